Background: an optimization exercise with open tools, aiming at small area, a short achievable clock period and few clock cycles per item. Do not read the settings as production practice. At most, simulation tests tie the RTL to the original design; equivalence was not proved. Runs are listed by start time; runs that overlapped did not see each other's results, and the first one shown may already differ from the original design. Not every run is shown, and edits may drop behaviour that the tests do not exercise. Only the layout flow was run in runs 1, 2, 4 to 11, 13, 17 and 26; the RTL was not checked for function there.

$ cat design/flow/config.mk
export PLATFORM = sky130hd
export DESIGN_NAME = sx_tag_engine
export DESIGN_NICKNAME = sx_tag_engine
export VERILOG_FILES = /design/flow/design.v
export SDC_FILE = /design/flow/constraint.sdc
export NUM_CORES = 8
export LEC_CHECK = 0
export CAP_MARGIN = 20
export CORE_MARGIN = 2
export CORE_UTILIZATION = 25
export PLACE_DENSITY = 0.45
export SLEW_MARGIN = 20
export SYNTH_HIERARCHICAL = 1
export SYNTH_MINIMUM_KEEP_SIZE = 0
$ cat design/flow/constraint.sdc
create_clock -name core_clock -period 8.0 [get_ports {clk}]
set_input_delay 1.6000 -clock core_clock [delete_from_list [all_inputs] [get_ports {clk}]]
set_output_delay 1.6000 -clock core_clock [all_outputs]
set_load 0.01 [all_outputs]
$ cat design/flow/design.v
module sb_xor  (input wire a, input wire b, output wire y); assign y = a ^ b;    endmodule
module sb_xnor (input wire a, input wire b, output wire y); assign y = ~(a ^ b); endmodule
module sb_nand (input wire a, input wire b, output wire y); assign y = ~(a & b); endmodule
module sb_nandb (input wire a, input wire b_n, output wire y); assign y = ~(a & ~b_n); endmodule
module aes_sbox (
  input  wire [7:0] a,
  output wire [7:0] y
);
  wire U0 = a[7], U1 = a[6], U2 = a[5], U3 = a[4];
  wire U4 = a[3], U5 = a[2], U6 = a[1], U7 = a[0];
  wire T1, T2, T3, T4, T5, T6, T7, T8, T9, T10, T11, T12, T13, T14, T15, T16, T17, T18, T19, T20, T21, T22, T23, T24, T25, T26, T27, n_M1, n_M2, M3, n_M4, M5, n_M6, n_M7, M8, n_M9, M10, n_M11, n_M12, M13, n_M14, M15, M16, M17, M18, M19, M20, M21, M22, M23, M24, n_M25, M26, M27, M28, n_M29, n_M30, n_M31, n_M32, M33, n_M34, n_M35, M36, M37, M38, M39, M40, M41, M42, M43, M44, M45, n_M46, n_M47, n_M48, n_M49, n_M50, n_M51, n_M52, n_M53, n_M54, n_M55, n_M56, n_M57, n_M58, n_M59, n_M60, n_M61, n_M62, n_M63, L0, L1, L2, L3, L4, L5, L6, L7, L8, L9, L10, L11, L12, L13, L14, L15, L16, L17, L18, L19, L20, L21, L22, L23, L24, L25, L26, L27, L28, L29;
  wire S0, S1, S2, S3, S4, S5, S6, S7;
  sb_xor g0 (.a(U0), .b(U3), .y(T1));
  sb_xor g1 (.a(U0), .b(U5), .y(T2));
  sb_xor g2 (.a(U0), .b(U6), .y(T3));
  sb_xor g3 (.a(U3), .b(U5), .y(T4));
  sb_xor g4 (.a(U4), .b(U6), .y(T5));
  sb_xor g5 (.a(T1), .b(T5), .y(T6));
  sb_xor g6 (.a(U1), .b(U2), .y(T7));
  sb_xor g7 (.a(U7), .b(T6), .y(T8));
  sb_xor g8 (.a(U7), .b(T7), .y(T9));
  sb_xor g9 (.a(T6), .b(T7), .y(T10));
  sb_xor g10 (.a(U1), .b(U5), .y(T11));
  sb_xor g11 (.a(U2), .b(U5), .y(T12));
  sb_xor g12 (.a(T3), .b(T4), .y(T13));
  sb_xor g13 (.a(T6), .b(T11), .y(T14));
  sb_xor g14 (.a(T5), .b(T11), .y(T15));
  sb_xor g15 (.a(T5), .b(T12), .y(T16));
  sb_xor g16 (.a(T9), .b(T16), .y(T17));
  sb_xor g17 (.a(U3), .b(U7), .y(T18));
  sb_xor g18 (.a(T7), .b(T18), .y(T19));
  sb_xor g19 (.a(T1), .b(T19), .y(T20));
  sb_xor g20 (.a(U6), .b(U7), .y(T21));
  sb_xor g21 (.a(T7), .b(T21), .y(T22));
  sb_xor g22 (.a(T2), .b(T22), .y(T23));
  sb_xor g23 (.a(T2), .b(T10), .y(T24));
  sb_xor g24 (.a(T20), .b(T17), .y(T25));
  sb_xor g25 (.a(T3), .b(T16), .y(T26));
  sb_xor g26 (.a(T1), .b(T12), .y(T27));
  sb_nand g27 (.a(T13), .b(T6), .y(n_M1));
  sb_nand g28 (.a(T23), .b(T8), .y(n_M2));
  sb_xnor g29 (.a(T14), .b(n_M1), .y(M3));
  sb_nand g30 (.a(T19), .b(U7), .y(n_M4));
  sb_xor g31 (.a(n_M4), .b(n_M1), .y(M5));
  sb_nand g32 (.a(T3), .b(T16), .y(n_M6));
  sb_nand g33 (.a(T22), .b(T9), .y(n_M7));
  sb_xnor g34 (.a(T26), .b(n_M6), .y(M8));
  sb_nand g35 (.a(T20), .b(T17), .y(n_M9));
  sb_xor g36 (.a(n_M9), .b(n_M6), .y(M10));
  sb_nand g37 (.a(T1), .b(T15), .y(n_M11));
  sb_nand g38 (.a(T4), .b(T27), .y(n_M12));
  sb_xor g39 (.a(n_M12), .b(n_M11), .y(M13));
  sb_nand g40 (.a(T2), .b(T10), .y(n_M14));
  sb_xor g41 (.a(n_M14), .b(n_M11), .y(M15));
  sb_xnor g42 (.a(M3), .b(n_M2), .y(M16));
  sb_xor g43 (.a(M5), .b(T24), .y(M17));
  sb_xnor g44 (.a(M8), .b(n_M7), .y(M18));
  sb_xor g45 (.a(M10), .b(M15), .y(M19));
  sb_xor g46 (.a(M16), .b(M13), .y(M20));
  sb_xor g47 (.a(M17), .b(M15), .y(M21));
  sb_xor g48 (.a(M18), .b(M13), .y(M22));
  sb_xor g49 (.a(M19), .b(T25), .y(M23));
  sb_xor g50 (.a(M22), .b(M23), .y(M24));
  sb_nand g51 (.a(M22), .b(M20), .y(n_M25));
  sb_xnor g52 (.a(M21), .b(n_M25), .y(M26));
  sb_xor g53 (.a(M20), .b(M21), .y(M27));
  sb_xnor g54 (.a(M23), .b(n_M25), .y(M28));
  sb_nand g55 (.a(M28), .b(M27), .y(n_M29));
  sb_nand g56 (.a(M26), .b(M24), .y(n_M30));
  sb_nand g57 (.a(M20), .b(M23), .y(n_M31));
  sb_nandb g58 (.a(M27), .b_n(n_M31), .y(n_M32));
  sb_xnor g59 (.a(M27), .b(n_M25), .y(M33));
  sb_nand g60 (.a(M21), .b(M22), .y(n_M34));
  sb_nandb g61 (.a(M24), .b_n(n_M34), .y(n_M35));
  sb_xnor g62 (.a(M24), .b(n_M25), .y(M36));
  sb_xnor g63 (.a(M21), .b(n_M29), .y(M37));
  sb_xnor g64 (.a(n_M32), .b(M33), .y(M38));
  sb_xnor g65 (.a(M23), .b(n_M30), .y(M39));
  sb_xnor g66 (.a(n_M35), .b(M36), .y(M40));
  sb_xor g67 (.a(M38), .b(M40), .y(M41));
  sb_xor g68 (.a(M37), .b(M39), .y(M42));
  sb_xor g69 (.a(M37), .b(M38), .y(M43));
  sb_xor g70 (.a(M39), .b(M40), .y(M44));
  sb_xor g71 (.a(M42), .b(M41), .y(M45));
  sb_nand g72 (.a(M44), .b(T6), .y(n_M46));
  sb_nand g73 (.a(M40), .b(T8), .y(n_M47));
  sb_nand g74 (.a(M39), .b(U7), .y(n_M48));
  sb_nand g75 (.a(M43), .b(T16), .y(n_M49));
  sb_nand g76 (.a(M38), .b(T9), .y(n_M50));
  sb_nand g77 (.a(M37), .b(T17), .y(n_M51));
  sb_nand g78 (.a(M42), .b(T15), .y(n_M52));
  sb_nand g79 (.a(M45), .b(T27), .y(n_M53));
  sb_nand g80 (.a(M41), .b(T10), .y(n_M54));
  sb_nand g81 (.a(M44), .b(T13), .y(n_M55));
  sb_nand g82 (.a(M40), .b(T23), .y(n_M56));
  sb_nand g83 (.a(M39), .b(T19), .y(n_M57));
  sb_nand g84 (.a(M43), .b(T3), .y(n_M58));
  sb_nand g85 (.a(M38), .b(T22), .y(n_M59));
  sb_nand g86 (.a(M37), .b(T20), .y(n_M60));
  sb_nand g87 (.a(M42), .b(T1), .y(n_M61));
  sb_nand g88 (.a(M45), .b(T4), .y(n_M62));
  sb_nand g89 (.a(M41), .b(T2), .y(n_M63));
  sb_xor g90 (.a(n_M61), .b(n_M62), .y(L0));
  sb_xor g91 (.a(n_M50), .b(n_M56), .y(L1));
  sb_xor g92 (.a(n_M46), .b(n_M48), .y(L2));
  sb_xor g93 (.a(n_M47), .b(n_M55), .y(L3));
  sb_xor g94 (.a(n_M54), .b(n_M58), .y(L4));
  sb_xor g95 (.a(n_M49), .b(n_M61), .y(L5));
  sb_xnor g96 (.a(n_M62), .b(L5), .y(L6));
  sb_xnor g97 (.a(n_M46), .b(L3), .y(L7));
  sb_xor g98 (.a(n_M51), .b(n_M59), .y(L8));
  sb_xor g99 (.a(n_M52), .b(n_M53), .y(L9));
  sb_xnor g100 (.a(n_M53), .b(L4), .y(L10));
  sb_xnor g101 (.a(n_M60), .b(L2), .y(L11));
  sb_xor g102 (.a(n_M48), .b(n_M51), .y(L12));
  sb_xnor g103 (.a(n_M50), .b(L0), .y(L13));
  sb_xor g104 (.a(n_M52), .b(n_M61), .y(L14));
  sb_xnor g105 (.a(n_M55), .b(L1), .y(L15));
  sb_xnor g106 (.a(n_M56), .b(L0), .y(L16));
  sb_xnor g107 (.a(n_M57), .b(L1), .y(L17));
  sb_xnor g108 (.a(n_M58), .b(L8), .y(L18));
  sb_xnor g109 (.a(n_M63), .b(L4), .y(L19));
  sb_xor g110 (.a(L0), .b(L1), .y(L20));
  sb_xor g111 (.a(L1), .b(L7), .y(L21));
  sb_xor g112 (.a(L3), .b(L12), .y(L22));
  sb_xor g113 (.a(L18), .b(L2), .y(L23));
  sb_xor g114 (.a(L15), .b(L9), .y(L24));
  sb_xor g115 (.a(L6), .b(L10), .y(L25));
  sb_xor g116 (.a(L7), .b(L9), .y(L26));
  sb_xor g117 (.a(L8), .b(L10), .y(L27));
  sb_xor g118 (.a(L11), .b(L14), .y(L28));
  sb_xor g119 (.a(L11), .b(L17), .y(L29));
  sb_xor g120 (.a(L6), .b(L24), .y(S0));
  sb_xnor g121 (.a(L16), .b(L26), .y(S1));
  sb_xnor g122 (.a(L19), .b(L28), .y(S2));
  sb_xor g123 (.a(L6), .b(L21), .y(S3));
  sb_xor g124 (.a(L20), .b(L22), .y(S4));
  sb_xor g125 (.a(L25), .b(L29), .y(S5));
  sb_xnor g126 (.a(L13), .b(L27), .y(S6));
  sb_xnor g127 (.a(L6), .b(L23), .y(S7));
  assign y = {S0, S1, S2, S3, S4, S5, S6, S7};
endmodule
module aes_round (
  input  wire [127:0] st,
  input  wire [127:0] rk,
  input  wire [7:0]   rcon,
  input  wire         last,
  output wire [127:0] next_st,
  output wire [127:0] next_rk
);
  function [7:0] xtime(input [7:0] b);
    xtime = {b[6:0], 1'b0} ^ (b[7] ? 8'h1b : 8'h00);
  endfunction
  wire [31:0] w0 = rk[127:96];
  wire [31:0] w1 = rk[95:64];
  wire [31:0] w2 = rk[63:32];
  wire [31:0] w3 = rk[31:0];
  wire [31:0] sw;                        
  aes_sbox ks0 (.a(w3[23:16]), .y(sw[31:24]));
  aes_sbox ks1 (.a(w3[15:8]),  .y(sw[23:16]));
  aes_sbox ks2 (.a(w3[7:0]),   .y(sw[15:8]));
  aes_sbox ks3 (.a(w3[31:24]), .y(sw[7:0]));
  wire [31:0] swc = sw ^ {rcon, 24'h0};
  wire [31:0] p1  = w0 ^ w1;
  wire [31:0] p3  = p1 ^ (w2 ^ w3);
  wire [31:0] n0  = w0 ^ swc;
  wire [31:0] n1  = p1 ^ swc;
  wire [31:0] n2  = (p1 ^ w2) ^ swc;
  wire [31:0] n3  = p3 ^ swc;
  assign next_rk = {n0, n1, n2, n3};
  wire [7:0] sb [0:15];
  genvar i;
  generate
    for (i = 0; i < 16; i = i + 1) begin : g_sub
      aes_sbox sbx (.a(st[127 - 8*i -: 8]), .y(sb[i]));
    end
  endgenerate
  wire [7:0] sr [0:15];
  generate
    for (i = 0; i < 16; i = i + 1) begin : g_shift
      assign sr[i] = sb[(i % 4) + 4 * (((i / 4) + (i % 4)) % 4)];
    end
  endgenerate
  generate
    for (i = 0; i < 4; i = i + 1) begin : g_mix
      wire [7:0] a0 = sr[4*i];
      wire [7:0] a1 = sr[4*i+1];
      wire [7:0] a2 = sr[4*i+2];
      wire [7:0] a3 = sr[4*i+3];
      wire [31:0] mixed = {xtime(a0 ^ a1) ^ a1 ^ (a2 ^ a3),
                           xtime(a1 ^ a2) ^ a2 ^ (a3 ^ a0),
                           xtime(a2 ^ a3) ^ a3 ^ (a0 ^ a1),
                           xtime(a3 ^ a0) ^ a0 ^ (a1 ^ a2)};
      wire [31:0] col   = last ? {a0, a1, a2, a3} : mixed;
      assign next_st[127 - 32*i -: 32] = col ^ next_rk[127 - 32*i -: 32];
    end
  endgenerate
endmodule
module sx_tag_engine (
  input  wire         clk,
  input  wire         rst,         
  input  wire         start,
  output wire         ready,
  input  wire [127:0] key,
  input  wire [63:0]  uid,
  input  wire [15:0]  acmd,
  input  wire [31:0]  acnt,
  input  wire [15:0]  alen,
  input  wire [63:0]  atag,
  input  wire         in_valid,
  output wire         in_ready,
  input  wire [15:0]  in_data,
  output reg          done,
  output wire [63:0]  tag,
  output reg          match
);
  localparam [1:0] P_IDLE = 2'd0,    
                   P_MSG  = 2'd1,    
                   P_L    = 2'd2,    
                   P_FIN  = 2'd3;    
  reg  [1:0]   ph;
  reg  [127:0] st;         
  reg  [127:0] rk;         
  reg  [127:0] blk;        
  reg  [3:0]   rnd;        
  reg          last;       
  reg  [15:0]  wrem;       
  reg          wz;         
  reg  [2:0]   wpos;       
  reg          bfull;      
  reg  [7:0] rcon;
  always @(*) begin
    case (rnd)
      4'd1:    rcon = 8'h01;
      4'd2:    rcon = 8'h02;
      4'd3:    rcon = 8'h04;
      4'd4:    rcon = 8'h08;
      4'd5:    rcon = 8'h10;
      4'd6:    rcon = 8'h20;
      4'd7:    rcon = 8'h40;
      4'd8:    rcon = 8'h80;
      4'd9:    rcon = 8'h1b;
      default: rcon = 8'h36;
    endcase
  end
  wire [127:0] round_st, round_rk;
  aes_round u_round (
    .st(st), .rk(rk), .rcon(rcon), .last(last),
    .next_st(round_st), .next_rk(round_rk)
  );
  wire [127:0] hdr  = {uid, acmd, acnt, alen};
  wire         full = (alen[3:0] == 4'd0);   
  wire [127:0] mask = full ? {128{1'b1}} : ~({128{1'b1}} >> (8 * alen[3:0]));
  wire [127:0] pad  = full ? 128'd0 : ({8'h80, 120'd0} >> (8 * alen[3:0]));
  wire [127:0] k1   = {round_st[126:0], 1'b0} ^ (round_st[127] ? 128'h87 : 128'h0);
  wire [127:0] k2   = {k1[126:0], 1'b0} ^ (k1[127] ? 128'h87 : 128'h0);
  wire [127:0] kx   = full ? k1 : k2;
  wire   idle     = (ph == P_IDLE);
  wire   go       = idle && start;
  wire   alen0    = (alen == 16'd0);
  assign ready    = idle;
  assign in_ready = !idle && !wz && !bfull;
  wire   take     = in_valid && in_ready;
  wire   adv      = !idle && (!last || ph != P_MSG || bfull);
  wire   lastmsg  = last && ph == P_MSG;       
  wire   lastl    = last && ph == P_L;
  wire   use_r    = !go && !lastl && !(lastmsg && wz);
  wire   use_k    = go || lastmsg || lastl;
  wire   use_b    = (lastmsg && !wz) || (lastl && !alen0);
  wire   use_h    = (go && !alen0) || (lastl && alen0);
  wire   use_x    = lastl;
  wire [127:0] st_d = ({128{use_r}} & round_st) ^ ({128{use_k}} & key)
                    ^ (({128{use_b}} & blk) | ({128{use_h}} & hdr))
                    ^ ({128{use_x}} & kx);
  assign tag = st[127:64];
  always @(posedge clk) begin
    if (rst) begin
      ph   <= P_IDLE;
      done <= 1'b0;
    end else begin
      done <= 1'b0;
      if (go) begin
        rnd   <= 4'd1;
        last  <= 1'b0;
        wrem  <= {1'b0, alen[15:1]} + {15'd0, alen[0]};
        wz    <= alen0;
        wpos  <= 3'd0;
        bfull <= 1'b0;
        ph    <= alen0 ? P_L : P_MSG;
      end else if (adv) begin
        rnd  <= last ? 4'd1 : rnd + 4'd1;
        last <= (rnd == 4'd9);
        if (last) begin
          case (ph)
            P_MSG: begin
              bfull <= 1'b0;
              if (wz) ph <= P_L;
            end
            P_L:   ph <= P_FIN;
            default: begin              
              match <= (round_st[127:64] == atag);
              done  <= 1'b1;
              ph    <= P_IDLE;
            end
          endcase
        end
      end
      if (take) begin
        wpos <= wpos + 3'd1;
        wrem <= wrem - 16'd1;
        wz   <= (wrem == 16'd1);
        if (wpos == 3'd7 || wrem == 16'd1) bfull <= 1'b1;
      end
    end
  end
  always @(posedge clk) begin
    if (go || adv) begin
      st <= st_d;
      rk <= (go || last) ? key : round_rk;
    end
    if (take)
      blk[127 - 16*wpos -: 16] <= {in_data[7:0], in_data[15:8]};
    else if (adv && lastmsg && wz)
      blk <= (blk & mask) ^ pad ^ round_st;
  end
endmodule
$ cat design/flow/run.sh
#!/bin/bash
# synth_recipe.tcl (not shown) runs the flow's synth.tcl, then flattens the netlist and writes it again
# the make line also repeats each setting of config.mk as NAME=value (left out here)
make -C /OpenROAD-flow-scripts/flow DESIGN_CONFIG=/design/flow/config.mk WORK_HOME=/design/flow/orfs CLKGATE_MAP_FILE= SYNTH_SCRIPT=/design/flow/synth_recipe.tcl finish
==> reports/metrics.cfg, run 1 <==
[outcome]
status = timing/DRC/antenna clean

[routing]
vias = 48257
routed_via_density = 4.82
first_pass_iters = 6
postRouteAntennaNets = 0
met2WireLength_mm = 123
wl_per_cell_um = 27.4
routed_wl_mm = 274
post-route-drc-count = 0
drt-met1-wl_mm = 115
top_layer = met5
wl_met3_mm = 17.5
drtIter0Drc = 4587

[finish]
nets = 7282
drive_above_1_share_pct = 10.9
syn2layout_area_growth_pct = 20.4
finish.utilization_pct = 30.3
fill_cells = 24325
final_common_cell = xor2_1
layout_common_cells = xor2_1, nand2_1, xnor2_1

[global_route]
antenna_found_initial = 29
first_global_vias = 47782
grt_pass1_wl_mm = 376
overflow = 0
grt_usage_pct = 22.4
grt_max_degree = 143

[logic_synthesis]
ys_ff_latch = 422
synth_enable_flop_cells = 411
ys.flop_type = edfxtp_1
synth_area_mm2 = 0.0578
synthDistinctLibCells = 70
synthCells = 6435
syn_area_per_cell_um2 = 8.98
yosysWarnings = 8
synthArstFlopShare_pct = 0
yosysSeqAreaShare_pct = 21.7
syn_nets = 6801

[clocking]
clk_pin_slew_ns = 0.06
htreeDepth = 2
insertion_delay_ns = 0.71
cts_buffers = 60
tritoncts = built
clock_sinks = 422
cts_root_buffer = clkbuf_16
clock_path_buffers = 3
hold_buffers = 0

[worst_setup_path]
arrival_ns = 8.11
cp_slowest_cell = edfxtp_1
required_ns = 8.48
crit_fanout = 5
endpoint_kind = flip-flop
path_buf_inv = 3
crit_type = reg2reg
cp_top_family = XOR/XNOR gates
start_kind = flip-flop
cp_common_cell = xor2_1
slowest_delay_ns = 0.50

[sta]
period_share_pct = 95.4
setup_ws_ns = 0.369
slew_headroom_pct = 18.7
hold_violations = 0
max_freq_mhz = 131
maxSlewViolCount = 0
min_period_ns = 7.63
fin_worst_skew_ns = 0.0373
timing_worst_slew_pin_value_ns = 1.21
setup_viol = 0

[floorplanning]
die_h_um = 485
start_util_pct = 25.1
fp.dieArea_mm2 = 0.235
core_area_mm2 = 0.230
ios = 408
die_w_um = 485
rows = 176

[flow_run]
maxCapViolations = 0

[placed_design]
portBuffers = 407
place.gp.congestion = 0.976
dpl.hpwl_mm = 224
dpl_worst_slack_ns = 0.0671

[worst_hold_path]
hold_path.class = reg2reg

-- registers in the layout, indices dropped and copies added (netlist names) --
name and count:
wpos 3, wrem 16, st 128, done 1, bfull 1, wz 1, rk 128, blk 128
ph 2, last 1, match 1, rnd 4, rcon 8
-- worst min-delay path, delay by kind of cell (launching register included) --
kind	cells	cell delay, ns
flip-flops	1	0.33
AO/OA/AOI/OAI	1	0.09
multiplexers	1	0.14
-- timing repair --
item                       4_1_cts  5_1_grt
hold endpoints to repair         0        0
gates resized for setup          0       97
setup endpoints to repair        0       85
setup buffers                    0        9
-- metrics by stage --
step / hold WS, ns / TNS (ns) / area (um2) / instances
floorplan: 0.540 / 0 / 57800 / 6435
finish: 0.608 / 0 / 69600 / 10004
global route: 0.624 / -0.0910 / 69600 / 10000
global placement: 0.574 / 0 / 66700 / 9869
detailed placement: 0.587 / 0 / 66800 / 9871
CTS: 0.604 / 0 / 68700 / 9983
-- modules after synthesis (local to each module, per instance) --
module	times used	area, um2	flops+latches
aes_round	1	9530	0
sb_nandb	40	6.26	0
sx_tag_engine	1	28000	422
sb_xor	1360	8.76	0
aes_sbox	20	60.1	0
sb_xnor	520	8.76	0
sb_nand	640	3.75	0
-- final timing paths --
kind | from | endpoint | slack (ns) | cells past startpoint
max | rk[17] | st[2] | 0.37 | 27
min | ph[0] | ph[0] | 0.61 | 2
max reg2reg | rk[17] | st[2] | 0.37 | 27
min reg2reg | ph[0] | ph[0] | 0.61 | 2
-- cell type report --
class / instances / area [um2] / area share (%)
inverters: 45 / 169 / 0.243
flip-flops and latches: 422 / 12600 / 18.1
well taps: 3026 / 3790 / 5.44
repair buffers: 903 / 7960 / 11.4
clock inverters: 46 / 442 / 0.635
multi-input cells: 5484 / 43100 / 61.9
clock buffers: 66 / 1520 / 2.19
diodes: 12 / 30.0 / 0.0432
-- cell usage after synthesis (5+ instances only) --
master     instances  share of area (%)
nor3_1            19               0.16
nand3_1           38               0.33
a31oi_1            5              0.054
clkbuf_1         168                1.1
xor2_2            20               0.56
nand3b_1           5              0.065
and2_1            10               0.11
a21oi_1          126                1.1
nand2_1         1420                9.2
nand2b_1          56               0.61
o211ai_1           9               0.12
nor2b_1           25               0.27
mux2i_1          163                2.8
xnor3_1          176                6.9
a22oi_1          135                1.8
ha_1              26               0.56
buf_1             21               0.14
inv_1             45               0.29
nor4_1            24               0.26
nor2_1            53               0.34
edfxtp_1         411                 21
and3_1             6              0.065
a211oi_1          16               0.21
xnor2_1          912                 14
xor3_2            10               0.43
a221oi_1          78                1.2
o21ai_1           20               0.17
o22ai_1            9              0.097
buf_2             47               0.41
o211a_1            8               0.14
o21ai_0          140                1.2
xnor2_2           16               0.45
xor3_1            17               0.70
dfxtp_1           11               0.38
buf_6              7               0.14
buf_4            238                3.1
nand4_1           15               0.16
o2bb2ai_1        124                1.9
xor2_1          1745                 26
or3_1              7              0.076
-- cells by family (layout without fill, tap and decap cells) --
| kind of cell | count (synthesis) | in the layout | synth area share (%) |
|---|---|---|---|
| flip-flops | 422 | 422 | 21.7 |
| multiplexers | 164 | 164 | 2.84 |
| buffers and inverters | 529 | 1060 | 5.18 |
| XOR/XNOR | 2898 | 2898 | 49.4 |
| adder cells (fa/ha/maj) | 27 | 27 | 0.580 |
| AO/OA/AOI/OAI | 701 | 701 | 8.37 |
| AND/OR/NAND/NOR | 1694 | 1694 | 11.9 |
| other | 0 | 12 | 0 |
-- per-layer routing --
layer	vias up	GRT usage, %
li1	22060	-
met1	23804	29.3
met4	10	13.0
met5	-	0
met2	1943	35.5
met3	440	2.84
Power of run 1 is not shown: default switching activity piles up to over one toggle a cycle in this logic, so the estimate is an artifact.
==> run 2, diff against run 1 <==
--- a/design/flow/design.v
+++ b/design/flow/design.v
@@ -144,13 +144,13 @@
   input  wire [127:0] st,
   input  wire [127:0] rk,
   input  wire [7:0]   rcon,
-  input  wire         last,
-  output wire [127:0] next_st,
-  output wire [127:0] next_rk
+  output wire [127:0] sr,
+  output wire [127:0] mc,
+  output wire [127:0] next_rk,
+  output wire [127:0] kp,        
+  output wire [31:0]  ksw        
 );
-  function [7:0] xtime(input [7:0] b);
-    xtime = {b[6:0], 1'b0} ^ (b[7] ? 8'h1b : 8'h00);
-  endfunction
+  genvar i, j;
   wire [31:0] w0 = rk[127:96];
   wire [31:0] w1 = rk[95:64];
   wire [31:0] w2 = rk[63:32];
@@ -160,39 +160,75 @@
   aes_sbox ks1 (.a(w3[15:8]),  .y(sw[23:16]));
   aes_sbox ks2 (.a(w3[7:0]),   .y(sw[15:8]));
   aes_sbox ks3 (.a(w3[31:24]), .y(sw[7:0]));
-  wire [31:0] swc = sw ^ {rcon, 24'h0};
-  wire [31:0] p1  = w0 ^ w1;
-  wire [31:0] p3  = p1 ^ (w2 ^ w3);
-  wire [31:0] n0  = w0 ^ swc;
-  wire [31:0] n1  = p1 ^ swc;
-  wire [31:0] n2  = (p1 ^ w2) ^ swc;
-  wire [31:0] n3  = p3 ^ swc;
-  assign next_rk = {n0, n1, n2, n3};
+  wire [31:0] p0  = w0 ^ {rcon, 24'h0};
+  wire [31:0] p1  = p0 ^ w1;
+  wire [31:0] p2  = p0 ^ (w1 ^ w2);
+  wire [31:0] p3  = (p0 ^ w1) ^ (w2 ^ w3);
+  assign kp = {p0, p1, p2, p3};
+  assign ksw = sw;
+  generate
+    for (i = 0; i < 128; i = i + 1) begin : g_ks
+      sb_xor xk (.a(kp[i]), .b(sw[i % 32]), .y(next_rk[i]));
+    end
+  endgenerate
   wire [7:0] sb [0:15];
-  genvar i;
   generate
     for (i = 0; i < 16; i = i + 1) begin : g_sub
       aes_sbox sbx (.a(st[127 - 8*i -: 8]), .y(sb[i]));
+      assign sr[127 - 8*i -: 8] = sb[(i % 4) + 4 * (((i / 4) + (i % 4)) % 4)];
     end
   endgenerate
-  wire [7:0] sr [0:15];
+  genvar k, b;
   generate
-    for (i = 0; i < 16; i = i + 1) begin : g_shift
-      assign sr[i] = sb[(i % 4) + 4 * (((i / 4) + (i % 4)) % 4)];
+    for (i = 0; i < 4; i = i + 1) begin : g_mix
+      wire [31:0] a = sr[127 - 32*i -: 32];
+      wire [31:0] d;                           
+      wire [31:0] t;                           
+      wire [31:0] x;                           
+      wire [31:0] o;                           
+      for (k = 0; k < 4; k = k + 1) begin : g_byte
+        for (b = 0; b < 8; b = b + 1) begin : g_bit
+          sb_xor xd (.a(a[8*(3-k) + b]), .b(a[8*(3-(k+1)%4) + b]), .y(d[8*(3-k) + b]));
+          sb_xor xt (.a(a[8*(3-(k+1)%4) + b]), .b(d[8*(3-(k+2)%4) + b]), .y(t[8*(3-k) + b]));
+          if (b == 0) begin : g_x0
+            assign x[8*(3-k)] = d[8*(3-k) + 7];
+          end else if (b == 1 || b == 3 || b == 4) begin : g_xr
+            sb_xor xr (.a(d[8*(3-k) + b - 1]), .b(d[8*(3-k) + 7]), .y(x[8*(3-k) + b]));
+          end else begin : g_xs
+            assign x[8*(3-k) + b] = d[8*(3-k) + b - 1];
+          end
+          sb_xor xo (.a(x[8*(3-k) + b]), .b(t[8*(3-k) + b]), .y(o[8*(3-k) + b]));
+        end
+      end
+      assign mc[127 - 32*i -: 32] = o;
     end
   endgenerate
+endmodule
+module kx_sel (
+  input  wire [127:0] v,
+  input  wire         s0,      
+  input  wire         s1,      
+  input  wire         s2,      
+  output wire [127:0] y
+);
+  wire [127:0] d1 = {v[126:0], 1'b0} ^ (v[127] ? 128'h87 : 128'h0);
+  wire [127:0] d2 = {d1[126:0], 1'b0} ^ (d1[127] ? 128'h87 : 128'h0);
+  assign y = ({128{s0}} & v) | ({128{s1}} & d1) | ({128{s2}} & d2);
+endmodule
+module st_next (
+  input  wire         g,
+  input  wire [127:0] m,
+  input  wire [127:0] r,
+  input  wire [127:0] q,
+  output wire [127:0] y
+);
+  wire [127:0] f, nm;
+  genvar i;
   generate
-    for (i = 0; i < 4; i = i + 1) begin : g_mix
-      wire [7:0] a0 = sr[4*i];
-      wire [7:0] a1 = sr[4*i+1];
-      wire [7:0] a2 = sr[4*i+2];
-      wire [7:0] a3 = sr[4*i+3];
-      wire [31:0] mixed = {xtime(a0 ^ a1) ^ a1 ^ (a2 ^ a3),
-                           xtime(a1 ^ a2) ^ a2 ^ (a3 ^ a0),
-                           xtime(a2 ^ a3) ^ a3 ^ (a0 ^ a1),
-                           xtime(a3 ^ a0) ^ a0 ^ (a1 ^ a2)};
-      wire [31:0] col   = last ? {a0, a1, a2, a3} : mixed;
-      assign next_st[127 - 32*i -: 32] = col ^ next_rk[127 - 32*i -: 32];
+    for (i = 0; i < 128; i = i + 1) begin : g_bit
+      sb_xor  xf (.a(r[i]), .b(q[i]), .y(f[i]));
+      sb_nand gm (.a(g), .b(m[i]), .y(nm[i]));
+      sb_xnor xy (.a(nm[i]), .b(f[i]), .y(y[i]));
     end
   endgenerate
 endmodule
@@ -243,18 +279,15 @@
       default: rcon = 8'h36;
     endcase
   end
-  wire [127:0] round_st, round_rk;
-  aes_round u_round (
-    .st(st), .rk(rk), .rcon(rcon), .last(last),
-    .next_st(round_st), .next_rk(round_rk)
-  );
+  wire [127:0] sr, mc, nrk, kp;
+  wire [31:0]  ksw;
+  aes_round u_round (.st(st), .rk(rk), .rcon(rcon), .sr(sr), .mc(mc), .next_rk(nrk),
+                     .kp(kp), .ksw(ksw));
+  wire [127:0] rn = sr ^ nrk;              
   wire [127:0] hdr  = {uid, acmd, acnt, alen};
   wire         full = (alen[3:0] == 4'd0);   
   wire [127:0] mask = full ? {128{1'b1}} : ~({128{1'b1}} >> (8 * alen[3:0]));
   wire [127:0] pad  = full ? 128'd0 : ({8'h80, 120'd0} >> (8 * alen[3:0]));
-  wire [127:0] k1   = {round_st[126:0], 1'b0} ^ (round_st[127] ? 128'h87 : 128'h0);
-  wire [127:0] k2   = {k1[126:0], 1'b0} ^ (k1[127] ? 128'h87 : 128'h0);
-  wire [127:0] kx   = full ? k1 : k2;
   wire   idle     = (ph == P_IDLE);
   wire   go       = idle && start;
   wire   alen0    = (alen == 16'd0);
@@ -262,17 +295,34 @@
   assign in_ready = !idle && !wz && !bfull;
   wire   take     = in_valid && in_ready;
   wire   adv      = !idle && (!last || ph != P_MSG || bfull);
-  wire   lastmsg  = last && ph == P_MSG;       
+  wire   lastmsg  = last && ph == P_MSG;
   wire   lastl    = last && ph == P_L;
-  wire   use_r    = !go && !lastl && !(lastmsg && wz);
-  wire   use_k    = go || lastmsg || lastl;
-  wire   use_b    = (lastmsg && !wz) || (lastl && !alen0);
-  wire   use_h    = (go && !alen0) || (lastl && alen0);
-  wire   use_x    = lastl;
-  wire [127:0] st_d = ({128{use_r}} & round_st) ^ ({128{use_k}} & key)
-                    ^ (({128{use_b}} & blk) | ({128{use_h}} & hdr))
-                    ^ ({128{use_x}} & kx);
+  wire   hold     = !idle && !adv;
+  wire   use_mc   = adv && !last;
+  wire   use_rn   = adv && last && (ph == P_FIN || (ph == P_MSG && !wz));
+  wire   use_k1   = adv && lastl && full;
+  wire   use_k2   = adv && lastl && !full;
+  wire   use_k    = go || (adv && (lastmsg || lastl));
+  wire   use_b    = adv && ((lastmsg && !wz) || (lastl && !alen0));
+  wire   use_h    = (go && !alen0) || (adv && lastl && alen0);
+  wire [127:0] rk_term, sr_term, st_d;
+  kx_sel u_kr (.v(nrk), .s0(use_mc || use_rn), .s1(use_k1), .s2(use_k2), .y(rk_term));
+  kx_sel u_ks (.v(sr),  .s0(use_rn),           .s1(use_k1), .s2(use_k2), .y(sr_term));
+  wire [127:0] early = ({128{use_k}} & key)
+                     ^ (({128{use_b}} & blk) | ({128{use_h}} & hdr) | ({128{hold}} & st));
+  wire [127:0] q = sr_term ^ early;
+  st_next u_next (.g(use_mc), .m(mc), .r(rk_term), .q(q), .y(st_d));
   assign tag = st[127:64];
+  wire [63:0] pa = kp[127:64] ^ atag;
+  wire [63:0] m1, m2;
+  genvar i;
+  generate
+    for (i = 0; i < 64; i = i + 1) begin : g_eq
+      sb_xor  xm (.a(sr[64 + i]), .b(ksw[i % 32]), .y(m1[i]));
+      sb_xnor xe (.a(m1[i]), .b(pa[i]), .y(m2[i]));
+    end
+  endgenerate
+  wire eq = &m2;
   always @(posedge clk) begin
     if (rst) begin
       ph   <= P_IDLE;
@@ -298,7 +348,7 @@
             end
             P_L:   ph <= P_FIN;
             default: begin              
-              match <= (round_st[127:64] == atag);
+              match <= eq;
               done  <= 1'b1;
               ph    <= P_IDLE;
             end
@@ -314,13 +364,12 @@
     end
   end
   always @(posedge clk) begin
-    if (go || adv) begin
-      st <= st_d;
-      rk <= (go || last) ? key : round_rk;
-    end
+    st <= st_d;
+    rk <= ({128{go || (adv && last)}} & key) | ({128{adv && !last}} & nrk)
+        | ({128{hold}} & rk);
     if (take)
       blk[127 - 16*wpos -: 16] <= {in_data[7:0], in_data[15:8]};
     else if (adv && lastmsg && wz)
-      blk <= (blk & mask) ^ pad ^ round_st;
+      blk <= (blk & mask) ^ pad ^ rn;
   end
 endmodule
==> run 2 against run 1 <==
Net effect: still clean on timing, DRC and antenna; setup slack better by 0.020 ns; design area increased by 3.6%; global-route usage rose by 2.3 points.
==> reports/metrics.cfg, run 2 <==
[logic_synthesis]
synth_enable_flop_cells = 155  ; was 411
yosysTopAreaCellShare_pct = 31.3  ; was 26.4%
yosys-top-cells-count = xor2_1, xnor2_1, nand2_1  ; was xor2_1, nand2_1, xnor2_1
yosysSeqAreaShare_pct = 16.1  ; was 21.7%
ys.flop_type = dfxtp_1  ; was edfxtp_1
yosysTopAreaCell = xor2_1  ; unchanged
synth.area.top_cells = xor2_1, xnor2_1, dfxtp_1  ; was xor2_1, edfxtp_1, xnor2_1
ys_ff_latch = 422  ; unchanged
synthCells = 7471  ; was 6435
syn_area_per_cell_um2 = 8.32  ; was 8.98 um2
syn_nets = 7841  ; was 6801
synthDistinctLibCells = 75  ; was 70
synth_area_mm2 = 0.0622  ; was 0.0578 mm2
yosysWarnings = 8  ; unchanged
synthArstFlopShare_pct = 0  ; unchanged
yosysMostFrequentCell = xor2_1  ; unchanged

[worst_setup_path]
start_kind = flip-flop  ; unchanged
cp_slowest_cell = xnor2_1  ; was edfxtp_1
arrival_ns = 8.24  ; was 8.11 ns
endpoint_kind = flip-flop  ; unchanged
r2r_setup_slack_ns = 0.39  ; was 0.37 ns
crit_type = reg2reg  ; unchanged
crit_fanout = 5  ; unchanged
worstPathCellList = xor2_1 -> xor2_1 -> xor2_1 -> nand2_1 -> xor2_1 -> xor2_1 -> xor2_1 -> xor2_1 -> xnor2_1 -> xnor2_1 -> xor2_1 -> nand2_1 -> xor2_1 -> xnor2_1 -> xor2_1 -> xnor2_1 -> buf_4 -> xor2_1 -> xnor2_1 -> nand4_1 -> nor4_1 -> buf_4 -> and4_1
cp_common_cell = xor2_1  ; unchanged
required_ns = 8.63  ; was 8.48 ns
slowest_delay_ns = 0.86  ; was 0.50 ns

[routing]
routed_via_density = 5.08  ; was 4.82
routed_wl_mm = 326  ; was 274 mm
first_pass_iters = 17  ; was 6
wl_per_cell_um = 29.3  ; was 27.4 um
postRouteAntennaNets = 0  ; unchanged
post-route-drc-count = 0  ; unchanged
drtIter0Drc = 8041  ; was 4587
vias = 56441  ; was 48257

[clocking]
insertion_delay_ns = 0.76  ; was 0.71 ns
htreeDepth = 2  ; unchanged
clock_sinks = 422  ; unchanged
clk_pin_slew_ns = 0.07  ; was 0.06 ns
clock_path_buffers = 3  ; unchanged
cts_buffers = 61  ; was 60
cts_root_buffer = clkbuf_16  ; unchanged
hold_buffers = 0  ; unchanged
tritoncts = built  ; unchanged

[placed_design]
place.gp.congestion = 0.963  ; was 0.976
portBuffers = 407  ; unchanged
dpl.hpwl_mm = 256  ; was 224 mm

[flow_run]
maxCapViolations = 0  ; unchanged

[finish]
syn2layout_area_growth_pct = 16.0  ; was 20.4%
drive_above_1_share_pct = 7.58  ; was 10.9%
reg.largest.list = blk x128, rk x128, st x128  ; unchanged
layout_common_cells = xor2_1, xnor2_1, nand2_1  ; was xor2_1, nand2_1, xnor2_1
final_common_cell = xor2_1  ; unchanged
nets = 8086  ; was 7282

[sta]
max_freq_mhz = 131  ; about the same
period_share_pct = 95.1  ; was 95.4%
rsz0062_at_grt = false
maxSlewViolCount = 0  ; unchanged
finalSetupTns_ns = 0  ; unchanged
min_period_ns = 7.61  ; was 7.63 ns
slew_headroom_pct = 14.3  ; was 18.7%
timing_worst_slew_pin_value_ns = 1.28  ; was 1.21 ns
fin_worst_skew_ns = 0.0673  ; was 0.0373 ns
setup_viol = 0  ; unchanged
hold_violations = 0  ; unchanged

[floorplanning]
core_area_mm2 = 0.248  ; was 0.230 mm2
rows = 183  ; was 176
fp.dieArea_mm2 = 0.253  ; was 0.235 mm2
start_util_pct = 25.1  ; about the same
ios = 408  ; unchanged
die_w_um = 503  ; was 485 um
die_h_um = 503  ; was 485 um

[global_route]
overflow = 0  ; unchanged
grt_pass1_wl_mm = 442  ; was 376 mm
grt_max_degree = 134  ; was 143
first_global_vias = 54982  ; was 47782
antenna_found_initial = 27  ; was 29
grt_usage_pct = 24.7  ; was 22.4%

[outcome]
status = timing/DRC/antenna clean  ; unchanged

[worst_hold_path]
hold_path.class = reg2reg  ; unchanged

run 2: through the flow:
step | hold slack (ns) | setup WS (ns) | util, % | instance area (um2) | cells
after CTS | 0.488 | 0.369 | 29.1 | 72000 | 11097
after global placement | 0.469 | 0.319 | 28.2 | 69900 | 10979
after detailed placement | 0.473 | 0.447 | 28.2 | 70000 | 10982
after floorplan | 0.456 | 1.76 | - | 62200 | 7471
final | 0.487 | 0.388 | 29.1 | 72100 | 11111
after global routing | 0.521 | 0.0997 | 29.1 | 72100 | 11105
run 2: cell families (layout without fill, tap and decap cells):
group | count (synthesis) | in the layout | synth area share, %
compound gates | 955 | 955 | 14.0
xor+xnor | 3519 | 3519 | 50.4
fa+ha+maj | 31 | 31 | 0.620
buf+inv | 1079 | 1376 | 8.69
flops | 422 | 422 | 16.1
mux | 51 | 51 | 0.825
other cells | 0 | 13 | 0
simple gates | 1414 | 1414 | 9.40
run 2: Yosys stat by module, one instance, submodules excluded, a selection:
module	flops+latches	times used
sb_xor	0	2112
kx_sel	0	2
sb_nand	0	768
sb_xnor	0	712
sb_nandb	0	40
sx_tag_engine	422	1
aes_sbox	0	20
aes_round	0	1
run 2: worst paths after layout:
path,from,endpoint,cells past startpoint
worst max-delay path,rk[28],match,23
worst min-delay path,rk[65],rk[65],2
worst max register to register,rk[28],match,23
worst min register to register,rk[65],rk[65],2
run 2: per-layer routing:
layer / track usage [%] / vias up / wire length, um
met5: 0 / - / 174
met4: 13.9 / 28 / 21700
met3: 5.07 / 597 / 29200
met2: 37.9 / 2939 / 140000
met1: 32.1 / 27733 / 135000
li1: - / 25144 / -
run 2: cell type report:
| cell class | count | area [um2] |
|---|---|---|
| repair buffers | 720 | 6610 |
| clock buffers | 86 | 1740 |
| multi-input cells | 5970 | 47200 |
| diodes | 13 | 32.5 |
| clock inverters | 29 | 317 |
| flip-flops and latches | 422 | 10000 |
| inverters | 541 | 2050 |
| well taps | 3330 | 4170 |
| fillers | 26444 | 176000 |
run 2: what timing repair did:
action / CTS / global route
setup buffers: 0 / 0
setup endpoints to repair: 0 / 1
endpoints found under the hold margin: 0 / 0
gates resized for setup: 0 / 1
run 2: critical path, delay by kind of cell, from the launching register on:
family | cells | cell delay (ns)
simple gates | 5 | 1.20
buf+inv | 2 | 0.57
flops | 1 | 0.46
xor+xnor | 16 | 5.31
Power of run 2 is left out for the same reason.
==> run 3, diff against run 2 <==
--- a/design/flow/design.v
+++ b/design/flow/design.v
@@ -146,11 +146,8 @@
   input  wire [7:0]   rcon,
   output wire [127:0] sr,
   output wire [127:0] mc,
-  output wire [127:0] next_rk,
-  output wire [127:0] kp,        
-  output wire [31:0]  ksw        
+  output wire [127:0] next_rk
 );
-  genvar i, j;
   wire [31:0] w0 = rk[127:96];
   wire [31:0] w1 = rk[95:64];
   wire [31:0] w2 = rk[63:32];
@@ -160,18 +157,16 @@
   aes_sbox ks1 (.a(w3[15:8]),  .y(sw[23:16]));
   aes_sbox ks2 (.a(w3[7:0]),   .y(sw[15:8]));
   aes_sbox ks3 (.a(w3[31:24]), .y(sw[7:0]));
-  wire [31:0] p0  = w0 ^ {rcon, 24'h0};
-  wire [31:0] p1  = p0 ^ w1;
-  wire [31:0] p2  = p0 ^ (w1 ^ w2);
-  wire [31:0] p3  = (p0 ^ w1) ^ (w2 ^ w3);
-  assign kp = {p0, p1, p2, p3};
-  assign ksw = sw;
-  generate
-    for (i = 0; i < 128; i = i + 1) begin : g_ks
-      sb_xor xk (.a(kp[i]), .b(sw[i % 32]), .y(next_rk[i]));
-    end
-  endgenerate
+  wire [31:0] swc = sw ^ {rcon, 24'h0};
+  wire [31:0] p1  = w0 ^ w1;
+  wire [31:0] p3  = p1 ^ (w2 ^ w3);
+  wire [31:0] n0  = w0 ^ swc;
+  wire [31:0] n1  = p1 ^ swc;
+  wire [31:0] n2  = (p1 ^ w2) ^ swc;
+  wire [31:0] n3  = p3 ^ swc;
+  assign next_rk = {n0, n1, n2, n3};
   wire [7:0] sb [0:15];
+  genvar i, j;
   generate
     for (i = 0; i < 16; i = i + 1) begin : g_sub
       aes_sbox sbx (.a(st[127 - 8*i -: 8]), .y(sb[i]));
@@ -279,10 +274,8 @@
       default: rcon = 8'h36;
     endcase
   end
-  wire [127:0] sr, mc, nrk, kp;
-  wire [31:0]  ksw;
-  aes_round u_round (.st(st), .rk(rk), .rcon(rcon), .sr(sr), .mc(mc), .next_rk(nrk),
-                     .kp(kp), .ksw(ksw));
+  wire [127:0] sr, mc, nrk;
+  aes_round u_round (.st(st), .rk(rk), .rcon(rcon), .sr(sr), .mc(mc), .next_rk(nrk));
   wire [127:0] rn = sr ^ nrk;              
   wire [127:0] hdr  = {uid, acmd, acnt, alen};
   wire         full = (alen[3:0] == 4'd0);   
@@ -313,16 +306,6 @@
   wire [127:0] q = sr_term ^ early;
   st_next u_next (.g(use_mc), .m(mc), .r(rk_term), .q(q), .y(st_d));
   assign tag = st[127:64];
-  wire [63:0] pa = kp[127:64] ^ atag;
-  wire [63:0] m1, m2;
-  genvar i;
-  generate
-    for (i = 0; i < 64; i = i + 1) begin : g_eq
-      sb_xor  xm (.a(sr[64 + i]), .b(ksw[i % 32]), .y(m1[i]));
-      sb_xnor xe (.a(m1[i]), .b(pa[i]), .y(m2[i]));
-    end
-  endgenerate
-  wire eq = &m2;
   always @(posedge clk) begin
     if (rst) begin
       ph   <= P_IDLE;
@@ -348,7 +331,7 @@
             end
             P_L:   ph <= P_FIN;
             default: begin              
-              match <= eq;
+              match <= (rn[127:64] == atag);
               done  <= 1'b1;
               ph    <= P_IDLE;
             end
@@ -365,8 +348,8 @@
   end
   always @(posedge clk) begin
     st <= st_d;
-    rk <= ({128{go || (adv && last)}} & key) | ({128{adv && !last}} & nrk)
-        | ({128{hold}} & rk);
+    if (go || adv)
+      rk <= (go || last) ? key : nrk;
     if (take)
       blk[127 - 16*wpos -: 16] <= {in_data[7:0], in_data[15:8]};
     else if (adv && lastmsg && wz)
==> run 3 against run 2 <==
Net effect: design area is 3.8% lower; first-iteration DRC count up 5.9%; highest routed layer unchanged; routed wire length is 2.5% lower; setup slack worse by 0.014 ns; sequential cell count is the same; via count decreased by 3.1%.
==> reports/metrics.cfg, run 3 <==
[sta]
rsz0062_at_grt = false  ; unchanged
maxSlewViolCount = 0  ; unchanged
timing_worst_slew_pin_value_ns = 1.26  ; was 1.28 ns
min_period_ns = 7.63  ; was 7.61 ns
hold_violations = 0  ; unchanged
max_freq_mhz = 131  ; about the same
fin_worst_skew_ns = 0.0311  ; was 0.0673 ns
setup_ws_ns = 0.374  ; was 0.388 ns
setup_viol = 0  ; unchanged
period_share_pct = 95.3  ; was 95.1%
finalSetupTns_ns = 0  ; unchanged
slew_headroom_pct = 15.5  ; was 14.3%

[clocking]
insertion_delay_ns = 0.72  ; was 0.76 ns
hold_buffers = 0  ; unchanged
clk_pin_slew_ns = 0.06  ; was 0.07 ns
ctsResizeCount = 0  ; unchanged
cts_root_buffer = clkbuf_16  ; unchanged
post_cts_buffers = 0  ; unchanged
clock_path_buffers = 3  ; unchanged
tritoncts = built  ; unchanged
htreeDepth = 2  ; unchanged
cts_buffers = 60  ; was 61
clock_sinks = 422  ; unchanged

[logic_synthesis]
synthCells = 7105  ; was 7471
yosys-top-cells-count = xor2_1, nand2_1, xnor2_1  ; was xor2_1, xnor2_1, nand2_1
yosysTopAreaCell = xor2_1  ; unchanged
ys_ff_latch = 422  ; unchanged
yosysTopAreaCellShare_pct = 30.9  ; was 31.3%
yosysWarnings = 8  ; unchanged
synthDistinctLibCells = 66  ; was 75
yosysMostFrequentCell = xor2_1  ; unchanged
synth_enable_flop_cells = 283  ; was 155
synth_area_mm2 = 0.0596  ; was 0.0622 mm2
syn_nets = 7476  ; was 7841
syn_area_per_cell_um2 = 8.38  ; was 8.32 um2
synthArstFlopShare_pct = 0  ; unchanged
ys.flop_type = edfxtp_1  ; was dfxtp_1
synth.area.top_cells = xor2_1, xnor2_1, edfxtp_1  ; was xor2_1, xnor2_1, dfxtp_1
yosysSeqAreaShare_pct = 18.9  ; was 16.1%

[worst_setup_path]
timing.rr.start = rk[1]  ; was rk[28]
crit_path_start = rk[1]  ; was rk[28]
endpoint_kind = flip-flop  ; unchanged
crit_fanout = 6  ; was 5
required_ns = 8.51  ; was 8.63 ns
arrival_ns = 8.14  ; was 8.24 ns
crit_type = reg2reg  ; unchanged
start_kind = flip-flop  ; unchanged

[floorplanning]
ios = 408  ; unchanged
start_util_pct = 25.1  ; about the same
die_h_um = 492  ; was 503 um
rows = 179  ; was 183
fp.dieArea_mm2 = 0.242  ; was 0.253 mm2
core_area_mm2 = 0.237  ; was 0.248 mm2
die_w_um = 492  ; was 503 um

[global_route]
grt_max_degree = 133  ; was 134
overflow = 0  ; unchanged
grt_pass1_wl_mm = 430  ; was 442 mm
grt_usage_pct = 25.0  ; was 24.7%
first_global_vias = 52194  ; was 54982
antenna_found_initial = 11  ; was 27

[placed_design]
dpl_worst_slack_ns = 0.438  ; was 0.447 ns
post_dp_cell_area_mm2 = 0.0673  ; was 0.0700 mm2
place.gp.congestion = 0.975  ; was 0.963
dpl.hpwl_mm = 252  ; was 256 mm
portBuffers = 407  ; unchanged

[finish]
reg.largest.list = blk x128, rk x128, st x128  ; unchanged
design_area_mm2 = 0.0694  ; was 0.0721 mm2
layout_common_cells = xor2_1, nand2_1, xnor2_1  ; was xor2_1, xnor2_1, nand2_1
nets = 7733  ; was 8086
drive_above_1_share_pct = 6.70  ; was 7.58%
final_common_cell = xor2_1  ; unchanged
syn2layout_area_growth_pct = 16.5  ; was 16.0%

[routing]
routed_wl_mm = 318  ; was 326 mm
postRouteAntennaNets = 0  ; unchanged
post-route-drc-count = 0  ; unchanged
first_pass_iters = 14  ; was 17
routed_via_density = 5.17  ; was 5.08
wl_per_cell_um = 30.0  ; was 29.3 um
drtIter0Drc = 8516  ; was 8041
vias = 54716  ; was 56441

[worst_hold_path]
hold_path.class = reg2reg  ; unchanged
min-delay-start = ph[1]  ; was rk[65]

[outcome]
status = timing/DRC/antenna clean  ; unchanged

[flow_run]
maxCapViolations = 0  ; unchanged

run 3: critical path, stage by stage (launching register included):
cell,delay (ns)
edfxtp_1,0.48
xor2_1,0.41
xor2_1,0.19
buf_4,0.17
xor2_1,0.31
nand2_1,0.11
xor2_1,0.26
xor2_1,0.41
xor2_1,0.32
xnor2_1,0.13
xnor2_1,0.46
xor2_1,0.38
xor2_1,0.23
nand2_1,0.12
xor2_1,0.38
xnor2_1,0.17
xnor2_1,0.49
xor3_2,0.75
xnor2_1,0.41
xnor2_1,0.12
nor4_1,0.56
nand4_1,0.24
nor4_1,0.32
run 3: worst paths after layout:
check,end,slack [ns],cells past startpoint
max,match,0.37,22
min,ph[1],0.59,2
max reg2reg,match,0.37,22
min reg2reg,ph[1],0.59,2
run 3: final cells by class:
| class | instances | area [um2] |
|---|---|---|
| Fill cell | 25507 | 168000 |
| Multi-Input combinational cell | 5907 | 44700 |
| Sequential cell | 422 | 11300 |
| Timing Repair Buffer | 696 | 6390 |
| Tap cell | 3167 | 3960 |
| Clock buffer | 82 | 1700 |
| Inverter | 275 | 1030 |
| Clock inverter | 31 | 343 |
| Antenna cell | 10 | 25.0 |
run 3: cell families (layout without fill, tap and decap cells):
group                      count (synthesis)  in the layout  share of synthesized area [%]
xor gates and xnor gates                3327           3327                           49.9
other                                      0             10                              0
buffers and inverters                    776           1084                           6.83
AOI/OAI and AO/OA                        859            859                           12.0
muxes                                     16             16                          0.271
and+or+nand+nor                         1673           1673                           11.4
adders and majority gates                 32             32                          0.668
DFF                                      422            422                           18.9
run 3: stage by stage:
stage / std cells / hold slack, ns / utilization, %
3_3_place_gp: 10464 / 0.559 / 28.3
3_5_place_dp: 10466 / 0.576 / 28.3
4_1_cts: 10579 / 0.583 / 29.2
2_1_floorplan: 7105 / 0.531 / -
5_1_grt: 10580 / 0.609 / 29.2
6_report: 10590 / 0.588 / 29.2
run 3: per-module statistics from Yosys, one instance, submodules excluded, excerpt:
module,area [um2],cells inside,copies in the design
kx_sel,2120,308,2
sb_nandb,6.26,1,40
sb_nand,3.75,1,768
sx_tag_engine,26600,2801,1
aes_round,1900,152,1
sb_xnor,8.76,1,648
aes_sbox,60.1,8,20
sb_xor,8.76,1,1920
run 3: metal layers:
layer / vias up / part of all wire, % / track usage, %
met1: 26810 / 42 / 33.9
li1: 24036 / - / -
met5: - / 0.018 / 0
met4: 8 / 6.1 / 13.2
met3: 538 / 9.5 / 4.88
met2: 3324 / 42 / 37.2
Testbench counts for the RTL of run 3, summed over its fixed seeds: cycles 13,264, items 256.
Power of run 3 is left out for the same reason.
==> run 4, diff against run 3 <==
==> design/flow/design.v: back to that of run 2 <==
--- a/design/flow/config.mk
+++ b/design/flow/config.mk
@@ -7,8 +7,8 @@
 export LEC_CHECK = 0
 export CAP_MARGIN = 20
 export CORE_MARGIN = 2
-export CORE_UTILIZATION = 25
-export PLACE_DENSITY = 0.45
+export CORE_UTILIZATION = 50
+export PLACE_DENSITY = 0.65
 export SLEW_MARGIN = 20
 export SYNTH_HIERARCHICAL = 1
 export SYNTH_MINIMUM_KEEP_SIZE = 0
==> run 4 against run 3 <==
Net effect: still clean; setup slack better by 0.17 ns; clock skew increased by 0.0049 ns; cell count decreased by 12%; clock-buffer cell count shrank 10; maximum frequency rose by 2.2%; die area fell by 47%; register-to-register slack gained 0.17 ns; via count rose by 5.9%.
==> reports/metrics.cfg, run 4 <==
[outcome]
status = timing/DRC/antenna clean  ; unchanged

[worst_setup_path]
crit_type = reg2reg  ; unchanged
start_kind = flip-flop  ; unchanged
cp_slowest_cell = xor2_1  ; was xor3_2
worstPathCellList = xor2_1 -> xor2_1 -> xor2_1 -> nand2_1 -> xor2_1 -> xor2_1 -> xor2_1 -> xor2_1 -> nand2_1 -> xnor2_1 -> xor2_1 -> nand2_1 -> xor2_1 -> xnor2_1 -> xor2_1 -> xor2_1 -> buf_4 -> xor2_1 -> xor2_1 -> o21ai_0 -> a221o_1  ; was xor2_1 -> xor2_1 -> buf_4 -> xor2_1 -> nand2_1 -> xor2_1 -> xor2_1 -> xor2_1 -> xnor2_1 -> xnor2_1 -> xor2_1 -> xor2_1 -> nand2_1 -> xor2_1 -> xnor2_1 -> xnor2_1 -> xor3_2 -> xnor2_1 -> xnor2_1 -> nor4_1 -> nand4_1 -> nor4_1
slowest_delay_ns = 0.68  ; was 0.75 ns
required_ns = 8.41  ; was 8.51 ns
arrival_ns = 7.87  ; was 8.14 ns
endpoint_kind = flip-flop  ; unchanged
reg2regPathDepth = 21  ; was 22
crit_fanout = 5  ; was 6
cp_common_cell = xor2_1  ; unchanged

[logic_synthesis]
synthDistinctLibCells = 75  ; was 66
synth_comb_area_leader = XOR/XNOR gates  ; unchanged
yosysWarnings = 8  ; unchanged
synth_compound_area_share_pct = 14.0  ; was 12.0%
synth_enable_flop_cells = 155  ; was 283
synthXorXnorAreaFrac_pct = 50.4  ; was 49.9%
synth_area_mm2 = 0.0622  ; was 0.0596 mm2
ys_ff_latch = 422  ; unchanged
synthAdderAreaFrac_pct = 0.620  ; was 0.668%
yosysTopAreaCellShare_pct = 31.3  ; was 30.9%
yosysTopAreaCell = xor2_1  ; unchanged
muxShareOfSynthArea_pct = 0.825  ; was 0.271%
yosys-top-cells-count = xor2_1, xnor2_1, nand2_1  ; was xor2_1, nand2_1, xnor2_1
syn_area_per_cell_um2 = 8.32  ; was 8.38 um2
yosysSeqAreaShare_pct = 16.1  ; was 18.9%
yosysMostFrequentCell = xor2_1  ; unchanged
syn_nets = 7841  ; was 7476
synthArstFlopShare_pct = 0  ; unchanged
ys.flop_type = dfxtp_1  ; was edfxtp_1
synth_simple_gate_area_share_pct = 9.40  ; was 11.4%
synthCells = 7471  ; was 7105
synth.area.top_cells = xor2_1, xnor2_1, dfxtp_1  ; was xor2_1, xnor2_1, edfxtp_1

[routing]
first_pass_iters = 22  ; was 14
routed_wl_mm = 286  ; was 318 mm
wl_per_cell_um = 30.6  ; was 30.0 um
routed_via_density = 6.19  ; was 5.17
post-route-drc-count = 0  ; unchanged
drtIter0Drc = 10783  ; was 8516
vias = 57919  ; was 54716
postRouteAntennaNets = 0  ; unchanged

[sta]
period_share_pct = 93.2  ; was 95.3%
timing_worst_slew_pin_value_ns = 1.35  ; was 1.26 ns
hold_violations = 0  ; unchanged
fin_worst_skew_ns = 0.0360  ; was 0.0311 ns
slew_headroom_pct = 9.86  ; was 15.5%
min_period_ns = 7.46  ; was 7.63 ns
finalSetupTns_ns = 0  ; unchanged
maxSlewViolCount = 0  ; unchanged
max_freq_mhz = 134  ; was 131 MHz
setup_viol = 0  ; unchanged
rsz0062_at_grt = false  ; unchanged

[clocking]
cts_root_buffer = clkbuf_16  ; unchanged
clock_sinks = 422  ; unchanged
clock_path_buffers = 3  ; unchanged
insertion_delay_ns = 0.69  ; was 0.72 ns
tritoncts = built  ; unchanged
post_cts_buffers = 0  ; unchanged
ctsResizeCount = 0  ; unchanged
hold_buffers = 0  ; unchanged
clk_pin_slew_ns = 0.07  ; was 0.06 ns
cts_buffers = 55  ; was 60
htreeDepth = 2  ; unchanged

[global_route]
grt_usage_pct = 42.8  ; was 25.0%
grt_pass1_wl_mm = 393  ; was 430 mm
grt_max_degree = 121  ; was 133
antenna_found_initial = 15  ; was 11
overflow = 0  ; unchanged
first_global_vias = 53830  ; was 52194

[flow_run]
maxCapViolations = 0  ; unchanged

[floorplanning]
start_util_pct = 50.4  ; was 25.1%
die_w_um = 357  ; was 492 um
die_h_um = 357  ; was 492 um
ios = 408  ; unchanged
core_area_mm2 = 0.123  ; was 0.237 mm2
fp.dieArea_mm2 = 0.127  ; was 0.242 mm2
rows = 129  ; was 179

[finish]
final_common_cell = xor2_1  ; unchanged
drive_above_1_share_pct = 6.67  ; was 6.70%
nets = 8016  ; was 7733
reg.largest.list = blk x128, rk x128, st x128  ; unchanged
layout_common_cells = xor2_1, xnor2_1, nand2_1  ; was xor2_1, nand2_1, xnor2_1
syn2layout_area_growth_pct = 11.3  ; was 16.5%
design_area_mm2 = 0.0692  ; was 0.0694 mm2

[worst_hold_path]
hold_depth = 2  ; unchanged
hold_path.class = reg2reg  ; unchanged

[placed_design]
portBuffers = 407  ; unchanged
dpl.hpwl_mm = 219  ; was 252 mm
place.gp.congestion = 1.04  ; was 0.975
post_dp_cell_area_mm2 = 0.0673  ; about the same

==> run 4: cell count changes after synthesis, moves of 124 or more <==
cell / previous run / this run
edfxtp_1: 283 / 155
a221oi_1: 193 / 32
xor2_1: 2100 / 2224
dfxtp_1: 139 / 267
nand2_1: 1424 / 1177
inv_1: 272 / 537
a222oi_1: 260 / 388
==> run 4: modules after synthesis, one instance, submodules excluded, a selection <==
module         cells  copies in the design  flip-flops and latches
aes_round        160                     1                       0
aes_sbox           8                    20                       0
kx_sel           308                     2                       0
sb_nand            1                   768                       0
sb_xnor            1                   712                       0
sb_xor             1                  2112                       0
sb_nandb           1                    40                       0
sx_tag_engine   2903                     1                     422
==> run 4: cell families after synthesis <==
logic type / count (synthesis)
AOI/OAI and AO/OA: 955
xor gates and xnor gates: 3519
adders and majority gates: 31
buffers and inverters: 1079
DFF: 422
muxes: 51
and+or+nand+nor: 1414
==> run 4: metal layers <==
layer / GRT usage [%] / wire [um]
met1: 56.6 / 112000
met2: 62.0 / 116000
met3: 11.4 / 37000
met4: 25.5 / 20300
met5: 0 / 132
==> run 4: worst paths after layout <==
path                              from  endpoint  slack, ns
worst max register to register   rk[7]   blk[42]       0.54
worst min-delay path            rk[60]    rk[60]       0.50
worst max-delay path             rk[7]   blk[42]       0.54
worst min register to register  rk[60]    rk[60]       0.50
==> run 4: layout make-up <==
cell class / instances / area (um2)
Multi-Input combinational cell: 5970 / 47100
Clock inverter: 30 / 310
Timing Repair Buffer: 656 / 6110
Fill cell: 11607 / 54300
Antenna cell: 27 / 67.6
Inverter: 541 / 2050
Tap cell: 1637 / 2050
Sequential cell: 422 / 10000
Clock buffer: 72 / 1530
==> run 4: per-stage QoR <==
| step | std cells | hold slack (ns) | utilization (%) | setup slack (ns) |
|---|---|---|---|---|
| floorplan | 7471 | 0.456 | - | 1.76 |
| global placement | 9225 | 0.471 | 54.5 | 0.910 |
| detailed placement | 9225 | 0.477 | 54.5 | 0.927 |
| CTS | 9327 | 0.491 | 56.0 | 0.844 |
| global route | 9334 | 0.508 | 56.0 | 0.254 |
| finish | 9355 | 0.497 | 56.1 | 0.541 |
==> run 4: critical path, delay by kind of cell (launching register included) <==
family	cells	cell delay (ns)
XOR/XNOR	15	5.58
flip-flops	1	0.49
AO/OA/AOI/OAI	2	0.43
AND/OR/NAND/NOR	3	0.40
buffers and inverters	1	0.28
Power of run 4 is left out for the same reason.
==> run 5, diff against run 4 <==
--- a/design/flow/config.mk
+++ b/design/flow/config.mk
@@ -7,8 +7,9 @@
 export LEC_CHECK = 0
 export CAP_MARGIN = 20
 export CORE_MARGIN = 2
-export CORE_UTILIZATION = 50
-export PLACE_DENSITY = 0.65
+export CORE_UTILIZATION = 25
+export PLACE_DENSITY = 0.45
+export SETUP_SLACK_MARGIN = 1.5
 export SLEW_MARGIN = 20
 export SYNTH_HIERARCHICAL = 1
 export SYNTH_MINIMUM_KEEP_SIZE = 0
==> run 5 against run 4 <==
Net effect: maximum frequency increased by 18%; die area increased by 99%; global-route usage decreased by 18 points; clock-buffer cell count increased by 14; register-to-register slack improved by 1.1 ns; area after synthesis unchanged; critical path type unchanged; highest routed layer unchanged.
==> reports/metrics.cfg, run 5 <==
[outcome]
status = timing/DRC/antenna clean  ; unchanged

[routing]
routed_wl_mm = 328  ; was 286 mm
wl_per_cell_um = 29.4  ; was 30.6 um
routed_via_density = 5.08  ; was 6.19
first_pass_iters = 12  ; was 22
post-route-drc-count = 0  ; unchanged
vias = 56765  ; was 57919
drtIter0Drc = 8148  ; was 10783
postRouteAntennaNets = 0  ; unchanged

[global_route]
grt_max_degree = 134  ; was 121
grt_usage_pct = 24.8  ; was 42.8%
grt_pass1_wl_mm = 443  ; was 393 mm
antenna_found_initial = 29  ; was 15
overflow = 0  ; unchanged
first_global_vias = 55238  ; was 53830

[floorplanning]
core_area_mm2 = 0.248  ; was 0.123 mm2
fp.dieArea_mm2 = 0.253  ; was 0.127 mm2
ios = 408  ; unchanged
die_h_um = 503  ; was 357 um
rows = 183  ; was 129
start_util_pct = 25.1  ; was 50.4%
die_w_um = 503  ; was 357 um

[clocking]
tritoncts = built  ; unchanged
clock_path_buffers = 3  ; unchanged
clk_pin_slew_ns = 0.07  ; about the same
insertion_delay_ns = 0.76  ; was 0.69 ns
cts_buffers = 61  ; was 55
htreeDepth = 2  ; unchanged
cts_root_buffer = clkbuf_16  ; unchanged
clock_sinks = 422  ; unchanged

[worst_setup_path]
r2r_end = st[96]  ; was blk[42]
endpoint_kind = flip-flop  ; unchanged
timing.rr.start = rk[29]  ; was rk[7]
reg2regPathDepth = 22  ; was 21
endpoint = st[96]  ; was blk[42]
crit_type = reg2reg  ; unchanged
arrival_ns = 6.96  ; was 7.87 ns
start_kind = flip-flop  ; unchanged
crit_fanout = 5  ; unchanged
required_ns = 8.64  ; was 8.41 ns
r2r_setup_slack_ns = 1.68  ; was 0.54 ns
crit_path_start = rk[29]  ; was rk[7]

[finish]
fill_cells = 26069  ; was 11607
layout_common_cells = xor2_1, nand2_1, xnor2_1  ; was xor2_1, xnor2_1, nand2_1
final_common_cell = xor2_1  ; unchanged
finish.utilization_pct = 30.8  ; was 56.1%
drive_above_1_share_pct = 13.9  ; was 6.67%
nets = 8133  ; was 8016
multi_input_comb_area_mm2 = 0.0510  ; was 0.0471 mm2
syn2layout_area_growth_pct = 23.0  ; was 11.3%
regArea_mm2 = 0.0101  ; was 0.0100 mm2
reg.largest.list = blk x128, rk x128, st x128  ; unchanged

[logic_synthesis]
syn_area_per_cell_um2 = 8.32  ; unchanged
syn_nets = 7841  ; unchanged
synthCells = 7471  ; unchanged
ys_ff_latch = 422  ; unchanged
synth_enable_flop_cells = 155  ; unchanged
synthDistinctLibCells = 75  ; unchanged
yosysWarnings = 8  ; unchanged
synthArstFlopShare_pct = 0  ; unchanged
synth.area.top_cells = xor2_1, xnor2_1, dfxtp_1  ; unchanged
yosysMostFrequentCell = xor2_1  ; unchanged
ys.flop_type = dfxtp_1  ; unchanged
yosysSeqAreaShare_pct = 16.1  ; unchanged
yosysTopAreaCell = xor2_1  ; unchanged
yosysTopAreaCellShare_pct = 31.3  ; unchanged
synth_area_mm2 = 0.0622  ; unchanged
yosys-top-cells-count = xor2_1, xnor2_1, nand2_1  ; unchanged

[placed_design]
place.gp.congestion = 0.963  ; was 1.04
dpl.hpwl_mm = 256  ; was 219 mm
portBuffers = 407  ; unchanged

[sta]
maxSlewViolCount = 0  ; unchanged
rsz0062_at_grt = true  ; was false
fin_worst_skew_ns = 0.0688  ; was 0.0360 ns
slew_headroom_pct = 20.5  ; was 9.86%
hold_violations = 0  ; unchanged
min_period_ns = 6.32  ; was 7.46 ns
finalSetupTns_ns = 0  ; unchanged
period_share_pct = 79.0  ; was 93.2%
timing_worst_slew_pin_value_ns = 1.19  ; was 1.35 ns
setup_viol = 0  ; unchanged
max_freq_mhz = 158  ; was 134 MHz

[flow_run]
maxCapViolations = 0  ; unchanged

[worst_hold_path]
hold_path.class = reg2reg  ; unchanged

## run 5: worst max-delay path, cell delays in order, from the launching register on
cell	delay, ns
dfxtp_1	0.45
xor2_2	0.34
xor2_1	0.32
xor2_1	0.31
nand2_1	0.11
xor2_1	0.16
xor2_1	0.24
xor2_2	0.31
xor2_1	0.30
nand2_1	0.14
xnor2_2	0.29
xor2_1	0.29
nand2_1	0.24
xor2_2	0.33
xnor2_4	0.14
buf_4	0.16
xnor2_2	0.50
buf_4	0.28
xor2_1	0.63
a222oi_1	0.27
inv_1	0.12
xor2_1	0.21
xnor2_1	0.09
## run 5: metal layers
| layer | GRT usage [%] | up-vias | wire length (um) |
|---|---|---|---|
| met5 | 0 | - | 161 |
| met4 | 13.9 | 26 | 21500 |
| met3 | 5.21 | 646 | 29600 |
| met2 | 38.1 | 3055 | 143000 |
| met1 | 32.1 | 28009 | 134000 |
| li1 | - | 25029 | - |
## run 5: cells by family (layout without fill, tap and decap cells)
kind of cell | after synthesis | count (layout) | synth area share (%)
compound gates | 955 | 955 | 14.0
xor+xnor | 3519 | 3519 | 50.4
fa+ha+maj | 31 | 31 | 0.620
buf+inv | 1079 | 1423 | 8.69
flops | 422 | 422 | 16.1
mux | 51 | 51 | 0.825
other cells | 0 | 26 | 0
simple gates | 1414 | 1414 | 9.40
## run 5: worst min path at each step
stage          depth (start not counted)     end    from  slack (ns)
2_1_floorplan                          2  rk[56]  rk[56]        0.46
3_3_place_gp                           2  rk[66]  rk[66]        0.47
3_5_place_dp                           2  rk[62]  rk[62]        0.47
4_1_cts                                2  rk[62]  rk[62]        0.49
5_1_grt                                2  rk[58]  rk[58]        0.52
6_report                               2  rk[65]  rk[65]        0.49
## run 5: final cells by class
cell class	instances	area share (%)
inverters	541	2.68
diodes	26	0.0851
repair buffers	767	9.19
clock buffers	86	2.28
well taps	3330	5.45
flip-flops and latches	422	13.2
clock inverters	29	0.414
multi-input cells	5970	66.7
## run 5: through the flow
step	worst slack, ns	area (um2)	hold slack [ns]	instances
final	1.68	76500	0.487	11171
after global placement	0.319	69900	0.469	10979
after detailed placement	0.447	70000	0.473	10982
after floorplan	1.76	62200	0.456	7471
after global routing	1.38	76400	0.521	11152
after CTS	1.30	73300	0.488	11102
## run 5: per-module statistics from Yosys, one instance, submodules excluded, excerpt
| module | flip-flops and latches | cells inside |
|---|---|---|
| aes_round | 0 | 160 |
| kx_sel | 0 | 308 |
| aes_sbox | 0 | 8 |
| sb_xnor | 0 | 1 |
| sb_nandb | 0 | 1 |
| sb_xor | 0 | 1 |
| sx_tag_engine | 422 | 2903 |
| sb_nand | 0 | 1 |
## run 5: repair_timing
action | CTS | global route
gates cloned | 0 | 0
gates resized for setup | 168 | 373
setup endpoints to repair | 235 | 251
endpoints found under the hold margin | 0 | 0
pin swaps | 8 | 47
setup buffers | 5 | 42
hold buffers | 0 | 0
Power of run 5 is left out for the same reason.
==> run 6, diff against run 5 <==
--- a/design/flow/design.v
+++ b/design/flow/design.v
@@ -209,16 +209,16 @@
   input  wire         s0,      
   input  wire         s1,      
   input  wire         s2,      
-  output wire [127:0] y
+  output wire [127:0] y_n
 );
   wire [127:0] d1 = {v[126:0], 1'b0} ^ (v[127] ? 128'h87 : 128'h0);
   wire [127:0] d2 = {d1[126:0], 1'b0} ^ (d1[127] ? 128'h87 : 128'h0);
-  assign y = ({128{s0}} & v) | ({128{s1}} & d1) | ({128{s2}} & d2);
+  assign y_n = ~(({128{s0}} & v) | ({128{s1}} & d1) | ({128{s2}} & d2));
 endmodule
 module st_next (
   input  wire         g,
   input  wire [127:0] m,
-  input  wire [127:0] r,
+  input  wire [127:0] r_n,
   input  wire [127:0] q,
   output wire [127:0] y
 );
@@ -226,7 +226,7 @@
   genvar i;
   generate
     for (i = 0; i < 128; i = i + 1) begin : g_bit
-      sb_xor  xf (.a(r[i]), .b(q[i]), .y(f[i]));
+      sb_xnor xf (.a(r_n[i]), .b(q[i]), .y(f[i]));
       sb_nand gm (.a(g), .b(m[i]), .y(nm[i]));
       sb_xnor xy (.a(nm[i]), .b(f[i]), .y(y[i]));
     end
@@ -248,7 +248,7 @@
   input  wire [15:0]  in_data,
   output reg          done,
   output wire [63:0]  tag,
-  output reg          match
+  output wire         match
 );
   localparam [1:0] P_IDLE = 2'd0,    
                    P_MSG  = 2'd1,    
@@ -283,7 +283,6 @@
   wire [31:0]  ksw;
   aes_round u_round (.st(st), .rk(rk), .rcon(rcon), .sr(sr), .mc(mc), .next_rk(nrk),
                      .kp(kp), .ksw(ksw));
-  wire [127:0] rn = sr ^ nrk;              
   wire [127:0] hdr  = {uid, acmd, acnt, alen};
   wire         full = (alen[3:0] == 4'd0);   
   wire [127:0] mask = full ? {128{1'b1}} : ~({128{1'b1}} >> (8 * alen[3:0]));
@@ -305,24 +304,25 @@
   wire   use_k    = go || (adv && (lastmsg || lastl));
   wire   use_b    = adv && ((lastmsg && !wz) || (lastl && !alen0));
   wire   use_h    = (go && !alen0) || (adv && lastl && alen0);
-  wire [127:0] rk_term, sr_term, st_d;
-  kx_sel u_kr (.v(nrk), .s0(use_mc || use_rn), .s1(use_k1), .s2(use_k2), .y(rk_term));
-  kx_sel u_ks (.v(sr),  .s0(use_rn),           .s1(use_k1), .s2(use_k2), .y(sr_term));
+  wire [127:0] rk_term_n, sr_term_n, st_d;
+  kx_sel u_kr (.v(nrk), .s0(use_mc || use_rn), .s1(use_k1), .s2(use_k2), .y_n(rk_term_n));
+  kx_sel u_ks (.v(sr),  .s0(use_rn),           .s1(use_k1), .s2(use_k2), .y_n(sr_term_n));
   wire [127:0] early = ({128{use_k}} & key)
                      ^ (({128{use_b}} & blk) | ({128{use_h}} & hdr) | ({128{hold}} & st));
-  wire [127:0] q = sr_term ^ early;
-  st_next u_next (.g(use_mc), .m(mc), .r(rk_term), .q(q), .y(st_d));
+  wire [127:0] q = ~sr_term_n ^ early;
+  st_next u_next (.g(use_mc), .m(mc), .r_n(rk_term_n), .q(q), .y(st_d));
   assign tag = st[127:64];
-  wire [63:0] pa = kp[127:64] ^ atag;
-  wire [63:0] m1, m2;
+  reg  [7:0] mpart;
+  assign match = &mpart;
+  wire [127:0] blk_e = ph[1] ? 128'd0 : ((blk & mask) ^ pad);
+  wire [127:0] bx1, blk_x;
   genvar i;
   generate
-    for (i = 0; i < 64; i = i + 1) begin : g_eq
-      sb_xor  xm (.a(sr[64 + i]), .b(ksw[i % 32]), .y(m1[i]));
-      sb_xnor xe (.a(m1[i]), .b(pa[i]), .y(m2[i]));
+    for (i = 0; i < 128; i = i + 1) begin : g_bx
+      sb_xor xb1 (.a(sr[i]), .b(blk_e[i]), .y(bx1[i]));
+      sb_xor xb2 (.a(bx1[i]), .b(nrk[i]), .y(blk_x[i]));
     end
   endgenerate
-  wire eq = &m2;
   always @(posedge clk) begin
     if (rst) begin
       ph   <= P_IDLE;
@@ -348,7 +348,6 @@
             end
             P_L:   ph <= P_FIN;
             default: begin              
-              match <= eq;
               done  <= 1'b1;
               ph    <= P_IDLE;
             end
@@ -363,6 +362,7 @@
       end
     end
   end
+  integer n;
   always @(posedge clk) begin
     st <= st_d;
     rk <= ({128{go || (adv && last)}} & key) | ({128{adv && !last}} & nrk)
@@ -370,6 +370,8 @@
     if (take)
       blk[127 - 16*wpos -: 16] <= {in_data[7:0], in_data[15:8]};
     else if (adv && lastmsg && wz)
-      blk <= (blk & mask) ^ pad ^ rn;
+      blk <= blk_x;
+    for (n = 0; n < 8; n = n + 1)
+      mpart[n] <= (blk_x[64 + 8*n +: 8] == atag[8*n +: 8]);
   end
 endmodule
==> design/flow/flow/run.sh (new file) <==
#!/bin/bash
# The standard layout (standard.sh), with one change: the port buffers that
# global placement adds are sky130_fd_sc_hd__buf_1 instead of the delay buffer
# buffer_ports picks by itself.  The whole output goes to standard.log here.
set -euo pipefail
export BUFFER_PORTS_ARGS="-buffer_cell sky130_fd_sc_hd__buf_1"
bash standard.sh > standard.log 2>&1
==> design/flow/standard.sh (new file) <==
#!/bin/bash
# synth_recipe.tcl (not shown) runs the flow's synth.tcl, then flattens the netlist and writes it again
# the make line also repeats each setting of config.mk as NAME=value (left out here)
make -C /OpenROAD-flow-scripts/flow DESIGN_CONFIG=/design/flow/config.mk WORK_HOME=/design/flow/orfs CLKGATE_MAP_FILE= SYNTH_SCRIPT=/design/flow/synth_recipe.tcl "${@:-finish}"
--- a/design/flow/config.mk
+++ b/design/flow/config.mk
@@ -7,9 +7,9 @@
 export LEC_CHECK = 0
 export CAP_MARGIN = 20
 export CORE_MARGIN = 2
-export CORE_UTILIZATION = 25
-export PLACE_DENSITY = 0.45
-export SETUP_SLACK_MARGIN = 1.5
+export CORE_UTILIZATION = 30
+export PLACE_DENSITY = 0.5
+export SETUP_SLACK_MARGIN = 2.0
 export SLEW_MARGIN = 20
 export SYNTH_HIERARCHICAL = 1
 export SYNTH_MINIMUM_KEEP_SIZE = 0
removed: design/flow/run.sh
==> run 6 against run 5 <==
Net effect: still clean; non-clock buffer count up 83; sequential cell count up 7; design area up 1.1%; cell count down 8.2%; via count about the same; setup slack better by 0.37 ns; area after synthesis down 2.0%; global-route usage up 3.2 points; clock-buffer cell count down 5; routed wire length down 7.0%; die area down 18%; clock skew down 0.040 ns.
==> reports/metrics.cfg, run 6 <==
[outcome]
status = timing/DRC/antenna clean  ; unchanged

[routing]
routed_wl_mm = 305  ; was 328 mm
post-route-drc-count = 0  ; unchanged
routed_via_density = 5.54  ; was 5.08
wl_per_cell_um = 29.8  ; was 29.4 um
vias = 56771  ; was 56765
first_pass_iters = 13  ; was 12
postRouteAntennaNets = 0  ; unchanged
drtIter0Drc = 8196  ; was 8148

[floorplanning]
ios = 408  ; unchanged
start_util_pct = 30.1  ; was 25.1%
die_h_um = 455  ; was 503 um
die_w_um = 455  ; was 503 um
core_area_mm2 = 0.202  ; was 0.248 mm2
fp.dieArea_mm2 = 0.207  ; was 0.253 mm2
rows = 165  ; was 183

[finish]
syn2layout_area_growth_pct = 26.9  ; was 23.0%
reg.largest.list = blk x128, rk x128, st x128  ; unchanged
final_common_cell = xor2_1  ; unchanged
drive_above_1_share_pct = 21.9  ; was 13.9%
layout_common_cells = xor2_1, nand2_1, xnor2_1  ; unchanged
nets = 7861  ; was 8133

[global_route]
antenna_found_initial = 41  ; was 29
grt_pass1_wl_mm = 415  ; was 443 mm
first_global_vias = 53957  ; was 55238
met1_usage_pct = 35.1  ; was 32.1%
met3_usage_pct = 6.06  ; was 5.21%
grt-busiest-layer = met2  ; unchanged
grt_max_degree = 173  ; was 134
use_met2_pct = 42.1  ; was 38.1%
overflow = 0  ; unchanged
grt_usage_pct = 28.0  ; was 24.8%

[flow_run]
maxCapViolations = 0  ; unchanged

[worst_setup_path]
endpoint_kind = flip-flop  ; unchanged
crit_type = reg2reg  ; unchanged
crit_fanout = 6  ; was 5
start_kind = flip-flop  ; unchanged
arrival_ns = 6.57  ; was 6.96 ns
required_ns = 8.62  ; was 8.64 ns

[logic_synthesis]
syn_area_per_cell_um2 = 8.56  ; was 8.32 um2
synthCells = 7114  ; was 7471
yosysWarnings = 8  ; unchanged
syn_nets = 7485  ; was 7841
synth_area_mm2 = 0.0609  ; was 0.0622 mm2

[clocking]
htreeDepth = 2  ; unchanged
insertion_delay_ns = 0.71  ; was 0.76 ns
cts_buffers = 60  ; was 61
clk_pin_slew_ns = 0.07  ; about the same
tritoncts = built  ; unchanged
clock_path_buffers = 3  ; unchanged
cts_root_buffer = clkbuf_16  ; unchanged
hold_buffers = 0  ; unchanged
clock_sinks = 429  ; was 422

[sta]
hold_violations = 0  ; unchanged
finalSetupTns_ns = 0  ; unchanged
period_share_pct = 74.4  ; was 79.0%
slew_headroom_pct = 14.3  ; was 20.5%
timing_worst_slew_pin_value_ns = 1.28  ; was 1.19 ns
max_freq_mhz = 168  ; was 158 MHz
rsz0062_at_grt = true  ; unchanged
maxSlewViolCount = 0  ; unchanged
setup_viol = 0  ; unchanged
min_period_ns = 5.95  ; was 6.32 ns
fin_worst_skew_ns = 0.0286  ; was 0.0688 ns

[worst_hold_path]
hold_path.class = reg2reg  ; unchanged

[placed_design]
dpl.hpwl_mm = 232  ; was 256 mm
portBuffers = 407  ; unchanged
place.gp.congestion = 1.02  ; was 0.963

-- run 6: cell types whose count changed in the layout (fill, tap and decap cells not counted), moves of 113 or more --
cell / previous run / this run
buf_1: 0 / 406
a221oi_1: 32 / 296
nor2_1: 22 / 300
xor2_2: 232 / 483
clkdlybuf4s50_1: 407 / 0
o31ai_1: 113 / 0
inv_1: 535 / 172
xor2_1: 1928 / 1705
xnor2_1: 1150 / 887
nand2_1: 1175 / 928
-- run 6: metrics by stage --
step	utilization [%]	setup WS [ns]	cell area, um2	hold slack, ns	instances
6_report	38.2	2.05	77300	0.516	10252
5_1_grt	38.2	1.71	77300	0.538	10235
4_1_cts	35.5	1.95	71700	0.517	10079
3_5_place_dp	32.1	0.728	64900	0.502	9887
3_3_place_gp	32.1	0.781	64900	0.494	9887
2_1_floorplan	-	2.18	60900	0.478	7114
-- run 6: worst max-delay path, cell delays in order (launching register included) --
cell,delay (ns)
dfxtp_4,0.42
xor2_4,0.30
xor2_4,0.28
xor2_2,0.25
nand2_1,0.15
xor2_2,0.30
xor2_2,0.20
xor2_2,0.29
xor2_2,0.25
nand2b_1,0.13
xnor2_2,0.32
xor2_2,0.24
xor2_1,0.28
nand2_1,0.17
xor2_2,0.28
xor2_2,0.20
xnor2_2,0.12
buf_4,0.16
xor3_2,0.49
a222oi_1,0.31
xor2_1,0.24
xnor2_1,0.19
xnor2_1,0.16
xnor2_1,0.13
-- run 6: final cells by class --
class / count / area (um2)
Sequential cell: 429 / 10400
Clock buffer: 81 / 1670
Multi-Input combinational cell: 5973 / 55500
Timing Repair Buffer: 850 / 5390
Fill cell: 20244 / 125000
Antenna cell: 39 / 97.6
Tap cell: 2672 / 3340
Clock inverter: 32 / 285
Inverter: 176 / 668
-- run 6: what timing repair did --
| item | 4_1_cts | 5_1_grt |
|---|---|---|
| endpoints found under the setup margin | 383 | 286 |
| pin swaps | 67 | 176 |
| setup buffers | 79 | 134 |
| gates resized for setup | 530 | 629 |
-- run 6: final timing paths --
kind,start,to,slack [ns],cells past startpoint
setup / recovery,st[124],st[2],2.05,23
hold / removal,rk[60],rk[60],0.52,2
setup reg to reg,st[124],st[2],2.05,23
hold reg to reg,rk[60],rk[60],0.52,2
-- run 6: layer usage --
metal	routed length, um	up-vias
li1	-	24471
met1	117000	28177
met2	133000	3298
met3	29100	807
met4	25600	18
met5	130	-
Power of run 6 is left out for the same reason.
==> run 7, diff against run 6 <==
--- a/design/flow/design.v
+++ b/design/flow/design.v
@@ -140,6 +140,155 @@
   sb_xnor g127 (.a(L6), .b(L23), .y(S7));
   assign y = {S0, S1, S2, S3, S4, S5, S6, S7};
 endmodule
+module aes_sbox_d (
+  input  wire [7:0] a,
+  output wire [7:0] y,
+  output wire [7:0] y2
+);
+  wire U0 = a[7], U1 = a[6], U2 = a[5], U3 = a[4];
+  wire U4 = a[3], U5 = a[2], U6 = a[1], U7 = a[0];
+  wire T1, T2, T3, T4, T5, T6, T7, T8, T9, T10, T11, T12, T13, T14, T15, T16, T17, T18, T19, T20, T21, T22, T23, T24, T25, T26, T27, n_M1, n_M2, M3, n_M4, M5, n_M6, n_M7, M8, n_M9, M10, n_M11, n_M12, M13, n_M14, M15, M16, M17, M18, M19, M20, M21, M22, M23, M24, n_M25, M26, M27, M28, n_M29, n_M30, n_M31, n_M32, M33, n_M34, n_M35, M36, M37, M38, M39, M40, M41, M42, M43, M44, M45, n_M46, n_M47, n_M48, n_M49, n_M50, n_M51, n_M52, n_M53, n_M54, n_M55, n_M56, n_M57, n_M58, n_M59, n_M60, n_M61, n_M62, n_M63, L0, L1, L2, L3, L4, L5, L6, L7, L8, L9, L10, L11, L12, L13, L14, L15, L16, L17, L18, L19, L20, L21, L22, L23, L24, L25, L26, L27, L28, L29;
+  wire S0, S1, S2, S3, S4, S5, S6, S7;
+  sb_xor g0 (.a(U0), .b(U3), .y(T1));
+  sb_xor g1 (.a(U0), .b(U5), .y(T2));
+  sb_xor g2 (.a(U0), .b(U6), .y(T3));
+  sb_xor g3 (.a(U3), .b(U5), .y(T4));
+  sb_xor g4 (.a(U4), .b(U6), .y(T5));
+  sb_xor g5 (.a(T1), .b(T5), .y(T6));
+  sb_xor g6 (.a(U1), .b(U2), .y(T7));
+  sb_xor g7 (.a(U7), .b(T6), .y(T8));
+  sb_xor g8 (.a(U7), .b(T7), .y(T9));
+  sb_xor g9 (.a(T6), .b(T7), .y(T10));
+  sb_xor g10 (.a(U1), .b(U5), .y(T11));
+  sb_xor g11 (.a(U2), .b(U5), .y(T12));
+  sb_xor g12 (.a(T3), .b(T4), .y(T13));
+  sb_xor g13 (.a(T6), .b(T11), .y(T14));
+  sb_xor g14 (.a(T5), .b(T11), .y(T15));
+  sb_xor g15 (.a(T5), .b(T12), .y(T16));
+  sb_xor g16 (.a(T9), .b(T16), .y(T17));
+  sb_xor g17 (.a(U3), .b(U7), .y(T18));
+  sb_xor g18 (.a(T7), .b(T18), .y(T19));
+  sb_xor g19 (.a(T1), .b(T19), .y(T20));
+  sb_xor g20 (.a(U6), .b(U7), .y(T21));
+  sb_xor g21 (.a(T7), .b(T21), .y(T22));
+  sb_xor g22 (.a(T2), .b(T22), .y(T23));
+  sb_xor g23 (.a(T2), .b(T10), .y(T24));
+  sb_xor g24 (.a(T20), .b(T17), .y(T25));
+  sb_xor g25 (.a(T3), .b(T16), .y(T26));
+  sb_xor g26 (.a(T1), .b(T12), .y(T27));
+  sb_nand g27 (.a(T13), .b(T6), .y(n_M1));
+  sb_nand g28 (.a(T23), .b(T8), .y(n_M2));
+  sb_xnor g29 (.a(T14), .b(n_M1), .y(M3));
+  sb_nand g30 (.a(T19), .b(U7), .y(n_M4));
+  sb_xor g31 (.a(n_M4), .b(n_M1), .y(M5));
+  sb_nand g32 (.a(T3), .b(T16), .y(n_M6));
+  sb_nand g33 (.a(T22), .b(T9), .y(n_M7));
+  sb_xnor g34 (.a(T26), .b(n_M6), .y(M8));
+  sb_nand g35 (.a(T20), .b(T17), .y(n_M9));
+  sb_xor g36 (.a(n_M9), .b(n_M6), .y(M10));
+  sb_nand g37 (.a(T1), .b(T15), .y(n_M11));
+  sb_nand g38 (.a(T4), .b(T27), .y(n_M12));
+  sb_xor g39 (.a(n_M12), .b(n_M11), .y(M13));
+  sb_nand g40 (.a(T2), .b(T10), .y(n_M14));
+  sb_xor g41 (.a(n_M14), .b(n_M11), .y(M15));
+  sb_xnor g42 (.a(M3), .b(n_M2), .y(M16));
+  sb_xor g43 (.a(M5), .b(T24), .y(M17));
+  sb_xnor g44 (.a(M8), .b(n_M7), .y(M18));
+  sb_xor g45 (.a(M10), .b(M15), .y(M19));
+  sb_xor g46 (.a(M16), .b(M13), .y(M20));
+  sb_xor g47 (.a(M17), .b(M15), .y(M21));
+  sb_xor g48 (.a(M18), .b(M13), .y(M22));
+  sb_xor g49 (.a(M19), .b(T25), .y(M23));
+  sb_xor g50 (.a(M22), .b(M23), .y(M24));
+  sb_nand g51 (.a(M22), .b(M20), .y(n_M25));
+  sb_xnor g52 (.a(M21), .b(n_M25), .y(M26));
+  sb_xor g53 (.a(M20), .b(M21), .y(M27));
+  sb_xnor g54 (.a(M23), .b(n_M25), .y(M28));
+  sb_nand g55 (.a(M28), .b(M27), .y(n_M29));
+  sb_nand g56 (.a(M26), .b(M24), .y(n_M30));
+  sb_nand g57 (.a(M20), .b(M23), .y(n_M31));
+  sb_nandb g58 (.a(M27), .b_n(n_M31), .y(n_M32));
+  sb_xnor g59 (.a(M27), .b(n_M25), .y(M33));
+  sb_nand g60 (.a(M21), .b(M22), .y(n_M34));
+  sb_nandb g61 (.a(M24), .b_n(n_M34), .y(n_M35));
+  sb_xnor g62 (.a(M24), .b(n_M25), .y(M36));
+  sb_xnor g63 (.a(M21), .b(n_M29), .y(M37));
+  sb_xnor g64 (.a(n_M32), .b(M33), .y(M38));
+  sb_xnor g65 (.a(M23), .b(n_M30), .y(M39));
+  sb_xnor g66 (.a(n_M35), .b(M36), .y(M40));
+  sb_xor g67 (.a(M38), .b(M40), .y(M41));
+  sb_xor g68 (.a(M37), .b(M39), .y(M42));
+  sb_xor g69 (.a(M37), .b(M38), .y(M43));
+  sb_xor g70 (.a(M39), .b(M40), .y(M44));
+  sb_xor g71 (.a(M42), .b(M41), .y(M45));
+  sb_nand g72 (.a(M44), .b(T6), .y(n_M46));
+  sb_nand g73 (.a(M40), .b(T8), .y(n_M47));
+  sb_nand g74 (.a(M39), .b(U7), .y(n_M48));
+  sb_nand g75 (.a(M43), .b(T16), .y(n_M49));
+  sb_nand g76 (.a(M38), .b(T9), .y(n_M50));
+  sb_nand g77 (.a(M37), .b(T17), .y(n_M51));
+  sb_nand g78 (.a(M42), .b(T15), .y(n_M52));
+  sb_nand g79 (.a(M45), .b(T27), .y(n_M53));
+  sb_nand g80 (.a(M41), .b(T10), .y(n_M54));
+  sb_nand g81 (.a(M44), .b(T13), .y(n_M55));
+  sb_nand g82 (.a(M40), .b(T23), .y(n_M56));
+  sb_nand g83 (.a(M39), .b(T19), .y(n_M57));
+  sb_nand g84 (.a(M43), .b(T3), .y(n_M58));
+  sb_nand g85 (.a(M38), .b(T22), .y(n_M59));
+  sb_nand g86 (.a(M37), .b(T20), .y(n_M60));
+  sb_nand g87 (.a(M42), .b(T1), .y(n_M61));
+  sb_nand g88 (.a(M45), .b(T4), .y(n_M62));
+  sb_nand g89 (.a(M41), .b(T2), .y(n_M63));
+  sb_xor g90 (.a(n_M61), .b(n_M62), .y(L0));
+  sb_xor g91 (.a(n_M50), .b(n_M56), .y(L1));
+  sb_xor g92 (.a(n_M46), .b(n_M48), .y(L2));
+  sb_xor g93 (.a(n_M47), .b(n_M55), .y(L3));
+  sb_xor g94 (.a(n_M54), .b(n_M58), .y(L4));
+  sb_xor g95 (.a(n_M49), .b(n_M61), .y(L5));
+  sb_xnor g96 (.a(n_M62), .b(L5), .y(L6));
+  sb_xnor g97 (.a(n_M46), .b(L3), .y(L7));
+  sb_xor g98 (.a(n_M51), .b(n_M59), .y(L8));
+  sb_xor g99 (.a(n_M52), .b(n_M53), .y(L9));
+  sb_xnor g100 (.a(n_M53), .b(L4), .y(L10));
+  sb_xnor g101 (.a(n_M60), .b(L2), .y(L11));
+  sb_xor g102 (.a(n_M48), .b(n_M51), .y(L12));
+  sb_xnor g103 (.a(n_M50), .b(L0), .y(L13));
+  sb_xor g104 (.a(n_M52), .b(n_M61), .y(L14));
+  sb_xnor g105 (.a(n_M55), .b(L1), .y(L15));
+  sb_xnor g106 (.a(n_M56), .b(L0), .y(L16));
+  sb_xnor g107 (.a(n_M57), .b(L1), .y(L17));
+  sb_xnor g108 (.a(n_M58), .b(L8), .y(L18));
+  sb_xnor g109 (.a(n_M63), .b(L4), .y(L19));
+  sb_xor g110 (.a(L0), .b(L1), .y(L20));
+  sb_xor g111 (.a(L1), .b(L7), .y(L21));
+  sb_xor g112 (.a(L3), .b(L12), .y(L22));
+  sb_xor g113 (.a(L18), .b(L2), .y(L23));
+  sb_xor g114 (.a(L15), .b(L9), .y(L24));
+  sb_xor g115 (.a(L6), .b(L10), .y(L25));
+  sb_xor g116 (.a(L7), .b(L9), .y(L26));
+  sb_xor g117 (.a(L8), .b(L10), .y(L27));
+  sb_xor g118 (.a(L11), .b(L14), .y(L28));
+  sb_xor g119 (.a(L11), .b(L17), .y(L29));
+  sb_xor g120 (.a(L6), .b(L24), .y(S0));
+  sb_xnor g121 (.a(L16), .b(L26), .y(S1));
+  sb_xnor g122 (.a(L19), .b(L28), .y(S2));
+  sb_xor g123 (.a(L6), .b(L21), .y(S3));
+  sb_xor g124 (.a(L20), .b(L22), .y(S4));
+  sb_xor g125 (.a(L25), .b(L29), .y(S5));
+  sb_xnor g126 (.a(L13), .b(L27), .y(S6));
+  sb_xnor g127 (.a(L6), .b(L23), .y(S7));
+  assign y = {S0, S1, S2, S3, S4, S5, S6, S7};
+  wire R0, R1, R2, R3, R4, R5, R6, R7;
+  sb_xor d120 (.a(L6), .b(L24), .y(R0));
+  sb_xnor d121 (.a(L16), .b(L26), .y(R1));
+  sb_xnor d122 (.a(L19), .b(L28), .y(R2));
+  sb_xor d123 (.a(L6), .b(L21), .y(R3));
+  sb_xor d124 (.a(L20), .b(L22), .y(R4));
+  sb_xor d125 (.a(L25), .b(L29), .y(R5));
+  sb_xnor d126 (.a(L13), .b(L27), .y(R6));
+  sb_xnor d127 (.a(L6), .b(L23), .y(R7));
+  assign y2 = {R0, R1, R2, R3, R4, R5, R6, R7};
+endmodule
 module aes_round (
   input  wire [127:0] st,
   input  wire [127:0] rk,
@@ -171,17 +320,20 @@
       sb_xor xk (.a(kp[i]), .b(sw[i % 32]), .y(next_rk[i]));
     end
   endgenerate
-  wire [7:0] sb [0:15];
+  wire [7:0]   sb [0:15];
+  wire [7:0]   sb2 [0:15];
+  wire [127:0] srm;
   generate
     for (i = 0; i < 16; i = i + 1) begin : g_sub
-      aes_sbox sbx (.a(st[127 - 8*i -: 8]), .y(sb[i]));
-      assign sr[127 - 8*i -: 8] = sb[(i % 4) + 4 * (((i / 4) + (i % 4)) % 4)];
+      aes_sbox_d sbx (.a(st[127 - 8*i -: 8]), .y(sb[i]), .y2(sb2[i]));
+      assign srm[127 - 8*i -: 8] = sb[(i % 4) + 4 * (((i / 4) + (i % 4)) % 4)];
+      assign sr[127 - 8*i -: 8]  = sb2[(i % 4) + 4 * (((i / 4) + (i % 4)) % 4)];
     end
   endgenerate
   genvar k, b;
   generate
     for (i = 0; i < 4; i = i + 1) begin : g_mix
-      wire [31:0] a = sr[127 - 32*i -: 32];
+      wire [31:0] a = srm[127 - 32*i -: 32];
       wire [31:0] d;                           
       wire [31:0] t;                           
       wire [31:0] x;                           
==> run 7 against run 6 <==
Net effect: sequential cell count unchanged; clock-buffer cell count increased by 17; setup slack got worse by 0.15 ns; highest routed layer unchanged; maximum frequency decreased by 2.5%.
==> reports/metrics.cfg, run 7 <==
[sta]
finalSetupTns_ns = 0  ; unchanged
whs_ns = 0.522  ; was 0.516 ns
setup_viol = 0  ; unchanged
hold_violations = 0  ; unchanged
period_share_pct = 76.3  ; was 74.4%
fin_worst_skew_ns = 0.0577  ; was 0.0286 ns
max_freq_mhz = 164  ; was 168 MHz
min_period_ns = 6.10  ; was 5.95 ns
slew_headroom_pct = 13.4  ; was 14.3%
maxSlewViolCount = 0  ; unchanged
rsz0062_at_grt = true  ; unchanged
timing_worst_slew_pin_value_ns = 1.30  ; was 1.28 ns

[worst_setup_path]
crit_type = reg2reg  ; unchanged
required_ns = 8.58  ; was 8.62 ns
endpoint_kind = flip-flop  ; unchanged
arrival_ns = 6.68  ; was 6.57 ns
worstPathCellList = inv_1 -> ha_1 -> nand2b_1 -> nor3_2 -> buf_12 -> or2_4 -> buf_4 -> a222oi_1 -> xnor2_2 -> xnor2_1 -> buf_4  ; was xor2_4 -> xor2_4 -> xor2_2 -> nand2_1 -> xor2_2 -> xor2_2 -> xor2_2 -> xor2_2 -> nand2b_1 -> xnor2_2 -> xor2_2 -> xor2_1 -> nand2_1 -> xor2_2 -> xor2_2 -> xnor2_2 -> buf_4 -> xor3_2 -> a222oi_1 -> xor2_1 -> xnor2_1 -> xnor2_1 -> xnor2_1
r2r_setup_slack_ns = 1.90  ; was 2.05 ns
cp_common_cell = buf_4  ; was xor2_2
start_kind = flip-flop  ; unchanged
slowest_delay_ns = 0.82  ; was 0.49 ns
crit_fanout = 130  ; was 6
cp_slowest_cell = dfxtp_2  ; was xor3_2

[routing]
postRouteAntennaNets = 0  ; unchanged
routed_via_density = 5.55  ; was 5.54
drtIter0Drc = 9781  ; was 8196
first_pass_iters = 13  ; unchanged
wl_per_cell_um = 30.6  ; was 29.8 um
routed_wl_mm = 325  ; was 305 mm
post-route-drc-count = 0  ; unchanged
vias = 58913  ; was 56771

[finish]
layout_common_cells = xor2_1, nand2_1, xnor2_1  ; unchanged
design_area_mm2 = 0.0827  ; was 0.0773 mm2
syn2layout_area_growth_pct = 33.8  ; was 26.9%
drive_above_1_share_pct = 26.7  ; was 21.9%
final_common_cell = xor2_1  ; unchanged
fill_cells = 20092  ; was 20244
reg.largest.list = blk x128, rk x128, st x128  ; unchanged
nets = 8228  ; was 7861

[floorplanning]
rows = 166  ; was 165
ios = 408  ; unchanged
core_area_mm2 = 0.205  ; was 0.202 mm2
die_w_um = 458  ; was 455 um
start_util_pct = 30.2  ; was 30.1%
fp.dieArea_mm2 = 0.210  ; was 0.207 mm2
die_h_um = 458  ; was 455 um

[outcome]
status = timing/DRC/antenna clean  ; unchanged

[placed_design]
portBuffers = 407  ; unchanged
post_dp_cell_area_mm2 = 0.0647  ; was 0.0649 mm2
dpl.hpwl_mm = 245  ; was 232 mm
place.gp.congestion = 1.03  ; was 1.02

[worst_hold_path]
hold_path.class = reg2reg  ; unchanged

[global_route]
overflow = 0  ; unchanged
grt_usage_pct = 29.1  ; was 28.0%
grt_max_degree = 148  ; was 173
first_global_vias = 55495  ; was 53957
antenna_found_initial = 54  ; was 41
grt_pass1_wl_mm = 436  ; was 415 mm

[flow_run]
maxCapViolations = 0  ; unchanged

[logic_synthesis]
syn_area_per_cell_um2 = 8.31  ; was 8.56 um2
synth_area_mm2 = 0.0618  ; was 0.0609 mm2
syn_nets = 7808  ; was 7485
synthCells = 7437  ; was 7114
yosysWarnings = 8  ; unchanged

[clocking]
htreeDepth = 3  ; was 2
cts_buffers = 67  ; was 60
clk_pin_slew_ns = 0.06  ; was 0.07 ns
cts_root_buffer = clkbuf_16  ; unchanged
clock_path_buffers = 3  ; unchanged
insertion_delay_ns = 0.71  ; about the same
tritoncts = built  ; unchanged
clock_sinks = 429  ; unchanged

run 7: layout make-up:
cell class	instances	area, um2	area share [%]
clock buffer	98	2010	2.43
antenna	21	52.6	0.0636
sequential	429	10400	12.6
timing repair buffer	988	6490	7.85
tap	2688	3360	4.07
inverter	286	1080	1.31
clock inverter	25	298	0.360
multi-input combinational	6085	59000	71.3
run 7: critical path: cells and delay by family (launching register included):
family / cells / cell delay [ns]
adder cells (fa/ha/maj): 1 / 0.71
AO/OA/AOI/OAI: 1 / 0.28
XOR/XNOR: 2 / 0.62
flip-flops: 1 / 0.82
AND/OR/NAND/NOR: 3 / 1.28
buffers and inverters: 4 / 2.07
run 7: through the flow:
stage | std cells | utilization, % | setup WS, ns
2_1_floorplan | 7437 | - | 2.11
3_3_place_gp | 10088 | 31.6 | -0.456
3_5_place_dp | 10088 | 31.6 | -0.384
4_1_cts | 10351 | 36.3 | 1.88
5_1_grt | 10616 | 40.4 | 1.73
6_report | 10620 | 40.4 | 1.90
run 7: worst paths after layout:
| kind | start | to | cells past startpoint |
|---|---|---|---|
| worst min-delay path | rk[74] | rk[74] | 2 |
| worst max-delay path | ph[1] | st[83] | 11 |
| worst min register to register | rk[74] | rk[74] | 2 |
| worst max register to register | ph[1] | st[83] | 11 |
run 7: metal layers:
layer	up-vias	GRT usage, %	part of all wire, %
met5	-	0.321	0.065
met4	30	19.2	8.0
met3	888	6.58	11
met2	3851	44.6	44
met1	29406	36.5	37
li1	24738	-	-
run 7: repair_timing:
action / in CTS / in global routing
hold buffers: 0 / 0
cloned: 0 / 1
gates resized for setup: 829 / 840
pin swaps: 124 / 258
setup endpoints to repair: 374 / 256
setup buffers: 140 / 247
Power of run 7 is left out for the same reason.
==> run 8, diff against run 7 <==
==> design/flow/design.v (replaced) <==
module sb_xor  (input wire a, input wire b, output wire y); assign y = a ^ b;    endmodule
module sb_xnor (input wire a, input wire b, output wire y); assign y = ~(a ^ b); endmodule
module sb_nand (input wire a, input wire b, output wire y); assign y = ~(a & b); endmodule
module sb_nandb (input wire a, input wire b_n, output wire y); assign y = ~(a & ~b_n); endmodule
module sb_mux  (input wire s, input wire a0, input wire a1, output wire y); assign y = s ? a1 : a0; endmodule
module sb_f00001011 (input wire a, input wire b, input wire c, output wire y);
  wire [7:0] t = 8'b11010000;   
  assign y = t[{a, b, c}];
endmodule
module sb_f00010100 (input wire a, input wire b, input wire c, output wire y);
  wire [7:0] t = 8'b00101000;   
  assign y = t[{a, b, c}];
endmodule
module sb_f00110101 (input wire a, input wire b, input wire c, output wire y);
  wire [7:0] t = 8'b10101100;   
  assign y = t[{a, b, c}];
endmodule
module sb_f00110111 (input wire a, input wire b, input wire c, output wire y);
  wire [7:0] t = 8'b11101100;   
  assign y = t[{a, b, c}];
endmodule
module sb_f00111001 (input wire a, input wire b, input wire c, output wire y);
  wire [7:0] t = 8'b10011100;   
  assign y = t[{a, b, c}];
endmodule
module sb_f01000001 (input wire a, input wire b, input wire c, output wire y);
  wire [7:0] t = 8'b10000010;   
  assign y = t[{a, b, c}];
endmodule
module sb_f10101111 (input wire a, input wire b, input wire c, output wire y);
  wire [7:0] t = 8'b11110101;   
  assign y = t[{a, b, c}];
endmodule
module sb_f11011101 (input wire a, input wire b, input wire c, output wire y);
  wire [7:0] t = 8'b10111011;   
  assign y = t[{a, b, c}];
endmodule
module aes_sbox (
  input  wire [7:0] a,
  output wire [7:0] y
);
  wire U0 = a[7], U1 = a[6], U2 = a[5], U3 = a[4];
  wire U4 = a[3], U5 = a[2], U6 = a[1], U7 = a[0];
  wire T1, T2, T3, T4, T5, T6, T7, T8, T9, T10, T11, T12;
  wire T13, T14, T15, T16, T17, T18, T19, T20, T21, T22, T23, T24;
  wire T25, T26, T27, n_M1, n_M2, n_M4, n_M6, n_M7, n_M9, n_M11, n_M12, n_M14;
  wire M13, Q0, Q1, M20, Q2, Q3, Q8, M21, Q4, Q5, M22, Q6;
  wire Q7, Q9, M23, M37p, M37r, M37, M38p, M38r, M38, M39p, M39r, M39;
  wire M40p, M40r, M40, A0, A1, A2, A3, A4, A5, A6, A7, A8;
  wire A9, A10, A11, A12, A13, A14, A15, A16, A17, A18, A19, A20;
  wire A21, A22, A23, A24, A25, A26, A27, A28, A29, n_P0_37, n_P0_38, n_P0_39;
  wire n_P0_40, n_P1_37, n_P1_38, n_P1_39, n_P1_40, n_P2_37, n_P2_38, n_P2_39, n_P2_40, n_P3_37, n_P3_38, n_P3_39;
  wire n_P3_40, n_P4_37, n_P4_38, n_P4_39, n_P4_40, n_P5_37, n_P5_38, n_P5_39, n_P5_40, n_P6_37, n_P6_38, n_P6_39;
  wire n_P6_40, n_P7_37, n_P7_38, n_P7_39, n_P7_40, Z0, W0, Z1, W1, Z2, W2, Z3;
  wire W3, Z4, W4, Z5, W5, Z6, W6, Z7, W7;
  wire Y0, Y1, Y2, Y3, Y4, Y5, Y6, Y7;
  sb_xor g0 (.a(U0), .b(U3), .y(T1));
  sb_xor g1 (.a(U0), .b(U5), .y(T2));
  sb_xor g2 (.a(U0), .b(U6), .y(T3));
  sb_xor g3 (.a(U3), .b(U5), .y(T4));
  sb_xor g4 (.a(U4), .b(U6), .y(T5));
  sb_xor g5 (.a(T1), .b(T5), .y(T6));
  sb_xor g6 (.a(U1), .b(U2), .y(T7));
  sb_xor g7 (.a(U7), .b(T6), .y(T8));
  sb_xor g8 (.a(U7), .b(T7), .y(T9));
  sb_xor g9 (.a(T6), .b(T7), .y(T10));
  sb_xor g10 (.a(U1), .b(U5), .y(T11));
  sb_xor g11 (.a(U2), .b(U5), .y(T12));
  sb_xor g12 (.a(T3), .b(T4), .y(T13));
  sb_xor g13 (.a(T6), .b(T11), .y(T14));
  sb_xor g14 (.a(T5), .b(T11), .y(T15));
  sb_xor g15 (.a(T5), .b(T12), .y(T16));
  sb_xor g16 (.a(T9), .b(T16), .y(T17));
  sb_xor g17 (.a(U3), .b(U7), .y(T18));
  sb_xor g18 (.a(T7), .b(T18), .y(T19));
  sb_xor g19 (.a(T1), .b(T19), .y(T20));
  sb_xor g20 (.a(U6), .b(U7), .y(T21));
  sb_xor g21 (.a(T7), .b(T21), .y(T22));
  sb_xor g22 (.a(T2), .b(T22), .y(T23));
  sb_xor g23 (.a(T2), .b(T10), .y(T24));
  sb_xor g24 (.a(T20), .b(T17), .y(T25));
  sb_xor g25 (.a(T3), .b(T16), .y(T26));
  sb_xor g26 (.a(T1), .b(T12), .y(T27));
  sb_nand g27 (.a(T13), .b(T6), .y(n_M1));
  sb_nand g28 (.a(T23), .b(T8), .y(n_M2));
  sb_nand g29 (.a(T19), .b(U7), .y(n_M4));
  sb_nand g30 (.a(T3), .b(T16), .y(n_M6));
  sb_nand g31 (.a(T22), .b(T9), .y(n_M7));
  sb_nand g32 (.a(T20), .b(T17), .y(n_M9));
  sb_nand g33 (.a(T1), .b(T15), .y(n_M11));
  sb_nand g34 (.a(T4), .b(T27), .y(n_M12));
  sb_nand g35 (.a(T2), .b(T10), .y(n_M14));
  sb_xor g36 (.a(n_M12), .b(n_M11), .y(M13));
  sb_xnor g37 (.a(T14), .b(n_M1), .y(Q0));
  sb_xnor g38 (.a(n_M2), .b(M13), .y(Q1));
  sb_xor g39 (.a(Q0), .b(Q1), .y(M20));
  sb_xor g40 (.a(n_M4), .b(n_M1), .y(Q2));
  sb_xnor g41 (.a(Q2), .b(n_M14), .y(Q3));
  sb_xnor g42 (.a(n_M11), .b(T24), .y(Q8));
  sb_xor g43 (.a(Q3), .b(Q8), .y(M21));
  sb_xnor g44 (.a(T26), .b(n_M6), .y(Q4));
  sb_xnor g45 (.a(n_M7), .b(M13), .y(Q5));
  sb_xor g46 (.a(Q4), .b(Q5), .y(M22));
  sb_xor g47 (.a(n_M6), .b(n_M11), .y(Q6));
  sb_xor g48 (.a(Q6), .b(T25), .y(Q7));
  sb_xor g49 (.a(n_M9), .b(n_M14), .y(Q9));
  sb_xor g50 (.a(Q7), .b(Q9), .y(M23));
  sb_f00110111 g51 (.a(M20), .b(M21), .c(M22), .y(M37p));
  sb_f00001011 g52 (.a(M20), .b(M21), .c(M22), .y(M37r));
  sb_mux g53 (.s(M23), .a0(M37p), .a1(M37r), .y(M37));
  sb_f00111001 g54 (.a(M20), .b(M21), .c(M22), .y(M38p));
  sb_f00110101 g55 (.a(M20), .b(M21), .c(M22), .y(M38r));
  sb_mux g56 (.s(M23), .a0(M38p), .a1(M38r), .y(M38));
  sb_f00010100 g57 (.a(M20), .b(M21), .c(M22), .y(M39p));
  sb_f11011101 g58 (.a(M20), .b(M21), .c(M22), .y(M39r));
  sb_mux g59 (.s(M23), .a0(M39p), .a1(M39r), .y(M39));
  sb_f01000001 g60 (.a(M20), .b(M21), .c(M22), .y(M40p));
  sb_f10101111 g61 (.a(M20), .b(M21), .c(M22), .y(M40r));
  sb_mux g62 (.s(M23), .a0(M40p), .a1(M40r), .y(M40));
  sb_xor g63 (.a(U1), .b(U3), .y(A0));
  sb_xor g64 (.a(U0), .b(U2), .y(A1));
  sb_xor g65 (.a(U0), .b(T24), .y(A2));
  sb_xor g66 (.a(T2), .b(T17), .y(A3));
  sb_xor g67 (.a(U5), .b(T19), .y(A4));
  sb_xor g68 (.a(T21), .b(A2), .y(A5));
  sb_xor g69 (.a(U3), .b(T21), .y(A6));
  sb_xor g70 (.a(U5), .b(T25), .y(A7));
  sb_xor g71 (.a(T19), .b(A1), .y(A8));
  sb_xor g72 (.a(U1), .b(T6), .y(A9));
  sb_xor g73 (.a(U0), .b(T23), .y(A10));
  sb_xor g74 (.a(U4), .b(T23), .y(A11));
  sb_xor g75 (.a(T9), .b(A6), .y(A12));
  sb_xor g76 (.a(T1), .b(A3), .y(A13));
  sb_xor g77 (.a(U1), .b(T12), .y(A14));
  sb_xor g78 (.a(U7), .b(T11), .y(A15));
  sb_xor g79 (.a(U0), .b(A9), .y(A16));
  sb_xor g80 (.a(U1), .b(A10), .y(A17));
  sb_xor g81 (.a(U6), .b(A2), .y(A18));
  sb_xor g82 (.a(U0), .b(U4), .y(A19));
  sb_xor g83 (.a(U7), .b(T13), .y(A20));
  sb_xor g84 (.a(U2), .b(U3), .y(A21));
  sb_xor g85 (.a(U0), .b(A0), .y(A22));
  sb_xor g86 (.a(U0), .b(A14), .y(A23));
  sb_xor g87 (.a(U2), .b(T25), .y(A24));
  sb_xor g88 (.a(T4), .b(A18), .y(A25));
  sb_xor g89 (.a(T2), .b(T8), .y(A26));
  sb_xor g90 (.a(U0), .b(A5), .y(A27));
  sb_xor g91 (.a(U0), .b(A13), .y(A28));
  sb_xor g92 (.a(U1), .b(A5), .y(A29));
  sb_nand g93 (.a(M37), .b(A0), .y(n_P0_37));
  sb_nand g94 (.a(M38), .b(A11), .y(n_P0_38));
  sb_nand g95 (.a(M39), .b(A25), .y(n_P0_39));
  sb_nand g96 (.a(M40), .b(A8), .y(n_P0_40));
  sb_nand g97 (.a(M37), .b(T24), .y(n_P1_37));
  sb_nand g98 (.a(M38), .b(A1), .y(n_P1_38));
  sb_nand g99 (.a(M39), .b(A12), .y(n_P1_39));
  sb_nand g100 (.a(M40), .b(A22), .y(n_P1_40));
  sb_nand g101 (.a(M37), .b(A29), .y(n_P2_37));
  sb_nand g102 (.a(M38), .b(A18), .y(n_P2_38));
  sb_nand g103 (.a(M39), .b(A15), .y(n_P2_39));
  sb_nand g104 (.a(M40), .b(A23), .y(n_P2_40));
  sb_nand g105 (.a(M37), .b(A7), .y(n_P3_37));
  sb_nand g106 (.a(M38), .b(A13), .y(n_P3_38));
  sb_nand g107 (.a(M39), .b(A19), .y(n_P3_39));
  sb_nand g108 (.a(M40), .b(A14), .y(n_P3_40));
  sb_nand g109 (.a(M37), .b(A3), .y(n_P4_37));
  sb_nand g110 (.a(M38), .b(A4), .y(n_P4_38));
  sb_nand g111 (.a(M39), .b(A6), .y(n_P4_39));
  sb_nand g112 (.a(M40), .b(A2), .y(n_P4_40));
  sb_nand g113 (.a(M37), .b(A27), .y(n_P5_37));
  sb_nand g114 (.a(M38), .b(A20), .y(n_P5_38));
  sb_nand g115 (.a(M39), .b(A9), .y(n_P5_39));
  sb_nand g116 (.a(M40), .b(A17), .y(n_P5_40));
  sb_nand g117 (.a(M37), .b(A5), .y(n_P6_37));
  sb_nand g118 (.a(M38), .b(A9), .y(n_P6_38));
  sb_nand g119 (.a(M39), .b(A21), .y(n_P6_39));
  sb_nand g120 (.a(M40), .b(A16), .y(n_P6_40));
  sb_nand g121 (.a(M37), .b(A10), .y(n_P7_37));
  sb_nand g122 (.a(M38), .b(A28), .y(n_P7_38));
  sb_nand g123 (.a(M39), .b(A26), .y(n_P7_39));
  sb_nand g124 (.a(M40), .b(A24), .y(n_P7_40));
  sb_xor g125 (.a(n_P0_37), .b(n_P0_38), .y(Z0));
  sb_xor g126 (.a(n_P0_39), .b(n_P0_40), .y(W0));
  sb_xor g127 (.a(Z0), .b(W0), .y(Y0));
  sb_xor g128 (.a(n_P1_37), .b(n_P1_38), .y(Z1));
  sb_xor g129 (.a(n_P1_39), .b(n_P1_40), .y(W1));
  sb_xnor g130 (.a(Z1), .b(W1), .y(Y1));
  sb_xor g131 (.a(n_P2_37), .b(n_P2_38), .y(Z2));
  sb_xor g132 (.a(n_P2_39), .b(n_P2_40), .y(W2));
  sb_xnor g133 (.a(Z2), .b(W2), .y(Y2));
  sb_xor g134 (.a(n_P3_37), .b(n_P3_38), .y(Z3));
  sb_xor g135 (.a(n_P3_39), .b(n_P3_40), .y(W3));
  sb_xor g136 (.a(Z3), .b(W3), .y(Y3));
  sb_xor g137 (.a(n_P4_37), .b(n_P4_38), .y(Z4));
  sb_xor g138 (.a(n_P4_39), .b(n_P4_40), .y(W4));
  sb_xor g139 (.a(Z4), .b(W4), .y(Y4));
  sb_xor g140 (.a(n_P5_37), .b(n_P5_38), .y(Z5));
  sb_xor g141 (.a(n_P5_39), .b(n_P5_40), .y(W5));
  sb_xor g142 (.a(Z5), .b(W5), .y(Y5));
  sb_xor g143 (.a(n_P6_37), .b(n_P6_38), .y(Z6));
  sb_xor g144 (.a(n_P6_39), .b(n_P6_40), .y(W6));
  sb_xnor g145 (.a(Z6), .b(W6), .y(Y6));
  sb_xor g146 (.a(n_P7_37), .b(n_P7_38), .y(Z7));
  sb_xor g147 (.a(n_P7_39), .b(n_P7_40), .y(W7));
  sb_xnor g148 (.a(Z7), .b(W7), .y(Y7));
  assign y = {Y0, Y1, Y2, Y3, Y4, Y5, Y6, Y7};
endmodule
module aes_sbox_d (
  input  wire [7:0] a,
  output wire [7:0] y,
  output wire [7:0] y2
);
  wire U0 = a[7], U1 = a[6], U2 = a[5], U3 = a[4];
  wire U4 = a[3], U5 = a[2], U6 = a[1], U7 = a[0];
  wire T1, T2, T3, T4, T5, T6, T7, T8, T9, T10, T11, T12;
  wire T13, T14, T15, T16, T17, T18, T19, T20, T21, T22, T23, T24;
  wire T25, T26, T27, n_M1, n_M2, n_M4, n_M6, n_M7, n_M9, n_M11, n_M12, n_M14;
  wire M13, Q0, Q1, M20, Q2, Q3, Q8, M21, Q4, Q5, M22, Q6;
  wire Q7, Q9, M23, M37p, M37r, M37, M38p, M38r, M38, M39p, M39r, M39;
  wire M40p, M40r, M40, A0, A1, A2, A3, A4, A5, A6, A7, A8;
  wire A9, A10, A11, A12, A13, A14, A15, A16, A17, A18, A19, A20;
  wire A21, A22, A23, A24, A25, A26, A27, A28, A29, n_P0_37, n_P0_38, n_P0_39;
  wire n_P0_40, n_P1_37, n_P1_38, n_P1_39, n_P1_40, n_P2_37, n_P2_38, n_P2_39, n_P2_40, n_P3_37, n_P3_38, n_P3_39;
  wire n_P3_40, n_P4_37, n_P4_38, n_P4_39, n_P4_40, n_P5_37, n_P5_38, n_P5_39, n_P5_40, n_P6_37, n_P6_38, n_P6_39;
  wire n_P6_40, n_P7_37, n_P7_38, n_P7_39, n_P7_40, Z0, W0, Z1, W1, Z2, W2, Z3;
  wire W3, Z4, W4, Z5, W5, Z6, W6, Z7, W7;
  wire Y0, Y1, Y2, Y3, Y4, Y5, Y6, Y7;
  sb_xor g0 (.a(U0), .b(U3), .y(T1));
  sb_xor g1 (.a(U0), .b(U5), .y(T2));
  sb_xor g2 (.a(U0), .b(U6), .y(T3));
  sb_xor g3 (.a(U3), .b(U5), .y(T4));
  sb_xor g4 (.a(U4), .b(U6), .y(T5));
  sb_xor g5 (.a(T1), .b(T5), .y(T6));
  sb_xor g6 (.a(U1), .b(U2), .y(T7));
  sb_xor g7 (.a(U7), .b(T6), .y(T8));
  sb_xor g8 (.a(U7), .b(T7), .y(T9));
  sb_xor g9 (.a(T6), .b(T7), .y(T10));
  sb_xor g10 (.a(U1), .b(U5), .y(T11));
  sb_xor g11 (.a(U2), .b(U5), .y(T12));
  sb_xor g12 (.a(T3), .b(T4), .y(T13));
  sb_xor g13 (.a(T6), .b(T11), .y(T14));
  sb_xor g14 (.a(T5), .b(T11), .y(T15));
  sb_xor g15 (.a(T5), .b(T12), .y(T16));
  sb_xor g16 (.a(T9), .b(T16), .y(T17));
  sb_xor g17 (.a(U3), .b(U7), .y(T18));
  sb_xor g18 (.a(T7), .b(T18), .y(T19));
  sb_xor g19 (.a(T1), .b(T19), .y(T20));
  sb_xor g20 (.a(U6), .b(U7), .y(T21));
  sb_xor g21 (.a(T7), .b(T21), .y(T22));
  sb_xor g22 (.a(T2), .b(T22), .y(T23));
  sb_xor g23 (.a(T2), .b(T10), .y(T24));
  sb_xor g24 (.a(T20), .b(T17), .y(T25));
  sb_xor g25 (.a(T3), .b(T16), .y(T26));
  sb_xor g26 (.a(T1), .b(T12), .y(T27));
  sb_nand g27 (.a(T13), .b(T6), .y(n_M1));
  sb_nand g28 (.a(T23), .b(T8), .y(n_M2));
  sb_nand g29 (.a(T19), .b(U7), .y(n_M4));
  sb_nand g30 (.a(T3), .b(T16), .y(n_M6));
  sb_nand g31 (.a(T22), .b(T9), .y(n_M7));
  sb_nand g32 (.a(T20), .b(T17), .y(n_M9));
  sb_nand g33 (.a(T1), .b(T15), .y(n_M11));
  sb_nand g34 (.a(T4), .b(T27), .y(n_M12));
  sb_nand g35 (.a(T2), .b(T10), .y(n_M14));
  sb_xor g36 (.a(n_M12), .b(n_M11), .y(M13));
  sb_xnor g37 (.a(T14), .b(n_M1), .y(Q0));
  sb_xnor g38 (.a(n_M2), .b(M13), .y(Q1));
  sb_xor g39 (.a(Q0), .b(Q1), .y(M20));
  sb_xor g40 (.a(n_M4), .b(n_M1), .y(Q2));
  sb_xnor g41 (.a(Q2), .b(n_M14), .y(Q3));
  sb_xnor g42 (.a(n_M11), .b(T24), .y(Q8));
  sb_xor g43 (.a(Q3), .b(Q8), .y(M21));
  sb_xnor g44 (.a(T26), .b(n_M6), .y(Q4));
  sb_xnor g45 (.a(n_M7), .b(M13), .y(Q5));
  sb_xor g46 (.a(Q4), .b(Q5), .y(M22));
  sb_xor g47 (.a(n_M6), .b(n_M11), .y(Q6));
  sb_xor g48 (.a(Q6), .b(T25), .y(Q7));
  sb_xor g49 (.a(n_M9), .b(n_M14), .y(Q9));
  sb_xor g50 (.a(Q7), .b(Q9), .y(M23));
  sb_f00110111 g51 (.a(M20), .b(M21), .c(M22), .y(M37p));
  sb_f00001011 g52 (.a(M20), .b(M21), .c(M22), .y(M37r));
  sb_mux g53 (.s(M23), .a0(M37p), .a1(M37r), .y(M37));
  sb_f00111001 g54 (.a(M20), .b(M21), .c(M22), .y(M38p));
  sb_f00110101 g55 (.a(M20), .b(M21), .c(M22), .y(M38r));
  sb_mux g56 (.s(M23), .a0(M38p), .a1(M38r), .y(M38));
  sb_f00010100 g57 (.a(M20), .b(M21), .c(M22), .y(M39p));
  sb_f11011101 g58 (.a(M20), .b(M21), .c(M22), .y(M39r));
  sb_mux g59 (.s(M23), .a0(M39p), .a1(M39r), .y(M39));
  sb_f01000001 g60 (.a(M20), .b(M21), .c(M22), .y(M40p));
  sb_f10101111 g61 (.a(M20), .b(M21), .c(M22), .y(M40r));
  sb_mux g62 (.s(M23), .a0(M40p), .a1(M40r), .y(M40));
  sb_xor g63 (.a(U1), .b(U3), .y(A0));
  sb_xor g64 (.a(U0), .b(U2), .y(A1));
  sb_xor g65 (.a(U0), .b(T24), .y(A2));
  sb_xor g66 (.a(T2), .b(T17), .y(A3));
  sb_xor g67 (.a(U5), .b(T19), .y(A4));
  sb_xor g68 (.a(T21), .b(A2), .y(A5));
  sb_xor g69 (.a(U3), .b(T21), .y(A6));
  sb_xor g70 (.a(U5), .b(T25), .y(A7));
  sb_xor g71 (.a(T19), .b(A1), .y(A8));
  sb_xor g72 (.a(U1), .b(T6), .y(A9));
  sb_xor g73 (.a(U0), .b(T23), .y(A10));
  sb_xor g74 (.a(U4), .b(T23), .y(A11));
  sb_xor g75 (.a(T9), .b(A6), .y(A12));
  sb_xor g76 (.a(T1), .b(A3), .y(A13));
  sb_xor g77 (.a(U1), .b(T12), .y(A14));
  sb_xor g78 (.a(U7), .b(T11), .y(A15));
  sb_xor g79 (.a(U0), .b(A9), .y(A16));
  sb_xor g80 (.a(U1), .b(A10), .y(A17));
  sb_xor g81 (.a(U6), .b(A2), .y(A18));
  sb_xor g82 (.a(U0), .b(U4), .y(A19));
  sb_xor g83 (.a(U7), .b(T13), .y(A20));
  sb_xor g84 (.a(U2), .b(U3), .y(A21));
  sb_xor g85 (.a(U0), .b(A0), .y(A22));
  sb_xor g86 (.a(U0), .b(A14), .y(A23));
  sb_xor g87 (.a(U2), .b(T25), .y(A24));
  sb_xor g88 (.a(T4), .b(A18), .y(A25));
  sb_xor g89 (.a(T2), .b(T8), .y(A26));
  sb_xor g90 (.a(U0), .b(A5), .y(A27));
  sb_xor g91 (.a(U0), .b(A13), .y(A28));
  sb_xor g92 (.a(U1), .b(A5), .y(A29));
  sb_nand g93 (.a(M37), .b(A0), .y(n_P0_37));
  sb_nand g94 (.a(M38), .b(A11), .y(n_P0_38));
  sb_nand g95 (.a(M39), .b(A25), .y(n_P0_39));
  sb_nand g96 (.a(M40), .b(A8), .y(n_P0_40));
  sb_nand g97 (.a(M37), .b(T24), .y(n_P1_37));
  sb_nand g98 (.a(M38), .b(A1), .y(n_P1_38));
  sb_nand g99 (.a(M39), .b(A12), .y(n_P1_39));
  sb_nand g100 (.a(M40), .b(A22), .y(n_P1_40));
  sb_nand g101 (.a(M37), .b(A29), .y(n_P2_37));
  sb_nand g102 (.a(M38), .b(A18), .y(n_P2_38));
  sb_nand g103 (.a(M39), .b(A15), .y(n_P2_39));
  sb_nand g104 (.a(M40), .b(A23), .y(n_P2_40));
  sb_nand g105 (.a(M37), .b(A7), .y(n_P3_37));
  sb_nand g106 (.a(M38), .b(A13), .y(n_P3_38));
  sb_nand g107 (.a(M39), .b(A19), .y(n_P3_39));
  sb_nand g108 (.a(M40), .b(A14), .y(n_P3_40));
  sb_nand g109 (.a(M37), .b(A3), .y(n_P4_37));
  sb_nand g110 (.a(M38), .b(A4), .y(n_P4_38));
  sb_nand g111 (.a(M39), .b(A6), .y(n_P4_39));
  sb_nand g112 (.a(M40), .b(A2), .y(n_P4_40));
  sb_nand g113 (.a(M37), .b(A27), .y(n_P5_37));
  sb_nand g114 (.a(M38), .b(A20), .y(n_P5_38));
  sb_nand g115 (.a(M39), .b(A9), .y(n_P5_39));
  sb_nand g116 (.a(M40), .b(A17), .y(n_P5_40));
  sb_nand g117 (.a(M37), .b(A5), .y(n_P6_37));
  sb_nand g118 (.a(M38), .b(A9), .y(n_P6_38));
  sb_nand g119 (.a(M39), .b(A21), .y(n_P6_39));
  sb_nand g120 (.a(M40), .b(A16), .y(n_P6_40));
  sb_nand g121 (.a(M37), .b(A10), .y(n_P7_37));
  sb_nand g122 (.a(M38), .b(A28), .y(n_P7_38));
  sb_nand g123 (.a(M39), .b(A26), .y(n_P7_39));
  sb_nand g124 (.a(M40), .b(A24), .y(n_P7_40));
  sb_xor g125 (.a(n_P0_37), .b(n_P0_38), .y(Z0));
  sb_xor g126 (.a(n_P0_39), .b(n_P0_40), .y(W0));
  sb_xor g127 (.a(Z0), .b(W0), .y(Y0));
  sb_xor g128 (.a(n_P1_37), .b(n_P1_38), .y(Z1));
  sb_xor g129 (.a(n_P1_39), .b(n_P1_40), .y(W1));
  sb_xnor g130 (.a(Z1), .b(W1), .y(Y1));
  sb_xor g131 (.a(n_P2_37), .b(n_P2_38), .y(Z2));
  sb_xor g132 (.a(n_P2_39), .b(n_P2_40), .y(W2));
  sb_xnor g133 (.a(Z2), .b(W2), .y(Y2));
  sb_xor g134 (.a(n_P3_37), .b(n_P3_38), .y(Z3));
  sb_xor g135 (.a(n_P3_39), .b(n_P3_40), .y(W3));
  sb_xor g136 (.a(Z3), .b(W3), .y(Y3));
  sb_xor g137 (.a(n_P4_37), .b(n_P4_38), .y(Z4));
  sb_xor g138 (.a(n_P4_39), .b(n_P4_40), .y(W4));
  sb_xor g139 (.a(Z4), .b(W4), .y(Y4));
  sb_xor g140 (.a(n_P5_37), .b(n_P5_38), .y(Z5));
  sb_xor g141 (.a(n_P5_39), .b(n_P5_40), .y(W5));
  sb_xor g142 (.a(Z5), .b(W5), .y(Y5));
  sb_xor g143 (.a(n_P6_37), .b(n_P6_38), .y(Z6));
  sb_xor g144 (.a(n_P6_39), .b(n_P6_40), .y(W6));
  sb_xnor g145 (.a(Z6), .b(W6), .y(Y6));
  sb_xor g146 (.a(n_P7_37), .b(n_P7_38), .y(Z7));
  sb_xor g147 (.a(n_P7_39), .b(n_P7_40), .y(W7));
  sb_xnor g148 (.a(Z7), .b(W7), .y(Y7));
  assign y = {Y0, Y1, Y2, Y3, Y4, Y5, Y6, Y7};
  wire R0, R1, R2, R3, R4, R5, R6, R7;
  sb_xor d127 (.a(Z0), .b(W0), .y(R0));
  sb_xnor d130 (.a(Z1), .b(W1), .y(R1));
  sb_xnor d133 (.a(Z2), .b(W2), .y(R2));
  sb_xor d136 (.a(Z3), .b(W3), .y(R3));
  sb_xor d139 (.a(Z4), .b(W4), .y(R4));
  sb_xor d142 (.a(Z5), .b(W5), .y(R5));
  sb_xnor d145 (.a(Z6), .b(W6), .y(R6));
  sb_xnor d148 (.a(Z7), .b(W7), .y(R7));
  assign y2 = {R0, R1, R2, R3, R4, R5, R6, R7};
endmodule
module aes_round (
  input  wire [127:0] st,
  input  wire [127:0] rk,
  input  wire [7:0]   rcon,
  output wire [127:0] sr,
  output wire [127:0] mc,
  output wire [127:0] next_rk,
  output wire [127:0] kp,        
  output wire [31:0]  ksw        
);
  genvar i, j;
  wire [31:0] w0 = rk[127:96];
  wire [31:0] w1 = rk[95:64];
  wire [31:0] w2 = rk[63:32];
  wire [31:0] w3 = rk[31:0];
  wire [31:0] sw;                        
  aes_sbox ks0 (.a(w3[23:16]), .y(sw[31:24]));
  aes_sbox ks1 (.a(w3[15:8]),  .y(sw[23:16]));
  aes_sbox ks2 (.a(w3[7:0]),   .y(sw[15:8]));
  aes_sbox ks3 (.a(w3[31:24]), .y(sw[7:0]));
  wire [31:0] p0  = w0 ^ {rcon, 24'h0};
  wire [31:0] p1  = p0 ^ w1;
  wire [31:0] p2  = p0 ^ (w1 ^ w2);
  wire [31:0] p3  = (p0 ^ w1) ^ (w2 ^ w3);
  assign kp = {p0, p1, p2, p3};
  assign ksw = sw;
  generate
    for (i = 0; i < 128; i = i + 1) begin : g_ks
      sb_xor xk (.a(kp[i]), .b(sw[i % 32]), .y(next_rk[i]));
    end
  endgenerate
  wire [7:0]   sb [0:15];
  wire [7:0]   sb2 [0:15];
  wire [127:0] srm;
  generate
    for (i = 0; i < 16; i = i + 1) begin : g_sub
      aes_sbox_d sbx (.a(st[127 - 8*i -: 8]), .y(sb[i]), .y2(sb2[i]));
      assign srm[127 - 8*i -: 8] = sb[(i % 4) + 4 * (((i / 4) + (i % 4)) % 4)];
      assign sr[127 - 8*i -: 8]  = sb2[(i % 4) + 4 * (((i / 4) + (i % 4)) % 4)];
    end
  endgenerate
  genvar k, b;
  generate
    for (i = 0; i < 4; i = i + 1) begin : g_mix
      wire [31:0] a = srm[127 - 32*i -: 32];
      wire [31:0] d;                           
      wire [31:0] t;                           
      wire [31:0] x;                           
      wire [31:0] o;                           
      for (k = 0; k < 4; k = k + 1) begin : g_byte
        for (b = 0; b < 8; b = b + 1) begin : g_bit
          sb_xor xd (.a(a[8*(3-k) + b]), .b(a[8*(3-(k+1)%4) + b]), .y(d[8*(3-k) + b]));
          sb_xor xt (.a(a[8*(3-(k+1)%4) + b]), .b(d[8*(3-(k+2)%4) + b]), .y(t[8*(3-k) + b]));
          if (b == 0) begin : g_x0
            assign x[8*(3-k)] = d[8*(3-k) + 7];
          end else if (b == 1 || b == 3 || b == 4) begin : g_xr
            sb_xor xr (.a(d[8*(3-k) + b - 1]), .b(d[8*(3-k) + 7]), .y(x[8*(3-k) + b]));
          end else begin : g_xs
            assign x[8*(3-k) + b] = d[8*(3-k) + b - 1];
          end
          sb_xor xo (.a(x[8*(3-k) + b]), .b(t[8*(3-k) + b]), .y(o[8*(3-k) + b]));
        end
      end
      assign mc[127 - 32*i -: 32] = o;
    end
  endgenerate
endmodule
module kx_sel (
  input  wire [127:0] v,
  input  wire         s0,      
  input  wire         s1,      
  input  wire         s2,      
  output wire [127:0] y_n
);
  wire [127:0] d1 = {v[126:0], 1'b0} ^ (v[127] ? 128'h87 : 128'h0);
  wire [127:0] d2 = {d1[126:0], 1'b0} ^ (d1[127] ? 128'h87 : 128'h0);
  assign y_n = ~(({128{s0}} & v) | ({128{s1}} & d1) | ({128{s2}} & d2));
endmodule
module st_next (
  input  wire         g,
  input  wire [127:0] m,
  input  wire [127:0] r_n,
  input  wire [127:0] q,
  output wire [127:0] y
);
  wire [127:0] f, nm;
  genvar i;
  generate
    for (i = 0; i < 128; i = i + 1) begin : g_bit
      sb_xnor xf (.a(r_n[i]), .b(q[i]), .y(f[i]));
      sb_nand gm (.a(g), .b(m[i]), .y(nm[i]));
      sb_xnor xy (.a(nm[i]), .b(f[i]), .y(y[i]));
    end
  endgenerate
endmodule
module sx_tag_engine (
  input  wire         clk,
  input  wire         rst,         
  input  wire         start,
  output wire         ready,
  input  wire [127:0] key,
  input  wire [63:0]  uid,
  input  wire [15:0]  acmd,
  input  wire [31:0]  acnt,
  input  wire [15:0]  alen,
  input  wire [63:0]  atag,
  input  wire         in_valid,
  output wire         in_ready,
  input  wire [15:0]  in_data,
  output reg          done,
  output wire [63:0]  tag,
  output wire         match
);
  localparam [1:0] P_IDLE = 2'd0,    
                   P_MSG  = 2'd1,    
                   P_L    = 2'd2,    
                   P_FIN  = 2'd3;    
  reg  [1:0]   ph;
  reg  [127:0] st;         
  reg  [127:0] rk;         
  reg  [127:0] blk;        
  reg  [3:0]   rnd;        
  reg          last;       
  reg  [15:0]  wrem;       
  reg          wz;         
  reg  [2:0]   wpos;       
  reg          bfull;      
  reg  [7:0] rcon;
  always @(*) begin
    case (rnd)
      4'd1:    rcon = 8'h01;
      4'd2:    rcon = 8'h02;
      4'd3:    rcon = 8'h04;
      4'd4:    rcon = 8'h08;
      4'd5:    rcon = 8'h10;
      4'd6:    rcon = 8'h20;
      4'd7:    rcon = 8'h40;
      4'd8:    rcon = 8'h80;
      4'd9:    rcon = 8'h1b;
      default: rcon = 8'h36;
    endcase
  end
  wire [127:0] sr, mc, nrk, kp;
  wire [31:0]  ksw;
  aes_round u_round (.st(st), .rk(rk), .rcon(rcon), .sr(sr), .mc(mc), .next_rk(nrk),
                     .kp(kp), .ksw(ksw));
  wire [127:0] hdr  = {uid, acmd, acnt, alen};
  wire         full = (alen[3:0] == 4'd0);   
  wire [127:0] mask = full ? {128{1'b1}} : ~({128{1'b1}} >> (8 * alen[3:0]));
  wire [127:0] pad  = full ? 128'd0 : ({8'h80, 120'd0} >> (8 * alen[3:0]));
  wire   idle     = (ph == P_IDLE);
  wire   go       = idle && start;
  wire   alen0    = (alen == 16'd0);
  assign ready    = idle;
  assign in_ready = !idle && !wz && !bfull;
  wire   take     = in_valid && in_ready;
  wire   adv      = !idle && (!last || ph != P_MSG || bfull);
  wire   lastmsg  = last && ph == P_MSG;
  wire   lastl    = last && ph == P_L;
  wire   hold     = !idle && !adv;
  wire   use_mc   = adv && !last;
  wire   use_rn   = adv && last && (ph == P_FIN || (ph == P_MSG && !wz));
  wire   use_k1   = adv && lastl && full;
  wire   use_k2   = adv && lastl && !full;
  wire   use_k    = go || (adv && (lastmsg || lastl));
  wire   use_b    = adv && ((lastmsg && !wz) || (lastl && !alen0));
  wire   use_h    = (go && !alen0) || (adv && lastl && alen0);
  wire [127:0] rk_term_n, sr_term_n, st_d;
  kx_sel u_kr (.v(nrk), .s0(use_mc || use_rn), .s1(use_k1), .s2(use_k2), .y_n(rk_term_n));
  kx_sel u_ks (.v(sr),  .s0(use_rn),           .s1(use_k1), .s2(use_k2), .y_n(sr_term_n));
  wire [127:0] early = ({128{use_k}} & key)
                     ^ (({128{use_b}} & blk) | ({128{use_h}} & hdr) | ({128{hold}} & st));
  wire [127:0] q = ~sr_term_n ^ early;
  st_next u_next (.g(use_mc), .m(mc), .r_n(rk_term_n), .q(q), .y(st_d));
  assign tag = st[127:64];
  reg  [7:0] mpart;
  assign match = &mpart;
  wire [127:0] blk_e = ph[1] ? 128'd0 : ((blk & mask) ^ pad);
  wire [127:0] bx1, blk_x;
  genvar i;
  generate
    for (i = 0; i < 128; i = i + 1) begin : g_bx
      sb_xor xb1 (.a(sr[i]), .b(blk_e[i]), .y(bx1[i]));
      sb_xor xb2 (.a(bx1[i]), .b(nrk[i]), .y(blk_x[i]));
    end
  endgenerate
  always @(posedge clk) begin
    if (rst) begin
      ph   <= P_IDLE;
      done <= 1'b0;
    end else begin
      done <= 1'b0;
      if (go) begin
        rnd   <= 4'd1;
        last  <= 1'b0;
        wrem  <= {1'b0, alen[15:1]} + {15'd0, alen[0]};
        wz    <= alen0;
        wpos  <= 3'd0;
        bfull <= 1'b0;
        ph    <= alen0 ? P_L : P_MSG;
      end else if (adv) begin
        rnd  <= last ? 4'd1 : rnd + 4'd1;
        last <= (rnd == 4'd9);
        if (last) begin
          case (ph)
            P_MSG: begin
              bfull <= 1'b0;
              if (wz) ph <= P_L;
            end
            P_L:   ph <= P_FIN;
            default: begin              
              done  <= 1'b1;
              ph    <= P_IDLE;
            end
          endcase
        end
      end
      if (take) begin
        wpos <= wpos + 3'd1;
        wrem <= wrem - 16'd1;
        wz   <= (wrem == 16'd1);
        if (wpos == 3'd7 || wrem == 16'd1) bfull <= 1'b1;
      end
    end
  end
  integer n;
  always @(posedge clk) begin
    st <= st_d;
    rk <= ({128{go || (adv && last)}} & key) | ({128{adv && !last}} & nrk)
        | ({128{hold}} & rk);
    if (take)
      blk[127 - 16*wpos -: 16] <= {in_data[7:0], in_data[15:8]};
    else if (adv && lastmsg && wz)
      blk <= blk_x;
    for (n = 0; n < 8; n = n + 1)
      mpart[n] <= (blk_x[64 + 8*n +: 8] == atag[8*n +: 8]);
  end
endmodule
==> run 8 against run 7 <==
Net effect: critical path depth rose by 2; non-clock buffer count shrank 451; critical endpoint is now st[97]; utilization is 7.4 points lower; first-iteration DRC count grew 8.6%; synthesized cell count rose by 6.7%; register-to-register slack gained 0.15 ns; sequential cell count stayed put; global-route usage fell by 0.76 points.
==> reports/metrics.cfg, run 8 <==
[outcome]
status = timing/DRC/antenna clean  ; unchanged

[worst_setup_path]
reg2regPathDepth = 15  ; was 11
crit_type = in2reg  ; was reg2reg
r2r_setup_slack_ns = 2.05  ; was 1.90 ns
crit_fanout = 50  ; was 130
r2r_end = st[23]  ; was st[83]
timing.rr.start = st[37]  ; was ph[1]
start_kind = input pin  ; was flip-flop
required_ns = 8.57  ; was 8.58 ns
endpoint_kind = flip-flop  ; unchanged
arrival_ns = 6.59  ; was 6.68 ns

[routing]
post-route-drc-count = 0  ; unchanged
postRouteAntennaNets = 0  ; unchanged
first_pass_iters = 15  ; was 13
wl_per_cell_um = 30.6  ; about the same
routed_via_density = 5.53  ; was 5.55
drtIter0Drc = 10627  ; was 9781
routed_wl_mm = 332  ; was 325 mm
vias = 59922  ; was 58913

[clocking]
clock_path_buffers = 3  ; unchanged
cts_buffers = 58  ; was 67
insertion_delay_ns = 0.73  ; was 0.71 ns
htreeDepth = 2  ; was 3
clk_pin_slew_ns = 0.06  ; about the same
tritoncts = built  ; unchanged
clock_sinks = 429  ; unchanged
cts_root_buffer = clkbuf_16  ; unchanged
post_cts_buffers = 0  ; was 140

[sta]
max_freq_mhz = 166  ; was 164 MHz
period_share_pct = 75.2  ; was 76.3%
slew_headroom_pct = 6.26  ; was 13.4%
maxSlewViolCount = 0  ; unchanged
finalSetupTns_ns = 0  ; unchanged
setup_ws_ns = 1.98  ; was 1.90 ns
timing_worst_slew_pin_value_ns = 1.41  ; was 1.30 ns
setup_viol = 0  ; unchanged
min_period_ns = 6.02  ; was 6.10 ns
fin_worst_skew_ns = 0.0522  ; was 0.0577 ns
rsz0062_at_grt = true  ; unchanged
hold_violations = 0  ; unchanged

[placed_design]
dpl_worst_slack_ns = 1.05  ; was -0.384 ns
portBuffers = 407  ; unchanged
dpl.hpwl_mm = 260  ; was 245 mm
place.gp.congestion = 0.981  ; was 1.03

[logic_synthesis]
synthCells = 7937  ; was 7437
yosysWarnings = 8  ; unchanged
synth_area_mm2 = 0.0659  ; was 0.0618 mm2
syn_nets = 8308  ; was 7808
syn_area_per_cell_um2 = 8.30  ; was 8.31 um2

[finish]
finish.utilization_pct = 33.0  ; was 40.4%
syn2layout_area_growth_pct = 9.72  ; was 33.8%
layout_common_cells = xor2_1, nand2_1, xnor2_1  ; unchanged
nets = 8267  ; was 8228
drive_above_1_share_pct = 8.31  ; was 26.7%
reg.largest.list = blk x128, rk x128, st x128  ; unchanged
final_common_cell = xor2_1  ; unchanged
fill_cells = 23072  ; was 20092

[flow_run]
maxCapViolations = 0  ; unchanged

[floorplanning]
die_h_um = 473  ; was 458 um
die_w_um = 473  ; was 458 um
start_util_pct = 30.1  ; was 30.2%
ios = 408  ; unchanged
core_area_mm2 = 0.219  ; was 0.205 mm2
rows = 172  ; was 166
fp.dieArea_mm2 = 0.223  ; was 0.210 mm2

[worst_hold_path]
min-delay-start = rk[67]  ; was rk[74]
hold_depth = 2  ; unchanged
min_to = rk[67]  ; was rk[74]
hold_path.class = reg2reg  ; unchanged

[global_route]
grt_max_degree = 147  ; was 148
first_global_vias = 56462  ; was 55495
overflow = 0  ; unchanged
grt_pass1_wl_mm = 452  ; was 436 mm
grt_usage_pct = 28.3  ; was 29.1%
antenna_found_initial = 28  ; was 54

run 8: critical path: stages:
cell      delay [ns]
buf_1           0.07
buf_4           0.20
inv_1           0.27
ha_1            0.63
nor3b_4         0.69
buf_4           0.37
nand4_1         0.31
a32o_4          0.63
buf_12          0.35
a221oi_1        0.44
xnor2_1         0.18
xnor2_2         0.59
xnor2_1         0.15
run 8: worst max-delay path by stage:
stage,slack (ns),start,depth (start not counted),to
final,1.98,alen[1],13,st[97]
after floorplan,2.28,ph[1],13,st[125]
after global routing,1.86,st[28],17,st[23]
after CTS,2.01,st[119],18,st[23]
after global placement,1.11,rk[4],17,mpart[1]
after detailed placement,1.05,rk[4],17,mpart[1]
run 8: timing repair:
action	CTS	global route
setup endpoints to repair	205	168
gates resized for setup	94	124
pin swaps	0	4
hold buffers	0	0
run 8: final cells by class:
type	instances	area, um2	area share [%]
clock inverter	31	432	0.597
inverter	306	1160	1.60
multi-input combinational	6564	52500	72.6
sequential	429	10200	14.1
antenna	17	42.5	0.0588
timing repair buffer	537	2690	3.72
tap	2871	3590	4.97
clock buffer	79	1710	2.36
run 8: metal layers:
| layer | global-route usage [%] | wire length [um] | vias to the layer above |
|---|---|---|---|
| li1 | - | - | 26003 |
| met1 | 37.7 | 135000 | 29506 |
| met2 | 41.2 | 137000 | 3751 |
| met3 | 6.67 | 36000 | 646 |
| met4 | 17.2 | 23100 | 16 |
| met5 | 0 | 295 | - |
run 8: per-stage QoR:
stage	hold WS (ns)	std cells	area (um2)
floorplan	0.478	7937	65900
global placement	0.508	10705	68600
detailed placement	0.517	10707	68600
CTS	0.531	10817	71400
global route	0.566	10820	72300
finish	0.533	10834	72300
Power of run 8 is left out for the same reason.
==> run 9, diff against run 8 <==
--- a/design/flow/design.v
+++ b/design/flow/design.v
@@ -544,17 +544,73 @@
   wire   take     = in_valid && in_ready;
   wire   adv      = !idle && (!last || ph != P_MSG || bfull);
   wire   lastmsg  = last && ph == P_MSG;
-  wire   lastl    = last && ph == P_L;
-  wire   hold     = !idle && !adv;
-  wire   use_mc   = adv && !last;
-  wire   use_rn   = adv && last && (ph == P_FIN || (ph == P_MSG && !wz));
-  wire   use_k1   = adv && lastl && full;
-  wire   use_k2   = adv && lastl && !full;
-  wire   use_k    = go || (adv && (lastmsg || lastl));
-  wire   use_b    = adv && ((lastmsg && !wz) || (lastl && !alen0));
-  wire   use_h    = (go && !alen0) || (adv && lastl && alen0);
+  reg  [1:0]  ph_n;
+  reg  [3:0]  rnd_n;
+  reg         last_n, bfull_n, wz_n, done_n;
+  reg  [2:0]  wpos_n;
+  reg  [15:0] wrem_n;
+  always @(*) begin
+    ph_n = ph; rnd_n = rnd; last_n = last; bfull_n = bfull; wz_n = wz;
+    wpos_n = wpos; wrem_n = wrem; done_n = 1'b0;
+    if (go) begin
+      rnd_n   = 4'd1;
+      last_n  = 1'b0;
+      wrem_n  = {1'b0, alen[15:1]} + {15'd0, alen[0]};
+      wz_n    = alen0;
+      wpos_n  = 3'd0;
+      bfull_n = 1'b0;
+      ph_n    = alen0 ? P_L : P_MSG;
+    end else if (adv) begin
+      rnd_n  = last ? 4'd1 : rnd + 4'd1;
+      last_n = (rnd == 4'd9);
+      if (last) begin
+        case (ph)
+          P_MSG: begin
+            bfull_n = 1'b0;
+            if (wz) ph_n = P_L;
+          end
+          P_L:   ph_n = P_FIN;
+          default: begin              
+            done_n = 1'b1;
+            ph_n   = P_IDLE;
+          end
+        endcase
+      end
+    end
+    if (take) begin
+      wpos_n = wpos + 3'd1;
+      wrem_n = wrem - 16'd1;
+      wz_n   = (wrem == 16'd1);
+      if (wpos == 3'd7 || wrem == 16'd1) bfull_n = 1'b1;
+    end
+    if (rst) begin
+      ph_n   = P_IDLE;
+      done_n = 1'b0;
+    end
+  end
+  wire   idle_n   = (ph_n == P_IDLE);
+  wire   adv_n    = !idle_n && (!last_n || ph_n != P_MSG || bfull_n);
+  wire   lmsg_n   = adv_n && last_n && ph_n == P_MSG;
+  wire   ll_n     = adv_n && last_n && ph_n == P_L;
+  reg    use_mc, use_rn, use_s0, use_k1, use_k2, use_kr, use_b, use_hr, hold,
+         ld_key, to_l;
+  always @(posedge clk) begin
+    use_mc <= adv_n && !last_n;
+    use_rn <= adv_n && last_n && (ph_n == P_FIN || (ph_n == P_MSG && !wz_n));
+    use_s0 <= adv_n && (!last_n || ph_n == P_FIN || (ph_n == P_MSG && !wz_n));
+    use_k1 <= ll_n && full;
+    use_k2 <= ll_n && !full;
+    use_kr <= lmsg_n || ll_n;
+    use_b  <= (lmsg_n && !wz_n) || (ll_n && !alen0);
+    use_hr <= ll_n && alen0;
+    hold   <= !idle_n && !adv_n;
+    ld_key <= adv_n && last_n;
+    to_l   <= lmsg_n && wz_n;
+  end
+  wire   use_k    = go || use_kr;
+  wire   use_h    = (go && !alen0) || use_hr;
   wire [127:0] rk_term_n, sr_term_n, st_d;
-  kx_sel u_kr (.v(nrk), .s0(use_mc || use_rn), .s1(use_k1), .s2(use_k2), .y_n(rk_term_n));
+  kx_sel u_kr (.v(nrk), .s0(use_s0), .s1(use_k1), .s2(use_k2), .y_n(rk_term_n));
   kx_sel u_ks (.v(sr),  .s0(use_rn),           .s1(use_k1), .s2(use_k2), .y_n(sr_term_n));
   wire [127:0] early = ({128{use_k}} & key)
                      ^ (({128{use_b}} & blk) | ({128{use_h}} & hdr) | ({128{hold}} & st));
@@ -573,52 +629,22 @@
     end
   endgenerate
   always @(posedge clk) begin
-    if (rst) begin
-      ph   <= P_IDLE;
-      done <= 1'b0;
-    end else begin
-      done <= 1'b0;
-      if (go) begin
-        rnd   <= 4'd1;
-        last  <= 1'b0;
-        wrem  <= {1'b0, alen[15:1]} + {15'd0, alen[0]};
-        wz    <= alen0;
-        wpos  <= 3'd0;
-        bfull <= 1'b0;
-        ph    <= alen0 ? P_L : P_MSG;
-      end else if (adv) begin
-        rnd  <= last ? 4'd1 : rnd + 4'd1;
-        last <= (rnd == 4'd9);
-        if (last) begin
-          case (ph)
-            P_MSG: begin
-              bfull <= 1'b0;
-              if (wz) ph <= P_L;
-            end
-            P_L:   ph <= P_FIN;
-            default: begin              
-              done  <= 1'b1;
-              ph    <= P_IDLE;
-            end
-          endcase
-        end
-      end
-      if (take) begin
-        wpos <= wpos + 3'd1;
-        wrem <= wrem - 16'd1;
-        wz   <= (wrem == 16'd1);
-        if (wpos == 3'd7 || wrem == 16'd1) bfull <= 1'b1;
-      end
-    end
+    ph    <= ph_n;
+    done  <= done_n;
+    rnd   <= rnd_n;
+    last  <= last_n;
+    bfull <= bfull_n;
+    wz    <= wz_n;
+    wpos  <= wpos_n;
+    wrem  <= wrem_n;
   end
   integer n;
   always @(posedge clk) begin
     st <= st_d;
-    rk <= ({128{go || (adv && last)}} & key) | ({128{adv && !last}} & nrk)
-        | ({128{hold}} & rk);
+    rk <= ({128{go || ld_key}} & key) | ({128{use_mc}} & nrk) | ({128{hold}} & rk);
     if (take)
       blk[127 - 16*wpos -: 16] <= {in_data[7:0], in_data[15:8]};
-    else if (adv && lastmsg && wz)
+    else if (to_l)
       blk <= blk_x;
     for (n = 0; n < 8; n = n + 1)
       mpart[n] <= (blk_x[64 + 8*n +: 8] == atag[8*n +: 8]);
==> run 9 against run 8 <==
Net effect: critical path type is now reg2reg; clock skew decreased by 0.0049 ns; worst hold slack worse by 0.021 ns; synthesized cell count fell by 4.5%; die area is 2.5% lower; sequential cell count grew 11; maximum frequency shrank 0.69%; sequential share of layout area is 0.53 points higher; via count down 4.6%; cell count fell by 3.4%; first-iteration DRC count shrank 12%; non-clock buffer count up 6.
==> reports/metrics.cfg, run 9 <==
[finish]
nets = 7935  ; was 8267
multi_input_comb_area_mm2 = 0.0512  ; was 0.0525 mm2
syn2layout_area_growth_pct = 10.3  ; was 9.72%
regArea_mm2 = 0.0103  ; was 0.0102 mm2
final_common_cell = xor2_1  ; unchanged
layout_common_cells = xor2_1, nand2_1, xnor2_1  ; unchanged
reg.largest.list = blk x128, rk x128, st x128  ; unchanged
drive_above_1_share_pct = 8.79  ; was 8.31%
fill_cells = 22439  ; was 23072

[floorplanning]
die_w_um = 467  ; was 473 um
fp.dieArea_mm2 = 0.218  ; was 0.223 mm2
ios = 408  ; unchanged
die_h_um = 467  ; was 473 um
start_util_pct = 30.2  ; was 30.1%
rows = 169  ; was 172
core_area_mm2 = 0.213  ; was 0.219 mm2

[sta]
period_share_pct = 75.8  ; was 75.2%
timing_worst_slew_pin_value_ns = 1.30  ; was 1.41 ns
maxSlewViolCount = 0  ; unchanged
min_period_ns = 6.06  ; was 6.02 ns
max_freq_mhz = 165  ; was 166 MHz
fin_worst_skew_ns = 0.0473  ; was 0.0522 ns
setup_viol = 0  ; unchanged
hold_violations = 0  ; unchanged
slew_headroom_pct = 13.4  ; was 6.26%
finalSetupTns_ns = 0  ; unchanged
whs_ns = 0.512  ; was 0.533 ns
setup_ws_ns = 1.94  ; was 1.98 ns
rsz0062_at_grt = true  ; unchanged

[global_route]
grt_pass1_wl_mm = 434  ; was 452 mm
grt_usage_pct = 28.0  ; was 28.3%
grt_max_degree = 138  ; was 147
first_global_vias = 54023  ; was 56462
overflow = 0  ; unchanged
antenna_found_initial = 31  ; was 28

[routing]
wl_per_cell_um = 30.5  ; was 30.6 um
post-route-drc-count = 0  ; unchanged
top_layer = met5  ; unchanged
postRouteAntennaNets = 0  ; unchanged
drt-met1-wl_mm = 127  ; was 135 mm
met2WireLength_mm = 138  ; was 137 mm
wl_met3_mm = 31.4  ; was 36.0 mm
first_pass_iters = 12  ; was 15
routed_wl_mm = 319  ; was 332 mm
routed_via_density = 5.46  ; was 5.53
vias = 57177  ; was 59922
drtIter0Drc = 9338  ; was 10627

[worst_setup_path]
endpoint_kind = flip-flop  ; unchanged
required_ns = 8.52  ; was 8.57 ns
arrival_ns = 6.58  ; was 6.59 ns
crit_type = reg2reg  ; was in2reg
start_kind = flip-flop  ; was input pin
crit_fanout = 9  ; was 50

[clocking]
cts_buffers = 67  ; was 58
hold_buffers = 0  ; unchanged
insertion_delay_ns = 0.71  ; was 0.73 ns
tritoncts = built  ; unchanged
clock_sinks = 440  ; was 429
cts_root_buffer = clkbuf_16  ; unchanged
htreeDepth = 3  ; was 2
clock_path_buffers = 3  ; unchanged
clk_pin_slew_ns = 0.06  ; about the same

[placed_design]
portBuffers = 407  ; unchanged
place.gp.congestion = 1.02  ; was 0.981
dpl_worst_slack_ns = 1.25  ; was 1.05 ns
dpl.hpwl_mm = 251  ; was 260 mm

[logic_synthesis]
syn_area_per_cell_um2 = 8.47  ; was 8.30 um2
synth_area_mm2 = 0.0642  ; was 0.0659 mm2
syn_nets = 7947  ; was 8308
synthCells = 7582  ; was 7937
yosysWarnings = 8  ; unchanged

[outcome]
status = timing/DRC/antenna clean  ; unchanged

[flow_run]
maxCapViolations = 0  ; unchanged

[worst_hold_path]
hold_path.class = reg2reg  ; unchanged

run 9: area by class of cell:
type | instances | share of cell area, %
clock inverter | 35 | 0.551
timing repair buffer | 543 | 3.82
clock buffer | 88 | 2.74
inverter | 193 | 1.02
tap | 2821 | 4.98
sequential | 440 | 14.6
antenna | 22 | 0.0777
multi-input combinational | 6325 | 72.2
run 9: worst max-delay path, cell delays in order (launching register included):
cell	delay [ns]
dfxtp_1	0.72
xor2_1	0.42
xor2_1	0.44
xor2_1	0.33
xor2_1	0.47
xor2_1	0.22
xor2_1	0.50
mux2_4	0.42
nand2_1	0.11
xor2_1	0.25
xor2_2	0.61
xor2_2	0.31
a222oi_1	0.46
xnor2_1	0.16
xnor2_2	0.46
run 9: layer usage:
metal | up-vias | track usage, %
li1 | 24982 | -
met5 | - | 0
met3 | 675 | 5.99
met1 | 28137 | 36.1
met2 | 3373 | 42.4
met4 | 10 | 17.5
run 9: per-stage QoR:
stage | instances | cell area, um2 | utilization, %
floorplan | 7582 | 64200 | -
global route | 10456 | 70800 | 33.3
global placement | 10313 | 66700 | 31.4
detailed placement | 10319 | 66800 | 31.5
finish | 10467 | 70900 | 33.3
CTS | 10442 | 69900 | 32.9
run 9: timing repair:
| item | in CTS | in global routing |
|---|---|---|
| pin swaps | 0 | 1 |
| gates resized for setup | 96 | 132 |
| setup buffers | 0 | 2 |
| setup endpoints to repair | 168 | 201 |
run 9: final timing paths:
| kind | start | end | slack [ns] | cells past startpoint |
|---|---|---|---|---|
| setup / recovery | rk[6] | st[15] | 1.94 | 14 |
| hold / removal | rk[84] | rk[84] | 0.51 | 2 |
| setup reg to reg | rk[6] | st[15] | 1.94 | 14 |
| hold reg to reg | rk[84] | rk[84] | 0.51 | 2 |
Power of run 9 is left out for the same reason.
==> run 10, diff against run 9 <==
--- a/design/flow/design.v
+++ b/design/flow/design.v
@@ -117,68 +117,68 @@
   sb_f01000001 g60 (.a(M20), .b(M21), .c(M22), .y(M40p));
   sb_f10101111 g61 (.a(M20), .b(M21), .c(M22), .y(M40r));
   sb_mux g62 (.s(M23), .a0(M40p), .a1(M40r), .y(M40));
-  sb_xor g63 (.a(U1), .b(U3), .y(A0));
-  sb_xor g64 (.a(U0), .b(U2), .y(A1));
-  sb_xor g65 (.a(U0), .b(T24), .y(A2));
-  sb_xor g66 (.a(T2), .b(T17), .y(A3));
-  sb_xor g67 (.a(U5), .b(T19), .y(A4));
-  sb_xor g68 (.a(T21), .b(A2), .y(A5));
-  sb_xor g69 (.a(U3), .b(T21), .y(A6));
-  sb_xor g70 (.a(U5), .b(T25), .y(A7));
-  sb_xor g71 (.a(T19), .b(A1), .y(A8));
-  sb_xor g72 (.a(U1), .b(T6), .y(A9));
-  sb_xor g73 (.a(U0), .b(T23), .y(A10));
-  sb_xor g74 (.a(U4), .b(T23), .y(A11));
-  sb_xor g75 (.a(T9), .b(A6), .y(A12));
-  sb_xor g76 (.a(T1), .b(A3), .y(A13));
-  sb_xor g77 (.a(U1), .b(T12), .y(A14));
-  sb_xor g78 (.a(U7), .b(T11), .y(A15));
-  sb_xor g79 (.a(U0), .b(A9), .y(A16));
-  sb_xor g80 (.a(U1), .b(A10), .y(A17));
-  sb_xor g81 (.a(U6), .b(A2), .y(A18));
-  sb_xor g82 (.a(U0), .b(U4), .y(A19));
-  sb_xor g83 (.a(U7), .b(T13), .y(A20));
-  sb_xor g84 (.a(U2), .b(U3), .y(A21));
-  sb_xor g85 (.a(U0), .b(A0), .y(A22));
-  sb_xor g86 (.a(U0), .b(A14), .y(A23));
-  sb_xor g87 (.a(U2), .b(T25), .y(A24));
-  sb_xor g88 (.a(T4), .b(A18), .y(A25));
-  sb_xor g89 (.a(T2), .b(T8), .y(A26));
-  sb_xor g90 (.a(U0), .b(A5), .y(A27));
-  sb_xor g91 (.a(U0), .b(A13), .y(A28));
-  sb_xor g92 (.a(U1), .b(A5), .y(A29));
+  sb_xor g63 (.a(T4), .b(T11), .y(A0));
+  sb_xor g64 (.a(T14), .b(T24), .y(A1));
+  sb_xor g65 (.a(T25), .b(A0), .y(A2));
+  sb_xor g66 (.a(T8), .b(A0), .y(A3));
+  sb_xor g67 (.a(U1), .b(T8), .y(A4));
+  sb_xor g68 (.a(T26), .b(A3), .y(A5));
+  sb_xor g69 (.a(T14), .b(T22), .y(A6));
+  sb_xor g70 (.a(U4), .b(T23), .y(A7));
+  sb_xor g71 (.a(T25), .b(A6), .y(A8));
+  sb_xor g72 (.a(T9), .b(A3), .y(A9));
+  sb_xor g73 (.a(A7), .b(A8), .y(A10));
+  sb_xor g74 (.a(T19), .b(T21), .y(A11));
+  sb_xor g75 (.a(T27), .b(A7), .y(A12));
+  sb_xor g76 (.a(T21), .b(A5), .y(A13));
+  sb_xor g77 (.a(T5), .b(A4), .y(A14));
+  sb_xor g78 (.a(A5), .b(A6), .y(A15));
+  sb_xor g79 (.a(T26), .b(A14), .y(A16));
+  sb_xor g80 (.a(U1), .b(A5), .y(A17));
+  sb_xor g81 (.a(T10), .b(A11), .y(A18));
+  sb_xor g82 (.a(A7), .b(A9), .y(A19));
+  sb_xor g83 (.a(T17), .b(A0), .y(A20));
+  sb_xor g84 (.a(T4), .b(T9), .y(A21));
+  sb_xor g85 (.a(A18), .b(A20), .y(A22));
+  sb_xor g86 (.a(T13), .b(A11), .y(A23));
+  sb_xor g87 (.a(A18), .b(A21), .y(A24));
+  sb_xor g88 (.a(T15), .b(T24), .y(A25));
+  sb_xor g89 (.a(T12), .b(A9), .y(A26));
+  sb_xor g90 (.a(T23), .b(A6), .y(A27));
+  sb_xor g91 (.a(U0), .b(A0), .y(A28));
+  sb_xor g92 (.a(T11), .b(T26), .y(A29));
   sb_nand g93 (.a(M37), .b(A0), .y(n_P0_37));
-  sb_nand g94 (.a(M38), .b(A11), .y(n_P0_38));
-  sb_nand g95 (.a(M39), .b(A25), .y(n_P0_39));
-  sb_nand g96 (.a(M40), .b(A8), .y(n_P0_40));
+  sb_nand g94 (.a(M38), .b(A7), .y(n_P0_38));
+  sb_nand g95 (.a(M39), .b(A29), .y(n_P0_39));
+  sb_nand g96 (.a(M40), .b(A14), .y(n_P0_40));
   sb_nand g97 (.a(M37), .b(T24), .y(n_P1_37));
   sb_nand g98 (.a(M38), .b(A1), .y(n_P1_38));
-  sb_nand g99 (.a(M39), .b(A12), .y(n_P1_39));
-  sb_nand g100 (.a(M40), .b(A22), .y(n_P1_40));
-  sb_nand g101 (.a(M37), .b(A29), .y(n_P2_37));
-  sb_nand g102 (.a(M38), .b(A18), .y(n_P2_38));
-  sb_nand g103 (.a(M39), .b(A15), .y(n_P2_39));
+  sb_nand g99 (.a(M39), .b(A11), .y(n_P1_39));
+  sb_nand g100 (.a(M40), .b(A28), .y(n_P1_40));
+  sb_nand g101 (.a(M37), .b(A6), .y(n_P2_37));
+  sb_nand g102 (.a(M38), .b(A10), .y(n_P2_38));
+  sb_nand g103 (.a(M39), .b(A19), .y(n_P2_39));
   sb_nand g104 (.a(M40), .b(A23), .y(n_P2_40));
-  sb_nand g105 (.a(M37), .b(A7), .y(n_P3_37));
-  sb_nand g106 (.a(M38), .b(A13), .y(n_P3_38));
-  sb_nand g107 (.a(M39), .b(A19), .y(n_P3_39));
-  sb_nand g108 (.a(M40), .b(A14), .y(n_P3_40));
+  sb_nand g105 (.a(M37), .b(A9), .y(n_P3_37));
+  sb_nand g106 (.a(M38), .b(A12), .y(n_P3_38));
+  sb_nand g107 (.a(M39), .b(A18), .y(n_P3_39));
+  sb_nand g108 (.a(M40), .b(A13), .y(n_P3_40));
   sb_nand g109 (.a(M37), .b(A3), .y(n_P4_37));
-  sb_nand g110 (.a(M38), .b(A4), .y(n_P4_38));
-  sb_nand g111 (.a(M39), .b(A6), .y(n_P4_39));
+  sb_nand g110 (.a(M38), .b(A21), .y(n_P4_38));
+  sb_nand g111 (.a(M39), .b(A8), .y(n_P4_39));
   sb_nand g112 (.a(M40), .b(A2), .y(n_P4_40));
-  sb_nand g113 (.a(M37), .b(A27), .y(n_P5_37));
-  sb_nand g114 (.a(M38), .b(A20), .y(n_P5_38));
-  sb_nand g115 (.a(M39), .b(A9), .y(n_P5_39));
+  sb_nand g113 (.a(M37), .b(A16), .y(n_P5_37));
+  sb_nand g114 (.a(M38), .b(A22), .y(n_P5_38));
+  sb_nand g115 (.a(M39), .b(A15), .y(n_P5_39));
   sb_nand g116 (.a(M40), .b(A17), .y(n_P5_40));
-  sb_nand g117 (.a(M37), .b(A5), .y(n_P6_37));
-  sb_nand g118 (.a(M38), .b(A9), .y(n_P6_38));
-  sb_nand g119 (.a(M39), .b(A21), .y(n_P6_39));
-  sb_nand g120 (.a(M40), .b(A16), .y(n_P6_40));
-  sb_nand g121 (.a(M37), .b(A10), .y(n_P7_37));
-  sb_nand g122 (.a(M38), .b(A28), .y(n_P7_38));
-  sb_nand g123 (.a(M39), .b(A26), .y(n_P7_39));
-  sb_nand g124 (.a(M40), .b(A24), .y(n_P7_40));
+  sb_nand g117 (.a(M37), .b(A24), .y(n_P6_37));
+  sb_nand g118 (.a(M38), .b(A15), .y(n_P6_38));
+  sb_nand g119 (.a(M39), .b(A25), .y(n_P6_39));
+  sb_nand g120 (.a(M40), .b(A27), .y(n_P6_40));
+  sb_nand g121 (.a(M37), .b(A5), .y(n_P7_37));
+  sb_nand g122 (.a(M38), .b(A4), .y(n_P7_38));
+  sb_nand g123 (.a(M39), .b(A20), .y(n_P7_39));
+  sb_nand g124 (.a(M40), .b(A26), .y(n_P7_40));
   sb_xor g125 (.a(n_P0_37), .b(n_P0_38), .y(Z0));
   sb_xor g126 (.a(n_P0_39), .b(n_P0_40), .y(W0));
   sb_xor g127 (.a(Z0), .b(W0), .y(Y0));
@@ -288,68 +288,68 @@
   sb_f01000001 g60 (.a(M20), .b(M21), .c(M22), .y(M40p));
   sb_f10101111 g61 (.a(M20), .b(M21), .c(M22), .y(M40r));
   sb_mux g62 (.s(M23), .a0(M40p), .a1(M40r), .y(M40));
-  sb_xor g63 (.a(U1), .b(U3), .y(A0));
-  sb_xor g64 (.a(U0), .b(U2), .y(A1));
-  sb_xor g65 (.a(U0), .b(T24), .y(A2));
-  sb_xor g66 (.a(T2), .b(T17), .y(A3));
-  sb_xor g67 (.a(U5), .b(T19), .y(A4));
-  sb_xor g68 (.a(T21), .b(A2), .y(A5));
-  sb_xor g69 (.a(U3), .b(T21), .y(A6));
-  sb_xor g70 (.a(U5), .b(T25), .y(A7));
-  sb_xor g71 (.a(T19), .b(A1), .y(A8));
-  sb_xor g72 (.a(U1), .b(T6), .y(A9));
-  sb_xor g73 (.a(U0), .b(T23), .y(A10));
-  sb_xor g74 (.a(U4), .b(T23), .y(A11));
-  sb_xor g75 (.a(T9), .b(A6), .y(A12));
-  sb_xor g76 (.a(T1), .b(A3), .y(A13));
-  sb_xor g77 (.a(U1), .b(T12), .y(A14));
-  sb_xor g78 (.a(U7), .b(T11), .y(A15));
-  sb_xor g79 (.a(U0), .b(A9), .y(A16));
-  sb_xor g80 (.a(U1), .b(A10), .y(A17));
-  sb_xor g81 (.a(U6), .b(A2), .y(A18));
-  sb_xor g82 (.a(U0), .b(U4), .y(A19));
-  sb_xor g83 (.a(U7), .b(T13), .y(A20));
-  sb_xor g84 (.a(U2), .b(U3), .y(A21));
-  sb_xor g85 (.a(U0), .b(A0), .y(A22));
-  sb_xor g86 (.a(U0), .b(A14), .y(A23));
-  sb_xor g87 (.a(U2), .b(T25), .y(A24));
-  sb_xor g88 (.a(T4), .b(A18), .y(A25));
-  sb_xor g89 (.a(T2), .b(T8), .y(A26));
-  sb_xor g90 (.a(U0), .b(A5), .y(A27));
-  sb_xor g91 (.a(U0), .b(A13), .y(A28));
-  sb_xor g92 (.a(U1), .b(A5), .y(A29));
+  sb_xor g63 (.a(T4), .b(T11), .y(A0));
+  sb_xor g64 (.a(T14), .b(T24), .y(A1));
+  sb_xor g65 (.a(T25), .b(A0), .y(A2));
+  sb_xor g66 (.a(T8), .b(A0), .y(A3));
+  sb_xor g67 (.a(U1), .b(T8), .y(A4));
+  sb_xor g68 (.a(T26), .b(A3), .y(A5));
+  sb_xor g69 (.a(T14), .b(T22), .y(A6));
+  sb_xor g70 (.a(U4), .b(T23), .y(A7));
+  sb_xor g71 (.a(T25), .b(A6), .y(A8));
+  sb_xor g72 (.a(T9), .b(A3), .y(A9));
+  sb_xor g73 (.a(A7), .b(A8), .y(A10));
+  sb_xor g74 (.a(T19), .b(T21), .y(A11));
+  sb_xor g75 (.a(T27), .b(A7), .y(A12));
+  sb_xor g76 (.a(T21), .b(A5), .y(A13));
+  sb_xor g77 (.a(T5), .b(A4), .y(A14));
+  sb_xor g78 (.a(A5), .b(A6), .y(A15));
+  sb_xor g79 (.a(T26), .b(A14), .y(A16));
+  sb_xor g80 (.a(U1), .b(A5), .y(A17));
+  sb_xor g81 (.a(T10), .b(A11), .y(A18));
+  sb_xor g82 (.a(A7), .b(A9), .y(A19));
+  sb_xor g83 (.a(T17), .b(A0), .y(A20));
+  sb_xor g84 (.a(T4), .b(T9), .y(A21));
+  sb_xor g85 (.a(A18), .b(A20), .y(A22));
+  sb_xor g86 (.a(T13), .b(A11), .y(A23));
+  sb_xor g87 (.a(A18), .b(A21), .y(A24));
+  sb_xor g88 (.a(T15), .b(T24), .y(A25));
+  sb_xor g89 (.a(T12), .b(A9), .y(A26));
+  sb_xor g90 (.a(T23), .b(A6), .y(A27));
+  sb_xor g91 (.a(U0), .b(A0), .y(A28));
+  sb_xor g92 (.a(T11), .b(T26), .y(A29));
   sb_nand g93 (.a(M37), .b(A0), .y(n_P0_37));
-  sb_nand g94 (.a(M38), .b(A11), .y(n_P0_38));
-  sb_nand g95 (.a(M39), .b(A25), .y(n_P0_39));
-  sb_nand g96 (.a(M40), .b(A8), .y(n_P0_40));
+  sb_nand g94 (.a(M38), .b(A7), .y(n_P0_38));
+  sb_nand g95 (.a(M39), .b(A29), .y(n_P0_39));
+  sb_nand g96 (.a(M40), .b(A14), .y(n_P0_40));
   sb_nand g97 (.a(M37), .b(T24), .y(n_P1_37));
   sb_nand g98 (.a(M38), .b(A1), .y(n_P1_38));
-  sb_nand g99 (.a(M39), .b(A12), .y(n_P1_39));
-  sb_nand g100 (.a(M40), .b(A22), .y(n_P1_40));
-  sb_nand g101 (.a(M37), .b(A29), .y(n_P2_37));
-  sb_nand g102 (.a(M38), .b(A18), .y(n_P2_38));
-  sb_nand g103 (.a(M39), .b(A15), .y(n_P2_39));
+  sb_nand g99 (.a(M39), .b(A11), .y(n_P1_39));
+  sb_nand g100 (.a(M40), .b(A28), .y(n_P1_40));
+  sb_nand g101 (.a(M37), .b(A6), .y(n_P2_37));
+  sb_nand g102 (.a(M38), .b(A10), .y(n_P2_38));
+  sb_nand g103 (.a(M39), .b(A19), .y(n_P2_39));
   sb_nand g104 (.a(M40), .b(A23), .y(n_P2_40));
-  sb_nand g105 (.a(M37), .b(A7), .y(n_P3_37));
-  sb_nand g106 (.a(M38), .b(A13), .y(n_P3_38));
-  sb_nand g107 (.a(M39), .b(A19), .y(n_P3_39));
-  sb_nand g108 (.a(M40), .b(A14), .y(n_P3_40));
+  sb_nand g105 (.a(M37), .b(A9), .y(n_P3_37));
+  sb_nand g106 (.a(M38), .b(A12), .y(n_P3_38));
+  sb_nand g107 (.a(M39), .b(A18), .y(n_P3_39));
+  sb_nand g108 (.a(M40), .b(A13), .y(n_P3_40));
   sb_nand g109 (.a(M37), .b(A3), .y(n_P4_37));
-  sb_nand g110 (.a(M38), .b(A4), .y(n_P4_38));
-  sb_nand g111 (.a(M39), .b(A6), .y(n_P4_39));
+  sb_nand g110 (.a(M38), .b(A21), .y(n_P4_38));
+  sb_nand g111 (.a(M39), .b(A8), .y(n_P4_39));
   sb_nand g112 (.a(M40), .b(A2), .y(n_P4_40));
-  sb_nand g113 (.a(M37), .b(A27), .y(n_P5_37));
-  sb_nand g114 (.a(M38), .b(A20), .y(n_P5_38));
-  sb_nand g115 (.a(M39), .b(A9), .y(n_P5_39));
+  sb_nand g113 (.a(M37), .b(A16), .y(n_P5_37));
+  sb_nand g114 (.a(M38), .b(A22), .y(n_P5_38));
+  sb_nand g115 (.a(M39), .b(A15), .y(n_P5_39));
   sb_nand g116 (.a(M40), .b(A17), .y(n_P5_40));
-  sb_nand g117 (.a(M37), .b(A5), .y(n_P6_37));
-  sb_nand g118 (.a(M38), .b(A9), .y(n_P6_38));
-  sb_nand g119 (.a(M39), .b(A21), .y(n_P6_39));
-  sb_nand g120 (.a(M40), .b(A16), .y(n_P6_40));
-  sb_nand g121 (.a(M37), .b(A10), .y(n_P7_37));
-  sb_nand g122 (.a(M38), .b(A28), .y(n_P7_38));
-  sb_nand g123 (.a(M39), .b(A26), .y(n_P7_39));
-  sb_nand g124 (.a(M40), .b(A24), .y(n_P7_40));
+  sb_nand g117 (.a(M37), .b(A24), .y(n_P6_37));
+  sb_nand g118 (.a(M38), .b(A15), .y(n_P6_38));
+  sb_nand g119 (.a(M39), .b(A25), .y(n_P6_39));
+  sb_nand g120 (.a(M40), .b(A27), .y(n_P6_40));
+  sb_nand g121 (.a(M37), .b(A5), .y(n_P7_37));
+  sb_nand g122 (.a(M38), .b(A4), .y(n_P7_38));
+  sb_nand g123 (.a(M39), .b(A20), .y(n_P7_39));
+  sb_nand g124 (.a(M40), .b(A26), .y(n_P7_40));
   sb_xor g125 (.a(n_P0_37), .b(n_P0_38), .y(Z0));
   sb_xor g126 (.a(n_P0_39), .b(n_P0_40), .y(W0));
   sb_xor g127 (.a(Z0), .b(W0), .y(Y0));
--- a/design/flow/config.mk
+++ b/design/flow/config.mk
@@ -6,10 +6,11 @@
 export NUM_CORES = 8
 export LEC_CHECK = 0
 export CAP_MARGIN = 20
+export CELL_PAD_IN_SITES_DETAIL_PLACEMENT = 1
 export CORE_MARGIN = 2
 export CORE_UTILIZATION = 30
 export PLACE_DENSITY = 0.5
-export SETUP_SLACK_MARGIN = 2.0
+export SETUP_SLACK_MARGIN = 2.5
 export SLEW_MARGIN = 20
 export SYNTH_HIERARCHICAL = 1
 export SYNTH_MINIMUM_KEEP_SIZE = 0
==> run 10 against run 9 <==
Net effect: sequential cell count unchanged; cell count increased by 1.1%; routed wire length up 5.2%; global-route usage grew 1.4 points; critical endpoint is now st[99]; register-to-register slack better by 0.51 ns.
==> reports/metrics.cfg, run 10 <==
[outcome]
status = timing/DRC/antenna clean  ; unchanged

[routing]
post-route-drc-count = 0  ; unchanged
vias = 59223  ; was 57177
routed_via_density = 5.60  ; was 5.46
first_pass_iters = 14  ; was 12
postRouteAntennaNets = 0  ; unchanged
drtIter0Drc = 8582  ; was 9338
wl_per_cell_um = 31.8  ; was 30.5 um
routed_wl_mm = 336  ; was 319 mm

[global_route]
first_global_vias = 59219  ; was 54023
grt_pass1_wl_mm = 462  ; was 434 mm
grt_max_degree = 134  ; was 138
antenna_found_initial = 23  ; was 31
overflow = 0  ; unchanged
grt_usage_pct = 29.5  ; was 28.0%

[finish]
layout_common_cells = xor2_1, nand2_1, xnor2_1  ; unchanged
final_common_cell = xor2_1  ; unchanged
syn2layout_area_growth_pct = 17.3  ; was 10.3%
nets = 8044  ; was 7935
reg.largest.list = blk x128, rk x128, st x128  ; unchanged
drive_above_1_share_pct = 15.6  ; was 8.79%

[sta]
period_share_pct = 69.9  ; was 75.8%
setup_viol = 0  ; unchanged
min_period_ns = 5.60  ; was 6.06 ns
rsz0062_at_grt = false  ; was true
setup_ws_ns = 2.40  ; was 1.94 ns
slew_headroom_pct = 14.2  ; was 13.4%
max_freq_mhz = 179  ; was 165 MHz
fin_worst_skew_ns = 0.0474  ; was 0.0473 ns
hold_violations = 0  ; unchanged
finalSetupTns_ns = 0  ; unchanged
maxSlewViolCount = 0  ; unchanged
timing_worst_slew_pin_value_ns = 1.29  ; was 1.30 ns

[floorplanning]
core_area_mm2 = 0.213  ; unchanged
ios = 408  ; unchanged
die_h_um = 467  ; unchanged
fp.dieArea_mm2 = 0.218  ; unchanged
start_util_pct = 30.2  ; unchanged
rows = 169  ; unchanged
die_w_um = 467  ; unchanged

[worst_setup_path]
start_kind = input pin  ; was flip-flop
r2r_setup_slack_ns = 2.45  ; was 1.94 ns
required_ns = 8.61  ; was 8.52 ns
crit_fanout = 40  ; was 9
crit_type = in2reg  ; was reg2reg
arrival_ns = 6.21  ; was 6.58 ns
path_buf_inv = 3  ; was 0
cp_common_cell = xnor2_1  ; was xor2_1
slowest_delay_ns = 0.83  ; was 0.72 ns
endpoint_kind = flip-flop  ; unchanged
worstPathCellList = clkdlybuf4s15_2 -> inv_1 -> ha_2 -> nor3b_4 -> nand4_2 -> nand3_2 -> nand2b_4 -> buf_6 -> a222oi_1 -> xnor2_1 -> xnor2_1 -> xnor2_2  ; was xor2_1 -> xor2_1 -> xor2_1 -> xor2_1 -> xor2_1 -> xor2_1 -> mux2_4 -> nand2_1 -> xor2_1 -> xor2_2 -> xor2_2 -> a222oi_1 -> xnor2_1 -> xnor2_2
cp_top_family = simple AND/OR/NAND/NOR gates  ; was XOR/XNOR gates
cp_slowest_cell = a222oi_1  ; was dfxtp_1

[logic_synthesis]
yosysWarnings = 8  ; unchanged
syn_nets = 7947  ; unchanged
synthCells = 7582  ; unchanged
synth_area_mm2 = 0.0642  ; unchanged
syn_area_per_cell_um2 = 8.47  ; unchanged

[placed_design]
dpl_worst_slack_ns = 0.870  ; was 1.25 ns
dpl.hpwl_mm = 263  ; was 251 mm
portBuffers = 407  ; unchanged
place.gp.congestion = 1.03  ; was 1.02

[clocking]
cts_root_buffer = clkbuf_16  ; unchanged
htreeDepth = 2  ; was 3
clock_path_buffers = 3  ; unchanged
clk_pin_slew_ns = 0.06  ; about the same
tritoncts = built  ; unchanged
cts_buffers = 61  ; was 67
clock_sinks = 440  ; unchanged
insertion_delay_ns = 0.74  ; was 0.71 ns

[flow_run]
maxCapViolations = 0  ; unchanged

[worst_hold_path]
hold_path.class = reg2reg  ; unchanged

run 10: layer usage:
metal,global-route usage (%),vias up,wire length (um)
met3,6.43,734,32100
met5,0,-,90
met2,43.7,3373,144000
li1,-,24896,-
met4,21.7,12,28200
met1,37.4,30208,132000
run 10: final timing paths:
| check | from | endpoint | cells past startpoint |
|---|---|---|---|
| worst max-delay path | alen[1] | st[99] | 12 |
| worst min-delay path | rk[62] | rk[62] | 2 |
| worst max register to register | st[1] | st[101] | 14 |
| worst min register to register | rk[62] | rk[62] | 2 |
run 10: worst register-to-register path: cells and delay by family (launching register included):
family           cells  cell delay [ns]
multiplexers         1             0.40
AND/OR/NAND/NOR      2             0.30
XOR/XNOR            11             4.21
flip-flops           1             0.48
run 10: stage by stage:
stage	util [%]	hold WS, ns	cells	cell area, um2
3_5_place_dp	31.4	0.501	10313	66700
4_1_cts	34.0	0.516	10473	72200
3_3_place_gp	31.4	0.492	10312	66600
6_report	35.5	0.526	10579	75300
2_1_floorplan	-	0.469	7582	64200
5_1_grt	35.4	0.551	10555	75300
run 10: area by class of cell:
cell class | count | area (um2)
multi-input combinational | 6325 | 54800
clock inverter | 30 | 307
tap | 2821 | 3530
inverter | 193 | 724
fill | 24660 | 137000
clock buffer | 86 | 1790
sequential | 440 | 10500
antenna | 26 | 65.1
timing repair buffer | 658 | 3650
run 10: what timing repair did:
| action | CTS | global route |
|---|---|---|
| setup buffers | 44 | 79 |
| pin swaps | 46 | 53 |
| resized for setup | 421 | 346 |
| setup endpoints to repair | 324 | 194 |
| hold buffers | 0 | 0 |
Power of run 10 is left out for the same reason.
==> run 11, diff against run 10 <==
--- a/design/flow/design.v
+++ b/design/flow/design.v
@@ -481,6 +481,12 @@
     end
   endgenerate
 endmodule
+module is_zero16 (
+  input  wire [15:0] a,
+  output wire        z
+);
+  assign z = ~|a;
+endmodule
 module sx_tag_engine (
   input  wire         clk,
   input  wire         rst,         
@@ -509,7 +515,8 @@
   reg  [127:0] blk;        
   reg  [3:0]   rnd;        
   reg          last;       
-  reg  [15:0]  wrem;       
+  reg  [14:0]  wrem;       
+  reg          wodd;       
   reg          wz;         
   reg  [2:0]   wpos;       
   reg          bfull;      
@@ -538,24 +545,27 @@
   wire [127:0] pad  = full ? 128'd0 : ({8'h80, 120'd0} >> (8 * alen[3:0]));
   wire   idle     = (ph == P_IDLE);
   wire   go       = idle && start;
-  wire   alen0    = (alen == 16'd0);
+  wire   alen0;
+  is_zero16 u_alen0 (.a(alen), .z(alen0));
   assign ready    = idle;
   assign in_ready = !idle && !wz && !bfull;
   wire   take     = in_valid && in_ready;
   wire   adv      = !idle && (!last || ph != P_MSG || bfull);
   wire   lastmsg  = last && ph == P_MSG;
+  wire   wone     = (wrem == 15'd1 && !wodd) || (wrem == 15'd0 && wodd);
   reg  [1:0]  ph_n;
   reg  [3:0]  rnd_n;
-  reg         last_n, bfull_n, wz_n, done_n;
+  reg         last_n, bfull_n, wz_n, done_n, wodd_n;
   reg  [2:0]  wpos_n;
-  reg  [15:0] wrem_n;
+  reg  [14:0] wrem_n;
   always @(*) begin
     ph_n = ph; rnd_n = rnd; last_n = last; bfull_n = bfull; wz_n = wz;
-    wpos_n = wpos; wrem_n = wrem; done_n = 1'b0;
+    wpos_n = wpos; wrem_n = wrem; wodd_n = wodd; done_n = 1'b0;
     if (go) begin
       rnd_n   = 4'd1;
       last_n  = 1'b0;
-      wrem_n  = {1'b0, alen[15:1]} + {15'd0, alen[0]};
+      wrem_n  = alen[15:1];
+      wodd_n  = alen[0];
       wz_n    = alen0;
       wpos_n  = 3'd0;
       bfull_n = 1'b0;
@@ -579,9 +589,10 @@
     end
     if (take) begin
       wpos_n = wpos + 3'd1;
-      wrem_n = wrem - 16'd1;
-      wz_n   = (wrem == 16'd1);
-      if (wpos == 3'd7 || wrem == 16'd1) bfull_n = 1'b1;
+      if (wrem != 15'd0) wrem_n = wrem - 15'd1;
+      else               wodd_n = 1'b0;
+      wz_n   = wone;
+      if (wpos == 3'd7 || wone) bfull_n = 1'b1;
     end
     if (rst) begin
       ph_n   = P_IDLE;
@@ -637,6 +648,7 @@
     wz    <= wz_n;
     wpos  <= wpos_n;
     wrem  <= wrem_n;
+    wodd  <= wodd_n;
   end
   integer n;
   always @(posedge clk) begin
==> run 11 against run 10 <==
Net effect: synthesized cell count decreased by 0.22%; area after synthesis is 0.56% lower; utilization fell by 0.35 points; critical endpoint is now st[83]; still clean on timing, DRC and antenna; worst hold slack lost 0.026 ns; critical path type is now reg2reg.
==> reports/metrics.cfg, run 11 <==
[clocking]
clk_pin_slew_ns = 0.06  ; about the same
hold_buffers = 0  ; unchanged
cts_buffers = 61  ; unchanged
insertion_delay_ns = 0.75  ; was 0.74 ns
tritoncts = built  ; unchanged
clock_path_buffers = 3  ; unchanged
htreeDepth = 2  ; unchanged
cts_root_buffer = clkbuf_16  ; unchanged
clock_sinks = 440  ; unchanged

[finish]
design_area_mm2 = 0.0744  ; was 0.0753 mm2
syn2layout_area_growth_pct = 16.4  ; was 17.3%
reg.largest.list = blk x128, rk x128, st x128  ; unchanged
multi_input_comb_area_mm2 = 0.0543  ; was 0.0548 mm2
final_common_cell = xor2_1  ; unchanged
fill_cells = 24732  ; was 24660
regArea_mm2 = 0.0103  ; was 0.0105 mm2
drive_above_1_share_pct = 14.9  ; was 15.6%
final_cells = 10514  ; was 10579
layout_common_cells = xor2_1, nand2_1, xnor2_1  ; unchanged
finish.utilization_pct = 35.1  ; was 35.5%
nets = 7967  ; was 8044

[outcome]
status = timing/DRC/antenna clean  ; unchanged

[worst_setup_path]
required_ns = 8.59  ; was 8.61 ns
crit_fanout = 8  ; was 40
r2r_end = st[83]  ; was st[101]
start_kind = flip-flop  ; was input pin
crit_type = reg2reg  ; was in2reg
r2r_setup_slack_ns = 2.50  ; was 2.45 ns
endpoint_kind = flip-flop  ; unchanged
timing.rr.start = st[93]  ; was st[1]
reg2regPathDepth = 15  ; was 14
arrival_ns = 6.08  ; was 6.21 ns

[floorplanning]
rows = 169  ; unchanged
core_area_mm2 = 0.212  ; was 0.213 mm2
start_util_pct = 30.1  ; was 30.2%
die_h_um = 465  ; was 467 um
ios = 408  ; unchanged
fp.dieArea_mm2 = 0.217  ; was 0.218 mm2
die_w_um = 465  ; was 467 um

[logic_synthesis]
yosysWarnings = 8  ; unchanged
synthCells = 7565  ; was 7582
syn_area_per_cell_um2 = 8.44  ; was 8.47 um2
syn_nets = 7920  ; was 7947
synth_area_mm2 = 0.0639  ; was 0.0642 mm2

[global_route]
grt_pass1_wl_mm = 463  ; was 462 mm
grt_max_degree = 155  ; was 134
first_global_vias = 58818  ; was 59219
overflow = 0  ; unchanged
antenna_found_initial = 35  ; was 23
grt_usage_pct = 29.6  ; was 29.5%

[sta]
min_period_ns = 5.50  ; was 5.60 ns
fin_worst_skew_ns = 0.0461  ; was 0.0474 ns
timing_worst_slew_pin_value_ns = 1.29  ; about the same
hold_violations = 0  ; unchanged
max_freq_mhz = 182  ; was 179 MHz
slew_headroom_pct = 14.2  ; about the same
rsz0062_at_grt = true  ; was false
period_share_pct = 68.7  ; was 69.9%
finalSetupTns_ns = 0  ; unchanged
maxSlewViolCount = 0  ; unchanged
setup_viol = 0  ; unchanged

[routing]
post-route-drc-count = 0  ; unchanged
first_pass_iters = 13  ; was 14
postRouteAntennaNets = 0  ; unchanged
drtIter0Drc = 9423  ; was 8582
vias = 59252  ; was 59223
routed_via_density = 5.64  ; was 5.60
routed_wl_mm = 337  ; was 336 mm
wl_per_cell_um = 32.0  ; was 31.8 um

[placed_design]
post_dp_cell_area_mm2 = 0.0662  ; was 0.0667 mm2
place.gp.congestion = 1.06  ; was 1.03
dpl.hpwl_mm = 260  ; was 263 mm
portBuffers = 407  ; unchanged
dp_cells = 10265  ; was 10313

[worst_hold_path]
min_to = wrem[13]  ; was rk[62]
hold_depth = 1  ; was 2
min-delay-start = wrem[13]  ; was rk[62]
hold_path.class = reg2reg  ; unchanged

[flow_run]
maxCapViolations = 0  ; unchanged

## run 11: worst max-delay path: stages, from the launching register on
cell and delay (ns):
dfxtp_1 0.62, xor2_1 0.40, xor2_1 0.47, xor2_2 0.31, xor2_2 0.33, xor2_1 0.28
xor2_2 0.35, mux2_4 0.40, nand2_1 0.11, xor2_1 0.45, xor2_2 0.35, xor2_1 0.41
xor2_1 0.25, xor2_1 0.33, nand2_1 0.12, xnor2_1 0.16
## run 11: worst max path at each step
stage | slack [ns] | cells past startpoint | endpoint | startpoint
after floorplan | 2.95 | 20 | st[2] | st[121]
after global placement | 1.37 | 17 | st[103] | st[87]
after detailed placement | 1.39 | 17 | st[103] | st[87]
after CTS | 2.50 | 15 | mpart[4] | rk[30]
after global routing | 2.41 | 18 | mpart[4] | rk[24]
final | 2.50 | 15 | st[83] | st[93]
## run 11: metrics by stage
stage               setup slack, ns  hold WS [ns]
CTS                            2.50         0.500
finish                         2.50         0.500
detailed placement             1.39         0.489
floorplan                      2.95         0.450
global route                   2.41         0.522
global placement               1.37         0.472
## run 11: routing by layer
layer | share of wire [%] | vias up | wire [um] | global-route usage [%]
met5 | 0.034 | - | 115 | 0
met4 | 7.0 | 20 | 23700 | 18.6
met3 | 11 | 748 | 37300 | 7.67
met2 | 42 | 3734 | 141000 | 43.1
met1 | 40 | 29970 | 135000 | 38.7
li1 | - | 24780 | - | -
## run 11: final cells by class
class	instances	area share (%)
Clock buffer	92	2.60
Inverter	191	0.964
Sequential cell	440	13.8
Clock inverter	24	0.326
Tap cell	2821	4.75
Timing Repair Buffer	610	4.48
Antenna cell	28	0.0942
Multi-Input combinational cell	6308	73.0
## run 11: what timing repair did
item / in CTS / in global routing
endpoints found under the hold margin: 0 / 0
endpoints found under the setup margin: 330 / 211
gates cloned: 0 / 0
resized for setup: 403 / 293
pin swaps: 42 / 44
setup buffers: 34 / 70
Power of run 11 is left out for the same reason.
==> run 12, diff against run 11 <==
--- a/design/flow/design.v
+++ b/design/flow/design.v
@@ -455,29 +455,36 @@
 endmodule
 module kx_sel (
   input  wire [127:0] v,
-  input  wire         s0,      
   input  wire         s1,      
   input  wire         s2,      
   output wire [127:0] y_n
 );
   wire [127:0] d1 = {v[126:0], 1'b0} ^ (v[127] ? 128'h87 : 128'h0);
   wire [127:0] d2 = {d1[126:0], 1'b0} ^ (d1[127] ? 128'h87 : 128'h0);
-  assign y_n = ~(({128{s0}} & v) | ({128{s1}} & d1) | ({128{s2}} & d2));
+  assign y_n = ~(({128{s1}} & d1) | ({128{s2}} & d2));
 endmodule
 module st_next (
   input  wire         g,
   input  wire [127:0] m,
-  input  wire [127:0] r_n,
-  input  wire [127:0] q,
+  input  wire         s0,
+  input  wire [127:0] k,
+  input  wire         r,
+  input  wire [127:0] s,
+  input  wire [127:0] kx_n,
+  input  wire [127:0] e,
   output wire [127:0] y
 );
-  wire [127:0] f, nm;
+  wire [127:0] a, j, b, h, f, nm;
   genvar i;
   generate
     for (i = 0; i < 128; i = i + 1) begin : g_bit
-      sb_xnor xf (.a(r_n[i]), .b(q[i]), .y(f[i]));
-      sb_nand gm (.a(g), .b(m[i]), .y(nm[i]));
-      sb_xnor xy (.a(nm[i]), .b(f[i]), .y(y[i]));
+      sb_nand ga (.a(r), .b(s[i]), .y(a[i]));           
+      sb_xnor xj (.a(a[i]), .b(e[i]), .y(j[i]));        
+      sb_nand gb (.a(s0), .b(k[i]), .y(b[i]));          
+      sb_xnor xh (.a(b[i]), .b(j[i]), .y(h[i]));        
+      sb_xnor xf (.a(kx_n[i]), .b(h[i]), .y(f[i]));     
+      sb_nand gm (.a(g), .b(m[i]), .y(nm[i]));          
+      sb_xnor xy (.a(nm[i]), .b(f[i]), .y(y[i]));       
     end
   endgenerate
 endmodule
@@ -620,18 +627,18 @@
   end
   wire   use_k    = go || use_kr;
   wire   use_h    = (go && !alen0) || use_hr;
-  wire [127:0] rk_term_n, sr_term_n, st_d;
-  kx_sel u_kr (.v(nrk), .s0(use_s0), .s1(use_k1), .s2(use_k2), .y_n(rk_term_n));
-  kx_sel u_ks (.v(sr),  .s0(use_rn),           .s1(use_k1), .s2(use_k2), .y_n(sr_term_n));
+  wire [127:0] kx_n, st_d;
+  wire [127:0] blk_x;
+  kx_sel u_kx (.v(blk_x), .s1(use_k1), .s2(use_k2), .y_n(kx_n));
   wire [127:0] early = ({128{use_k}} & key)
                      ^ (({128{use_b}} & blk) | ({128{use_h}} & hdr) | ({128{hold}} & st));
-  wire [127:0] q = ~sr_term_n ^ early;
-  st_next u_next (.g(use_mc), .m(mc), .r_n(rk_term_n), .q(q), .y(st_d));
+  st_next u_next (.g(use_mc), .m(mc), .s0(use_s0), .k(nrk), .r(use_rn), .s(sr),
+                  .kx_n(kx_n), .e(early), .y(st_d));
   assign tag = st[127:64];
   reg  [7:0] mpart;
   assign match = &mpart;
   wire [127:0] blk_e = ph[1] ? 128'd0 : ((blk & mask) ^ pad);
-  wire [127:0] bx1, blk_x;
+  wire [127:0] bx1;
   genvar i;
   generate
     for (i = 0; i < 128; i = i + 1) begin : g_bx
==> run 12 against run 11 <==
Net effect: setup slack improved by 0.032 ns; cell count up 2.3%; die area increased by 0.37%; global-route usage down 0.47 points; non-clock buffer count rose by 5; maximum frequency is 0.59% higher; first-iteration DRC count fell by 28%; sequential cell count stayed put; largest cell class unchanged.
==> reports/metrics.cfg, run 12 <==
[worst_setup_path]
path_buf_inv = 0  ; unchanged
endpoint_kind = flip-flop  ; unchanged
crit_fanout = 8  ; unchanged
cp_slowest_cell = dfxtp_2  ; was dfxtp_1
r2r_end = st[110]  ; was st[83]
reg2regPathDepth = 15  ; unchanged
cp_top_family = XOR/XNOR gates  ; unchanged
crit_type = reg2reg  ; unchanged
r2r_setup_slack_ns = 2.54  ; was 2.50 ns
required_ns = 8.57  ; was 8.59 ns
timing.rr.start = st[85]  ; was st[93]
arrival_ns = 6.03  ; was 6.08 ns
slowest_delay_ns = 0.60  ; was 0.62 ns
worstPathCellList = xor2_1 -> xor2_1 -> xor2_2 -> xor2_2 -> xor2_1 -> xor2_2 -> mux2_4 -> nand2_1 -> xor2_1 -> xnor2_2 -> xor2_1 -> xor2_1 -> xor2_1 -> nand2_1 -> xnor2_1  ; was xor2_1 -> xor2_1 -> xor2_2 -> xor2_2 -> xor2_1 -> xor2_2 -> mux2_4 -> nand2_1 -> xor2_1 -> xor2_2 -> xor2_1 -> xor2_1 -> xor2_1 -> nand2_1 -> xnor2_1
start_kind = flip-flop  ; unchanged
cp_common_cell = xor2_1  ; unchanged

[sta]
maxSlewViolCount = 0  ; unchanged
slew_headroom_pct = 14.1  ; was 14.2%
hold_violations = 0  ; unchanged
min_period_ns = 5.46  ; was 5.50 ns
whs_ns = 0.499  ; was 0.500 ns
setup_viol = 0  ; unchanged
max_freq_mhz = 183  ; was 182 MHz
timing_worst_slew_pin_value_ns = 1.29  ; about the same
period_share_pct = 68.3  ; was 68.7%
setup_ws_ns = 2.54  ; was 2.50 ns
rsz0062_at_grt = true  ; unchanged
finalSetupTns_ns = 0  ; unchanged
fin_worst_skew_ns = 0.0402  ; was 0.0461 ns

[global_route]
overflow = 0  ; unchanged
met1_usage_pct = 38.4  ; was 38.7%
use_met2_pct = 43.7  ; was 43.1%
grt_pass1_wl_mm = 455  ; was 463 mm
grt-busiest-layer = met2  ; unchanged
grt_usage_pct = 29.2  ; was 29.6%
met3_usage_pct = 5.19  ; was 7.67%
first_global_vias = 58267  ; was 58818
antenna_found_initial = 27  ; was 35
grt_max_degree = 140  ; was 155

[floorplanning]
fp.dieArea_mm2 = 0.217  ; about the same
start_util_pct = 30.2  ; was 30.1%
rows = 169  ; unchanged
ios = 408  ; unchanged
die_w_um = 466  ; was 465 um
core_area_mm2 = 0.212  ; about the same
die_h_um = 466  ; was 465 um

[placed_design]
dpl.hpwl_mm = 261  ; was 260 mm
place.gp.congestion = 0.997  ; was 1.06
dpl_worst_slack_ns = 1.13  ; was 1.39 ns
portBuffers = 407  ; unchanged
post_dp_cell_area_mm2 = 0.0666  ; was 0.0662 mm2

[routing]
drtIter0Drc = 6748  ; was 9423
routed_wl_mm = 331  ; was 337 mm
vias = 57797  ; was 59252
wl_per_cell_um = 30.8  ; was 32.0 um
first_pass_iters = 10  ; was 13
postRouteAntennaNets = 0  ; unchanged
post-route-drc-count = 0  ; unchanged
routed_via_density = 5.37  ; was 5.64

[outcome]
status = timing/DRC/antenna clean  ; unchanged

[clocking]
clock_sinks = 440  ; unchanged
hold_buffers = 0  ; unchanged
htreeDepth = 2  ; unchanged
cts_root_buffer = clkbuf_16  ; unchanged
cts_buffers = 60  ; was 61
clock_path_buffers = 3  ; unchanged
insertion_delay_ns = 0.72  ; was 0.75 ns
tritoncts = built  ; unchanged
clk_pin_slew_ns = 0.06  ; about the same

[logic_synthesis]
synth_area_mm2 = 0.0641  ; was 0.0639 mm2
syn_nets = 8117  ; was 7920
syn_area_per_cell_um2 = 8.26  ; was 8.44 um2
synthCells = 7762  ; was 7565
yosysWarnings = 8  ; unchanged

[finish]
syn2layout_area_growth_pct = 17.0  ; was 16.4%
nets = 8228  ; was 7967
layout_common_cells = xor2_1, nand2_1, xnor2_1  ; unchanged
regArea_mm2 = 0.0103  ; about the same
drive_above_1_share_pct = 14.6  ; was 14.9%
reg.largest.list = blk x128, rk x128, st x128  ; unchanged
final_common_cell = xor2_1  ; unchanged
multi_input_comb_area_mm2 = 0.0550  ; was 0.0543 mm2
design_area_mm2 = 0.0750  ; was 0.0744 mm2
fill_cells = 25044  ; was 24732

[worst_hold_path]
min_to = wrem[13]  ; unchanged
hold_depth = 2  ; was 1
hold_path.class = reg2reg  ; unchanged
min-delay-start = wrem[13]  ; unchanged

[flow_run]
maxCapViolations = 0  ; unchanged

==> run 12: metrics by stage <==
step	util (%)	instances
3_5_place_dp	31.4	10520
4_1_cts	34.0	10674
5_1_grt	35.3	10752
6_report	35.3	10761
3_3_place_gp	31.3	10516
2_1_floorplan	-	7762
==> run 12: timing repair <==
action / CTS / global route
pin swaps: 40 / 44
resized for setup: 418 / 302
setup endpoints to repair: 366 / 149
setup buffers: 40 / 72
==> run 12: cell type report <==
type / instances / area share, %
Antenna cell: 15 / 0.0500
Clock buffer: 79 / 2.33
Clock inverter: 35 / 0.404
Inverter: 191 / 0.955
Multi-Input combinational cell: 6565 / 73.3
Sequential cell: 440 / 13.7
Tap cell: 2821 / 4.70
Timing Repair Buffer: 615 / 4.60
==> run 12: per-layer routing <==
| layer | part of all wire, % | wire, um |
|---|---|---|
| met2 | 43 | 141000 |
| met3 | 8.4 | 27900 |
| met1 | 41 | 137000 |
| met5 | 0.019 | 63 |
| met4 | 7.5 | 24900 |
==> run 12: worst register-to-register path: stages (launching register included) <==
cell     delay (ns)
dfxtp_2        0.60
xor2_1         0.42
xor2_1         0.49
xor2_2         0.32
xor2_2         0.33
xor2_1         0.26
xor2_2         0.37
mux2_4         0.40
nand2_1        0.11
xor2_1         0.40
xnor2_2        0.27
xor2_1         0.29
xor2_1         0.20
xor2_1         0.41
nand2_1        0.26
xnor2_1        0.21
==> run 12: worst max-delay path by stage <==
| stage | from | end | slack [ns] | depth (start not counted) |
|---|---|---|---|---|
| 2_1_floorplan | rk[17] | st[2] | 2.87 | 20 |
| 3_3_place_gp | st[20] | st[39] | 0.90 | 17 |
| 3_5_place_dp | rk[7] | st[79] | 1.13 | 17 |
| 4_1_cts | st[89] | st[79] | 2.44 | 17 |
| 5_1_grt | rk[23] | st[92] | 2.42 | 17 |
| 6_report | st[85] | st[110] | 2.54 | 15 |
Testbench counts for the RTL of run 12, summed over its fixed seeds: cycles 13,264, items 256.
Power of run 12 is left out for the same reason.
==> run 13, diff against run 12 <==
--- a/design/flow/design.v
+++ b/design/flow/design.v
@@ -2,7 +2,8 @@
 module sb_xnor (input wire a, input wire b, output wire y); assign y = ~(a ^ b); endmodule
 module sb_nand (input wire a, input wire b, output wire y); assign y = ~(a & b); endmodule
 module sb_nandb (input wire a, input wire b_n, output wire y); assign y = ~(a & ~b_n); endmodule
-module sb_mux  (input wire s, input wire a0, input wire a1, output wire y); assign y = s ? a1 : a0; endmodule
+module sb_nor  (input wire a, input wire b, output wire y); assign y = ~(a | b); endmodule
+module sb_muxi (input wire s, input wire a0, input wire a1, output wire y); assign y = ~(s ? a1 : a0); endmodule
 module sb_f00001011 (input wire a, input wire b, input wire c, output wire y);
   wire [7:0] t = 8'b11010000;   
   assign y = t[{a, b, c}];
@@ -45,13 +46,13 @@
   wire T13, T14, T15, T16, T17, T18, T19, T20, T21, T22, T23, T24;
   wire T25, T26, T27, n_M1, n_M2, n_M4, n_M6, n_M7, n_M9, n_M11, n_M12, n_M14;
   wire M13, Q0, Q1, M20, Q2, Q3, Q8, M21, Q4, Q5, M22, Q6;
-  wire Q7, Q9, M23, M37p, M37r, M37, M38p, M38r, M38, M39p, M39r, M39;
-  wire M40p, M40r, M40, A0, A1, A2, A3, A4, A5, A6, A7, A8;
-  wire A9, A10, A11, A12, A13, A14, A15, A16, A17, A18, A19, A20;
-  wire A21, A22, A23, A24, A25, A26, A27, A28, A29, n_P0_37, n_P0_38, n_P0_39;
-  wire n_P0_40, n_P1_37, n_P1_38, n_P1_39, n_P1_40, n_P2_37, n_P2_38, n_P2_39, n_P2_40, n_P3_37, n_P3_38, n_P3_39;
-  wire n_P3_40, n_P4_37, n_P4_38, n_P4_39, n_P4_40, n_P5_37, n_P5_38, n_P5_39, n_P5_40, n_P6_37, n_P6_38, n_P6_39;
-  wire n_P6_40, n_P7_37, n_P7_38, n_P7_39, n_P7_40, Z0, W0, Z1, W1, Z2, W2, Z3;
+  wire Q7, Q9, M23, M37p, M37r, n_M37, M38p, M38r, n_M38, M39p, M39r, n_M39;
+  wire M40p, M40r, n_M40, n_A0, n_A1, n_A2, n_A3, n_A4, n_A5, n_A6, n_A7, n_A8;
+  wire n_A9, n_A10, n_A11, n_A12, n_A13, n_A14, n_A15, n_A16, n_A17, n_A18, n_A19, n_A20;
+  wire n_A21, n_A22, n_A23, n_A24, n_A25, n_A26, n_A27, n_A28, n_A29, P0_37, P0_38, P0_39;
+  wire P0_40, n_P1_37, P1_38, P1_39, P1_40, P2_37, P2_38, P2_39, P2_40, P3_37, P3_38, P3_39;
+  wire P3_40, P4_37, P4_38, P4_39, P4_40, P5_37, P5_38, P5_39, P5_40, P6_37, P6_38, P6_39;
+  wire P6_40, P7_37, P7_38, P7_39, P7_40, Z0, W0, Z1, W1, Z2, W2, Z3;
   wire W3, Z4, W4, Z5, W5, Z6, W6, Z7, W7;
   wire Y0, Y1, Y2, Y3, Y4, Y5, Y6, Y7;
   sb_xor g0 (.a(U0), .b(U3), .y(T1));
@@ -107,101 +108,101 @@
   sb_xor g50 (.a(Q7), .b(Q9), .y(M23));
   sb_f00110111 g51 (.a(M20), .b(M21), .c(M22), .y(M37p));
   sb_f00001011 g52 (.a(M20), .b(M21), .c(M22), .y(M37r));
-  sb_mux g53 (.s(M23), .a0(M37p), .a1(M37r), .y(M37));
+  sb_muxi g53 (.s(M23), .a0(M37p), .a1(M37r), .y(n_M37));
   sb_f00111001 g54 (.a(M20), .b(M21), .c(M22), .y(M38p));
   sb_f00110101 g55 (.a(M20), .b(M21), .c(M22), .y(M38r));
-  sb_mux g56 (.s(M23), .a0(M38p), .a1(M38r), .y(M38));
+  sb_muxi g56 (.s(M23), .a0(M38p), .a1(M38r), .y(n_M38));
   sb_f00010100 g57 (.a(M20), .b(M21), .c(M22), .y(M39p));
   sb_f11011101 g58 (.a(M20), .b(M21), .c(M22), .y(M39r));
-  sb_mux g59 (.s(M23), .a0(M39p), .a1(M39r), .y(M39));
+  sb_muxi g59 (.s(M23), .a0(M39p), .a1(M39r), .y(n_M39));
   sb_f01000001 g60 (.a(M20), .b(M21), .c(M22), .y(M40p));
   sb_f10101111 g61 (.a(M20), .b(M21), .c(M22), .y(M40r));
-  sb_mux g62 (.s(M23), .a0(M40p), .a1(M40r), .y(M40));
-  sb_xor g63 (.a(T4), .b(T11), .y(A0));
-  sb_xor g64 (.a(T14), .b(T24), .y(A1));
-  sb_xor g65 (.a(T25), .b(A0), .y(A2));
-  sb_xor g66 (.a(T8), .b(A0), .y(A3));
-  sb_xor g67 (.a(U1), .b(T8), .y(A4));
-  sb_xor g68 (.a(T26), .b(A3), .y(A5));
-  sb_xor g69 (.a(T14), .b(T22), .y(A6));
-  sb_xor g70 (.a(U4), .b(T23), .y(A7));
-  sb_xor g71 (.a(T25), .b(A6), .y(A8));
-  sb_xor g72 (.a(T9), .b(A3), .y(A9));
-  sb_xor g73 (.a(A7), .b(A8), .y(A10));
-  sb_xor g74 (.a(T19), .b(T21), .y(A11));
-  sb_xor g75 (.a(T27), .b(A7), .y(A12));
-  sb_xor g76 (.a(T21), .b(A5), .y(A13));
-  sb_xor g77 (.a(T5), .b(A4), .y(A14));
-  sb_xor g78 (.a(A5), .b(A6), .y(A15));
-  sb_xor g79 (.a(T26), .b(A14), .y(A16));
-  sb_xor g80 (.a(U1), .b(A5), .y(A17));
-  sb_xor g81 (.a(T10), .b(A11), .y(A18));
-  sb_xor g82 (.a(A7), .b(A9), .y(A19));
-  sb_xor g83 (.a(T17), .b(A0), .y(A20));
-  sb_xor g84 (.a(T4), .b(T9), .y(A21));
-  sb_xor g85 (.a(A18), .b(A20), .y(A22));
-  sb_xor g86 (.a(T13), .b(A11), .y(A23));
-  sb_xor g87 (.a(A18), .b(A21), .y(A24));
-  sb_xor g88 (.a(T15), .b(T24), .y(A25));
-  sb_xor g89 (.a(T12), .b(A9), .y(A26));
-  sb_xor g90 (.a(T23), .b(A6), .y(A27));
-  sb_xor g91 (.a(U0), .b(A0), .y(A28));
-  sb_xor g92 (.a(T11), .b(T26), .y(A29));
-  sb_nand g93 (.a(M37), .b(A0), .y(n_P0_37));
-  sb_nand g94 (.a(M38), .b(A7), .y(n_P0_38));
-  sb_nand g95 (.a(M39), .b(A29), .y(n_P0_39));
-  sb_nand g96 (.a(M40), .b(A14), .y(n_P0_40));
-  sb_nand g97 (.a(M37), .b(T24), .y(n_P1_37));
-  sb_nand g98 (.a(M38), .b(A1), .y(n_P1_38));
-  sb_nand g99 (.a(M39), .b(A11), .y(n_P1_39));
-  sb_nand g100 (.a(M40), .b(A28), .y(n_P1_40));
-  sb_nand g101 (.a(M37), .b(A6), .y(n_P2_37));
-  sb_nand g102 (.a(M38), .b(A10), .y(n_P2_38));
-  sb_nand g103 (.a(M39), .b(A19), .y(n_P2_39));
-  sb_nand g104 (.a(M40), .b(A23), .y(n_P2_40));
-  sb_nand g105 (.a(M37), .b(A9), .y(n_P3_37));
-  sb_nand g106 (.a(M38), .b(A12), .y(n_P3_38));
-  sb_nand g107 (.a(M39), .b(A18), .y(n_P3_39));
-  sb_nand g108 (.a(M40), .b(A13), .y(n_P3_40));
-  sb_nand g109 (.a(M37), .b(A3), .y(n_P4_37));
-  sb_nand g110 (.a(M38), .b(A21), .y(n_P4_38));
-  sb_nand g111 (.a(M39), .b(A8), .y(n_P4_39));
-  sb_nand g112 (.a(M40), .b(A2), .y(n_P4_40));
-  sb_nand g113 (.a(M37), .b(A16), .y(n_P5_37));
-  sb_nand g114 (.a(M38), .b(A22), .y(n_P5_38));
-  sb_nand g115 (.a(M39), .b(A15), .y(n_P5_39));
-  sb_nand g116 (.a(M40), .b(A17), .y(n_P5_40));
-  sb_nand g117 (.a(M37), .b(A24), .y(n_P6_37));
-  sb_nand g118 (.a(M38), .b(A15), .y(n_P6_38));
-  sb_nand g119 (.a(M39), .b(A25), .y(n_P6_39));
-  sb_nand g120 (.a(M40), .b(A27), .y(n_P6_40));
-  sb_nand g121 (.a(M37), .b(A5), .y(n_P7_37));
-  sb_nand g122 (.a(M38), .b(A4), .y(n_P7_38));
-  sb_nand g123 (.a(M39), .b(A20), .y(n_P7_39));
-  sb_nand g124 (.a(M40), .b(A26), .y(n_P7_40));
-  sb_xor g125 (.a(n_P0_37), .b(n_P0_38), .y(Z0));
-  sb_xor g126 (.a(n_P0_39), .b(n_P0_40), .y(W0));
+  sb_muxi g62 (.s(M23), .a0(M40p), .a1(M40r), .y(n_M40));
+  sb_xnor g63 (.a(T4), .b(T11), .y(n_A0));
+  sb_xnor g64 (.a(T14), .b(T24), .y(n_A1));
+  sb_xor g65 (.a(T25), .b(n_A0), .y(n_A2));
+  sb_xor g66 (.a(T8), .b(n_A0), .y(n_A3));
+  sb_xnor g67 (.a(U1), .b(T8), .y(n_A4));
+  sb_xor g68 (.a(T26), .b(n_A3), .y(n_A5));
+  sb_xnor g69 (.a(T14), .b(T22), .y(n_A6));
+  sb_xnor g70 (.a(U4), .b(T23), .y(n_A7));
+  sb_xor g71 (.a(T25), .b(n_A6), .y(n_A8));
+  sb_xor g72 (.a(T9), .b(n_A3), .y(n_A9));
+  sb_xnor g73 (.a(n_A7), .b(n_A8), .y(n_A10));
+  sb_xnor g74 (.a(T19), .b(T21), .y(n_A11));
+  sb_xor g75 (.a(T27), .b(n_A7), .y(n_A12));
+  sb_xor g76 (.a(T21), .b(n_A5), .y(n_A13));
+  sb_xor g77 (.a(T5), .b(n_A4), .y(n_A14));
+  sb_xnor g78 (.a(n_A5), .b(n_A6), .y(n_A15));
+  sb_xor g79 (.a(T26), .b(n_A14), .y(n_A16));
+  sb_xor g80 (.a(U1), .b(n_A5), .y(n_A17));
+  sb_xor g81 (.a(T10), .b(n_A11), .y(n_A18));
+  sb_xnor g82 (.a(n_A7), .b(n_A9), .y(n_A19));
+  sb_xor g83 (.a(T17), .b(n_A0), .y(n_A20));
+  sb_xnor g84 (.a(T4), .b(T9), .y(n_A21));
+  sb_xnor g85 (.a(n_A18), .b(n_A20), .y(n_A22));
+  sb_xor g86 (.a(T13), .b(n_A11), .y(n_A23));
+  sb_xnor g87 (.a(n_A18), .b(n_A21), .y(n_A24));
+  sb_xnor g88 (.a(T15), .b(T24), .y(n_A25));
+  sb_xor g89 (.a(T12), .b(n_A9), .y(n_A26));
+  sb_xor g90 (.a(T23), .b(n_A6), .y(n_A27));
+  sb_xor g91 (.a(U0), .b(n_A0), .y(n_A28));
+  sb_xnor g92 (.a(T11), .b(T26), .y(n_A29));
+  sb_nor g93 (.a(n_M37), .b(n_A0), .y(P0_37));
+  sb_nor g94 (.a(n_M38), .b(n_A7), .y(P0_38));
+  sb_nor g95 (.a(n_M39), .b(n_A29), .y(P0_39));
+  sb_nor g96 (.a(n_M40), .b(n_A14), .y(P0_40));
+  sb_nandb g97 (.a(T24), .b_n(n_M37), .y(n_P1_37));
+  sb_nor g98 (.a(n_M38), .b(n_A1), .y(P1_38));
+  sb_nor g99 (.a(n_M39), .b(n_A11), .y(P1_39));
+  sb_nor g100 (.a(n_M40), .b(n_A28), .y(P1_40));
+  sb_nor g101 (.a(n_M37), .b(n_A6), .y(P2_37));
+  sb_nor g102 (.a(n_M38), .b(n_A10), .y(P2_38));
+  sb_nor g103 (.a(n_M39), .b(n_A19), .y(P2_39));
+  sb_nor g104 (.a(n_M40), .b(n_A23), .y(P2_40));
+  sb_nor g105 (.a(n_M37), .b(n_A9), .y(P3_37));
+  sb_nor g106 (.a(n_M38), .b(n_A12), .y(P3_38));
+  sb_nor g107 (.a(n_M39), .b(n_A18), .y(P3_39));
+  sb_nor g108 (.a(n_M40), .b(n_A13), .y(P3_40));
+  sb_nor g109 (.a(n_M37), .b(n_A3), .y(P4_37));
+  sb_nor g110 (.a(n_M38), .b(n_A21), .y(P4_38));
+  sb_nor g111 (.a(n_M39), .b(n_A8), .y(P4_39));
+  sb_nor g112 (.a(n_M40), .b(n_A2), .y(P4_40));
+  sb_nor g113 (.a(n_M37), .b(n_A16), .y(P5_37));
+  sb_nor g114 (.a(n_M38), .b(n_A22), .y(P5_38));
+  sb_nor g115 (.a(n_M39), .b(n_A15), .y(P5_39));
+  sb_nor g116 (.a(n_M40), .b(n_A17), .y(P5_40));
+  sb_nor g117 (.a(n_M37), .b(n_A24), .y(P6_37));
+  sb_nor g118 (.a(n_M38), .b(n_A15), .y(P6_38));
+  sb_nor g119 (.a(n_M39), .b(n_A25), .y(P6_39));
+  sb_nor g120 (.a(n_M40), .b(n_A27), .y(P6_40));
+  sb_nor g121 (.a(n_M37), .b(n_A5), .y(P7_37));
+  sb_nor g122 (.a(n_M38), .b(n_A4), .y(P7_38));
+  sb_nor g123 (.a(n_M39), .b(n_A20), .y(P7_39));
+  sb_nor g124 (.a(n_M40), .b(n_A26), .y(P7_40));
+  sb_xor g125 (.a(P0_37), .b(P0_38), .y(Z0));
+  sb_xor g126 (.a(P0_39), .b(P0_40), .y(W0));
   sb_xor g127 (.a(Z0), .b(W0), .y(Y0));
-  sb_xor g128 (.a(n_P1_37), .b(n_P1_38), .y(Z1));
-  sb_xor g129 (.a(n_P1_39), .b(n_P1_40), .y(W1));
+  sb_xnor g128 (.a(n_P1_37), .b(P1_38), .y(Z1));
+  sb_xor g129 (.a(P1_39), .b(P1_40), .y(W1));
   sb_xnor g130 (.a(Z1), .b(W1), .y(Y1));
-  sb_xor g131 (.a(n_P2_37), .b(n_P2_38), .y(Z2));
-  sb_xor g132 (.a(n_P2_39), .b(n_P2_40), .y(W2));
+  sb_xor g131 (.a(P2_37), .b(P2_38), .y(Z2));
+  sb_xor g132 (.a(P2_39), .b(P2_40), .y(W2));
   sb_xnor g133 (.a(Z2), .b(W2), .y(Y2));
-  sb_xor g134 (.a(n_P3_37), .b(n_P3_38), .y(Z3));
-  sb_xor g135 (.a(n_P3_39), .b(n_P3_40), .y(W3));
+  sb_xor g134 (.a(P3_37), .b(P3_38), .y(Z3));
+  sb_xor g135 (.a(P3_39), .b(P3_40), .y(W3));
   sb_xor g136 (.a(Z3), .b(W3), .y(Y3));
-  sb_xor g137 (.a(n_P4_37), .b(n_P4_38), .y(Z4));
-  sb_xor g138 (.a(n_P4_39), .b(n_P4_40), .y(W4));
+  sb_xor g137 (.a(P4_37), .b(P4_38), .y(Z4));
+  sb_xor g138 (.a(P4_39), .b(P4_40), .y(W4));
   sb_xor g139 (.a(Z4), .b(W4), .y(Y4));
-  sb_xor g140 (.a(n_P5_37), .b(n_P5_38), .y(Z5));
-  sb_xor g141 (.a(n_P5_39), .b(n_P5_40), .y(W5));
+  sb_xor g140 (.a(P5_37), .b(P5_38), .y(Z5));
+  sb_xor g141 (.a(P5_39), .b(P5_40), .y(W5));
   sb_xor g142 (.a(Z5), .b(W5), .y(Y5));
-  sb_xor g143 (.a(n_P6_37), .b(n_P6_38), .y(Z6));
-  sb_xor g144 (.a(n_P6_39), .b(n_P6_40), .y(W6));
+  sb_xor g143 (.a(P6_37), .b(P6_38), .y(Z6));
+  sb_xor g144 (.a(P6_39), .b(P6_40), .y(W6));
   sb_xnor g145 (.a(Z6), .b(W6), .y(Y6));
-  sb_xor g146 (.a(n_P7_37), .b(n_P7_38), .y(Z7));
-  sb_xor g147 (.a(n_P7_39), .b(n_P7_40), .y(W7));
+  sb_xor g146 (.a(P7_37), .b(P7_38), .y(Z7));
+  sb_xor g147 (.a(P7_39), .b(P7_40), .y(W7));
   sb_xnor g148 (.a(Z7), .b(W7), .y(Y7));
   assign y = {Y0, Y1, Y2, Y3, Y4, Y5, Y6, Y7};
 endmodule
@@ -216,13 +217,13 @@
   wire T13, T14, T15, T16, T17, T18, T19, T20, T21, T22, T23, T24;
   wire T25, T26, T27, n_M1, n_M2, n_M4, n_M6, n_M7, n_M9, n_M11, n_M12, n_M14;
   wire M13, Q0, Q1, M20, Q2, Q3, Q8, M21, Q4, Q5, M22, Q6;
-  wire Q7, Q9, M23, M37p, M37r, M37, M38p, M38r, M38, M39p, M39r, M39;
-  wire M40p, M40r, M40, A0, A1, A2, A3, A4, A5, A6, A7, A8;
-  wire A9, A10, A11, A12, A13, A14, A15, A16, A17, A18, A19, A20;
-  wire A21, A22, A23, A24, A25, A26, A27, A28, A29, n_P0_37, n_P0_38, n_P0_39;
-  wire n_P0_40, n_P1_37, n_P1_38, n_P1_39, n_P1_40, n_P2_37, n_P2_38, n_P2_39, n_P2_40, n_P3_37, n_P3_38, n_P3_39;
-  wire n_P3_40, n_P4_37, n_P4_38, n_P4_39, n_P4_40, n_P5_37, n_P5_38, n_P5_39, n_P5_40, n_P6_37, n_P6_38, n_P6_39;
-  wire n_P6_40, n_P7_37, n_P7_38, n_P7_39, n_P7_40, Z0, W0, Z1, W1, Z2, W2, Z3;
+  wire Q7, Q9, M23, M37p, M37r, n_M37, M38p, M38r, n_M38, M39p, M39r, n_M39;
+  wire M40p, M40r, n_M40, n_A0, n_A1, n_A2, n_A3, n_A4, n_A5, n_A6, n_A7, n_A8;
+  wire n_A9, n_A10, n_A11, n_A12, n_A13, n_A14, n_A15, n_A16, n_A17, n_A18, n_A19, n_A20;
+  wire n_A21, n_A22, n_A23, n_A24, n_A25, n_A26, n_A27, n_A28, n_A29, P0_37, P0_38, P0_39;
+  wire P0_40, n_P1_37, P1_38, P1_39, P1_40, P2_37, P2_38, P2_39, P2_40, P3_37, P3_38, P3_39;
+  wire P3_40, P4_37, P4_38, P4_39, P4_40, P5_37, P5_38, P5_39, P5_40, P6_37, P6_38, P6_39;
+  wire P6_40, P7_37, P7_38, P7_39, P7_40, Z0, W0, Z1, W1, Z2, W2, Z3;
   wire W3, Z4, W4, Z5, W5, Z6, W6, Z7, W7;
   wire Y0, Y1, Y2, Y3, Y4, Y5, Y6, Y7;
   sb_xor g0 (.a(U0), .b(U3), .y(T1));
@@ -278,101 +279,101 @@
   sb_xor g50 (.a(Q7), .b(Q9), .y(M23));
   sb_f00110111 g51 (.a(M20), .b(M21), .c(M22), .y(M37p));
   sb_f00001011 g52 (.a(M20), .b(M21), .c(M22), .y(M37r));
-  sb_mux g53 (.s(M23), .a0(M37p), .a1(M37r), .y(M37));
+  sb_muxi g53 (.s(M23), .a0(M37p), .a1(M37r), .y(n_M37));
   sb_f00111001 g54 (.a(M20), .b(M21), .c(M22), .y(M38p));
   sb_f00110101 g55 (.a(M20), .b(M21), .c(M22), .y(M38r));
-  sb_mux g56 (.s(M23), .a0(M38p), .a1(M38r), .y(M38));
+  sb_muxi g56 (.s(M23), .a0(M38p), .a1(M38r), .y(n_M38));
   sb_f00010100 g57 (.a(M20), .b(M21), .c(M22), .y(M39p));
   sb_f11011101 g58 (.a(M20), .b(M21), .c(M22), .y(M39r));
-  sb_mux g59 (.s(M23), .a0(M39p), .a1(M39r), .y(M39));
+  sb_muxi g59 (.s(M23), .a0(M39p), .a1(M39r), .y(n_M39));
   sb_f01000001 g60 (.a(M20), .b(M21), .c(M22), .y(M40p));
   sb_f10101111 g61 (.a(M20), .b(M21), .c(M22), .y(M40r));
-  sb_mux g62 (.s(M23), .a0(M40p), .a1(M40r), .y(M40));
-  sb_xor g63 (.a(T4), .b(T11), .y(A0));
-  sb_xor g64 (.a(T14), .b(T24), .y(A1));
-  sb_xor g65 (.a(T25), .b(A0), .y(A2));
-  sb_xor g66 (.a(T8), .b(A0), .y(A3));
-  sb_xor g67 (.a(U1), .b(T8), .y(A4));
-  sb_xor g68 (.a(T26), .b(A3), .y(A5));
-  sb_xor g69 (.a(T14), .b(T22), .y(A6));
-  sb_xor g70 (.a(U4), .b(T23), .y(A7));
-  sb_xor g71 (.a(T25), .b(A6), .y(A8));
-  sb_xor g72 (.a(T9), .b(A3), .y(A9));
-  sb_xor g73 (.a(A7), .b(A8), .y(A10));
-  sb_xor g74 (.a(T19), .b(T21), .y(A11));
-  sb_xor g75 (.a(T27), .b(A7), .y(A12));
-  sb_xor g76 (.a(T21), .b(A5), .y(A13));
-  sb_xor g77 (.a(T5), .b(A4), .y(A14));
-  sb_xor g78 (.a(A5), .b(A6), .y(A15));
-  sb_xor g79 (.a(T26), .b(A14), .y(A16));
-  sb_xor g80 (.a(U1), .b(A5), .y(A17));
-  sb_xor g81 (.a(T10), .b(A11), .y(A18));
-  sb_xor g82 (.a(A7), .b(A9), .y(A19));
-  sb_xor g83 (.a(T17), .b(A0), .y(A20));
-  sb_xor g84 (.a(T4), .b(T9), .y(A21));
-  sb_xor g85 (.a(A18), .b(A20), .y(A22));
-  sb_xor g86 (.a(T13), .b(A11), .y(A23));
-  sb_xor g87 (.a(A18), .b(A21), .y(A24));
-  sb_xor g88 (.a(T15), .b(T24), .y(A25));
-  sb_xor g89 (.a(T12), .b(A9), .y(A26));
-  sb_xor g90 (.a(T23), .b(A6), .y(A27));
-  sb_xor g91 (.a(U0), .b(A0), .y(A28));
-  sb_xor g92 (.a(T11), .b(T26), .y(A29));
-  sb_nand g93 (.a(M37), .b(A0), .y(n_P0_37));
-  sb_nand g94 (.a(M38), .b(A7), .y(n_P0_38));
-  sb_nand g95 (.a(M39), .b(A29), .y(n_P0_39));
-  sb_nand g96 (.a(M40), .b(A14), .y(n_P0_40));
-  sb_nand g97 (.a(M37), .b(T24), .y(n_P1_37));
-  sb_nand g98 (.a(M38), .b(A1), .y(n_P1_38));
-  sb_nand g99 (.a(M39), .b(A11), .y(n_P1_39));
-  sb_nand g100 (.a(M40), .b(A28), .y(n_P1_40));
-  sb_nand g101 (.a(M37), .b(A6), .y(n_P2_37));
-  sb_nand g102 (.a(M38), .b(A10), .y(n_P2_38));
-  sb_nand g103 (.a(M39), .b(A19), .y(n_P2_39));
-  sb_nand g104 (.a(M40), .b(A23), .y(n_P2_40));
-  sb_nand g105 (.a(M37), .b(A9), .y(n_P3_37));
-  sb_nand g106 (.a(M38), .b(A12), .y(n_P3_38));
-  sb_nand g107 (.a(M39), .b(A18), .y(n_P3_39));
-  sb_nand g108 (.a(M40), .b(A13), .y(n_P3_40));
-  sb_nand g109 (.a(M37), .b(A3), .y(n_P4_37));
-  sb_nand g110 (.a(M38), .b(A21), .y(n_P4_38));
-  sb_nand g111 (.a(M39), .b(A8), .y(n_P4_39));
-  sb_nand g112 (.a(M40), .b(A2), .y(n_P4_40));
-  sb_nand g113 (.a(M37), .b(A16), .y(n_P5_37));
-  sb_nand g114 (.a(M38), .b(A22), .y(n_P5_38));
-  sb_nand g115 (.a(M39), .b(A15), .y(n_P5_39));
-  sb_nand g116 (.a(M40), .b(A17), .y(n_P5_40));
-  sb_nand g117 (.a(M37), .b(A24), .y(n_P6_37));
-  sb_nand g118 (.a(M38), .b(A15), .y(n_P6_38));
-  sb_nand g119 (.a(M39), .b(A25), .y(n_P6_39));
-  sb_nand g120 (.a(M40), .b(A27), .y(n_P6_40));
-  sb_nand g121 (.a(M37), .b(A5), .y(n_P7_37));
-  sb_nand g122 (.a(M38), .b(A4), .y(n_P7_38));
-  sb_nand g123 (.a(M39), .b(A20), .y(n_P7_39));
-  sb_nand g124 (.a(M40), .b(A26), .y(n_P7_40));
-  sb_xor g125 (.a(n_P0_37), .b(n_P0_38), .y(Z0));
-  sb_xor g126 (.a(n_P0_39), .b(n_P0_40), .y(W0));
+  sb_muxi g62 (.s(M23), .a0(M40p), .a1(M40r), .y(n_M40));
+  sb_xnor g63 (.a(T4), .b(T11), .y(n_A0));
+  sb_xnor g64 (.a(T14), .b(T24), .y(n_A1));
+  sb_xor g65 (.a(T25), .b(n_A0), .y(n_A2));
+  sb_xor g66 (.a(T8), .b(n_A0), .y(n_A3));
+  sb_xnor g67 (.a(U1), .b(T8), .y(n_A4));
+  sb_xor g68 (.a(T26), .b(n_A3), .y(n_A5));
+  sb_xnor g69 (.a(T14), .b(T22), .y(n_A6));
+  sb_xnor g70 (.a(U4), .b(T23), .y(n_A7));
+  sb_xor g71 (.a(T25), .b(n_A6), .y(n_A8));
+  sb_xor g72 (.a(T9), .b(n_A3), .y(n_A9));
+  sb_xnor g73 (.a(n_A7), .b(n_A8), .y(n_A10));
+  sb_xnor g74 (.a(T19), .b(T21), .y(n_A11));
+  sb_xor g75 (.a(T27), .b(n_A7), .y(n_A12));
+  sb_xor g76 (.a(T21), .b(n_A5), .y(n_A13));
+  sb_xor g77 (.a(T5), .b(n_A4), .y(n_A14));
+  sb_xnor g78 (.a(n_A5), .b(n_A6), .y(n_A15));
+  sb_xor g79 (.a(T26), .b(n_A14), .y(n_A16));
+  sb_xor g80 (.a(U1), .b(n_A5), .y(n_A17));
+  sb_xor g81 (.a(T10), .b(n_A11), .y(n_A18));
+  sb_xnor g82 (.a(n_A7), .b(n_A9), .y(n_A19));
+  sb_xor g83 (.a(T17), .b(n_A0), .y(n_A20));
+  sb_xnor g84 (.a(T4), .b(T9), .y(n_A21));
+  sb_xnor g85 (.a(n_A18), .b(n_A20), .y(n_A22));
+  sb_xor g86 (.a(T13), .b(n_A11), .y(n_A23));
+  sb_xnor g87 (.a(n_A18), .b(n_A21), .y(n_A24));
+  sb_xnor g88 (.a(T15), .b(T24), .y(n_A25));
+  sb_xor g89 (.a(T12), .b(n_A9), .y(n_A26));
+  sb_xor g90 (.a(T23), .b(n_A6), .y(n_A27));
+  sb_xor g91 (.a(U0), .b(n_A0), .y(n_A28));
+  sb_xnor g92 (.a(T11), .b(T26), .y(n_A29));
+  sb_nor g93 (.a(n_M37), .b(n_A0), .y(P0_37));
+  sb_nor g94 (.a(n_M38), .b(n_A7), .y(P0_38));
+  sb_nor g95 (.a(n_M39), .b(n_A29), .y(P0_39));
+  sb_nor g96 (.a(n_M40), .b(n_A14), .y(P0_40));
+  sb_nandb g97 (.a(T24), .b_n(n_M37), .y(n_P1_37));
+  sb_nor g98 (.a(n_M38), .b(n_A1), .y(P1_38));
+  sb_nor g99 (.a(n_M39), .b(n_A11), .y(P1_39));
+  sb_nor g100 (.a(n_M40), .b(n_A28), .y(P1_40));
+  sb_nor g101 (.a(n_M37), .b(n_A6), .y(P2_37));
+  sb_nor g102 (.a(n_M38), .b(n_A10), .y(P2_38));
+  sb_nor g103 (.a(n_M39), .b(n_A19), .y(P2_39));
+  sb_nor g104 (.a(n_M40), .b(n_A23), .y(P2_40));
+  sb_nor g105 (.a(n_M37), .b(n_A9), .y(P3_37));
+  sb_nor g106 (.a(n_M38), .b(n_A12), .y(P3_38));
+  sb_nor g107 (.a(n_M39), .b(n_A18), .y(P3_39));
+  sb_nor g108 (.a(n_M40), .b(n_A13), .y(P3_40));
+  sb_nor g109 (.a(n_M37), .b(n_A3), .y(P4_37));
+  sb_nor g110 (.a(n_M38), .b(n_A21), .y(P4_38));
+  sb_nor g111 (.a(n_M39), .b(n_A8), .y(P4_39));
+  sb_nor g112 (.a(n_M40), .b(n_A2), .y(P4_40));
+  sb_nor g113 (.a(n_M37), .b(n_A16), .y(P5_37));
+  sb_nor g114 (.a(n_M38), .b(n_A22), .y(P5_38));
+  sb_nor g115 (.a(n_M39), .b(n_A15), .y(P5_39));
+  sb_nor g116 (.a(n_M40), .b(n_A17), .y(P5_40));
+  sb_nor g117 (.a(n_M37), .b(n_A24), .y(P6_37));
+  sb_nor g118 (.a(n_M38), .b(n_A15), .y(P6_38));
+  sb_nor g119 (.a(n_M39), .b(n_A25), .y(P6_39));
+  sb_nor g120 (.a(n_M40), .b(n_A27), .y(P6_40));
+  sb_nor g121 (.a(n_M37), .b(n_A5), .y(P7_37));
+  sb_nor g122 (.a(n_M38), .b(n_A4), .y(P7_38));
+  sb_nor g123 (.a(n_M39), .b(n_A20), .y(P7_39));
+  sb_nor g124 (.a(n_M40), .b(n_A26), .y(P7_40));
+  sb_xor g125 (.a(P0_37), .b(P0_38), .y(Z0));
+  sb_xor g126 (.a(P0_39), .b(P0_40), .y(W0));
   sb_xor g127 (.a(Z0), .b(W0), .y(Y0));
-  sb_xor g128 (.a(n_P1_37), .b(n_P1_38), .y(Z1));
-  sb_xor g129 (.a(n_P1_39), .b(n_P1_40), .y(W1));
+  sb_xnor g128 (.a(n_P1_37), .b(P1_38), .y(Z1));
+  sb_xor g129 (.a(P1_39), .b(P1_40), .y(W1));
   sb_xnor g130 (.a(Z1), .b(W1), .y(Y1));
-  sb_xor g131 (.a(n_P2_37), .b(n_P2_38), .y(Z2));
-  sb_xor g132 (.a(n_P2_39), .b(n_P2_40), .y(W2));
+  sb_xor g131 (.a(P2_37), .b(P2_38), .y(Z2));
+  sb_xor g132 (.a(P2_39), .b(P2_40), .y(W2));
   sb_xnor g133 (.a(Z2), .b(W2), .y(Y2));
-  sb_xor g134 (.a(n_P3_37), .b(n_P3_38), .y(Z3));
-  sb_xor g135 (.a(n_P3_39), .b(n_P3_40), .y(W3));
+  sb_xor g134 (.a(P3_37), .b(P3_38), .y(Z3));
+  sb_xor g135 (.a(P3_39), .b(P3_40), .y(W3));
   sb_xor g136 (.a(Z3), .b(W3), .y(Y3));
-  sb_xor g137 (.a(n_P4_37), .b(n_P4_38), .y(Z4));
-  sb_xor g138 (.a(n_P4_39), .b(n_P4_40), .y(W4));
+  sb_xor g137 (.a(P4_37), .b(P4_38), .y(Z4));
+  sb_xor g138 (.a(P4_39), .b(P4_40), .y(W4));
   sb_xor g139 (.a(Z4), .b(W4), .y(Y4));
-  sb_xor g140 (.a(n_P5_37), .b(n_P5_38), .y(Z5));
-  sb_xor g141 (.a(n_P5_39), .b(n_P5_40), .y(W5));
+  sb_xor g140 (.a(P5_37), .b(P5_38), .y(Z5));
+  sb_xor g141 (.a(P5_39), .b(P5_40), .y(W5));
   sb_xor g142 (.a(Z5), .b(W5), .y(Y5));
-  sb_xor g143 (.a(n_P6_37), .b(n_P6_38), .y(Z6));
-  sb_xor g144 (.a(n_P6_39), .b(n_P6_40), .y(W6));
+  sb_xor g143 (.a(P6_37), .b(P6_38), .y(Z6));
+  sb_xor g144 (.a(P6_39), .b(P6_40), .y(W6));
   sb_xnor g145 (.a(Z6), .b(W6), .y(Y6));
-  sb_xor g146 (.a(n_P7_37), .b(n_P7_38), .y(Z7));
-  sb_xor g147 (.a(n_P7_39), .b(n_P7_40), .y(W7));
+  sb_xor g146 (.a(P7_37), .b(P7_38), .y(Z7));
+  sb_xor g147 (.a(P7_39), .b(P7_40), .y(W7));
   sb_xnor g148 (.a(Z7), .b(W7), .y(Y7));
   assign y = {Y0, Y1, Y2, Y3, Y4, Y5, Y6, Y7};
   wire R0, R1, R2, R3, R4, R5, R6, R7;
--- a/design/flow/config.mk
+++ b/design/flow/config.mk
@@ -9,6 +9,7 @@
 export CELL_PAD_IN_SITES_DETAIL_PLACEMENT = 1
 export CORE_MARGIN = 2
 export CORE_UTILIZATION = 30
+export CTS_BUF_LIST = sky130_fd_sc_hd__clkbuf_8
 export PLACE_DENSITY = 0.5
 export SETUP_SLACK_MARGIN = 2.5
 export SLEW_MARGIN = 20
==> run 13 against run 12 <==
Net effect: critical path depth up 3; setup slack got worse by 0.11 ns; synthesized cell count did not move; register-to-register slack worse by 0.11 ns; die area fell by 0.54%; still clean on timing, DRC and antenna; utilization up 0.88 points; critical path type unchanged.
==> reports/metrics.cfg, run 13 <==
[sta]
finalSetupTns_ns = 0  ; unchanged
rsz0062_at_grt = true  ; unchanged
maxSlewViolCount = 0  ; unchanged
slew_headroom_pct = 16.3  ; was 14.1%
period_share_pct = 69.7  ; was 68.3%
hold_violations = 0  ; unchanged
min_period_ns = 5.58  ; was 5.46 ns
setup_viol = 0  ; unchanged
fin_worst_skew_ns = 0.0425  ; was 0.0402 ns
max_freq_mhz = 179  ; was 183 MHz
timing_worst_slew_pin_value_ns = 1.25  ; was 1.29 ns

[routing]
postRouteAntennaNets = 0  ; unchanged
wl_per_cell_um = 30.4  ; was 30.8 um
drtIter0Drc = 7680  ; was 6748
routed_via_density = 5.38  ; was 5.37
first_pass_iters = 11  ; was 10
routed_wl_mm = 330  ; was 331 mm
vias = 58526  ; was 57797
post-route-drc-count = 0  ; unchanged

[placed_design]
place.gp.congestion = 0.984  ; was 0.997
portBuffers = 407  ; unchanged
dpl.hpwl_mm = 260  ; was 261 mm

[finish]
drive_above_1_share_pct = 16.6  ; was 14.6%
fill_cells = 24755  ; was 25044
syn2layout_area_growth_pct = 20.3  ; was 17.0%
layout_common_cells = xor2_1, xnor2_1, nor2_1  ; was xor2_1, nand2_1, xnor2_1
regArea_mm2 = 0.0103  ; about the same
reg.largest.list = blk x128, rk x128, st x128  ; unchanged
final_common_cell = xor2_1  ; unchanged
nets = 8324  ; was 8228
multi_input_comb_area_mm2 = 0.0562  ; was 0.0550 mm2

[global_route]
grt_pass1_wl_mm = 453  ; was 455 mm
first_global_vias = 58459  ; was 58267
grt_max_degree = 129  ; was 140
antenna_found_initial = 26  ; was 27
grt_usage_pct = 29.1  ; was 29.2%
overflow = 0  ; unchanged

[logic_synthesis]
syn_nets = 8117  ; unchanged
syn_area_per_cell_um2 = 8.21  ; was 8.26 um2
yosysWarnings = 8  ; unchanged
synthCells = 7762  ; unchanged
synth_area_mm2 = 0.0638  ; was 0.0641 mm2

[worst_setup_path]
timing.rr.start = rk[17]  ; was st[85]
required_ns = 8.71  ; was 8.57 ns
reg2regPathDepth = 18  ; was 15
endpoint = st[123]  ; was st[110]
arrival_ns = 6.28  ; was 6.03 ns
r2r_end = st[123]  ; was st[110]
crit_type = reg2reg  ; unchanged
start_kind = flip-flop  ; unchanged
endpoint_kind = flip-flop  ; unchanged
r2r_setup_slack_ns = 2.42  ; was 2.54 ns
crit_fanout = 8  ; unchanged
crit_path_start = rk[17]  ; was st[85]

[flow_run]
maxCapViolations = 0  ; unchanged

[clocking]
cts_buffers = 91  ; was 60
htreeDepth = 3  ; was 2
clock_path_buffers = 3  ; unchanged
hold_buffers = 0  ; unchanged
tritoncts = built  ; unchanged
clock_sinks = 440  ; unchanged
clk_pin_slew_ns = 0.06  ; about the same
insertion_delay_ns = 0.85  ; was 0.72 ns
cts_root_buffer = clkbuf_8  ; was clkbuf_16

[floorplanning]
core_area_mm2 = 0.212  ; about the same
start_util_pct = 30.1  ; was 30.2%
rows = 169  ; unchanged
ios = 408  ; unchanged
fp.dieArea_mm2 = 0.216  ; was 0.217 mm2
die_h_um = 465  ; was 466 um
die_w_um = 465  ; was 466 um

[worst_hold_path]
hold_path.class = reg2reg  ; unchanged

[outcome]
status = timing/DRC/antenna clean  ; unchanged

## run 13: what timing repair did
action	CTS	global route
pin swaps	37	72
setup buffers	39	110
resized for setup	580	387
endpoints found under the hold margin	0	0
endpoints found under the setup margin	374	201
## run 13: final cells by class
class	count	share of cell area [%]
antenna	14	0.0457
clock buffer	106	1.90
clock inverter	64	0.584
inverter	191	0.935
multi-input combinational	6565	73.3
sequential	440	13.4
tap	2821	4.60
timing repair buffer	680	5.23
## run 13: critical path, stage by stage, from the launching register on
cell and delay, ns:
dfxtp_4 0.43, xor2_4 0.20, buf_12 0.14, xor2_4 0.27, xor2_4 0.28, xor2_4 0.25
xnor2_2 0.19, xor2_4 0.29, xnor2_1 0.12, and2_1 0.19, mux2i_4 0.33, nor2_1 0.11
xor2_1 0.20, xnor2_2 0.60, xor2_1 0.67, xor2_1 0.56, a22oi_1 0.17, xnor2_1 0.30
xnor2_1 0.11
## run 13: metrics by stage
stage	hold WS (ns)	instance area, um2	utilization, %	worst slack (ns)	cells
floorplan	0.443	63800	-	2.76	7762
global placement	0.465	66300	31.3	0.677	10546
detailed placement	0.480	66400	31.4	0.880	10547
CTS	0.502	72800	34.4	2.41	10756
global route	0.518	76700	36.2	2.37	10875
finish	0.507	76700	36.2	2.42	10881
## run 13: how the worst min path moves through the flow
stage,start,to,cells past startpoint
6_report,rk[62],rk[62],2
5_1_grt,wrem[14],wrem[14],1
4_1_cts,wrem[14],wrem[14],1
3_5_place_dp,wrem[14],wrem[14],1
3_3_place_gp,wrem[14],wrem[14],1
2_1_floorplan,wrem[14],wrem[14],1
## run 13: metal layers
layer / vias to the layer above / wire length (um) / part of all wire [%] / global-route usage (%)
li1: 24924 / - / - / -
met1: 29917 / 135000 / 41 / 38.4
met2: 3066 / 143000 / 43 / 43.8
met3: 611 / 29500 / 8.9 / 5.56
met4: 8 / 23200 / 7.0 / 17.6
met5: - / 57 / 0.017 / 0
Power of run 13 is left out for the same reason.
==> run 14, diff against run 13 <==
==> design/flow/design.v: back to that of run 12 <==
--- a/design/flow/config.mk
+++ b/design/flow/config.mk
@@ -8,9 +8,8 @@
 export CAP_MARGIN = 20
 export CELL_PAD_IN_SITES_DETAIL_PLACEMENT = 1
 export CORE_MARGIN = 2
-export CORE_UTILIZATION = 30
-export CTS_BUF_LIST = sky130_fd_sc_hd__clkbuf_8
-export PLACE_DENSITY = 0.5
+export CORE_UTILIZATION = 40
+export PLACE_DENSITY = 0.6
 export SETUP_SLACK_MARGIN = 2.5
 export SLEW_MARGIN = 20
 export SYNTH_HIERARCHICAL = 1
==> run 14 against run 13 <==
Net effect: die area shrank 24%; design area shrank 4.3%; synthesized cell count is the same; maximum frequency grew 0.14%; setup slack gained 0.0079 ns; sequential cell count is the same; sequential share of layout area grew 0.55 points; worst hold slack lost 0.0095 ns; register-to-register slack is essentially flat; clock-buffer cell count shrank 25; non-clock buffer count shrank 80; global-route usage grew 7.1 points; critical path type unchanged.
==> reports/metrics.cfg, run 14 <==
[logic_synthesis]
synthCells = 7762  ; unchanged
synth_area_mm2 = 0.0641  ; was 0.0638 mm2
yosysWarnings = 8  ; unchanged
syn_area_per_cell_um2 = 8.26  ; was 8.21 um2
syn_nets = 8117  ; unchanged

[sta]
fin_worst_skew_ns = 0.0478  ; was 0.0425 ns
slew_headroom_pct = 7.18  ; was 16.3%
period_share_pct = 69.6  ; was 69.7%
finalSetupTns_ns = 0  ; unchanged
maxSlewViolCount = 0  ; unchanged
max_freq_mhz = 180  ; was 179 MHz
hold_violations = 0  ; unchanged
timing_worst_slew_pin_value_ns = 1.39  ; was 1.25 ns
setup_ws_ns = 2.43  ; was 2.42 ns
setup_viol = 0  ; unchanged
rsz0062_at_grt = true  ; unchanged
min_period_ns = 5.57  ; was 5.58 ns

[floorplanning]
die_h_um = 404  ; was 465 um
core_area_mm2 = 0.159  ; was 0.212 mm2
start_util_pct = 40.4  ; was 30.1%
fp.dieArea_mm2 = 0.163  ; was 0.216 mm2
rows = 146  ; was 169
ios = 408  ; unchanged
die_w_um = 404  ; was 465 um

[global_route]
use_met2_pct = 54.4  ; was 43.8%
grt_usage_pct = 36.2  ; was 29.1%
grt-busiest-layer = met2  ; unchanged
first_global_vias = 58531  ; was 58459
met3_usage_pct = 11.0  ; was 5.56%
overflow = 0  ; unchanged
antenna_found_initial = 27  ; was 26
grt_pass1_wl_mm = 430  ; was 453 mm
grt_max_degree = 155  ; was 129
met1_usage_pct = 44.7  ; was 38.4%

[finish]
design_area_mm2 = 0.0734  ; was 0.0767 mm2
syn2layout_area_growth_pct = 14.4  ; was 20.3%
drive_above_1_share_pct = 13.8  ; was 16.6%
nets = 8212  ; was 8324
fill_cells = 18584  ; was 24755
layout_common_cells = xor2_1, nand2_1, xnor2_1  ; was xor2_1, xnor2_1, nor2_1
final_common_cell = xor2_1  ; unchanged
reg.largest.list = blk x128, rk x128, st x128  ; unchanged

[routing]
post-route-drc-count = 0  ; unchanged
routed_via_density = 5.91  ; was 5.38
first_pass_iters = 11  ; unchanged
postRouteAntennaNets = 0  ; unchanged
wl_per_cell_um = 31.2  ; was 30.4 um
routed_wl_mm = 312  ; was 330 mm
drtIter0Drc = 7870  ; was 7680
vias = 59104  ; was 58526

[worst_setup_path]
endpoint_kind = flip-flop  ; unchanged
crit_type = reg2reg  ; unchanged
arrival_ns = 6.16  ; was 6.28 ns
reg2regPathDepth = 18  ; unchanged
crit_fanout = 8  ; unchanged
required_ns = 8.59  ; was 8.71 ns
start_kind = flip-flop  ; unchanged

[placed_design]
dpl.hpwl_mm = 239  ; was 260 mm
portBuffers = 407  ; unchanged
place.gp.congestion = 1.04  ; was 0.984
dpl_worst_slack_ns = 1.36  ; was 0.880 ns
post_dp_cell_area_mm2 = 0.0655  ; was 0.0664 mm2

[clocking]
clock_path_buffers = 3  ; unchanged
hold_buffers = 0  ; unchanged
cts_root_buffer = clkbuf_16  ; was clkbuf_8
clock_sinks = 440  ; unchanged
clk_pin_slew_ns = 0.06  ; about the same
tritoncts = built  ; unchanged
cts_buffers = 59  ; was 91
insertion_delay_ns = 0.72  ; was 0.85 ns
htreeDepth = 2  ; was 3

[worst_hold_path]
hold_path.class = reg2reg  ; unchanged
hold_depth = 2  ; unchanged

[flow_run]
maxCapViolations = 0  ; unchanged

[outcome]
status = timing/DRC/antenna clean  ; unchanged

## run 14: path summary, 6_finish.rpt
path	startpoint	to	slack [ns]
worst min register to register	wrem[13]	wrem[13]	0.50
worst min-delay path	wrem[13]	wrem[13]	0.50
worst max register to register	st[63]	st[64]	2.43
worst max-delay path	st[63]	st[64]	2.43
## run 14: worst max-delay path, stage by stage (launching register included)
cell and delay, ns:
dfxtp_1 0.52, xor2_2 0.37, xor2_2 0.30, xor2_1 0.47
xor2_2 0.38, xnor2_1 0.21, xor2_2 0.17, buf_4 0.18
buf_4 0.14, mux2_4 0.26, mux2_4 0.32, nand2_1 0.11
xor2_1 0.31, xor2_1 0.53, xor2_1 0.24, xor2_1 0.31
a22oi_1 0.16, xnor2_1 0.33, xnor2_1 0.13
## run 14: cell type report
type                       instances  area, um2  area share [%]
clock inverter                    31        259           0.353
sequential                       440      10200            14.0
clock buffer                      81       1670            2.28
multi-input combinational       6565      54600            74.4
tap                             2072       2590            3.53
timing repair buffer             600       3220            4.39
inverter                         191        721           0.982
antenna                           19       47.5          0.0648
## run 14: layer usage
metal	part of all wire, %	vias to the layer above
met5	0.086	-
met4	7.6	38
met3	12	963
met2	43	3629
met1	38	29749
li1	-	24725
## run 14: timing repair
item / CTS / global route
setup buffers: 29 / 81
gates resized for setup: 370 / 312
pin swaps: 39 / 47
endpoints found under the setup margin: 290 / 191
cloned: 0 / 0
## run 14: per-stage QoR
step           cells  hold slack [ns]  util, %
2_1_floorplan   7762            0.443        -
3_3_place_gp    9757            0.463     41.2
3_5_place_dp    9757            0.465     41.2
4_1_cts         9898            0.488     44.3
5_1_grt         9980            0.526     46.2
6_report        9999            0.497     46.2
Testbench counts for the RTL of run 14, summed over its fixed seeds: cycles 13,264, items 256.
Power of run 14 is left out for the same reason.
==> run 15, diff against run 14 <==
--- a/design/flow/design.v
+++ b/design/flow/design.v
@@ -454,37 +454,35 @@
   endgenerate
 endmodule
 module kx_sel (
+  input  wire [127:0] k,
   input  wire [127:0] v,
+  input  wire         s0,      
   input  wire         s1,      
   input  wire         s2,      
   output wire [127:0] y_n
 );
   wire [127:0] d1 = {v[126:0], 1'b0} ^ (v[127] ? 128'h87 : 128'h0);
   wire [127:0] d2 = {d1[126:0], 1'b0} ^ (d1[127] ? 128'h87 : 128'h0);
-  assign y_n = ~(({128{s1}} & d1) | ({128{s2}} & d2));
+  assign y_n = ~(({128{s0}} & k) | ({128{s1}} & d1) | ({128{s2}} & d2));
 endmodule
 module st_next (
   input  wire         g,
   input  wire [127:0] m,
-  input  wire         s0,
-  input  wire [127:0] k,
+  input  wire [127:0] b_n,
   input  wire         r,
   input  wire [127:0] s,
-  input  wire [127:0] kx_n,
   input  wire [127:0] e,
   output wire [127:0] y
 );
-  wire [127:0] a, j, b, h, f, nm;
+  wire [127:0] a, j, h, nm;
   genvar i;
   generate
     for (i = 0; i < 128; i = i + 1) begin : g_bit
       sb_nand ga (.a(r), .b(s[i]), .y(a[i]));           
       sb_xnor xj (.a(a[i]), .b(e[i]), .y(j[i]));        
-      sb_nand gb (.a(s0), .b(k[i]), .y(b[i]));          
-      sb_xnor xh (.a(b[i]), .b(j[i]), .y(h[i]));        
-      sb_xnor xf (.a(kx_n[i]), .b(h[i]), .y(f[i]));     
+      sb_xnor xh (.a(b_n[i]), .b(j[i]), .y(h[i]));      
       sb_nand gm (.a(g), .b(m[i]), .y(nm[i]));          
-      sb_xnor xy (.a(nm[i]), .b(f[i]), .y(y[i]));       
+      sb_xnor xy (.a(nm[i]), .b(h[i]), .y(y[i]));       
     end
   endgenerate
 endmodule
@@ -629,11 +627,10 @@
   wire   use_h    = (go && !alen0) || use_hr;
   wire [127:0] kx_n, st_d;
   wire [127:0] blk_x;
-  kx_sel u_kx (.v(blk_x), .s1(use_k1), .s2(use_k2), .y_n(kx_n));
+  kx_sel u_kx (.k(nrk), .v(blk_x), .s0(use_s0), .s1(use_k1), .s2(use_k2), .y_n(kx_n));
   wire [127:0] early = ({128{use_k}} & key)
                      ^ (({128{use_b}} & blk) | ({128{use_h}} & hdr) | ({128{hold}} & st));
-  st_next u_next (.g(use_mc), .m(mc), .s0(use_s0), .k(nrk), .r(use_rn), .s(sr),
-                  .kx_n(kx_n), .e(early), .y(st_d));
+  st_next u_next (.g(use_mc), .m(mc), .b_n(kx_n), .r(use_rn), .s(sr), .e(early), .y(st_d));
   assign tag = st[127:64];
   reg  [7:0] mpart;
   assign match = &mpart;
--- a/design/flow/config.mk
+++ b/design/flow/config.mk
@@ -8,9 +8,9 @@
 export CAP_MARGIN = 20
 export CELL_PAD_IN_SITES_DETAIL_PLACEMENT = 1
 export CORE_MARGIN = 2
-export CORE_UTILIZATION = 40
-export PLACE_DENSITY = 0.6
-export SETUP_SLACK_MARGIN = 2.5
+export CORE_UTILIZATION = 30
+export PLACE_DENSITY = 0.5
+export SETUP_SLACK_MARGIN = 2.75
 export SLEW_MARGIN = 20
 export SYNTH_HIERARCHICAL = 1
 export SYNTH_MINIMUM_KEEP_SIZE = 0
==> run 15 against run 14 <==
Net effect: non-clock buffer count grew 144; maximum frequency grew 5.2%; worst hold slack lost 0.0047 ns; area after synthesis shrank 2.0%; design area grew 5.4%; routed wire length grew 6.3%; cell count grew 6.3%; setup slack gained 0.27 ns; global-route usage shrank 6.7 points; synthesized cell count shrank 3.1%; sequential share of layout area shrank 0.54 points; critical endpoint is now st[91].
==> reports/metrics.cfg, run 15 <==
[routing]
wl_per_cell_um = 31.2  ; about the same
met2WireLength_mm = 146  ; was 135 mm
vias = 57868  ; was 59104
first_pass_iters = 11  ; unchanged
drt-met1-wl_mm = 128  ; was 117 mm
routed_wl_mm = 332  ; was 312 mm
routed_via_density = 5.45  ; was 5.91
top_layer = met5  ; unchanged
drtIter0Drc = 7812  ; was 7870
postRouteAntennaNets = 0  ; unchanged
wl_met3_mm = 28.9  ; was 35.9 mm
post-route-drc-count = 0  ; unchanged

[finish]
nets = 8102  ; was 8212
final_common_cell = xor2_1  ; unchanged
drive_above_1_share_pct = 20.1  ; was 13.8%
syn2layout_area_growth_pct = 23.0  ; was 14.4%
reg.largest.list = blk x128, rk x128, st x128  ; unchanged
finish.utilization_pct = 37.0  ; was 46.2%
layout_common_cells = xor2_1, nand2_1, xnor2_1  ; unchanged

[floorplanning]
start_util_pct = 30.1  ; was 40.4%
fp.dieArea_mm2 = 0.213  ; was 0.163 mm2
ios = 408  ; unchanged
rows = 168  ; was 146
die_h_um = 462  ; was 404 um
die_w_um = 462  ; was 404 um
core_area_mm2 = 0.209  ; was 0.159 mm2

[flow_run]
maxCapViolations = 0  ; unchanged

[outcome]
status = timing/DRC/antenna clean  ; unchanged

[worst_hold_path]
hold_path.class = reg2reg  ; unchanged

[global_route]
antenna_found_initial = 29  ; was 27
first_global_vias = 58241  ; was 58531
grt_pass1_wl_mm = 451  ; was 430 mm
grt_usage_pct = 29.5  ; was 36.2%
grt_max_degree = 144  ; was 155
overflow = 0  ; unchanged

[worst_setup_path]
crit_type = reg2reg  ; unchanged
slowest_delay_ns = 0.58  ; was 0.53 ns
required_ns = 8.61  ; was 8.59 ns
cp_top_family = XOR/XNOR gates  ; unchanged
cp_common_cell = xor2_2  ; was xor2_1
r2r_setup_slack_ns = 2.71  ; was 2.43 ns
cp_slowest_cell = xnor2_4  ; was xor2_1
worstPathCellList = xor2_4 -> buf_4 -> xor2_2 -> xor2_2 -> buf_4 -> xor2_4 -> xor2_2 -> xor2_2 -> buf_4 -> mux2_4 -> nand2_1 -> xor2_1 -> xnor2_4 -> xor2_1 -> xor2_2 -> a222oi_1 -> xnor2_1 -> xnor2_1  ; was xor2_2 -> xor2_2 -> xor2_1 -> xor2_2 -> xnor2_1 -> xor2_2 -> buf_4 -> buf_4 -> mux2_4 -> mux2_4 -> nand2_1 -> xor2_1 -> xor2_1 -> xor2_1 -> xor2_1 -> a22oi_1 -> xnor2_1 -> xnor2_1
start_kind = flip-flop  ; unchanged
endpoint_kind = flip-flop  ; unchanged
arrival_ns = 5.90  ; was 6.16 ns
crit_fanout = 8  ; unchanged
path_buf_inv = 3  ; was 2

[logic_synthesis]
syn_area_per_cell_um2 = 8.36  ; was 8.26 um2
syn_nets = 7875  ; was 8117
synth_area_mm2 = 0.0629  ; was 0.0641 mm2
yosysWarnings = 8  ; unchanged
synthCells = 7520  ; was 7762

[placed_design]
place.gp.congestion = 1.00  ; was 1.04
dpl.hpwl_mm = 255  ; was 239 mm
portBuffers = 407  ; unchanged
dpl_worst_slack_ns = 1.22  ; was 1.36 ns

[sta]
finalSetupTns_ns = 0  ; unchanged
hold_violations = 0  ; unchanged
setup_ws_ns = 2.71  ; was 2.43 ns
timing_worst_slew_pin_value_ns = 1.29  ; was 1.39 ns
setup_viol = 0  ; unchanged
max_freq_mhz = 189  ; was 180 MHz
min_period_ns = 5.29  ; was 5.57 ns
slew_headroom_pct = 14.2  ; was 7.18%
fin_worst_skew_ns = 0.0457  ; was 0.0478 ns
rsz0062_at_grt = true  ; unchanged
maxSlewViolCount = 0  ; unchanged
period_share_pct = 66.2  ; was 69.6%

[clocking]
cts_root_buffer = clkbuf_16  ; unchanged
cts_buffers = 61  ; was 59
tritoncts = built  ; unchanged
clk_pin_slew_ns = 0.07  ; was 0.06 ns
insertion_delay_ns = 0.74  ; was 0.72 ns
clock_path_buffers = 3  ; unchanged
clock_sinks = 440  ; unchanged
htreeDepth = 2  ; unchanged

[run 15: changes by cell type in the layout (fill, tap and decap cells not counted), moves of 62 or more]
cell and delta:
xor2_1 -230, xor2_2 +161, xnor2_1 -150, nand2_1 -131
a222oi_1 +128, a22oi_1 -127, buf_4 +126, xor2_4 +69
dfxtp_1 -62
[run 15: layout make-up]
class	instances	area (um2)
diodes	20	50.0
clock buffers	83	1720
clock inverters	33	375
fillers	24300	132000
inverters	191	717
multi-input cells	6309	56100
flip-flops and latches	440	10400
well taps	2805	3510
repair buffers	744	4450
[run 15: through the flow]
stage                     area (um2)  cells  hold slack, ns
after detailed placement       65500  10269           0.467
after floorplan                62900   7520           0.443
after global placement         65400  10266           0.467
after global routing           77300  10616           0.501
after CTS                      73100  10502           0.490
final                          77300  10625           0.493
[run 15: timing repair]
item / 4_1_cts / 5_1_grt
hold buffers: 0 / 0
gates resized for setup: 639 / 447
pin swaps: 84 / 80
setup buffers: 117 / 102
cloned: 0 / 0
endpoints found under the setup margin: 371 / 161
hold endpoints to repair: 0 / 0
[run 15: metal layers]
layer  vias to the layer above  GRT usage, %
li1                      24321             -
met1                     29542          36.7
met2                      3148          45.2
met3                       835          5.68
met4                        22          22.4
met5                         -             0
[run 15: final timing paths]
path                            startpoint       end  depth (start not counted)
worst min-delay path              wrem[14]  wrem[14]                          1
worst max-delay path                rk[22]    st[91]                         18
worst min register to register    wrem[14]  wrem[14]                          1
worst max register to register      rk[22]    st[91]                         18
Testbench counts for the RTL of run 15, summed over its fixed seeds: cycles 13,264, items 256.
Power of run 15 is left out for the same reason.
==> run 16, diff against run 15 <==
==> design/flow/config.mk (replaced) <==
export PLATFORM = sky130hd
export DESIGN_NAME = sx_tag_engine
export DESIGN_NICKNAME = sx_tag_engine
export VERILOG_FILES = /design/flow/design.v
export SDC_FILE = /design/flow/constraint.sdc
export NUM_CORES = 8
export LEC_CHECK = 0
export CAP_MARGIN = 10
export CELL_PAD_IN_SITES_DETAIL_PLACEMENT = 1
export CORE_MARGIN = 2
export CORE_UTILIZATION = 30
export PLACE_DENSITY = 0.5
export SETUP_SLACK_MARGIN = 2.5
export SLEW_MARGIN = 10
export SYNTH_HIERARCHICAL = 1
export SYNTH_MINIMUM_KEEP_SIZE = 0
==> run 16 against run 15 <==
Net effect: maximum frequency shrank 2.4%; first-iteration DRC count shrank 5.5%; critical path type unchanged; non-clock buffer count shrank 101; clock-buffer cell count is the same; cell count shrank 0.96%; register-to-register slack lost 0.13 ns; still clean; worst hold slack gained 0.020 ns; die area is the same; setup slack lost 0.13 ns; area after synthesis is the same.
==> reports/metrics.cfg, run 16 <==
[outcome]
status = timing/DRC/antenna clean  ; unchanged

[routing]
drtIter0Drc = 7383  ; was 7812
routed_wl_mm = 323  ; was 332 mm
wl_per_cell_um = 30.7  ; was 31.2 um
postRouteAntennaNets = 0  ; unchanged
routed_via_density = 5.43  ; was 5.45
first_pass_iters = 14  ; was 11
vias = 57187  ; was 57868
post-route-drc-count = 0  ; unchanged

[logic_synthesis]
synth_area_mm2 = 0.0629  ; unchanged
syn_nets = 7875  ; unchanged
syn_area_per_cell_um2 = 8.36  ; unchanged
synthCells = 7520  ; unchanged
yosysWarnings = 8  ; unchanged

[global_route]
overflow = 0  ; unchanged
grt_pass1_wl_mm = 443  ; was 451 mm
first_global_vias = 57449  ; was 58241
grt_usage_pct = 29.0  ; was 29.5%
antenna_found_initial = 29  ; unchanged
grt_max_degree = 131  ; was 144

[finish]
reg.largest.list = blk x128, rk x128, st x128  ; unchanged
syn2layout_area_growth_pct = 16.9  ; was 23.0%
drive_above_1_share_pct = 15.2  ; was 20.1%
final_common_cell = xor2_1  ; unchanged
finish.utilization_pct = 35.2  ; was 37.0%
nets = 7998  ; was 8102
final_cells = 10523  ; was 10625
layout_common_cells = xor2_1, nand2_1, xnor2_1  ; unchanged

[floorplanning]
fp.dieArea_mm2 = 0.213  ; unchanged
start_util_pct = 30.1  ; unchanged
ios = 408  ; unchanged
die_w_um = 462  ; unchanged
die_h_um = 462  ; unchanged
core_area_mm2 = 0.209  ; unchanged
rows = 168  ; unchanged

[sta]
fin_worst_skew_ns = 0.0290  ; was 0.0457 ns
hold_violations = 0  ; unchanged
timing_worst_slew_pin_value_ns = 1.34  ; was 1.29 ns
finalSetupTns_ns = 0  ; unchanged
period_share_pct = 67.8  ; was 66.2%
rsz0062_at_grt = true  ; unchanged
whs_ns = 0.513  ; was 0.493 ns
maxSlewViolCount = 0  ; unchanged
slew_headroom_pct = 10.4  ; was 14.2%
max_freq_mhz = 184  ; was 189 MHz
setup_viol = 0  ; unchanged
min_period_ns = 5.42  ; was 5.29 ns

[clocking]
clock_sinks = 440  ; unchanged
htreeDepth = 2  ; unchanged
clk_pin_slew_ns = 0.06  ; was 0.07 ns
cts_root_buffer = clkbuf_16  ; unchanged
clock_path_buffers = 3  ; unchanged
cts_buffers = 58  ; was 61
insertion_delay_ns = 0.71  ; was 0.74 ns
hold_buffers = 0  ; unchanged
tritoncts = built  ; unchanged

[worst_setup_path]
crit_fanout = 8  ; unchanged
crit_type = reg2reg  ; unchanged
start_kind = flip-flop  ; unchanged
required_ns = 8.58  ; was 8.61 ns
arrival_ns = 6.00  ; was 5.90 ns
endpoint_kind = flip-flop  ; unchanged

[placed_design]
place.gp.congestion = 1.01  ; was 1.00
dpl.hpwl_mm = 250  ; was 255 mm
portBuffers = 407  ; unchanged
dp_cells = 10270  ; was 10269

[worst_hold_path]
hold_path.class = reg2reg  ; unchanged

[flow_run]
maxCapViolations = 0  ; unchanged

==> run 16: through the flow <==
stage                     worst slack, ns  instance area [um2]
after floorplan                      2.74                62900
after global placement               1.30                65400
after detailed placement             1.26                65400
after CTS                            2.50                70700
after global routing                 2.38                73400
final                                2.58                73500
==> run 16: worst paths after layout <==
check	start	to	slack (ns)	cells past startpoint
worst max-delay path	st[42]	st[108]	2.58	16
worst min-delay path	rk[78]	rk[78]	0.51	2
worst max register to register	st[42]	st[108]	2.58	16
worst min register to register	rk[78]	rk[78]	0.51	2
==> run 16: worst max-delay path, cell delays in order, from the launching register on <==
cell and delay (ns):
dfxtp_1 0.53, xor2_1 0.46, xor2_2 0.36, xor2_2 0.43
xnor2_1 0.21, xor2_1 0.49, nand2b_4 0.25, xnor2_2 0.06
mux2_4 0.34, nand2_1 0.11, xor2_1 0.42, xor2_1 0.39
xor2_1 0.27, xor2_2 0.33, a222oi_1 0.16, xnor2_2 0.38
xnor2_1 0.12
==> run 16: layout make-up <==
class / count / area [um2]
clock inverters: 27 / 284
flip-flops and latches: 440 / 10200
multi-input cells: 6309 / 53500
fillers: 24539 / 135000
repair buffers: 643 / 3480
inverters: 191 / 717
clock buffers: 83 / 1700
well taps: 2805 / 3510
diodes: 25 / 62.6
==> run 16: repair_timing <==
| action | 4_1_cts | 5_1_grt |
|---|---|---|
| endpoints found under the setup margin | 279 | 152 |
| setup buffers | 41 | 77 |
| gates resized for setup | 402 | 294 |
| pin swaps | 35 | 45 |
==> run 16: layer usage <==
metal	track usage, %	routed length (um)
met1	36.1	125000
met2	44.0	140000
met3	5.15	26900
met4	23.3	30400
met5	0	95
Power of run 16 is left out for the same reason.
==> run 17, diff against run 16 <==
--- a/design/flow/design.v
+++ b/design/flow/design.v
@@ -45,14 +45,14 @@
   wire T13, T14, T15, T16, T17, T18, T19, T20, T21, T22, T23, T24;
   wire T25, T26, T27, n_M1, n_M2, n_M4, n_M6, n_M7, n_M9, n_M11, n_M12, n_M14;
   wire M13, Q0, Q1, M20, Q2, Q3, Q8, M21, Q4, Q5, M22, Q6;
-  wire Q7, Q9, M23, M37p, M37r, M37, M38p, M38r, M38, M39p, M39r, M39;
-  wire M40p, M40r, M40, A0, A1, A2, A3, A4, A5, A6, A7, A8;
-  wire A9, A10, A11, A12, A13, A14, A15, A16, A17, A18, A19, A20;
-  wire A21, A22, A23, A24, A25, A26, A27, A28, A29, n_P0_37, n_P0_38, n_P0_39;
-  wire n_P0_40, n_P1_37, n_P1_38, n_P1_39, n_P1_40, n_P2_37, n_P2_38, n_P2_39, n_P2_40, n_P3_37, n_P3_38, n_P3_39;
-  wire n_P3_40, n_P4_37, n_P4_38, n_P4_39, n_P4_40, n_P5_37, n_P5_38, n_P5_39, n_P5_40, n_P6_37, n_P6_38, n_P6_39;
-  wire n_P6_40, n_P7_37, n_P7_38, n_P7_39, n_P7_40, Z0, W0, Z1, W1, Z2, W2, Z3;
-  wire W3, Z4, W4, Z5, W5, Z6, W6, Z7, W7;
+  wire Q7, Q9, M23, M20b, M21b, M22b, M37p, M37r, M37, M38p, M38r, M38;
+  wire M39p, M39r, M39, M40p, M40r, M40, A0, A1, A2, A3, A4, A5;
+  wire A6, A7, A8, A9, A10, A11, A12, A13, A14, A15, A16, A17;
+  wire A18, A19, A20, A21, A22, A23, A24, A25, A26, A27, A28, A29;
+  wire n_P0_37, n_P0_38, n_P0_39, n_P0_40, n_P1_37, n_P1_38, n_P1_39, n_P1_40, n_P2_37, n_P2_38, n_P2_39, n_P2_40;
+  wire n_P3_37, n_P3_38, n_P3_39, n_P3_40, n_P4_37, n_P4_38, n_P4_39, n_P4_40, n_P5_37, n_P5_38, n_P5_39, n_P5_40;
+  wire n_P6_37, n_P6_38, n_P6_39, n_P6_40, n_P7_37, n_P7_38, n_P7_39, n_P7_40, Z0, W0, Z1, W1;
+  wire Z2, W2, Z3, W3, Z4, W4, Z5, W5, Z6, W6, Z7, W7;
   wire Y0, Y1, Y2, Y3, Y4, Y5, Y6, Y7;
   sb_xor g0 (.a(U0), .b(U3), .y(T1));
   sb_xor g1 (.a(U0), .b(U5), .y(T2));
@@ -105,104 +105,107 @@
   sb_xor g48 (.a(Q6), .b(T25), .y(Q7));
   sb_xor g49 (.a(n_M9), .b(n_M14), .y(Q9));
   sb_xor g50 (.a(Q7), .b(Q9), .y(M23));
-  sb_f00110111 g51 (.a(M20), .b(M21), .c(M22), .y(M37p));
-  sb_f00001011 g52 (.a(M20), .b(M21), .c(M22), .y(M37r));
-  sb_mux g53 (.s(M23), .a0(M37p), .a1(M37r), .y(M37));
-  sb_f00111001 g54 (.a(M20), .b(M21), .c(M22), .y(M38p));
-  sb_f00110101 g55 (.a(M20), .b(M21), .c(M22), .y(M38r));
-  sb_mux g56 (.s(M23), .a0(M38p), .a1(M38r), .y(M38));
-  sb_f00010100 g57 (.a(M20), .b(M21), .c(M22), .y(M39p));
-  sb_f11011101 g58 (.a(M20), .b(M21), .c(M22), .y(M39r));
-  sb_mux g59 (.s(M23), .a0(M39p), .a1(M39r), .y(M39));
-  sb_f01000001 g60 (.a(M20), .b(M21), .c(M22), .y(M40p));
-  sb_f10101111 g61 (.a(M20), .b(M21), .c(M22), .y(M40r));
-  sb_mux g62 (.s(M23), .a0(M40p), .a1(M40r), .y(M40));
-  sb_xor g63 (.a(T4), .b(T11), .y(A0));
-  sb_xor g64 (.a(T14), .b(T24), .y(A1));
-  sb_xor g65 (.a(T25), .b(A0), .y(A2));
-  sb_xor g66 (.a(T8), .b(A0), .y(A3));
-  sb_xor g67 (.a(U1), .b(T8), .y(A4));
-  sb_xor g68 (.a(T26), .b(A3), .y(A5));
-  sb_xor g69 (.a(T14), .b(T22), .y(A6));
-  sb_xor g70 (.a(U4), .b(T23), .y(A7));
-  sb_xor g71 (.a(T25), .b(A6), .y(A8));
-  sb_xor g72 (.a(T9), .b(A3), .y(A9));
-  sb_xor g73 (.a(A7), .b(A8), .y(A10));
-  sb_xor g74 (.a(T19), .b(T21), .y(A11));
-  sb_xor g75 (.a(T27), .b(A7), .y(A12));
-  sb_xor g76 (.a(T21), .b(A5), .y(A13));
-  sb_xor g77 (.a(T5), .b(A4), .y(A14));
-  sb_xor g78 (.a(A5), .b(A6), .y(A15));
-  sb_xor g79 (.a(T26), .b(A14), .y(A16));
-  sb_xor g80 (.a(U1), .b(A5), .y(A17));
-  sb_xor g81 (.a(T10), .b(A11), .y(A18));
-  sb_xor g82 (.a(A7), .b(A9), .y(A19));
-  sb_xor g83 (.a(T17), .b(A0), .y(A20));
-  sb_xor g84 (.a(T4), .b(T9), .y(A21));
-  sb_xor g85 (.a(A18), .b(A20), .y(A22));
-  sb_xor g86 (.a(T13), .b(A11), .y(A23));
-  sb_xor g87 (.a(A18), .b(A21), .y(A24));
-  sb_xor g88 (.a(T15), .b(T24), .y(A25));
-  sb_xor g89 (.a(T12), .b(A9), .y(A26));
-  sb_xor g90 (.a(T23), .b(A6), .y(A27));
-  sb_xor g91 (.a(U0), .b(A0), .y(A28));
-  sb_xor g92 (.a(T11), .b(T26), .y(A29));
-  sb_nand g93 (.a(M37), .b(A0), .y(n_P0_37));
-  sb_nand g94 (.a(M38), .b(A7), .y(n_P0_38));
-  sb_nand g95 (.a(M39), .b(A29), .y(n_P0_39));
-  sb_nand g96 (.a(M40), .b(A14), .y(n_P0_40));
-  sb_nand g97 (.a(M37), .b(T24), .y(n_P1_37));
-  sb_nand g98 (.a(M38), .b(A1), .y(n_P1_38));
-  sb_nand g99 (.a(M39), .b(A11), .y(n_P1_39));
-  sb_nand g100 (.a(M40), .b(A28), .y(n_P1_40));
-  sb_nand g101 (.a(M37), .b(A6), .y(n_P2_37));
-  sb_nand g102 (.a(M38), .b(A10), .y(n_P2_38));
-  sb_nand g103 (.a(M39), .b(A19), .y(n_P2_39));
-  sb_nand g104 (.a(M40), .b(A23), .y(n_P2_40));
-  sb_nand g105 (.a(M37), .b(A9), .y(n_P3_37));
-  sb_nand g106 (.a(M38), .b(A12), .y(n_P3_38));
-  sb_nand g107 (.a(M39), .b(A18), .y(n_P3_39));
-  sb_nand g108 (.a(M40), .b(A13), .y(n_P3_40));
-  sb_nand g109 (.a(M37), .b(A3), .y(n_P4_37));
-  sb_nand g110 (.a(M38), .b(A21), .y(n_P4_38));
-  sb_nand g111 (.a(M39), .b(A8), .y(n_P4_39));
-  sb_nand g112 (.a(M40), .b(A2), .y(n_P4_40));
-  sb_nand g113 (.a(M37), .b(A16), .y(n_P5_37));
-  sb_nand g114 (.a(M38), .b(A22), .y(n_P5_38));
-  sb_nand g115 (.a(M39), .b(A15), .y(n_P5_39));
-  sb_nand g116 (.a(M40), .b(A17), .y(n_P5_40));
-  sb_nand g117 (.a(M37), .b(A24), .y(n_P6_37));
-  sb_nand g118 (.a(M38), .b(A15), .y(n_P6_38));
-  sb_nand g119 (.a(M39), .b(A25), .y(n_P6_39));
-  sb_nand g120 (.a(M40), .b(A27), .y(n_P6_40));
-  sb_nand g121 (.a(M37), .b(A5), .y(n_P7_37));
-  sb_nand g122 (.a(M38), .b(A4), .y(n_P7_38));
-  sb_nand g123 (.a(M39), .b(A20), .y(n_P7_39));
-  sb_nand g124 (.a(M40), .b(A26), .y(n_P7_40));
-  sb_xor g125 (.a(n_P0_37), .b(n_P0_38), .y(Z0));
-  sb_xor g126 (.a(n_P0_39), .b(n_P0_40), .y(W0));
-  sb_xor g127 (.a(Z0), .b(W0), .y(Y0));
-  sb_xor g128 (.a(n_P1_37), .b(n_P1_38), .y(Z1));
-  sb_xor g129 (.a(n_P1_39), .b(n_P1_40), .y(W1));
-  sb_xnor g130 (.a(Z1), .b(W1), .y(Y1));
-  sb_xor g131 (.a(n_P2_37), .b(n_P2_38), .y(Z2));
-  sb_xor g132 (.a(n_P2_39), .b(n_P2_40), .y(W2));
-  sb_xnor g133 (.a(Z2), .b(W2), .y(Y2));
-  sb_xor g134 (.a(n_P3_37), .b(n_P3_38), .y(Z3));
-  sb_xor g135 (.a(n_P3_39), .b(n_P3_40), .y(W3));
-  sb_xor g136 (.a(Z3), .b(W3), .y(Y3));
-  sb_xor g137 (.a(n_P4_37), .b(n_P4_38), .y(Z4));
-  sb_xor g138 (.a(n_P4_39), .b(n_P4_40), .y(W4));
-  sb_xor g139 (.a(Z4), .b(W4), .y(Y4));
-  sb_xor g140 (.a(n_P5_37), .b(n_P5_38), .y(Z5));
-  sb_xor g141 (.a(n_P5_39), .b(n_P5_40), .y(W5));
-  sb_xor g142 (.a(Z5), .b(W5), .y(Y5));
-  sb_xor g143 (.a(n_P6_37), .b(n_P6_38), .y(Z6));
-  sb_xor g144 (.a(n_P6_39), .b(n_P6_40), .y(W6));
-  sb_xnor g145 (.a(Z6), .b(W6), .y(Y6));
-  sb_xor g146 (.a(n_P7_37), .b(n_P7_38), .y(Z7));
-  sb_xor g147 (.a(n_P7_39), .b(n_P7_40), .y(W7));
-  sb_xnor g148 (.a(Z7), .b(W7), .y(Y7));
+  sb_xor g51 (.a(Q0), .b(Q1), .y(M20b));
+  sb_xor g52 (.a(Q3), .b(Q8), .y(M21b));
+  sb_xor g53 (.a(Q4), .b(Q5), .y(M22b));
+  sb_f00110111 g54 (.a(M20), .b(M21), .c(M22), .y(M37p));
+  sb_f00001011 g55 (.a(M20b), .b(M21b), .c(M22b), .y(M37r));
+  sb_mux g56 (.s(M23), .a0(M37p), .a1(M37r), .y(M37));
+  sb_f00111001 g57 (.a(M20), .b(M21), .c(M22), .y(M38p));
+  sb_f00110101 g58 (.a(M20b), .b(M21b), .c(M22b), .y(M38r));
+  sb_mux g59 (.s(M23), .a0(M38p), .a1(M38r), .y(M38));
+  sb_f00010100 g60 (.a(M20), .b(M21), .c(M22), .y(M39p));
+  sb_f11011101 g61 (.a(M20b), .b(M21b), .c(M22b), .y(M39r));
+  sb_mux g62 (.s(M23), .a0(M39p), .a1(M39r), .y(M39));
+  sb_f01000001 g63 (.a(M20), .b(M21), .c(M22), .y(M40p));
+  sb_f10101111 g64 (.a(M20b), .b(M21b), .c(M22b), .y(M40r));
+  sb_mux g65 (.s(M23), .a0(M40p), .a1(M40r), .y(M40));
+  sb_xor g66 (.a(T4), .b(T11), .y(A0));
+  sb_xor g67 (.a(T14), .b(T24), .y(A1));
+  sb_xor g68 (.a(T25), .b(A0), .y(A2));
+  sb_xor g69 (.a(T8), .b(A0), .y(A3));
+  sb_xor g70 (.a(U1), .b(T8), .y(A4));
+  sb_xor g71 (.a(T26), .b(A3), .y(A5));
+  sb_xor g72 (.a(T14), .b(T22), .y(A6));
+  sb_xor g73 (.a(U4), .b(T23), .y(A7));
+  sb_xor g74 (.a(T25), .b(A6), .y(A8));
+  sb_xor g75 (.a(T9), .b(A3), .y(A9));
+  sb_xor g76 (.a(A7), .b(A8), .y(A10));
+  sb_xor g77 (.a(T19), .b(T21), .y(A11));
+  sb_xor g78 (.a(T27), .b(A7), .y(A12));
+  sb_xor g79 (.a(T21), .b(A5), .y(A13));
+  sb_xor g80 (.a(T5), .b(A4), .y(A14));
+  sb_xor g81 (.a(A5), .b(A6), .y(A15));
+  sb_xor g82 (.a(T26), .b(A14), .y(A16));
+  sb_xor g83 (.a(U1), .b(A5), .y(A17));
+  sb_xor g84 (.a(T10), .b(A11), .y(A18));
+  sb_xor g85 (.a(A7), .b(A9), .y(A19));
+  sb_xor g86 (.a(T17), .b(A0), .y(A20));
+  sb_xor g87 (.a(T4), .b(T9), .y(A21));
+  sb_xor g88 (.a(A18), .b(A20), .y(A22));
+  sb_xor g89 (.a(T13), .b(A11), .y(A23));
+  sb_xor g90 (.a(A18), .b(A21), .y(A24));
+  sb_xor g91 (.a(T15), .b(T24), .y(A25));
+  sb_xor g92 (.a(T12), .b(A9), .y(A26));
+  sb_xor g93 (.a(T23), .b(A6), .y(A27));
+  sb_xor g94 (.a(U0), .b(A0), .y(A28));
+  sb_xor g95 (.a(T11), .b(T26), .y(A29));
+  sb_nand g96 (.a(M37), .b(A0), .y(n_P0_37));
+  sb_nand g97 (.a(M38), .b(A7), .y(n_P0_38));
+  sb_nand g98 (.a(M39), .b(A29), .y(n_P0_39));
+  sb_nand g99 (.a(M40), .b(A14), .y(n_P0_40));
+  sb_nand g100 (.a(M37), .b(T24), .y(n_P1_37));
+  sb_nand g101 (.a(M38), .b(A1), .y(n_P1_38));
+  sb_nand g102 (.a(M39), .b(A11), .y(n_P1_39));
+  sb_nand g103 (.a(M40), .b(A28), .y(n_P1_40));
+  sb_nand g104 (.a(M37), .b(A6), .y(n_P2_37));
+  sb_nand g105 (.a(M38), .b(A10), .y(n_P2_38));
+  sb_nand g106 (.a(M39), .b(A19), .y(n_P2_39));
+  sb_nand g107 (.a(M40), .b(A23), .y(n_P2_40));
+  sb_nand g108 (.a(M37), .b(A9), .y(n_P3_37));
+  sb_nand g109 (.a(M38), .b(A12), .y(n_P3_38));
+  sb_nand g110 (.a(M39), .b(A18), .y(n_P3_39));
+  sb_nand g111 (.a(M40), .b(A13), .y(n_P3_40));
+  sb_nand g112 (.a(M37), .b(A3), .y(n_P4_37));
+  sb_nand g113 (.a(M38), .b(A21), .y(n_P4_38));
+  sb_nand g114 (.a(M39), .b(A8), .y(n_P4_39));
+  sb_nand g115 (.a(M40), .b(A2), .y(n_P4_40));
+  sb_nand g116 (.a(M37), .b(A16), .y(n_P5_37));
+  sb_nand g117 (.a(M38), .b(A22), .y(n_P5_38));
+  sb_nand g118 (.a(M39), .b(A15), .y(n_P5_39));
+  sb_nand g119 (.a(M40), .b(A17), .y(n_P5_40));
+  sb_nand g120 (.a(M37), .b(A24), .y(n_P6_37));
+  sb_nand g121 (.a(M38), .b(A15), .y(n_P6_38));
+  sb_nand g122 (.a(M39), .b(A25), .y(n_P6_39));
+  sb_nand g123 (.a(M40), .b(A27), .y(n_P6_40));
+  sb_nand g124 (.a(M37), .b(A5), .y(n_P7_37));
+  sb_nand g125 (.a(M38), .b(A4), .y(n_P7_38));
+  sb_nand g126 (.a(M39), .b(A20), .y(n_P7_39));
+  sb_nand g127 (.a(M40), .b(A26), .y(n_P7_40));
+  sb_xor g128 (.a(n_P0_37), .b(n_P0_38), .y(Z0));
+  sb_xor g129 (.a(n_P0_39), .b(n_P0_40), .y(W0));
+  sb_xor g130 (.a(Z0), .b(W0), .y(Y0));
+  sb_xor g131 (.a(n_P1_37), .b(n_P1_38), .y(Z1));
+  sb_xor g132 (.a(n_P1_39), .b(n_P1_40), .y(W1));
+  sb_xnor g133 (.a(Z1), .b(W1), .y(Y1));
+  sb_xor g134 (.a(n_P2_37), .b(n_P2_38), .y(Z2));
+  sb_xor g135 (.a(n_P2_39), .b(n_P2_40), .y(W2));
+  sb_xnor g136 (.a(Z2), .b(W2), .y(Y2));
+  sb_xor g137 (.a(n_P3_37), .b(n_P3_38), .y(Z3));
+  sb_xor g138 (.a(n_P3_39), .b(n_P3_40), .y(W3));
+  sb_xor g139 (.a(Z3), .b(W3), .y(Y3));
+  sb_xor g140 (.a(n_P4_37), .b(n_P4_38), .y(Z4));
+  sb_xor g141 (.a(n_P4_39), .b(n_P4_40), .y(W4));
+  sb_xor g142 (.a(Z4), .b(W4), .y(Y4));
+  sb_xor g143 (.a(n_P5_37), .b(n_P5_38), .y(Z5));
+  sb_xor g144 (.a(n_P5_39), .b(n_P5_40), .y(W5));
+  sb_xor g145 (.a(Z5), .b(W5), .y(Y5));
+  sb_xor g146 (.a(n_P6_37), .b(n_P6_38), .y(Z6));
+  sb_xor g147 (.a(n_P6_39), .b(n_P6_40), .y(W6));
+  sb_xnor g148 (.a(Z6), .b(W6), .y(Y6));
+  sb_xor g149 (.a(n_P7_37), .b(n_P7_38), .y(Z7));
+  sb_xor g150 (.a(n_P7_39), .b(n_P7_40), .y(W7));
+  sb_xnor g151 (.a(Z7), .b(W7), .y(Y7));
   assign y = {Y0, Y1, Y2, Y3, Y4, Y5, Y6, Y7};
 endmodule
 module aes_sbox_d (
@@ -216,14 +219,14 @@
   wire T13, T14, T15, T16, T17, T18, T19, T20, T21, T22, T23, T24;
   wire T25, T26, T27, n_M1, n_M2, n_M4, n_M6, n_M7, n_M9, n_M11, n_M12, n_M14;
   wire M13, Q0, Q1, M20, Q2, Q3, Q8, M21, Q4, Q5, M22, Q6;
-  wire Q7, Q9, M23, M37p, M37r, M37, M38p, M38r, M38, M39p, M39r, M39;
-  wire M40p, M40r, M40, A0, A1, A2, A3, A4, A5, A6, A7, A8;
-  wire A9, A10, A11, A12, A13, A14, A15, A16, A17, A18, A19, A20;
-  wire A21, A22, A23, A24, A25, A26, A27, A28, A29, n_P0_37, n_P0_38, n_P0_39;
-  wire n_P0_40, n_P1_37, n_P1_38, n_P1_39, n_P1_40, n_P2_37, n_P2_38, n_P2_39, n_P2_40, n_P3_37, n_P3_38, n_P3_39;
-  wire n_P3_40, n_P4_37, n_P4_38, n_P4_39, n_P4_40, n_P5_37, n_P5_38, n_P5_39, n_P5_40, n_P6_37, n_P6_38, n_P6_39;
-  wire n_P6_40, n_P7_37, n_P7_38, n_P7_39, n_P7_40, Z0, W0, Z1, W1, Z2, W2, Z3;
-  wire W3, Z4, W4, Z5, W5, Z6, W6, Z7, W7;
+  wire Q7, Q9, M23, M20b, M21b, M22b, M37p, M37r, M37, M38p, M38r, M38;
+  wire M39p, M39r, M39, M40p, M40r, M40, A0, A1, A2, A3, A4, A5;
+  wire A6, A7, A8, A9, A10, A11, A12, A13, A14, A15, A16, A17;
+  wire A18, A19, A20, A21, A22, A23, A24, A25, A26, A27, A28, A29;
+  wire n_P0_37, n_P0_38, n_P0_39, n_P0_40, n_P1_37, n_P1_38, n_P1_39, n_P1_40, n_P2_37, n_P2_38, n_P2_39, n_P2_40;
+  wire n_P3_37, n_P3_38, n_P3_39, n_P3_40, n_P4_37, n_P4_38, n_P4_39, n_P4_40, n_P5_37, n_P5_38, n_P5_39, n_P5_40;
+  wire n_P6_37, n_P6_38, n_P6_39, n_P6_40, n_P7_37, n_P7_38, n_P7_39, n_P7_40, Z0, W0, Z1, W1;
+  wire Z2, W2, Z3, W3, Z4, W4, Z5, W5, Z6, W6, Z7, W7;
   wire Y0, Y1, Y2, Y3, Y4, Y5, Y6, Y7;
   sb_xor g0 (.a(U0), .b(U3), .y(T1));
   sb_xor g1 (.a(U0), .b(U5), .y(T2));
@@ -276,114 +279,117 @@
   sb_xor g48 (.a(Q6), .b(T25), .y(Q7));
   sb_xor g49 (.a(n_M9), .b(n_M14), .y(Q9));
   sb_xor g50 (.a(Q7), .b(Q9), .y(M23));
-  sb_f00110111 g51 (.a(M20), .b(M21), .c(M22), .y(M37p));
-  sb_f00001011 g52 (.a(M20), .b(M21), .c(M22), .y(M37r));
-  sb_mux g53 (.s(M23), .a0(M37p), .a1(M37r), .y(M37));
-  sb_f00111001 g54 (.a(M20), .b(M21), .c(M22), .y(M38p));
-  sb_f00110101 g55 (.a(M20), .b(M21), .c(M22), .y(M38r));
-  sb_mux g56 (.s(M23), .a0(M38p), .a1(M38r), .y(M38));
-  sb_f00010100 g57 (.a(M20), .b(M21), .c(M22), .y(M39p));
-  sb_f11011101 g58 (.a(M20), .b(M21), .c(M22), .y(M39r));
-  sb_mux g59 (.s(M23), .a0(M39p), .a1(M39r), .y(M39));
-  sb_f01000001 g60 (.a(M20), .b(M21), .c(M22), .y(M40p));
-  sb_f10101111 g61 (.a(M20), .b(M21), .c(M22), .y(M40r));
-  sb_mux g62 (.s(M23), .a0(M40p), .a1(M40r), .y(M40));
-  sb_xor g63 (.a(T4), .b(T11), .y(A0));
-  sb_xor g64 (.a(T14), .b(T24), .y(A1));
-  sb_xor g65 (.a(T25), .b(A0), .y(A2));
-  sb_xor g66 (.a(T8), .b(A0), .y(A3));
-  sb_xor g67 (.a(U1), .b(T8), .y(A4));
-  sb_xor g68 (.a(T26), .b(A3), .y(A5));
-  sb_xor g69 (.a(T14), .b(T22), .y(A6));
-  sb_xor g70 (.a(U4), .b(T23), .y(A7));
-  sb_xor g71 (.a(T25), .b(A6), .y(A8));
-  sb_xor g72 (.a(T9), .b(A3), .y(A9));
-  sb_xor g73 (.a(A7), .b(A8), .y(A10));
-  sb_xor g74 (.a(T19), .b(T21), .y(A11));
-  sb_xor g75 (.a(T27), .b(A7), .y(A12));
-  sb_xor g76 (.a(T21), .b(A5), .y(A13));
-  sb_xor g77 (.a(T5), .b(A4), .y(A14));
-  sb_xor g78 (.a(A5), .b(A6), .y(A15));
-  sb_xor g79 (.a(T26), .b(A14), .y(A16));
-  sb_xor g80 (.a(U1), .b(A5), .y(A17));
-  sb_xor g81 (.a(T10), .b(A11), .y(A18));
-  sb_xor g82 (.a(A7), .b(A9), .y(A19));
-  sb_xor g83 (.a(T17), .b(A0), .y(A20));
-  sb_xor g84 (.a(T4), .b(T9), .y(A21));
-  sb_xor g85 (.a(A18), .b(A20), .y(A22));
-  sb_xor g86 (.a(T13), .b(A11), .y(A23));
-  sb_xor g87 (.a(A18), .b(A21), .y(A24));
-  sb_xor g88 (.a(T15), .b(T24), .y(A25));
-  sb_xor g89 (.a(T12), .b(A9), .y(A26));
-  sb_xor g90 (.a(T23), .b(A6), .y(A27));
-  sb_xor g91 (.a(U0), .b(A0), .y(A28));
-  sb_xor g92 (.a(T11), .b(T26), .y(A29));
-  sb_nand g93 (.a(M37), .b(A0), .y(n_P0_37));
-  sb_nand g94 (.a(M38), .b(A7), .y(n_P0_38));
-  sb_nand g95 (.a(M39), .b(A29), .y(n_P0_39));
-  sb_nand g96 (.a(M40), .b(A14), .y(n_P0_40));
-  sb_nand g97 (.a(M37), .b(T24), .y(n_P1_37));
-  sb_nand g98 (.a(M38), .b(A1), .y(n_P1_38));
-  sb_nand g99 (.a(M39), .b(A11), .y(n_P1_39));
-  sb_nand g100 (.a(M40), .b(A28), .y(n_P1_40));
-  sb_nand g101 (.a(M37), .b(A6), .y(n_P2_37));
-  sb_nand g102 (.a(M38), .b(A10), .y(n_P2_38));
-  sb_nand g103 (.a(M39), .b(A19), .y(n_P2_39));
-  sb_nand g104 (.a(M40), .b(A23), .y(n_P2_40));
-  sb_nand g105 (.a(M37), .b(A9), .y(n_P3_37));
-  sb_nand g106 (.a(M38), .b(A12), .y(n_P3_38));
-  sb_nand g107 (.a(M39), .b(A18), .y(n_P3_39));
-  sb_nand g108 (.a(M40), .b(A13), .y(n_P3_40));
-  sb_nand g109 (.a(M37), .b(A3), .y(n_P4_37));
-  sb_nand g110 (.a(M38), .b(A21), .y(n_P4_38));
-  sb_nand g111 (.a(M39), .b(A8), .y(n_P4_39));
-  sb_nand g112 (.a(M40), .b(A2), .y(n_P4_40));
-  sb_nand g113 (.a(M37), .b(A16), .y(n_P5_37));
-  sb_nand g114 (.a(M38), .b(A22), .y(n_P5_38));
-  sb_nand g115 (.a(M39), .b(A15), .y(n_P5_39));
-  sb_nand g116 (.a(M40), .b(A17), .y(n_P5_40));
-  sb_nand g117 (.a(M37), .b(A24), .y(n_P6_37));
-  sb_nand g118 (.a(M38), .b(A15), .y(n_P6_38));
-  sb_nand g119 (.a(M39), .b(A25), .y(n_P6_39));
-  sb_nand g120 (.a(M40), .b(A27), .y(n_P6_40));
-  sb_nand g121 (.a(M37), .b(A5), .y(n_P7_37));
-  sb_nand g122 (.a(M38), .b(A4), .y(n_P7_38));
-  sb_nand g123 (.a(M39), .b(A20), .y(n_P7_39));
-  sb_nand g124 (.a(M40), .b(A26), .y(n_P7_40));
-  sb_xor g125 (.a(n_P0_37), .b(n_P0_38), .y(Z0));
-  sb_xor g126 (.a(n_P0_39), .b(n_P0_40), .y(W0));
-  sb_xor g127 (.a(Z0), .b(W0), .y(Y0));
-  sb_xor g128 (.a(n_P1_37), .b(n_P1_38), .y(Z1));
-  sb_xor g129 (.a(n_P1_39), .b(n_P1_40), .y(W1));
-  sb_xnor g130 (.a(Z1), .b(W1), .y(Y1));
-  sb_xor g131 (.a(n_P2_37), .b(n_P2_38), .y(Z2));
-  sb_xor g132 (.a(n_P2_39), .b(n_P2_40), .y(W2));
-  sb_xnor g133 (.a(Z2), .b(W2), .y(Y2));
-  sb_xor g134 (.a(n_P3_37), .b(n_P3_38), .y(Z3));
-  sb_xor g135 (.a(n_P3_39), .b(n_P3_40), .y(W3));
-  sb_xor g136 (.a(Z3), .b(W3), .y(Y3));
-  sb_xor g137 (.a(n_P4_37), .b(n_P4_38), .y(Z4));
-  sb_xor g138 (.a(n_P4_39), .b(n_P4_40), .y(W4));
-  sb_xor g139 (.a(Z4), .b(W4), .y(Y4));
-  sb_xor g140 (.a(n_P5_37), .b(n_P5_38), .y(Z5));
-  sb_xor g141 (.a(n_P5_39), .b(n_P5_40), .y(W5));
-  sb_xor g142 (.a(Z5), .b(W5), .y(Y5));
-  sb_xor g143 (.a(n_P6_37), .b(n_P6_38), .y(Z6));
-  sb_xor g144 (.a(n_P6_39), .b(n_P6_40), .y(W6));
-  sb_xnor g145 (.a(Z6), .b(W6), .y(Y6));
-  sb_xor g146 (.a(n_P7_37), .b(n_P7_38), .y(Z7));
-  sb_xor g147 (.a(n_P7_39), .b(n_P7_40), .y(W7));
-  sb_xnor g148 (.a(Z7), .b(W7), .y(Y7));
+  sb_xor g51 (.a(Q0), .b(Q1), .y(M20b));
+  sb_xor g52 (.a(Q3), .b(Q8), .y(M21b));
+  sb_xor g53 (.a(Q4), .b(Q5), .y(M22b));
+  sb_f00110111 g54 (.a(M20), .b(M21), .c(M22), .y(M37p));
+  sb_f00001011 g55 (.a(M20b), .b(M21b), .c(M22b), .y(M37r));
+  sb_mux g56 (.s(M23), .a0(M37p), .a1(M37r), .y(M37));
+  sb_f00111001 g57 (.a(M20), .b(M21), .c(M22), .y(M38p));
+  sb_f00110101 g58 (.a(M20b), .b(M21b), .c(M22b), .y(M38r));
+  sb_mux g59 (.s(M23), .a0(M38p), .a1(M38r), .y(M38));
+  sb_f00010100 g60 (.a(M20), .b(M21), .c(M22), .y(M39p));
+  sb_f11011101 g61 (.a(M20b), .b(M21b), .c(M22b), .y(M39r));
+  sb_mux g62 (.s(M23), .a0(M39p), .a1(M39r), .y(M39));
+  sb_f01000001 g63 (.a(M20), .b(M21), .c(M22), .y(M40p));
+  sb_f10101111 g64 (.a(M20b), .b(M21b), .c(M22b), .y(M40r));
+  sb_mux g65 (.s(M23), .a0(M40p), .a1(M40r), .y(M40));
+  sb_xor g66 (.a(T4), .b(T11), .y(A0));
+  sb_xor g67 (.a(T14), .b(T24), .y(A1));
+  sb_xor g68 (.a(T25), .b(A0), .y(A2));
+  sb_xor g69 (.a(T8), .b(A0), .y(A3));
+  sb_xor g70 (.a(U1), .b(T8), .y(A4));
+  sb_xor g71 (.a(T26), .b(A3), .y(A5));
+  sb_xor g72 (.a(T14), .b(T22), .y(A6));
+  sb_xor g73 (.a(U4), .b(T23), .y(A7));
+  sb_xor g74 (.a(T25), .b(A6), .y(A8));
+  sb_xor g75 (.a(T9), .b(A3), .y(A9));
+  sb_xor g76 (.a(A7), .b(A8), .y(A10));
+  sb_xor g77 (.a(T19), .b(T21), .y(A11));
+  sb_xor g78 (.a(T27), .b(A7), .y(A12));
+  sb_xor g79 (.a(T21), .b(A5), .y(A13));
+  sb_xor g80 (.a(T5), .b(A4), .y(A14));
+  sb_xor g81 (.a(A5), .b(A6), .y(A15));
+  sb_xor g82 (.a(T26), .b(A14), .y(A16));
+  sb_xor g83 (.a(U1), .b(A5), .y(A17));
+  sb_xor g84 (.a(T10), .b(A11), .y(A18));
+  sb_xor g85 (.a(A7), .b(A9), .y(A19));
+  sb_xor g86 (.a(T17), .b(A0), .y(A20));
+  sb_xor g87 (.a(T4), .b(T9), .y(A21));
+  sb_xor g88 (.a(A18), .b(A20), .y(A22));
+  sb_xor g89 (.a(T13), .b(A11), .y(A23));
+  sb_xor g90 (.a(A18), .b(A21), .y(A24));
+  sb_xor g91 (.a(T15), .b(T24), .y(A25));
+  sb_xor g92 (.a(T12), .b(A9), .y(A26));
+  sb_xor g93 (.a(T23), .b(A6), .y(A27));
+  sb_xor g94 (.a(U0), .b(A0), .y(A28));
+  sb_xor g95 (.a(T11), .b(T26), .y(A29));
+  sb_nand g96 (.a(M37), .b(A0), .y(n_P0_37));
+  sb_nand g97 (.a(M38), .b(A7), .y(n_P0_38));
+  sb_nand g98 (.a(M39), .b(A29), .y(n_P0_39));
+  sb_nand g99 (.a(M40), .b(A14), .y(n_P0_40));
+  sb_nand g100 (.a(M37), .b(T24), .y(n_P1_37));
+  sb_nand g101 (.a(M38), .b(A1), .y(n_P1_38));
+  sb_nand g102 (.a(M39), .b(A11), .y(n_P1_39));
+  sb_nand g103 (.a(M40), .b(A28), .y(n_P1_40));
+  sb_nand g104 (.a(M37), .b(A6), .y(n_P2_37));
+  sb_nand g105 (.a(M38), .b(A10), .y(n_P2_38));
+  sb_nand g106 (.a(M39), .b(A19), .y(n_P2_39));
+  sb_nand g107 (.a(M40), .b(A23), .y(n_P2_40));
+  sb_nand g108 (.a(M37), .b(A9), .y(n_P3_37));
+  sb_nand g109 (.a(M38), .b(A12), .y(n_P3_38));
+  sb_nand g110 (.a(M39), .b(A18), .y(n_P3_39));
+  sb_nand g111 (.a(M40), .b(A13), .y(n_P3_40));
+  sb_nand g112 (.a(M37), .b(A3), .y(n_P4_37));
+  sb_nand g113 (.a(M38), .b(A21), .y(n_P4_38));
+  sb_nand g114 (.a(M39), .b(A8), .y(n_P4_39));
+  sb_nand g115 (.a(M40), .b(A2), .y(n_P4_40));
+  sb_nand g116 (.a(M37), .b(A16), .y(n_P5_37));
+  sb_nand g117 (.a(M38), .b(A22), .y(n_P5_38));
+  sb_nand g118 (.a(M39), .b(A15), .y(n_P5_39));
+  sb_nand g119 (.a(M40), .b(A17), .y(n_P5_40));
+  sb_nand g120 (.a(M37), .b(A24), .y(n_P6_37));
+  sb_nand g121 (.a(M38), .b(A15), .y(n_P6_38));
+  sb_nand g122 (.a(M39), .b(A25), .y(n_P6_39));
+  sb_nand g123 (.a(M40), .b(A27), .y(n_P6_40));
+  sb_nand g124 (.a(M37), .b(A5), .y(n_P7_37));
+  sb_nand g125 (.a(M38), .b(A4), .y(n_P7_38));
+  sb_nand g126 (.a(M39), .b(A20), .y(n_P7_39));
+  sb_nand g127 (.a(M40), .b(A26), .y(n_P7_40));
+  sb_xor g128 (.a(n_P0_37), .b(n_P0_38), .y(Z0));
+  sb_xor g129 (.a(n_P0_39), .b(n_P0_40), .y(W0));
+  sb_xor g130 (.a(Z0), .b(W0), .y(Y0));
+  sb_xor g131 (.a(n_P1_37), .b(n_P1_38), .y(Z1));
+  sb_xor g132 (.a(n_P1_39), .b(n_P1_40), .y(W1));
+  sb_xnor g133 (.a(Z1), .b(W1), .y(Y1));
+  sb_xor g134 (.a(n_P2_37), .b(n_P2_38), .y(Z2));
+  sb_xor g135 (.a(n_P2_39), .b(n_P2_40), .y(W2));
+  sb_xnor g136 (.a(Z2), .b(W2), .y(Y2));
+  sb_xor g137 (.a(n_P3_37), .b(n_P3_38), .y(Z3));
+  sb_xor g138 (.a(n_P3_39), .b(n_P3_40), .y(W3));
+  sb_xor g139 (.a(Z3), .b(W3), .y(Y3));
+  sb_xor g140 (.a(n_P4_37), .b(n_P4_38), .y(Z4));
+  sb_xor g141 (.a(n_P4_39), .b(n_P4_40), .y(W4));
+  sb_xor g142 (.a(Z4), .b(W4), .y(Y4));
+  sb_xor g143 (.a(n_P5_37), .b(n_P5_38), .y(Z5));
+  sb_xor g144 (.a(n_P5_39), .b(n_P5_40), .y(W5));
+  sb_xor g145 (.a(Z5), .b(W5), .y(Y5));
+  sb_xor g146 (.a(n_P6_37), .b(n_P6_38), .y(Z6));
+  sb_xor g147 (.a(n_P6_39), .b(n_P6_40), .y(W6));
+  sb_xnor g148 (.a(Z6), .b(W6), .y(Y6));
+  sb_xor g149 (.a(n_P7_37), .b(n_P7_38), .y(Z7));
+  sb_xor g150 (.a(n_P7_39), .b(n_P7_40), .y(W7));
+  sb_xnor g151 (.a(Z7), .b(W7), .y(Y7));
   assign y = {Y0, Y1, Y2, Y3, Y4, Y5, Y6, Y7};
   wire R0, R1, R2, R3, R4, R5, R6, R7;
-  sb_xor d127 (.a(Z0), .b(W0), .y(R0));
-  sb_xnor d130 (.a(Z1), .b(W1), .y(R1));
-  sb_xnor d133 (.a(Z2), .b(W2), .y(R2));
-  sb_xor d136 (.a(Z3), .b(W3), .y(R3));
-  sb_xor d139 (.a(Z4), .b(W4), .y(R4));
-  sb_xor d142 (.a(Z5), .b(W5), .y(R5));
-  sb_xnor d145 (.a(Z6), .b(W6), .y(R6));
-  sb_xnor d148 (.a(Z7), .b(W7), .y(R7));
+  sb_xor d130 (.a(Z0), .b(W0), .y(R0));
+  sb_xnor d133 (.a(Z1), .b(W1), .y(R1));
+  sb_xnor d136 (.a(Z2), .b(W2), .y(R2));
+  sb_xor d139 (.a(Z3), .b(W3), .y(R3));
+  sb_xor d142 (.a(Z4), .b(W4), .y(R4));
+  sb_xor d145 (.a(Z5), .b(W5), .y(R5));
+  sb_xnor d148 (.a(Z6), .b(W6), .y(R6));
+  sb_xnor d151 (.a(Z7), .b(W7), .y(R7));
   assign y2 = {R0, R1, R2, R3, R4, R5, R6, R7};
 endmodule
 module aes_round (
--- a/design/flow/config.mk
+++ b/design/flow/config.mk
@@ -5,12 +5,12 @@
 export SDC_FILE = /design/flow/constraint.sdc
 export NUM_CORES = 8
 export LEC_CHECK = 0
-export CAP_MARGIN = 10
+export CAP_MARGIN = 20
 export CELL_PAD_IN_SITES_DETAIL_PLACEMENT = 1
 export CORE_MARGIN = 2
 export CORE_UTILIZATION = 30
 export PLACE_DENSITY = 0.5
 export SETUP_SLACK_MARGIN = 2.5
-export SLEW_MARGIN = 10
+export SLEW_MARGIN = 20
 export SYNTH_HIERARCHICAL = 1
 export SYNTH_MINIMUM_KEEP_SIZE = 0
==> run 17 against run 16 <==
Net effect: cell count about the same; critical path depth increased by 1; clock skew decreased by 0.00086 ns; non-clock buffer count decreased by 64; utilization increased by 0.42 points; setup slack got worse by 0.18 ns; register-to-register slack got worse by 0.18 ns; maximum frequency decreased by 3.2%; critical endpoint unchanged; largest cell class unchanged; highest routed layer unchanged.
==> reports/metrics.cfg, run 17 <==
[worst_setup_path]
timing.rr.start = st[42]  ; unchanged
reg2regPathDepth = 17  ; was 16
crit_path_start = st[42]  ; unchanged
crit_type = reg2reg  ; unchanged
required_ns = 8.58  ; about the same
start_kind = flip-flop  ; unchanged
crit_fanout = 8  ; unchanged
endpoint = st[108]  ; unchanged
arrival_ns = 6.18  ; was 6.00 ns
r2r_end = st[108]  ; unchanged
endpoint_kind = flip-flop  ; unchanged
r2r_setup_slack_ns = 2.40  ; was 2.58 ns

[logic_synthesis]
yosysWarnings = 8  ; unchanged
syn_area_per_cell_um2 = 8.36  ; about the same
syn_nets = 7935  ; was 7875
synth_area_mm2 = 0.0634  ; was 0.0629 mm2
synthCells = 7580  ; was 7520

[floorplanning]
die_w_um = 464  ; was 462 um
die_h_um = 464  ; was 462 um
rows = 168  ; unchanged
core_area_mm2 = 0.210  ; was 0.209 mm2
fp.dieArea_mm2 = 0.215  ; was 0.213 mm2
ios = 408  ; unchanged
start_util_pct = 30.2  ; was 30.1%

[clocking]
insertion_delay_ns = 0.71  ; about the same
hold_buffers = 0  ; unchanged
clock_path_buffers = 3  ; unchanged
clock_sinks = 440  ; unchanged
htreeDepth = 2  ; unchanged
cts_root_buffer = clkbuf_16  ; unchanged
clk_pin_slew_ns = 0.06  ; about the same
tritoncts = built  ; unchanged
cts_buffers = 58  ; unchanged

[finish]
regArea_mm2 = 0.0103  ; was 0.0102 mm2
fill_cells = 24686  ; was 24539
drive_above_1_share_pct = 15.6  ; was 15.2%
final_common_cell = xor2_1  ; unchanged
syn2layout_area_growth_pct = 17.8  ; was 16.9%
final_cells = 10526  ; was 10523
design_area_mm2 = 0.0746  ; was 0.0735 mm2
layout_common_cells = xor2_1, nand2_1, xnor2_1  ; unchanged
nets = 7994  ; was 7998
finish.utilization_pct = 35.6  ; was 35.2%
reg.largest.list = blk x128, rk x128, st x128  ; unchanged
multi_input_comb_area_mm2 = 0.0548  ; was 0.0535 mm2

[sta]
max_freq_mhz = 179  ; was 184 MHz
rsz0062_at_grt = true  ; unchanged
finalSetupTns_ns = 0  ; unchanged
min_period_ns = 5.60  ; was 5.42 ns
setup_viol = 0  ; unchanged
period_share_pct = 70.0  ; was 67.8%
fin_worst_skew_ns = 0.0281  ; was 0.0290 ns
hold_violations = 0  ; unchanged
slew_headroom_pct = 14.2  ; was 10.4%
maxSlewViolCount = 0  ; unchanged
timing_worst_slew_pin_value_ns = 1.28  ; was 1.34 ns

[routing]
post-route-drc-count = 0  ; unchanged
wl_per_cell_um = 31.2  ; was 30.7 um
first_pass_iters = 13  ; was 14
postRouteAntennaNets = 0  ; unchanged
vias = 57565  ; was 57187
routed_via_density = 5.47  ; was 5.43
routed_wl_mm = 328  ; was 323 mm
drtIter0Drc = 7495  ; was 7383

[placed_design]
dp_cells = 10310  ; was 10270
place.gp.congestion = 1.02  ; was 1.01
post_dp_cell_area_mm2 = 0.0659  ; was 0.0654 mm2
dpl.hpwl_mm = 255  ; was 250 mm
portBuffers = 407  ; unchanged

[global_route]
grt_pass1_wl_mm = 450  ; was 443 mm
antenna_found_initial = 33  ; was 29
overflow = 0  ; unchanged
first_global_vias = 58006  ; was 57449
grt_max_degree = 158  ; was 131
grt_usage_pct = 28.9  ; was 29.0%

[outcome]
status = timing/DRC/antenna clean  ; unchanged

[flow_run]
maxCapViolations = 0  ; unchanged

[worst_hold_path]
hold_path.class = reg2reg  ; unchanged

## run 17: per-stage QoR
stage	setup WS (ns)	hold slack, ns
2_1_floorplan	2.81	0.443
3_3_place_gp	1.42	0.465
3_5_place_dp	1.42	0.472
4_1_cts	2.45	0.482
5_1_grt	2.40	0.514
6_report	2.40	0.482
## run 17: worst min path at each step
| stage | from | end | slack, ns | cells after the start |
|---|---|---|---|---|
| 3_5_place_dp | wrem[13] | wrem[13] | 0.47 | 2 |
| 5_1_grt | wrem[13] | wrem[13] | 0.51 | 2 |
| 3_3_place_gp | wrem[13] | wrem[13] | 0.46 | 2 |
| 4_1_cts | wrem[13] | wrem[13] | 0.48 | 2 |
| 6_report | wrem[13] | wrem[13] | 0.48 | 2 |
| 2_1_floorplan | wrem[14] | wrem[14] | 0.44 | 1 |
## run 17: worst max-delay path, cell delays in order (launching register included)
cell,delay (ns)
dfxtp_1,0.57
xor2_1,0.49
xor2_1,0.46
nand2_1,0.13
xor2_1,0.32
xnor2_1,0.25
xor2_1,0.34
nand2b_4,0.21
xnor2_2,0.06
mux2_4,0.33
nand2_1,0.10
xor2_1,0.46
xor2_2,0.38
xor2_1,0.27
xor2_2,0.36
a222oi_1,0.19
xnor2_1,0.43
xnor2_1,0.12
## run 17: layout make-up
| type | instances | share of cell area [%] |
|---|---|---|
| Clock inverter | 33 | 0.521 |
| Timing Repair Buffer | 579 | 4.25 |
| Inverter | 191 | 0.961 |
| Sequential cell | 440 | 13.8 |
| Clock buffer | 76 | 2.24 |
| Tap cell | 2805 | 4.70 |
| Antenna cell | 33 | 0.111 |
| Multi-Input combinational cell | 6369 | 73.4 |
## run 17: timing repair
action	4_1_cts	5_1_grt
cloned	0	0
pin swaps	31	44
endpoints found under the setup margin	320	168
setup buffers	23	48
resized for setup	395	420
## run 17: per-layer routing
| metal | track usage (%) | vias to the layer above | routed length [um] |
|---|---|---|---|
| met5 | 0 | - | 149 |
| met4 | 23.3 | 24 | 30000 |
| met3 | 5.56 | 762 | 27000 |
| met2 | 43.8 | 3042 | 144000 |
| met1 | 35.6 | 29384 | 127000 |
| li1 | - | 24353 | - |
Power of run 17 is left out for the same reason.
==> run 18, diff against run 17 <==
==> design/flow/design.v: back to that of run 15 <==
--- a/design/flow/config.mk
+++ b/design/flow/config.mk
@@ -9,6 +9,7 @@
 export CELL_PAD_IN_SITES_DETAIL_PLACEMENT = 1
 export CORE_MARGIN = 2
 export CORE_UTILIZATION = 30
+export GPL_ROUTABILITY_DRIVEN = 0
 export PLACE_DENSITY = 0.5
 export SETUP_SLACK_MARGIN = 2.5
 export SLEW_MARGIN = 20
==> run 18 against run 17 <==
Net effect: setup slack improved by 0.026 ns; via count grew 0.15%; critical endpoint unchanged; utilization is 0.61 points lower; die area shrank 0.82%; critical path type unchanged.
==> reports/metrics.cfg, run 18 <==
[outcome]
status = timing/DRC/antenna clean  ; unchanged

[global_route]
first_global_vias = 57324  ; was 58006
antenna_found_initial = 29  ; was 33
met1_usage_pct = 34.9  ; was 35.6%
use_met2_pct = 42.3  ; was 43.8%
grt_max_degree = 164  ; was 158
grt-busiest-layer = met2  ; unchanged
overflow = 0  ; unchanged
grt_usage_pct = 28.4  ; was 28.9%
met3_usage_pct = 6.21  ; was 5.56%
grt_pass1_wl_mm = 437  ; was 450 mm

[clocking]
htreeDepth = 2  ; unchanged
cts_root_buffer = clkbuf_16  ; unchanged
hold_buffers = 0  ; unchanged
clk_pin_slew_ns = 0.07  ; was 0.06 ns
clock_path_buffers = 3  ; unchanged
tritoncts = built  ; unchanged
clock_sinks = 440  ; unchanged
cts_buffers = 57  ; was 58
insertion_delay_ns = 0.74  ; was 0.71 ns

[floorplanning]
core_area_mm2 = 0.209  ; was 0.210 mm2
die_w_um = 462  ; was 464 um
rows = 168  ; unchanged
start_util_pct = 30.1  ; was 30.2%
die_h_um = 462  ; was 464 um
fp.dieArea_mm2 = 0.213  ; was 0.215 mm2
ios = 408  ; unchanged

[worst_setup_path]
arrival_ns = 6.17  ; was 6.18 ns
endpoint_kind = flip-flop  ; unchanged
slowest_delay_ns = 0.66  ; was 0.57 ns
worstPathCellList = xor2_2 -> xor2_1 -> xor2_1 -> nand2_1 -> xnor2_1 -> xor2_2 -> buf_4 -> mux2_4 -> mux2_4 -> nand2_1 -> xor2_1 -> xor2_1 -> xor2_1 -> xor2_4 -> a222oi_1 -> xnor2_1 -> xnor2_1  ; was xor2_1 -> xor2_1 -> nand2_1 -> xor2_1 -> xnor2_1 -> xor2_1 -> nand2b_4 -> xnor2_2 -> mux2_4 -> nand2_1 -> xor2_1 -> xor2_2 -> xor2_1 -> xor2_2 -> a222oi_1 -> xnor2_1 -> xnor2_1
timing.rr.start = st[40]  ; was st[42]
crit_type = reg2reg  ; unchanged
crit_fanout = 8  ; unchanged
reg2regPathDepth = 17  ; unchanged
r2r_end = st[108]  ; unchanged
cp_common_cell = xor2_1  ; unchanged
endpoint = st[108]  ; unchanged
required_ns = 8.60  ; was 8.58 ns
start_kind = flip-flop  ; unchanged
r2r_setup_slack_ns = 2.42  ; was 2.40 ns
cp_slowest_cell = dfxtp_1  ; unchanged
crit_path_start = st[40]  ; was st[42]

[finish]
syn2layout_area_growth_pct = 16.3  ; was 17.8%
nets = 7966  ; was 7994
drive_above_1_share_pct = 14.6  ; was 15.6%
final_common_cell = xor2_1  ; unchanged
design_area_mm2 = 0.0731  ; was 0.0746 mm2
reg.largest.list = blk x128, rk x128, st x128  ; unchanged
fill_cells = 24539  ; was 24686
layout_common_cells = xor2_1, nand2_1, xnor2_1  ; unchanged

[placed_design]
dpl.hpwl_mm = 243  ; was 255 mm
portBuffers = 407  ; unchanged
post_dp_cell_area_mm2 = 0.0653  ; was 0.0659 mm2

[logic_synthesis]
yosysWarnings = 8  ; unchanged
syn_nets = 7875  ; was 7935
syn_area_per_cell_um2 = 8.36  ; about the same
synthCells = 7520  ; was 7580
synth_area_mm2 = 0.0629  ; was 0.0634 mm2

[sta]
period_share_pct = 69.7  ; was 70.0%
maxSlewViolCount = 0  ; unchanged
min_period_ns = 5.58  ; was 5.60 ns
timing_worst_slew_pin_value_ns = 1.30  ; was 1.28 ns
setup_viol = 0  ; unchanged
max_freq_mhz = 179  ; about the same
hold_violations = 0  ; unchanged
rsz0062_at_grt = true  ; unchanged
slew_headroom_pct = 12.8  ; was 14.2%
fin_worst_skew_ns = 0.0388  ; was 0.0281 ns
finalSetupTns_ns = 0  ; unchanged

[routing]
vias = 57652  ; was 57565
wl_per_cell_um = 30.5  ; was 31.2 um
drtIter0Drc = 7537  ; was 7495
post-route-drc-count = 0  ; unchanged
first_pass_iters = 13  ; unchanged
routed_wl_mm = 320  ; was 328 mm
routed_via_density = 5.50  ; was 5.47
postRouteAntennaNets = 0  ; unchanged

[flow_run]
maxCapViolations = 0  ; unchanged

[worst_hold_path]
hold_path.class = reg2reg  ; unchanged

==> run 18: what timing repair did <==
| action | in CTS | in global routing |
|---|---|---|
| cloned | 0 | 0 |
| pin swaps | 42 | 46 |
| gates resized for setup | 353 | 305 |
| setup endpoints to repair | 285 | 163 |
| setup buffers | 33 | 81 |
==> run 18: worst min path at each step <==
stage | from | endpoint | slack, ns | cells past startpoint
2_1_floorplan | wrem[14] | wrem[14] | 0.44 | 1
3_3_place_gp | wrem[14] | wrem[14] | 0.47 | 1
3_5_place_dp | wrem[14] | wrem[14] | 0.48 | 1
4_1_cts | wrem[13] | wrem[13] | 0.49 | 2
5_1_grt | wrem[13] | wrem[13] | 0.53 | 2
6_report | wrem[14] | wrem[14] | 0.51 | 1
==> run 18: critical path: cells and delay by family (launching register included) <==
kind | cells | cell delay (ns)
xor+xnor | 11 | 3.56
flops | 1 | 0.66
mux | 2 | 0.63
simple gates | 2 | 0.23
buf+inv | 1 | 0.19
compound gates | 1 | 0.16
==> run 18: layout make-up <==
class	count	area, um2	share of cell area (%)
inverter	191	717	0.981
clock buffer	75	1630	2.22
timing repair buffer	612	3300	4.51
sequential	440	10200	14.0
tap	2805	3510	4.80
antenna	19	47.5	0.0651
multi-input combinational	6309	53300	72.9
clock inverter	32	352	0.481
==> run 18: per-layer routing <==
layer,vias up,wire [um]
li1,24217,-
met1,29169,121000
met2,3332,136000
met3,916,30500
met4,18,32400
met5,-,123
==> run 18: stage by stage <==
stage,utilization (%),hold slack (ns),instances,setup slack [ns]
final,35.0,0.508,10483,2.42
after global routing,35.0,0.528,10471,2.37
after CTS,33.6,0.495,10383,2.47
after detailed placement,31.2,0.478,10243,1.36
after global placement,31.2,0.467,10243,1.46
after floorplan,-,0.443,7520,2.74
Testbench counts for the RTL of run 18, summed over its fixed seeds: cycles 13,264, items 256.
Power of run 18 is left out for the same reason.
==> run 19, diff against run 18 <==
--- a/design/flow/config.mk
+++ b/design/flow/config.mk
@@ -9,7 +9,6 @@
 export CELL_PAD_IN_SITES_DETAIL_PLACEMENT = 1
 export CORE_MARGIN = 2
 export CORE_UTILIZATION = 30
-export GPL_ROUTABILITY_DRIVEN = 0
 export PLACE_DENSITY = 0.5
 export SETUP_SLACK_MARGIN = 2.5
 export SLEW_MARGIN = 20
==> run 19 against run 18 <==
Net effect: clock skew fell by 0.0037 ns; register-to-register slack gained 0.12 ns; largest cell class unchanged; global-route usage rose by 0.65 points; area after synthesis unchanged; synthesized cell count unchanged; design area rose by 0.76%; die area unchanged; via count shrank 1.2%; sequential share of layout area fell by 0.073 points; non-clock buffer count rose by 30; cell count up 0.35%; critical path type unchanged; clock-buffer cell count increased by 7.
==> reports/metrics.cfg, run 19 <==
[outcome]
status = timing/DRC/antenna clean  ; unchanged

[logic_synthesis]
syn_area_per_cell_um2 = 8.36  ; unchanged
synthCells = 7520  ; unchanged
yosysWarnings = 8  ; unchanged
syn_nets = 7875  ; unchanged
synth_area_mm2 = 0.0629  ; unchanged

[floorplanning]
die_w_um = 462  ; unchanged
start_util_pct = 30.1  ; unchanged
die_h_um = 462  ; unchanged
rows = 168  ; unchanged
fp.dieArea_mm2 = 0.213  ; unchanged
ios = 408  ; unchanged
core_area_mm2 = 0.209  ; unchanged

[routing]
postRouteAntennaNets = 0  ; unchanged
routed_wl_mm = 323  ; was 320 mm
drtIter0Drc = 7430  ; was 7537
drt-met1-wl_mm = 126  ; was 121 mm
first_pass_iters = 14  ; was 13
wl_per_cell_um = 30.7  ; was 30.5 um
met2WireLength_mm = 140  ; was 136 mm
routed_via_density = 5.41  ; was 5.50
wl_met3_mm = 27.1  ; was 30.5 mm
vias = 56958  ; was 57652
post-route-drc-count = 0  ; unchanged
top_layer = met5  ; unchanged

[worst_setup_path]
endpoint_kind = flip-flop  ; unchanged
required_ns = 8.58  ; was 8.60 ns
crit_type = reg2reg  ; unchanged
crit_fanout = 8  ; unchanged
arrival_ns = 6.03  ; was 6.17 ns
start_kind = flip-flop  ; unchanged

[sta]
setup_viol = 0  ; unchanged
min_period_ns = 5.45  ; was 5.58 ns
rsz0062_at_grt = true  ; unchanged
hold_violations = 0  ; unchanged
finalSetupTns_ns = 0  ; unchanged
period_share_pct = 68.2  ; was 69.7%
slew_headroom_pct = 14.8  ; was 12.8%
max_freq_mhz = 183  ; was 179 MHz
maxSlewViolCount = 0  ; unchanged
fin_worst_skew_ns = 0.0351  ; was 0.0388 ns
timing_worst_slew_pin_value_ns = 1.28  ; was 1.30 ns

[clocking]
insertion_delay_ns = 0.73  ; was 0.74 ns
cts_buffers = 59  ; was 57
clk_pin_slew_ns = 0.06  ; was 0.07 ns
clock_path_buffers = 3  ; unchanged
clock_sinks = 440  ; unchanged
htreeDepth = 2  ; unchanged
cts_root_buffer = clkbuf_16  ; unchanged
tritoncts = built  ; unchanged

[global_route]
antenna_found_initial = 27  ; was 29
grt_usage_pct = 29.1  ; was 28.4%
first_global_vias = 57394  ; was 57324
grt_pass1_wl_mm = 444  ; was 437 mm
grt_max_degree = 131  ; was 164
overflow = 0  ; unchanged

[finish]
reg.largest.list = blk x128, rk x128, st x128  ; unchanged
final_common_cell = xor2_1  ; unchanged
syn2layout_area_growth_pct = 17.1  ; was 16.3%
drive_above_1_share_pct = 15.4  ; was 14.6%
nets = 7998  ; was 7966
layout_common_cells = xor2_1, nand2_1, xnor2_1  ; unchanged

[placed_design]
place.gp.congestion = 1.01
portBuffers = 407  ; unchanged
dpl.hpwl_mm = 250  ; was 243 mm

[flow_run]
maxCapViolations = 0  ; unchanged

[worst_hold_path]
hold_path.class = reg2reg  ; unchanged

## run 19: area by class of cell
class / instances / area, um2
antenna: 21 / 52.6
fill: 24534 / 135000
timing repair buffer: 642 / 3540
tap: 2805 / 3510
inverter: 191 / 717
clock buffer: 82 / 1720
multi-input combinational: 6309 / 53500
clock inverter: 30 / 287
sequential: 440 / 10300
## run 19: timing repair
action                                 4_1_cts  5_1_grt
setup endpoints to repair                  290      170
hold buffers                                 0        0
gates resized for setup                    399      309
setup buffers                               33       82
pin swaps                                   38       42
endpoints found under the hold margin        0        0
## run 19: path summary, 6_finish.rpt
check | cells past startpoint | end | slack (ns) | from
hold / removal | 2 | rk[78] | 0.51 | rk[78]
setup reg to reg | 18 | st[81] | 2.55 | rk[15]
hold reg to reg | 2 | rk[78] | 0.51 | rk[78]
setup / recovery | 18 | st[81] | 2.55 | rk[15]
## run 19: stage by stage
stage | cells | hold WS, ns | setup slack, ns | util [%] | cell area (um2)
after CTS | 10415 | 0.507 | 2.49 | 33.8 | 70700
after global placement | 10268 | 0.471 | 1.30 | 31.3 | 65400
after global routing | 10510 | 0.543 | 2.43 | 35.2 | 73600
after floorplan | 7520 | 0.443 | 2.74 | - | 62900
after detailed placement | 10270 | 0.493 | 1.24 | 31.3 | 65400
final | 10520 | 0.511 | 2.55 | 35.2 | 73600
## run 19: routing by layer
layer | GRT usage [%] | vias up
li1 | - | 24290
met1 | 35.9 | 28981
met2 | 43.7 | 2936
met3 | 5.90 | 735
met4 | 23.7 | 16
met5 | 0 | -
## run 19: critical path: stages, from the launching register on
cell and delay (ns):
dfxtp_1 0.54, xor2_2 0.35, xor2_2 0.34, xor2_2 0.28, nand2_1 0.15, xnor2_1 0.36
xor2_2 0.36, buf_4 0.18, inv_1 0.04, a21boi_1 0.20, mux2_4 0.26, nand2_1 0.09
xor2_1 0.23, xnor2_4 0.44, xor2_4 0.37, xor2_1 0.38, a222oi_1 0.15, xnor2_1 0.44
xnor2_1 0.13
Power of run 19 is left out for the same reason.
==> run 20, diff against run 19 <==
--- a/design/flow/config.mk
+++ b/design/flow/config.mk
@@ -10,7 +10,7 @@
 export CORE_MARGIN = 2
 export CORE_UTILIZATION = 30
 export PLACE_DENSITY = 0.5
-export SETUP_SLACK_MARGIN = 2.5
+export SETUP_SLACK_MARGIN = 2.25
 export SLEW_MARGIN = 20
 export SYNTH_HIERARCHICAL = 1
 export SYNTH_MINIMUM_KEEP_SIZE = 0
==> run 20 against run 19 <==
Net effect: design area fell by 3.2%; synthesized cell count did not move; largest cell class unchanged; cell count fell by 0.74%; setup slack got worse by 0.27 ns; critical path depth fell by 1; sequential cell count did not move; routed wire length fell by 0.83%.
==> reports/metrics.cfg, run 20 <==
[worst_setup_path]
start_kind = flip-flop  ; unchanged
endpoint = st[11]  ; was st[81]
crit_type = reg2reg  ; unchanged
cp_common_cell = xor2_1  ; was xor2_2
worstPathCellList = xor2_2 -> xor2_1 -> xor2_1 -> nand2_1 -> xnor2_1 -> xor2_2 -> xor2_1 -> and2_1 -> mux2_4 -> nand2_1 -> xor2_1 -> xor2_2 -> xor2_1 -> xor2_1 -> xor2_1 -> nand2_1 -> xnor2_1  ; was xor2_2 -> xor2_2 -> xor2_2 -> nand2_1 -> xnor2_1 -> xor2_2 -> buf_4 -> inv_1 -> a21boi_1 -> mux2_4 -> nand2_1 -> xor2_1 -> xnor2_4 -> xor2_4 -> xor2_1 -> a222oi_1 -> xnor2_1 -> xnor2_1
path_buf_inv = 0  ; was 2
r2r_setup_slack_ns = 2.28  ; was 2.55 ns
arrival_ns = 6.28  ; was 6.03 ns
cp.depth = 17  ; was 18
r2r_end = st[11]  ; was st[81]
crit_path_start = st[117]  ; was rk[15]
crit_fanout = 8  ; unchanged
cp_slowest_cell = dfxtp_1  ; unchanged
cp_top_family = XOR/XNOR gates  ; unchanged
slowest_delay_ns = 0.64  ; was 0.54 ns
required_ns = 8.56  ; was 8.58 ns
timing.rr.start = st[117]  ; was rk[15]
reg2regPathDepth = 17  ; was 18
endpoint_kind = flip-flop  ; unchanged

[clocking]
cts_buffers = 59  ; unchanged
hold_buffers = 0  ; unchanged
tritoncts = built  ; unchanged
clk_pin_slew_ns = 0.07  ; was 0.06 ns
htreeDepth = 2  ; unchanged
clock_path_buffers = 3  ; unchanged
insertion_delay_ns = 0.72  ; was 0.73 ns
clock_sinks = 440  ; unchanged
cts_root_buffer = clkbuf_16  ; unchanged

[floorplanning]
fp.dieArea_mm2 = 0.213  ; unchanged
ios = 408  ; unchanged
start_util_pct = 30.1  ; unchanged
rows = 168  ; unchanged
core_area_mm2 = 0.209  ; unchanged
die_w_um = 462  ; unchanged
die_h_um = 462  ; unchanged

[routing]
first_pass_iters = 12  ; was 14
wl_per_cell_um = 30.7  ; about the same
routed_wl_mm = 321  ; was 323 mm
drtIter0Drc = 7503  ; was 7430
postRouteAntennaNets = 0  ; unchanged
routed_via_density = 5.41  ; about the same
post-route-drc-count = 0  ; unchanged
vias = 56478  ; was 56958

[global_route]
antenna_found_initial = 22  ; was 27
grt_max_degree = 131  ; unchanged
grt_pass1_wl_mm = 440  ; was 444 mm
grt-busiest-layer = met2  ; unchanged
grt_usage_pct = 28.8  ; was 29.1%
use_met2_pct = 43.5  ; was 43.7%
overflow = 0  ; unchanged
met3_usage_pct = 5.44  ; was 5.90%
met1_usage_pct = 35.8  ; was 35.9%
first_global_vias = 56944  ; was 57394

[sta]
period_share_pct = 71.5  ; was 68.2%
maxSlewViolCount = 0  ; unchanged
setup_viol = 0  ; unchanged
slew_headroom_pct = 12.8  ; was 14.8%
rsz0062_at_grt = true  ; unchanged
min_period_ns = 5.72  ; was 5.45 ns
fin_worst_skew_ns = 0.0295  ; was 0.0351 ns
finalSetupTns_ns = 0  ; unchanged
timing_worst_slew_pin_value_ns = 1.30  ; was 1.28 ns
hold_violations = 0  ; unchanged
max_freq_mhz = 175  ; was 183 MHz

[finish]
reg.largest.list = blk x128, rk x128, st x128  ; unchanged
layout_common_cells = xor2_1, nand2_1, xnor2_1  ; unchanged
final_common_cell = xor2_1  ; unchanged
syn2layout_area_growth_pct = 13.4  ; was 17.1%
fill_cells = 24703  ; was 24534
multi_input_comb_area_mm2 = 0.0519  ; was 0.0535 mm2
regArea_mm2 = 0.0102  ; was 0.0103 mm2
nets = 7920  ; was 7998
drive_above_1_share_pct = 11.7  ; was 15.4%

[placed_design]
dpl.hpwl_mm = 250  ; unchanged
place.gp.congestion = 1.01  ; unchanged
portBuffers = 407  ; unchanged

[outcome]
status = timing/DRC/antenna clean  ; unchanged

[logic_synthesis]
syn_nets = 7875  ; unchanged
synthCells = 7520  ; unchanged
syn_area_per_cell_um2 = 8.36  ; unchanged
synth_area_mm2 = 0.0629  ; unchanged
yosysWarnings = 8  ; unchanged

[flow_run]
maxCapViolations = 0  ; unchanged

[worst_hold_path]
hold_path.class = reg2reg  ; unchanged
hold_depth = 2  ; unchanged

==> run 20: metrics by stage <==
step           utilization [%]  area [um2]  hold WS (ns)  std cells  setup WS, ns
2_1_floorplan                -       62900         0.443       7520          2.74
3_3_place_gp              31.3       65400         0.471      10268          1.30
3_5_place_dp              31.3       65400         0.493      10270          1.24
4_1_cts                   33.0       69000         0.507      10384          2.13
5_1_grt                   34.1       71200         0.542      10432          2.16
6_report                  34.1       71300         0.513      10442          2.28
==> run 20: worst min path at each step <==
| stage | start | to | slack, ns |
|---|---|---|---|
| floorplan | wrem[14] | wrem[14] | 0.44 |
| global placement | wrem[13] | wrem[13] | 0.47 |
| detailed placement | rk[78] | rk[78] | 0.49 |
| CTS | rk[78] | rk[78] | 0.51 |
| global route | rk[85] | rk[85] | 0.54 |
| finish | rk[85] | rk[85] | 0.51 |
==> run 20: routing by layer <==
metal  part of all wire (%)  vias to the layer above  wire length [um]
met1                     39                    28569            125000
met5                  0.013                        -                41
li1                       -                    24243                 -
met3                    8.5                      710             27300
met2                     43                     2950            139000
met4                    9.0                        6             28800
==> run 20: final cells by class <==
type,count,share of cell area [%]
Timing Repair Buffer,564,4.01
Clock buffer,82,2.41
Antenna cell,21,0.0737
Sequential cell,440,14.3
Tap cell,2805,4.92
Inverter,191,1.01
Multi-Input combinational cell,6309,72.9
Clock inverter,30,0.402
==> run 20: repair_timing <==
action / in CTS / in global routing
pin swaps: 11 / 41
setup buffers: 2 / 35
gates resized for setup: 214 / 243
endpoints found under the setup margin: 191 / 163
==> run 20: worst register-to-register path, stage by stage (launching register included) <==
cell	delay (ns)
dfxtp_1	0.64
xor2_2	0.40
xor2_1	0.44
xor2_1	0.39
nand2_1	0.13
xnor2_1	0.28
xor2_2	0.42
xor2_1	0.12
and2_1	0.18
mux2_4	0.33
nand2_1	0.11
xor2_1	0.41
xor2_2	0.37
xor2_1	0.29
xor2_1	0.26
xor2_1	0.19
nand2_1	0.14
xnor2_1	0.47
Power of run 20 is left out for the same reason.
==> run 21, diff against run 20 <==
--- a/design/flow/config.mk
+++ b/design/flow/config.mk
@@ -9,8 +9,9 @@
 export CELL_PAD_IN_SITES_DETAIL_PLACEMENT = 1
 export CORE_MARGIN = 2
 export CORE_UTILIZATION = 30
+export CTS_CLUSTER_SIZE = 18
 export PLACE_DENSITY = 0.5
-export SETUP_SLACK_MARGIN = 2.25
+export SETUP_SLACK_MARGIN = 2.5
 export SLEW_MARGIN = 20
 export SYNTH_HIERARCHICAL = 1
 export SYNTH_MINIMUM_KEEP_SIZE = 0
==> run 21 against run 20 <==
Net effect: critical path depth is 1 higher; first-iteration DRC count fell by 0.97%; non-clock buffer count increased by 78; sequential share of layout area down 0.36 points; utilization rose by 1.1 points; global-route usage up 0.27 points; clock-buffer cell count unchanged; critical endpoint is now st[81].
==> reports/metrics.cfg, run 21 <==
[floorplanning]
die_w_um = 462  ; unchanged
fp.dieArea_mm2 = 0.213  ; unchanged
die_h_um = 462  ; unchanged
ios = 408  ; unchanged
rows = 168  ; unchanged
core_area_mm2 = 0.209  ; unchanged
start_util_pct = 30.1  ; unchanged

[clocking]
insertion_delay_ns = 0.73  ; was 0.72 ns
cts_buffers = 59  ; unchanged
tritoncts = built  ; unchanged
htreeDepth = 2  ; unchanged
clock_sinks = 440  ; unchanged
cts_root_buffer = clkbuf_16  ; unchanged
clock_path_buffers = 3  ; unchanged
clk_pin_slew_ns = 0.06  ; was 0.07 ns

[global_route]
first_global_vias = 57394  ; was 56944
grt_usage_pct = 29.1  ; was 28.8%
use_met2_pct = 43.7  ; was 43.5%
met3_usage_pct = 5.90  ; was 5.44%
grt-busiest-layer = met2  ; unchanged
grt_pass1_wl_mm = 444  ; was 440 mm
met1_usage_pct = 35.9  ; was 35.8%
antenna_found_initial = 27  ; was 22
overflow = 0  ; unchanged
grt_max_degree = 131  ; unchanged

[worst_setup_path]
timing.rr.start = rk[15]  ; was st[117]
required_ns = 8.58  ; was 8.56 ns
crit_type = reg2reg  ; unchanged
arrival_ns = 6.03  ; was 6.28 ns
endpoint = st[81]  ; was st[11]
r2r_setup_slack_ns = 2.55  ; was 2.28 ns
start_kind = flip-flop  ; unchanged
endpoint_kind = flip-flop  ; unchanged
crit_path_start = rk[15]  ; was st[117]
r2r_end = st[81]  ; was st[11]
crit_fanout = 8  ; unchanged
reg2regPathDepth = 18  ; was 17

[finish]
layout_common_cells = xor2_1, nand2_1, xnor2_1  ; unchanged
drive_above_1_share_pct = 15.4  ; was 11.7%
finish.utilization_pct = 35.2  ; was 34.1%
nets = 7998  ; was 7920
final_common_cell = xor2_1  ; unchanged
syn2layout_area_growth_pct = 17.1  ; was 13.4%
reg.largest.list = blk x128, rk x128, st x128  ; unchanged

[sta]
fin_worst_skew_ns = 0.0351  ; was 0.0295 ns
maxSlewViolCount = 0  ; unchanged
rsz0062_at_grt = true  ; unchanged
timing_worst_slew_pin_value_ns = 1.28  ; was 1.30 ns
hold_violations = 0  ; unchanged
min_period_ns = 5.45  ; was 5.72 ns
setup_viol = 0  ; unchanged
period_share_pct = 68.2  ; was 71.5%
slew_headroom_pct = 14.8  ; was 12.8%
finalSetupTns_ns = 0  ; unchanged
max_freq_mhz = 183  ; was 175 MHz

[worst_hold_path]
hold_path.class = reg2reg  ; unchanged

[placed_design]
dpl.hpwl_mm = 250  ; unchanged
place.gp.congestion = 1.01  ; unchanged
portBuffers = 407  ; unchanged

[routing]
routed_via_density = 5.41  ; about the same
vias = 56958  ; was 56478
post-route-drc-count = 0  ; unchanged
routed_wl_mm = 323  ; was 321 mm
postRouteAntennaNets = 0  ; unchanged
first_pass_iters = 14  ; was 12
wl_per_cell_um = 30.7  ; about the same
drtIter0Drc = 7430  ; was 7503

[logic_synthesis]
syn_area_per_cell_um2 = 8.36  ; unchanged
syn_nets = 7875  ; unchanged
synth_area_mm2 = 0.0629  ; unchanged
synthCells = 7520  ; unchanged
yosysWarnings = 8  ; unchanged

[outcome]
status = timing/DRC/antenna clean  ; unchanged

[flow_run]
maxCapViolations = 0  ; unchanged

run 21: cell types whose count changed in the layout (fill, tap and decap cells not counted), sizes merged:
| cell | before | now |
|---|---|---|
| buf | 563 | 641 |
run 21: final cells by class:
type | count | area, um2
fillers | 24534 | 135000
multi-input cells | 6309 | 53500
flip-flops and latches | 440 | 10300
repair buffers | 642 | 3540
well taps | 2805 | 3510
clock buffers | 82 | 1720
inverters | 191 | 717
clock inverters | 30 | 287
diodes | 21 | 52.6
run 21: how the worst min path moves through the flow:
stage	to	slack, ns	cells past startpoint	startpoint
after floorplan	wrem[14]	0.44	1	wrem[14]
after global placement	wrem[13]	0.47	2	wrem[13]
after detailed placement	rk[78]	0.49	2	rk[78]
after CTS	rk[78]	0.51	2	rk[78]
after global routing	rk[85]	0.54	2	rk[85]
final	rk[78]	0.51	2	rk[78]
run 21: metrics by stage:
step	instances	area, um2	hold slack [ns]	worst slack (ns)
detailed placement	10270	65400	0.493	1.24
floorplan	7520	62900	0.443	2.74
global route	10510	73600	0.543	2.43
finish	10520	73600	0.511	2.55
CTS	10415	70700	0.507	2.49
global placement	10268	65400	0.471	1.30
run 21: what timing repair did:
action	in CTS	in global routing
pin swaps	38	42
setup buffers	33	82
setup endpoints to repair	290	170
resized for setup	399	309
hold endpoints to repair	0	0
hold buffers	0	0
run 21: critical path, stage by stage (launching register included):
cell	delay, ns
dfxtp_1	0.54
xor2_2	0.35
xor2_2	0.34
xor2_2	0.28
nand2_1	0.15
xnor2_1	0.36
xor2_2	0.36
buf_4	0.18
inv_1	0.04
a21boi_1	0.20
mux2_4	0.26
nand2_1	0.09
xor2_1	0.23
xnor2_4	0.44
xor2_4	0.37
xor2_1	0.38
a222oi_1	0.15
xnor2_1	0.44
xnor2_1	0.13
run 21: per-layer routing:
metal	wire length [um]	up-vias
met5	110	-
met4	30400	16
met3	27100	735
met2	140000	2936
met1	126000	28981
li1	-	24290
Power of run 21 is left out for the same reason.
==> run 22, diff against run 21 <==
--- a/design/flow/config.mk
+++ b/design/flow/config.mk
@@ -8,9 +8,8 @@
 export CAP_MARGIN = 20
 export CELL_PAD_IN_SITES_DETAIL_PLACEMENT = 1
 export CORE_MARGIN = 2
-export CORE_UTILIZATION = 30
-export CTS_CLUSTER_SIZE = 18
-export PLACE_DENSITY = 0.5
+export CORE_UTILIZATION = 25
+export PLACE_DENSITY = 0.45
 export SETUP_SLACK_MARGIN = 2.5
 export SLEW_MARGIN = 20
 export SYNTH_HIERARCHICAL = 1
==> run 22 against run 21 <==
Net effect: still clean on timing, DRC and antenna; setup slack lost 0.029 ns; design area is 1.8% higher; routed wire length up 4.1%; via count fell by 0.81%; critical path depth is 2 lower; critical path type unchanged; critical endpoint is now st[11].
==> reports/metrics.cfg, run 22 <==
[sta]
rsz0062_at_grt = true  ; unchanged
min_period_ns = 5.48  ; was 5.45 ns
finalSetupTns_ns = 0  ; unchanged
max_freq_mhz = 182  ; was 183 MHz
timing_worst_slew_pin_value_ns = 1.32  ; was 1.28 ns
slew_headroom_pct = 12.2  ; was 14.8%
period_share_pct = 68.5  ; was 68.2%
maxSlewViolCount = 0  ; unchanged
hold_violations = 0  ; unchanged
fin_worst_skew_ns = 0.0275  ; was 0.0351 ns
setup_viol = 0  ; unchanged

[finish]
nets = 8012  ; was 7998
syn2layout_area_growth_pct = 19.3  ; was 17.1%
layout_common_cells = xor2_1, nand2_1, xnor2_1  ; unchanged
final_common_cell = xor2_1  ; unchanged
reg.largest.list = blk x128, rk x128, st x128  ; unchanged
drive_above_1_share_pct = 16.2  ; was 15.4%

[worst_setup_path]
endpoint_kind = flip-flop  ; unchanged
r2r_end = st[11]  ; was st[81]
start_kind = flip-flop  ; unchanged
r2r_setup_slack_ns = 2.52  ; was 2.55 ns
timing.rr.start = st[76]  ; was rk[15]
crit_type = reg2reg  ; unchanged
crit_fanout = 8  ; unchanged
reg2regPathDepth = 16  ; was 18
arrival_ns = 6.07  ; was 6.03 ns
required_ns = 8.59  ; was 8.58 ns

[logic_synthesis]
yosysWarnings = 8  ; unchanged
syn_nets = 7875  ; unchanged
synth_area_mm2 = 0.0629  ; unchanged
syn_area_per_cell_um2 = 8.36  ; unchanged
synthCells = 7520  ; unchanged

[placed_design]
portBuffers = 407  ; unchanged
place.gp.congestion = 0.992  ; was 1.01
dpl.hpwl_mm = 265  ; was 250 mm

[floorplanning]
die_h_um = 505  ; was 462 um
rows = 184  ; was 168
fp.dieArea_mm2 = 0.255  ; was 0.213 mm2
core_area_mm2 = 0.251  ; was 0.209 mm2
ios = 408  ; unchanged
die_w_um = 505  ; was 462 um
start_util_pct = 25.1  ; was 30.1%

[outcome]
status = timing/DRC/antenna clean  ; unchanged

[worst_hold_path]
min_to = wrem[14]  ; was rk[78]
hold_depth = 1  ; was 2
hold_path.class = reg2reg  ; unchanged
min-delay-start = wrem[14]  ; was rk[78]

[global_route]
grt_usage_pct = 25.2  ; was 29.1%
overflow = 0  ; unchanged
grt_max_degree = 128  ; was 131
grt_pass1_wl_mm = 461  ; was 444 mm
antenna_found_initial = 36  ; was 27
first_global_vias = 57631  ; was 57394

[clocking]
hold_buffers = 0  ; unchanged
clock_sinks = 440  ; unchanged
tritoncts = built  ; unchanged
clk_pin_slew_ns = 0.07  ; was 0.06 ns
htreeDepth = 2  ; unchanged
clock_path_buffers = 3  ; unchanged
cts_root_buffer = clkbuf_16  ; unchanged
cts_buffers = 61  ; was 59
insertion_delay_ns = 0.73  ; about the same

[routing]
drtIter0Drc = 7121  ; was 7430
routed_via_density = 5.10  ; was 5.41
routed_wl_mm = 337  ; was 323 mm
first_pass_iters = 10  ; was 14
post-route-drc-count = 0  ; unchanged
vias = 56494  ; was 56958
wl_per_cell_um = 30.4  ; was 30.7 um
postRouteAntennaNets = 0  ; unchanged

[flow_run]
maxCapViolations = 0  ; unchanged

-- run 22: worst max path at each step --
stage          startpoint      to  slack, ns  depth (start not counted)
2_1_floorplan      rk[17]   st[2]       2.74                         20
3_3_place_gp       rk[15]  st[89]       1.34                         17
3_5_place_dp       rk[15]  st[89]       1.34                         17
4_1_cts            rk[14]  st[20]       2.47                         18
5_1_grt             rk[9]  st[20]       2.46                         19
6_report           st[76]  st[11]       2.52                         16
-- run 22: cell type report --
class                      instances  area [um2]
antenna                           27        67.6
inverter                         191         717
clock inverter                    29         359
tap                             3348        4190
clock buffer                      87        1760
multi-input combinational       6309       53900
timing repair buffer             654        3710
sequential                       440       10300
fill                           29312      176000
-- run 22: metrics by stage --
stage | utilization [%] | hold WS [ns] | cells | setup WS, ns | cell area, um2
after floorplan | - | 0.443 | 7520 | 2.74 | 62900
after global placement | 26.4 | 0.468 | 10814 | 1.34 | 66100
after detailed placement | 26.4 | 0.466 | 10815 | 1.34 | 66200
after CTS | 28.7 | 0.483 | 10983 | 2.47 | 72000
after global routing | 29.9 | 0.503 | 11074 | 2.46 | 74900
final | 29.9 | 0.500 | 11085 | 2.52 | 75000
-- run 22: timing repair --
action                     CTS  global route
setup buffers               52            73
resized for setup          443           316
pin swaps                   45            49
setup endpoints to repair  317           155
-- run 22: worst max-delay path: stages (launching register included) --
cell     delay (ns)
dfxtp_1        0.52
buf_4          0.36
xor2_1         0.20
xor2_1         0.36
xor2_1         0.32
xor2_1         0.38
xor2_1         0.26
xor2_2         0.34
mux2_4         0.40
nand2_1        0.11
xor2_1         0.32
xor2_2         0.37
xor2_1         0.29
xor2_1         0.21
xor2_1         0.31
nand2_1        0.16
xnor2_1        0.41
-- run 22: routing by layer --
layer | track usage [%] | part of all wire [%] | routed length [um] | vias up
li1 | - | - | - | 24289
met1 | 31.0 | 40 | 134000 | 28826
met2 | 38.7 | 44 | 149000 | 2690
met3 | 4.63 | 7.4 | 24900 | 667
met4 | 19.3 | 8.5 | 28500 | 22
met5 | 0 | 0.037 | 126 | -
Power of run 22 is left out for the same reason.
==> run 23, diff against run 22 <==
--- a/design/flow/config.mk
+++ b/design/flow/config.mk
@@ -8,8 +8,10 @@
 export CAP_MARGIN = 20
 export CELL_PAD_IN_SITES_DETAIL_PLACEMENT = 1
 export CORE_MARGIN = 2
-export CORE_UTILIZATION = 25
-export PLACE_DENSITY = 0.45
+export CORE_UTILIZATION = 30
+export CTS_CLUSTER_DIAMETER = 80
+export CTS_CLUSTER_SIZE = 20
+export PLACE_DENSITY = 0.5
 export SETUP_SLACK_MARGIN = 2.5
 export SLEW_MARGIN = 20
 export SYNTH_HIERARCHICAL = 1
==> run 23 against run 22 <==
Net effect: synthesized cell count is the same; first-iteration DRC count grew 8.1%; critical path depth grew 1; clock-buffer cell count shrank 33; die area decreased by 17%; design area shrank 2.4%; setup slack got worse by 0.013 ns; maximum frequency fell by 0.24%; clock skew increased by 0.018 ns; register-to-register slack about the same; critical endpoint is now st[126]; largest cell class unchanged.
==> reports/metrics.cfg, run 23 <==
[floorplanning]
die_w_um = 462  ; was 505 um
start_util_pct = 30.1  ; was 25.1%
fp.dieArea_mm2 = 0.213  ; was 0.255 mm2
rows = 168  ; was 184
die_h_um = 462  ; was 505 um
ios = 408  ; unchanged
core_area_mm2 = 0.209  ; was 0.251 mm2

[routing]
post-route-drc-count = 0  ; unchanged
routed_via_density = 5.44  ; was 5.10
vias = 56972  ; was 56494
drtIter0Drc = 7695  ; was 7121
wl_per_cell_um = 30.8  ; was 30.4 um
met2WireLength_mm = 140  ; was 149 mm
first_pass_iters = 10  ; unchanged
postRouteAntennaNets = 0  ; unchanged
top_layer = met5  ; unchanged
drt-met1-wl_mm = 125  ; was 134 mm
wl_met3_mm = 27.4  ; was 24.9 mm
routed_wl_mm = 323  ; was 337 mm

[worst_setup_path]
reg2regPathDepth = 17  ; was 16
endpoint_kind = flip-flop  ; unchanged
crit_path_start = st[42]  ; was st[76]
required_ns = 8.54  ; was 8.59 ns
r2r_setup_slack_ns = 2.51  ; was 2.52 ns
arrival_ns = 6.03  ; was 6.07 ns
crit_fanout = 8  ; unchanged
crit_type = reg2reg  ; unchanged
timing.rr.start = st[42]  ; was st[76]
start_kind = flip-flop  ; unchanged

[sta]
timing_worst_slew_pin_value_ns = 1.31  ; was 1.32 ns
setup_viol = 0  ; unchanged
max_freq_mhz = 182  ; about the same
slew_headroom_pct = 12.1  ; was 12.2%
whs_ns = 0.515  ; was 0.500 ns
finalSetupTns_ns = 0  ; unchanged
maxSlewViolCount = 0  ; unchanged
rsz0062_at_grt = true  ; unchanged
period_share_pct = 68.7  ; was 68.5%
min_period_ns = 5.49  ; was 5.48 ns
fin_worst_skew_ns = 0.0459  ; was 0.0275 ns
hold_violations = 0  ; unchanged

[finish]
final_common_cell = xor2_1  ; unchanged
syn2layout_area_growth_pct = 16.4  ; was 19.3%
drive_above_1_share_pct = 15.3  ; was 16.2%
reg.largest.list = blk x128, rk x128, st x128  ; unchanged
nets = 7975  ; was 8012
layout_common_cells = xor2_1, nand2_1, xnor2_1  ; unchanged

[clocking]
hold_buffers = 0  ; unchanged
cts_root_buffer = clkbuf_16  ; unchanged
clock_path_buffers = 3  ; unchanged
cts_buffers = 42  ; was 61
insertion_delay_ns = 0.68  ; was 0.73 ns
clk_pin_slew_ns = 0.08  ; was 0.07 ns
tritoncts = built  ; unchanged
htreeDepth = 2  ; unchanged
clock_sinks = 440  ; unchanged

[global_route]
grt_max_degree = 131  ; was 128
grt_usage_pct = 29.0  ; was 25.2%
first_global_vias = 57290  ; was 57631
antenna_found_initial = 25  ; was 36
overflow = 0  ; unchanged
grt_pass1_wl_mm = 443  ; was 461 mm

[worst_hold_path]
hold_depth = 2  ; was 1
min-delay-start = rk[78]  ; was wrem[14]
hold_path.class = reg2reg  ; unchanged

[placed_design]
place.gp.congestion = 1.01  ; was 0.992
portBuffers = 407  ; unchanged
dpl.hpwl_mm = 250  ; was 265 mm

[logic_synthesis]
synth_area_mm2 = 0.0629  ; unchanged
yosysWarnings = 8  ; unchanged
syn_nets = 7875  ; unchanged
synthCells = 7520  ; unchanged
syn_area_per_cell_um2 = 8.36  ; unchanged

[outcome]
status = timing/DRC/antenna clean  ; unchanged

[flow_run]
maxCapViolations = 0  ; unchanged

## run 23: per-stage QoR
step           util [%]  area [um2]  std cells  setup slack [ns]
6_report           35.0       73200      10481              2.51
5_1_grt            35.0       73100      10472              2.43
2_1_floorplan         -       62900       7520              2.74
3_5_place_dp       31.3       65400      10270              1.24
3_3_place_gp       31.3       65400      10268              1.30
4_1_cts            33.6       70200      10381              2.48
## run 23: what timing repair did
action / in CTS / in global routing
setup endpoints to repair: 284 / 159
gates resized for setup: 400 / 322
pin swaps: 38 / 47
setup buffers: 33 / 77
## run 23: worst paths after layout
kind | end
worst min register to register | rk[78]
worst max register to register | st[126]
worst min-delay path | rk[78]
worst max-delay path | st[126]
## run 23: layer usage
metal / GRT usage, % / up-vias
met2: 43.8 / 2993
met4: 23.3 / 12
met3: 5.38 / 765
met5: 0 / -
li1: - / 24214
met1: 36.0 / 28988
## run 23: final cells by class
class / instances / area [um2]
fillers: 24526 / 136000
multi-input cells: 6309 / 53600
flip-flops and latches: 440 / 10300
repair buffers: 636 / 3560
well taps: 2805 / 3510
clock buffers: 54 / 1190
inverters: 191 / 717
clock inverters: 24 / 295
diodes: 22 / 55.1
## run 23: worst max-delay path: stages (launching register included)
cell and delay [ns]:
dfxtp_1 0.57, xor2_2 0.43, xor2_1 0.35, nand2_1 0.22, xor2_1 0.32, xnor2_1 0.18, xor2_1 0.49, nand2b_4 0.25
xnor2_2 0.05, mux2_4 0.34, nand2_1 0.11, xor2_1 0.18, xnor2_1 0.82, xor2_1 0.32, xor2_1 0.21, xor2_1 0.21
nand2_1 0.13, xnor2_1 0.18
Power of run 23 is left out for the same reason.
==> run 24, diff against run 23 <==
--- a/design/flow/design.v
+++ b/design/flow/design.v
@@ -390,33 +390,32 @@
   input  wire [127:0] st,
   input  wire [127:0] rk,
   input  wire [7:0]   rcon,
+  input  wire [31:0]  sw,
+  input  wire [31:0]  ks_in,
   output wire [127:0] sr,
   output wire [127:0] mc,
   output wire [127:0] next_rk,
-  output wire [127:0] kp,        
-  output wire [31:0]  ksw        
+  output wire [31:0]  sw_next
 );
   genvar i, j;
   wire [31:0] w0 = rk[127:96];
   wire [31:0] w1 = rk[95:64];
   wire [31:0] w2 = rk[63:32];
   wire [31:0] w3 = rk[31:0];
-  wire [31:0] sw;                        
-  aes_sbox ks0 (.a(w3[23:16]), .y(sw[31:24]));
-  aes_sbox ks1 (.a(w3[15:8]),  .y(sw[23:16]));
-  aes_sbox ks2 (.a(w3[7:0]),   .y(sw[15:8]));
-  aes_sbox ks3 (.a(w3[31:24]), .y(sw[7:0]));
   wire [31:0] p0  = w0 ^ {rcon, 24'h0};
   wire [31:0] p1  = p0 ^ w1;
   wire [31:0] p2  = p0 ^ (w1 ^ w2);
   wire [31:0] p3  = (p0 ^ w1) ^ (w2 ^ w3);
-  assign kp = {p0, p1, p2, p3};
-  assign ksw = sw;
+  wire [127:0] kp = {p0, p1, p2, p3};
   generate
     for (i = 0; i < 128; i = i + 1) begin : g_ks
       sb_xor xk (.a(kp[i]), .b(sw[i % 32]), .y(next_rk[i]));
     end
   endgenerate
+  aes_sbox ks0 (.a(ks_in[23:16]), .y(sw_next[31:24]));
+  aes_sbox ks1 (.a(ks_in[15:8]),  .y(sw_next[23:16]));
+  aes_sbox ks2 (.a(ks_in[7:0]),   .y(sw_next[15:8]));
+  aes_sbox ks3 (.a(ks_in[31:24]), .y(sw_next[7:0]));
   wire [7:0]   sb [0:15];
   wire [7:0]   sb2 [0:15];
   wire [127:0] srm;
@@ -540,10 +539,12 @@
       default: rcon = 8'h36;
     endcase
   end
-  wire [127:0] sr, mc, nrk, kp;
-  wire [31:0]  ksw;
-  aes_round u_round (.st(st), .rk(rk), .rcon(rcon), .sr(sr), .mc(mc), .next_rk(nrk),
-                     .kp(kp), .ksw(ksw));
+  reg  [31:0]  swr;
+  wire [127:0] sr, mc, nrk;
+  wire [31:0]  sw_next;
+  wire [31:0]  ks_in;
+  aes_round u_round (.st(st), .rk(rk), .rcon(rcon), .sw(swr), .ks_in(ks_in),
+                     .sr(sr), .mc(mc), .next_rk(nrk), .sw_next(sw_next));
   wire [127:0] hdr  = {uid, acmd, acnt, alen};
   wire         full = (alen[3:0] == 4'd0);   
   wire [127:0] mask = full ? {128{1'b1}} : ~({128{1'b1}} >> (8 * alen[3:0]));
@@ -624,6 +625,7 @@
     to_l   <= lmsg_n && wz_n;
   end
   wire   use_k    = go || use_kr;
+  assign ks_in    = (idle || ld_key) ? key[31:0] : nrk[31:0];
   wire   use_h    = (go && !alen0) || use_hr;
   wire [127:0] kx_n, st_d;
   wire [127:0] blk_x;
@@ -658,6 +660,7 @@
   always @(posedge clk) begin
     st <= st_d;
     rk <= ({128{go || ld_key}} & key) | ({128{use_mc}} & nrk) | ({128{hold}} & rk);
+    swr <= hold ? swr : sw_next;
     if (take)
       blk[127 - 16*wpos -: 16] <= {in_data[7:0], in_data[15:8]};
     else if (to_l)
--- a/design/flow/config.mk
+++ b/design/flow/config.mk
@@ -9,10 +9,8 @@
 export CELL_PAD_IN_SITES_DETAIL_PLACEMENT = 1
 export CORE_MARGIN = 2
 export CORE_UTILIZATION = 30
-export CTS_CLUSTER_DIAMETER = 80
-export CTS_CLUSTER_SIZE = 20
 export PLACE_DENSITY = 0.5
-export SETUP_SLACK_MARGIN = 2.5
+export SETUP_SLACK_MARGIN = 2.75
 export SLEW_MARGIN = 20
 export SYNTH_HIERARCHICAL = 1
 export SYNTH_MINIMUM_KEEP_SIZE = 0
==> run 24 against run 23 <==
Net effect: sequential share of layout area grew 0.67 points; design area increased by 4.9%; via count increased by 1.5%; worst hold slack got worse by 0.012 ns; synthesized cell count increased by 0.86%; register-to-register slack better by 0.26 ns; clock-buffer cell count up 53; critical path type unchanged; critical endpoint is now st[124].
==> reports/metrics.cfg, run 24 <==
[routing]
routed_wl_mm = 326  ; was 323 mm
post-route-drc-count = 0  ; unchanged
vias = 57824  ; was 56972
first_pass_iters = 12  ; was 10
postRouteAntennaNets = 0  ; unchanged
wl_per_cell_um = 30.6  ; was 30.8 um
drtIter0Drc = 8237  ; was 7695
routed_via_density = 5.42  ; was 5.44

[global_route]
antenna_found_initial = 42  ; was 25
grt_pass1_wl_mm = 448  ; was 443 mm
grt_usage_pct = 28.6  ; was 29.0%
first_global_vias = 58158  ; was 57290
overflow = 0  ; unchanged
grt_max_degree = 136  ; was 131

[floorplanning]
fp.dieArea_mm2 = 0.217  ; was 0.213 mm2
core_area_mm2 = 0.212  ; was 0.209 mm2
rows = 169  ; was 168
die_w_um = 466  ; was 462 um
start_util_pct = 30.2  ; was 30.1%
die_h_um = 466  ; was 462 um
ios = 408  ; unchanged

[sta]
rsz0062_at_grt = true  ; unchanged
setup_viol = 0  ; unchanged
finalSetupTns_ns = 0  ; unchanged
min_period_ns = 5.24  ; was 5.49 ns
timing_worst_slew_pin_value_ns = 1.36  ; was 1.31 ns
period_share_pct = 65.5  ; was 68.7%
hold_violations = 0  ; unchanged
fin_worst_skew_ns = 0.0501  ; was 0.0459 ns
max_freq_mhz = 191  ; was 182 MHz
maxSlewViolCount = 0  ; unchanged
slew_headroom_pct = 9.09  ; was 12.1%

[finish]
final_common_cell = xor2_1  ; unchanged
fill_cells = 24797  ; was 24526
nets = 8114  ; was 7975
drive_above_1_share_pct = 17.9  ; was 15.3%
layout_common_cells = xor2_1, nand2_1, xnor2_1  ; unchanged
reg.largest.list = blk x128, rk x128, st x128  ; unchanged
syn2layout_area_growth_pct = 19.7  ; was 16.4%

[logic_synthesis]
yosysWarnings = 8  ; unchanged
yosys-top-cells-count = xor2_1, nand2_1, xnor2_1
yosysTopAreaCellShare_pct = 37.8
synth.area.top_cells = xor2_1, xnor2_1, dfxtp_1
synth_area_mm2 = 0.0641  ; was 0.0629 mm2
yosysSeqAreaShare_pct = 17.3
yosysMostFrequentCell = xor2_1
synthArstFlopShare_pct = 0
ys.flop_type = dfxtp_1
ys_ff_latch = 472
synthCells = 7585  ; was 7520
syn_nets = 7940  ; was 7875
syn_area_per_cell_um2 = 8.45  ; was 8.36 um2
yosysTopAreaCell = xor2_1
synthDistinctLibCells = 84
synth_enable_flop_cells = 163

[worst_setup_path]
arrival_ns = 5.83  ; was 6.03 ns
required_ns = 8.59  ; was 8.54 ns
endpoint_kind = flip-flop  ; unchanged
crit_type = reg2reg  ; unchanged
start_kind = flip-flop  ; unchanged
crit_fanout = 6  ; was 8

[clocking]
insertion_delay_ns = 0.71  ; was 0.68 ns
tritoncts = built  ; unchanged
clock_sinks = 472  ; was 440
clock_path_buffers = 3  ; unchanged
clk_pin_slew_ns = 0.06  ; was 0.08 ns
hold_buffers = 0  ; unchanged
cts_buffers = 69  ; was 42
cts_root_buffer = clkbuf_16  ; unchanged
htreeDepth = 3  ; was 2

[worst_hold_path]
hold_path.class = reg2reg  ; unchanged

[placed_design]
portBuffers = 407  ; unchanged
dpl.hpwl_mm = 251  ; was 250 mm
place.gp.congestion = 0.989  ; was 1.01

[outcome]
status = timing/DRC/antenna clean  ; unchanged

[flow_run]
maxCapViolations = 0  ; unchanged

[run 24: metrics by stage]
stage | instances | hold slack (ns) | setup slack (ns) | util [%] | instance area [um2]
3_5_place_dp | 10330 | 0.483 | 1.09 | 31.5 | 66900
5_1_grt | 10649 | 0.524 | 2.63 | 36.1 | 76700
2_1_floorplan | 7585 | 0.449 | 2.76 | - | 64300
6_report | 10659 | 0.503 | 2.76 | 36.1 | 76700
4_1_cts | 10529 | 0.496 | 2.67 | 34.3 | 72900
3_3_place_gp | 10329 | 0.465 | 0.999 | 31.5 | 66900
[run 24: worst max-delay path, cell delays in order, from the launching register on]
cell	delay, ns
dfxtp_4	0.44
xor2_2	0.34
xor2_1	0.62
xor2_1	0.46
xor2_1	0.64
xor2_1	0.29
nand2_1	0.11
xor2_1	0.28
xor2_1	0.58
xor2_1	0.22
xor2_1	0.45
a222oi_1	0.20
xnor2_1	0.20
xnor2_1	0.28
[run 24: final cells by class]
cell class / instances / area (um2) / share of cell area, %
multi-input cells: 6337 / 55000 / 71.7
flip-flops and latches: 472 / 11300 / 14.7
repair buffers: 690 / 3890 / 5.07
well taps: 2821 / 3530 / 4.60
clock buffers: 107 / 2050 / 2.67
inverters: 189 / 709 / 0.925
clock inverters: 19 / 203 / 0.264
diodes: 24 / 60.1 / 0.0783
[run 24: path summary, 6_finish.rpt]
check             slack, ns  cells after the start    start      end
setup / recovery       2.76                     13  st[122]  st[124]
hold / removal         0.50                      2   rk[29]   rk[29]
setup reg to reg       2.76                     13  st[122]  st[124]
hold reg to reg        0.50                      2   rk[29]   rk[29]
[run 24: cell families after synthesis]
group / count (synthesis) / synth area share, %
compound gates: 654 / 9.32
fa+ha+maj: 15 / 0.293
flops: 472 / 17.3
mux: 138 / 3.01
simple gates: 1906 / 12.8
buf+inv: 776 / 6.70
xor+xnor: 3624 / 50.6
[run 24: Yosys stat by module, one instance, submodules excluded, a selection]
module	cells	flip-flops and latches	cell area, um2	copies in the design
aes_round	136	0	1570	1
kx_sel	178	0	1530	1
aes_sbox_d	16	0	120	16
aes_sbox	8	0	60.1	4
is_zero16	5	0	33.8	1
sb_f00111001	2	0	30.0	20
sb_mux	1	0	15.0	80
sb_f00110101	1	0	15.0	20
sb_f01000001	2	0	15.0	20
sb_f00001011	2	0	11.3	20
sb_xnor	1	0	8.76	648
sb_xor	1	0	8.76	2600
sb_f00110111	1	0	7.51	20
sb_f10101111	1	0	6.26	20
sb_f11011101	1	0	6.26	20
sb_nand	1	0	3.75	1076
[run 24: repair_timing]
action                     CTS  global route
cloned                       0             0
setup endpoints to repair  272           186
pin swaps                   52            68
setup buffers               73           105
resized for setup          464           385
[run 24: layer usage]
layer  part of all wire [%]  global-route usage, %  vias to the layer above
met1                     40                   37.1                    29327
met5                  0.049                      0                        -
li1                       -                      -                    24610
met4                    7.9                   20.0                       22
met3                    9.4                   6.21                      722
met2                     43                   42.2                     3143
Testbench counts for the RTL of run 24, summed over its fixed seeds: cycles 13,264, items 256.
Power of run 24 is left out for the same reason.
==> run 25, diff against run 24 <==
--- a/design/flow/config.mk
+++ b/design/flow/config.mk
@@ -10,7 +10,7 @@
 export CORE_MARGIN = 2
 export CORE_UTILIZATION = 30
 export PLACE_DENSITY = 0.5
-export SETUP_SLACK_MARGIN = 2.75
+export SETUP_SLACK_MARGIN = 2.5
 export SLEW_MARGIN = 20
 export SYNTH_HIERARCHICAL = 1
 export SYNTH_MINIMUM_KEEP_SIZE = 0
==> run 25 against run 24 <==
Net effect: first-iteration DRC count up 1.4%; critical path type unchanged; global-route usage down 0.17 points; clock-buffer cell count decreased by 15; via count barely moved; sequential cell count unchanged; design area shrank 4.7%; cell count is 1.0% lower; maximum frequency shrank 3.8%; highest routed layer unchanged.
==> reports/metrics.cfg, run 25 <==
[worst_hold_path]
min-delay-start = rk[31]  ; was rk[29]
hold_path.class = reg2reg  ; unchanged

[clocking]
htreeDepth = 3  ; unchanged
insertion_delay_ns = 0.73  ; was 0.71 ns
hold_buffers = 0  ; unchanged
clock_sinks = 472  ; unchanged
cts_buffers = 67  ; was 69
clock_path_buffers = 3  ; unchanged
cts_root_buffer = clkbuf_16  ; unchanged
tritoncts = built  ; unchanged
clk_pin_slew_ns = 0.06  ; about the same

[sta]
slew_headroom_pct = 14.4  ; was 9.09%
setup_viol = 0  ; unchanged
period_share_pct = 68.0  ; was 65.5%
maxSlewViolCount = 0  ; unchanged
rsz0062_at_grt = true  ; unchanged
max_freq_mhz = 184  ; was 191 MHz
min_period_ns = 5.44  ; was 5.24 ns
timing_worst_slew_pin_value_ns = 1.28  ; was 1.36 ns
hold_violations = 0  ; unchanged
fin_worst_skew_ns = 0.0528  ; was 0.0501 ns
finalSetupTns_ns = 0  ; unchanged

[logic_synthesis]
yosysTopAreaCell = xor2_1  ; unchanged
synth_area_mm2 = 0.0641  ; unchanged
synthArstFlopShare_pct = 0  ; unchanged
syn_area_per_cell_um2 = 8.45  ; unchanged
yosys-top-cells-count = xor2_1, nand2_1, xnor2_1  ; unchanged
yosysTopAreaCellShare_pct = 37.8  ; unchanged
yosysMostFrequentCell = xor2_1  ; unchanged
synth_enable_flop_cells = 163  ; unchanged
ys.flop_type = dfxtp_1  ; unchanged
ys_ff_latch = 472  ; unchanged
yosysSeqAreaShare_pct = 17.3  ; unchanged
synth.area.top_cells = xor2_1, xnor2_1, dfxtp_1  ; unchanged
synthCells = 7585  ; unchanged
synthDistinctLibCells = 84  ; unchanged
yosysWarnings = 8  ; unchanged
syn_nets = 7940  ; unchanged

[floorplanning]
fp.dieArea_mm2 = 0.217  ; unchanged
rows = 169  ; unchanged
start_util_pct = 30.2  ; unchanged
die_h_um = 466  ; unchanged
die_w_um = 466  ; unchanged
core_area_mm2 = 0.212  ; unchanged
ios = 408  ; unchanged

[worst_setup_path]
path_buf_inv = 0  ; unchanged
required_ns = 8.44  ; was 8.59 ns
cp_top_family = XOR/XNOR gates  ; unchanged
arrival_ns = 5.88  ; was 5.83 ns
start_kind = flip-flop  ; unchanged
cp_common_cell = xor2_1  ; unchanged
worstPathCellList = xnor2_4 -> xnor3_1 -> xor2_1 -> mux2_2 -> xor2_1 -> xor2_1 -> xor2_1 -> nand2_1 -> xnor2_1 -> xor2_2 -> mux2_4 -> mux2_4 -> nand2_1 -> xor2_1 -> xor2_1  ; was xor2_2 -> xor2_1 -> xor2_1 -> xor2_1 -> xor2_1 -> nand2_1 -> xor2_1 -> xor2_1 -> xor2_1 -> xor2_1 -> a222oi_1 -> xnor2_1 -> xnor2_1
crit_type = reg2reg  ; unchanged
crit_fanout = 8  ; was 6
crit_path_start = rk[64]  ; was st[122]
timing.rr.start = rk[64]  ; was st[122]
cp_slowest_cell = xor2_1  ; unchanged
slowest_delay_ns = 0.51  ; was 0.64 ns
endpoint_kind = flip-flop  ; unchanged

[routing]
routed_wl_mm = 325  ; was 326 mm
postRouteAntennaNets = 0  ; unchanged
wl_per_cell_um = 30.8  ; was 30.6 um
vias = 57881  ; was 57824
post-route-drc-count = 0  ; unchanged
first_pass_iters = 11  ; was 12
drtIter0Drc = 8356  ; was 8237
routed_via_density = 5.49  ; was 5.42

[outcome]
status = timing/DRC/antenna clean  ; unchanged

[finish]
multi_input_comb_area_mm2 = 0.0524  ; was 0.0550 mm2
design_area_mm2 = 0.0731  ; was 0.0767 mm2
syn2layout_area_growth_pct = 14.0  ; was 19.7%
reg.largest.list = blk x128, rk x128, st x128  ; unchanged
fill_cells = 24957  ; was 24797
nets = 8013  ; was 8114
drive_above_1_share_pct = 13.4  ; was 17.9%
layout_common_cells = xor2_1, nand2_1, xnor2_1  ; unchanged
final_common_cell = xor2_1  ; unchanged
regArea_mm2 = 0.0112  ; was 0.0113 mm2

[global_route]
overflow = 0  ; unchanged
grt_max_degree = 137  ; was 136
grt_usage_pct = 28.5  ; was 28.6%
first_global_vias = 57646  ; was 58158
grt_pass1_wl_mm = 446  ; was 448 mm
antenna_found_initial = 39  ; was 42

[placed_design]
post_dp_cell_area_mm2 = 0.0667  ; was 0.0669 mm2
dpl.hpwl_mm = 251  ; about the same
portBuffers = 407  ; unchanged
place.gp.congestion = 0.982  ; was 0.989

[flow_run]
maxCapViolations = 0  ; unchanged

-- run 25: cell counts after synthesis --
Identical to the previous run, type by type.
-- run 25: layout make-up --
class / count / share of cell area [%]
multi-input combinational: 6337 / 71.6
sequential: 472 / 15.3
tap: 2821 / 4.83
timing repair buffer: 591 / 4.17
clock buffer: 92 / 2.62
inverter: 189 / 0.970
clock inverter: 31 / 0.407
antenna: 15 / 0.0513
-- run 25: kinds of logic (layout without fill, tap and decap cells) --
logic type | after synthesis | after routing | share of synthesized area (%)
fa+ha+maj | 15 | 15 | 0.293
other cells | 0 | 15 | 0
flops | 472 | 472 | 17.3
simple gates | 1906 | 1906 | 12.8
buf+inv | 776 | 903 | 6.70
compound gates | 654 | 654 | 9.32
xor+xnor | 3624 | 3624 | 50.6
mux | 138 | 138 | 3.01
-- run 25: what timing repair did --
action | 4_1_cts | 5_1_grt
pin swaps | 21 | 32
endpoints found under the setup margin | 219 | 175
setup buffers | 17 | 65
resized for setup | 263 | 243
-- run 25: stage by stage --
stage          utilization [%]  setup slack (ns)  std cells  hold slack, ns
4_1_cts                   33.4              2.40      10468           0.492
6_report                  34.4              2.56      10548           0.497
3_5_place_dp              31.4              1.29      10328           0.481
3_3_place_gp              31.4              1.27      10328           0.466
5_1_grt                   34.4              2.41      10541           0.526
2_1_floorplan                -              2.45       7585           0.449
-- run 25: worst paths after layout --
check | endpoint | slack (ns) | depth (start not counted)
setup / recovery | swr[11] | 2.56 | 15
hold / removal | rk[31] | 0.50 | 2
setup reg to reg | swr[11] | 2.56 | 15
hold reg to reg | rk[31] | 0.50 | 2
-- run 25: per-layer routing --
layer  share of wire [%]  wire (um)  vias to the layer above  global-route usage (%)
li1                    -          -                    24562                       -
met1                  40     131000                    29312                    37.2
met2                  43     138000                     3260                    42.3
met3                 9.9      32300                      705                    6.64
met4                 7.0      22800                       42                    17.4
met5                0.11        359                        -                       0
-- run 25: worst reg2reg max path: cells and delay by family, from the launching register on --
| kind | cells | cell delay, ns |
|---|---|---|
| multiplexers | 3 | 1.07 |
| AND/OR/NAND/NOR | 2 | 0.23 |
| flip-flops | 1 | 0.37 |
| XOR/XNOR | 10 | 3.52 |
-- run 25: Yosys stat by module, one instance, submodules excluded, excerpt --
module / area [um2] / flops+latches / cells inside
sb_f00110111: 7.51 / 0 / 1
sb_xor: 8.76 / 0 / 1
aes_sbox_d: 120 / 0 / 16
sb_xnor: 8.76 / 0 / 1
aes_sbox: 60.1 / 0 / 8
sb_f00111001: 30.0 / 0 / 2
sb_f00001011: 11.3 / 0 / 2
sb_mux: 15.0 / 0 / 1
sb_f11011101: 6.26 / 0 / 1
sb_f00110101: 15.0 / 0 / 1
sx_tag_engine: 23000 / 472 / 2334
Power of run 25 is left out for the same reason.
==> run 26, diff against run 25 <==
--- a/design/flow/design.v
+++ b/design/flow/design.v
@@ -626,6 +626,13 @@
   end
   wire   use_k    = go || use_kr;
   assign ks_in    = (idle || ld_key) ? key[31:0] : nrk[31:0];
+  wire [31:0] swr_d;
+  genvar m;
+  generate
+    for (m = 0; m < 32; m = m + 1) begin : g_swr
+      sb_mux hs (.s(hold), .a0(sw_next[m]), .a1(swr[m]), .y(swr_d[m]));
+    end
+  endgenerate
   wire   use_h    = (go && !alen0) || use_hr;
   wire [127:0] kx_n, st_d;
   wire [127:0] blk_x;
@@ -660,7 +667,7 @@
   always @(posedge clk) begin
     st <= st_d;
     rk <= ({128{go || ld_key}} & key) | ({128{use_mc}} & nrk) | ({128{hold}} & rk);
-    swr <= hold ? swr : sw_next;
+    swr <= swr_d;
     if (take)
       blk[127 - 16*wpos -: 16] <= {in_data[7:0], in_data[15:8]};
     else if (to_l)
==> run 26 against run 25 <==
Net effect: register-to-register slack got worse by 0.18 ns; largest cell class unchanged; maximum frequency shrank 3.1%; still clean; area after synthesis increased by 0.11%; sequential cell count did not move; global-route usage is 0.15 points lower.
==> reports/metrics.cfg, run 26 <==
[worst_setup_path]
arrival_ns = 6.16  ; was 5.88 ns
cp_slowest_cell = dfxtp_1  ; was xor2_1
start_kind = flip-flop  ; unchanged
reg2regPathDepth = 18  ; was 15
cp_common_cell = xor2_2  ; was xor2_1
crit_fanout = 8  ; unchanged
crit_type = reg2reg  ; unchanged
required_ns = 8.55  ; was 8.44 ns
worstPathCellList = xor2_2 -> xor2_2 -> xor2_2 -> xor2_2 -> xnor2_1 -> xor2_2 -> buf_4 -> xor2_1 -> and2_1 -> mux2_4 -> nand2_1 -> xor2_1 -> xnor2_1 -> xor2_1 -> xor2_4 -> a222oi_1 -> xnor2_1 -> xnor2_1  ; was xnor2_4 -> xnor3_1 -> xor2_1 -> mux2_2 -> xor2_1 -> xor2_1 -> xor2_1 -> nand2_1 -> xnor2_1 -> xor2_2 -> mux2_4 -> mux2_4 -> nand2_1 -> xor2_1 -> xor2_1
endpoint_kind = flip-flop  ; unchanged
slowest_delay_ns = 0.58  ; was 0.51 ns

[clocking]
clock_sinks = 472  ; unchanged
insertion_delay_ns = 0.70  ; was 0.73 ns
cts_buffers = 69  ; was 67
htreeDepth = 3  ; unchanged
clk_pin_slew_ns = 0.06  ; about the same
clock_path_buffers = 3  ; unchanged
tritoncts = built  ; unchanged
cts_root_buffer = clkbuf_16  ; unchanged

[logic_synthesis]
yosysMostFrequentCell = xor2_1  ; unchanged
synth_enable_flop_cells = 131  ; was 163
ys.flop_type = dfxtp_1  ; unchanged
yosysTopAreaCell = xor2_1  ; unchanged
syn_nets = 7982  ; was 7940
synth.area.top_cells = xor2_1, xnor2_1, dfxtp_1  ; unchanged
synthCells = 7627  ; was 7585
yosysTopAreaCellShare_pct = 37.7  ; was 37.8%
synthDistinctLibCells = 67  ; was 84
yosysWarnings = 8  ; unchanged
yosysSeqAreaShare_pct = 16.8  ; was 17.3%
syn_area_per_cell_um2 = 8.41  ; was 8.45 um2
synth_area_mm2 = 0.0642  ; was 0.0641 mm2
ys_ff_latch = 472  ; unchanged
synthArstFlopShare_pct = 0  ; unchanged
yosys-top-cells-count = xor2_1, nand2_1, xnor2_1  ; unchanged

[sta]
setup_viol = 0  ; unchanged
maxSlewViolCount = 0  ; unchanged
rsz0062_at_grt = true  ; unchanged
period_share_pct = 70.2  ; was 68.0%
hold_violations = 0  ; unchanged
finalSetupTns_ns = 0  ; unchanged
min_period_ns = 5.62  ; was 5.44 ns
slew_headroom_pct = 12.9  ; was 14.4%
fin_worst_skew_ns = 0.0294  ; was 0.0528 ns
timing_worst_slew_pin_value_ns = 1.31  ; was 1.28 ns
max_freq_mhz = 178  ; was 184 MHz

[placed_design]
portBuffers = 407  ; unchanged
place.gp.congestion = 0.981  ; was 0.982
dpl.hpwl_mm = 254  ; was 251 mm
post_dp_cell_area_mm2 = 0.0668  ; was 0.0667 mm2

[finish]
final_common_cell = xor2_1  ; unchanged
drive_above_1_share_pct = 13.8  ; was 13.4%
syn2layout_area_growth_pct = 14.8  ; was 14.0%
fill_cells = 24985  ; was 24957
nets = 8067  ; was 8013
reg.largest.list = blk x128, rk x128, st x128  ; unchanged
layout_common_cells = xor2_1, nand2_1, xnor2_1  ; unchanged
design_area_mm2 = 0.0737  ; was 0.0731 mm2
finish.utilization_pct = 34.7  ; was 34.4%

[routing]
routed_wl_mm = 324  ; was 325 mm
wl_per_cell_um = 30.5  ; was 30.8 um
postRouteAntennaNets = 0  ; unchanged
routed_via_density = 5.43  ; was 5.49
first_pass_iters = 13  ; was 11
post-route-drc-count = 0  ; unchanged
vias = 57679  ; was 57881
drtIter0Drc = 8107  ; was 8356

[floorplanning]
ios = 408  ; unchanged
rows = 169  ; unchanged
die_h_um = 467  ; was 466 um
core_area_mm2 = 0.212  ; unchanged
fp.dieArea_mm2 = 0.218  ; was 0.217 mm2
start_util_pct = 30.2  ; about the same
die_w_um = 467  ; was 466 um

[global_route]
grt_usage_pct = 28.3  ; was 28.5%
first_global_vias = 57494  ; was 57646
overflow = 0  ; unchanged
grt_pass1_wl_mm = 444  ; was 446 mm
antenna_found_initial = 44  ; was 39
grt_max_degree = 151  ; was 137

[worst_hold_path]
hold_path.class = reg2reg  ; unchanged
hold_depth = 2  ; unchanged

[outcome]
status = timing/DRC/antenna clean  ; unchanged

[flow_run]
maxCapViolations = 0  ; unchanged

## run 26: metal layers
layer  track usage [%]  wire length [um]  up-vias
met5                 0                98        -
met4              16.8             21200       16
met3              6.51             30800      694
met2              43.7            143000     3064
met1              35.9            128000    29181
li1                  -                 -    24724
## run 26: timing repair
action                     4_1_cts  5_1_grt
gates resized for setup        272      254
gates cloned                     1        0
hold buffers                     0        0
pin swaps                       21       39
setup endpoints to repair      209      170
setup buffers                   23       56
## run 26: worst paths after layout
| kind | to | slack (ns) | startpoint |
|---|---|---|---|
| worst max register to register | st[97] | 2.38 | st[7] |
| worst max-delay path | st[97] | 2.38 | st[7] |
| worst min register to register | wrem[9] | 0.51 | wrem[9] |
| worst min-delay path | wrem[9] | 0.51 | wrem[9] |
## run 26: cell type report
| cell class | instances | area [um2] | area share (%) |
|---|---|---|---|
| clock buffer | 90 | 1980 | 2.69 |
| sequential | 472 | 10900 | 14.7 |
| clock inverter | 38 | 473 | 0.642 |
| tap | 2821 | 3530 | 4.79 |
| antenna | 32 | 80.1 | 0.109 |
| inverter | 187 | 702 | 0.953 |
| timing repair buffer | 597 | 3090 | 4.19 |
| multi-input combinational | 6385 | 52900 | 71.9 |
## run 26: through the flow
step	worst slack, ns	hold WS, ns	std cells
finish	2.38	0.508	10622
global route	2.28	0.530	10605
CTS	2.39	0.506	10534
detailed placement	1.26	0.484	10382
global placement	1.41	0.471	10380
floorplan	2.50	0.449	7627
## run 26: worst max-delay path: cells and delay by family (launching register included)
family / cells / cell delay, ns
AO/OA/AOI/OAI: 1 / 0.26
XOR/XNOR: 13 / 3.89
buffers and inverters: 1 / 0.17
flip-flops: 1 / 0.58
multiplexers: 1 / 0.32
AND/OR/NAND/NOR: 2 / 0.26
## run 26: cells by family (layout without fill, tap and decap cells)
family / count (synthesis) / count (layout) / synth area share (%)
buffers and inverters: 771 / 912 / 6.66
and+or+nand+nor: 1916 / 1917 / 12.8
xor gates and xnor gates: 3625 / 3625 / 50.5
adders and majority gates: 15 / 15 / 0.292
AOI/OAI and AO/OA: 659 / 659 / 9.22
muxes: 169 / 169 / 3.73
other: 0 / 32 / 0
DFF: 472 / 472 / 16.8
## run 26: Yosys stat by module, one instance, submodules excluded, excerpt
module / copies in the design / flip-flops and latches
aes_sbox: 4 / 0
aes_sbox_d: 16 / 0
is_zero16: 1 / 0
kx_sel: 1 / 0
sb_f00001011: 20 / 0
sb_f00010100: 20 / 0
sb_f00110111: 20 / 0
sb_f00111001: 20 / 0
sb_f10101111: 20 / 0
sb_f11011101: 20 / 0
sb_mux: 112 / 0
sb_nand: 1076 / 0
sb_xnor: 648 / 0
sb_xor: 2600 / 0
sx_tag_engine: 1 / 472
Power of run 26 is left out for the same reason.
==> run 27, diff against run 26 <==
--- a/design/flow/design.v
+++ b/design/flow/design.v
@@ -417,15 +417,14 @@
   aes_sbox ks2 (.a(ks_in[7:0]),   .y(sw_next[15:8]));
   aes_sbox ks3 (.a(ks_in[31:24]), .y(sw_next[7:0]));
   wire [7:0]   sb [0:15];
-  wire [7:0]   sb2 [0:15];
   wire [127:0] srm;
   generate
     for (i = 0; i < 16; i = i + 1) begin : g_sub
-      aes_sbox_d sbx (.a(st[127 - 8*i -: 8]), .y(sb[i]), .y2(sb2[i]));
+      aes_sbox sbx (.a(st[127 - 8*i -: 8]), .y(sb[i]));
       assign srm[127 - 8*i -: 8] = sb[(i % 4) + 4 * (((i / 4) + (i % 4)) % 4)];
-      assign sr[127 - 8*i -: 8]  = sb2[(i % 4) + 4 * (((i / 4) + (i % 4)) % 4)];
     end
   endgenerate
+  assign sr = srm;
   genvar k, b;
   generate
     for (i = 0; i < 4; i = i + 1) begin : g_mix
@@ -626,13 +625,6 @@
   end
   wire   use_k    = go || use_kr;
   assign ks_in    = (idle || ld_key) ? key[31:0] : nrk[31:0];
-  wire [31:0] swr_d;
-  genvar m;
-  generate
-    for (m = 0; m < 32; m = m + 1) begin : g_swr
-      sb_mux hs (.s(hold), .a0(sw_next[m]), .a1(swr[m]), .y(swr_d[m]));
-    end
-  endgenerate
   wire   use_h    = (go && !alen0) || use_hr;
   wire [127:0] kx_n, st_d;
   wire [127:0] blk_x;
@@ -667,7 +659,7 @@
   always @(posedge clk) begin
     st <= st_d;
     rk <= ({128{go || ld_key}} & key) | ({128{use_mc}} & nrk) | ({128{hold}} & rk);
-    swr <= swr_d;
+    swr <= hold ? swr : sw_next;
     if (take)
       blk[127 - 16*wpos -: 16] <= {in_data[7:0], in_data[15:8]};
     else if (to_l)
--- a/design/flow/config.mk
+++ b/design/flow/config.mk
@@ -10,7 +10,7 @@
 export CORE_MARGIN = 2
 export CORE_UTILIZATION = 30
 export PLACE_DENSITY = 0.5
-export SETUP_SLACK_MARGIN = 2.5
+export SETUP_SLACK_MARGIN = 2.75
 export SLEW_MARGIN = 20
 export SYNTH_HIERARCHICAL = 1
 export SYNTH_MINIMUM_KEEP_SIZE = 0
==> run 27 against run 26 <==
Net effect: still clean; area after synthesis fell by 3.3%; routed wire length is 0.80% lower; sequential cell count did not move; global-route usage grew 0.78 points; register-to-register slack better by 0.39 ns; utilization up 2.3 points; via count down 0.69%; die area is 3.3% lower; maximum frequency increased by 6.4%; design area increased by 3.0%; setup slack gained 0.34 ns; first-iteration DRC count is 8.2% lower; critical endpoint is now st[73].
==> reports/metrics.cfg, run 27 <==
[logic_synthesis]
syn_nets = 7684  ; was 7982
ys.flop_type = dfxtp_1  ; unchanged
synthArstFlopShare_pct = 0  ; unchanged
yosys-top-cells-count = xor2_1, nand2_1, xnor2_1  ; unchanged
syn_area_per_cell_um2 = 8.46  ; was 8.41 um2
synth_area_mm2 = 0.0620  ; was 0.0642 mm2
synth_enable_flop_cells = 163  ; was 131
yosysTopAreaCell = xor2_1  ; unchanged
ys_ff_latch = 472  ; unchanged
synthDistinctLibCells = 84  ; was 67
yosysTopAreaCellShare_pct = 38.1  ; was 37.7%
yosysSeqAreaShare_pct = 17.9  ; was 16.8%
yosysMostFrequentCell = xor2_1  ; unchanged
yosysWarnings = 8  ; unchanged
synthCells = 7329  ; was 7627
synth.area.top_cells = xor2_1, xnor2_1, dfxtp_1  ; unchanged

[worst_setup_path]
cp_top_family = simple AND/OR/NAND/NOR gates  ; was XOR/XNOR gates
crit_type = in2reg  ; was reg2reg
path_buf_inv = 3  ; was 1
r2r_setup_slack_ns = 2.77  ; was 2.38 ns
reg2regPathDepth = 17  ; was 18
worstPathCellList = buf_1 -> buf_4 -> nor4_1 -> and4_1 -> nor2_1 -> or2_4 -> buf_12 -> a222oi_1 -> xor2_1 -> xnor2_1 -> xnor2_1 -> xnor2_2  ; was xor2_2 -> xor2_2 -> xor2_2 -> xor2_2 -> xnor2_1 -> xor2_2 -> buf_4 -> xor2_1 -> and2_1 -> mux2_4 -> nand2_1 -> xor2_1 -> xnor2_1 -> xor2_1 -> xor2_4 -> a222oi_1 -> xnor2_1 -> xnor2_1
cp_common_cell = xnor2_1  ; was xor2_2
cp_slowest_cell = a222oi_1  ; was dfxtp_1
endpoint_kind = flip-flop  ; unchanged
slowest_delay_ns = 1.13  ; was 0.58 ns
timing.rr.start = st[73]  ; was st[7]
required_ns = 8.56  ; was 8.55 ns
arrival_ns = 5.84  ; was 6.16 ns
start_kind = input pin  ; was flip-flop
crit_fanout = 55  ; was 8
r2r_end = st[2]  ; was st[97]

[flow_run]
maxCapViolations = 0  ; unchanged

[outcome]
status = timing/DRC/antenna clean  ; unchanged

[global_route]
grt_max_degree = 155  ; was 151
overflow = 0  ; unchanged
grt_usage_pct = 29.1  ; was 28.3%
antenna_found_initial = 34  ; was 44
grt_pass1_wl_mm = 442  ; was 444 mm
first_global_vias = 57922  ; was 57494

[floorplanning]
die_w_um = 459  ; was 467 um
start_util_pct = 30.3  ; was 30.2%
fp.dieArea_mm2 = 0.210  ; was 0.218 mm2
die_h_um = 459  ; was 467 um
rows = 166  ; was 169
core_area_mm2 = 0.205  ; was 0.212 mm2
ios = 408  ; unchanged

[routing]
routed_wl_mm = 321  ; was 324 mm
vias = 57282  ; was 57679
postRouteAntennaNets = 0  ; unchanged
post-route-drc-count = 0  ; unchanged
wl_per_cell_um = 30.7  ; was 30.5 um
drtIter0Drc = 7446  ; was 8107
first_pass_iters = 11  ; was 13
routed_via_density = 5.48  ; was 5.43

[clocking]
clock_path_buffers = 3  ; unchanged
htreeDepth = 3  ; unchanged
cts_buffers = 67  ; was 69
tritoncts = built  ; unchanged
clock_sinks = 472  ; unchanged
insertion_delay_ns = 0.71  ; was 0.70 ns
clk_pin_slew_ns = 0.06  ; about the same
cts_root_buffer = clkbuf_16  ; unchanged
hold_buffers = 0  ; unchanged

[finish]
fill_cells = 23602  ; was 24985
final_common_cell = xor2_1  ; unchanged
reg.largest.list = blk x128, rk x128, st x128  ; unchanged
regArea_mm2 = 0.0112  ; was 0.0109 mm2
multi_input_comb_area_mm2 = 0.0536  ; was 0.0529 mm2
syn2layout_area_growth_pct = 22.3  ; was 14.8%
nets = 8034  ; was 8067
layout_common_cells = xor2_1, nand2_1, xnor2_1  ; unchanged
drive_above_1_share_pct = 17.8  ; was 13.8%

[sta]
period_share_pct = 66.0  ; was 70.2%
min_period_ns = 5.28  ; was 5.62 ns
slew_headroom_pct = 15.4  ; was 12.9%
setup_viol = 0  ; unchanged
rsz0062_at_grt = true  ; unchanged
finalSetupTns_ns = 0  ; unchanged
timing_worst_slew_pin_value_ns = 1.27  ; was 1.31 ns
maxSlewViolCount = 0  ; unchanged
fin_worst_skew_ns = 0.0538  ; was 0.0294 ns
max_freq_mhz = 189  ; was 178 MHz
hold_violations = 0  ; unchanged

[worst_hold_path]
hold_path.class = reg2reg  ; unchanged
hold_depth = 2  ; unchanged
min_to = rk[3]  ; was wrem[9]
min-delay-start = rk[3]  ; was wrem[9]

[placed_design]
place.gp.congestion = 0.992  ; was 0.981
dpl.hpwl_mm = 242  ; was 254 mm
portBuffers = 407  ; unchanged

==> run 27: cell types whose count changed after synthesis, moves of 7 or more <==
cell | previous run | this run
and3_1 | 10 | 18
xnor2_1 | 799 | 734
edfxtp_1 | 131 | 163
buf_4 | 352 | 224
nor3_1 | 21 | 14
o21ai_0 | 27 | 11
dfxtp_1 | 341 | 309
mux2_4 | 132 | 100
xor2_1 | 2765 | 2700
clkbuf_2 | 10 | 2
and2_1 | 146 | 137
==> run 27: worst max path at each step <==
stage	from	to	depth (start not counted)
CTS	st[15]	st[75]	19
global placement	st[97]	st[73]	17
global route	st[127]	st[2]	20
finish	alen[0]	st[73]	12
detailed placement	st[97]	st[75]	17
floorplan	ph[1]	swr[14]	22
==> run 27: per-module statistics from Yosys (local to each module, per instance), a selection <==
module         copies in the design  cells
aes_round                         1    136
aes_sbox                         20      8
is_zero16                         1      5
kx_sel                            1    178
sb_f00110111                     20      1
sb_f00111001                     20      2
sb_f01000001                     20      2
sb_f11011101                     20      1
sb_mux                           80      1
sb_nand                        1076      1
sb_xor                         2536      1
sx_tag_engine                     1   2334
==> run 27: cells by family after synthesis <==
family	Yosys count	share of synthesized area [%]
multiplexers	138	3.11
flip-flops	472	17.9
XOR/XNOR	3496	50.4
adder cells (fa/ha/maj)	15	0.303
AO/OA/AOI/OAI	654	9.64
AND/OR/NAND/NOR	1906	13.3
buffers and inverters	648	5.38
==> run 27: layout make-up <==
| type | instances | area share (%) |
|---|---|---|
| tap | 2688 | 4.43 |
| inverter | 189 | 0.935 |
| timing repair buffer | 740 | 5.88 |
| clock inverter | 25 | 0.509 |
| sequential | 472 | 14.8 |
| clock buffer | 98 | 2.68 |
| antenna | 26 | 0.0857 |
| multi-input combinational | 6209 | 70.7 |
==> run 27: repair_timing <==
item,CTS,global route
setup endpoints to repair,293,189
gates cloned,0,0
pin swaps,63,62
gates resized for setup,428,354
setup buffers,89,87
==> run 27: worst min-delay path, cell delays in order, from the launching register on <==
cell and delay, ns:
dfxtp_1 0.33, a222oi_1 0.08, inv_1 0.05
==> run 27: through the flow <==
| stage | utilization, % | instance area [um2] | hold slack [ns] | setup slack [ns] | instances |
|---|---|---|---|---|---|
| global placement | 32.2 | 66000 | 0.469 | 1.38 | 10122 |
| detailed placement | 32.2 | 66000 | 0.470 | 1.30 | 10122 |
| CTS | 35.3 | 72400 | 0.492 | 2.68 | 10334 |
| finish | 37.0 | 75900 | 0.493 | 2.72 | 10447 |
| global route | 37.0 | 75900 | 0.518 | 2.62 | 10438 |
| floorplan | - | 62200 | 0.449 | 2.76 | 7329 |
==> run 27: layer usage <==
metal | global-route usage [%] | wire length (um)
met5 | 0 | 116
met4 | 23.1 | 29400
met3 | 5.73 | 28800
met2 | 44.6 | 141000
met1 | 35.6 | 122000
Testbench counts for the RTL of run 27, summed over its fixed seeds: cycles 13,264, items 256.
Power of run 27 is left out for the same reason.
==> run 28, diff against run 27 <==
--- a/design/flow/config.mk
+++ b/design/flow/config.mk
@@ -10,7 +10,7 @@
 export CORE_MARGIN = 2
 export CORE_UTILIZATION = 30
 export PLACE_DENSITY = 0.5
-export SETUP_SLACK_MARGIN = 2.75
+export SETUP_SLACK_MARGIN = 2.5
 export SLEW_MARGIN = 20
 export SYNTH_HIERARCHICAL = 1
 export SYNTH_MINIMUM_KEEP_SIZE = 0
==> run 28 against run 27 <==
Net effect: still clean; area after synthesis stayed put; register-to-register slack got worse by 0.18 ns; setup slack worse by 0.13 ns; synthesized cell count unchanged; utilization shrank 1.7 points; critical path type is now reg2reg.
==> reports/metrics.cfg, run 28 <==
[outcome]
status = timing/DRC/antenna clean  ; unchanged

[clocking]
clock_path_buffers = 3  ; unchanged
cts_buffers = 66  ; was 67
cts_root_buffer = clkbuf_16  ; unchanged
hold_buffers = 0  ; unchanged
insertion_delay_ns = 0.68  ; was 0.71 ns
clk_pin_slew_ns = 0.06  ; about the same
clock_sinks = 472  ; unchanged
tritoncts = built  ; unchanged
htreeDepth = 3  ; unchanged

[global_route]
antenna_found_initial = 21  ; was 34
grt_pass1_wl_mm = 430  ; was 442 mm
grt_max_degree = 143  ; was 155
grt_usage_pct = 28.2  ; was 29.1%
first_global_vias = 56942  ; was 57922
overflow = 0  ; unchanged

[sta]
maxSlewViolCount = 0  ; unchanged
fin_worst_skew_ns = 0.0337  ; was 0.0538 ns
setup_viol = 0  ; unchanged
max_freq_mhz = 185  ; was 189 MHz
finalSetupTns_ns = 0  ; unchanged
timing_worst_slew_pin_value_ns = 1.26  ; was 1.27 ns
rsz0062_at_grt = true  ; unchanged
slew_headroom_pct = 15.7  ; was 15.4%
min_period_ns = 5.41  ; was 5.28 ns
hold_violations = 0  ; unchanged
period_share_pct = 67.6  ; was 66.0%

[worst_hold_path]
hold_depth = 2  ; unchanged
min-delay-start = rk[27]  ; was rk[3]
hold_path.class = reg2reg  ; unchanged
min_to = rk[27]  ; was rk[3]

[logic_synthesis]
ys_ff_latch = 472  ; unchanged
synth_enable_flop_cells = 163  ; unchanged
synth_area_mm2 = 0.0620  ; unchanged
syn_area_per_cell_um2 = 8.46  ; unchanged
yosysWarnings = 8  ; unchanged
ys.flop_type = dfxtp_1  ; unchanged
yosysSeqAreaShare_pct = 17.9  ; unchanged
yosysMostFrequentCell = xor2_1  ; unchanged
synthDistinctLibCells = 84  ; unchanged
synthArstFlopShare_pct = 0  ; unchanged
synth.area.top_cells = xor2_1, xnor2_1, dfxtp_1  ; unchanged
yosysTopAreaCell = xor2_1  ; unchanged
synthCells = 7329  ; unchanged
syn_nets = 7684  ; unchanged
yosysTopAreaCellShare_pct = 38.1  ; unchanged
yosys-top-cells-count = xor2_1, nand2_1, xnor2_1  ; unchanged

[worst_setup_path]
arrival_ns = 6.00  ; was 5.84 ns
cp_slowest_cell = dfxtp_1  ; was a222oi_1
timing.rr.start = st[2]  ; was st[73]
path_buf_inv = 0  ; was 3
reg2regPathDepth = 15  ; was 17
crit_fanout = 8  ; was 55
worstPathCellList = xor2_1 -> xor2_1 -> xor2_1 -> xor2_1 -> xor2_1 -> xor2_2 -> mux2_4 -> nand2_1 -> xor2_1 -> xor2_4 -> xor2_1 -> xor2_1 -> a222oi_1 -> xnor2_1 -> xnor2_1  ; was buf_1 -> buf_4 -> nor4_1 -> and4_1 -> nor2_1 -> or2_4 -> buf_12 -> a222oi_1 -> xor2_1 -> xnor2_1 -> xnor2_1 -> xnor2_2
crit_type = reg2reg  ; was in2reg
endpoint_kind = flip-flop  ; unchanged
cp_common_cell = xor2_1  ; was xnor2_1
r2r_setup_slack_ns = 2.59  ; was 2.77 ns
cp_top_family = XOR/XNOR gates  ; was simple AND/OR/NAND/NOR gates
slowest_delay_ns = 0.57  ; was 1.13 ns
required_ns = 8.60  ; was 8.56 ns
r2r_end = st[104]  ; was st[2]
start_kind = flip-flop  ; was input pin

[placed_design]
dpl.hpwl_mm = 237  ; was 242 mm
place.gp.congestion = 0.975  ; was 0.992
portBuffers = 407  ; unchanged

[routing]
drtIter0Drc = 7206  ; was 7446
met2WireLength_mm = 136  ; was 141 mm
routed_wl_mm = 310  ; was 321 mm
routed_via_density = 5.46  ; was 5.48
drt-met1-wl_mm = 120  ; was 122 mm
post-route-drc-count = 0  ; unchanged
postRouteAntennaNets = 0  ; unchanged
wl_met3_mm = 26.3  ; was 28.8 mm
vias = 56514  ; was 57282
top_layer = met5  ; unchanged
wl_per_cell_um = 30.0  ; was 30.7 um
first_pass_iters = 12  ; was 11

[finish]
final_common_cell = xor2_1  ; unchanged
reg.largest.list = blk x128, rk x128, st x128  ; unchanged
drive_above_1_share_pct = 13.9  ; was 17.8%
nets = 7941  ; was 8034
syn2layout_area_growth_pct = 16.8  ; was 22.3%
layout_common_cells = xor2_1, nand2_1, xnor2_1  ; unchanged

[floorplanning]
ios = 408  ; unchanged
start_util_pct = 30.3  ; unchanged
die_w_um = 459  ; unchanged
core_area_mm2 = 0.205  ; unchanged
die_h_um = 459  ; unchanged
fp.dieArea_mm2 = 0.210  ; unchanged
rows = 166  ; unchanged

[flow_run]
maxCapViolations = 0  ; unchanged

==> run 28: worst register-to-register path: cells and delay by family (launching register included) <==
kind | cells | cell delay (ns)
AOI/OAI and AO/OA | 1 | 0.16
xor gates and xnor gates | 12 | 4.11
DFF | 1 | 0.57
muxes | 1 | 0.38
and+or+nand+nor | 1 | 0.11
==> run 28: logic make-up (layout without fill, tap and decap cells) <==
group           count (synthesis)  in the layout  synth area share (%)
mux                           138            138                  3.11
xor+xnor                     3496           3496                  50.4
flops                         472            472                  17.9
simple gates                 1906           1906                  13.3
fa+ha+maj                      15             15                 0.303
compound gates                654            654                  9.64
other cells                     0             20                     0
buf+inv                       648            958                  5.38
==> run 28: worst max path at each step <==
stage | endpoint | start | depth (start not counted) | slack, ns
after global routing | st[8] | st[120] | 21 | 2.42
final | st[104] | st[2] | 15 | 2.59
after floorplan | swr[14] | ph[1] | 22 | 2.45
after detailed placement | st[76] | st[103] | 17 | 1.36
after CTS | st[2] | st[121] | 19 | 2.50
after global placement | st[76] | st[103] | 17 | 1.37
==> run 28: through the flow <==
| stage | cells | util (%) | setup WS (ns) | instance area (um2) | hold WS (ns) |
|---|---|---|---|---|---|
| finish | 10347 | 35.3 | 2.59 | 72500 | 0.492 |
| global route | 10339 | 35.3 | 2.42 | 72400 | 0.512 |
| CTS | 10245 | 34.3 | 2.50 | 70300 | 0.495 |
| detailed placement | 10101 | 32.1 | 1.36 | 65800 | 0.481 |
| global placement | 10101 | 32.1 | 1.37 | 65700 | 0.466 |
| floorplan | 7329 | - | 2.45 | 62100 | 0.449 |
==> run 28: layout make-up <==
| cell class | count | area (um2) |
|---|---|---|
| repair buffers | 648 | 3540 |
| flip-flops and latches | 472 | 11200 |
| clock inverters | 30 | 328 |
| fillers | 23912 | 133000 |
| well taps | 2688 | 3360 |
| multi-input cells | 6209 | 51300 |
| diodes | 20 | 50.0 |
| clock buffers | 91 | 1980 |
| inverters | 189 | 709 |
==> run 28: timing repair <==
| action | in CTS | in global routing |
|---|---|---|
| pin swaps | 26 | 48 |
| resized for setup | 264 | 218 |
| endpoints found under the setup margin | 245 | 179 |
| hold endpoints to repair | 0 | 0 |
| setup buffers | 23 | 82 |
==> run 28: Yosys stat by module, one instance, submodules excluded, excerpt <==
| module | flip-flops and latches | area, um2 | times used | cells |
|---|---|---|---|---|
| aes_sbox | 0 | 60.1 | 20 | 8 |
| sb_mux | 0 | 15.0 | 80 | 1 |
| sx_tag_engine | 472 | 23000 | 1 | 2334 |
| sb_f11011101 | 0 | 6.26 | 20 | 1 |
| sb_xor | 0 | 8.76 | 2536 | 1 |
| sb_f00110111 | 0 | 7.51 | 20 | 1 |
| sb_f00110101 | 0 | 15.0 | 20 | 1 |
==> run 28: layer usage <==
metal | up-vias | GRT usage (%)
li1 | 24324 | -
met1 | 28578 | 34.4
met2 | 2873 | 43.2
met3 | 737 | 5.71
met4 | 2 | 22.2
met5 | - | 0
Power of run 28 is left out for the same reason.
==> run 29, diff against run 28 <==
--- a/design/flow/config.mk
+++ b/design/flow/config.mk
@@ -8,8 +8,8 @@
 export CAP_MARGIN = 20
 export CELL_PAD_IN_SITES_DETAIL_PLACEMENT = 1
 export CORE_MARGIN = 2
-export CORE_UTILIZATION = 30
-export PLACE_DENSITY = 0.5
+export CORE_UTILIZATION = 35
+export PLACE_DENSITY = 0.55
 export SETUP_SLACK_MARGIN = 2.5
 export SLEW_MARGIN = 20
 export SYNTH_HIERARCHICAL = 1
==> run 29 against run 28 <==
Net effect: global-route usage increased by 3.7 points; first-iteration DRC count increased by 11%; design area decreased by 1.3%; via count increased by 0.52%; clock-buffer cell count decreased by 7; clock skew increased by 0.0011 ns; register-to-register slack about the same; sequential share of layout area increased by 0.20 points; critical path depth increased by 3; area after synthesis unchanged; maximum frequency decreased by 0.24%; non-clock buffer count decreased by 26.
==> reports/metrics.cfg, run 29 <==
[clocking]
clock_path_buffers = 3  ; unchanged
clock_sinks = 472  ; unchanged
cts_root_buffer = clkbuf_16  ; unchanged
insertion_delay_ns = 0.72  ; was 0.68 ns
cts_buffers = 59  ; was 66
tritoncts = built  ; unchanged
clk_pin_slew_ns = 0.07  ; was 0.06 ns
htreeDepth = 2  ; was 3

[routing]
routed_wl_mm = 301  ; was 310 mm
routed_via_density = 5.70  ; was 5.46
vias = 56807  ; was 56514
wl_per_cell_um = 30.2  ; was 30.0 um
drtIter0Drc = 8025  ; was 7206
post-route-drc-count = 0  ; unchanged
first_pass_iters = 12  ; unchanged
postRouteAntennaNets = 0  ; unchanged

[finish]
drive_above_1_share_pct = 13.3  ; was 13.9%
syn2layout_area_growth_pct = 15.3  ; was 16.8%
final_common_cell = xor2_1  ; unchanged
reg.largest.list = blk x128, rk x128, st x128  ; unchanged
finish.utilization_pct = 40.6  ; was 35.3%
fill_cells = 20586  ; was 23912
nets = 7908  ; was 7941
layout_common_cells = xor2_1, nand2_1, xnor2_1  ; unchanged

[worst_hold_path]
hold_path.class = reg2reg  ; unchanged

[logic_synthesis]
yosysSeqAreaShare_pct = 17.9  ; unchanged
yosysTopAreaCell = xor2_1  ; unchanged
synthCells = 7329  ; unchanged
synth_comb_area_leader = XOR/XNOR gates  ; unchanged
synth_enable_flop_cells = 163  ; unchanged
synth.area.top_cells = xor2_1, xnor2_1, dfxtp_1  ; unchanged
ys_ff_latch = 472  ; unchanged
synth_area_mm2 = 0.0620  ; unchanged
synth_compound_area_share_pct = 9.64  ; unchanged
synthDistinctLibCells = 84  ; unchanged
yosys-top-cells-count = xor2_1, nand2_1, xnor2_1  ; unchanged
yosysTopAreaCellShare_pct = 38.1  ; unchanged
ys.flop_type = dfxtp_1  ; unchanged
syn_nets = 7684  ; unchanged
synthXorXnorAreaFrac_pct = 50.4  ; unchanged
muxShareOfSynthArea_pct = 3.11  ; unchanged
yosysWarnings = 8  ; unchanged
synthArstFlopShare_pct = 0  ; unchanged
syn_area_per_cell_um2 = 8.46  ; unchanged
synth_simple_gate_area_share_pct = 13.3  ; unchanged
synthAdderAreaFrac_pct = 0.303  ; unchanged
yosysMostFrequentCell = xor2_1  ; unchanged

[global_route]
overflow = 0  ; unchanged
first_global_vias = 57528  ; was 56942
grt_max_degree = 151  ; was 143
grt_pass1_wl_mm = 419  ; was 430 mm
antenna_found_initial = 26  ; was 21
grt_usage_pct = 31.8  ; was 28.2%

[worst_setup_path]
endpoint_kind = flip-flop  ; unchanged
crit_fanout = 8  ; unchanged
path_buf_inv = 1  ; was 0
worstPathCellList = xor2_1 -> xor2_2 -> xor2_1 -> nand2_1 -> xnor2_1 -> xor2_2 -> buf_4 -> nand2b_4 -> xnor2_2 -> mux2_4 -> nand2_1 -> xor2_1 -> xor2_4 -> xor2_1 -> xor2_1 -> a222oi_1 -> xnor2_1 -> xnor2_1  ; was xor2_1 -> xor2_1 -> xor2_1 -> xor2_1 -> xor2_1 -> xor2_2 -> mux2_4 -> nand2_1 -> xor2_1 -> xor2_4 -> xor2_1 -> xor2_1 -> a222oi_1 -> xnor2_1 -> xnor2_1
arrival_ns = 6.01  ; was 6.00 ns
start_kind = flip-flop  ; unchanged
required_ns = 8.59  ; was 8.60 ns
crit_type = reg2reg  ; unchanged
cp_slowest_cell = dfxtp_1  ; unchanged
cp_common_cell = xor2_1  ; unchanged
slowest_delay_ns = 0.57  ; about the same
cp_top_family = XOR/XNOR gates  ; unchanged

[sta]
min_period_ns = 5.42  ; was 5.41 ns
finalSetupTns_ns = 0  ; unchanged
maxSlewViolCount = 0  ; unchanged
fin_worst_skew_ns = 0.0348  ; was 0.0337 ns
timing_worst_slew_pin_value_ns = 1.24  ; was 1.26 ns
hold_violations = 0  ; unchanged
slew_headroom_pct = 17.3  ; was 15.7%
max_freq_mhz = 185  ; about the same
period_share_pct = 67.7  ; was 67.6%
setup_viol = 0  ; unchanged
rsz0062_at_grt = true  ; unchanged

[floorplanning]
start_util_pct = 35.2  ; was 30.3%
ios = 408  ; unchanged
core_area_mm2 = 0.176  ; was 0.205 mm2
rows = 154  ; was 166
die_w_um = 425  ; was 459 um
fp.dieArea_mm2 = 0.181  ; was 0.210 mm2
die_h_um = 425  ; was 459 um

[placed_design]
place.gp.congestion = 1.04  ; was 0.975
dpl.hpwl_mm = 228  ; was 237 mm
portBuffers = 407  ; unchanged

[outcome]
status = timing/DRC/antenna clean  ; unchanged

[flow_run]
maxCapViolations = 0  ; unchanged

run 29: cell counts after synthesis:
Identical to the previous run, type by type.
run 29: cell families (layout without fill, tap and decap cells):
logic type | Yosys count | in the layout
other | 0 | 21
multiplexers | 138 | 138
AND/OR/NAND/NOR | 1906 | 1906
adder cells (fa/ha/maj) | 15 | 15
flip-flops | 472 | 472
XOR/XNOR | 3496 | 3496
AO/OA/AOI/OAI | 654 | 654
buffers and inverters | 648 | 923
run 29: cell type report:
| cell class | count | area [um2] | share of cell area (%) |
|---|---|---|---|
| Timing Repair Buffer | 622 | 3300 | 4.61 |
| Antenna cell | 21 | 52.6 | 0.0735 |
| Tap cell | 2340 | 2930 | 4.09 |
| Clock buffer | 84 | 1730 | 2.41 |
| Inverter | 189 | 709 | 0.992 |
| Sequential cell | 472 | 11200 | 15.6 |
| Clock inverter | 28 | 372 | 0.520 |
| Multi-Input combinational cell | 6209 | 51300 | 71.7 |
run 29: path summary, 6_finish.rpt:
kind           from  depth (start not counted)  slack (ns)  endpoint
max reg2reg  st[56]                         18        2.58    st[65]
min          rk[25]                          2        0.49    rk[25]
min reg2reg  rk[25]                          2        0.49    rk[25]
max          st[56]                         18        2.58    st[65]
run 29: stage by stage:
| stage | hold WS [ns] | instances | area (um2) | worst slack (ns) |
|---|---|---|---|---|
| after floorplan | 0.449 | 7329 | 62100 | 2.45 |
| after CTS | 0.498 | 9881 | 69200 | 2.49 |
| after global placement | 0.465 | 9751 | 65200 | 1.67 |
| after global routing | 0.524 | 9960 | 71500 | 2.42 |
| final | 0.495 | 9965 | 71500 | 2.58 |
| after detailed placement | 0.483 | 9753 | 65300 | 1.62 |
run 29: per-module statistics from Yosys (local to each module, per instance), a selection:
module,copies in the design,cells inside
aes_sbox,20,8
sx_tag_engine,1,2334
sb_mux,80,1
sb_f00001011,20,2
sb_nand,1076,1
sb_f00110111,20,1
sb_xor,2536,1
sb_f00110101,20,1
aes_round,1,136
is_zero16,1,5
sb_f00111001,20,2
kx_sel,1,178
sb_f00010100,20,2
run 29: worst reg2reg max path: stages, from the launching register on:
cell and delay (ns):
dfxtp_1 0.57, xor2_1 0.47, xor2_2 0.30, xor2_1 0.37, nand2_1 0.12, xnor2_1 0.25
xor2_2 0.29, buf_4 0.20, nand2b_4 0.06, xnor2_2 0.12, mux2_4 0.32, nand2_1 0.10
xor2_1 0.36, xor2_4 0.43, xor2_1 0.21, xor2_1 0.43, a222oi_1 0.20, xnor2_1 0.37
xnor2_1 0.12
run 29: routing by layer:
| metal | up-vias | wire (um) | share of wire [%] | GRT usage, % |
|---|---|---|---|---|
| li1 | 24238 | - | - | - |
| met1 | 28449 | 108000 | 36 | 36.4 |
| met2 | 3133 | 135000 | 45 | 49.6 |
| met3 | 973 | 25100 | 8.3 | 6.26 |
| met4 | 14 | 33300 | 11 | 30.4 |
| met5 | - | 92 | 0.031 | 0 |
run 29: timing repair:
action                                  in CTS  in global routing
endpoints found under the setup margin     236                203
hold buffers                                 0                  0
pin swaps                                   16                 51
gates resized for setup                    233                243
setup buffers                               16                 63
Power of run 29 is left out for the same reason.

-- port drivers added, routing unchanged --
How much do the figures lean on ideal ports? The routed layouts below were timed once more, with nothing changed but the port constraints.
Step 1: set_driving_cell puts a clkbuf_16 on clk and a buf_2 on each other input, an assumption about the parent block.
Step 2 also shifts input and output timing later by t, the mid clock arrival at the registers, as if the neighbouring blocks saw the same clock.
Slacks: no drivers / after step 1 / after step 2; pairs: no drivers / after step 1.
run | shift t [ns] | slack for setup (ns) | worst setup path after step 2 | worst data-port slew with drivers (ns)
run 1 | 0.766 | 0.369 / 0.369 / 0.369 | register to register | 0.23
run 2 | 0.815 | 0.388 / 0.388 / 0.388 | register to register | 0.09
run 3 | 0.788 | 0.374 / 0.374 / 0.374 | register to register | 0.09
run 4 | 0.749 | 0.541 / 0.541 / 0.541 | register to register | 0.12
run 5 | 0.816 | 1.678 / 1.678 / 1.179 | input to register | 0.08
run 6 | 0.782 | 2.046 / 2.046 / 2.016 | input to register | 0.26
run 7 | 0.768 | 1.895 / 1.895 / 1.830 | input to register | 0.24
run 8 | 0.792 | 1.980 / 2.045 / 1.257 | input to register | 0.20
run 9 | 0.764 | 1.938 / 1.938 / 1.938 | register to register | 0.24
run 10 | 0.810 | 2.404 / 2.453 / 1.661 | input to register | 0.08
run 11 | 0.807 | 2.505 / 2.505 / 2.505 | register to register | 0.28
run 12 | 0.781 | 2.537 / 2.537 / 2.242 | input to register | 0.27
run 13 | 0.913 | 2.423 / 2.423 / 2.340 | input to register | 0.23
run 14 | 0.785 | 2.431 / 2.431 / 2.097 | input to register | 0.18
run 15 | 0.801 | 2.705 / 2.705 / 2.333 | input to register | 0.26
run 16 | 0.776 | 2.576 / 2.576 / 2.147 | input to register | 0.26
run 17 | 0.774 | 2.399 / 2.399 / 2.350 | input to register | 0.26
run 18 | 0.791 | 2.425 / 2.425 / 1.924 | input to register | 0.31
run 19 | 0.796 | 2.548 / 2.548 / 2.179 | input to register | 0.26
run 20 | 0.791 | 2.280 / 2.280 / 2.194 | input to register | 0.27
run 21 | 0.796 | 2.548 / 2.548 / 2.179 | input to register | 0.26
run 22 | 0.799 | 2.519 / 2.519 / 2.174 | input to register | 0.30
run 23 | 0.739 | 2.506 / 2.506 / 2.246 | input to register | 0.25
run 24 | 0.775 | 2.763 / 2.763 / 2.327 | input to register | 0.25
run 25 | 0.791 | 2.559 / 2.559 / 1.936 | input to register | 0.30
run 26 | 0.768 | 2.383 / 2.383 / 1.998 | input to register | 0.27
run 27 | 0.770 | 2.721 / 2.767 / 2.022 | input to register | 0.25
run 28 | 0.754 | 2.594 / 2.594 / 2.002 | input to register | 0.25
run 29 | 0.792 | 2.581 / 2.581 / 2.236 | input to register | 0.24
After both steps setup and hold are still met in every run listed. The setup slack of run 10, which loses most, moves by +0.049 ns with the drivers and by -0.743 ns with both steps.
